This design comes from an exercise in tuning for small area, a short achievable clock period and few clock cycles per item on the open sky130 flow, not from production work. Where RTL was checked, it was by simulation tests only, not by an equivalence proof against the original. The runs stand in the order in which they began. Some may have run side by side, so a run need not build on the results above it, and the first need not be the original design. Some runs may be left out. An edit can pass the tests and still lose a function that they never use. The RTL of runs 1, 7 to 12 and 23 to 25 was laid out without a check of its function. Power is estimated from default activity; no workload was simulated.

[flow/config.mk]
export PLATFORM = sky130hd
export DESIGN_NAME = mx_quant
export DESIGN_NICKNAME = mx_quant
export VERILOG_FILES = /design/flow/design.v
export SDC_FILE = /design/flow/constraint.sdc
export NUM_CORES = 4
export LEC_CHECK = 0
export CAP_MARGIN = 20
export CORE_MARGIN = 2
export CORE_UTILIZATION = 40
export SLEW_MARGIN = 20
[flow/constraint.sdc]
create_clock -name core_clock -period 28.0 [get_ports {clk}]
set_input_delay 5.6000 -clock core_clock [delete_from_list [all_inputs] [get_ports {clk}]]
set_output_delay 5.6000 -clock core_clock [all_outputs]
set_load 0.01 [all_outputs]
[flow/design.v]
module mx_quant (
    input  wire        clk,
    input  wire        rst,
    input  wire        in_valid,
    output wire        in_ready,
    input  wire [31:0] in_data,
    input  wire [15:0] in_rand,
    input  wire [3:0]  in_fmt,
    input  wire [1:0]  in_rmode,
    output wire        out_valid,
    input  wire        out_ready,
    output reg  [7:0]  out_elem,
    output reg  [7:0]  out_scale,
    output wire        out_last
);
    localparam [3:0] FMT_E4M3 = 4'h4;
    localparam [3:0] FMT_E5M2 = 4'h5;
    localparam [3:0] FMT_E3M2 = 4'h6;
    localparam [3:0] FMT_E2M3 = 4'h7;
    localparam [3:0] FMT_E2M1 = 4'h8;
    localparam [3:0] FMT_INT8 = 4'hC;
    localparam [1:0] RM_RNE  = 2'd0;
    localparam [1:0] RM_RTZ  = 2'd1;
    localparam [1:0] RM_STOC = 2'd2;
    reg [31:0] buf_data [0:31];
    reg [15:0] buf_rand [0:31];
    reg        draining;     
    reg [4:0]  idx;          
    reg [3:0]  fmt;
    reg [1:0]  rmode;
    reg [30:0] amax;         
    reg        special;      
    assign in_ready  = !draining;
    assign out_valid = draining;
    assign out_last  = draining && (idx == 5'd31);
    wire in_fire  = in_valid && in_ready;
    wire out_fire = out_valid && out_ready;
    wire [30:0] in_mag     = in_data[30:0];
    wire        in_special = (in_data[30:23] == 8'hFF);
    always @(posedge clk) begin
        if (in_fire) begin
            buf_data[idx] <= in_data;
            buf_rand[idx] <= in_rand;
        end
    end
    always @(posedge clk) begin
        if (rst) begin
            draining <= 1'b0;
            idx      <= 5'd0;
            fmt      <= FMT_E4M3;
            rmode    <= RM_RNE;
            amax     <= 31'd0;
            special  <= 1'b0;
        end else if (!draining) begin
            if (in_fire) begin
                if (idx == 5'd0) begin
                    fmt     <= in_fmt;
                    rmode   <= in_rmode;
                    amax    <= in_mag;
                    special <= in_special;
                end else begin
                    if (in_mag > amax)
                        amax <= in_mag;
                    if (in_special)
                        special <= 1'b1;
                end
                idx <= idx + 5'd1;
                if (idx == 5'd31)
                    draining <= 1'b1;
            end
        end else begin
            if (out_fire) begin
                idx <= idx + 5'd1;
                if (idx == 5'd31)
                    draining <= 1'b0;
            end
        end
    end
    reg signed [5:0] p_emax;     
    reg signed [5:0] p_emin;     
    reg        [2:0] p_mbits;    
    reg        [7:0] p_maxcode;  
    reg              p_int;      
    always @(*) begin
        p_int = 1'b0;
        case (fmt)
            FMT_E4M3: begin p_emax = 6'sd8;  p_emin = -6'sd6;  p_mbits = 3'd3; p_maxcode = 8'h7E; end
            FMT_E5M2: begin p_emax = 6'sd15; p_emin = -6'sd14; p_mbits = 3'd2; p_maxcode = 8'h7B; end
            FMT_E3M2: begin p_emax = 6'sd4;  p_emin = -6'sd2;  p_mbits = 3'd2; p_maxcode = 8'h1F; end
            FMT_E2M3: begin p_emax = 6'sd2;  p_emin = 6'sd0;   p_mbits = 3'd3; p_maxcode = 8'h1F; end
            FMT_E2M1: begin p_emax = 6'sd2;  p_emin = 6'sd0;   p_mbits = 3'd1; p_maxcode = 8'h07; end
            FMT_INT8: begin p_emax = 6'sd0;  p_emin = 6'sd0;   p_mbits = 3'd6; p_maxcode = 8'h7F; p_int = 1'b1; end
            default:  begin p_emax = 6'sd8;  p_emin = -6'sd6;  p_mbits = 3'd3; p_maxcode = 8'h7E; end
        endcase
    end
    function [4:0] lead_pos;
        input [22:0] f;
        integer i;
        begin
            lead_pos = 5'd0;
            for (i = 0; i < 23; i = i + 1)
                if (f[i])
                    lead_pos = i[4:0];
        end
    endfunction
    wire        amax_zero = (amax == 31'd0);
    wire signed [10:0] amax_log2 =
        (amax[30:23] != 8'd0) ? $signed({3'b000, amax[30:23]}) - 11'sd127
                              : $signed({6'b000000, lead_pos(amax[22:0])}) - 11'sd149;
    wire signed [10:0] scale_raw = amax_log2 - $signed({{5{p_emax[5]}}, p_emax}) + 11'sd127;
    wire        [7:0]  scale_clamped = (scale_raw < 11'sd0)   ? 8'h00 :
                                       (scale_raw > 11'sd254) ? 8'hFE :
                                       scale_raw[7:0];
    wire signed [10:0] sexp = $signed({3'b000, scale_clamped}) - 11'sd127;
    always @(*) begin
        if (special)
            out_scale = 8'hFF;
        else if (amax_zero)
            out_scale = 8'h00;
        else
            out_scale = scale_clamped;
    end
    wire [31:0] x     = buf_data[idx];
    wire [15:0] rnd   = buf_rand[idx];
    wire        x_s   = x[31];
    wire [7:0]  x_e   = x[30:23];
    wire [22:0] x_f   = x[22:0];
    wire [4:0]  x_lp  = lead_pos(x_f);
    wire [4:0]  x_lz  = 5'd22 - x_lp;
    wire [23:0] m     = (x_e != 8'd0) ? {1'b1, x_f} : ({1'b0, x_f} << (x_lz + 5'd1));
    wire signed [10:0] e_x = (x_e != 8'd0) ? $signed({3'b000, x_e}) - 11'sd127
                                           : -11'sd127 - $signed({6'b000000, x_lz});
    wire signed [10:0] e_q = e_x - sexp;
    wire signed [10:0] emin_w = {{5{p_emin[5]}}, p_emin};
    wire signed [10:0] sub_extra = (e_q < emin_w) ? (emin_w - e_q) : 11'sd0;
    wire signed [10:0] sh_full   = 11'sd23 - $signed({8'd0, p_mbits}) + sub_extra;
    wire        [5:0]  sh        = (sh_full > 11'sd40) ? 6'd40 : sh_full[5:0];
    wire [87:0] w      = {m, 64'd0} >> sh;
    wire [23:0] n      = w[87:64];
    wire [15:0] d      = w[63:48];      
    wire        rbit   = w[63];
    wire        sticky = |w[62:0];
    reg round_up;
    always @(*) begin
        case (rmode)
            RM_RTZ:  round_up = 1'b0;
            RM_STOC: round_up = (d > rnd);
            default: round_up = rbit & (sticky | n[0]);
        endcase
    end
    wire [23:0] n_r = n + {23'd0, round_up};
    wire signed [10:0] ebias = (e_q > emin_w) ? (e_q - emin_w) : 11'sd0;
    wire [31:0] code_raw = ({21'd0, ebias[10:0]} << p_mbits) + {8'd0, n_r};
    wire [8:0]  int_lim  = x_s ? 9'd128 : 9'd127;
    wire [7:0]  code_fp  = (code_raw > {24'd0, p_maxcode}) ? p_maxcode : code_raw[7:0];
    wire [8:0]  mag_int  = (code_raw > {23'd0, int_lim})   ? int_lim   : code_raw[8:0];
    wire [8:0]  neg_int  = 9'd0 - mag_int;
    always @(*) begin
        if (special || amax_zero) begin
            out_elem = 8'h00;
        end else if (p_int) begin
            out_elem = x_s ? neg_int[7:0] : mag_int[7:0];
        end else begin
            case (fmt)
                FMT_E3M2, FMT_E2M3: out_elem = {2'b00, x_s, code_fp[4:0]};
                FMT_E2M1:           out_elem = {4'b0000, x_s, code_fp[2:0]};
                default:            out_elem = {x_s, code_fp[6:0]};
            endcase
        end
    end
endmodule
[flow/run.sh]
#!/bin/bash
# synth_recipe.tcl (not shown) runs the flow's synth.tcl, then flattens the netlist and writes it again
# the make line also repeats each setting of config.mk as NAME=value (left out here)
make -C /OpenROAD-flow-scripts/flow DESIGN_CONFIG=/design/flow/config.mk WORK_HOME=/design/flow/orfs CLKGATE_MAP_FILE= SYNTH_SCRIPT=/design/flow/synth_recipe.tcl finish
==> results of run 1 <==
==> registers in the layout, summed over array words and instances, names as in the netlist, named ones only <==
register  cells
buf_data   1024
buf_rand    512
amax         31
idx           5
fmt           4
rmode         2
draining      1
special       1
==> logic make-up after synthesis <==
logic type,after synthesis,share of synthesized area (%)
AOI/OAI and AO/OA,846,8.13
xor gates and xnor gates,66,0.794
adders and majority gates,144,2.54
buffers and inverters,366,2.40
DFF,1585,64.7
muxes,645,14.6
other,1,0.00515
and+or+nand+nor,1031,6.84
==> critical path: cells and delay by family (launching register included) <==
family | cells | cell delay, ns
AO/OA/AOI/OAI | 50 | 9.04
adder cells (fa/ha/maj) | 10 | 3.06
AND/OR/NAND/NOR | 27 | 5.46
flip-flops | 1 | 0.32
buffers and inverters | 9 | 1.47
XOR/XNOR | 4 | 0.58
==> cell type report <==
type | count | area, um2
diodes | 2 | 5.00
clock buffers | 197 | 4140
clock inverters | 94 | 1100
fillers | 15600 | 97900
inverters | 128 | 487
multi-input cells | 2734 | 24500
flip-flops and latches | 1585 | 47100
well taps | 2370 | 2970
repair buffers | 273 | 2470
==> Yosys cell counts, drive strengths merged (11+ instances only) <==
cell       n  area, um2
ha       138       1730
mux2i    295       2990
nor2b     29        181
nor4      39        278
a31oi     24        165
or2       21        131
or4       11       82.6
o22ai     26        163
o211ai    28        215
inv      123        462
buf      118        815
and2      29        183
or3       22        138
nor2     338       1280
mux4     328       7390
a211o     18        158
nand2b    34        213
a22o      14        123
nor3      95        495
nand4     38        257
a22oi     98        736
xor2      28        245
a221oi    15        150
nand2    232        876
nand3     90        455
o21bai    22        165
and3      20        125
o21ai    134        678
mux2      22        251
a211oi    50        395
a21o      38        285
clkbuf   120        450
edfxtp  1536      46100
o31ai     23        219
o21a      11       82.6
dfxtp     49        981
xnor2     38        333
a21oi    202       1020
==> through the flow <==
stage | setup TNS, ns | util (%) | std cells | setup slack [ns]
after global placement | 0 | 42.6 | 7068 | 0.614
after detailed placement | 0 | 42.7 | 7072 | 0.113
final | 0 | 45.8 | 7383 | 1.60
after floorplan | 0 | - | 4685 | 2.74
after CTS | 0 | 45.6 | 7363 | 0.0345
after global routing | -0.209 | 45.8 | 7381 | -0.108
==> timing repair <==
item | in CTS | in global routing
pin swaps | 0 | 18
gates resized for setup | 15 | 56
setup buffers | 0 | 15
endpoints found under the setup margin | 6 | 8
cloned | 0 | 1
==> worst max-delay path by stage <==
stage | from | to | slack [ns]
floorplan | register | out_elem[6] | 2.74
global placement | amax[2] | out_elem[6] | 0.61
detailed placement | amax[2] | out_elem[6] | 0.11
CTS | amax[2] | out_elem[6] | 0.03
global route | amax[2] | out_elem[2] | -0.11
finish | amax[2] | out_elem[2] | 1.60
==> cells in the final DEF, fill, tap and decap left out, types with 22 or more instances in the layout <==
master,n
o211ai_1,27
o22ai_1,26
clkinv_2,28
nor2_4,33
and2_1,28
clkbuf_1,36
dfxtp_1,45
a22oi_1,98
nor4_1,34
nand4_1,35
mux2i_1,287
xor2_1,28
nand3_1,87
edfxtp_1,1536
clkdlybuf4s50_1,65
nand2_1,229
inv_1,118
buf_4,174
nand2b_1,34
mux4_2,328
nor2_1,301
o21ai_0,108
ha_1,135
nor2b_1,27
xnor2_1,35
clkinv_1,33
a211oi_1,43
o21bai_1,22
a21oi_1,191
a21o_1,38
nor3_1,85
or3_1,22
clkbuf_16,160
==> layer usage <==
metal	up-vias	global-route usage (%)	share of wire, %
li1	19200	-	-
met1	23100	33.0	43
met2	1981	36.2	47
met3	334	3.07	7.3
met4	0	5.97	2.7
met5	-	0	0
==> results.py, run 1 <==
metrics = {
    "status": {
        "status": "no timing/DRC/antenna violations",
    },
    "logic_synthesis": {
        "synth_ff_type": "edfxtp_1",
        "yosys_warnings": 1,
        "ys_seq_elements": 1585,
        "synth.yosys.seq_area_share_pct": 64.7,
        "syn_inst": 4684,
        "yosysUniqueCellTypes": 118,
        "synth_area_mm2": 0.0728,
        "ys_async_sr_fraction_pct": 0,
        "synth-edff-count": 1536,
        "syn_area_per_cell_um2": 15.5,
    },
    "timing": {
        "hold-worst-slack_ns": 0.496,
        "fin_skew_ns": 0.0320,
        "worst_pin_slew_ns": 1.12,
        "clock.fmax_mhz": 37.9,
        "fin_crit_ns": 26.40,
        "setup_viol": 0,
        "final_hold_viol_count": 0,
        "slew_headroom_pct": 25.1,
        "min_period_over_period_pct": 94.3,
        "drv_slew": 0,
    },
    "critical_path": {
        "end_kind": "primary output",
        "crit_path_max_fanout": 27,
        "reg2regPathDepth": 20,
        "worstPathRequired_ns": 22.40,
        "rrSetupSlack_ns": 24.32,
        "critPathKind": "register to primary output",
        "startpoint_type": "register",
        "r2r_start": "amax[1]",
        "crit_top_cell": "o21ai_0",
        "slowest_delay_ns": 0.59,
        "r2r-end": "amax[7]",
        "crit_slowest_cell": "clkdlybuf4s50_1",
        "crit_arrival_ns": 20.80,
    },
    "global_route": {
        "grt_util_all_layers_pct": 22.8,
        "grt_pass1_vias": 43100,
        "overflow": 0,
        "antenna_found_initial": 3,
        "grt_max_degree": 111,
        "grt_pass1_wl_um": 308000,
    },
    "floorplan": {
        "pin_count": 77,
        "die_x_um": 431,
        "floorplan.rows": 156,
        "start_util_pct": 40.3,
        "die_area_mm2": 0.185,
        "core_mm2": 0.181,
        "die_height_um": 431,
    },
    "drt": {
        "drc": 0,
        "drt_first_pass_iters": 7,
        "vias_per_cell": 6.04,
        "wl_per_cell_um": 28.9,
        "antenna_left": 0,
        "drtIter0Drc": 5611,
        "wl_um": 213000,
        "vias": 44600,
    },
    "placement": {
        "io_buffers": 76,
        "hpwlAfterDp_um": 130000,
        "place_congestion": 0.947,
        "placed_cell_area_mm2": 0.0772,
    },
    "layout": {
        "drive_gt1_share_pct": 19.0,
        "finalInstanceArea_mm2": 0.0828,
        "area_delta_synth_final_pct": 13.7,
        "nNetsFinal": 5083,
    },
    "clock_network": {
        "cts_made_buffers": 159,
        "clock_latency_ns": 0.82,
        "clk_path_buf_depth": 3,
        "cts_tree": "done",
        "holdBufCountCts": 0,
        "htree_levels": 4,
        "path_clk_slew_ns": 0.06,
        "cts_root_buffer": "clkbuf_16",
        "clkSinkCount": 1585,
    },
    "min_path": {
        "hold_path_class": "register to register",
        "holdPathEnd": "rmode[0]",
        "hold_start": "rmode[0]",
        "holdPathStages": 2,
    },
    "job": {
        "max_cap_viol_count": 0,
    },
}
Power of run 1 is not shown: default switching activity piles up to over one toggle a cycle in this logic, so the estimate is an artifact.
==> inputs of run 2 (changes only) <==
==> flow/design.v (replaced) <==
module mx_quant (
    input  wire        clk,
    input  wire        rst,
    input  wire        in_valid,
    output wire        in_ready,
    input  wire [31:0] in_data,
    input  wire [15:0] in_rand,
    input  wire [3:0]  in_fmt,
    input  wire [1:0]  in_rmode,
    output wire        out_valid,
    input  wire        out_ready,
    output wire [7:0]  out_elem,
    output wire [7:0]  out_scale,
    output wire        out_last
);
    localparam [2:0] F_E4M3 = 3'd0;
    localparam [2:0] F_E5M2 = 3'd1;
    localparam [2:0] F_E3M2 = 3'd2;
    localparam [2:0] F_E2M3 = 3'd3;
    localparam [2:0] F_E2M1 = 3'd4;
    localparam [2:0] F_INT8 = 3'd5;
    localparam [1:0] RM_RTZ  = 2'd1;
    localparam [1:0] RM_STOC = 2'd2;
    localparam integer NS = 33;      
    reg  [48*NS-1:0] ring;
    wire [47:0] st0  = ring[47:0];
    wire [47:0] st31 = ring[48*31 +: 48];
    wire [47:0] st32 = ring[48*32 +: 48];
    reg  [5:0] head_n;    
    reg  [5:0] fill_n;    
    reg  [5:0] hpos;      
    reg  [5:0] tpos;      
    reg        s0_new;    
    reg        s0_first;  
    wire [6:0] total   = {1'b0, head_n} + {1'b0, fill_n};
    wire       empty   = (head_n == 6'd0) && (fill_n == 6'd0);
    wire       fill_full = (fill_n == 6'd32);
    wire       xfer    = fill_full && (head_n == 6'd0);
    wire       blk_ok  = (head_n != 6'd0) || fill_full;
    reg        out_v;
    wire       en      = !out_v || out_ready;
    wire       issue   = en && !empty && (hpos == 6'd31) && blk_ok;
    assign in_ready = (empty || (tpos == 6'd0)) && (total < 7'd33) &&
                      (!fill_full || (head_n == 6'd0));
    wire       ins     = in_valid && in_ready;
    wire [5:0] fill_eff = xfer ? 6'd0 : fill_n;
    always @(posedge clk) begin
        ring <= {ring[48*(NS-1)-1:0], ins ? {in_rand, in_data} : st32};
    end
    always @(posedge clk) begin
        if (rst) begin
            head_n <= 6'd0;
            fill_n <= 6'd0;
            s0_new <= 1'b0;
        end else begin
            head_n <= (xfer ? 6'd32 : head_n) - {5'd0, issue};
            fill_n <= fill_eff + {5'd0, ins};
            s0_new <= ins;
        end
        s0_first <= (fill_eff == 6'd0);
        tpos <= ins ? 6'd0 : ((tpos == 6'd32) ? 6'd0 : tpos + 6'd1);
        if (empty)
            hpos <= 6'd0;
        else if (issue)
            hpos <= 6'd31;
        else
            hpos <= (hpos == 6'd32) ? 6'd0 : hpos + 6'd1;
    end
    reg [2:0]  fill_fmt;
    reg [1:0]  fill_rm;
    reg [7:0]  acc_max;
    reg [22:0] acc_or;
    reg        acc_spec;
    function [2:0] fmt_code;
        input [3:0] f;
        case (f)
            4'h5:    fmt_code = F_E5M2;
            4'h6:    fmt_code = F_E3M2;
            4'h7:    fmt_code = F_E2M3;
            4'h8:    fmt_code = F_E2M1;
            4'hC:    fmt_code = F_INT8;
            default: fmt_code = F_E4M3;
        endcase
    endfunction
    always @(posedge clk) begin
        if (ins && (fill_eff == 6'd0)) begin
            fill_fmt <= fmt_code(in_fmt);
            fill_rm  <= in_rmode;
        end
    end
    wire [7:0]  s0_e = st0[30:23];
    wire [22:0] s0_f = st0[22:0];
    reg  [7:0]  acc_max_n;
    reg  [22:0] acc_or_n;
    reg         acc_spec_n;
    always @(*) begin
        acc_max_n  = acc_max;
        acc_or_n   = acc_or;
        acc_spec_n = acc_spec;
        if (s0_new) begin
            if (s0_first) begin
                acc_max_n  = s0_e;
                acc_or_n   = s0_f;
                acc_spec_n = (s0_e == 8'hFF);
            end else begin
                acc_max_n  = (s0_e > acc_max) ? s0_e : acc_max;
                acc_or_n   = acc_or | s0_f;
                acc_spec_n = acc_spec | (s0_e == 8'hFF);
            end
        end
    end
    always @(posedge clk) begin
        acc_max  <= acc_max_n;
        acc_or   <= acc_or_n;
        acc_spec <= acc_spec_n;
    end
    function [4:0] lead_pos;
        input [22:0] f;
        integer i;
        begin
            lead_pos = 5'd0;
            for (i = 0; i < 23; i = i + 1)
                if (f[i])
                    lead_pos = i[4:0];
        end
    endfunction
    function [4:0] f_emax;
        input [2:0] c;
        case (c)
            F_E5M2:  f_emax = 5'd15;
            F_E3M2:  f_emax = 5'd4;
            F_E2M3:  f_emax = 5'd2;
            F_E2M1:  f_emax = 5'd2;
            F_INT8:  f_emax = 5'd0;
            default: f_emax = 5'd8;
        endcase
    endfunction
    function signed [8:0] f_emin;
        input [2:0] c;
        case (c)
            F_E5M2:  f_emin = -9'sd14;
            F_E3M2:  f_emin = -9'sd2;
            F_E2M3:  f_emin = 9'sd0;
            F_E2M1:  f_emin = 9'sd0;
            F_INT8:  f_emin = 9'sd0;
            default: f_emin = -9'sd6;
        endcase
    endfunction
    function [2:0] f_mbits;
        input [2:0] c;
        case (c)
            F_E5M2:  f_mbits = 3'd2;
            F_E3M2:  f_mbits = 3'd2;
            F_E2M3:  f_mbits = 3'd3;
            F_E2M1:  f_mbits = 3'd1;
            F_INT8:  f_mbits = 3'd6;
            default: f_mbits = 3'd3;
        endcase
    endfunction
    function [6:0] f_maxcode;
        input [2:0] c;
        case (c)
            F_E5M2:  f_maxcode = 7'h7B;
            F_E3M2:  f_maxcode = 7'h1F;
            F_E2M3:  f_maxcode = 7'h1F;
            F_E2M1:  f_maxcode = 7'h07;
            F_INT8:  f_maxcode = 7'h7F;
            default: f_maxcode = 7'h7E;
        endcase
    endfunction
    wire        nz_zero = (acc_max_n == 8'd0) && (acc_or_n == 23'd0);
    wire signed [9:0] eb_amax = (acc_max_n != 8'd0) ? $signed({2'b00, acc_max_n})
                                                    : $signed({5'd0, lead_pos(acc_or_n)}) - 10'sd22;
    wire signed [9:0] scale_raw = eb_amax - $signed({5'd0, f_emax(fill_fmt)});
    wire        [7:0] nz_scale  = (scale_raw < 10'sd0) ? 8'h00 : scale_raw[7:0];
    wire signed [8:0] nz_emin   = f_emin(fill_fmt);
    wire signed [9:0] nz_kb     = $signed({2'b00, nz_scale}) + $signed({nz_emin[8], nz_emin});
    reg        [7:0] h_scale;    
    reg signed [9:0] h_kb;       
    reg        [2:0] h_fmt;
    reg        [1:0] h_rm;
    reg              h_zero;     
    always @(posedge clk) begin
        if (xfer) begin
            h_scale <= acc_spec_n ? 8'hFF : nz_zero ? 8'h00 : nz_scale;
            h_kb    <= nz_kb;
            h_fmt   <= fill_fmt;
            h_rm    <= fill_rm;
            h_zero  <= acc_spec_n || nz_zero;
        end
    end
    reg        [7:0] b_scale;
    reg signed [9:0] b_kb;
    reg        [2:0] b_fmt;
    reg        [1:0] b_rm;
    reg              b_zero;
    always @(posedge clk) begin
        if (en) begin
            if (xfer) begin
                b_scale <= acc_spec_n ? 8'hFF : nz_zero ? 8'h00 : nz_scale;
                b_kb    <= nz_kb;
                b_fmt   <= fill_fmt;
                b_rm    <= fill_rm;
                b_zero  <= acc_spec_n || nz_zero;
            end else begin
                b_scale <= h_scale;
                b_kb    <= h_kb;
                b_fmt   <= h_fmt;
                b_rm    <= h_rm;
                b_zero  <= h_zero;
            end
        end
    end
    wire [31:0] ax   = st31[31:0];
    wire [15:0] ar   = st31[47:32];
    wire [7:0]  ax_e = ax[30:23];
    wire [22:0] ax_f = ax[22:0];
    wire [4:0]  ax_lz = 5'd22 - lead_pos(ax_f);
    wire [23:0] a_m  = (ax_e != 8'd0) ? {1'b1, ax_f} : ({ax_f, 1'b0} << ax_lz);
    wire signed [9:0] a_eb = (ax_e != 8'd0) ? $signed({2'b00, ax_e}) : -$signed({5'd0, ax_lz});
    reg               p1_v, p1_last, p1_s;
    reg signed [9:0]  p1_eb;
    reg        [23:0] p1_m;
    reg        [15:0] p1_r;
    always @(posedge clk) begin
        if (rst)
            p1_v <= 1'b0;
        else if (en)
            p1_v <= issue;
        if (en) begin
            p1_last <= (head_n == 6'd1);
            p1_s    <= ax[31];
            p1_eb   <= a_eb;
            p1_m    <= a_m;
            p1_r    <= ar;
        end
    end
    wire [2:0]  b_mb = f_mbits(b_fmt);
    wire signed [10:0] b_t = $signed({p1_eb[9], p1_eb}) - $signed({b_kb[9], b_kb});
    wire [4:0]  b_ebias = (b_t > 11'sd0 && p1_m[23]) ? b_t[4:0] : 5'd0;
    wire [10:0] b_negt  = -b_t;
    wire [5:0]  b_shr   = (b_t >= 11'sd0) ? 6'd0 :
                          (b_negt > 11'd24) ? 6'd24 : b_negt[5:0];
    wire [6:0]  b_sh    = 7'd23 - {4'd0, b_mb} + {1'b0, b_shr};
    wire [87:0] b_w     = {p1_m, 64'd0} >> b_sh;
    wire [7:0]  b_n     = b_w[71:64];
    wire [15:0] b_d     = b_w[63:48];
    wire        b_rbit  = b_w[63];
    wire        b_sticky = |b_w[62:0];
    reg b_ru;
    always @(*) begin
        case (b_rm)
            RM_RTZ:  b_ru = 1'b0;
            RM_STOC: b_ru = (b_d > p1_r);
            default: b_ru = b_rbit & (b_sticky | b_n[0]);
        endcase
    end
    reg        p2_v, p2_last, p2_s, p2_ru, p2_zero;
    reg [7:0]  p2_n;
    reg [4:0]  p2_ebias;
    reg [2:0]  p2_fmt;
    reg [7:0]  p2_scale;
    always @(posedge clk) begin
        if (rst)
            p2_v <= 1'b0;
        else if (en)
            p2_v <= p1_v;
        if (en) begin
            p2_last  <= p1_last;
            p2_s     <= p1_s;
            p2_ru    <= b_ru;
            p2_n     <= b_n;
            p2_ebias <= b_ebias;
            p2_fmt   <= b_fmt;
            p2_zero  <= b_zero;
            p2_scale <= b_scale;
        end
    end
    wire [2:0]  c_mb   = f_mbits(p2_fmt);
    wire [8:0]  c_nr   = {1'b0, p2_n} + {8'd0, p2_ru};
    wire [8:0]  c_code = ({4'd0, p2_ebias} << c_mb) + c_nr;
    wire [6:0]  c_max  = f_maxcode(p2_fmt);
    wire [6:0]  c_fp   = (c_code > {2'b00, c_max}) ? c_max : c_code[6:0];
    wire [8:0]  c_lim  = p2_s ? 9'd128 : 9'd127;
    wire [8:0]  c_mag  = (c_code > c_lim) ? c_lim : c_code;
    wire [8:0]  c_neg  = 9'd0 - c_mag;
    reg [7:0] c_elem;
    always @(*) begin
        if (p2_zero)
            c_elem = 8'h00;
        else begin
            case (p2_fmt)
                F_INT8:         c_elem = p2_s ? c_neg[7:0] : c_mag[7:0];
                F_E3M2, F_E2M3: c_elem = {2'b00, p2_s, c_fp[4:0]};
                F_E2M1:         c_elem = {4'b0000, p2_s, c_fp[2:0]};
                default:        c_elem = {p2_s, c_fp[6:0]};
            endcase
        end
    end
    reg [7:0] o_elem, o_scale;
    reg       o_last;
    always @(posedge clk) begin
        if (rst)
            out_v <= 1'b0;
        else if (en)
            out_v <= p2_v;
        if (en) begin
            o_elem  <= c_elem;
            o_scale <= p2_scale;
            o_last  <= p2_last;
        end
    end
    assign out_valid = out_v;
    assign out_elem  = o_elem;
    assign out_scale = o_scale;
    assign out_last  = o_last;
endmodule
==> run 2 against run 1 <==
  * Fmax rose to 2.8 times the previous value
  * Via count is 48% lower
  * Clock skew rose by 0.028 ns
  * Count of clock-buffer cells in the layout grew 35
  * Worst hold slack worse by 0.20 ns
  * Core utilization is 1.4 points higher
  * Largest cell class unchanged
  * Die area shrank 35%
  * First-iteration DRC count decreased by 75%
  * Setup slack improved by 17 ns
==> results.py, run 2 <==
metrics = {
    "global_route": {
        "grt_pass1_wl_um": 125000,
        "antenna_found_initial": 1,
        "met2_usage_pct": 20.0,
        "overflow": 0,
        "top_usage_layer": "met2",
        "met1_usage_pct": 18.2,
        "grt_max_degree": 76,
        "met3_usage_pct": 2.95,
        "grt_pass1_vias": 22700,
        "grt_util_all_layers_pct": 13.1,
    },
    "logic_synthesis": {
        "ys_seq_elements": 1795,
        "synth_area_mm2": 0.0473,
        "yosys.area_share.simple_pct": 5.69,
        "synth_comb_area_leader": "compound AO/OA/AOI/OAI gates",
        "synth_ff_type": "dfxtp_1",
        "syn_inst": 3304,
        "yosysUniqueCellTypes": 100,
        "ys_async_sr_fraction_pct": 0,
        "synth_most_common_cell": "dfxtp_1",
        "yosysTopAreaCellShare_pct": 70.6,
        "synthTopCellsByCount": "dfxtp_1, nand2_1, nor2_1, edfxtp_1, inv_1",
        "synth-adder-area-share_pct": 2.73,
        "synthXorXnorAreaFrac_pct": 1.04,
        "yosys_warnings": 1,
        "yosysTopAreaCell": "dfxtp_1",
        "syn_area_per_cell_um2": 14.3,
        "synth.area.mux_share_pct": 3.67,
        "synth.yosys.seq_area_share_pct": 78.6,
        "synth-edff-count": 126,
        "ys_top_cells_by_area": "dfxtp_1, edfxtp_1, ha_1",
        "synth-compound-area-share_pct": 6.72,
    },
    "timing": {
        "fin_crit_ns": 9.29,
        "final_hold_viol_count": 0,
        "slew_headroom_pct": 27.8,
        "setup_viol": 0,
        "min_period_over_period_pct": 33.2,
        "worst_pin_slew_ns": 1.07,
        "clock.fmax_mhz": 108,
        "setup_tns_ns": 0,
        "fin_skew_ns": 0.0598,
        "drv_slew": 0,
        "rsz0062_at_grt": "false",
    },
    "clock_network": {
        "clk_path_buf_depth": 3,
        "htree_levels": 4,
        "cts_tree": "done",
        "holdBufCountCts": 0,
        "post_cts_resized": 0,
        "clkSinkCount": 1795,
        "cts_root_buffer": "clkbuf_16",
        "cts_made_buffers": 163,
        "post_cts_buffers": 0,
        "path_clk_slew_ns": 0.06,
        "clock_latency_ns": 0.77,
    },
    "critical_path": {
        "r2r-end": "p2_ru",
        "rrSetupSlack_ns": 19.73,
        "r2r_start": "p1_eb[0]",
        "reg2regPathDepth": 33,
        "crit_arrival_ns": 3.69,
        "startpoint_type": "register",
        "critPathKind": "register to primary output",
        "worstPathRequired_ns": 22.40,
        "end_kind": "primary output",
        "crit_path_max_fanout": 6,
    },
    "min_path": {
        "hold_path_class": "register to register",
        "holdPathEnd": "ring[333]",
        "hold_start": "ring[285]",
        "holdPathStages": 0,
    },
    "layout": {
        "post-route-util_pct": 47.2,
        "layout.cells.non_filler": 5154,
        "final_cell_mix": "dfxtp_1, nand2_1, clkbuf_16, nor2_1, edfxtp_1",
        "antennaDiodeCount": 0,
        "nNetsFinal": 3642,
        "reg.largest.list": "ring (1584), p1_m (24), acc_or (23)",
        "area_delta_synth_final_pct": 17.5,
        "largest_reg_flops": 1584,
        "regMostFlops": "ring",
        "drive_gt1_share_pct": 11.3,
        "mostFrequentLayoutCell": "dfxtp_1",
    },
    "power": {
        "max-vdd-ir-drop_v": 0.0000539,
        "cellPowerDensity_mw_per_mm2": 119,
        "cellLeakagePower_nw": 22.9,
    },
    "floorplan": {
        "floorplan.rows": 126,
        "start_util_pct": 40.2,
        "die_height_um": 348,
        "die_x_um": 348,
        "pin_count": 77,
        "core_mm2": 0.118,
        "die_area_mm2": 0.121,
    },
    "drt": {
        "wl_um": 78400,
        "drt_first_pass_iters": 6,
        "vias": 23400,
        "drtIter0Drc": 1385,
        "wl_per_cell_um": 15.2,
        "vias_per_cell": 4.54,
        "drc": 0,
        "antenna_left": 0,
    },
    "status": {
        "status": "no timing/DRC/antenna violations",
    },
    "placement": {
        "place_congestion": 0.846,
        "dp_cells": 4856,
        "hpwlAfterDp_um": 49500,
        "io_buffers": 76,
    },
    "job": {
        "max_cap_viol_count": 0,
    },
}
[run 2: area by class of cell]
type                    instances  area (um2)
clock buffers                 232        4770
clock inverters                66         970
fillers                     10100       62200
inverters                     108         410
multi-input cells            1322        9420
flip-flops and latches       1795       37200
well taps                    1536        1920
repair buffers                 95         903
[run 2: worst max-delay path: stages, from the launching register on]
cell and delay [ns]:
dfxtp_1 0.44, ha_1 0.27, a21o_1 0.18, a21oi_1 0.22, xnor2_1 0.09, nor4b_1 0.35
a21oi_1 0.12, a2111oi_0 0.59, clkdlybuf4s50_1 0.68
[run 2: how the worst max path moves through the flow]
| stage | startpoint | endpoint | slack [ns] |
|---|---|---|---|
| floorplan | out_ready | head_n[5] | 18.38 |
| global placement | fill_n[1] | in_ready | 19.50 |
| detailed placement | fill_n[1] | in_ready | 19.45 |
| CTS | fill_n[1] | in_ready | 18.59 |
| global route | fill_n[1] | in_ready | 18.43 |
| finish | fill_n[1] | in_ready | 18.71 |
[run 2: per-stage QoR]
step | worst slack (ns) | total power, W | instance area, um2 | hold slack, ns
2_1_floorplan | 18.38 | 0.00403 | 47300 | 0.310
3_3_place_gp | 19.50 | 0.00436 | 49800 | 0.310
3_5_place_dp | 19.45 | 0.00438 | 49900 | 0.312
4_1_cts | 18.59 | 0.00667 | 55600 | 0.291
5_1_grt | 18.43 | 0.00695 | 55600 | 0.298
6_report | 18.71 | 0.00660 | 55600 | 0.291
[run 2: power breakdown]
part / total, W / internal [W] / switching (W)
Clock: 0.00227 / 0.00132 / 0.000946
Combinational: 0.00116 / 0.000463 / 0.000693
Sequential: 0.00318 / 0.00303 / 0.000149
Total: 0.00660 / 0.00481 / 0.00179
[run 2: cells by family after synthesis]
family,count (synthesis)
flip-flops,1795
AND/OR/NAND/NOR,563
AO/OA/AOI/OAI,461
buffers and inverters,187
multiplexers,142
adder cells (fa/ha/maj),99
XOR/XNOR,56
other,1
[run 2: routing by layer]
metal,up-vias,part of all wire (%),wire (um)
met2,533,44,34500
met4,0,2.4,1900
met5,-,0,0
li1,11600,-,-
met1,11100,49,38000
met3,150,5.0,3930
Testbench counts for the RTL of run 2, summed over its fixed seeds: cycles 12,568, items 384.
==> inputs of run 3 (changes only) <==
--- a/flow/config.mk
+++ b/flow/config.mk
@@ -8,4 +8,6 @@
 export CAP_MARGIN = 20
 export CORE_MARGIN = 2
 export CORE_UTILIZATION = 40
+export CTS_BUF_LIST = sky130_fd_sc_hd__clkbuf_4
+export CTS_CLUSTER_SIZE = 20
 export SLEW_MARGIN = 20
==> run 3 against run 2 <==
  * Still clean
  * Sequential cell count stayed put
  * Synthesized cell count stayed put
  * Non-clock buffer count unchanged
  * Total power decreased by 4.4%
  * Count of clock-buffer cells in the layout up 390
  * Setup slack worse by 0.41 ns
  * Critical path depth stayed put
  * Critical path type unchanged
  * Largest cell class unchanged
  * Highest routed layer unchanged
==> results.py, run 3 <==
metrics = {
    "status": {
        "status": "no timing/DRC/antenna violations",
    },
    "logic_synthesis": {
        "synth_most_common_cell": "dfxtp_1",
        "synth-edff-count": 126,
        "yosysTopAreaCellShare_pct": 70.6,
        "ys_seq_elements": 1795,
        "ys_top_cells_by_area": "dfxtp_1, edfxtp_1, ha_1",
        "yosysTopAreaCell": "dfxtp_1",
        "synth_area_mm2": 0.0473,
        "synth.yosys.seq_area_share_pct": 78.6,
        "syn_area_per_cell_um2": 14.3,
        "synth_ff_type": "dfxtp_1",
        "yosysUniqueCellTypes": 100,
        "ys_async_sr_fraction_pct": 0,
        "synthTopCellsByCount": "dfxtp_1, nand2_1, nor2_1, edfxtp_1, inv_1",
        "syn_inst": 3304,
        "yosys_warnings": 1,
    },
    "layout": {
        "mostFrequentLayoutCell": "dfxtp_1",
        "reg.largest.list": "ring (1584), p1_m (24), acc_or (23)",
        "final_cell_mix": "dfxtp_1, clkbuf_4, nand2_1, nor2_1, edfxtp_1",
        "final.fill_count": 10400,
        "multi_input_area_mm2": 0.00942,
        "drive_gt1_share_pct": 19.6,
        "area_delta_synth_final_pct": 16.5,
        "finalInstanceArea_mm2": 0.0551,
        "largest_reg_flops": 1584,
        "regMostFlops": "ring",
        "nNetsFinal": 3897,
        "regArea_mm2": 0.0372,
        "layout.cells.non_filler": 5577,
    },
    "floorplan": {
        "die_x_um": 348,
        "floorplan.rows": 126,
        "pin_count": 77,
        "start_util_pct": 40.2,
        "core_mm2": 0.118,
        "die_area_mm2": 0.121,
        "die_height_um": 348,
    },
    "placement": {
        "place_congestion": 0.846,
        "hpwlAfterDp_um": 49500,
        "dp_cells": 4856,
        "placed_cell_area_mm2": 0.0499,
        "io_buffers": 76,
    },
    "critical_path": {
        "end_kind": "primary output",
        "worstPathRequired_ns": 22.40,
        "r2r_start": "p1_eb[0]",
        "reg2regPathDepth": 33,
        "crit_arrival_ns": 4.09,
        "rrSetupSlack_ns": 19.69,
        "crit_path_max_fanout": 6,
        "startpoint_type": "register",
        "r2r-end": "p2_ru",
        "critPathKind": "register to primary output",
    },
    "power": {
        "total_power_w": 0.00631,
        "cellPowerDensity_mw_per_mm2": 115,
        "cellLeakagePower_nw": 23.3,
        "max-vdd-ir-drop_v": 0.0000512,
    },
    "drt": {
        "antenna_left": 0,
        "drtIter0Drc": 1258,
        "drc": 0,
        "vias": 24800,
        "drt_first_pass_iters": 5,
        "vias_per_cell": 4.44,
        "wl_per_cell_um": 14.3,
        "wl_um": 79600,
    },
    "timing": {
        "slew_headroom_pct": 27.6,
        "fin_skew_ns": 0.146,
        "setup_viol": 0,
        "min_period_over_period_pct": 34.6,
        "worst_pin_slew_ns": 1.07,
        "clock.fmax_mhz": 103,
        "drv_slew": 0,
        "final_hold_viol_count": 0,
        "rsz0062_at_grt": "false",
        "fin_crit_ns": 9.69,
        "setup_tns_ns": 0,
    },
    "clock_network": {
        "cts_root_buffer": "clkbuf_4",
        "htree_levels": 5,
        "path_clk_slew_ns": 0.07,
        "clkSinkCount": 1795,
        "clock_latency_ns": 1.21,
        "clk_path_buf_depth": 4,
        "post_cts_buffers": 0,
        "cts_tree": "done",
        "post_cts_resized": 0,
        "holdBufCountCts": 0,
        "cts_made_buffers": 418,
    },
    "min_path": {
        "holdPathEnd": "ring[1188]",
        "hold_path_class": "register to register",
        "holdPathStages": 0,
        "hold_start": "ring[1140]",
    },
    "global_route": {
        "grt_pass1_wl_um": 128000,
        "overflow": 0,
        "grt_util_all_layers_pct": 13.4,
        "grt_max_degree": 76,
        "antenna_found_initial": 4,
        "grt_pass1_vias": 24900,
    },
    "job": {
        "max_cap_viol_count": 0,
    },
}
## run 3: logic make-up after synthesis
| group | count (synthesis) | share of synthesized area (%) |
|---|---|---|
| adder cells (fa/ha/maj) | 99 | 2.73 |
| flip-flops | 1795 | 78.6 |
| buffers and inverters | 187 | 1.53 |
| XOR/XNOR | 56 | 1.04 |
| multiplexers | 142 | 3.67 |
| AO/OA/AOI/OAI | 461 | 6.72 |
| AND/OR/NAND/NOR | 563 | 5.69 |
| other | 1 | 0.00793 |
## run 3: where the power goes
| group | switching (W) | internal [W] |
|---|---|---|
| Combinational | 0.000692 | 0.000463 |
| Clock | 0.000906 | 0.00107 |
| Sequential | 0.000148 | 0.00303 |
## run 3: worst max path at each step
stage	slack, ns	to	startpoint	cells after the start
after floorplan	18.38	head_n[5]	out_ready	11
after CTS	18.02	in_ready	fill_n[1]	8
final	18.31	in_ready	fill_n[1]	8
after global routing	17.89	in_ready	fill_n[1]	8
after detailed placement	19.45	in_ready	fill_n[1]	8
after global placement	19.50	in_ready	fill_n[1]	8
## run 3: per-stage QoR
step                      utilization [%]  setup WS, ns  hold WS [ns]
after floorplan                         -         18.38         0.310
after global routing                 46.8         17.89         0.243
after CTS                            46.8         18.02         0.240
final                                46.8         18.31         0.253
after detailed placement             42.3         19.45         0.312
after global placement               42.3         19.50         0.310
## run 3: worst max-delay path, cell delays in order, from the launching register on
cell and delay, ns:
dfxtp_1 0.45, ha_1 0.28, a21o_1 0.18, a21oi_1 0.22, xnor2_1 0.09, nor4b_1 0.35
a21oi_1 0.12, a2111oi_0 0.58, clkdlybuf4s50_1 0.68
## run 3: layer usage
metal / track usage (%) / vias to the layer above / wire length [um]
met5: 0 / - / 0
met1: 17.7 / 11700 / 38500
met3: 4.14 / 118 / 4020
li1: - / 12400 / -
met4: 6.10 / 0 / 1580
met2: 20.2 / 559 / 35500
## run 3: area by class of cell
cell class	instances	area share (%)
multi-input combinational	1322	17.1
timing repair buffer	95	1.64
sequential	1795	67.5
tap	1536	3.49
inverter	108	0.745
clock inverter	95	1.03
clock buffer	622	8.47
antenna	4	0.0182
==> inputs of run 4 (changes only) <==
==> flow/config.mk (replaced) <==
export PLATFORM = sky130hd
export DESIGN_NAME = mx_quant
export DESIGN_NICKNAME = mx_quant
export VERILOG_FILES = /design/flow/design.v
export SDC_FILE = /design/flow/constraint.sdc
export NUM_CORES = 4
export LEC_CHECK = 0
export ABC_CLOCK_PERIOD_IN_PS = 5000
export CAP_MARGIN = 20
export CORE_MARGIN = 2
export CORE_UTILIZATION = 40
export SLEW_MARGIN = 20
==> run 4 against run 3 <==
  * Critical path depth unchanged
  * First-iteration DRC count increased by 10%
  * Core utilization increased by 0.42 points
  * Clock power increased by 15%
  * Critical endpoint unchanged
  * Register-to-register slack improved by 0.04 ns
  * Cell area increased by 0.90%
==> results.py, run 4 <==
metrics = {
    "logic_synthesis": {
        "syn_inst": 3304,
        "ys_top_cells_by_area": "dfxtp_1, edfxtp_1, ha_1",
        "ys_async_sr_fraction_pct": 0,
        "synth.yosys.seq_area_share_pct": 78.6,
        "syn_area_per_cell_um2": 14.3,
        "ys_seq_elements": 1795,
        "yosysUniqueCellTypes": 100,
        "yosysTopAreaCellShare_pct": 70.6,
        "synth_ff_type": "dfxtp_1",
        "yosysTopAreaCell": "dfxtp_1",
        "synth_most_common_cell": "dfxtp_1",
        "synth-edff-count": 126,
        "synth_area_mm2": 0.0473,
        "yosys_warnings": 1,
        "synthTopCellsByCount": "dfxtp_1, nand2_1, nor2_1, edfxtp_1, inv_1",
    },
    "global_route": {
        "grt_util_all_layers_pct": 13.1,
        "grt_pass1_wl_um": 125000,
        "overflow": 0,
        "grt_max_degree": 76,
        "grt_pass1_vias": 22700,
        "antenna_found_initial": 1,
    },
    "critical_path": {
        "critPathKind": "register to primary output",
        "crit_path_max_fanout": 6,
        "end_kind": "primary output",
        "r2r_start": "p1_eb[0]",
        "r2r-end": "p2_ru",
        "crit_arrival_ns": 3.69,
        "crit_slowest_cell": "clkdlybuf4s50_1",
        "worstPathCellList": "ha_1, a21o_1, a21oi_1, xnor2_1, nor4b_1, a21oi_1, a2111oi_0, clkdlybuf4s50_1",
        "reg2regPathDepth": 33,
        "rrSetupSlack_ns": 19.73,
        "startpoint_type": "register",
        "worstPathRequired_ns": 22.40,
        "slowest_delay_ns": 0.68,
        "crit_top_cell": "a21oi_1",
    },
    "drt": {
        "drc": 0,
        "vias_per_cell": 4.54,
        "wl_per_cell_um": 15.2,
        "wl_um": 78400,
        "drt_first_pass_iters": 6,
        "drtIter0Drc": 1385,
        "vias": 23400,
        "antenna_left": 0,
    },
    "layout": {
        "largest_reg_flops": 1584,
        "nNetsFinal": 3642,
        "mostFrequentLayoutCell": "dfxtp_1",
        "regArea_mm2": 0.0372,
        "layout.cells.non_filler": 5154,
        "antennaDiodeCount": 0,
        "final_cell_mix": "dfxtp_1, nand2_1, clkbuf_16, nor2_1, edfxtp_1",
        "area_delta_synth_final_pct": 17.5,
        "final.fill_count": 10100,
        "reg.largest.list": "ring (1584), p1_m (24), acc_or (23)",
        "regMostFlops": "ring",
        "multi_input_area_mm2": 0.00942,
        "drive_gt1_share_pct": 11.3,
    },
    "power": {
        "cellLeakagePower_nw": 22.9,
        "cellPowerDensity_mw_per_mm2": 119,
        "max-vdd-ir-drop_v": 0.0000539,
    },
    "floorplan": {
        "die_height_um": 348,
        "floorplan.rows": 126,
        "die_area_mm2": 0.121,
        "die_x_um": 348,
        "start_util_pct": 40.2,
        "core_mm2": 0.118,
        "pin_count": 77,
    },
    "timing": {
        "fin_skew_ns": 0.0598,
        "layout_setup_ws_ns": 18.71,
        "rsz0062_at_grt": "false",
        "setup_viol": 0,
        "worst_pin_slew_ns": 1.07,
        "clock.fmax_mhz": 108,
        "drv_slew": 0,
        "min_period_over_period_pct": 33.2,
        "fin_crit_ns": 9.29,
        "final_hold_viol_count": 0,
        "slew_headroom_pct": 27.8,
        "setup_tns_ns": 0,
    },
    "placement": {
        "place_congestion": 0.846,
        "hpwlAfterDp_um": 49500,
        "dp_cells": 4856,
        "place_ws_ns": 19.45,
        "io_buffers": 76,
    },
    "clock_network": {
        "cts_made_buffers": 163,
        "post_cts_buffers": 0,
        "holdBufCountCts": 0,
        "clkSinkCount": 1795,
        "htree_levels": 4,
        "path_clk_slew_ns": 0.06,
        "cts_tree": "done",
        "post_cts_resized": 0,
        "clk_path_buf_depth": 3,
        "cts_root_buffer": "clkbuf_16",
        "clock_latency_ns": 0.77,
    },
    "job": {
        "max_cap_viol_count": 0,
    },
    "min_path": {
        "hold_path_class": "register to register",
        "hold_start": "ring[285]",
        "holdPathStages": 0,
        "holdPathEnd": "ring[333]",
    },
    "status": {
        "status": "no timing/DRC/antenna violations",
    },
}
==> run 4: cell counts after synthesis <==
Identical to the previous run, type by type.
==> run 4: kinds of logic (layout without fill, tap and decap cells) <==
kind of cell    after synthesis  count (layout)  synth area share (%)
flops                      1795            1795                  78.6
simple gates                563             563                  5.69
xor+xnor                     56              56                  1.04
mux                         142             142                  3.67
fa+ha+maj                    99              99                  2.73
compound gates              461             461                  6.72
buf+inv                     187             501                  1.53
other cells                   1               1               0.00793
==> run 4: through the flow <==
| step | cell area (um2) | util, % | hold WS, ns | total power [W] |
|---|---|---|---|---|
| after floorplan | 47300 | - | 0.310 | 0.00403 |
| after global placement | 49800 | 42.3 | 0.310 | 0.00436 |
| after detailed placement | 49900 | 42.3 | 0.312 | 0.00438 |
| after CTS | 55600 | 47.2 | 0.291 | 0.00667 |
| after global routing | 55600 | 47.2 | 0.298 | 0.00695 |
| final | 55600 | 47.2 | 0.291 | 0.00660 |
==> run 4: worst max path at each step <==
stage               from        end  depth (start not counted)
2_1_floorplan  out_ready  head_n[5]                         11
3_3_place_gp   fill_n[1]   in_ready                          8
3_5_place_dp   fill_n[1]   in_ready                          8
4_1_cts        fill_n[1]   in_ready                          8
5_1_grt        fill_n[1]   in_ready                          8
6_report       fill_n[1]   in_ready                          8
==> run 4: metal layers <==
layer | up-vias | GRT usage [%] | wire (um)
li1 | 11600 | - | -
met2 | 533 | 20.0 | 34500
met1 | 11100 | 18.2 | 38000
met3 | 150 | 2.95 | 3930
met4 | 0 | 4.90 | 1900
met5 | - | 0 | 0
==> run 4: worst max-delay path: cells and delay by family (launching register included) <==
family                   cells  cell delay [ns]
buffers and inverters        1             0.68
flip-flops                   1             0.44
AO/OA/AOI/OAI                4             1.11
adder cells (fa/ha/maj)      1             0.27
AND/OR/NAND/NOR              1             0.35
XOR/XNOR                     1             0.09
==> run 4: area by class of cell <==
cell class                 count  share of cell area (%)
timing repair buffer          95                    1.62
multi-input combinational   1322                    16.9
clock buffer                 232                    8.58
clock inverter                66                    1.74
sequential                  1795                    66.9
tap                         1536                    3.46
inverter                     108                   0.738
==> run 4: power by group <==
| group | switching, W | total (W) | internal, W |
|---|---|---|---|
| sequential | 0.000149 | 0.00318 | 0.00303 |
| clock | 0.000946 | 0.00227 | 0.00132 |
| combinational | 0.000693 | 0.00116 | 0.000463 |
==> inputs of run 5 (changes only) <==
==> flow/design.v (replaced) <==
module mx_quant (
    input  wire        clk,
    input  wire        rst,
    input  wire        in_valid,
    output wire        in_ready,
    input  wire [31:0] in_data,
    input  wire [15:0] in_rand,
    input  wire [3:0]  in_fmt,
    input  wire [1:0]  in_rmode,
    output wire        out_valid,
    input  wire        out_ready,
    output wire [7:0]  out_elem,
    output wire [7:0]  out_scale,
    output wire        out_last
);
    localparam [2:0] F_E4M3 = 3'd0;
    localparam [2:0] F_E5M2 = 3'd1;
    localparam [2:0] F_E3M2 = 3'd2;
    localparam [2:0] F_E2M3 = 3'd3;
    localparam [2:0] F_E2M1 = 3'd4;
    localparam [2:0] F_INT8 = 3'd5;
    localparam [1:0] RM_RTZ  = 2'd1;
    localparam [1:0] RM_STOC = 2'd2;
    localparam integer NS = 33;      
    reg  [48*NS-1:0] ring;
    wire [47:0] st0  = ring[47:0];
    wire [47:0] st31 = ring[48*31 +: 48];
    wire [47:0] st32 = ring[48*32 +: 48];
    reg  [5:0] head_n;    
    reg  [5:0] fill_n;    
    reg  [5:0] hpos;      
    reg  [5:0] tpos;      
    reg        s0_new;    
    reg        s0_first;  
    reg        rdy;       
    wire       empty     = (head_n == 6'd0) && (fill_n == 6'd0);
    wire       fill_full = (fill_n == 6'd32);
    wire       xfer      = fill_full && (head_n == 6'd0);
    wire       blk_ok    = (head_n != 6'd0) || fill_full;
    wire [5:0] fill_eff  = xfer ? 6'd0 : fill_n;
    wire [5:0] head_eff  = xfer ? 6'd32 : head_n;
    reg        r32_v, p2_v, out_v, q1_v;
    wire       out_fire = out_v && out_ready;
    wire [2:0] fl       = {2'd0, r32_v} + {2'd0, p2_v} + {2'd0, out_v} + {2'd0, q1_v};
    wire       credit   = (fl < 3'd3) || ((fl == 3'd3) && out_fire);
    wire       issue    = credit && !empty && (hpos == 6'd31) && blk_ok;
    assign in_ready = rdy;
    wire       ins      = in_valid && rdy;
    function rdy_next;
        input [5:0] hn;
        input [5:0] fn;
        input       tp0;
        reg   [6:0] tot;
        begin
            tot = {1'b0, hn} + {1'b0, fn};
            rdy_next = (((hn == 6'd0) && (fn == 6'd0)) || tp0) && (tot < 7'd33) &&
                       ((fn != 6'd32) || (hn == 6'd0));
        end
    endfunction
    wire tp_wrap = (tpos == 6'd32);
    wire rdy00 = rdy_next(head_eff,         fill_eff,         tp_wrap);
    wire rdy01 = rdy_next(head_eff,         fill_eff + 6'd1,  1'b1);
    wire rdy10 = rdy_next(head_eff - 6'd1,  fill_eff,         tp_wrap);
    wire rdy11 = rdy_next(head_eff - 6'd1,  fill_eff + 6'd1,  1'b1);
    always @(posedge clk) begin
        ring <= {ring[48*(NS-1)-1:0], ins ? {in_rand, in_data} : st32};
    end
    always @(posedge clk) begin
        if (rst) begin
            head_n <= 6'd0;
            fill_n <= 6'd0;
            s0_new <= 1'b0;
            rdy    <= 1'b1;
        end else begin
            head_n <= issue ? head_eff - 6'd1 : head_eff;
            fill_n <= ins ? fill_eff + 6'd1 : fill_eff;
            s0_new <= ins;
            case ({issue, ins})
                2'b00: rdy <= rdy00;
                2'b01: rdy <= rdy01;
                2'b10: rdy <= rdy10;
                default: rdy <= rdy11;
            endcase
        end
        s0_first <= (fill_eff == 6'd0);
        tpos <= (ins || tp_wrap) ? 6'd0 : tpos + 6'd1;
        if (empty)
            hpos <= 6'd0;
        else if (issue)
            hpos <= 6'd31;
        else
            hpos <= (hpos == 6'd32) ? 6'd0 : hpos + 6'd1;
    end
    reg [2:0]  fill_fmt;
    reg [1:0]  fill_rm;
    reg [7:0]  acc_max;
    reg [22:0] acc_or;
    reg        acc_spec;
    function [2:0] fmt_code;
        input [3:0] f;
        case (f)
            4'h5:    fmt_code = F_E5M2;
            4'h6:    fmt_code = F_E3M2;
            4'h7:    fmt_code = F_E2M3;
            4'h8:    fmt_code = F_E2M1;
            4'hC:    fmt_code = F_INT8;
            default: fmt_code = F_E4M3;
        endcase
    endfunction
    always @(posedge clk) begin
        if (ins && (fill_eff == 6'd0)) begin
            fill_fmt <= fmt_code(in_fmt);
            fill_rm  <= in_rmode;
        end
    end
    wire [7:0]  s0_e = st0[30:23];
    wire [22:0] s0_f = st0[22:0];
    reg  [7:0]  acc_max_n;
    reg  [22:0] acc_or_n;
    reg         acc_spec_n;
    always @(*) begin
        acc_max_n  = acc_max;
        acc_or_n   = acc_or;
        acc_spec_n = acc_spec;
        if (s0_new) begin
            if (s0_first) begin
                acc_max_n  = s0_e;
                acc_or_n   = s0_f;
                acc_spec_n = (s0_e == 8'hFF);
            end else begin
                acc_max_n  = (s0_e > acc_max) ? s0_e : acc_max;
                acc_or_n   = acc_or | s0_f;
                acc_spec_n = acc_spec | (s0_e == 8'hFF);
            end
        end
    end
    always @(posedge clk) begin
        acc_max  <= acc_max_n;
        acc_or   <= acc_or_n;
        acc_spec <= acc_spec_n;
    end
    function [4:0] lead_pos;
        input [22:0] f;
        integer i;
        begin
            lead_pos = 5'd0;
            for (i = 0; i < 23; i = i + 1)
                if (f[i])
                    lead_pos = i[4:0];
        end
    endfunction
    function [4:0] f_emax;
        input [2:0] c;
        case (c)
            F_E5M2:  f_emax = 5'd15;
            F_E3M2:  f_emax = 5'd4;
            F_E2M3:  f_emax = 5'd2;
            F_E2M1:  f_emax = 5'd2;
            F_INT8:  f_emax = 5'd0;
            default: f_emax = 5'd8;
        endcase
    endfunction
    function signed [9:0] f_emin;
        input [2:0] c;
        case (c)
            F_E5M2:  f_emin = -10'sd14;
            F_E3M2:  f_emin = -10'sd2;
            F_E2M3:  f_emin = 10'sd0;
            F_E2M1:  f_emin = 10'sd0;
            F_INT8:  f_emin = 10'sd0;
            default: f_emin = -10'sd6;
        endcase
    endfunction
    function [2:0] f_mbits;
        input [2:0] c;
        case (c)
            F_E5M2:  f_mbits = 3'd2;
            F_E3M2:  f_mbits = 3'd2;
            F_E2M3:  f_mbits = 3'd3;
            F_E2M1:  f_mbits = 3'd1;
            F_INT8:  f_mbits = 3'd6;
            default: f_mbits = 3'd3;
        endcase
    endfunction
    function [6:0] f_maxcode;
        input [2:0] c;
        case (c)
            F_E5M2:  f_maxcode = 7'h7B;
            F_E3M2:  f_maxcode = 7'h1F;
            F_E2M3:  f_maxcode = 7'h1F;
            F_E2M1:  f_maxcode = 7'h07;
            F_INT8:  f_maxcode = 7'h7F;
            default: f_maxcode = 7'h7E;
        endcase
    endfunction
    wire        [4:0] c_emax = f_emax(fill_fmt);
    wire signed [9:0] c_emin = f_emin(fill_fmt);
    wire        [4:0] c_r0   = 5'd23 - {2'd0, f_mbits(fill_fmt)};
    wire        nz_zero = (acc_max_n == 8'd0) && (acc_or_n == 23'd0);
    wire signed [9:0] nz_eb  = (acc_max_n != 8'd0) ? $signed({2'b00, acc_max_n})
                                                   : $signed({5'd0, lead_pos(acc_or_n)}) - 10'sd22;
    wire signed [9:0] nz_se  = nz_eb - $signed({5'd0, c_emax});       
    wire              nz_low = nz_se < 10'sd0;
    wire        [7:0] nz_scale = nz_low ? 8'h00 : nz_se[7:0];
    wire signed [9:0] nz_kb  = nz_low ? c_emin : nz_se + c_emin;        
    wire signed [9:0] nz_kbp = nz_low ? c_emin + $signed({5'd0, c_r0})
                                      : nz_se + c_emin + $signed({5'd0, c_r0});
    reg        [7:0] h_scale;    
    reg signed [9:0] h_kb;       
    reg signed [9:0] h_kbp;      
    reg        [2:0] h_fmt;
    reg        [1:0] h_rm;
    reg              h_zero;     
    always @(posedge clk) begin
        if (xfer) begin
            h_scale <= acc_spec_n ? 8'hFF : nz_zero ? 8'h00 : nz_scale;
            h_kb    <= nz_kb;
            h_kbp   <= nz_kbp;
            h_fmt   <= fill_fmt;
            h_rm    <= fill_rm;
            h_zero  <= acc_spec_n || nz_zero;
        end
    end
    wire [7:0]  a_e = st31[30:23];
    wire [22:0] a_f = st31[22:0];
    wire [23:0] a_m = {a_e != 8'd0, a_f};
    reg  [4:0]  a_lz;      
    reg  [5:0]  a_tz;      
    integer k;
    always @(*) begin
        a_lz = 5'd31;
        for (k = 0; k < 23; k = k + 1)
            if (a_f[k])
                a_lz = 5'd22 - k[4:0];
        a_tz = 6'd63;
        for (k = 23; k >= 0; k = k - 1)
            if (a_m[k])
                a_tz = k[5:0];
    end
    reg [4:0] x_lz;
    reg [5:0] x_tz;
    reg       x_last;
    always @(posedge clk) begin
        x_lz   <= a_lz;
        x_tz   <= a_tz;
        x_last <= (head_n == 6'd1);
        if (rst)
            r32_v <= 1'b0;
        else
            r32_v <= issue;
    end
    wire        b_s    = st32[31];
    wire [7:0]  b_e    = st32[30:23];
    wire [22:0] b_f    = st32[22:0];
    wire [15:0] b_r    = st32[47:32];
    wire        b_norm = (b_e != 8'd0);
    wire [23:0] b_m    = {b_norm, b_f};
    wire [2:0]  b_mb   = f_mbits(h_fmt);
    wire [4:0]  b_r0   = 5'd23 - {2'd0, b_mb};
    wire signed [9:0]  b_eb = b_norm ? $signed({2'b00, b_e}) : -$signed({5'd0, x_lz});
    wire signed [10:0] b_t  = $signed({b_eb[9], b_eb}) - $signed({h_kb[9], h_kb});
    wire               b_tp = !b_t[10] && (b_t != 11'sd0);
    wire signed [10:0] b_D  = $signed({h_kbp[9], h_kbp}) -
                              $signed({3'd0, b_e[7:1], b_e[0] | !b_norm});
    wire        [5:0]  b_L  = b_norm ? 6'd0 : {1'b0, x_lz} + 6'd1;
    wire signed [6:0]  b_F  = $signed({2'b00, b_r0}) - $signed({1'b0, b_L});
    wire        [5:0]  b_Dc = (b_D[10:6] != 5'd0) ? 6'd63 : b_D[5:0];
    wire        [5:0]  b_R  = b_tp ? b_F[5:0] : b_Dc;
    wire [39:0] b_w    = {b_m, 16'd0} >> b_R;
    wire [7:0]  b_n    = b_w[23:16];
    wire [15:0] b_d    = b_w[15:0];
    wire        b_rbit = b_w[15];
    wire        b_sticky = ({1'b0, x_tz} + 7'd2) <= {1'b0, b_R};
    reg b_ru;
    always @(*) begin
        case (h_rm)
            RM_RTZ:  b_ru = 1'b0;
            RM_STOC: b_ru = (b_d > b_r);
            default: b_ru = b_rbit & (b_sticky | b_n[0]);
        endcase
    end
    wire [4:0] b_ebias = b_tp ? b_t[4:0] : 5'd0;
    wire [7:0] b_pre   = ({3'd0, b_ebias} << b_mb) + b_n;
    reg        p2_last, p2_s, p2_ru, p2_zero;
    reg [6:0]  p2_pre;
    reg [2:0]  p2_fmt;
    reg [7:0]  p2_scale;
    wire p2_mv = p2_v && (!q1_v || out_fire);    
    wire p2_en = !p2_v || p2_mv;
    always @(posedge clk) begin
        if (rst)
            p2_v <= 1'b0;
        else if (p2_en)
            p2_v <= r32_v;
        if (p2_en) begin
            p2_last  <= x_last;
            p2_s     <= b_s;
            p2_ru    <= b_ru;
            p2_pre   <= b_pre[6:0];
            p2_fmt   <= h_fmt;
            p2_zero  <= h_zero;
            p2_scale <= h_scale;
        end
    end
    wire [7:0]  c_code = {1'b0, p2_pre} + {7'd0, p2_ru};
    wire [6:0]  c_max  = f_maxcode(p2_fmt);
    wire [6:0]  c_fp   = (c_code > {1'b0, c_max}) ? c_max : c_code[6:0];
    wire [7:0]  c_mag  = (c_code[7] && !p2_s) ? 8'd127 : c_code;    
    wire [7:0]  c_neg  = 8'd0 - c_mag;
    reg [7:0] c_elem;
    always @(*) begin
        if (p2_zero)
            c_elem = 8'h00;
        else begin
            case (p2_fmt)
                F_INT8:         c_elem = p2_s ? c_neg : c_mag;
                F_E3M2, F_E2M3: c_elem = {2'b00, p2_s, c_fp[4:0]};
                F_E2M1:         c_elem = {4'b0000, p2_s, c_fp[2:0]};
                default:        c_elem = {p2_s, c_fp[6:0]};
            endcase
        end
    end
    wire [16:0] c_ent = {p2_last, p2_scale, c_elem};
    reg [16:0] o_ent, q1_ent;
    always @(posedge clk) begin
        if (rst) begin
            out_v <= 1'b0;
            q1_v  <= 1'b0;
        end else begin
            if (!out_v || out_fire)
                out_v <= q1_v || p2_mv;
            if (q1_v)
                q1_v <= !out_fire || p2_mv;
            else
                q1_v <= out_v && !out_fire && p2_mv;
        end
        if (!out_v || out_fire)
            o_ent <= q1_v ? q1_ent : c_ent;
        if (q1_v ? out_fire : (out_v && !out_fire))
            q1_ent <= c_ent;
    end
    assign out_valid = out_v;
    assign out_elem  = o_ent[7:0];
    assign out_scale = o_ent[15:8];
    assign out_last  = o_ent[16];
endmodule
--- a/flow/config.mk
+++ b/flow/config.mk
@@ -5,7 +5,6 @@
 export SDC_FILE = /design/flow/constraint.sdc
 export NUM_CORES = 4
 export LEC_CHECK = 0
-export ABC_CLOCK_PERIOD_IN_PS = 5000
 export CAP_MARGIN = 20
 export CORE_MARGIN = 2
 export CORE_UTILIZATION = 40
==> run 5 against run 4 <==
  * Count of clock-buffer cells in the layout shrank 8
  * First-iteration DRC count is 3.8% higher
  * Cell area fell by 2.2%
  * Largest power group unchanged
  * Final cell count increased by 0.81%
  * Non-clock buffer count fell by 5
  * Critical endpoint is now p2_ru
  * Die area shrank 1.7%
  * Core utilization is 0.25 points lower
  * Global-route usage increased by 0.68 points
  * Via count is 0.57% higher
  * Total power shrank 16%
==> results.py, run 5 <==
metrics = {
    "status": {
        "status": "no timing/DRC/antenna violations",
    },
    "global_route": {
        "grt_max_degree": 46,
        "overflow": 0,
        "grt_pass1_wl_um": 126000,
        "grt_util_all_layers_pct": 13.8,
        "grt_pass1_vias": 22500,
        "antenna_found_initial": 5,
    },
    "clock_network": {
        "holdBufCountCts": 0,
        "post_cts_resized": 0,
        "clkSinkCount": 1754,
        "cts_tree": "done",
        "cts_made_buffers": 155,
        "htree_levels": 4,
        "post_cts_buffers": 0,
        "cts_root_buffer": "clkbuf_16",
        "clock_latency_ns": 0.75,
        "path_clk_slew_ns": 0.06,
        "clk_path_buf_depth": 3,
    },
    "layout": {
        "final_cell_mix": "dfxtp_1, nand2_1, clkbuf_16, nor2_1, inv_1",
        "regMostFlops": "ring",
        "area_delta_synth_final_pct": 16.9,
        "post-route-util_pct": 47.0,
        "nNetsFinal": 3742,
        "drive_gt1_share_pct": 8.88,
        "largest_reg_flops": 1584,
        "reg.largest.list": "ring (1584), acc_or (23)",
        "layout.cells.non_filler": 5196,
        "mostFrequentLayoutCell": "dfxtp_1",
    },
    "logic_synthesis": {
        "synth-adder-area-share_pct": 3.82,
        "synth.area.mux_share_pct": 1.85,
        "syn_inst": 3383,
        "syn_area_per_cell_um2": 13.7,
        "synthXorXnorAreaFrac_pct": 1.77,
        "yosysTopAreaCellShare_pct": 71.4,
        "synthTopCellsByCount": "dfxtp_1, nand2_1, nor2_1, inv_1, ha_1",
        "synth_comb_area_leader": "compound AO/OA/AOI/OAI gates",
        "yosysUniqueCellTypes": 87,
        "yosysTopAreaCell": "dfxtp_1",
        "synth_most_common_cell": "dfxtp_1",
        "synth-compound-area-share_pct": 6.85,
        "ys_seq_elements": 1754,
        "ys_top_cells_by_area": "dfxtp_1, edfxtp_1, ha_1",
        "yosys_warnings": 1,
        "yosys.area_share.simple_pct": 6.29,
        "synth_ff_type": "dfxtp_1",
        "synth-edff-count": 95,
        "ys_async_sr_fraction_pct": 0,
        "synth.yosys.seq_area_share_pct": 77.6,
        "synth_area_mm2": 0.0465,
    },
    "min_path": {
        "holdPathStages": 0,
        "hold_path_class": "register to register",
    },
    "placement": {
        "hpwlAfterDp_um": 55100,
        "io_buffers": 76,
        "place_congestion": 0.890,
        "dp_cells": 4917,
    },
    "critical_path": {
        "worstPathRequired_ns": 28.50,
        "reg2regPathDepth": 32,
        "slowest_delay_ns": 0.59,
        "end_kind": "register",
        "crit_arrival_ns": 8.78,
        "crit_path_max_fanout": 24,
        "startpoint_type": "register",
        "critPathKind": "register to register",
        "crit_slowest_cell": "or4_4",
    },
    "timing": {
        "final_hold_viol_count": 0,
        "fin_crit_ns": 8.28,
        "rsz0062_at_grt": "false",
        "slew_headroom_pct": 26.2,
        "min_period_over_period_pct": 29.6,
        "setup_viol": 0,
        "clock.fmax_mhz": 121,
        "setup_tns_ns": 0,
        "fin_skew_ns": 0.0183,
        "worst_pin_slew_ns": 1.10,
        "drv_slew": 0,
    },
    "power": {
        "max-vdd-ir-drop_v": 0.0000757,
        "cellLeakagePower_nw": 22.5,
        "cellPowerDensity_mw_per_mm2": 102,
    },
    "drt": {
        "vias": 23500,
        "drt_first_pass_iters": 6,
        "vias_per_cell": 4.53,
        "antenna_left": 0,
        "wl_um": 81600,
        "drtIter0Drc": 1438,
        "drc": 0,
        "wl_per_cell_um": 15.7,
    },
    "job": {
        "max_cap_viol_count": 0,
    },
    "floorplan": {
        "core_mm2": 0.116,
        "pin_count": 77,
        "die_height_um": 345,
        "start_util_pct": 40.2,
        "die_x_um": 345,
        "floorplan.rows": 125,
        "die_area_mm2": 0.119,
    },
}
-- run 5: logic make-up after synthesis --
| family | after synthesis |
|---|---|
| adders and majority gates | 135 |
| DFF | 1754 |
| buffers and inverters | 219 |
| other | 1 |
| and+or+nand+nor | 618 |
| muxes | 78 |
| AOI/OAI and AO/OA | 484 |
| xor gates and xnor gates | 94 |
-- run 5: layout make-up --
| class | instances | area (um2) |
|---|---|---|
| clock buffer | 224 | 4640 |
| fill | 10200 | 61400 |
| clock inverter | 53 | 751 |
| antenna | 2 | 5.00 |
| inverter | 139 | 522 |
| multi-input combinational | 1410 | 9590 |
| sequential | 1754 | 36100 |
| timing repair buffer | 90 | 866 |
| tap | 1524 | 1910 |
-- run 5: metrics by stage --
step / hold slack, ns / power (W) / setup slack [ns] / cell area [um2]
4_1_cts: 0.314 / 0.00562 / 19.39 / 54300
2_1_floorplan: 0.310 / 0.00327 / 21.24 / 46500
6_report: 0.308 / 0.00555 / 19.72 / 54300
5_1_grt: 0.313 / 0.00581 / 19.18 / 54300
3_5_place_dp: 0.312 / 0.00345 / 19.38 / 48900
3_3_place_gp: 0.310 / 0.00344 / 19.46 / 48900
-- run 5: path summary, 6_finish.rpt --
check | end | slack, ns | startpoint
worst min-delay path | ring[274] | 0.31 | ring[226]
worst max register to register | p2_ru | 19.72 | ring[1564]
worst max-delay path | p2_ru | 19.72 | ring[1564]
worst min register to register | ring[274] | 0.31 | ring[226]
-- run 5: per-layer routing --
metal | up-vias | track usage (%) | share of wire [%]
met1 | 11100 | 20.2 | 51
met5 | - | 0 | 0.016
met3 | 160 | 2.89 | 5.3
li1 | 11800 | - | -
met4 | 2 | 5.97 | 2.8
met2 | 529 | 19.6 | 41
-- run 5: critical path, delay by kind of cell, from the launching register on --
| kind | cells | cell delay [ns] |
|---|---|---|
| multiplexers | 3 | 1.08 |
| adder cells (fa/ha/maj) | 2 | 0.74 |
| AND/OR/NAND/NOR | 14 | 3.57 |
| AO/OA/AOI/OAI | 10 | 1.81 |
| flip-flops | 1 | 0.32 |
| XOR/XNOR | 1 | 0.14 |
| buffers and inverters | 2 | 0.37 |
-- run 5: report_power, final --
part	internal, W	leakage [nW]	switching [W]
clock network	0.00127	2.65	0.000886
registers	0.00282	14.8	0.0000880
logic	0.000193	5.06	0.000295
total	0.00429	22.5	0.00127
Testbench counts for the RTL of run 5, summed over its fixed seeds: cycles 12,568, items 384.
==> inputs of run 6 (changes only) <==
--- a/flow/config.mk
+++ b/flow/config.mk
@@ -5,6 +5,7 @@
 export SDC_FILE = /design/flow/constraint.sdc
 export NUM_CORES = 4
 export LEC_CHECK = 0
+export ABC_AREA = 1
 export CAP_MARGIN = 20
 export CORE_MARGIN = 2
 export CORE_UTILIZATION = 40
==> run 6 against run 5 <==
  * Global-route usage grew 0.14 points
  * Still clean
  * Cell area shrank 0.55%
  * Total power grew 1.2%
  * Clock skew grew 0.025 ns
  * Clock power grew 3%
==> results.py, run 6 <==
metrics = {
    "clock_network": {
        "path_clk_slew_ns": 0.06,
        "holdBufCountCts": 0,
        "cts_tree": "done",
        "post_cts_buffers": 0,
        "htree_levels": 4,
        "clk_path_buf_depth": 3,
        "clock_latency_ns": 0.76,
        "cts_root_buffer": "clkbuf_16",
        "post_cts_resized": 0,
        "cts_made_buffers": 161,
        "clkSinkCount": 1754,
    },
    "critical_path": {
        "r2r_start": "ring[1560]",
        "worstPathCellList": "clkdlybuf4s50_1",
        "startpoint_type": "register",
        "crit_path_max_fanout": 5,
        "crit_path_start": "out_v",
        "worst-path-buf-inv": 1,
        "crit_slowest_cell": "clkdlybuf4s50_1",
        "critPathKind": "register to primary output",
        "slowest_delay_ns": 0.57,
        "cp_top_family": "buffers and inverters",
        "end_kind": "primary output",
        "crit_arrival_ns": 1.73,
        "worstPathRequired_ns": 22.40,
    },
    "floorplan": {
        "die_area_mm2": 0.118,
        "die_height_um": 343,
        "start_util_pct": 40.3,
        "floorplan.rows": 124,
        "die_x_um": 343,
        "core_mm2": 0.114,
        "pin_count": 77,
    },
    "layout": {
        "drive_gt1_share_pct": 8.46,
        "layout.cells.non_filler": 5472,
        "nNetsFinal": 4019,
        "mostFrequentLayoutCell": "dfxtp_1",
        "area_delta_synth_final_pct": 17.5,
        "largest_reg_flops": 1584,
        "final_cell_mix": "dfxtp_1, nand2_1, inv_1, nor2_1, clkbuf_16",
        "final.fill_count": 10200,
        "reg.largest.list": "ring (1584), acc_or (23)",
        "regMostFlops": "ring",
    },
    "drt": {
        "drtIter0Drc": 1598,
        "wl_per_cell_um": 14.9,
        "drt_first_pass_iters": 5,
        "drc": 0,
        "wl_um": 81300,
        "antenna_left": 0,
        "vias": 23800,
        "vias_per_cell": 4.35,
    },
    "logic_synthesis": {
        "ys_async_sr_fraction_pct": 0,
        "yosys_warnings": 1,
        "synth_most_common_cell": "dfxtp_1",
        "synth_ff_type": "dfxtp_1",
        "syn_inst": 3631,
        "synth-edff-count": 95,
        "yosysTopAreaCell": "dfxtp_1",
        "ys_top_cells_by_area": "dfxtp_1, edfxtp_1, nand2_1",
        "synth_area_mm2": 0.0460,
        "synth.yosys.seq_area_share_pct": 78.4,
        "yosysUniqueCellTypes": 63,
        "yosysTopAreaCellShare_pct": 72.2,
        "synthTopCellsByCount": "dfxtp_1, nand2_1, inv_1, nor2_1, nand3_1",
        "syn_area_per_cell_um2": 12.7,
        "ys_seq_elements": 1754,
    },
    "timing": {
        "worst_pin_slew_ns": 0.945,
        "final_hold_viol_count": 0,
        "min_period_over_period_pct": 26.2,
        "setup_tns_ns": 0,
        "layout_setup_ws_ns": 20.67,
        "fin_crit_ns": 7.33,
        "clock.fmax_mhz": 136,
        "rsz0062_at_grt": "false",
        "fin_skew_ns": 0.0430,
        "drv_slew": 0,
        "setup_viol": 0,
        "slew_headroom_pct": 36.9,
    },
    "placement": {
        "io_buffers": 76,
        "hpwlAfterDp_um": 55000,
        "place_congestion": 0.899,
        "dp_cells": 5176,
        "place_ws_ns": 20.45,
    },
    "power": {
        "cellPowerDensity_mw_per_mm2": 104,
        "p_int_w": 0.00430,
        "switchingPower_w": 0.00132,
        "cellLeakagePower_nw": 23.6,
        "max-vdd-ir-drop_v": 0.0000644,
        "p_clk_share_pct": 39.5,
        "sw_frac_of_total_pct": 23.6,
        "pwr-share-comb_pct": 8.7,
        "p_seq_share_pct": 51.7,
    },
    "global_route": {
        "grt_pass1_wl_um": 127000,
        "grt_util_all_layers_pct": 13.9,
        "overflow": 0,
        "grt_pass1_vias": 22800,
        "grt_max_degree": 81,
        "antenna_found_initial": 13,
    },
    "status": {
        "status": "no timing/DRC/antenna violations",
    },
    "min_path": {
        "hold_path_class": "register to register",
        "hold_start": "ring[1301]",
    },
    "job": {
        "max_cap_viol_count": 0,
    },
}
run 6: cells by family (layout without fill, tap and decap cells):
| kind of cell | Yosys count | in the layout | synth area share, % |
|---|---|---|---|
| flops | 1754 | 1754 | 78.4 |
| simple gates | 946 | 946 | 8.84 |
| buf+inv | 374 | 701 | 3.21 |
| compound gates | 358 | 358 | 4.45 |
| fa+ha+maj | 134 | 134 | 3.84 |
| xor+xnor | 63 | 63 | 1.20 |
| other cells | 1 | 3 | 0.00815 |
| mux | 1 | 1 | 0.0218 |
run 6: power groups by stage:
stage / Clock, W / Sequential (W) / Combinational, W
global placement: 0 / 0.00295 / 0.000485
finish: 0.00222 / 0.00291 / 0.000492
floorplan: 0 / 0.00292 / 0.000376
CTS: 0.00229 / 0.00291 / 0.000496
detailed placement: 0 / 0.00296 / 0.000493
global route: 0.00238 / 0.00293 / 0.000565
run 6: worst paths after layout:
check               endpoint  slack, ns  cells after the start
hold reg to reg   ring[1349]       0.29                      0
setup / recovery   out_valid      20.67                      1
hold / removal    ring[1349]       0.29                      0
setup reg to reg   p2_pre[6]      21.31                     36
run 6: final cells by class:
class                      instances  area [um2]  area share [%]
antenna                            2        5.00         0.00926
clock buffer                     223        4620            8.54
clock inverter                    71         978            1.81
inverter                         322        1210            2.24
multi-input combinational       1503        8450            15.6
sequential                      1754       36100            66.7
tap                             1512        1890            3.50
timing repair buffer              85         828            1.53
run 6: through the flow:
stage,instance area [um2],util [%],total power (W),hold WS (ns)
5_1_grt,54000,47.3,0.00588,0.292
2_1_floorplan,46000,-,0.00330,0.310
3_3_place_gp,48400,42.4,0.00344,0.310
3_5_place_dp,48400,42.4,0.00345,0.312
4_1_cts,54000,47.3,0.00569,0.277
6_report,54000,47.3,0.00562,0.286
run 6: routing by layer:
metal	up-vias	global-route usage, %	part of all wire (%)
li1	12100	-	-
met1	11000	20.4	51
met2	563	19.6	40
met3	182	3.15	5.8
met4	4	6.25	3.5
met5	-	0	0.042
==> inputs of run 7 (changes only) <==
--- a/flow/design.v
+++ b/flow/design.v
@@ -33,6 +33,7 @@
     reg        s0_new;    
     reg        s0_first;  
     reg        rdy;       
+    reg        wfree;     
     wire       empty     = (head_n == 6'd0) && (fill_n == 6'd0);
     wire       fill_full = (fill_n == 6'd32);
     wire       xfer      = fill_full && (head_n == 6'd0);
@@ -57,13 +58,27 @@
                        ((fn != 6'd32) || (hn == 6'd0));
         end
     endfunction
+    function free_next;
+        input [5:0] hn;
+        input [5:0] fn;
+        input       tp0;
+        reg   [6:0] tot;
+        begin
+            tot = {1'b0, hn} + {1'b0, fn};
+            free_next = (((hn == 6'd0) && (fn == 6'd0)) || tp0) && (tot < 7'd33);
+        end
+    endfunction
     wire tp_wrap = (tpos == 6'd32);
     wire rdy00 = rdy_next(head_eff,         fill_eff,         tp_wrap);
     wire rdy01 = rdy_next(head_eff,         fill_eff + 6'd1,  1'b1);
     wire rdy10 = rdy_next(head_eff - 6'd1,  fill_eff,         tp_wrap);
     wire rdy11 = rdy_next(head_eff - 6'd1,  fill_eff + 6'd1,  1'b1);
+    wire fre00 = free_next(head_eff,        fill_eff,         tp_wrap);
+    wire fre01 = free_next(head_eff,        fill_eff + 6'd1,  1'b1);
+    wire fre10 = free_next(head_eff - 6'd1, fill_eff,         tp_wrap);
+    wire fre11 = free_next(head_eff - 6'd1, fill_eff + 6'd1,  1'b1);
     always @(posedge clk) begin
-        ring <= {ring[48*(NS-1)-1:0], ins ? {in_rand, in_data} : st32};
+        ring <= {ring[48*(NS-1)-1:0], wfree ? {in_rand, in_data} : st32};
     end
     always @(posedge clk) begin
         if (rst) begin
@@ -71,6 +86,7 @@
             fill_n <= 6'd0;
             s0_new <= 1'b0;
             rdy    <= 1'b1;
+            wfree  <= 1'b1;
         end else begin
             head_n <= issue ? head_eff - 6'd1 : head_eff;
             fill_n <= ins ? fill_eff + 6'd1 : fill_eff;
@@ -81,6 +97,12 @@
                 2'b10: rdy <= rdy10;
                 default: rdy <= rdy11;
             endcase
+            case ({issue, ins})
+                2'b00: wfree <= fre00;
+                2'b01: wfree <= fre01;
+                2'b10: wfree <= fre10;
+                default: wfree <= fre11;
+            endcase
         end
         s0_first <= (fill_eff == 6'd0);
         tpos <= (ins || tp_wrap) ? 6'd0 : tpos + 6'd1;
@@ -91,7 +113,7 @@
         else
             hpos <= (hpos == 6'd32) ? 6'd0 : hpos + 6'd1;
     end
-    reg [2:0]  fill_fmt;
+    reg [3:0]  fill_fmt_raw;
     reg [1:0]  fill_rm;
     reg [7:0]  acc_max;
     reg [22:0] acc_or;
@@ -108,11 +130,12 @@
         endcase
     endfunction
     always @(posedge clk) begin
-        if (ins && (fill_eff == 6'd0)) begin
-            fill_fmt <= fmt_code(in_fmt);
-            fill_rm  <= in_rmode;
+        if (wfree && (fill_eff == 6'd0)) begin
+            fill_fmt_raw <= in_fmt;
+            fill_rm      <= in_rmode;
         end
     end
+    wire [2:0]  fill_fmt = fmt_code(fill_fmt_raw);
     wire [7:0]  s0_e = st0[30:23];
     wire [22:0] s0_f = st0[22:0];
     reg  [7:0]  acc_max_n;
==> flow/flow/run.sh (new file) <==
#!/bin/bash
# The standard layout (standard.sh, unchanged synthesis), with ORFS's
# timing repair asked to leave at least SETUP_SLACK_MARGIN ns of setup slack
# at the design's clock period, so that it works on the design's slowest
# paths although the design's period leaves them plenty of slack.
set -euo pipefail
export SETUP_SLACK_MARGIN=21
bash standard.sh > standard.log 2>&1
==> flow/standard.sh (new file) <==
#!/bin/bash
# synth_recipe.tcl (not shown) runs the flow's synth.tcl, then flattens the netlist and writes it again
# the make line also repeats each setting of config.mk as NAME=value (left out here)
make -C /OpenROAD-flow-scripts/flow DESIGN_CONFIG=/design/flow/config.mk WORK_HOME=/design/flow/orfs CLKGATE_MAP_FILE= SYNTH_SCRIPT=/design/flow/synth_recipe.tcl "${@:-finish}"
--- a/flow/config.mk
+++ b/flow/config.mk
@@ -9,4 +9,6 @@
 export CAP_MARGIN = 20
 export CORE_MARGIN = 2
 export CORE_UTILIZATION = 40
+export CTS_CLUSTER_DIAMETER = 80
+export CTS_CLUSTER_SIZE = 30
 export SLEW_MARGIN = 20
removed: flow/run.sh
==> run 7 against run 6 <==
  * Sequential power grew 1%
  * Count of clock-buffer cells in the layout shrank 138
  * Critical path type unchanged
  * First-iteration DRC count shrank 9.3%
  * Critical path depth is the same
  * Largest cell class unchanged
  * Final cell count shrank 3.0%
  * Still clean on timing, DRC and antenna
==> results.py, run 7 <==
metrics = {
    "status": {
        "status": "no timing/DRC/antenna violations",
    },
    "critical_path": {
        "cp_top_family": "flip-flops",
        "crit_arrival_ns": 1.34,
        "worst-path-buf-inv": 1,
        "rrSetupSlack_ns": 21.56,
        "reg2regPathDepth": 32,
        "endpoint": "out_scale[4]",
        "r2r-end": "p2_pre[6]",
        "r2r_start": "ring[1565]",
        "crit_path_start": "o_ent[12]",
        "crit_path_max_fanout": 1,
        "critPathKind": "register to primary output",
        "startpoint_type": "register",
        "end_kind": "primary output",
        "path_depth": 1,
        "slowest_delay_ns": 0.37,
        "worstPathCellList": "dlygate4sd2_1",
        "worstPathRequired_ns": 22.40,
        "crit_slowest_cell": "edfxtp_1",
    },
    "power": {
        "pwr-share-comb_pct": 11.3,
        "max-vdd-ir-drop_v": 0.0000639,
        "switchingPower_w": 0.00120,
        "p_clk_share_pct": 27.0,
        "cellPowerDensity_mw_per_mm2": 93.7,
        "p_seq_share_pct": 61.7,
        "p_int_w": 0.00358,
        "cellLeakagePower_nw": 22.1,
        "total_power_w": 0.00477,
        "sw_frac_of_total_pct": 25.1,
    },
    "logic_synthesis": {
        "yosys_warnings": 1,
        "yosysUniqueCellTypes": 69,
        "synth_area_mm2": 0.0462,
        "synthTopCellsByCount": "dfxtp_1, nand2_1, inv_1, nor2_1, nand3_1",
        "synth-edff-count": 96,
        "ys_top_cells_by_area": "dfxtp_1, edfxtp_1, nand2_1",
        "ys_async_sr_fraction_pct": 0,
        "synth_ff_type": "dfxtp_1",
        "yosysTopAreaCell": "dfxtp_1",
        "syn_inst": 3667,
        "yosysTopAreaCellShare_pct": 71.9,
        "ys_seq_elements": 1756,
        "syn_area_per_cell_um2": 12.6,
        "synth.yosys.seq_area_share_pct": 78.2,
        "synth_most_common_cell": "dfxtp_1",
    },
    "min_path": {
        "hold_path_class": "register to register",
    },
    "timing": {
        "final_hold_viol_count": 0,
        "clock.fmax_mhz": 144,
        "fin_skew_ns": 0.0348,
        "min_period_over_period_pct": 24.8,
        "rsz0062_at_grt": "false",
        "setup_tns_ns": 0,
        "hold-worst-slack_ns": 0.302,
        "fin_crit_ns": 6.94,
        "drv_slew": 0,
        "slew_headroom_pct": 33.9,
        "setup_viol": 0,
        "worst_pin_slew_ns": 0.988,
    },
    "floorplan": {
        "die_height_um": 344,
        "die_area_mm2": 0.118,
        "floorplan.rows": 124,
        "start_util_pct": 40.4,
        "die_x_um": 344,
        "pin_count": 77,
        "core_mm2": 0.115,
    },
    "placement": {
        "placed_cell_area_mm2": 0.0486,
        "hpwlAfterDp_um": 53900,
        "io_buffers": 76,
        "place_congestion": 0.899,
    },
    "global_route": {
        "grt_pass1_vias": 21500,
        "grt_pass1_wl_um": 120000,
        "antenna_found_initial": 4,
        "grt_max_degree": 51,
        "grt_util_all_layers_pct": 13.0,
        "overflow": 0,
    },
    "layout": {
        "area_delta_synth_final_pct": 10.3,
        "antennaDiodeCount": 0,
        "regMostFlops": "ring",
        "nNetsFinal": 3961,
        "final_cell_mix": "dfxtp_1, nand2_1, inv_1, nor2_1, nand3_1",
        "finalInstanceArea_mm2": 0.0510,
        "reg.largest.list": "ring (1584), acc_or (23)",
        "largest_reg_flops": 1584,
        "mostFrequentLayoutCell": "dfxtp_1",
        "drive_gt1_share_pct": 4.56,
    },
    "drt": {
        "wl_per_cell_um": 14.6,
        "drtIter0Drc": 1449,
        "drt_first_pass_iters": 5,
        "antenna_left": 0,
        "drc": 0,
        "wl_um": 77500,
        "vias_per_cell": 4.38,
        "vias": 23200,
    },
    "clock_network": {
        "clk_path_buf_depth": 3,
        "cts_tree": "done",
        "htree_levels": 3,
        "path_clk_slew_ns": 0.11,
        "clock_latency_ns": 0.69,
        "holdBufCountCts": 0,
        "clkSinkCount": 1756,
        "cts_made_buffers": 75,
        "cts_root_buffer": "clkbuf_16",
    },
    "job": {
        "max_cap_viol_count": 0,
    },
}
run 7: cell types whose count changed in the layout (fill, tap and decap cells not counted), moves of 19 or more:
| cell | previous run | this run |
|---|---|---|
| clkbuf_1 | 28 | 7 |
| clkbuf_16 | 163 | 77 |
| clkbuf_8 | 31 | 1 |
| clkdlybuf4s50_1 | 76 | 57 |
| clkinv_2 | 26 | 0 |
| nand2_1 | 520 | 541 |
| nor2_1 | 166 | 185 |
run 7: area by class of cell:
| type | instances | area, um2 |
|---|---|---|
| clock buffers | 85 | 1970 |
| clock inverters | 19 | 373 |
| fillers | 10500 | 63500 |
| inverters | 316 | 1190 |
| multi-input cells | 1538 | 8610 |
| flip-flops and latches | 1756 | 36100 |
| well taps | 1512 | 1890 |
| repair buffers | 83 | 810 |
run 7: timing repair:
item | 4_1_cts | 5_1_grt
resized for setup | 36 | 9
endpoints found under the setup margin | 24 | 16
cloned | 0 | 0
pin swaps | 1 | 0
setup buffers | 1 | 0
run 7: worst reg2reg max path: cells and delay by family (launching register included):
| kind | cells | cell delay, ns |
|---|---|---|
| AND/OR/NAND/NOR | 18 | 2.60 |
| flip-flops | 1 | 0.33 |
| XOR/XNOR | 2 | 0.30 |
| adder cells (fa/ha/maj) | 2 | 0.68 |
| AO/OA/AOI/OAI | 4 | 1.10 |
| buffers and inverters | 6 | 1.19 |
run 7: kinds of logic after synthesis:
| logic type | synth area share, % |
|---|---|
| other | 0.00812 |
| buffers and inverters | 3.24 |
| flip-flops | 78.2 |
| AND/OR/NAND/NOR | 9.26 |
| AO/OA/AOI/OAI | 4.41 |
| adder cells (fa/ha/maj) | 3.80 |
| XOR/XNOR | 1.12 |
run 7: per-stage QoR:
| stage | setup slack (ns) | util (%) | instances |
|---|---|---|---|
| floorplan | 21.08 | - | 3667 |
| global placement | 20.10 | 42.4 | 5204 |
| detailed placement | 20.07 | 42.4 | 5204 |
| CTS | 21.00 | 44.5 | 5309 |
| global route | 20.99 | 44.5 | 5309 |
| finish | 21.06 | 44.5 | 5309 |
run 7: power groups by stage:
stage	Sequential, W	Clock, W	Combinational, W
after floorplan	0.00296	0	0.000409
after global placement	0.00300	0	0.000536
after detailed placement	0.00301	0	0.000540
after CTS	0.00295	0.00134	0.000542
after global routing	0.00298	0.00142	0.000621
final	0.00295	0.00129	0.000539
run 7: how the worst min path moves through the flow:
stage / startpoint / end / slack, ns / cells past startpoint
detailed placement: ring[1430] / ring[1478] / 0.31 / 0
global placement: ring[373] / ring[421] / 0.31 / 0
finish: ring[606] / ring[654] / 0.30 / 0
CTS: ring[606] / ring[654] / 0.30 / 0
floorplan: ring[952] / ring[1000] / 0.31 / 0
global route: ring[606] / ring[654] / 0.29 / 0
run 7: per-layer routing:
layer / global-route usage [%] / vias up / wire [um]
met5: 0 / - / 0
met1: 19.2 / 10900 / 39700
met3: 2.90 / 127 / 4080
li1: - / 11800 / -
met2: 19.1 / 380 / 31700
met4: 4.03 / 0 / 2050
==> inputs of run 8 (changes only) <==
==> flow/run.sh (new file) <==
#!/bin/bash
# synth_recipe.tcl (not shown) runs the flow's synth.tcl, then flattens the netlist and writes it again
# the make line also repeats each setting of config.mk as NAME=value (left out here)
make -C /OpenROAD-flow-scripts/flow DESIGN_CONFIG=/design/flow/config.mk WORK_HOME=/design/flow/orfs CLKGATE_MAP_FILE= SYNTH_SCRIPT=/design/flow/synth_recipe.tcl finish
removed: flow/flow/run.sh
removed: flow/standard.sh
==> run 8 against run 7 <==
  * First-iteration DRC count fell by 2.4%
  * Sequential power is essentially flat
  * Wire length barely moved
  * Core utilization is essentially flat
  * Clock power about the same
==> results.py, run 8 <==
metrics = {
    "logic_synthesis": {
        "yosysUniqueCellTypes": 69,
        "synth-adder-area-share_pct": 3.80,
        "yosysTopAreaCell": "dfxtp_1",
        "synthXorXnorAreaFrac_pct": 1.12,
        "syn_inst": 3667,
        "yosysTopAreaCellShare_pct": 71.9,
        "yosys_warnings": 1,
        "synth-edff-count": 96,
        "ys_top_cells_by_area": "dfxtp_1, edfxtp_1, nand2_1",
        "ys_seq_elements": 1756,
        "syn_area_per_cell_um2": 12.6,
        "synthTopCellsByCount": "dfxtp_1, nand2_1, inv_1, nor2_1, nand3_1",
        "ys_async_sr_fraction_pct": 0,
        "synth_area_mm2": 0.0462,
        "synth.yosys.seq_area_share_pct": 78.2,
        "yosys.area_share.simple_pct": 9.26,
        "synth_comb_area_leader": "simple AND/OR/NAND/NOR gates",
        "synth_ff_type": "dfxtp_1",
        "synth.area.mux_share_pct": 0,
        "synth_most_common_cell": "dfxtp_1",
        "synth-compound-area-share_pct": 4.41,
    },
    "clock_network": {
        "clock_latency_ns": 0.69,
        "post_cts_buffers": 0,
        "cts_made_buffers": 75,
        "htree_levels": 3,
        "cts_root_buffer": "clkbuf_16",
        "holdBufCountCts": 0,
        "path_clk_slew_ns": 0.10,
        "cts_tree": "done",
        "clkSinkCount": 1756,
        "clk_path_buf_depth": 3,
        "post_cts_resized": 0,
    },
    "drt": {
        "drc": 0,
        "drtIter0Drc": 1414,
        "vias_per_cell": 4.37,
        "drt_first_pass_iters": 5,
        "wl_um": 77500,
        "wl_per_cell_um": 14.6,
        "vias": 23200,
        "antenna_left": 0,
    },
    "placement": {
        "io_buffers": 76,
        "place_ws_ns": 20.07,
        "hpwlAfterDp_um": 53900,
        "place_congestion": 0.899,
        "dp_cells": 5204,
    },
    "critical_path": {
        "crit_arrival_ns": 7.82,
        "startpoint_type": "input pin",
        "end_kind": "register",
        "critPathKind": "input pin to register",
        "rrSetupSlack_ns": 20.87,
        "crit_path_max_fanout": 18,
        "worstPathRequired_ns": 28.59,
    },
    "status": {
        "status": "no timing/DRC/antenna violations",
    },
    "min_path": {
        "hold_path_class": "register to register",
    },
    "timing": {
        "slew_headroom_pct": 34.3,
        "fin_skew_ns": 0.0368,
        "rsz0062_at_grt": "false",
        "clock.fmax_mhz": 138,
        "setup_tns_ns": 0,
        "final_hold_viol_count": 0,
        "worst_pin_slew_ns": 0.983,
        "setup_viol": 0,
        "layout_setup_ws_ns": 20.77,
        "hold-worst-slack_ns": 0.300,
        "drv_slew": 0,
        "fin_crit_ns": 7.23,
        "min_period_over_period_pct": 25.8,
    },
    "global_route": {
        "grt_util_all_layers_pct": 13.0,
        "overflow": 0,
        "grt_pass1_vias": 21500,
        "grt_pass1_wl_um": 120000,
        "antenna_found_initial": 4,
        "grt_max_degree": 51,
    },
    "floorplan": {
        "die_height_um": 344,
        "core_mm2": 0.115,
        "start_util_pct": 40.4,
        "die_x_um": 344,
        "floorplan.rows": 124,
        "pin_count": 77,
        "die_area_mm2": 0.118,
    },
    "layout": {
        "drive_gt1_share_pct": 4.35,
        "reg.largest.list": "ring (1584), acc_or (23)",
        "layout.cells.non_filler": 5308,
        "final_cell_mix": "dfxtp_1, nand2_1, inv_1, nor2_1, nand3_1",
        "mostFrequentLayoutCell": "dfxtp_1",
        "area_delta_synth_final_pct": 10.2,
        "antennaDiodeCount": 0,
        "largest_reg_flops": 1584,
        "nNetsFinal": 3960,
        "regMostFlops": "ring",
    },
    "job": {
        "max_cap_viol_count": 0,
    },
    "power": {
        "max-vdd-ir-drop_v": 0.0000639,
        "cellLeakagePower_nw": 22.1,
        "cellPowerDensity_mw_per_mm2": 93.8,
    },
}
run 8: power breakdown:
group	total (W)	switching [W]	internal, W
Clock	0.00129	0.000757	0.000532
Sequential	0.00295	0.0000928	0.00285
Combinational	0.000540	0.000350	0.000190
run 8: path summary, 6_finish.rpt:
check | to | from | depth (start not counted)
worst max-delay path | rdy | out_ready | 8
worst min-delay path | ring[634] | ring[586] | 0
worst max register to register | h_kbp[9] | s0_new | 44
worst min register to register | ring[634] | ring[586] | 0
run 8: per-stage QoR:
step,instance area (um2),util (%),power (W)
after detailed placement,48600,42.4,0.00355
final,50900,44.5,0.00478
after floorplan,46200,-,0.00337
after CTS,50900,44.5,0.00484
after global placement,48600,42.4,0.00354
after global routing,50900,44.5,0.00502
run 8: cell families (layout without fill, tap and decap cells):
logic type / count (synthesis) / after routing
and+or+nand+nor: 997 / 997
DFF: 1756 / 1756
adders and majority gates: 133 / 133
other: 1 / 1
AOI/OAI and AO/OA: 348 / 348
xor gates and xnor gates: 59 / 59
buffers and inverters: 373 / 502
run 8: layer usage:
layer,GRT usage [%],part of all wire [%],vias up
li1,-,-,11800
met1,19.2,51,10900
met2,19.0,41,380
met3,2.90,5.0,127
met4,4.03,2.7,0
met5,0,0,-
run 8: final cells by class:
cell class / instances / area (um2)
Inverter: 316 / 1190
Fill cell: 10500 / 63600
Tap cell: 1512 / 1890
Clock buffer: 85 / 1970
Clock inverter: 19 / 373
Sequential cell: 1756 / 36100
Multi-Input combinational cell: 1538 / 8590
Timing Repair Buffer: 82 / 806
run 8: worst max-delay path: stages:
cell,delay (ns)
clkdlybuf4s50_1,0.49
nand2_1,0.08
a311oi_1,0.30
nand2_1,0.42
a2111oi_0,0.42
o211ai_1,0.20
a31o_2,0.24
o2111ai_1,0.06
==> inputs of run 9 (changes only) <==
--- a/flow/design.v
+++ b/flow/design.v
@@ -34,7 +34,7 @@
     reg        s0_first;  
     reg        rdy;       
     reg        wfree;     
-    wire       empty     = (head_n == 6'd0) && (fill_n == 6'd0);
+    wire       empty;
     wire       fill_full = (fill_n == 6'd32);
     wire       xfer      = fill_full && (head_n == 6'd0);
     wire       blk_ok    = (head_n != 6'd0) || fill_full;
@@ -47,36 +47,20 @@
     wire       issue    = credit && !empty && (hpos == 6'd31) && blk_ok;
     assign in_ready = rdy;
     wire       ins      = in_valid && rdy;
-    function rdy_next;
-        input [5:0] hn;
-        input [5:0] fn;
-        input       tp0;
-        reg   [6:0] tot;
-        begin
-            tot = {1'b0, hn} + {1'b0, fn};
-            rdy_next = (((hn == 6'd0) && (fn == 6'd0)) || tp0) && (tot < 7'd33) &&
-                       ((fn != 6'd32) || (hn == 6'd0));
-        end
-    endfunction
-    function free_next;
-        input [5:0] hn;
-        input [5:0] fn;
-        input       tp0;
-        reg   [6:0] tot;
-        begin
-            tot = {1'b0, hn} + {1'b0, fn};
-            free_next = (((hn == 6'd0) && (fn == 6'd0)) || tp0) && (tot < 7'd33);
-        end
-    endfunction
+    reg  [5:0] cnt;       
+    wire c0  = (cnt == 6'd0);
+    assign empty = c0;
+    wire c1  = (cnt == 6'd1);
+    wire c32 = (cnt == 6'd32);
+    wire c33 = (cnt == 6'd33);
     wire tp_wrap = (tpos == 6'd32);
-    wire rdy00 = rdy_next(head_eff,         fill_eff,         tp_wrap);
-    wire rdy01 = rdy_next(head_eff,         fill_eff + 6'd1,  1'b1);
-    wire rdy10 = rdy_next(head_eff - 6'd1,  fill_eff,         tp_wrap);
-    wire rdy11 = rdy_next(head_eff - 6'd1,  fill_eff + 6'd1,  1'b1);
-    wire fre00 = free_next(head_eff,        fill_eff,         tp_wrap);
-    wire fre01 = free_next(head_eff,        fill_eff + 6'd1,  1'b1);
-    wire fre10 = free_next(head_eff - 6'd1, fill_eff,         tp_wrap);
-    wire fre11 = free_next(head_eff - 6'd1, fill_eff + 6'd1,  1'b1);
+    wire n_tp0   = ins || tp_wrap;
+    wire n_empty = ins ? 1'b0 : (issue ? c1 : c0);
+    wire n_full  = (ins && !issue) ? c32 : (ins || !issue) ? c33 : 1'b0;
+    wire n_f32   = ins ? (fill_eff == 6'd31) : (fill_full && !xfer);
+    wire n_h0    = xfer ? 1'b0 : issue ? (head_n == 6'd1) : (head_n == 6'd0);
+    wire n_free  = (n_empty || n_tp0) && !n_full;
+    wire n_rdy   = n_free && (!n_f32 || n_h0);
     always @(posedge clk) begin
         ring <= {ring[48*(NS-1)-1:0], wfree ? {in_rand, in_data} : st32};
     end
@@ -84,6 +68,7 @@
         if (rst) begin
             head_n <= 6'd0;
             fill_n <= 6'd0;
+            cnt    <= 6'd0;
             s0_new <= 1'b0;
             rdy    <= 1'b1;
             wfree  <= 1'b1;
@@ -91,18 +76,9 @@
             head_n <= issue ? head_eff - 6'd1 : head_eff;
             fill_n <= ins ? fill_eff + 6'd1 : fill_eff;
             s0_new <= ins;
-            case ({issue, ins})
-                2'b00: rdy <= rdy00;
-                2'b01: rdy <= rdy01;
-                2'b10: rdy <= rdy10;
-                default: rdy <= rdy11;
-            endcase
-            case ({issue, ins})
-                2'b00: wfree <= fre00;
-                2'b01: wfree <= fre01;
-                2'b10: wfree <= fre10;
-                default: wfree <= fre11;
-            endcase
+            rdy    <= n_rdy;
+            wfree  <= n_free;
+            cnt    <= cnt + {5'd0, ins} - {5'd0, issue};
         end
         s0_first <= (fill_eff == 6'd0);
         tpos <= (ins || tp_wrap) ? 6'd0 : tpos + 6'd1;
==> flow/flow/run.sh (new file) <==
#!/bin/bash
# The standard layout (standard.sh, unchanged synthesis), with ORFS's
# timing repair asked to leave at least SETUP_SLACK_MARGIN ns of setup slack
# at the design's clock period, so that it works on the design's slowest
# paths although the design's period leaves them plenty of slack.
set -euo pipefail
export SETUP_SLACK_MARGIN=21.5
bash standard.sh > standard.log 2>&1
==> flow/standard.sh (new file) <==
#!/bin/bash
# synth_recipe.tcl (not shown) runs the flow's synth.tcl, then flattens the netlist and writes it again
# the make line also repeats each setting of config.mk as NAME=value (left out here)
make -C /OpenROAD-flow-scripts/flow DESIGN_CONFIG=/design/flow/config.mk WORK_HOME=/design/flow/orfs CLKGATE_MAP_FILE= SYNTH_SCRIPT=/design/flow/synth_recipe.tcl "${@:-finish}"
removed: flow/run.sh
==> run 9 against run 8 <==
  * First-iteration DRC count rose by 1.6%
  * Wire length is 7.8% lower
  * Synthesized area is 2.0% lower
  * Total power is 19% higher
  * Global-route usage down 0.83 points
  * Combinational power increased by 69%
  * Clock power is essentially flat
  * Fmax up 1.0%
  * Die area shrank 1.9%
  * Clock skew hardly changed
  * Core utilization is 0.38 points higher
  * Sequential power grew 19%
  * Largest cell class unchanged
  * Largest power group unchanged
==> results.py, run 9 <==
metrics = {
    "timing": {
        "setup_tns_ns": 0,
        "slew_headroom_pct": 33.8,
        "min_period_over_period_pct": 25.6,
        "fin_crit_ns": 7.16,
        "final_hold_viol_count": 0,
        "setup_viol": 0,
        "rsz0062_at_grt": "true",
        "worst_pin_slew_ns": 0.993,
        "hold-worst-slack_ns": 0.308,
        "clock.fmax_mhz": 140,
        "fin_skew_ns": 0.0373,
        "drv_slew": 0,
    },
    "critical_path": {
        "rrSetupSlack_ns": 22.01,
        "crit_path_max_fanout": 3,
        "critPathKind": "input pin to register",
        "worstPathRequired_ns": 28.57,
        "r2r-end": "p2_pre[6]",
        "r2r_start": "ring[1563]",
        "crit_arrival_ns": 7.73,
        "reg2regPathDepth": 33,
        "end_kind": "register",
        "crit_path_start": "out_ready",
        "startpoint_type": "input pin",
    },
    "clock_network": {
        "clk_path_buf_depth": 3,
        "holdBufCountCts": 0,
        "cts_made_buffers": 74,
        "path_clk_slew_ns": 0.11,
        "htree_levels": 3,
        "clock_latency_ns": 0.69,
        "cts_root_buffer": "clkbuf_16",
        "clkSinkCount": 1762,
        "cts_tree": "done",
    },
    "power": {
        "sw_frac_of_total_pct": 27.1,
        "p_clk_share_pct": 22.4,
        "pwr-share-comb_pct": 16.0,
        "cellPowerDensity_mw_per_mm2": 113,
        "switchingPower_w": 0.00154,
        "cellLeakagePower_nw": 21.5,
        "max-vdd-ir-drop_v": 0.0000639,
        "p_seq_share_pct": 61.6,
        "total_power_w": 0.00569,
        "p_int_w": 0.00415,
    },
    "layout": {
        "largest_reg_flops": 1584,
        "regMostFlops": "ring",
        "layout.cells.non_filler": 5141,
        "mostFrequentLayoutCell": "dfxtp_1",
        "area_delta_synth_final_pct": 11.3,
        "final_cell_mix": "dfxtp_1, nand2_1, inv_1, nor2_1, o21ai_0",
        "reg.largest.list": "ring (1584), acc_or (23)",
        "final.fill_count": 10300,
        "drive_gt1_share_pct": 6.82,
        "post-route-util_pct": 44.9,
        "nNetsFinal": 3785,
    },
    "status": {
        "status": "no timing/DRC/antenna violations",
    },
    "logic_synthesis": {
        "synth-edff-count": 96,
        "synth.yosys.seq_area_share_pct": 80.0,
        "synth.area.mux_share_pct": 0.271,
        "ys_seq_elements": 1762,
        "yosysTopAreaCellShare_pct": 73.6,
        "synth-adder-area-share_pct": 3.30,
        "synthXorXnorAreaFrac_pct": 0.909,
        "synth_area_mm2": 0.0453,
        "synthTopCellsByCount": "dfxtp_1, nand2_1, inv_1, nor2_1, o21ai_0",
        "ys_top_cells_by_area": "dfxtp_1, edfxtp_1, nand2_1",
        "syn_area_per_cell_um2": 13.0,
        "yosys_warnings": 1,
        "syn_inst": 3478,
        "synth-compound-area-share_pct": 4.70,
        "synth_comb_area_leader": "simple AND/OR/NAND/NOR gates",
        "synth_ff_type": "dfxtp_1",
        "yosysUniqueCellTypes": 64,
        "yosys.area_share.simple_pct": 7.78,
        "ys_async_sr_fraction_pct": 0,
        "synth_most_common_cell": "dfxtp_1",
        "yosysTopAreaCell": "dfxtp_1",
    },
    "drt": {
        "antenna_left": 0,
        "drtIter0Drc": 1436,
        "drc": 0,
        "drt_first_pass_iters": 7,
        "vias": 22100,
        "wl_um": 71400,
        "wl_per_cell_um": 13.9,
        "vias_per_cell": 4.30,
    },
    "global_route": {
        "grt_max_degree": 55,
        "overflow": 0,
        "grt_pass1_wl_um": 112000,
        "antenna_found_initial": 9,
        "grt_pass1_vias": 20800,
        "grt_util_all_layers_pct": 12.2,
    },
    "min_path": {
        "holdPathStages": 0,
        "hold_start": "ring[552]",
        "hold_path_class": "register to register",
        "holdPathEnd": "ring[600]",
    },
    "placement": {
        "dp_cells": 5013,
        "io_buffers": 76,
        "hpwlAfterDp_um": 48500,
        "place_congestion": 0.815,
    },
    "floorplan": {
        "core_mm2": 0.112,
        "die_area_mm2": 0.116,
        "pin_count": 77,
        "floorplan.rows": 123,
        "die_height_um": 341,
        "die_x_um": 341,
        "start_util_pct": 40.3,
    },
    "job": {
        "max_cap_viol_count": 0,
    },
}
-- run 9: cell count changes after synthesis, sizes merged, moves of 9 or more --
cell    change
ha         -16
inv        -13
mux2       +10
nand2     -110
nand3      -29
nand4      -11
nor2       -21
o211ai      +9
o21ai      +12
xor2        -9
-- run 9: layer usage --
metal | up-vias | GRT usage (%) | share of wire [%]
met3 | 109 | 2.17 | 4.8
met1 | 10200 | 17.3 | 49
li1 | 11400 | - | -
met5 | - | 0 | 0
met2 | 393 | 18.9 | 43
met4 | 0 | 4.03 | 2.4
-- run 9: worst max path at each step --
stage                     endpoint  cells after the start
after floorplan             cnt[4]                     16
after detailed placement    cnt[4]                     17
after CTS                   cnt[5]                     18
after global routing        cnt[4]                     17
after global placement      cnt[5]                     18
final                       cnt[4]                     17
-- run 9: power by group through the flow --
stage,combinational (W),sequential (W),clock (W)
6_report,0.000912,0.00351,0.00127
5_1_grt,0.00104,0.00359,0.00141
4_1_cts,0.000905,0.00352,0.00133
3_5_place_dp,0.000896,0.00357,0
3_3_place_gp,0.000884,0.00356,0
2_1_floorplan,0.000675,0.00347,0
-- run 9: layout make-up --
cell class                 count  area (um2)  area share (%)
multi-input combinational   1367        7900            15.7
clock buffer                  86        1970            3.91
clock inverter                16         305           0.606
timing repair buffer         102         922            1.83
inverter                     306        1180            2.34
antenna                        2        5.00         0.00993
tap                         1500        1880            3.72
sequential                  1762       36200            71.9
-- run 9: metrics by stage --
stage | cell area, um2 | worst slack, ns
finish | 50400 | 20.84
global route | 50400 | 20.65
CTS | 50200 | 20.81
detailed placement | 47800 | 19.53
global placement | 47800 | 19.53
floorplan | 45400 | 20.32
-- run 9: cells by family (layout without fill, tap and decap cells) --
family,after synthesis,count (layout)
other cells,1,3
simple gates,822,822
mux,11,11
xor+xnor,47,47
buf+inv,350,510
compound gates,371,372
fa+ha+maj,114,114
flops,1762,1762
-- run 9: critical path, cell delays in order --
cell     delay, ns
buf_8         0.08
nand2_4       0.04
a311o_1       0.27
nor4_2        0.19
inv_1         0.13
nor2_4        0.17
ha_4          0.22
inv_2         0.06
ha_4          0.13
inv_2         0.03
fa_2          0.34
nor2_1        0.10
nor2_1        0.05
nor2_1        0.09
nor2_1        0.06
o21ai_1       0.12
a21oi_1       0.05
-- run 9: timing repair --
item	4_1_cts	5_1_grt
setup endpoints to repair	57	50
pin swaps	11	6
gates cloned	1	0
setup buffers	16	7
gates resized for setup	114	42
==> inputs of run 10 (changes only) <==
--- a/flow/flow/run.sh
+++ b/flow/flow/run.sh
@@ -4,5 +4,5 @@
 # at the design's clock period, so that it works on the design's slowest
 # paths although the design's period leaves them plenty of slack.
 set -euo pipefail
-export SETUP_SLACK_MARGIN=21.5
+export SETUP_SLACK_MARGIN=22.5
 bash standard.sh > standard.log 2>&1
==> run 10 against run 9 <==
  * Still clean
  * Cell area rose by 4.7%
  * Worst hold slack better by 0.0068 ns
  * Final cell count is 2.1% higher
  * Total power is 3.9% higher
  * Sequential cell count did not move
  * Combinational power is 25% higher
  * Synthesized area did not move
==> results.py, run 10 <==
metrics = {
    "status": {
        "status": "no timing/DRC/antenna violations",
    },
    "logic_synthesis": {
        "ys_seq_elements": 1762,
        "yosysUniqueCellTypes": 64,
        "yosys.area_share.simple_pct": 7.78,
        "ys_async_sr_fraction_pct": 0,
        "synth-compound-area-share_pct": 4.70,
        "synth.area.mux_share_pct": 0.271,
        "synth_area_mm2": 0.0453,
        "synth_ff_type": "dfxtp_1",
        "syn_inst": 3478,
        "yosysTopAreaCell": "dfxtp_1",
        "synth.yosys.seq_area_share_pct": 80.0,
        "synthXorXnorAreaFrac_pct": 0.909,
        "yosysTopAreaCellShare_pct": 73.6,
        "synthTopCellsByCount": "dfxtp_1, nand2_1, inv_1, nor2_1, o21ai_0",
        "synth_comb_area_leader": "simple AND/OR/NAND/NOR gates",
        "synth-edff-count": 96,
        "ys_top_cells_by_area": "dfxtp_1, edfxtp_1, nand2_1",
        "synth-adder-area-share_pct": 3.30,
        "syn_area_per_cell_um2": 13.0,
        "yosys_warnings": 1,
        "synth_most_common_cell": "dfxtp_1",
    },
    "drt": {
        "vias": 22900,
        "antenna_left": 0,
        "drtIter0Drc": 1529,
        "wl_um": 77200,
        "drt_first_pass_iters": 7,
        "drc": 0,
        "vias_per_cell": 4.37,
        "wl_per_cell_um": 14.7,
    },
    "clock_network": {
        "clkSinkCount": 1762,
        "clock_latency_ns": 0.68,
        "path_clk_slew_ns": 0.11,
        "cts_tree": "done",
        "cts_root_buffer": "clkbuf_16",
        "htree_levels": 3,
        "holdBufCountCts": 0,
        "cts_made_buffers": 74,
        "clk_path_buf_depth": 3,
    },
    "timing": {
        "drv_slew": 0,
        "fin_crit_ns": 7.15,
        "final_hold_viol_count": 0,
        "clock.fmax_mhz": 140,
        "setup_viol": 0,
        "slew_headroom_pct": 26.9,
        "rsz0062_at_grt": "true",
        "worst_pin_slew_ns": 1.10,
        "setup_tns_ns": 0,
        "fin_skew_ns": 0.0403,
        "min_period_over_period_pct": 25.5,
    },
    "floorplan": {
        "die_area_mm2": 0.116,
        "floorplan.rows": 123,
        "pin_count": 77,
        "die_height_um": 341,
        "core_mm2": 0.112,
        "die_x_um": 341,
        "start_util_pct": 40.3,
    },
    "power": {
        "total_power_w": 0.00592,
        "cellPowerDensity_mw_per_mm2": 112,
        "sw_frac_of_total_pct": 27.9,
        "cellLeakagePower_nw": 22.5,
        "max-vdd-ir-drop_v": 0.0000736,
        "p_seq_share_pct": 59.4,
        "p_int_w": 0.00427,
        "pwr-share-comb_pct": 19.2,
        "switchingPower_w": 0.00165,
        "p_clk_share_pct": 21.3,
    },
    "layout": {
        "largest_reg_flops": 1584,
        "regMostFlops": "ring",
        "drive_gt1_share_pct": 15.6,
        "mostFrequentLayoutCell": "dfxtp_1",
        "post-route-util_pct": 47.0,
        "finalInstanceArea_mm2": 0.0528,
        "reg.largest.list": "ring (1584), acc_or (23)",
        "layout.cells.non_filler": 5248,
        "area_delta_synth_final_pct": 16.5,
        "final_cell_mix": "dfxtp_1, nand2_1, inv_1, nor2_1, nand3_1",
        "final.fill_count": 9950,
        "nNetsFinal": 3895,
    },
    "critical_path": {
        "crit_path_start": "out_ready",
        "r2r_start": "x_lz[1]",
        "endpoint": "cnt[4]",
        "rrSetupSlack_ns": 22.42,
        "reg2regPathDepth": 28,
        "end_kind": "register",
        "r2r-end": "p2_ru",
        "startpoint_type": "input pin",
        "worstPathRequired_ns": 28.58,
        "crit_arrival_ns": 7.73,
        "critPathKind": "input pin to register",
        "crit_path_max_fanout": 2,
    },
    "placement": {
        "dp_cells": 5013,
        "place_congestion": 0.853,
        "io_buffers": 76,
        "placed_cell_area_mm2": 0.0482,
        "hpwlAfterDp_um": 49400,
    },
    "global_route": {
        "grt_util_all_layers_pct": 12.9,
        "grt_pass1_wl_um": 118000,
        "antenna_found_initial": 0,
        "grt_pass1_vias": 21300,
        "grt_max_degree": 52,
        "overflow": 0,
    },
    "min_path": {
        "hold_path_class": "register to register",
    },
    "job": {
        "max_cap_viol_count": 0,
    },
}
## run 10: cell counts after synthesis
No cell type changed its count.
## run 10: final cells by class
cell class / count / area [um2] / area share, %
sequential: 1762 / 36300 / 68.7
antenna: 1 / 2.50 / 0.00474
clock buffer: 82 / 1950 / 3.69
clock inverter: 18 / 287 / 0.543
multi-input combinational: 1378 / 9290 / 17.6
tap: 1500 / 1880 / 3.56
inverter: 306 / 1250 / 2.37
timing repair buffer: 201 / 1860 / 3.52
## run 10: how the worst min path moves through the flow
| stage | start | endpoint | cells after the start |
|---|---|---|---|
| 6_report | ring[871] | ring[919] | 0 |
| 3_5_place_dp | ring[1091] | ring[1139] | 0 |
| 2_1_floorplan | ring[952] | ring[1000] | 0 |
| 5_1_grt | ring[547] | ring[595] | 0 |
| 3_3_place_gp | ring[1481] | ring[1529] | 0 |
| 4_1_cts | ring[259] | ring[307] | 0 |
## run 10: worst max-delay path, cell delays in order
cell,delay [ns]
buf_8,0.08
nand2_4,0.04
a311o_1,0.29
nor4_4,0.21
inv_2,0.09
nor2_4,0.16
ha_4,0.22
inv_2,0.06
ha_4,0.13
inv_2,0.04
fa_2,0.36
nor2_1,0.10
nor2_1,0.04
nor2_1,0.08
nor2_1,0.06
o21ai_1,0.12
a21oi_1,0.05
## run 10: stage by stage
step	hold slack [ns]	setup WS (ns)
6_report	0.315	20.85
4_1_cts	0.314	20.78
5_1_grt	0.310	20.78
2_1_floorplan	0.310	20.32
3_5_place_dp	0.312	19.45
3_3_place_gp	0.310	19.49
## run 10: power groups by stage
stage | sequential [W] | clock, W | combinational [W]
floorplan | 0.00347 | 0 | 0.000699
global placement | 0.00356 | 0 | 0.000905
detailed placement | 0.00357 | 0 | 0.000914
CTS | 0.00353 | 0.00131 | 0.000972
global route | 0.00360 | 0.00140 | 0.00127
finish | 0.00352 | 0.00126 | 0.00114
## run 10: kinds of logic after synthesis
family                   count (synthesis)
adder cells (fa/ha/maj)                114
XOR/XNOR                                47
flip-flops                            1762
buffers and inverters                  350
multiplexers                            11
AO/OA/AOI/OAI                          371
other                                    1
AND/OR/NAND/NOR                        822
## run 10: what timing repair did
action,CTS,global route
setup buffers,52,67
gates resized for setup,317,234
cloned,11,4
endpoints found under the setup margin,202,138
pin swaps,38,118
## run 10: per-layer routing
| metal | global-route usage, % | vias up | wire, um | share of wire (%) |
|---|---|---|---|---|
| li1 | - | 11600 | - | - |
| met1 | 19.4 | 10800 | 39400 | 51 |
| met2 | 19.1 | 402 | 32700 | 42 |
| met3 | 2.04 | 115 | 3360 | 4.4 |
| met4 | 3.90 | 0 | 1770 | 2.3 |
| met5 | 0 | - | 0 | 0 |
==> inputs of run 11 (changes only) <==
--- a/flow/design.v
+++ b/flow/design.v
@@ -48,6 +48,8 @@
     assign in_ready = rdy;
     wire       ins      = in_valid && rdy;
     reg  [5:0] cnt;       
+    wire [5:0] cnt_inc = cnt + 6'd1;
+    wire [5:0] cnt_dec = cnt - 6'd1;
     wire c0  = (cnt == 6'd0);
     assign empty = c0;
     wire c1  = (cnt == 6'd1);
@@ -78,7 +80,11 @@
             s0_new <= ins;
             rdy    <= n_rdy;
             wfree  <= n_free;
-            cnt    <= cnt + {5'd0, ins} - {5'd0, issue};
+            case ({ins, issue})
+                2'b10:   cnt <= cnt_inc;
+                2'b01:   cnt <= cnt_dec;
+                default: cnt <= cnt;
+            endcase
         end
         s0_first <= (fill_eff == 6'd0);
         tpos <= (ins || tp_wrap) ? 6'd0 : tpos + 6'd1;
--- a/flow/flow/run.sh
+++ b/flow/flow/run.sh
@@ -4,5 +4,5 @@
 # at the design's clock period, so that it works on the design's slowest
 # paths although the design's period leaves them plenty of slack.
 set -euo pipefail
-export SETUP_SLACK_MARGIN=22.5
+export SETUP_SLACK_MARGIN=21.0
 bash standard.sh > standard.log 2>&1
==> run 11 against run 10 <==
  * Sequential power down 17%
  * Non-clock buffer count down 117
  * Sequential cell count unchanged
  * Sequential share of layout area up 3.7 points
  * Setup slack better by 0.22 ns
  * Critical path depth down 16
  * Final cell count down 1.7%
  * Critical path type is now register to primary output
  * Still clean on timing, DRC and antenna
  * Via count down 3.8%
  * Combinational power down 54%
==> results.py, run 11 <==
metrics = {
    "status": {
        "status": "no timing/DRC/antenna violations",
    },
    "critical_path": {
        "crit_path_max_fanout": 1,
        "crit_path_start": "o_ent[14]",
        "slowest_delay_ns": 0.37,
        "r2r-end": "p2_pre[6]",
        "crit_arrival_ns": 1.33,
        "critPathKind": "register to primary output",
        "worstPathRequired_ns": 22.40,
        "rrSetupSlack_ns": 21.67,
        "endpoint": "out_scale[6]",
        "worst-path-buf-inv": 1,
        "reg2regPathDepth": 35,
        "cp_top_family": "flip-flops",
        "path_depth": 1,
        "end_kind": "primary output",
        "worstPathCellList": "dlygate4sd2_1",
        "crit_slowest_cell": "edfxtp_1",
        "r2r_start": "ring[1563]",
        "startpoint_type": "register",
    },
    "power": {
        "p_clk_share_pct": 26.0,
        "cellLeakagePower_nw": 21.5,
        "p_int_w": 0.00351,
        "switchingPower_w": 0.00113,
        "p_seq_share_pct": 62.8,
        "pwr-share-comb_pct": 11.2,
        "max-vdd-ir-drop_v": 0.0000540,
        "cellPowerDensity_mw_per_mm2": 92.7,
        "sw_frac_of_total_pct": 24.4,
        "total_power_w": 0.00464,
    },
    "logic_synthesis": {
        "yosysTopAreaCellShare_pct": 73.2,
        "synthTopCellsByCount": "dfxtp_1, nand2_1, inv_1, nand3_1, nor2_1",
        "yosysTopAreaCell": "dfxtp_1",
        "synth_most_common_cell": "dfxtp_1",
        "yosysUniqueCellTypes": 69,
        "synth-compound-area-share_pct": 4.16,
        "synth-adder-area-share_pct": 3.15,
        "synth_ff_type": "dfxtp_1",
        "synthXorXnorAreaFrac_pct": 0.788,
        "yosys.area_share.simple_pct": 8.79,
        "syn_inst": 3528,
        "ys_seq_elements": 1762,
        "ys_top_cells_by_area": "dfxtp_1, edfxtp_1, nand2_1",
        "synth.yosys.seq_area_share_pct": 79.5,
        "yosys_warnings": 1,
        "synth-edff-count": 96,
        "syn_area_per_cell_um2": 12.9,
        "ys_async_sr_fraction_pct": 0,
        "synth_area_mm2": 0.0456,
        "synth_comb_area_leader": "simple AND/OR/NAND/NOR gates",
        "synth.area.mux_share_pct": 0.420,
    },
    "clock_network": {
        "cts_made_buffers": 71,
        "path_clk_slew_ns": 0.11,
        "cts_tree": "done",
        "holdBufCountCts": 0,
        "clock_latency_ns": 0.67,
        "clkSinkCount": 1762,
        "htree_levels": 3,
        "clk_path_buf_depth": 3,
        "cts_root_buffer": "clkbuf_16",
    },
    "layout": {
        "area_delta_synth_final_pct": 9.93,
        "mostFrequentLayoutCell": "dfxtp_1",
        "reg.largest.list": "ring (1584), acc_or (23)",
        "final_cell_mix": "dfxtp_1, nand2_1, inv_1, nand3_1, nor2_1",
        "largest_reg_flops": 1584,
        "nNetsFinal": 3812,
        "drive_gt1_share_pct": 5.33,
        "post-route-util_pct": 44.5,
        "final.fill_count": 10300,
        "regMostFlops": "ring",
    },
    "floorplan": {
        "die_height_um": 341,
        "die_area_mm2": 0.117,
        "core_mm2": 0.113,
        "floorplan.rows": 123,
        "pin_count": 77,
        "die_x_um": 341,
        "start_util_pct": 40.4,
    },
    "timing": {
        "fin_skew_ns": 0.0220,
        "hold-worst-slack_ns": 0.325,
        "setup_viol": 0,
        "slew_headroom_pct": 32.2,
        "layout_setup_ws_ns": 21.07,
        "rsz0062_at_grt": "false",
        "drv_slew": 0,
        "worst_pin_slew_ns": 1.01,
        "fin_crit_ns": 6.93,
        "setup_tns_ns": 0,
        "min_period_over_period_pct": 24.7,
        "final_hold_viol_count": 0,
        "clock.fmax_mhz": 144,
    },
    "placement": {
        "hpwlAfterDp_um": 48700,
        "place_ws_ns": 20.20,
        "place_congestion": 0.838,
        "io_buffers": 76,
    },
    "drt": {
        "drt_first_pass_iters": 5,
        "vias_per_cell": 4.28,
        "antenna_left": 0,
        "drc": 0,
        "vias": 22100,
        "drtIter0Drc": 1277,
        "wl_per_cell_um": 13.9,
        "wl_um": 71800,
    },
    "min_path": {
        "hold_path_class": "register to register",
        "holdPathStages": 0,
    },
    "global_route": {
        "grt_pass1_wl_um": 115000,
        "antenna_found_initial": 6,
        "grt_util_all_layers_pct": 12.5,
        "overflow": 0,
        "grt_pass1_vias": 21400,
        "grt_max_degree": 42,
    },
    "job": {
        "max_cap_viol_count": 0,
    },
}
## run 11: changes by cell type after synthesis, moves of 11 or more
cell	change
nand2_1	+60
a21oi_1	-11
nor2_1	-25
nand3_1	+33
o21ai_0	-31
o211ai_1	-11
## run 11: repair_timing
item	CTS	global route
setup buffers	1	2
gates resized for setup	22	8
endpoints found under the setup margin	23	13
pin swaps	1	3
## run 11: kinds of logic (layout without fill, tap and decap cells)
| group | after synthesis | count (layout) |
|---|---|---|
| AND/OR/NAND/NOR | 917 | 917 |
| multiplexers | 17 | 17 |
| XOR/XNOR | 41 | 41 |
| other | 1 | 2 |
| flip-flops | 1762 | 1762 |
| adder cells (fa/ha/maj) | 110 | 110 |
| AO/OA/AOI/OAI | 323 | 323 |
| buffers and inverters | 357 | 488 |
## run 11: power groups by stage
stage          registers, W  clock network [W]  logic (W)
2_1_floorplan       0.00293                  0   0.000399
6_report            0.00291            0.00121   0.000521
4_1_cts             0.00292            0.00126   0.000526
3_5_place_dp        0.00297                  0   0.000523
5_1_grt             0.00294            0.00134   0.000600
3_3_place_gp        0.00297                  0   0.000517
## run 11: stage by stage
| step | instances | instance area, um2 |
|---|---|---|
| final | 5160 | 50100 |
| after global routing | 5159 | 50100 |
| after CTS | 5156 | 50000 |
| after detailed placement | 5067 | 48000 |
| after global placement | 5067 | 48000 |
| after floorplan | 3528 | 45600 |
## run 11: worst min path at each step
stage                    start          to  slack (ns)
CTS                 ring[1451]  ring[1499]        0.32
detailed placement  ring[1183]  ring[1231]        0.31
floorplan            ring[952]  ring[1000]        0.31
global placement      ring[58]   ring[106]        0.31
finish               ring[352]   ring[400]        0.32
global route        ring[1324]  ring[1372]        0.32
## run 11: final cells by class
| class | count | area (um2) | share of cell area, % |
|---|---|---|---|
| well taps | 1500 | 1880 | 3.75 |
| flip-flops and latches | 1762 | 36200 | 72.4 |
| repair buffers | 84 | 821 | 1.64 |
| multi-input cells | 1409 | 7930 | 15.8 |
| clock buffers | 76 | 1860 | 3.71 |
| diodes | 1 | 2.50 | 0.00500 |
| clock inverters | 12 | 151 | 0.302 |
| inverters | 316 | 1190 | 2.39 |
## run 11: routing by layer
layer	track usage, %	part of all wire [%]
met2	19.8	44
met5	0	0.015
met4	4.35	2.8
met3	2.13	3.3
met1	17.2	50
==> inputs of run 12 (changes only) <==
--- a/flow/flow/run.sh
+++ b/flow/flow/run.sh
@@ -4,5 +4,5 @@
 # at the design's clock period, so that it works on the design's slowest
 # paths although the design's period leaves them plenty of slack.
 set -euo pipefail
-export SETUP_SLACK_MARGIN=21.0
+export SETUP_SLACK_MARGIN=21.4
 bash standard.sh > standard.log 2>&1
==> run 12 against run 11 <==
  * Clock skew increased by 0.0068 ns
  * Synthesized cell count unchanged
  * Highest routed layer unchanged
  * Via count increased by 0.57%
  * Sequential power about the same
  * Final cell count increased by 0.37%
  * Count of clock-buffer cells in the layout increased by 6
  * Synthesized area unchanged
  * Worst hold slack got worse by 0.026 ns
  * Sequential cell count unchanged
  * Total power increased by 1.5%
  * Critical path type unchanged
  * Cell area increased by 0.67%
  * Largest cell class unchanged
==> results.py, run 12 <==
metrics = {
    "status": {
        "status": "no timing/DRC/antenna violations",
    },
    "floorplan": {
        "die_area_mm2": 0.117,
        "pin_count": 77,
        "start_util_pct": 40.4,
        "core_mm2": 0.113,
        "die_height_um": 341,
        "floorplan.rows": 123,
        "die_x_um": 341,
    },
    "timing": {
        "drv_slew": 0,
        "fin_crit_ns": 6.80,
        "final_hold_viol_count": 0,
        "min_period_over_period_pct": 24.3,
        "setup_tns_ns": 0,
        "rsz0062_at_grt": "true",
        "worst_pin_slew_ns": 0.897,
        "fin_skew_ns": 0.0287,
        "setup_viol": 0,
        "hold-worst-slack_ns": 0.298,
        "clock.fmax_mhz": 147,
        "layout_setup_ws_ns": 21.20,
        "slew_headroom_pct": 40.2,
    },
    "drt": {
        "drc": 0,
        "vias": 22200,
        "antenna_left": 0,
        "wl_per_cell_um": 13.9,
        "vias_per_cell": 4.28,
        "wl_um": 72100,
        "drtIter0Drc": 1382,
        "drt_first_pass_iters": 5,
    },
    "layout": {
        "reg.largest.list": "ring (1584), acc_or (23)",
        "mostFrequentLayoutCell": "dfxtp_1",
        "largest_reg_flops": 1584,
        "regMostFlops": "ring",
        "final_cell_mix": "dfxtp_1, nand2_1, inv_1, nand3_1, nor2_1",
        "area_delta_synth_final_pct": 10.7,
        "drive_gt1_share_pct": 6.80,
        "layout.cells.non_filler": 5179,
        "finalInstanceArea_mm2": 0.0504,
        "nNetsFinal": 3820,
    },
    "min_path": {
        "holdPathStages": 0,
        "hold_path_class": "register to register",
    },
    "logic_synthesis": {
        "yosysTopAreaCellShare_pct": 73.2,
        "syn_area_per_cell_um2": 12.9,
        "synth_area_mm2": 0.0456,
        "synth_most_common_cell": "dfxtp_1",
        "yosys_warnings": 1,
        "ys_async_sr_fraction_pct": 0,
        "ys_top_cells_by_area": "dfxtp_1, edfxtp_1, nand2_1",
        "synth.yosys.seq_area_share_pct": 79.5,
        "synth_ff_type": "dfxtp_1",
        "synthTopCellsByCount": "dfxtp_1, nand2_1, inv_1, nand3_1, nor2_1",
        "ys_seq_elements": 1762,
        "yosysUniqueCellTypes": 69,
        "syn_inst": 3528,
        "yosysTopAreaCell": "dfxtp_1",
        "synth-edff-count": 96,
    },
    "critical_path": {
        "path_depth": 1,
        "crit_path_max_fanout": 1,
        "worst-path-buf-inv": 1,
        "cp_top_family": "flip-flops",
        "worstPathCellList": "buf_2",
        "critPathKind": "register to primary output",
        "startpoint_type": "register",
        "slowest_delay_ns": 0.39,
        "crit_slowest_cell": "edfxtp_1",
        "end_kind": "primary output",
        "reg2regPathDepth": 34,
        "worstPathRequired_ns": 22.40,
        "crit_arrival_ns": 1.20,
    },
    "clock_network": {
        "clock_latency_ns": 0.68,
        "holdBufCountCts": 0,
        "cts_root_buffer": "clkbuf_16",
        "cts_made_buffers": 74,
        "htree_levels": 3,
        "path_clk_slew_ns": 0.10,
        "clk_path_buf_depth": 3,
        "cts_tree": "done",
        "clkSinkCount": 1762,
    },
    "placement": {
        "place_ws_ns": 20.20,
        "dp_cells": 5066,
        "placed_cell_area_mm2": 0.0480,
        "place_congestion": 0.881,
        "hpwlAfterDp_um": 48800,
        "io_buffers": 76,
    },
    "power": {
        "cellPowerDensity_mw_per_mm2": 93.4,
        "cellLeakagePower_nw": 21.6,
        "max-vdd-ir-drop_v": 0.0000540,
    },
    "global_route": {
        "grt_util_all_layers_pct": 12.5,
        "overflow": 0,
        "grt_pass1_wl_um": 115000,
        "grt_max_degree": 62,
        "antenna_found_initial": 4,
        "grt_pass1_vias": 21300,
    },
    "job": {
        "max_cap_viol_count": 0,
    },
}
==> run 12: cell counts after synthesis <==
No cell type changed its count.
==> run 12: where the power goes <==
group	internal [W]	total, W	switching, W
combinational	0.000188	0.000523	0.000335
clock	0.000531	0.00127	0.000742
sequential	0.00283	0.00291	0.0000816
==> run 12: repair_timing <==
item                                    CTS  global route
pin swaps                                 2             3
setup buffers                             8             2
gates resized for setup                  87            24
endpoints found under the setup margin   52            37
==> run 12: layout make-up <==
class	count	area, um2
Fill cell	10300	62200
Sequential cell	1762	36200
Multi-Input combinational cell	1409	8030
Clock buffer	82	1940
Tap cell	1500	1880
Inverter	316	1200
Timing Repair Buffer	89	798
Clock inverter	20	315
Antenna cell	1	2.50
==> run 12: worst paths after layout <==
kind	from	slack, ns	to
max	o_ent[16]	21.20	out_last
max reg2reg	ring[1562]	21.79	p2_pre[6]
min reg2reg	ring[482]	0.30	ring[530]
min	ring[482]	0.30	ring[530]
==> run 12: stage by stage <==
step / power, W / util [%]
after floorplan: 0.00333 / -
after global placement: 0.00348 / 42.6
after detailed placement: 0.00350 / 42.6
after CTS: 0.00477 / 44.6
after global routing: 0.00496 / 44.7
final: 0.00471 / 44.7
==> run 12: cell families (layout without fill, tap and decap cells) <==
logic type | Yosys count | count (layout) | share of synthesized area (%)
flops | 1762 | 1762 | 79.5
buf+inv | 357 | 507 | 3.14
other cells | 1 | 2 | 0.00823
mux | 17 | 17 | 0.420
fa+ha+maj | 110 | 110 | 3.15
simple gates | 917 | 917 | 8.79
compound gates | 323 | 323 | 4.16
xor+xnor | 41 | 41 | 0.788
==> run 12: per-layer routing <==
layer | track usage (%) | routed length [um] | vias up
met2 | 19.5 | 31500 | 269
met1 | 17.3 | 36000 | 10300
met4 | 4.32 | 1910 | 2
met3 | 2.33 | 2660 | 107
met5 | 0 | 13 | -
li1 | - | - | 11500
==> inputs of run 13 (changes only) <==
--- a/flow/design.v
+++ b/flow/design.v
@@ -22,16 +22,26 @@
     localparam [1:0] RM_RTZ  = 2'd1;
     localparam [1:0] RM_STOC = 2'd2;
     localparam integer NS = 33;      
-    reg  [48*NS-1:0] ring;
-    wire [47:0] st0  = ring[47:0];
-    wire [47:0] st31 = ring[48*31 +: 48];
-    wire [47:0] st32 = ring[48*32 +: 48];
+    localparam integer W = 47;
+    reg  [W*NS-1:0] ring;
+    wire [W-1:0] st0  = ring[W-1:0];
+    wire [W-1:0] st31 = ring[W*31 +: W];
+    wire [W-1:0] st32 = ring[W*32 +: W];
+    function [7:0] dec_e;
+        input [W-1:0] v;
+        dec_e = (v[29:22] == 8'hFF) ? 8'h00 : v[29:22];
+    endfunction
+    function [22:0] dec_f;
+        input [W-1:0] v;
+        dec_f = {v[21:0], (v[29:22] == 8'hFF) || ((v[29:22] != 8'h00) && v[31])};
+    endfunction
     reg  [5:0] head_n;    
     reg  [5:0] fill_n;    
     reg  [5:0] hpos;      
     reg  [5:0] tpos;      
     reg        s0_new;    
     reg        s0_first;  
+    reg        s0_spec;   
     reg        rdy;       
     reg        wfree;     
     wire       empty;
@@ -63,8 +73,14 @@
     wire n_h0    = xfer ? 1'b0 : issue ? (head_n == 6'd1) : (head_n == 6'd0);
     wire n_free  = (n_empty || n_tp0) && !n_full;
     wire n_rdy   = n_free && (!n_f32 || n_h0);
+    reg [3:0]  fill_fmt_raw;     
+    reg [1:0]  fill_rm;
+    wire       in_ezero = (in_data[30:23] == 8'h00);
+    wire       in_stoch = ((fill_eff == 6'd0) ? in_rmode : fill_rm) == RM_STOC;
+    wire [W-1:0] in_enc = {in_rand[15:1], in_stoch ? in_rand[0] : in_data[0], in_data[31],
+                           in_data[30:23] | {8{in_ezero & in_data[0]}}, in_data[22:1]};
     always @(posedge clk) begin
-        ring <= {ring[48*(NS-1)-1:0], wfree ? {in_rand, in_data} : st32};
+        ring <= {ring[W*(NS-1)-1:0], wfree ? in_enc : st32};
     end
     always @(posedge clk) begin
         if (rst) begin
@@ -87,6 +103,7 @@
             endcase
         end
         s0_first <= (fill_eff == 6'd0);
+        s0_spec  <= (in_data[30:23] == 8'hFF);
         tpos <= (ins || tp_wrap) ? 6'd0 : tpos + 6'd1;
         if (empty)
             hpos <= 6'd0;
@@ -95,8 +112,6 @@
         else
             hpos <= (hpos == 6'd32) ? 6'd0 : hpos + 6'd1;
     end
-    reg [3:0]  fill_fmt_raw;
-    reg [1:0]  fill_rm;
     reg [7:0]  acc_max;
     reg [22:0] acc_or;
     reg        acc_spec;
@@ -118,8 +133,8 @@
         end
     end
     wire [2:0]  fill_fmt = fmt_code(fill_fmt_raw);
-    wire [7:0]  s0_e = st0[30:23];
-    wire [22:0] s0_f = st0[22:0];
+    wire [7:0]  s0_e = dec_e(st0);
+    wire [22:0] s0_f = dec_f(st0);
     reg  [7:0]  acc_max_n;
     reg  [22:0] acc_or_n;
     reg         acc_spec_n;
@@ -131,11 +146,11 @@
             if (s0_first) begin
                 acc_max_n  = s0_e;
                 acc_or_n   = s0_f;
-                acc_spec_n = (s0_e == 8'hFF);
+                acc_spec_n = s0_spec;
             end else begin
                 acc_max_n  = (s0_e > acc_max) ? s0_e : acc_max;
                 acc_or_n   = acc_or | s0_f;
-                acc_spec_n = acc_spec | (s0_e == 8'hFF);
+                acc_spec_n = acc_spec | s0_spec;
             end
         end
     end
@@ -226,8 +241,8 @@
             h_zero  <= acc_spec_n || nz_zero;
         end
     end
-    wire [7:0]  a_e = st31[30:23];
-    wire [22:0] a_f = st31[22:0];
+    wire [7:0]  a_e = dec_e(st31);
+    wire [22:0] a_f = dec_f(st31);
     wire [23:0] a_m = {a_e != 8'd0, a_f};
     reg  [4:0]  a_lz;      
     reg  [5:0]  a_tz;      
@@ -254,10 +269,10 @@
         else
             r32_v <= issue;
     end
-    wire        b_s    = st32[31];
-    wire [7:0]  b_e    = st32[30:23];
-    wire [22:0] b_f    = st32[22:0];
-    wire [15:0] b_r    = st32[47:32];
+    wire        b_s    = st32[30];
+    wire [7:0]  b_e    = dec_e(st32);
+    wire [22:0] b_f    = dec_f(st32);
+    wire [15:0] b_r    = st32[46:31];
     wire        b_norm = (b_e != 8'd0);
     wire [23:0] b_m    = {b_norm, b_f};
     wire [2:0]  b_mb   = f_mbits(h_fmt);
==> run 13 against run 12 <==
  * Synthesized cell count increased by 1.7%
  * Still clean on timing, DRC and antenna
  * Count of clock-buffer cells in the layout unchanged
  * Setup slack got worse by 0.011 ns
  * Via count increased by 1.4%
  * Die area decreased by 0.65%
  * Largest cell class unchanged
==> results.py, run 13 <==
metrics = {
    "critical_path": {
        "worstPathRequired_ns": 22.40,
        "crit_path_max_fanout": 1,
        "worstPathCellList": "buf_2",
        "slowest_delay_ns": 0.40,
        "critPathKind": "register to primary output",
        "worst-path-buf-inv": 1,
        "crit_arrival_ns": 1.22,
        "rrSetupSlack_ns": 21.93,
        "startpoint_type": "register",
        "cp_top_family": "flip-flops",
        "end_kind": "primary output",
        "crit_slowest_cell": "edfxtp_1",
    },
    "drt": {
        "wl_um": 71700,
        "wl_per_cell_um": 13.7,
        "vias_per_cell": 4.29,
        "drc": 0,
        "vias": 22500,
        "antenna_left": 0,
        "drt_first_pass_iters": 7,
        "drtIter0Drc": 1308,
    },
    "logic_synthesis": {
        "yosysUniqueCellTypes": 72,
        "ys_async_sr_fraction_pct": 0,
        "syn_area_per_cell_um2": 12.6,
        "synthXorXnorAreaFrac_pct": 0.813,
        "synth-adder-area-share_pct": 3.17,
        "synthTopCellsByCount": "dfxtp_1, nand2_1, inv_1, nor2_1, nand3_1",
        "yosysTopAreaCellShare_pct": 72.3,
        "synth.area.mux_share_pct": 0.348,
        "yosys.area_share.simple_pct": 9.49,
        "synth_area_mm2": 0.0453,
        "synth.yosys.seq_area_share_pct": 78.7,
        "synth_most_common_cell": "dfxtp_1",
        "yosysTopAreaCell": "dfxtp_1",
        "yosys_warnings": 1,
        "ys_top_cells_by_area": "dfxtp_1, edfxtp_1, nand2_1",
        "syn_inst": 3588,
        "synth_ff_type": "dfxtp_1",
        "ys_seq_elements": 1730,
        "synth-edff-count": 96,
        "synth_comb_area_leader": "simple AND/OR/NAND/NOR gates",
        "synth-compound-area-share_pct": 4.16,
    },
    "layout": {
        "final.fill_count": 10300,
        "post-route-util_pct": 44.7,
        "mostFrequentLayoutCell": "dfxtp_1",
        "final_cell_mix": "dfxtp_1, nand2_1, inv_1, nor2_1, nand3_1",
        "drive_gt1_share_pct": 6.63,
        "regMostFlops": "ring",
        "reg.largest.list": "ring (1551), acc_or (23)",
        "nNetsFinal": 3885,
        "largest_reg_flops": 1551,
        "finalInstanceArea_mm2": 0.0502,
        "area_delta_synth_final_pct": 11.0,
    },
    "timing": {
        "setup_viol": 0,
        "fin_skew_ns": 0.0280,
        "final_hold_viol_count": 0,
        "min_period_over_period_pct": 24.3,
        "worst_pin_slew_ns": 0.839,
        "clock.fmax_mhz": 147,
        "drv_slew": 0,
        "fin_crit_ns": 6.82,
        "rsz0062_at_grt": "true",
        "slew_headroom_pct": 43.8,
        "setup_tns_ns": 0,
    },
    "global_route": {
        "grt_max_degree": 46,
        "overflow": 0,
        "grt_pass1_wl_um": 113000,
        "grt_pass1_vias": 21400,
        "antenna_found_initial": 2,
        "grt_util_all_layers_pct": 12.2,
    },
    "floorplan": {
        "die_x_um": 340,
        "floorplan.rows": 123,
        "die_height_um": 340,
        "die_area_mm2": 0.116,
        "start_util_pct": 40.3,
        "core_mm2": 0.112,
        "pin_count": 77,
    },
    "min_path": {
        "hold_path_class": "register to register",
    },
    "clock_network": {
        "cts_root_buffer": "clkbuf_16",
        "cts_made_buffers": 73,
        "clkSinkCount": 1730,
        "path_clk_slew_ns": 0.10,
        "cts_tree": "done",
        "clock_latency_ns": 0.67,
        "htree_levels": 3,
        "holdBufCountCts": 0,
        "clk_path_buf_depth": 3,
    },
    "placement": {
        "place_congestion": 0.855,
        "hpwlAfterDp_um": 48700,
        "placed_cell_area_mm2": 0.0477,
        "io_buffers": 76,
    },
    "power": {
        "cellLeakagePower_nw": 21.6,
        "cellPowerDensity_mw_per_mm2": 92.0,
        "max-vdd-ir-drop_v": 0.0000510,
    },
    "job": {
        "max_cap_viol_count": 0,
    },
    "status": {
        "status": "no timing/DRC/antenna violations",
    },
}
## run 13: cell count changes after synthesis, sizes merged, moves of 6 or more
cell    change
nand2      +39
dfxtp      -32
nor2       +30
inv        +22
nand4      +10
nand3       -9
a31oi       +6
clkbuf      +6
## run 13: worst paths after layout
check / from / end / cells after the start
min: ring[585] / ring[632] / 0
min reg2reg: ring[585] / ring[632] / 0
max: o_ent[14] / out_scale[6] / 1
max reg2reg: ring[1526] / p2_pre[6] / 34
## run 13: per-layer routing
layer,GRT usage (%),share of wire [%],up-vias
met2,19.5,44,263
met1,17.1,50,10500
met3,2.17,3.1,110
li1,-,-,11700
met4,3.62,2.5,0
met5,0,0,-
## run 13: repair_timing
item | 4_1_cts | 5_1_grt
gates resized for setup | 96 | 57
pin swaps | 3 | 10
setup endpoints to repair | 62 | 43
gates cloned | 1 | 1
setup buffers | 6 | 11
## run 13: cells by family (layout without fill, tap and decap cells)
family	count (synthesis)	count (layout)
DFF	1730	1730
buffers and inverters	381	531
xor gates and xnor gates	42	42
muxes	14	14
AOI/OAI and AO/OA	325	325
adders and majority gates	110	110
and+or+nand+nor	985	986
other	1	2
## run 13: layout make-up
cell class	count	area, um2	area share (%)
Sequential cell	1730	35600	70.9
Antenna cell	1	2.50	0.00498
Multi-Input combinational cell	1478	8400	16.7
Timing Repair Buffer	96	860	1.71
Clock buffer	82	1920	3.83
Timing Repair inverter	1	5.00	0.00997
Inverter	337	1290	2.58
Clock inverter	15	249	0.496
Tap cell	1500	1880	3.74
## run 13: metrics by stage
stage	power, W	instances	worst slack (ns)	hold WS (ns)
after floorplan	0.00327	3588	21.00	0.310
after global placement	0.00342	5122	20.20	0.310
after detailed placement	0.00343	5122	20.18	0.312
after CTS	0.00466	5226	21.12	0.312
after global routing	0.00485	5239	21.12	0.304
final	0.00462	5240	21.18	0.310
## run 13: power by group
group	leakage, nW	switching [W]	internal, W	total [W]
clock network	1.06	0.000721	0.000515	0.00124
registers	14.7	0.0000833	0.00279	0.00287
logic	5.86	0.000327	0.000186	0.000513
Testbench counts for the RTL of run 13, summed over its fixed seeds: cycles 12,568, items 384.
==> inputs of run 14 (changes only) <==
--- a/flow/flow/run.sh
+++ b/flow/flow/run.sh
@@ -4,5 +4,5 @@
 # at the design's clock period, so that it works on the design's slowest
 # paths although the design's period leaves them plenty of slack.
 set -euo pipefail
-export SETUP_SLACK_MARGIN=21.4
+export SETUP_SLACK_MARGIN=21.7
 bash standard.sh > standard.log 2>&1
==> run 14 against run 13 <==
  * Still clean on timing, DRC and antenna
  * Final cell count grew 0.53%
  * Combinational power grew 4.5%
  * Cell area increased by 1.1%
  * Wire length grew 1.5%
  * Synthesized area is the same
  * Total power up 0.43%
  * Global-route usage is essentially flat
  * Die area stayed put
  * Core utilization increased by 0.48 points
  * Fmax is 0.10% lower
  * Clock skew rose by 0.0057 ns
  * Worst hold slack got worse by 0.015 ns
==> results.py, run 14 <==
metrics = {
    "timing": {
        "fin_crit_ns": 6.82,
        "rsz0062_at_grt": "true",
        "final_hold_viol_count": 0,
        "setup_tns_ns": 0,
        "fin_skew_ns": 0.0337,
        "slew_headroom_pct": 35.2,
        "drv_slew": 0,
        "clock.fmax_mhz": 147,
        "min_period_over_period_pct": 24.4,
        "setup_viol": 0,
        "worst_pin_slew_ns": 0.968,
    },
    "drt": {
        "wl_per_cell_um": 13.8,
        "wl_um": 72700,
        "drc": 0,
        "vias_per_cell": 4.31,
        "drtIter0Drc": 1334,
        "met3WireLength_um": 2760,
        "antenna_left": 0,
        "met2WireLength_um": 32300,
        "vias": 22700,
        "highest_layer": "met4",
        "drt_first_pass_iters": 5,
        "met1Wirelength_um": 35800,
    },
    "clock_network": {
        "holdBufCountCts": 0,
        "cts_tree": "done",
        "path_clk_slew_ns": 0.11,
        "cts_made_buffers": 73,
        "clk_path_buf_depth": 3,
        "clkSinkCount": 1730,
        "cts_root_buffer": "clkbuf_16",
        "clock_latency_ns": 0.68,
        "htree_levels": 3,
    },
    "critical_path": {
        "crit_arrival_ns": 1.22,
        "critPathKind": "register to primary output",
        "end_kind": "primary output",
        "slowest_delay_ns": 0.39,
        "worstPathCellList": "buf_2",
        "r2r-end": "p2_ru",
        "rrSetupSlack_ns": 22.09,
        "cp_top_family": "flip-flops",
        "crit_path_max_fanout": 1,
        "reg2regPathDepth": 32,
        "worstPathRequired_ns": 22.40,
        "startpoint_type": "register",
        "crit_slowest_cell": "edfxtp_1",
        "worst-path-buf-inv": 1,
        "r2r_start": "ring[1533]",
    },
    "power": {
        "cellPowerDensity_mw_per_mm2": 91.4,
        "p_clk_share_pct": 26.6,
        "pwr-share-comb_pct": 11.6,
        "cellLeakagePower_nw": 21.8,
        "p_seq_share_pct": 61.9,
        "p_int_w": 0.00349,
        "total_power_w": 0.00464,
        "switchingPower_w": 0.00115,
        "max-vdd-ir-drop_v": 0.0000629,
        "sw_frac_of_total_pct": 24.7,
    },
    "floorplan": {
        "die_x_um": 340,
        "die_height_um": 340,
        "pin_count": 77,
        "start_util_pct": 40.3,
        "floorplan.rows": 123,
        "core_mm2": 0.112,
        "die_area_mm2": 0.116,
    },
    "job": {
        "max_cap_viol_count": 0,
    },
    "logic_synthesis": {
        "synth_most_common_cell": "dfxtp_1",
        "synthTopCellsByCount": "dfxtp_1, nand2_1, inv_1, nor2_1, nand3_1",
        "synth_ff_type": "dfxtp_1",
        "ys_top_cells_by_area": "dfxtp_1, edfxtp_1, nand2_1",
        "syn_inst": 3588,
        "ys_async_sr_fraction_pct": 0,
        "ys_seq_elements": 1730,
        "yosysTopAreaCell": "dfxtp_1",
        "yosys_warnings": 1,
        "yosysTopAreaCellShare_pct": 72.3,
        "synth.yosys.seq_area_share_pct": 78.7,
        "yosysUniqueCellTypes": 72,
        "synth-edff-count": 96,
        "synth_area_mm2": 0.0453,
        "syn_area_per_cell_um2": 12.6,
    },
    "layout": {
        "area_delta_synth_final_pct": 12.2,
        "drive_gt1_share_pct": 8.97,
        "reg.largest.list": "ring (1551), acc_or (23)",
        "antennaDiodeCount": 0,
        "regMostFlops": "ring",
        "mostFrequentLayoutCell": "dfxtp_1",
        "nNetsFinal": 3911,
        "largest_reg_flops": 1551,
        "final_cell_mix": "dfxtp_1, nand2_1, inv_1, nor2_1, nand3_1",
    },
    "global_route": {
        "antenna_found_initial": 2,
        "grt_util_all_layers_pct": 12.3,
        "overflow": 0,
        "grt_pass1_vias": 21300,
        "grt_max_degree": 46,
        "grt_pass1_wl_um": 113000,
    },
    "placement": {
        "place_congestion": 0.868,
        "io_buffers": 76,
        "hpwlAfterDp_um": 48700,
    },
    "min_path": {
        "hold_path_class": "register to register",
        "hold_start": "ring[612]",
        "holdPathStages": 0,
        "holdPathEnd": "ring[659]",
    },
    "status": {
        "status": "no timing/DRC/antenna violations",
    },
}
-- run 14: cell counts after synthesis --
Identical to the previous run, type by type.
-- run 14: worst register-to-register path, delay by kind of cell, from the launching register on --
family          cells  cell delay, ns
simple gates       15            1.91
compound gates     10            1.86
buf+inv             5            0.95
fa+ha+maj           2            0.57
flops               1            0.39
-- run 14: metrics by stage --
step | hold WS [ns] | setup slack [ns] | utilization (%) | area (um2) | std cells
floorplan | 0.310 | 21.00 | - | 45300 | 3588
detailed placement | 0.312 | 20.15 | 42.5 | 47800 | 5124
CTS | 0.293 | 21.11 | 44.7 | 50200 | 5240
global route | 0.296 | 21.10 | 45.2 | 50800 | 5268
global placement | 0.310 | 20.15 | 42.5 | 47800 | 5124
finish | 0.295 | 21.18 | 45.2 | 50800 | 5268
-- run 14: repair_timing --
| item | 4_1_cts | 5_1_grt |
|---|---|---|
| gates cloned | 2 | 6 |
| gates resized for setup | 136 | 103 |
| pin swaps | 9 | 38 |
| endpoints found under the setup margin | 114 | 52 |
| setup buffers | 14 | 22 |
-- run 14: layout make-up --
type                    count  area [um2]
clock buffers              82        1900
repair buffers            116        1000
repair inverters            1        5.00
flip-flops and latches   1730       35600
well taps                1500        1880
inverters                 337        1310
fillers                 10200       61600
clock inverters            18         288
multi-input cells        1484        8750
-- run 14: worst max-delay path by stage --
stage,start,endpoint,slack [ns],cells past startpoint
floorplan,out_ready,cnt[4],21.00,12
global route,o_ent[11],out_scale[3],21.10,1
finish,o_ent[15],out_scale[7],21.18,1
detailed placement,out_ready,cnt[4],20.15,12
CTS,o_ent[16],out_last,21.11,1
global placement,out_ready,cnt[4],20.15,12
-- run 14: cells by family (layout without fill, tap and decap cells) --
| kind of cell | after synthesis | in the layout | synth area share [%] |
|---|---|---|---|
| other | 1 | 1 | 0.00829 |
| DFF | 1730 | 1730 | 78.7 |
| adders and majority gates | 110 | 110 | 3.17 |
| xor gates and xnor gates | 42 | 42 | 0.813 |
| and+or+nand+nor | 985 | 992 | 9.49 |
| AOI/OAI and AO/OA | 325 | 325 | 4.16 |
| muxes | 14 | 14 | 0.348 |
| buffers and inverters | 381 | 554 | 3.36 |
-- run 14: power by group through the flow --
stage | combinational, W | clock, W | sequential, W
after global placement | 0.000497 | 0 | 0.00292
after CTS | 0.000514 | 0.00128 | 0.00288
final | 0.000536 | 0.00123 | 0.00287
after global routing | 0.000616 | 0.00136 | 0.00290
after detailed placement | 0.000503 | 0 | 0.00293
after floorplan | 0.000385 | 0 | 0.00289
-- run 14: routing by layer --
layer | GRT usage [%] | vias up
met1 | 17.1 | 10500
li1 | - | 11700
met3 | 2.17 | 122
met4 | 3.77 | 0
met2 | 19.5 | 345
met5 | 0 | -
==> inputs of run 15 (changes only) <==
--- a/flow/design.v
+++ b/flow/design.v
@@ -113,7 +113,8 @@
             hpos <= (hpos == 6'd32) ? 6'd0 : hpos + 6'd1;
     end
     reg [7:0]  acc_max;
-    reg [22:0] acc_or;
+    reg [4:0]  acc_lp;      
+    reg        acc_nz;      
     reg        acc_spec;
     function [2:0] fmt_code;
         input [3:0] f;
@@ -135,28 +136,35 @@
     wire [2:0]  fill_fmt = fmt_code(fill_fmt_raw);
     wire [7:0]  s0_e = dec_e(st0);
     wire [22:0] s0_f = dec_f(st0);
+    wire [4:0]  s0_lp = lead_pos(s0_f);
+    wire        s0_nz = (s0_f != 23'd0);
     reg  [7:0]  acc_max_n;
-    reg  [22:0] acc_or_n;
+    reg  [4:0]  acc_lp_n;
+    reg         acc_nz_n;
     reg         acc_spec_n;
     always @(*) begin
         acc_max_n  = acc_max;
-        acc_or_n   = acc_or;
+        acc_lp_n   = acc_lp;
+        acc_nz_n   = acc_nz;
         acc_spec_n = acc_spec;
         if (s0_new) begin
             if (s0_first) begin
                 acc_max_n  = s0_e;
-                acc_or_n   = s0_f;
+                acc_lp_n   = s0_lp;
+                acc_nz_n   = s0_nz;
                 acc_spec_n = s0_spec;
             end else begin
                 acc_max_n  = (s0_e > acc_max) ? s0_e : acc_max;
-                acc_or_n   = acc_or | s0_f;
+                acc_lp_n   = (s0_lp > acc_lp) ? s0_lp : acc_lp;
+                acc_nz_n   = acc_nz | s0_nz;
                 acc_spec_n = acc_spec | s0_spec;
             end
         end
     end
     always @(posedge clk) begin
         acc_max  <= acc_max_n;
-        acc_or   <= acc_or_n;
+        acc_lp   <= acc_lp_n;
+        acc_nz   <= acc_nz_n;
         acc_spec <= acc_spec_n;
     end
     function [4:0] lead_pos;
@@ -216,18 +224,15 @@
     wire        [4:0] c_emax = f_emax(fill_fmt);
     wire signed [9:0] c_emin = f_emin(fill_fmt);
     wire        [4:0] c_r0   = 5'd23 - {2'd0, f_mbits(fill_fmt)};
-    wire        nz_zero = (acc_max_n == 8'd0) && (acc_or_n == 23'd0);
+    wire        nz_zero = (acc_max_n == 8'd0) && !acc_nz_n;
     wire signed [9:0] nz_eb  = (acc_max_n != 8'd0) ? $signed({2'b00, acc_max_n})
-                                                   : $signed({5'd0, lead_pos(acc_or_n)}) - 10'sd22;
+                                                   : $signed({5'd0, acc_lp_n}) - 10'sd22;
     wire signed [9:0] nz_se  = nz_eb - $signed({5'd0, c_emax});       
     wire              nz_low = nz_se < 10'sd0;
     wire        [7:0] nz_scale = nz_low ? 8'h00 : nz_se[7:0];
     wire signed [9:0] nz_kb  = nz_low ? c_emin : nz_se + c_emin;        
-    wire signed [9:0] nz_kbp = nz_low ? c_emin + $signed({5'd0, c_r0})
-                                      : nz_se + c_emin + $signed({5'd0, c_r0});
     reg        [7:0] h_scale;    
     reg signed [9:0] h_kb;       
-    reg signed [9:0] h_kbp;      
     reg        [2:0] h_fmt;
     reg        [1:0] h_rm;
     reg              h_zero;     
@@ -235,7 +240,6 @@
         if (xfer) begin
             h_scale <= acc_spec_n ? 8'hFF : nz_zero ? 8'h00 : nz_scale;
             h_kb    <= nz_kb;
-            h_kbp   <= nz_kbp;
             h_fmt   <= fill_fmt;
             h_rm    <= fill_rm;
             h_zero  <= acc_spec_n || nz_zero;
@@ -280,7 +284,7 @@
     wire signed [9:0]  b_eb = b_norm ? $signed({2'b00, b_e}) : -$signed({5'd0, x_lz});
     wire signed [10:0] b_t  = $signed({b_eb[9], b_eb}) - $signed({h_kb[9], h_kb});
     wire               b_tp = !b_t[10] && (b_t != 11'sd0);
-    wire signed [10:0] b_D  = $signed({h_kbp[9], h_kbp}) -
+    wire signed [10:0] b_D  = $signed({h_kb[9], h_kb}) + $signed({6'd0, b_r0}) -
                               $signed({3'd0, b_e[7:1], b_e[0] | !b_norm});
     wire        [5:0]  b_L  = b_norm ? 6'd0 : {1'b0, x_lz} + 6'd1;
     wire signed [6:0]  b_F  = $signed({2'b00, b_r0}) - $signed({1'b0, b_L});
--- a/flow/flow/run.sh
+++ b/flow/flow/run.sh
@@ -4,5 +4,5 @@
 # at the design's clock period, so that it works on the design's slowest
 # paths although the design's period leaves them plenty of slack.
 set -euo pipefail
-export SETUP_SLACK_MARGIN=21.7
+export SETUP_SLACK_MARGIN=21.4
 bash standard.sh > standard.log 2>&1
--- a/flow/config.mk
+++ b/flow/config.mk
@@ -8,7 +8,7 @@
 export ABC_AREA = 1
 export CAP_MARGIN = 20
 export CORE_MARGIN = 2
-export CORE_UTILIZATION = 40
+export CORE_UTILIZATION = 60
 export CTS_CLUSTER_DIAMETER = 80
 export CTS_CLUSTER_SIZE = 30
 export SLEW_MARGIN = 20
==> run 15 against run 14 <==
  * Global-route usage up 7.7 points
  * Via count down 0.94%
  * Sequential cell count down 27
  * Combinational power down 23%
  * Synthesized cell count down 1.6%
  * First-iteration DRC count down 4.7%
  * Largest power group unchanged
  * Wire length up 3.6%
  * Setup slack better by 0.050 ns
  * Critical path depth unchanged
  * Largest cell class unchanged
  * Still clean on timing, DRC and antenna
  * Cell area down 4.0%
  * Synthesized area down 1.9%
  * Die area down 34%
==> results.py, run 15 <==
metrics = {
    "timing": {
        "fin_skew_ns": 0.0408,
        "rsz0062_at_grt": "true",
        "fin_crit_ns": 6.77,
        "worst_pin_slew_ns": 1.03,
        "final_hold_viol_count": 0,
        "drv_slew": 0,
        "setup_tns_ns": 0,
        "clock.fmax_mhz": 148,
        "min_period_over_period_pct": 24.2,
        "setup_viol": 0,
        "slew_headroom_pct": 31.2,
        "layout_setup_ws_ns": 21.23,
    },
    "global_route": {
        "grt_util_all_layers_pct": 19.9,
        "overflow": 0,
        "antenna_found_initial": 0,
        "grt_max_degree": 92,
        "grt_pass1_wl_um": 119000,
        "grt_pass1_vias": 22700,
    },
    "layout": {
        "area_delta_synth_final_pct": 9.76,
        "final_cell_mix": "dfxtp_1, nand2_1, inv_1, nor2_1, nand3_1",
        "multi_input_area_mm2": 0.00828,
        "final.fill_count": 5224,
        "drive_gt1_share_pct": 6.58,
        "largest_reg_flops": 1551,
        "reg.largest.list": "ring (1551), o_ent (17), q1_ent (17)",
        "regArea_mm2": 0.0350,
        "regMostFlops": "ring",
        "post-route-util_pct": 66.7,
        "nNetsFinal": 3844,
        "mostFrequentLayoutCell": "dfxtp_1",
    },
    "floorplan": {
        "die_area_mm2": 0.0762,
        "start_util_pct": 60.7,
        "pin_count": 77,
        "floorplan.rows": 99,
        "core_mm2": 0.0731,
        "die_x_um": 276,
        "die_height_um": 276,
    },
    "clock_network": {
        "cts_made_buffers": 69,
        "clkSinkCount": 1703,
        "cts_root_buffer": "clkbuf_16",
        "htree_levels": 3,
        "clk_path_buf_depth": 3,
        "cts_tree": "done",
        "clock_latency_ns": 0.67,
        "path_clk_slew_ns": 0.10,
        "holdBufCountCts": 0,
    },
    "power": {
        "max-vdd-ir-drop_v": 0.000108,
        "cellPowerDensity_mw_per_mm2": 91.0,
        "sw_frac_of_total_pct": 23.8,
        "pwr-share-comb_pct": 9.3,
        "switchingPower_w": 0.00105,
        "total_power_w": 0.00443,
        "cellLeakagePower_nw": 21.4,
        "p_int_w": 0.00338,
        "p_seq_share_pct": 63.9,
        "p_clk_share_pct": 26.8,
    },
    "drt": {
        "vias": 22500,
        "wl_per_cell_um": 16.2,
        "vias_per_cell": 4.85,
        "antenna_left": 0,
        "wl_um": 75300,
        "drt_first_pass_iters": 8,
        "drtIter0Drc": 1271,
        "drc": 0,
    },
    "logic_synthesis": {
        "yosys.area_share.simple_pct": 9.19,
        "synthXorXnorAreaFrac_pct": 0.809,
        "synth.area.mux_share_pct": 0.101,
        "ys_top_cells_by_area": "dfxtp_1, edfxtp_1, nand2_1",
        "yosysTopAreaCellShare_pct": 72.9,
        "synth_ff_type": "dfxtp_1",
        "synth_area_mm2": 0.0444,
        "synth_comb_area_leader": "simple AND/OR/NAND/NOR gates",
        "synth-edff-count": 86,
        "yosysUniqueCellTypes": 61,
        "synth-adder-area-share_pct": 3.56,
        "yosysTopAreaCell": "dfxtp_1",
        "synth_most_common_cell": "dfxtp_1",
        "synthTopCellsByCount": "dfxtp_1, nand2_1, inv_1, nor2_1, nand3_1",
        "synth-compound-area-share_pct": 4.26,
        "ys_async_sr_fraction_pct": 0,
        "synth.yosys.seq_area_share_pct": 78.8,
        "yosys_warnings": 1,
        "syn_inst": 3530,
        "syn_area_per_cell_um2": 12.6,
        "ys_seq_elements": 1703,
    },
    "critical_path": {
        "r2r_start": "ring[4]",
        "end_kind": "primary output",
        "cp_top_family": "flip-flops",
        "worstPathRequired_ns": 22.40,
        "slowest_delay_ns": 0.38,
        "crit_path_max_fanout": 1,
        "worstPathCellList": "buf_2",
        "r2r-end": "h_kb[9]",
        "crit_slowest_cell": "edfxtp_1",
        "worst-path-buf-inv": 1,
        "critPathKind": "register to primary output",
        "crit_arrival_ns": 1.17,
        "startpoint_type": "register",
        "rrSetupSlack_ns": 21.79,
        "reg2regPathDepth": 32,
    },
    "placement": {
        "place_ws_ns": 20.05,
        "place_congestion": 0.834,
        "hpwlAfterDp_um": 50800,
        "io_buffers": 76,
    },
    "min_path": {
        "hold_path_class": "register to register",
        "hold_start": "ring[326]",
        "holdPathStages": 0,
        "holdPathEnd": "ring[373]",
    },
    "job": {
        "max_cap_viol_count": 0,
    },
    "status": {
        "status": "no timing/DRC/antenna violations",
    },
}
[run 15: cells by family (layout without fill, tap and decap cells)]
kind of cell	Yosys count	in the layout
AO/OA/AOI/OAI	324	324
buffers and inverters	370	517
AND/OR/NAND/NOR	966	969
multiplexers	4	4
other	1	4
XOR/XNOR	41	41
adder cells (fa/ha/maj)	121	121
flip-flops	1703	1703
[run 15: per-layer routing]
metal / up-vias / global-route usage [%] / wire length (um)
met3: 119 / 2.64 / 2390
met5: - / 0 / 0
met2: 418 / 33.9 / 35700
met4: 0 / 5.23 / 1660
met1: 10500 / 27.1 / 35600
li1: 11500 / - / -
[run 15: how the worst max path moves through the flow]
stage                     startpoint           end  slack [ns]  depth (start not counted)
after floorplan            out_ready        cnt[4]       21.02                         15
after global placement     out_ready        cnt[5]       20.11                         13
after detailed placement   out_ready        cnt[4]       20.05                         12
after CTS                   o_ent[0]   out_elem[0]       21.19                          1
after global routing        o_ent[6]   out_elem[6]       21.15                          1
final                      o_ent[10]  out_scale[2]       21.23                          1
[run 15: timing repair]
item,in CTS,in global routing
pin swaps,7,17
endpoints found under the setup margin,38,37
setup buffers,8,16
resized for setup,103,57
gates cloned,0,3
[run 15: final cells by class]
| class | count | area share [%] |
|---|---|---|
| Multi-Input combinational cell | 1460 | 17.0 |
| Clock inverter | 14 | 0.604 |
| Sequential cell | 1703 | 71.8 |
| Timing Repair Buffer | 103 | 1.89 |
| Antenna cell | 3 | 0.0154 |
| Inverter | 328 | 2.58 |
| Tap cell | 959 | 2.46 |
| Clock buffer | 72 | 3.66 |
[run 15: power groups by stage]
stage / logic [W] / clock network, W / registers [W]
2_1_floorplan: 0.000291 / 0 / 0.00284
3_3_place_gp: 0.000380 / 0 / 0.00288
3_5_place_dp: 0.000392 / 0 / 0.00289
4_1_cts: 0.000394 / 0.00122 / 0.00284
5_1_grt: 0.000468 / 0.00130 / 0.00286
6_report: 0.000411 / 0.00119 / 0.00283
[run 15: per-stage QoR]
step / area [um2] / std cells / hold slack [ns]
floorplan: 44500 / 3530 / 0.310
global placement: 46200 / 4526 / 0.310
detailed placement: 46200 / 4526 / 0.312
CTS: 48300 / 4620 / 0.306
global route: 48700 / 4639 / 0.323
finish: 48700 / 4642 / 0.309
Testbench counts for the RTL of run 15, summed over its fixed seeds: cycles 12,568, items 384.
==> inputs of run 16 (changes only) <==
--- a/flow/config.mk
+++ b/flow/config.mk
@@ -8,7 +8,7 @@
 export ABC_AREA = 1
 export CAP_MARGIN = 20
 export CORE_MARGIN = 2
-export CORE_UTILIZATION = 60
+export CORE_UTILIZATION = 40
 export CTS_CLUSTER_DIAMETER = 80
 export CTS_CLUSTER_SIZE = 30
 export SLEW_MARGIN = 20
==> run 16 against run 15 <==
  * Still clean on timing, DRC and antenna
  * Synthesized cell count unchanged
  * Clock skew is 0.015 ns lower
  * Core utilization shrank 22 points
  * Sequential cell count did not move
  * Sequential power about the same
  * Fmax is 0.53% lower
  * Clock power barely moved
  * First-iteration DRC count up 10%
  * Total power fell by 0.16%
  * Critical path type unchanged
==> results.py, run 16 <==
metrics = {
    "status": {
        "status": "no timing/DRC/antenna violations",
    },
    "floorplan": {
        "floorplan.rows": 122,
        "die_height_um": 337,
        "start_util_pct": 40.2,
        "pin_count": 77,
        "die_area_mm2": 0.114,
        "core_mm2": 0.110,
        "die_x_um": 337,
    },
    "global_route": {
        "grt_pass1_vias": 21000,
        "overflow": 0,
        "grt_pass1_wl_um": 112000,
        "antenna_found_initial": 3,
        "grt_max_degree": 64,
        "grt_util_all_layers_pct": 12.6,
    },
    "logic_synthesis": {
        "syn_inst": 3530,
        "synth_area_mm2": 0.0444,
        "ys_top_cells_by_area": "dfxtp_1, edfxtp_1, nand2_1",
        "syn_area_per_cell_um2": 12.6,
        "yosysTopAreaCellShare_pct": 72.9,
        "yosysUniqueCellTypes": 61,
        "synth_most_common_cell": "dfxtp_1",
        "synth_ff_type": "dfxtp_1",
        "synthTopCellsByCount": "dfxtp_1, nand2_1, inv_1, nor2_1, nand3_1",
        "synth.yosys.seq_area_share_pct": 78.8,
        "ys_async_sr_fraction_pct": 0,
        "yosysTopAreaCell": "dfxtp_1",
        "yosys_warnings": 1,
        "ys_seq_elements": 1703,
        "synth-edff-count": 86,
    },
    "timing": {
        "fin_skew_ns": 0.0258,
        "worst_pin_slew_ns": 0.952,
        "final_hold_viol_count": 0,
        "drv_slew": 0,
        "setup_tns_ns": 0,
        "clock.fmax_mhz": 147,
        "rsz0062_at_grt": "true",
        "min_period_over_period_pct": 24.3,
        "fin_crit_ns": 6.81,
        "setup_viol": 0,
        "slew_headroom_pct": 36.6,
        "layout_setup_ws_ns": 21.19,
    },
    "critical_path": {
        "r2r-end": "p2_pre[6]",
        "worst-path-buf-inv": 1,
        "slowest_delay_ns": 0.39,
        "cp_top_family": "flip-flops",
        "reg2regPathDepth": 41,
        "critPathKind": "register to primary output",
        "end_kind": "primary output",
        "crit_path_start": "o_ent[2]",
        "crit_path_max_fanout": 1,
        "worstPathRequired_ns": 22.40,
        "endpoint": "out_elem[2]",
        "path_depth": 1,
        "r2r_start": "ring[1527]",
        "worstPathCellList": "buf_2",
        "crit_slowest_cell": "edfxtp_1",
        "rrSetupSlack_ns": 21.79,
        "crit_arrival_ns": 1.21,
        "startpoint_type": "register",
    },
    "job": {
        "max_cap_viol_count": 0,
    },
    "layout": {
        "layout.cells.non_filler": 5182,
        "regArea_mm2": 0.0350,
        "regMostFlops": "ring",
        "reg.largest.list": "ring (1551), o_ent (17), q1_ent (17)",
        "largest_reg_flops": 1551,
        "drive_gt1_share_pct": 6.72,
        "mostFrequentLayoutCell": "dfxtp_1",
        "finalInstanceArea_mm2": 0.0494,
        "nNetsFinal": 3849,
        "final_cell_mix": "dfxtp_1, nand2_1, inv_1, nor2_1, nand3_1",
        "area_delta_synth_final_pct": 11.3,
        "final.fill_count": 9981,
        "multi_input_area_mm2": 0.00826,
    },
    "drt": {
        "drc": 0,
        "antenna_left": 0,
        "vias_per_cell": 4.28,
        "drtIter0Drc": 1398,
        "wl_per_cell_um": 13.9,
        "vias": 22200,
        "wl_um": 71800,
        "drt_first_pass_iters": 5,
    },
    "clock_network": {
        "cts_made_buffers": 71,
        "clock_latency_ns": 0.66,
        "clk_path_buf_depth": 3,
        "cts_tree": "done",
        "cts_root_buffer": "clkbuf_16",
        "path_clk_slew_ns": 0.11,
        "htree_levels": 3,
        "clkSinkCount": 1703,
    },
    "power": {
        "max-vdd-ir-drop_v": 0.0000558,
        "cellLeakagePower_nw": 21.4,
        "cellPowerDensity_mw_per_mm2": 89.6,
    },
    "placement": {
        "place_congestion": 0.834,
        "io_buffers": 76,
        "dp_cells": 5056,
        "place_ws_ns": 20.03,
        "placed_cell_area_mm2": 0.0469,
        "hpwlAfterDp_um": 48700,
    },
    "min_path": {
        "hold_path_class": "register to register",
    },
}
## run 16: metrics by stage
stage,power (W),hold slack (ns),util [%]
finish,0.00443,0.304,44.8
global route,0.00464,0.300,44.8
CTS,0.00447,0.306,44.4
detailed placement,0.00327,0.312,42.5
global placement,0.00326,0.309,42.5
floorplan,0.00313,0.310,-
## run 16: per-layer routing
layer  part of all wire [%]  routed length, um  vias to the layer above  track usage [%]
met5                  0.017                 12                        -                0
met4                    2.9               2060                        2             4.07
met3                    4.2               3050                      137             2.34
met2                     44              31300                      346             19.8
met1                     49              35300                    10200             17.5
li1                       -                  -                    11500                -
## run 16: report_power, final
group	leakage [nW]	internal (W)	total [W]	switching (W)
combinational	5.92	0.000156	0.000406	0.000251
sequential	14.5	0.00274	0.00282	0.0000828
clock	1.01	0.000494	0.00120	0.000703
## run 16: layout make-up
| class | count | area share [%] |
|---|---|---|
| Tap cell | 1488 | 3.77 |
| Timing Repair Buffer | 106 | 1.96 |
| Sequential cell | 1703 | 70.8 |
| Multi-Input combinational cell | 1460 | 16.7 |
| Antenna cell | 2 | 0.0101 |
| Clock inverter | 16 | 0.441 |
| Clock buffer | 79 | 3.76 |
| Inverter | 328 | 2.54 |
## run 16: how the worst min path moves through the flow
stage	slack, ns	start	end	cells after the start
final	0.30	ring[785]	ring[832]	0
after global routing	0.30	ring[785]	ring[832]	0
after CTS	0.31	ring[785]	ring[832]	0
after detailed placement	0.31	ring[983]	ring[1030]	0
after global placement	0.31	ring[483]	ring[530]	0
after floorplan	0.31	ring[953]	ring[1000]	0
## run 16: kinds of logic after synthesis
family | Yosys count | share of synthesized area, %
adder cells (fa/ha/maj) | 121 | 3.56
flip-flops | 1703 | 78.8
other | 1 | 0.00845
buffers and inverters | 370 | 3.31
multiplexers | 4 | 0.101
AO/OA/AOI/OAI | 324 | 4.26
XOR/XNOR | 41 | 0.809
AND/OR/NAND/NOR | 966 | 9.19
## run 16: repair_timing
| item | CTS | global route |
|---|---|---|
| pin swaps | 2 | 16 |
| hold endpoints to repair | 0 | 0 |
| resized for setup | 95 | 60 |
| gates cloned | 0 | 4 |
| setup buffers | 9 | 16 |
| hold buffers | 0 | 0 |
| setup endpoints to repair | 37 | 34 |
==> inputs of run 17 (changes only) <==
==> flow/flow/run.sh (replaced) <==
#!/bin/bash
# The standard layout (standard.sh, unchanged synthesis), with two
# changes in how ORFS is asked to lay it out:
# - every input and output port gets a buf_2 as its port buffer.
set -euo pipefail
export SETUP_SLACK_MARGIN=21.7
export BUFFER_PORTS_ARGS="-buffer_cell sky130_fd_sc_hd__buf_2"
bash standard.sh > standard.log 2>&1
--- a/flow/config.mk
+++ b/flow/config.mk
@@ -8,7 +8,7 @@
 export ABC_AREA = 1
 export CAP_MARGIN = 20
 export CORE_MARGIN = 2
-export CORE_UTILIZATION = 40
+export CORE_UTILIZATION = 60
 export CTS_CLUSTER_DIAMETER = 80
 export CTS_CLUSTER_SIZE = 30
 export SLEW_MARGIN = 20
==> run 17 against run 16 <==
  * Synthesized cell count stayed put
  * Non-clock buffer count up 3
  * Register-to-register slack improved by 0.21 ns
  * Die area shrank 33%
  * Via count increased by 1.6%
  * Wire length grew 10%
  * Global-route usage is 7.9 points higher
  * Sequential cell count stayed put
  * Synthesized area did not move
  * Count of clock-buffer cells in the layout decreased by 7
  * Largest cell class unchanged
  * Highest routed layer is now met4
  * Setup slack improved by 0.031 ns
  * Still clean
  * Clock skew down 0.0058 ns
==> results.py, run 17 <==
metrics = {
    "timing": {
        "fin_skew_ns": 0.0199,
        "drv_slew": 0,
        "worst_pin_slew_ns": 1.07,
        "rsz0062_at_grt": "true",
        "setup_viol": 0,
        "min_period_over_period_pct": 24.2,
        "fin_crit_ns": 6.78,
        "slew_headroom_pct": 28.6,
        "final_hold_viol_count": 0,
        "setup_tns_ns": 0,
        "clock.fmax_mhz": 148,
    },
    "floorplan": {
        "core_mm2": 0.0731,
        "start_util_pct": 60.7,
        "die_x_um": 276,
        "pin_count": 77,
        "die_height_um": 276,
        "floorplan.rows": 99,
        "die_area_mm2": 0.0762,
    },
    "logic_synthesis": {
        "synth-edff-count": 86,
        "synth_most_common_cell": "dfxtp_1",
        "synth.area.mux_share_pct": 0.101,
        "synth.yosys.seq_area_share_pct": 78.8,
        "syn_inst": 3530,
        "ys_async_sr_fraction_pct": 0,
        "ys_top_cells_by_area": "dfxtp_1, edfxtp_1, nand2_1",
        "synthTopCellsByCount": "dfxtp_1, nand2_1, inv_1, nor2_1, nand3_1",
        "yosys.area_share.simple_pct": 9.19,
        "yosysUniqueCellTypes": 61,
        "yosysTopAreaCell": "dfxtp_1",
        "synthXorXnorAreaFrac_pct": 0.809,
        "synth_comb_area_leader": "simple AND/OR/NAND/NOR gates",
        "synth_area_mm2": 0.0444,
        "ys_seq_elements": 1703,
        "synth_ff_type": "dfxtp_1",
        "syn_area_per_cell_um2": 12.6,
        "synth-compound-area-share_pct": 4.26,
        "yosys_warnings": 1,
        "synth-adder-area-share_pct": 3.56,
        "yosysTopAreaCellShare_pct": 72.9,
    },
    "layout": {
        "drive_gt1_share_pct": 9.11,
        "regMostFlops": "ring",
        "area_delta_synth_final_pct": 9.55,
        "layout.cells.non_filler": 4647,
        "nNetsFinal": 3850,
        "mostFrequentLayoutCell": "dfxtp_1",
        "reg.largest.list": "ring (1551), o_ent (17), q1_ent (17)",
        "finalInstanceArea_mm2": 0.0486,
        "final_cell_mix": "dfxtp_1, nand2_1, inv_1, nor2_1, nand3_1",
        "largest_reg_flops": 1551,
    },
    "critical_path": {
        "slowest_delay_ns": 0.39,
        "crit_path_max_fanout": 1,
        "crit_arrival_ns": 1.18,
        "r2r_start": "ring[0]",
        "worstPathCellList": "buf_2",
        "critPathKind": "register to primary output",
        "worstPathRequired_ns": 22.40,
        "cp_top_family": "flip-flops",
        "startpoint_type": "register",
        "r2r-end": "h_kb[9]",
        "worst-path-buf-inv": 1,
        "end_kind": "primary output",
        "crit_slowest_cell": "edfxtp_1",
        "endpoint": "out_scale[5]",
        "rrSetupSlack_ns": 22.00,
        "crit_path_start": "o_ent[13]",
        "reg2regPathDepth": 45,
        "path_depth": 1,
    },
    "power": {
        "cellPowerDensity_mw_per_mm2": 91.0,
        "cellLeakagePower_nw": 21.4,
        "max-vdd-ir-drop_v": 0.0000816,
    },
    "job": {
        "max_cap_viol_count": 0,
    },
    "drt": {
        "antenna_left": 0,
        "wl_um": 78900,
        "vias_per_cell": 4.85,
        "drc": 0,
        "drtIter0Drc": 1338,
        "drt_first_pass_iters": 5,
        "wl_per_cell_um": 17.0,
        "vias": 22600,
    },
    "placement": {
        "placed_cell_area_mm2": 0.0459,
        "place_congestion": 0.852,
        "dp_cells": 4526,
        "io_buffers": 76,
        "hpwlAfterDp_um": 51800,
    },
    "clock_network": {
        "cts_tree": "done",
        "clkSinkCount": 1703,
        "clk_path_buf_depth": 3,
        "cts_root_buffer": "clkbuf_16",
        "cts_made_buffers": 68,
        "path_clk_slew_ns": 0.11,
        "clock_latency_ns": 0.65,
        "htree_levels": 3,
    },
    "global_route": {
        "grt_max_degree": 92,
        "grt_pass1_wl_um": 121000,
        "antenna_found_initial": 3,
        "grt_util_all_layers_pct": 20.5,
        "overflow": 0,
        "grt_pass1_vias": 22700,
    },
    "min_path": {
        "hold_path_class": "register to register",
    },
    "status": {
        "status": "no timing/DRC/antenna violations",
    },
}
[run 17: metrics by stage]
step                      hold WS [ns]  worst slack [ns]  total power [W]  util [%]
after detailed placement         0.312             20.45          0.00328      62.8
final                            0.321             21.22          0.00443      66.5
after floorplan                  0.310             21.02          0.00313         -
after global routing             0.328             21.15          0.00461      66.5
after global placement           0.309             20.52          0.00325      62.8
after CTS                        0.318             21.17          0.00444      65.8
[run 17: worst min path at each step]
stage / start / end / slack, ns / cells past startpoint
floorplan: ring[953] / ring[1000] / 0.31 / 0
global placement: ring[482] / ring[529] / 0.31 / 0
detailed placement: ring[1397] / ring[1444] / 0.31 / 0
CTS: ring[875] / ring[922] / 0.32 / 0
global route: ring[632] / ring[679] / 0.33 / 0
finish: ring[632] / ring[679] / 0.32 / 0
[run 17: kinds of logic after synthesis]
group | count (synthesis)
buffers and inverters | 370
AOI/OAI and AO/OA | 324
xor gates and xnor gates | 41
adders and majority gates | 121
other | 1
and+or+nand+nor | 966
muxes | 4
DFF | 1703
[run 17: repair_timing]
action | in CTS | in global routing
hold buffers | 0 | 0
setup buffers | 17 | 12
gates cloned | 0 | 5
resized for setup | 42 | 87
pin swaps | 10 | 24
endpoints found under the setup margin | 41 | 43
[run 17: cell type report]
type,instances,area [um2]
clock inverter,14,211
inverter,328,1260
multi-input combinational,1461,8500
clock buffer,72,1750
sequential,1703,35000
fill,5180,24500
tap,959,1200
timing repair buffer,109,723
antenna,1,2.50
[run 17: layer usage]
metal	global-route usage [%]	up-vias	wire, um
met1	27.7	10600	37000
met2	34.6	406	37200
li1	-	11500	-
met5	0	-	0
met3	2.30	121	2460
met4	6.71	0	2210
[run 17: where the power goes]
part | internal (W) | switching [W]
Sequential | 0.00274 | 0.0000986
Clock | 0.000475 | 0.000694
Combinational | 0.000157 | 0.000262
Total | 0.00337 | 0.00105
==> inputs of run 18 (changes only) <==
==> flow/flow/run.sh (replaced) <==
#!/bin/bash
# The standard layout (standard.sh, unchanged synthesis), with two
# changes in how ORFS is asked to lay it out:
# - every input and output port gets a buf_2 as its port buffer.
set -euo pipefail
export SETUP_SLACK_MARGIN=21.4
export BUFFER_PORTS_ARGS="-buffer_cell sky130_fd_sc_hd__buf_2"
bash standard.sh > standard.log 2>&1
==> run 18 against run 17 <==
  * Cell area shrank 0.73%
  * Non-clock buffer count is 10 lower
  * Sequential cell count did not move
  * Wire length decreased by 2.3%
  * Worst hold slack lost 0.019 ns
  * Sequential power about the same
  * Synthesized cell count stayed put
  * Register-to-register slack lost 0.21 ns
  * Largest power group unchanged
  * Final cell count decreased by 0.17%
  * Largest cell class unchanged
  * Core utilization down 0.49 points
  * Critical path depth did not move
==> results.py, run 18 <==
metrics = {
    "layout": {
        "final_cell_mix": "dfxtp_1, nand2_1, inv_1, nor2_1, nand3_1",
        "nNetsFinal": 3840,
        "mostFrequentLayoutCell": "dfxtp_1",
        "largest_reg_flops": 1551,
        "reg.largest.list": "ring (1551), o_ent (17), q1_ent (17)",
        "drive_gt1_share_pct": 7.80,
        "regMostFlops": "ring",
        "area_delta_synth_final_pct": 8.74,
        "finalInstanceArea_mm2": 0.0483,
    },
    "timing": {
        "fin_crit_ns": 6.79,
        "fin_skew_ns": 0.0428,
        "drv_slew": 0,
        "clock.fmax_mhz": 147,
        "slew_headroom_pct": 28.4,
        "worst_pin_slew_ns": 1.07,
        "hold-worst-slack_ns": 0.302,
        "rsz0062_at_grt": "true",
        "layout_setup_ws_ns": 21.21,
        "min_period_over_period_pct": 24.2,
        "setup_tns_ns": 0,
        "final_hold_viol_count": 0,
        "setup_viol": 0,
    },
    "placement": {
        "place_congestion": 0.878,
        "hpwlAfterDp_um": 51200,
        "place_ws_ns": 20.55,
        "placed_cell_area_mm2": 0.0458,
        "io_buffers": 76,
    },
    "critical_path": {
        "worst-path-buf-inv": 1,
        "worstPathRequired_ns": 22.40,
        "reg2regPathDepth": 40,
        "critPathKind": "register to primary output",
        "r2r_start": "ring[1532]",
        "crit_path_start": "o_ent[16]",
        "crit_path_max_fanout": 1,
        "r2r-end": "p2_pre[6]",
        "end_kind": "primary output",
        "crit_arrival_ns": 1.19,
        "cp_top_family": "flip-flops",
        "path_depth": 1,
        "startpoint_type": "register",
        "rrSetupSlack_ns": 21.79,
        "worstPathCellList": "buf_2",
        "crit_slowest_cell": "edfxtp_1",
        "slowest_delay_ns": 0.39,
    },
    "logic_synthesis": {
        "ys_top_cells_by_area": "dfxtp_1, edfxtp_1, nand2_1",
        "synthTopCellsByCount": "dfxtp_1, nand2_1, inv_1, nor2_1, nand3_1",
        "ys_async_sr_fraction_pct": 0,
        "synth.yosys.seq_area_share_pct": 78.8,
        "yosysTopAreaCell": "dfxtp_1",
        "synth-edff-count": 86,
        "synth_most_common_cell": "dfxtp_1",
        "syn_area_per_cell_um2": 12.6,
        "yosysTopAreaCellShare_pct": 72.9,
        "yosys_warnings": 1,
        "ys_seq_elements": 1703,
        "yosysUniqueCellTypes": 61,
        "synth_area_mm2": 0.0444,
        "syn_inst": 3530,
        "synth_ff_type": "dfxtp_1",
    },
    "floorplan": {
        "core_mm2": 0.0731,
        "pin_count": 77,
        "start_util_pct": 60.7,
        "die_height_um": 276,
        "floorplan.rows": 99,
        "die_x_um": 276,
        "die_area_mm2": 0.0762,
    },
    "min_path": {
        "holdPathEnd": "ring[1456]",
        "holdPathStages": 0,
        "hold_path_class": "register to register",
        "hold_start": "ring[1409]",
    },
    "clock_network": {
        "path_clk_slew_ns": 0.11,
        "clkSinkCount": 1703,
        "clk_path_buf_depth": 3,
        "holdBufCountCts": 0,
        "clock_latency_ns": 0.67,
        "htree_levels": 3,
        "cts_root_buffer": "clkbuf_16",
        "cts_made_buffers": 69,
        "cts_tree": "done",
    },
    "global_route": {
        "grt_util_all_layers_pct": 20.3,
        "grt_max_degree": 92,
        "overflow": 0,
        "grt_pass1_vias": 22700,
        "grt_pass1_wl_um": 119000,
        "antenna_found_initial": 6,
    },
    "drt": {
        "drtIter0Drc": 1233,
        "drt_first_pass_iters": 7,
        "wl_per_cell_um": 16.6,
        "antenna_left": 0,
        "wl_um": 77100,
        "drc": 0,
        "vias": 22500,
        "vias_per_cell": 4.86,
    },
    "power": {
        "cellPowerDensity_mw_per_mm2": 91.7,
        "total_power_w": 0.00442,
        "max-vdd-ir-drop_v": 0.0000894,
        "cellLeakagePower_nw": 21.3,
    },
    "status": {
        "status": "no timing/DRC/antenna violations",
    },
    "job": {
        "max_cap_viol_count": 0,
    },
}
## run 18: cell counts after synthesis
No cell type changed its count.
## run 18: through the flow
stage,instances,util [%]
final,4639,66.0
after global routing,4638,66.0
after CTS,4618,65.6
after detailed placement,4526,62.7
after global placement,4526,62.7
after floorplan,3530,-
## run 18: per-layer routing
layer | routed length, um | GRT usage (%)
met5 | 8 | 0
met1 | 35800 | 27.1
met4 | 2300 | 6.54
met3 | 2770 | 3.27
met2 | 36200 | 34.0
## run 18: layout make-up
type,instances,area [um2]
clock inverter,16,302
fill,5298,24800
antenna,1,2.50
sequential,1703,35000
tap,959,1200
timing repair buffer,99,579
multi-input combinational,1460,8200
clock buffer,73,1750
inverter,328,1250
## run 18: what timing repair did
item	4_1_cts	5_1_grt
pin swaps	1	11
gates cloned	0	3
resized for setup	8	54
setup buffers	3	17
setup endpoints to repair	28	32
## run 18: how the worst max path moves through the flow
stage,to
after floorplan,cnt[4]
after global placement,cnt[5]
after detailed placement,cnt[4]
after CTS,out_scale[7]
after global routing,out_last
final,out_last
## run 18: cells by family (layout without fill, tap and decap cells)
family                   count (synthesis)  after routing  share of synthesized area, %
other                                    1              2                       0.00845
XOR/XNOR                                41             41                         0.809
AO/OA/AOI/OAI                          324            324                          4.26
multiplexers                             4              4                         0.101
buffers and inverters                  370            516                          3.31
AND/OR/NAND/NOR                        966            969                          9.19
adder cells (fa/ha/maj)                121            121                          3.56
flip-flops                            1703           1703                          78.8
## run 18: report_power, final
group	total, W	internal [W]	switching, W
clock network	0.00118	0.000474	0.000708
registers	0.00284	0.00274	0.0000986
logic	0.000403	0.000150	0.000252
==> inputs of run 19 (changes only) <==
--- a/flow/design.v
+++ b/flow/design.v
@@ -113,7 +113,6 @@
             hpos <= (hpos == 6'd32) ? 6'd0 : hpos + 6'd1;
     end
     reg [7:0]  acc_max;
-    reg [4:0]  acc_lp;      
     reg        acc_nz;      
     reg        acc_spec;
     function [2:0] fmt_code;
@@ -136,26 +135,21 @@
     wire [2:0]  fill_fmt = fmt_code(fill_fmt_raw);
     wire [7:0]  s0_e = dec_e(st0);
     wire [22:0] s0_f = dec_f(st0);
-    wire [4:0]  s0_lp = lead_pos(s0_f);
     wire        s0_nz = (s0_f != 23'd0);
     reg  [7:0]  acc_max_n;
-    reg  [4:0]  acc_lp_n;
     reg         acc_nz_n;
     reg         acc_spec_n;
     always @(*) begin
         acc_max_n  = acc_max;
-        acc_lp_n   = acc_lp;
         acc_nz_n   = acc_nz;
         acc_spec_n = acc_spec;
         if (s0_new) begin
             if (s0_first) begin
                 acc_max_n  = s0_e;
-                acc_lp_n   = s0_lp;
                 acc_nz_n   = s0_nz;
                 acc_spec_n = s0_spec;
             end else begin
                 acc_max_n  = (s0_e > acc_max) ? s0_e : acc_max;
-                acc_lp_n   = (s0_lp > acc_lp) ? s0_lp : acc_lp;
                 acc_nz_n   = acc_nz | s0_nz;
                 acc_spec_n = acc_spec | s0_spec;
             end
@@ -163,20 +157,9 @@
     end
     always @(posedge clk) begin
         acc_max  <= acc_max_n;
-        acc_lp   <= acc_lp_n;
         acc_nz   <= acc_nz_n;
         acc_spec <= acc_spec_n;
     end
-    function [4:0] lead_pos;
-        input [22:0] f;
-        integer i;
-        begin
-            lead_pos = 5'd0;
-            for (i = 0; i < 23; i = i + 1)
-                if (f[i])
-                    lead_pos = i[4:0];
-        end
-    endfunction
     function [4:0] f_emax;
         input [2:0] c;
         case (c)
@@ -223,14 +206,11 @@
     endfunction
     wire        [4:0] c_emax = f_emax(fill_fmt);
     wire signed [9:0] c_emin = f_emin(fill_fmt);
-    wire        [4:0] c_r0   = 5'd23 - {2'd0, f_mbits(fill_fmt)};
     wire        nz_zero = (acc_max_n == 8'd0) && !acc_nz_n;
-    wire signed [9:0] nz_eb  = (acc_max_n != 8'd0) ? $signed({2'b00, acc_max_n})
-                                                   : $signed({5'd0, acc_lp_n}) - 10'sd22;
-    wire signed [9:0] nz_se  = nz_eb - $signed({5'd0, c_emax});       
+    wire signed [9:0] nz_se  = $signed({2'b00, acc_max_n}) - $signed({5'd0, c_emax});
     wire              nz_low = nz_se < 10'sd0;
     wire        [7:0] nz_scale = nz_low ? 8'h00 : nz_se[7:0];
-    wire signed [9:0] nz_kb  = nz_low ? c_emin : nz_se + c_emin;        
+    wire signed [9:0] nz_kb  = $signed({2'b00, nz_scale}) + c_emin;     
     reg        [7:0] h_scale;    
     reg signed [9:0] h_kb;       
     reg        [2:0] h_fmt;
==> run 19 against run 18 <==
  * Worst hold slack better by 0.0028 ns
  * Sequential share of layout area is 1.1 points higher
  * Die area is 1.2% lower
  * Critical path depth stayed put
  * Register-to-register slack better by 0.10 ns
  * Final cell count is 4.1% lower
  * Combinational power is 25% lower
  * Count of clock-buffer cells in the layout is 1 lower
  * Clock skew is 0.0078 ns lower
==> results.py, run 19 <==
metrics = {
    "critical_path": {
        "worstPathRequired_ns": 22.40,
        "startpoint_type": "register",
        "end_kind": "primary output",
        "worstPathCellList": "buf_2",
        "worst-path-buf-inv": 1,
        "cp_top_family": "flip-flops",
        "critPathKind": "register to primary output",
        "crit_arrival_ns": 1.20,
        "crit_slowest_cell": "edfxtp_1",
        "r2r_start": "ring[1532]",
        "crit_path_max_fanout": 1,
        "slowest_delay_ns": 0.40,
        "crit_path_start": "o_ent[3]",
    },
    "timing": {
        "worst_pin_slew_ns": 1.03,
        "setup_viol": 0,
        "drv_slew": 0,
        "final_hold_viol_count": 0,
        "fin_crit_ns": 6.80,
        "min_period_over_period_pct": 24.3,
        "rsz0062_at_grt": "true",
        "layout_setup_ws_ns": 21.20,
        "fin_skew_ns": 0.0350,
        "slew_headroom_pct": 31.4,
        "setup_tns_ns": 0,
        "clock.fmax_mhz": 147,
    },
    "power": {
        "p_clk_share_pct": 27.5,
        "cellLeakagePower_nw": 20.7,
        "switchingPower_w": 0.000989,
        "max-vdd-ir-drop_v": 0.0000789,
        "cellPowerDensity_mw_per_mm2": 90.4,
        "sw_frac_of_total_pct": 23.1,
        "total_power_w": 0.00429,
        "pwr-share-comb_pct": 7.1,
        "p_int_w": 0.00330,
        "p_seq_share_pct": 65.4,
    },
    "logic_synthesis": {
        "yosys.area_share.simple_pct": 9.15,
        "ys_top_cells_by_area": "dfxtp_1, edfxtp_1, nand2_1",
        "syn_inst": 3356,
        "yosysTopAreaCell": "dfxtp_1",
        "synth-adder-area-share_pct": 3.41,
        "synth_ff_type": "dfxtp_1",
        "synth-edff-count": 86,
        "synth-compound-area-share_pct": 3.68,
        "synth.yosys.seq_area_share_pct": 79.5,
        "synthXorXnorAreaFrac_pct": 0.820,
        "ys_async_sr_fraction_pct": 0,
        "synthTopCellsByCount": "dfxtp_1, nand2_1, inv_1, nor2_1, nand3_1",
        "yosysUniqueCellTypes": 67,
        "yosysTopAreaCellShare_pct": 73.7,
        "ys_seq_elements": 1698,
        "syn_area_per_cell_um2": 13.1,
        "yosys_warnings": 1,
        "synth_most_common_cell": "dfxtp_1",
        "synth_area_mm2": 0.0438,
        "synth.area.mux_share_pct": 0.386,
        "synth_comb_area_leader": "simple AND/OR/NAND/NOR gates",
    },
    "floorplan": {
        "pin_count": 77,
        "core_mm2": 0.0726,
        "die_area_mm2": 0.0752,
        "start_util_pct": 60.4,
        "die_x_um": 274,
        "floorplan.rows": 99,
        "die_height_um": 274,
    },
    "clock_network": {
        "clock_latency_ns": 0.65,
        "clkSinkCount": 1698,
        "cts_made_buffers": 69,
        "htree_levels": 3,
        "cts_tree": "done",
        "cts_root_buffer": "clkbuf_16",
        "holdBufCountCts": 0,
        "clk_path_buf_depth": 3,
        "path_clk_slew_ns": 0.10,
    },
    "drt": {
        "vias": 21500,
        "antenna_left": 0,
        "vias_per_cell": 4.83,
        "drt_first_pass_iters": 5,
        "wl_per_cell_um": 16.2,
        "drtIter0Drc": 1240,
        "wl_um": 72300,
        "drc": 0,
    },
    "global_route": {
        "grt_max_degree": 81,
        "overflow": 0,
        "grt_pass1_wl_um": 116000,
        "grt_util_all_layers_pct": 19.6,
        "grt_pass1_vias": 21900,
        "antenna_found_initial": 1,
    },
    "placement": {
        "hpwlAfterDp_um": 47000,
        "place_ws_ns": 20.60,
        "io_buffers": 76,
        "place_congestion": 0.830,
    },
    "layout": {
        "largest_reg_flops": 1551,
        "final_cell_mix": "dfxtp_1, nand2_1, inv_1, nor2_1, nand3_1",
        "reg.largest.list": "ring (1551), o_ent (17), q1_ent (17)",
        "regMostFlops": "ring",
        "post-route-util_pct": 65.3,
        "nNetsFinal": 3648,
        "mostFrequentLayoutCell": "dfxtp_1",
        "antennaDiodeCount": 0,
        "area_delta_synth_final_pct": 8.20,
        "drive_gt1_share_pct": 8.28,
    },
    "min_path": {
        "hold_path_class": "register to register",
        "hold_start": "ring[127]",
    },
    "job": {
        "max_cap_viol_count": 0,
    },
    "status": {
        "status": "no timing/DRC/antenna violations",
    },
}
[run 19: changes by cell type after synthesis, moves of 5 or more]
cell	previous run	this run
a31oi_1	25	20
dfxtp_1	1617	1612
ha_1	112	105
inv_1	314	270
mux2_2	4	15
nand2_1	532	433
nand2_4	1	8
nand3_1	158	133
nand3_2	3	16
nor4_1	12	21
o21a_1	8	3
o21ai_0	112	98
o21ai_1	29	22
o21ai_2	3	10
[run 19: cells by family after synthesis]
| logic type | Yosys count |
|---|---|
| AO/OA/AOI/OAI | 281 |
| XOR/XNOR | 41 |
| adder cells (fa/ha/maj) | 114 |
| buffers and inverters | 325 |
| flip-flops | 1698 |
| multiplexers | 15 |
| other | 1 |
| AND/OR/NAND/NOR | 881 |
[run 19: metrics by stage]
| step | cells | hold slack, ns | area, um2 |
|---|---|---|---|
| final | 4451 | 0.305 | 47400 |
| after global routing | 4451 | 0.311 | 47400 |
| after CTS | 4444 | 0.305 | 47300 |
| after detailed placement | 4355 | 0.312 | 45200 |
| after global placement | 4355 | 0.310 | 45200 |
| after floorplan | 3356 | 0.310 | 43900 |
[run 19: worst paths after layout]
kind	to	slack (ns)	depth (start not counted)
worst max-delay path	out_elem[3]	21.20	1
worst min register to register	ring[174]	0.30	0
worst min-delay path	ring[174]	0.30	0
worst max register to register	p2_pre[6]	21.89	32
[run 19: per-layer routing]
layer	global-route usage, %	vias up	routed length (um)
met2	32.6	352	33800
met4	5.76	0	1520
met1	27.1	10100	34500
met5	0	-	0
li1	-	10900	-
met3	2.56	91	2520
[run 19: timing repair]
| item | CTS | global route |
|---|---|---|
| gates cloned | 0 | 1 |
| pin swaps | 1 | 6 |
| setup endpoints to repair | 21 | 26 |
| setup buffers | 2 | 6 |
| gates resized for setup | 4 | 23 |
[run 19: area by class of cell]
type | count | area, um2
well taps | 959 | 1200
multi-input cells | 1333 | 7730
clock buffers | 72 | 1760
repair inverters | 1 | 5.00
flip-flops and latches | 1698 | 34900
clock inverters | 15 | 268
repair buffers | 87 | 493
fillers | 5206 | 25200
inverters | 286 | 1090
[run 19: power groups by stage]
stage	registers, W	logic (W)	clock network (W)
after global placement	0.00285	0.000296	0
after global routing	0.00283	0.000349	0.00129
after CTS	0.00281	0.000305	0.00121
after detailed placement	0.00286	0.000303	0
final	0.00281	0.000304	0.00118
after floorplan	0.00281	0.000229	0
Testbench counts for the RTL of run 19, summed over its fixed seeds: cycles 12,568, items 384.
==> inputs of run 20 (changes only) <==
--- a/flow/config.mk
+++ b/flow/config.mk
@@ -8,7 +8,7 @@
 export ABC_AREA = 1
 export CAP_MARGIN = 20
 export CORE_MARGIN = 2
-export CORE_UTILIZATION = 60
+export CORE_UTILIZATION = 75
 export CTS_CLUSTER_DIAMETER = 80
 export CTS_CLUSTER_SIZE = 30
 export SLEW_MARGIN = 20
==> run 20 against run 19 <==
  * Final cell count fell by 4.2%
  * Critical path type unchanged
  * Critical endpoint is now out_elem[7]
  * Largest power group unchanged
  * Total power rose by 2.6%
  * Still clean on timing, DRC and antenna
  * Cell area fell by 0.41%
==> results.py, run 20 <==
metrics = {
    "layout": {
        "drive_gt1_share_pct": 8.89,
        "reg.largest.list": "ring (1551), o_ent (17), q1_ent (17)",
        "post-route-util_pct": 81.8,
        "area_delta_synth_final_pct": 7.76,
        "mostFrequentLayoutCell": "dfxtp_1",
        "nNetsFinal": 3656,
        "regMostFlops": "ring",
        "final_cell_mix": "dfxtp_1, nand2_1, inv_1, nor2_1, nand3_1",
        "largest_reg_flops": 1551,
    },
    "timing": {
        "fin_skew_ns": 0.0337,
        "min_period_over_period_pct": 24.6,
        "fin_crit_ns": 6.88,
        "final_hold_viol_count": 0,
        "drv_slew": 0,
        "setup_viol": 0,
        "worst_pin_slew_ns": 1.12,
        "clock.fmax_mhz": 145,
        "hold-worst-slack_ns": 0.313,
        "setup_tns_ns": 0,
        "slew_headroom_pct": 25.1,
        "rsz0062_at_grt": "true",
    },
    "power": {
        "p_clk_share_pct": 27.1,
        "max-vdd-ir-drop_v": 0.0000849,
        "p_int_w": 0.00329,
        "pwr-share-comb_pct": 8.2,
        "cellPowerDensity_mw_per_mm2": 93.1,
        "cellLeakagePower_nw": 20.7,
        "p_seq_share_pct": 64.7,
        "switchingPower_w": 0.00110,
        "sw_frac_of_total_pct": 25.1,
    },
    "critical_path": {
        "crit_path_max_fanout": 1,
        "cp_top_family": "flip-flops",
        "worstPathRequired_ns": 22.40,
        "worstPathCellList": "buf_2",
        "worst-path-buf-inv": 1,
        "slowest_delay_ns": 0.46,
        "startpoint_type": "register",
        "end_kind": "primary output",
        "crit_slowest_cell": "edfxtp_1",
        "crit_arrival_ns": 1.28,
        "critPathKind": "register to primary output",
    },
    "logic_synthesis": {
        "ys_async_sr_fraction_pct": 0,
        "synth-edff-count": 86,
        "yosysUniqueCellTypes": 67,
        "ys_top_cells_by_area": "dfxtp_1, edfxtp_1, nand2_1",
        "syn_inst": 3356,
        "syn_area_per_cell_um2": 13.1,
        "synthTopCellsByCount": "dfxtp_1, nand2_1, inv_1, nor2_1, nand3_1",
        "yosysTopAreaCell": "dfxtp_1",
        "synth.yosys.seq_area_share_pct": 79.5,
        "synth_area_mm2": 0.0438,
        "yosys_warnings": 1,
        "ys_seq_elements": 1698,
        "yosysTopAreaCellShare_pct": 73.7,
        "synth_ff_type": "dfxtp_1",
        "synth_most_common_cell": "dfxtp_1",
    },
    "placement": {
        "hpwlAfterDp_um": 57500,
        "place_congestion": 0.853,
        "io_buffers": 76,
    },
    "floorplan": {
        "core_mm2": 0.0577,
        "die_area_mm2": 0.0604,
        "start_util_pct": 75.9,
        "die_x_um": 246,
        "die_height_um": 246,
        "pin_count": 77,
        "floorplan.rows": 88,
    },
    "global_route": {
        "antenna_found_initial": 7,
        "overflow": 0,
        "grt_max_degree": 81,
        "grt_pass1_wl_um": 148000,
        "grt_pass1_vias": 25400,
        "grt_util_all_layers_pct": 32.8,
    },
    "clock_network": {
        "cts_made_buffers": 67,
        "cts_tree": "done",
        "clkSinkCount": 1698,
        "clk_path_buf_depth": 3,
        "cts_root_buffer": "clkbuf_16",
        "htree_levels": 3,
        "clock_latency_ns": 0.68,
        "path_clk_slew_ns": 0.12,
    },
    "drt": {
        "vias_per_cell": 5.73,
        "antenna_left": 0,
        "drt_first_pass_iters": 9,
        "drc": 0,
        "drtIter0Drc": 2587,
        "wl_um": 101000,
        "wl_per_cell_um": 23.6,
        "vias": 24400,
    },
    "job": {
        "max_cap_viol_count": 0,
    },
    "status": {
        "status": "no timing/DRC/antenna violations",
    },
    "min_path": {
        "hold_path_class": "register to register",
    },
}
## run 20: cell counts after synthesis
Identical to the previous run, type by type.
## run 20: power groups by stage
stage	Clock, W	Sequential, W	Combinational (W)
6_report	0.00119	0.00285	0.000360
5_1_grt	0.00127	0.00286	0.000388
4_1_cts	0.00118	0.00284	0.000338
3_5_place_dp	0	0.00287	0.000314
3_3_place_gp	0	0.00284	0.000293
2_1_floorplan	0	0.00281	0.000229
## run 20: worst reg2reg max path, delay by kind of cell, from the launching register on
family	cells	cell delay [ns]
buf+inv	6	0.61
simple gates	17	2.57
compound gates	7	1.48
flops	1	0.46
xor+xnor	1	0.09
fa+ha+maj	4	1.31
## run 20: what timing repair did
item / CTS / global route
setup endpoints to repair: 32 / 34
pin swaps: 5 / 11
cloned: 0 / 1
hold buffers: 0 / 0
setup buffers: 8 / 11
gates resized for setup: 22 / 31
## run 20: area by class of cell
cell class	instances	area, um2
Antenna cell	1	2.50
Clock buffer	75	1740
Clock inverter	10	153
Fill cell	2665	10500
Inverter	286	1090
Multi-Input combinational cell	1333	7830
Sequential cell	1698	34900
Tap cell	765	957
Timing Repair Buffer	97	578
Timing Repair inverter	1	7.51
## run 20: layer usage
metal	track usage (%)	wire length, um
met1	38.7	36900
met4	17.3	6220
met3	5.64	6720
met2	57.6	50700
met5	0	37
## run 20: final timing paths
kind	start	end	slack (ns)	cells past startpoint
hold / removal	ring[286]	ring[333]	0.31	0
setup reg to reg	ring[22]	h_kb[8]	21.24	35
hold reg to reg	ring[286]	ring[333]	0.31	0
setup / recovery	o_ent[7]	out_elem[7]	21.12	1
## run 20: metrics by stage
| stage | setup slack (ns) | instances | total power [W] | cell area (um2) |
|---|---|---|---|---|
| after floorplan | 21.00 | 3356 | 0.00304 | 43900 |
| after global placement | 20.69 | 4160 | 0.00314 | 45000 |
| after detailed placement | 20.60 | 4160 | 0.00319 | 45000 |
| after CTS | 21.11 | 4253 | 0.00436 | 47000 |
| after global routing | 21.08 | 4265 | 0.00451 | 47200 |
| final | 21.12 | 4266 | 0.00440 | 47200 |
## run 20: cells by family after synthesis
| family | synth area share (%) |
|---|---|
| AO/OA/AOI/OAI | 3.68 |
| XOR/XNOR | 0.820 |
| other | 0.00856 |
| flip-flops | 79.5 |
| buffers and inverters | 3.01 |
| multiplexers | 0.386 |
| adder cells (fa/ha/maj) | 3.41 |
| AND/OR/NAND/NOR | 9.15 |
==> inputs of run 21 (changes only) <==
==> flow/flow/run.sh (replaced) <==
#!/bin/bash
# The standard layout (standard.sh, unchanged synthesis), with two
# changes in how ORFS is asked to lay it out:
# - every input and output port gets a buf_2 as its port buffer.
set -euo pipefail
export SETUP_SLACK_MARGIN=21.2
export BUFFER_PORTS_ARGS="-buffer_cell sky130_fd_sc_hd__buf_2"
bash standard.sh > standard.log 2>&1
--- a/flow/config.mk
+++ b/flow/config.mk
@@ -8,7 +8,7 @@
 export ABC_AREA = 1
 export CAP_MARGIN = 20
 export CORE_MARGIN = 2
-export CORE_UTILIZATION = 75
+export CORE_UTILIZATION = 60
 export CTS_CLUSTER_DIAMETER = 80
 export CTS_CLUSTER_SIZE = 30
 export SLEW_MARGIN = 20
==> run 21 against run 20 <==
  * Synthesized cell count unchanged
  * Die area up 25%
  * Clock skew down 0.0094 ns
  * Final cell count up 4.2%
==> results.py, run 21 <==
metrics = {
    "power": {
        "cellPowerDensity_mw_per_mm2": 90.3,
        "pwr-share-comb_pct": 7.1,
        "cellLeakagePower_nw": 20.6,
        "sw_frac_of_total_pct": 22.7,
        "switchingPower_w": 0.000971,
        "max-vdd-ir-drop_v": 0.0000803,
        "p_seq_share_pct": 65.7,
        "p_int_w": 0.00330,
        "p_clk_share_pct": 27.2,
    },
    "timing": {
        "layout_setup_ws_ns": 21.20,
        "setup_viol": 0,
        "rsz0062_at_grt": "true",
        "slew_headroom_pct": 30.8,
        "final_hold_viol_count": 0,
        "setup_tns_ns": 0,
        "min_period_over_period_pct": 24.3,
        "fin_crit_ns": 6.80,
        "fin_skew_ns": 0.0243,
        "worst_pin_slew_ns": 1.04,
        "clock.fmax_mhz": 147,
        "drv_slew": 0,
    },
    "clock_network": {
        "htree_levels": 3,
        "holdBufCountCts": 0,
        "clkSinkCount": 1698,
        "clk_path_buf_depth": 3,
        "cts_root_buffer": "clkbuf_16",
        "cts_made_buffers": 68,
        "cts_tree": "done",
        "path_clk_slew_ns": 0.10,
        "clock_latency_ns": 0.65,
    },
    "logic_synthesis": {
        "yosysUniqueCellTypes": 67,
        "synth-edff-count": 86,
        "yosysTopAreaCellShare_pct": 73.7,
        "yosys_warnings": 1,
        "ys_seq_elements": 1698,
        "synth_area_mm2": 0.0438,
        "yosysTopAreaCell": "dfxtp_1",
        "ys_top_cells_by_area": "dfxtp_1, edfxtp_1, nand2_1",
        "synth_most_common_cell": "dfxtp_1",
        "syn_area_per_cell_um2": 13.1,
        "synthTopCellsByCount": "dfxtp_1, nand2_1, inv_1, nor2_1, nand3_1",
        "synth.yosys.seq_area_share_pct": 79.5,
        "syn_inst": 3356,
        "ys_async_sr_fraction_pct": 0,
        "synth_ff_type": "dfxtp_1",
    },
    "layout": {
        "mostFrequentLayoutCell": "dfxtp_1",
        "final_cell_mix": "dfxtp_1, nand2_1, inv_1, nor2_1, nand3_1",
        "layout.cells.non_filler": 4444,
        "reg.largest.list": "ring (1551), o_ent (17), q1_ent (17)",
        "regMostFlops": "ring",
        "drive_gt1_share_pct": 7.89,
        "area_delta_synth_final_pct": 7.90,
        "finalInstanceArea_mm2": 0.0473,
        "nNetsFinal": 3641,
        "largest_reg_flops": 1551,
    },
    "placement": {
        "hpwlAfterDp_um": 47200,
        "placed_cell_area_mm2": 0.0452,
        "place_congestion": 0.832,
        "dp_cells": 4354,
        "place_ws_ns": 20.61,
        "io_buffers": 76,
    },
    "floorplan": {
        "die_x_um": 274,
        "core_mm2": 0.0726,
        "die_area_mm2": 0.0752,
        "pin_count": 77,
        "start_util_pct": 60.4,
        "die_height_um": 274,
        "floorplan.rows": 99,
    },
    "critical_path": {
        "crit_path_max_fanout": 1,
        "worstPathRequired_ns": 22.40,
        "cp_top_family": "flip-flops",
        "crit_arrival_ns": 1.20,
        "critPathKind": "register to primary output",
        "slowest_delay_ns": 0.40,
        "startpoint_type": "register",
        "worstPathCellList": "buf_2",
        "crit_slowest_cell": "edfxtp_1",
        "end_kind": "primary output",
        "worst-path-buf-inv": 1,
    },
    "global_route": {
        "met2_usage_pct": 31.5,
        "top_usage_layer": "met2",
        "grt_pass1_vias": 21700,
        "grt_pass1_wl_um": 114000,
        "antenna_found_initial": 1,
        "overflow": 0,
        "met1_usage_pct": 26.4,
        "grt_util_all_layers_pct": 19.2,
        "grt_max_degree": 81,
        "met3_usage_pct": 2.71,
    },
    "status": {
        "status": "no timing/DRC/antenna violations",
    },
    "drt": {
        "vias": 21400,
        "vias_per_cell": 4.82,
        "wl_um": 70500,
        "drc": 0,
        "antenna_left": 0,
        "wl_per_cell_um": 15.9,
        "drtIter0Drc": 1131,
        "drt_first_pass_iters": 5,
    },
    "min_path": {
        "hold_path_class": "register to register",
    },
    "job": {
        "max_cap_viol_count": 0,
    },
}
[run 21: per-layer routing]
layer	vias up	wire (um)
met5	-	0
met4	0	2150
met3	126	2230
met2	356	32600
met1	10100	33500
li1	10900	-
[run 21: logic make-up after synthesis]
| family | Yosys count | share of synthesized area [%] |
|---|---|---|
| simple gates | 881 | 9.15 |
| xor+xnor | 41 | 0.820 |
| compound gates | 281 | 3.68 |
| buf+inv | 325 | 3.01 |
| fa+ha+maj | 114 | 3.41 |
| mux | 15 | 0.386 |
| other cells | 1 | 0.00856 |
| flops | 1698 | 79.5 |
[run 21: final cells by class]
| cell class | instances | area, um2 |
|---|---|---|
| Multi-Input combinational cell | 1333 | 7700 |
| Tap cell | 959 | 1200 |
| Inverter | 286 | 1080 |
| Sequential cell | 1698 | 34900 |
| Clock inverter | 13 | 265 |
| Antenna cell | 1 | 2.50 |
| Fill cell | 5303 | 25300 |
| Timing Repair Buffer | 82 | 425 |
| Clock buffer | 72 | 1740 |
[run 21: power by group through the flow]
stage | Clock (W) | Combinational [W] | Sequential (W)
floorplan | 0 | 0.000229 | 0.00281
global placement | 0 | 0.000296 | 0.00285
detailed placement | 0 | 0.000301 | 0.00286
CTS | 0.00120 | 0.000304 | 0.00281
global route | 0.00128 | 0.000348 | 0.00283
finish | 0.00116 | 0.000303 | 0.00280
[run 21: final timing paths]
check / cells after the start / startpoint / endpoint / slack, ns
setup / recovery: 1 / o_ent[2] / out_elem[2] / 21.20
hold / removal: 0 / ring[93] / ring[140] / 0.32
setup reg to reg: 34 / ring[1532] / p2_pre[6] / 21.79
hold reg to reg: 0 / ring[93] / ring[140] / 0.32
[run 21: per-stage QoR]
step / power [W] / hold slack, ns / utilization (%)
after CTS: 0.00432 / 0.316 / 65.1
after detailed placement: 0.00316 / 0.312 / 62.3
final: 0.00427 / 0.317 / 65.1
after global placement: 0.00314 / 0.310 / 62.3
after floorplan: 0.00304 / 0.310 / -
after global routing: 0.00446 / 0.318 / 65.1
[run 21: repair_timing]
item	4_1_cts	5_1_grt
endpoints found under the hold margin	0	0
setup endpoints to repair	14	26
setup buffers	0	4
cloned	0	0
pin swaps	0	1
resized for setup	1	6
==> inputs of run 22 (changes only) <==
--- a/flow/design.v
+++ b/flow/design.v
@@ -264,11 +264,10 @@
     wire signed [9:0]  b_eb = b_norm ? $signed({2'b00, b_e}) : -$signed({5'd0, x_lz});
     wire signed [10:0] b_t  = $signed({b_eb[9], b_eb}) - $signed({h_kb[9], h_kb});
     wire               b_tp = !b_t[10] && (b_t != 11'sd0);
-    wire signed [10:0] b_D  = $signed({h_kb[9], h_kb}) + $signed({6'd0, b_r0}) -
-                              $signed({3'd0, b_e[7:1], b_e[0] | !b_norm});
     wire        [5:0]  b_L  = b_norm ? 6'd0 : {1'b0, x_lz} + 6'd1;
     wire signed [6:0]  b_F  = $signed({2'b00, b_r0}) - $signed({1'b0, b_L});
-    wire        [5:0]  b_Dc = (b_D[10:6] != 5'd0) ? 6'd63 : b_D[5:0];
+    wire signed [10:0] b_u  = $signed({{4{b_F[6]}}, b_F}) - b_t;
+    wire        [5:0]  b_Dc = (b_u[10:6] != 5'd0) ? 6'd63 : b_u[5:0];
     wire        [5:0]  b_R  = b_tp ? b_F[5:0] : b_Dc;
     wire [39:0] b_w    = {b_m, 16'd0} >> b_R;
     wire [7:0]  b_n    = b_w[23:16];
==> run 22 against run 21 <==
  * Still clean
  * Via count increased by 1.9%
  * Register-to-register slack worse by 0.39 ns
  * Sequential cell count stayed put
  * Sequential power barely moved
  * Synthesized area is 0.75% lower
  * Cell area grew 1.3%
  * Wire length grew 7.1%
  * Count of clock-buffer cells in the layout up 2
  * Critical path depth did not move
  * Critical endpoint is now out_elem[0]
  * Largest power group unchanged
==> results.py, run 22 <==
metrics = {
    "timing": {
        "worst_pin_slew_ns": 0.982,
        "setup_tns_ns": 0,
        "fin_skew_ns": 0.0308,
        "final_hold_viol_count": 0,
        "layout_setup_ws_ns": 21.21,
        "min_period_over_period_pct": 24.2,
        "drv_slew": 0,
        "slew_headroom_pct": 34.5,
        "clock.fmax_mhz": 147,
        "fin_crit_ns": 6.79,
        "setup_viol": 0,
        "rsz0062_at_grt": "true",
    },
    "global_route": {
        "grt_pass1_wl_um": 119000,
        "overflow": 0,
        "antenna_found_initial": 2,
        "grt_util_all_layers_pct": 20.4,
        "grt_max_degree": 81,
        "grt_pass1_vias": 21900,
    },
    "layout": {
        "drive_gt1_share_pct": 11.0,
        "final_cell_mix": "dfxtp_1, nand2_1, inv_1, nand3_1, nor2_1",
        "area_delta_synth_final_pct": 10.1,
        "nNetsFinal": 3663,
        "regMostFlops": "ring",
        "post-route-util_pct": 66.9,
        "mostFrequentLayoutCell": "dfxtp_1",
        "layout.cells.non_filler": 4468,
        "largest_reg_flops": 1551,
        "final.fill_count": 5003,
        "reg.largest.list": "ring (1551), o_ent (17), q1_ent (17)",
    },
    "clock_network": {
        "path_clk_slew_ns": 0.11,
        "clkSinkCount": 1698,
        "cts_tree": "done",
        "cts_root_buffer": "clkbuf_16",
        "holdBufCountCts": 0,
        "clock_latency_ns": 0.65,
        "cts_made_buffers": 69,
        "clk_path_buf_depth": 3,
        "htree_levels": 3,
    },
    "drt": {
        "drtIter0Drc": 1181,
        "vias_per_cell": 4.89,
        "wl_um": 75400,
        "antenna_left": 0,
        "drc": 0,
        "wl_per_cell_um": 16.9,
        "drt_first_pass_iters": 7,
        "vias": 21800,
    },
    "floorplan": {
        "start_util_pct": 60.7,
        "die_height_um": 273,
        "die_area_mm2": 0.0746,
        "die_x_um": 273,
        "pin_count": 77,
        "floorplan.rows": 98,
        "core_mm2": 0.0716,
    },
    "power": {
        "p_clk_share_pct": 27.3,
        "pwr-share-comb_pct": 7.4,
        "p_seq_share_pct": 65.3,
        "max-vdd-ir-drop_v": 0.0000743,
        "cellPowerDensity_mw_per_mm2": 89.8,
        "cellLeakagePower_nw": 20.8,
        "p_int_w": 0.00331,
        "switchingPower_w": 0.000995,
        "sw_frac_of_total_pct": 23.1,
    },
    "critical_path": {
        "path_depth": 1,
        "endpoint": "out_elem[0]",
        "crit_path_max_fanout": 1,
        "worst-path-buf-inv": 1,
        "worstPathRequired_ns": 22.40,
        "crit_path_start": "o_ent[0]",
        "crit_slowest_cell": "edfxtp_1",
        "rrSetupSlack_ns": 21.40,
        "crit_arrival_ns": 1.19,
        "end_kind": "primary output",
        "reg2regPathDepth": 45,
        "cp_top_family": "flip-flops",
        "critPathKind": "register to primary output",
        "r2r_start": "ring[1530]",
        "startpoint_type": "register",
        "worstPathCellList": "buf_2",
        "slowest_delay_ns": 0.39,
        "r2r-end": "p2_ru",
    },
    "logic_synthesis": {
        "synthTopCellsByCount": "dfxtp_1, nand2_1, inv_1, nand3_1, nor2_1",
        "yosys_warnings": 1,
        "synthXorXnorAreaFrac_pct": 0.785,
        "ys_top_cells_by_area": "dfxtp_1, edfxtp_1, nand2_1",
        "synth_ff_type": "dfxtp_1",
        "ys_seq_elements": 1698,
        "yosysTopAreaCell": "dfxtp_1",
        "synth_comb_area_leader": "simple AND/OR/NAND/NOR gates",
        "syn_area_per_cell_um2": 13.1,
        "synth.yosys.seq_area_share_pct": 80.1,
        "yosysUniqueCellTypes": 66,
        "ys_async_sr_fraction_pct": 0,
        "synth.area.mux_share_pct": 0.388,
        "synth_most_common_cell": "dfxtp_1",
        "yosysTopAreaCellShare_pct": 74.2,
        "synth-compound-area-share_pct": 3.90,
        "synth-adder-area-share_pct": 3.20,
        "synth_area_mm2": 0.0435,
        "yosys.area_share.simple_pct": 8.62,
        "syn_inst": 3331,
        "synth-edff-count": 86,
    },
    "min_path": {
        "hold_start": "ring[317]",
        "hold_path_class": "register to register",
    },
    "status": {
        "status": "no timing/DRC/antenna violations",
    },
    "placement": {
        "place_ws_ns": 20.40,
        "dp_cells": 4319,
        "hpwlAfterDp_um": 47500,
        "io_buffers": 76,
        "place_congestion": 0.819,
    },
    "job": {
        "max_cap_viol_count": 0,
    },
}
==> run 22: changes by cell type after synthesis, moves of 4 or more <==
cell     delta
nand3_2    -12
nor3_1      -4
o21ai_1     -7
nand2_4     -7
nand3_1    +37
nand2_1    -25
buf_4       -4
o31ai_1     +4
o21ai_2     -6
ha_1        -5
buf_2       +8
==> run 22: worst min-delay path by stage <==
stage | end | cells after the start
floorplan | ring[1000] | 0
global placement | ring[342] | 0
detailed placement | ring[1206] | 0
CTS | ring[443] | 0
global route | ring[1478] | 0
finish | ring[364] | 0
==> run 22: power by group through the flow <==
| stage | combinational, W | sequential [W] | clock, W |
|---|---|---|---|
| finish | 0.000317 | 0.00281 | 0.00117 |
| global placement | 0.000285 | 0.00285 | 0 |
| floorplan | 0.000218 | 0.00281 | 0 |
| detailed placement | 0.000291 | 0.00286 | 0 |
| CTS | 0.000297 | 0.00281 | 0.00121 |
| global route | 0.000361 | 0.00284 | 0.00128 |
==> run 22: stage by stage <==
stage               area, um2  hold WS, ns  total power (W)
finish                  47900        0.313          0.00430
floorplan               43500        0.310          0.00303
CTS                     47100        0.315          0.00432
global placement        44900        0.310          0.00313
global route            47900        0.318          0.00448
detailed placement      44900        0.312          0.00315
==> run 22: repair_timing <==
item,CTS,global route
resized for setup,19,124
pin swaps,6,40
endpoints found under the setup margin,20,31
cloned,5,2
setup buffers,4,47
==> run 22: kinds of logic after synthesis <==
logic type	count (synthesis)
flops	1698
mux	15
fa+ha+maj	107
buf+inv	323
simple gates	858
xor+xnor	39
compound gates	290
other cells	1
==> run 22: area by class of cell <==
cell class,instances,area (um2),area share [%]
Clock buffer,74,1770,3.69
Sequential cell,1698,34900,72.9
Timing Repair Buffer,132,872,1.82
Multi-Input combinational cell,1316,7880,16.5
Clock inverter,16,216,0.452
Antenna cell,1,2.50,0.00522
Inverter,281,1070,2.24
Tap cell,950,1190,2.48
==> run 22: per-layer routing <==
metal | part of all wire, % | vias up | GRT usage (%) | routed length (um)
met5 | 0 | - | 0 | 0
met4 | 2.0 | 0 | 5.38 | 1520
met3 | 2.9 | 97 | 2.42 | 2210
met2 | 48 | 353 | 34.5 | 36300
met1 | 47 | 10400 | 28.1 | 35500
li1 | - | 11000 | - | -
Testbench counts for the RTL of run 22, summed over its fixed seeds: cycles 12,568, items 384.
==> inputs of run 23 (changes only) <==
--- a/flow/design.v
+++ b/flow/design.v
@@ -305,18 +305,18 @@
             p2_scale <= h_scale;
         end
     end
-    wire [7:0]  c_code = {1'b0, p2_pre} + {7'd0, p2_ru};
+    wire        c_inv  = p2_s && (p2_fmt == F_INT8);
+    wire [7:0]  c_code = ({1'b0, p2_pre} ^ {8{c_inv}}) + {7'd0, p2_ru ^ c_inv};
     wire [6:0]  c_max  = f_maxcode(p2_fmt);
     wire [6:0]  c_fp   = (c_code > {1'b0, c_max}) ? c_max : c_code[6:0];
-    wire [7:0]  c_mag  = (c_code[7] && !p2_s) ? 8'd127 : c_code;    
-    wire [7:0]  c_neg  = 8'd0 - c_mag;
+    wire [7:0]  c_int  = (c_code[7] && !p2_s) ? 8'd127 : c_code;
     reg [7:0] c_elem;
     always @(*) begin
         if (p2_zero)
             c_elem = 8'h00;
         else begin
             case (p2_fmt)
-                F_INT8:         c_elem = p2_s ? c_neg : c_mag;
+                F_INT8:         c_elem = c_int;
                 F_E3M2, F_E2M3: c_elem = {2'b00, p2_s, c_fp[4:0]};
                 F_E2M1:         c_elem = {4'b0000, p2_s, c_fp[2:0]};
                 default:        c_elem = {p2_s, c_fp[6:0]};
--- a/flow/config.mk
+++ b/flow/config.mk
@@ -12,3 +12,4 @@
 export CTS_CLUSTER_DIAMETER = 80
 export CTS_CLUSTER_SIZE = 30
 export SLEW_MARGIN = 20
+export TNS_END_PERCENT = 10
==> run 23 against run 22 <==
  * Combinational power increased by 8.2%
  * Total power about the same
  * Register-to-register slack improved by 0.17 ns
  * Count of clock-buffer cells in the layout decreased by 3
  * Critical path type unchanged
  * Core utilization decreased by 0.35 points
  * Global-route usage decreased by 0.32 points
  * Critical path depth unchanged
==> results.py, run 23 <==
metrics = {
    "logic_synthesis": {
        "ys_async_sr_fraction_pct": 0,
        "synth_most_common_cell": "dfxtp_1",
        "synth.yosys.seq_area_share_pct": 80.2,
        "yosysTopAreaCellShare_pct": 74.3,
        "yosysUniqueCellTypes": 64,
        "synth_area_mm2": 0.0434,
        "syn_area_per_cell_um2": 13.1,
        "ys_seq_elements": 1698,
        "yosysTopAreaCell": "dfxtp_1",
        "syn_inst": 3321,
        "yosys_warnings": 1,
        "synth_ff_type": "dfxtp_1",
        "ys_top_cells_by_area": "dfxtp_1, edfxtp_1, nand2_1",
        "synth-edff-count": 86,
        "synthTopCellsByCount": "dfxtp_1, nand2_1, inv_1, nor2_1, nand3_1",
    },
    "drt": {
        "met2WireLength_um": 35600,
        "met1Wirelength_um": 35000,
        "met3WireLength_um": 2340,
        "wl_per_cell_um": 16.9,
        "drc": 0,
        "wl_um": 75100,
        "drtIter0Drc": 1617,
        "drt_first_pass_iters": 6,
        "antenna_left": 0,
        "highest_layer": "met4",
        "vias": 21800,
        "vias_per_cell": 4.90,
    },
    "floorplan": {
        "floorplan.rows": 98,
        "core_mm2": 0.0716,
        "pin_count": 77,
        "die_x_um": 273,
        "start_util_pct": 60.7,
        "die_area_mm2": 0.0746,
        "die_height_um": 273,
    },
    "placement": {
        "place_ws_ns": 20.39,
        "place_congestion": 0.840,
        "hpwlAfterDp_um": 48500,
        "io_buffers": 76,
        "dp_cells": 4311,
        "placed_cell_area_mm2": 0.0449,
    },
    "clock_network": {
        "htree_levels": 3,
        "clock_latency_ns": 0.64,
        "cts_made_buffers": 68,
        "holdBufCountCts": 0,
        "clk_path_buf_depth": 3,
        "path_clk_slew_ns": 0.11,
        "cts_root_buffer": "clkbuf_16",
        "cts_tree": "done",
        "clkSinkCount": 1698,
    },
    "timing": {
        "worst_pin_slew_ns": 0.964,
        "slew_headroom_pct": 35.6,
        "final_hold_viol_count": 0,
        "drv_slew": 0,
        "setup_viol": 0,
        "setup_tns_ns": 0,
        "clock.fmax_mhz": 148,
        "layout_setup_ws_ns": 21.23,
        "hold-worst-slack_ns": 0.306,
        "min_period_over_period_pct": 24.2,
        "fin_crit_ns": 6.77,
        "rsz0062_at_grt": "true",
        "fin_skew_ns": 0.0423,
    },
    "critical_path": {
        "worstPathRequired_ns": 22.40,
        "startpoint_type": "register",
        "rrSetupSlack_ns": 21.57,
        "end_kind": "primary output",
        "slowest_delay_ns": 0.38,
        "r2r-end": "p2_ru",
        "worst-path-buf-inv": 1,
        "crit_arrival_ns": 1.17,
        "critPathKind": "register to primary output",
        "r2r_start": "ring[1531]",
        "crit_slowest_cell": "edfxtp_1",
        "worstPathCellList": "buf_2",
        "reg2regPathDepth": 42,
        "cp_top_family": "flip-flops",
        "crit_path_max_fanout": 1,
    },
    "min_path": {
        "hold_start": "ring[520]",
        "holdPathStages": 0,
        "hold_path_class": "register to register",
        "holdPathEnd": "ring[567]",
    },
    "layout": {
        "final.fill_count": 5083,
        "multi_input_area_mm2": 0.00779,
        "nNetsFinal": 3640,
        "area_delta_synth_final_pct": 9.66,
        "regMostFlops": "ring",
        "finalInstanceArea_mm2": 0.0476,
        "final_cell_mix": "dfxtp_1, nand2_1, inv_1, nor2_1, nand3_1",
        "regArea_mm2": 0.0349,
        "layout.cells.non_filler": 4440,
        "largest_reg_flops": 1551,
        "reg.largest.list": "ring (1551), o_ent (17), q1_ent (17)",
        "antennaDiodeCount": 0,
        "mostFrequentLayoutCell": "dfxtp_1",
        "drive_gt1_share_pct": 10.0,
    },
    "global_route": {
        "overflow": 0,
        "grt_pass1_vias": 21700,
        "grt_util_all_layers_pct": 20.1,
        "antenna_found_initial": 0,
        "grt_pass1_wl_um": 117000,
        "grt_max_degree": 55,
    },
    "power": {
        "cellLeakagePower_nw": 20.7,
        "cellPowerDensity_mw_per_mm2": 90.2,
        "max-vdd-ir-drop_v": 0.0000749,
    },
    "status": {
        "status": "no timing/DRC/antenna violations",
    },
    "job": {
        "max_cap_viol_count": 0,
    },
}
==> run 23: changes by cell type in the layout (fill, tap and decap cells not counted), moves of 6 or more <==
cell	change
nand3_2	-12
nor2_2	-6
buf_4	-8
ha_1	-8
o21ai_0	+6
nand2_2	-18
o31ai_1	-6
inv_1	-10
nor2_1	+29
==> run 23: cell type report <==
| cell class | instances | area share [%] |
|---|---|---|
| clock buffers | 71 | 3.62 |
| clock inverters | 11 | 0.362 |
| inverters | 273 | 2.21 |
| multi-input cells | 1313 | 16.4 |
| flip-flops and latches | 1698 | 73.2 |
| well taps | 950 | 2.50 |
| repair buffers | 124 | 1.75 |
==> run 23: repair_timing <==
item	in CTS	in global routing
pin swaps	4	29
setup buffers	6	35
cloned	2	4
endpoints found under the setup margin	9	28
resized for setup	16	88
==> run 23: logic make-up after synthesis <==
family | synth area share (%)
multiplexers | 0.389
other | 0.00863
AO/OA/AOI/OAI | 3.82
adder cells (fa/ha/maj) | 3.12
flip-flops | 80.2
AND/OR/NAND/NOR | 8.65
buffers and inverters | 2.87
XOR/XNOR | 0.922
==> run 23: worst max path at each step <==
stage / startpoint / depth (start not counted) / to / slack, ns
finish: o_ent[15] / 1 / out_scale[7] / 21.23
global route: ring[1526] / 43 / p2_ru / 21.13
CTS: o_ent[2] / 1 / out_elem[2] / 21.19
detailed placement: ring[1533] / 42 / p2_pre[6] / 20.39
global placement: ring[1533] / 42 / p2_pre[6] / 20.60
floorplan: out_ready / 11 / cnt[4] / 20.96
==> run 23: report_power, final <==
group	internal [W]	switching (W)	total [W]
clock network	0.000465	0.000683	0.00115
registers	0.00272	0.0000898	0.00281
logic	0.000125	0.000218	0.000343
total	0.00331	0.000991	0.00430
==> run 23: routing by layer <==
| layer | vias up | track usage (%) |
|---|---|---|
| met5 | - | 0 |
| met4 | 0 | 5.88 |
| li1 | 10900 | - |
| met2 | 413 | 34.2 |
| met1 | 10300 | 27.2 |
| met3 | 145 | 2.42 |
==> run 23: metrics by stage <==
step | util (%) | total power, W
final | 66.5 | 0.00430
after global placement | 62.7 | 0.00316
after global routing | 66.5 | 0.00448
after CTS | 65.5 | 0.00431
after detailed placement | 62.7 | 0.00317
after floorplan | - | 0.00305
==> inputs of run 24 (changes only) <==
--- a/flow/config.mk
+++ b/flow/config.mk
@@ -9,7 +9,6 @@
 export CAP_MARGIN = 20
 export CORE_MARGIN = 2
 export CORE_UTILIZATION = 60
-export CTS_CLUSTER_DIAMETER = 80
-export CTS_CLUSTER_SIZE = 30
+export CTS_CLUSTER_DIAMETER = 60
+export CTS_CLUSTER_SIZE = 36
 export SLEW_MARGIN = 20
-export TNS_END_PERCENT = 10
==> run 24 against run 23 <==
  * Critical path type unchanged
  * Via count decreased by 0.82%
  * Die area unchanged
  * Register-to-register slack got worse by 0.07 ns
  * Still clean on timing, DRC and antenna
  * Clock power increased by 7%
  * Synthesized area unchanged
  * Sequential cell count unchanged
==> results.py, run 24 <==
metrics = {
    "clock_network": {
        "path_clk_slew_ns": 0.12,
        "clkSinkCount": 1698,
        "cts_made_buffers": 67,
        "cts_tree": "done",
        "htree_levels": 3,
        "clock_latency_ns": 0.65,
        "cts_root_buffer": "clkbuf_16",
        "clk_path_buf_depth": 3,
    },
    "global_route": {
        "grt_util_all_layers_pct": 20.2,
        "grt_pass1_vias": 21700,
        "overflow": 0,
        "grt_pass1_wl_um": 117000,
        "grt_max_degree": 81,
        "antenna_found_initial": 0,
    },
    "timing": {
        "rsz0062_at_grt": "true",
        "slew_headroom_pct": 27.8,
        "clock.fmax_mhz": 148,
        "fin_skew_ns": 0.0394,
        "fin_crit_ns": 6.77,
        "min_period_over_period_pct": 24.2,
        "hold-worst-slack_ns": 0.300,
        "drv_slew": 0,
        "setup_viol": 0,
        "setup_tns_ns": 0,
        "final_hold_viol_count": 0,
        "worst_pin_slew_ns": 1.08,
    },
    "floorplan": {
        "pin_count": 77,
        "floorplan.rows": 98,
        "start_util_pct": 60.7,
        "die_height_um": 273,
        "die_area_mm2": 0.0746,
        "core_mm2": 0.0716,
        "die_x_um": 273,
    },
    "placement": {
        "dp_cells": 4309,
        "hpwlAfterDp_um": 48900,
        "io_buffers": 76,
        "placed_cell_area_mm2": 0.0449,
        "place_congestion": 0.871,
    },
    "logic_synthesis": {
        "synth-edff-count": 86,
        "synth_most_common_cell": "dfxtp_1",
        "ys_async_sr_fraction_pct": 0,
        "ys_seq_elements": 1698,
        "synth.yosys.seq_area_share_pct": 80.2,
        "yosys_warnings": 1,
        "syn_inst": 3321,
        "synth_ff_type": "dfxtp_1",
        "yosysUniqueCellTypes": 64,
        "syn_area_per_cell_um2": 13.1,
        "synthTopCellsByCount": "dfxtp_1, nand2_1, inv_1, nor2_1, nand3_1",
        "ys_top_cells_by_area": "dfxtp_1, edfxtp_1, nand2_1",
        "yosysTopAreaCell": "dfxtp_1",
        "yosysTopAreaCellShare_pct": 74.3,
        "synth_area_mm2": 0.0434,
    },
    "drt": {
        "drt_first_pass_iters": 5,
        "drtIter0Drc": 1316,
        "antenna_left": 0,
        "vias_per_cell": 4.84,
        "drc": 0,
        "vias": 21600,
        "wl_um": 75700,
        "wl_per_cell_um": 17.0,
    },
    "status": {
        "status": "no timing/DRC/antenna violations",
    },
    "layout": {
        "antennaDiodeCount": 0,
        "regMostFlops": "ring",
        "area_delta_synth_final_pct": 10.4,
        "post-route-util_pct": 67.0,
        "mostFrequentLayoutCell": "dfxtp_1",
        "drive_gt1_share_pct": 11.1,
        "layout.cells.non_filler": 4456,
        "final_cell_mix": "dfxtp_1, nand2_1, inv_1, nor2_1, nand3_1",
        "largest_reg_flops": 1551,
        "reg.largest.list": "ring (1551), o_ent (17), q1_ent (17)",
        "nNetsFinal": 3633,
        "finalInstanceArea_mm2": 0.0480,
    },
    "critical_path": {
        "end_kind": "primary output",
        "crit_arrival_ns": 1.17,
        "cp_top_family": "flip-flops",
        "worstPathCellList": "buf_2",
        "worst-path-buf-inv": 1,
        "crit_slowest_cell": "edfxtp_1",
        "worstPathRequired_ns": 22.40,
        "critPathKind": "register to primary output",
        "startpoint_type": "register",
        "slowest_delay_ns": 0.38,
        "crit_path_max_fanout": 1,
    },
    "job": {
        "max_cap_viol_count": 0,
    },
    "power": {
        "max-vdd-ir-drop_v": 0.0000767,
        "cellPowerDensity_mw_per_mm2": 91.3,
        "cellLeakagePower_nw": 20.8,
    },
    "min_path": {
        "hold_path_class": "register to register",
    },
}
==> run 24: repair_timing <==
action | 4_1_cts | 5_1_grt
gates cloned | 1 | 5
gates resized for setup | 15 | 100
hold buffers | 0 | 0
pin swaps | 3 | 24
setup buffers | 4 | 33
setup endpoints to repair | 8 | 26
==> run 24: layer usage <==
layer | part of all wire, % | wire (um) | track usage (%)
met4 | 2.0 | 1510 | 4.77
met2 | 49 | 36800 | 34.8
met1 | 46 | 34700 | 27.0
met3 | 3.6 | 2700 | 2.89
met5 | 0 | 0 | 0
==> run 24: cell type report <==
class | count | area (um2)
sequential | 1698 | 34900
fill | 5001 | 23600
multi-input combinational | 1313 | 7870
clock buffer | 72 | 1720
tap | 950 | 1190
inverter | 273 | 1040
timing repair buffer | 118 | 771
clock inverter | 32 | 504
==> run 24: through the flow <==
stage / total power (W) / setup slack [ns]
after floorplan: 0.00305 / 20.96
after global placement: 0.00316 / 20.66
after detailed placement: 0.00318 / 20.49
after CTS: 0.00440 / 21.19
after global routing: 0.00456 / 21.05
final: 0.00438 / 21.23
==> run 24: cell families (layout without fill, tap and decap cells) <==
family,count (synthesis),in the layout,synth area share [%]
DFF,1698,1698,80.2
and+or+nand+nor,858,862,8.65
buffers and inverters,314,495,2.87
AOI/OAI and AO/OA,287,287,3.82
adders and majority gates,104,104,3.12
xor gates and xnor gates,44,44,0.922
muxes,15,15,0.389
other,1,1,0.00863
==> run 24: final timing paths <==
check	from	to	slack [ns]	cells after the start
worst max register to register	ring[1531]	p2_pre[6]	21.50	45
worst min register to register	ring[206]	ring[253]	0.30	0
worst max-delay path	o_ent[4]	out_elem[4]	21.23	1
worst min-delay path	ring[206]	ring[253]	0.30	0
==> run 24: where the power goes <==
part	leakage (nW)	total [W]	internal (W)	switching, W
Clock	1.06	0.00123	0.000493	0.000739
Combinational	5.30	0.000341	0.000126	0.000215
Sequential	14.4	0.00281	0.00272	0.0000922
Total	20.8	0.00438	0.00333	0.00105
==> inputs of run 25 (changes only) <==
--- a/flow/config.mk
+++ b/flow/config.mk
@@ -9,6 +9,6 @@
 export CAP_MARGIN = 20
 export CORE_MARGIN = 2
 export CORE_UTILIZATION = 60
-export CTS_CLUSTER_DIAMETER = 60
-export CTS_CLUSTER_SIZE = 36
+export CTS_CLUSTER_DIAMETER = 150
+export CTS_CLUSTER_SIZE = 30
 export SLEW_MARGIN = 20
==> run 25 against run 24 <==
  * Wire length is 1.0% lower
  * Highest routed layer unchanged
  * Clock power is 9.8% lower
  * Die area stayed put
  * Still clean on timing, DRC and antenna
  * Critical path type is now input pin to register
  * Largest cell class unchanged
==> results.py, run 25 <==
metrics = {
    "status": {
        "status": "no timing/DRC/antenna violations",
    },
    "logic_synthesis": {
        "synth-edff-count": 86,
        "ys_seq_elements": 1698,
        "synth.yosys.seq_area_share_pct": 80.2,
        "ys_async_sr_fraction_pct": 0,
        "syn_inst": 3321,
        "synthTopCellsByCount": "dfxtp_1, nand2_1, inv_1, nor2_1, nand3_1",
        "ys_top_cells_by_area": "dfxtp_1, edfxtp_1, nand2_1",
        "synth_most_common_cell": "dfxtp_1",
        "yosysTopAreaCellShare_pct": 74.3,
        "synth_area_mm2": 0.0434,
        "synth_ff_type": "dfxtp_1",
        "yosysUniqueCellTypes": 64,
        "syn_area_per_cell_um2": 13.1,
        "yosysTopAreaCell": "dfxtp_1",
        "yosys_warnings": 1,
    },
    "global_route": {
        "grt_pass1_wl_um": 117000,
        "grt_pass1_vias": 21700,
        "antenna_found_initial": 1,
        "overflow": 0,
        "grt_max_degree": 81,
        "grt_util_all_layers_pct": 20.0,
    },
    "layout": {
        "largest_reg_flops": 1551,
        "drive_gt1_share_pct": 9.93,
        "regMostFlops": "ring",
        "area_delta_synth_final_pct": 9.24,
        "nNetsFinal": 3626,
        "antennaDiodeCount": 0,
        "final_cell_mix": "dfxtp_1, nand2_1, inv_1, nor2_1, nand3_1",
        "reg.largest.list": "ring (1551), o_ent (17), q1_ent (17)",
        "mostFrequentLayoutCell": "dfxtp_1",
        "final.fill_count": 5044,
    },
    "timing": {
        "drv_slew": 0,
        "clock.fmax_mhz": 147,
        "setup_viol": 0,
        "slew_headroom_pct": 27.6,
        "final_hold_viol_count": 0,
        "min_period_over_period_pct": 24.2,
        "setup_tns_ns": 0,
        "fin_crit_ns": 6.79,
        "worst_pin_slew_ns": 1.09,
        "fin_skew_ns": 0.0392,
        "rsz0062_at_grt": "true",
    },
    "clock_network": {
        "htree_levels": 3,
        "cts_tree": "done",
        "clock_latency_ns": 0.65,
        "clkSinkCount": 1698,
        "path_clk_slew_ns": 0.11,
        "cts_made_buffers": 66,
        "clk_path_buf_depth": 3,
        "holdBufCountCts": 0,
        "cts_root_buffer": "clkbuf_16",
    },
    "floorplan": {
        "start_util_pct": 60.7,
        "pin_count": 77,
        "die_height_um": 273,
        "floorplan.rows": 98,
        "core_mm2": 0.0716,
        "die_area_mm2": 0.0746,
        "die_x_um": 273,
    },
    "critical_path": {
        "crit_arrival_ns": 7.37,
        "end_kind": "register",
        "worstPathRequired_ns": 28.58,
        "crit_path_max_fanout": 8,
        "startpoint_type": "input pin",
        "critPathKind": "input pin to register",
    },
    "drt": {
        "wl_per_cell_um": 16.9,
        "drtIter0Drc": 1196,
        "wl_um": 74900,
        "drt_first_pass_iters": 5,
        "vias_per_cell": 4.85,
        "antenna_left": 0,
        "vias": 21500,
        "drc": 0,
    },
    "power": {
        "cellPowerDensity_mw_per_mm2": 89.8,
        "total_power_w": 0.00426,
        "max-vdd-ir-drop_v": 0.0000914,
        "cellLeakagePower_nw": 20.6,
    },
    "job": {
        "max_cap_viol_count": 0,
    },
    "placement": {
        "io_buffers": 76,
        "hpwlAfterDp_um": 48900,
        "place_congestion": 0.871,
    },
    "min_path": {
        "hold_path_class": "register to register",
    },
}
==> run 25: timing repair <==
action	CTS	global route
gates cloned	1	4
endpoints found under the setup margin	8	22
pin swaps	4	19
resized for setup	11	94
setup buffers	5	27
==> run 25: where the power goes <==
group	internal [W]	leakage [nW]	switching, W
registers	0.00272	14.4	0.0000911
clock network	0.000444	0.873	0.000668
logic	0.000125	5.27	0.000217
total	0.00328	20.6	0.000976
==> run 25: cell families (layout without fill, tap and decap cells) <==
| group | after synthesis | in the layout | share of synthesized area [%] |
|---|---|---|---|
| fa+ha+maj | 104 | 104 | 3.12 |
| xor+xnor | 44 | 44 | 0.922 |
| other cells | 1 | 1 | 0.00863 |
| compound gates | 287 | 287 | 3.82 |
| flops | 1698 | 1698 | 80.2 |
| buf+inv | 314 | 466 | 2.87 |
| mux | 15 | 15 | 0.389 |
| simple gates | 858 | 861 | 8.65 |
==> run 25: per-stage QoR <==
step	area [um2]	hold slack (ns)	cells	worst slack, ns	utilization [%]
3_5_place_dp	44900	0.312	4309	20.49	62.7
5_1_grt	47500	0.323	4426	21.10	66.3
3_3_place_gp	44900	0.309	4309	20.66	62.7
6_report	47500	0.310	4426	21.21	66.3
2_1_floorplan	43500	0.310	3321	20.96	-
4_1_cts	46800	0.320	4395	21.20	65.3
==> run 25: per-layer routing <==
layer  vias to the layer above  track usage [%]  wire [um]
met5                         -                0          0
met4                         0             5.31       1680
met3                       110             2.43       2310
met2                       375             34.2      36100
met1                     10100             27.2      34800
li1                      10900                -          -
==> run 25: path summary, 6_finish.rpt <==
path / depth (start not counted) / start / slack, ns / to
max: 12 / out_ready / 21.21 / cnt[4]
min: 0 / ring[414] / 0.31 / ring[461]
max reg2reg: 43 / ring[1530] / 21.55 / p2_pre[6]
min reg2reg: 0 / ring[414] / 0.31 / ring[461]
==> run 25: layout make-up <==
| cell class | count | area (um2) | area share [%] |
|---|---|---|---|
| Timing Repair Buffer | 113 | 724 | 1.53 |
| Clock inverter | 6 | 88.8 | 0.187 |
| Sequential cell | 1698 | 34900 | 73.5 |
| Tap cell | 950 | 1190 | 2.50 |
| Inverter | 273 | 1040 | 2.19 |
| Multi-Input combinational cell | 1312 | 7830 | 16.5 |
| Clock buffer | 74 | 1700 | 3.59 |
==> run 25: worst max-delay path: stages <==
cell and delay, ns:
buf_2 0.12, nand2_4 0.06, a311oi_4 0.24, nand2_2 0.14, nor2_4 0.26, inv_4 0.10, ha_4 0.25, nor2_2 0.10
o21ai_1 0.10, a21oi_2 0.14, o21ai_1 0.10, a21oi_1 0.15
==> inputs of run 26 (changes only) <==
--- a/flow/design.v
+++ b/flow/design.v
@@ -24,7 +24,6 @@
     localparam integer NS = 33;      
     localparam integer W = 47;
     reg  [W*NS-1:0] ring;
-    wire [W-1:0] st0  = ring[W-1:0];
     wire [W-1:0] st31 = ring[W*31 +: W];
     wire [W-1:0] st32 = ring[W*32 +: W];
     function [7:0] dec_e;
@@ -39,9 +38,6 @@
     reg  [5:0] fill_n;    
     reg  [5:0] hpos;      
     reg  [5:0] tpos;      
-    reg        s0_new;    
-    reg        s0_first;  
-    reg        s0_spec;   
     reg        rdy;       
     reg        wfree;     
     wire       empty;
@@ -50,10 +46,10 @@
     wire       blk_ok    = (head_n != 6'd0) || fill_full;
     wire [5:0] fill_eff  = xfer ? 6'd0 : fill_n;
     wire [5:0] head_eff  = xfer ? 6'd32 : head_n;
-    reg        r32_v, p2_v, out_v, q1_v;
+    reg        r32_v, out_v, q1_v;
     wire       out_fire = out_v && out_ready;
-    wire [2:0] fl       = {2'd0, r32_v} + {2'd0, p2_v} + {2'd0, out_v} + {2'd0, q1_v};
-    wire       credit   = (fl < 3'd3) || ((fl == 3'd3) && out_fire);
+    wire [1:0] fl       = {1'b0, r32_v} + {1'b0, out_v} + {1'b0, q1_v};
+    wire       credit   = (fl < 2'd2) || ((fl == 2'd2) && out_fire);
     wire       issue    = credit && !empty && (hpos == 6'd31) && blk_ok;
     assign in_ready = rdy;
     wire       ins      = in_valid && rdy;
@@ -87,13 +83,11 @@
             head_n <= 6'd0;
             fill_n <= 6'd0;
             cnt    <= 6'd0;
-            s0_new <= 1'b0;
             rdy    <= 1'b1;
             wfree  <= 1'b1;
         end else begin
             head_n <= issue ? head_eff - 6'd1 : head_eff;
             fill_n <= ins ? fill_eff + 6'd1 : fill_eff;
-            s0_new <= ins;
             rdy    <= n_rdy;
             wfree  <= n_free;
             case ({ins, issue})
@@ -102,8 +96,6 @@
                 default: cnt <= cnt;
             endcase
         end
-        s0_first <= (fill_eff == 6'd0);
-        s0_spec  <= (in_data[30:23] == 8'hFF);
         tpos <= (ins || tp_wrap) ? 6'd0 : tpos + 6'd1;
         if (empty)
             hpos <= 6'd0;
@@ -133,33 +125,21 @@
         end
     end
     wire [2:0]  fill_fmt = fmt_code(fill_fmt_raw);
-    wire [7:0]  s0_e = dec_e(st0);
-    wire [22:0] s0_f = dec_f(st0);
-    wire        s0_nz = (s0_f != 23'd0);
-    reg  [7:0]  acc_max_n;
-    reg         acc_nz_n;
-    reg         acc_spec_n;
-    always @(*) begin
-        acc_max_n  = acc_max;
-        acc_nz_n   = acc_nz;
-        acc_spec_n = acc_spec;
-        if (s0_new) begin
-            if (s0_first) begin
-                acc_max_n  = s0_e;
-                acc_nz_n   = s0_nz;
-                acc_spec_n = s0_spec;
+    wire [7:0]  in_e  = in_data[30:23];
+    wire        in_nz = (in_data[22:0] != 23'd0);
+    always @(posedge clk) begin
+        if (ins) begin
+            if (fill_eff == 6'd0) begin
+                acc_max  <= in_e;
+                acc_nz   <= in_nz;
+                acc_spec <= (in_e == 8'hFF);
             end else begin
-                acc_max_n  = (s0_e > acc_max) ? s0_e : acc_max;
-                acc_nz_n   = acc_nz | s0_nz;
-                acc_spec_n = acc_spec | s0_spec;
+                acc_max  <= (in_e > acc_max) ? in_e : acc_max;
+                acc_nz   <= acc_nz | in_nz;
+                acc_spec <= acc_spec | (in_e == 8'hFF);
             end
         end
     end
-    always @(posedge clk) begin
-        acc_max  <= acc_max_n;
-        acc_nz   <= acc_nz_n;
-        acc_spec <= acc_spec_n;
-    end
     function [4:0] f_emax;
         input [2:0] c;
         case (c)
@@ -206,8 +186,8 @@
     endfunction
     wire        [4:0] c_emax = f_emax(fill_fmt);
     wire signed [9:0] c_emin = f_emin(fill_fmt);
-    wire        nz_zero = (acc_max_n == 8'd0) && !acc_nz_n;
-    wire signed [9:0] nz_se  = $signed({2'b00, acc_max_n}) - $signed({5'd0, c_emax});
+    wire        nz_zero = (acc_max == 8'd0) && !acc_nz;
+    wire signed [9:0] nz_se  = $signed({2'b00, acc_max}) - $signed({5'd0, c_emax});
     wire              nz_low = nz_se < 10'sd0;
     wire        [7:0] nz_scale = nz_low ? 8'h00 : nz_se[7:0];
     wire signed [9:0] nz_kb  = $signed({2'b00, nz_scale}) + c_emin;     
@@ -218,16 +198,19 @@
     reg              h_zero;     
     always @(posedge clk) begin
         if (xfer) begin
-            h_scale <= acc_spec_n ? 8'hFF : nz_zero ? 8'h00 : nz_scale;
+            h_scale <= acc_spec ? 8'hFF : nz_zero ? 8'h00 : nz_scale;
             h_kb    <= nz_kb;
             h_fmt   <= fill_fmt;
             h_rm    <= fill_rm;
-            h_zero  <= acc_spec_n || nz_zero;
+            h_zero  <= acc_spec || nz_zero;
         end
     end
+    wire signed [9:0] m_kb  = xfer ? nz_kb : h_kb;
+    wire        [2:0] m_fmt = xfer ? fill_fmt : h_fmt;
     wire [7:0]  a_e = dec_e(st31);
     wire [22:0] a_f = dec_f(st31);
-    wire [23:0] a_m = {a_e != 8'd0, a_f};
+    wire        a_norm = (a_e != 8'd0);
+    wire [23:0] a_m = {a_norm, a_f};
     reg  [4:0]  a_lz;      
     reg  [5:0]  a_tz;      
     integer k;
@@ -241,13 +224,24 @@
             if (a_m[k])
                 a_tz = k[5:0];
     end
-    reg [4:0] x_lz;
-    reg [5:0] x_tz;
+    wire [4:0]  a_r0 = 5'd23 - {2'd0, f_mbits(m_fmt)};
+    wire signed [9:0]  a_eb = a_norm ? $signed({2'b00, a_e}) : -$signed({5'd0, a_lz});
+    wire signed [10:0] a_t  = $signed({a_eb[9], a_eb}) - $signed({m_kb[9], m_kb});
+    wire               a_tp = !a_t[10] && (a_t != 11'sd0);
+    wire        [5:0]  a_L  = a_norm ? 6'd0 : {1'b0, a_lz} + 6'd1;
+    wire signed [6:0]  a_F  = $signed({2'b00, a_r0}) - $signed({1'b0, a_L});
+    wire signed [10:0] a_u  = $signed({{4{a_F[6]}}, a_F}) - a_t;
+    wire        [5:0]  a_Dc = (a_u[10:6] != 5'd0) ? 6'd63 : a_u[5:0];
+    wire        [5:0]  a_R  = a_tp ? a_F[5:0] : a_Dc;
+    reg [5:0] x_R;         
+    reg [4:0] x_ebias;     
+    reg       x_sticky;    
     reg       x_last;
     always @(posedge clk) begin
-        x_lz   <= a_lz;
-        x_tz   <= a_tz;
-        x_last <= (head_n == 6'd1);
+        x_R      <= a_R;
+        x_ebias  <= a_tp ? a_t[4:0] : 5'd0;
+        x_sticky <= ({1'b0, a_tz} + 7'd2) <= {1'b0, a_R};
+        x_last   <= (head_n == 6'd1);
         if (rst)
             r32_v <= 1'b0;
         else
@@ -257,73 +251,40 @@
     wire [7:0]  b_e    = dec_e(st32);
     wire [22:0] b_f    = dec_f(st32);
     wire [15:0] b_r    = st32[46:31];
-    wire        b_norm = (b_e != 8'd0);
-    wire [23:0] b_m    = {b_norm, b_f};
+    wire [23:0] b_m    = {b_e != 8'd0, b_f};
     wire [2:0]  b_mb   = f_mbits(h_fmt);
-    wire [4:0]  b_r0   = 5'd23 - {2'd0, b_mb};
-    wire signed [9:0]  b_eb = b_norm ? $signed({2'b00, b_e}) : -$signed({5'd0, x_lz});
-    wire signed [10:0] b_t  = $signed({b_eb[9], b_eb}) - $signed({h_kb[9], h_kb});
-    wire               b_tp = !b_t[10] && (b_t != 11'sd0);
-    wire        [5:0]  b_L  = b_norm ? 6'd0 : {1'b0, x_lz} + 6'd1;
-    wire signed [6:0]  b_F  = $signed({2'b00, b_r0}) - $signed({1'b0, b_L});
-    wire signed [10:0] b_u  = $signed({{4{b_F[6]}}, b_F}) - b_t;
-    wire        [5:0]  b_Dc = (b_u[10:6] != 5'd0) ? 6'd63 : b_u[5:0];
-    wire        [5:0]  b_R  = b_tp ? b_F[5:0] : b_Dc;
-    wire [39:0] b_w    = {b_m, 16'd0} >> b_R;
+    wire [39:0] b_w    = {b_m, 16'd0} >> x_R;
     wire [7:0]  b_n    = b_w[23:16];
     wire [15:0] b_d    = b_w[15:0];
     wire        b_rbit = b_w[15];
-    wire        b_sticky = ({1'b0, x_tz} + 7'd2) <= {1'b0, b_R};
     reg b_ru;
     always @(*) begin
         case (h_rm)
             RM_RTZ:  b_ru = 1'b0;
             RM_STOC: b_ru = (b_d > b_r);
-            default: b_ru = b_rbit & (b_sticky | b_n[0]);
+            default: b_ru = b_rbit & (x_sticky | b_n[0]);
         endcase
     end
-    wire [4:0] b_ebias = b_tp ? b_t[4:0] : 5'd0;
-    wire [7:0] b_pre   = ({3'd0, b_ebias} << b_mb) + b_n;
-    reg        p2_last, p2_s, p2_ru, p2_zero;
-    reg [6:0]  p2_pre;
-    reg [2:0]  p2_fmt;
-    reg [7:0]  p2_scale;
-    wire p2_mv = p2_v && (!q1_v || out_fire);    
-    wire p2_en = !p2_v || p2_mv;
-    always @(posedge clk) begin
-        if (rst)
-            p2_v <= 1'b0;
-        else if (p2_en)
-            p2_v <= r32_v;
-        if (p2_en) begin
-            p2_last  <= x_last;
-            p2_s     <= b_s;
-            p2_ru    <= b_ru;
-            p2_pre   <= b_pre[6:0];
-            p2_fmt   <= h_fmt;
-            p2_zero  <= h_zero;
-            p2_scale <= h_scale;
-        end
-    end
-    wire        c_inv  = p2_s && (p2_fmt == F_INT8);
-    wire [7:0]  c_code = ({1'b0, p2_pre} ^ {8{c_inv}}) + {7'd0, p2_ru ^ c_inv};
-    wire [6:0]  c_max  = f_maxcode(p2_fmt);
+    wire [7:0] b_pre   = ({3'd0, x_ebias} << b_mb) + b_n;
+    wire        c_inv  = b_s && (h_fmt == F_INT8);
+    wire [7:0]  c_code = ({1'b0, b_pre[6:0]} ^ {8{c_inv}}) + {7'd0, b_ru ^ c_inv};
+    wire [6:0]  c_max  = f_maxcode(h_fmt);
     wire [6:0]  c_fp   = (c_code > {1'b0, c_max}) ? c_max : c_code[6:0];
-    wire [7:0]  c_int  = (c_code[7] && !p2_s) ? 8'd127 : c_code;
+    wire [7:0]  c_int  = (c_code[7] && !b_s) ? 8'd127 : c_code;
     reg [7:0] c_elem;
     always @(*) begin
-        if (p2_zero)
+        if (h_zero)
             c_elem = 8'h00;
         else begin
-            case (p2_fmt)
+            case (h_fmt)
                 F_INT8:         c_elem = c_int;
-                F_E3M2, F_E2M3: c_elem = {2'b00, p2_s, c_fp[4:0]};
-                F_E2M1:         c_elem = {4'b0000, p2_s, c_fp[2:0]};
-                default:        c_elem = {p2_s, c_fp[6:0]};
+                F_E3M2, F_E2M3: c_elem = {2'b00, b_s, c_fp[4:0]};
+                F_E2M1:         c_elem = {4'b0000, b_s, c_fp[2:0]};
+                default:        c_elem = {b_s, c_fp[6:0]};
             endcase
         end
     end
-    wire [16:0] c_ent = {p2_last, p2_scale, c_elem};
+    wire [16:0] c_ent = {x_last, h_scale, c_elem};
     reg [16:0] o_ent, q1_ent;
     always @(posedge clk) begin
         if (rst) begin
@@ -331,11 +292,11 @@
             q1_v  <= 1'b0;
         end else begin
             if (!out_v || out_fire)
-                out_v <= q1_v || p2_mv;
+                out_v <= q1_v || r32_v;
             if (q1_v)
-                q1_v <= !out_fire || p2_mv;
+                q1_v <= !out_fire || r32_v;
             else
-                q1_v <= out_v && !out_fire && p2_mv;
+                q1_v <= out_v && !out_fire && r32_v;
         end
         if (!out_v || out_fire)
             o_ent <= q1_v ? q1_ent : c_ent;
==> flow/flow/run.sh (replaced) <==
#!/bin/bash
# The standard layout (standard.sh, unchanged synthesis), with two
# changes in how ORFS is asked to lay it out:
# - every input and output port gets a buf_2 as its port buffer.
set -euo pipefail
export SETUP_SLACK_MARGIN=21.4
export BUFFER_PORTS_ARGS="-buffer_cell sky130_fd_sc_hd__buf_2"
bash standard.sh > standard.log 2>&1
--- a/flow/config.mk
+++ b/flow/config.mk
@@ -9,6 +9,6 @@
 export CAP_MARGIN = 20
 export CORE_MARGIN = 2
 export CORE_UTILIZATION = 60
-export CTS_CLUSTER_DIAMETER = 150
+export CTS_CLUSTER_DIAMETER = 80
 export CTS_CLUSTER_SIZE = 30
 export SLEW_MARGIN = 20
==> run 26 against run 25 <==
  * Via count is 4.4% lower
  * Sequential cell count is 25 lower
  * Sequential power down 1%
  * Fmax decreased by 1.4%
  * Critical endpoint is now out_scale[5]
  * Still clean on timing, DRC and antenna
  * Cell area is 1.6% lower
  * Combinational power fell by 1%
  * Worst hold slack lost 0.0030 ns
  * Critical path depth is 11 lower
==> results.py, run 26 <==
metrics = {
    "timing": {
        "fin_crit_ns": 6.88,
        "hold-worst-slack_ns": 0.307,
        "setup_tns_ns": 0,
        "setup_viol": 0,
        "min_period_over_period_pct": 24.6,
        "layout_setup_ws_ns": 21.12,
        "clock.fmax_mhz": 145,
        "fin_skew_ns": 0.0328,
        "worst_pin_slew_ns": 1.17,
        "slew_headroom_pct": 21.9,
        "rsz0062_at_grt": "true",
        "final_hold_viol_count": 0,
        "drv_slew": 0,
    },
    "logic_synthesis": {
        "yosysUniqueCellTypes": 62,
        "synth_most_common_cell": "dfxtp_1",
        "syn_inst": 3195,
        "ys_top_cells_by_area": "dfxtp_1, edfxtp_1, nand2_1",
        "synth.yosys.seq_area_share_pct": 80.8,
        "yosysTopAreaCell": "dfxtp_1",
        "synth_area_mm2": 0.0422,
        "ys_async_sr_fraction_pct": 0,
        "ys_seq_elements": 1673,
        "synthTopCellsByCount": "dfxtp_1, nand2_1, inv_1, o21ai_0, nor2_1",
        "synth-edff-count": 61,
        "yosysTopAreaCellShare_pct": 76.5,
        "synth_ff_type": "dfxtp_1",
        "syn_area_per_cell_um2": 13.2,
        "yosys_warnings": 1,
    },
    "power": {
        "cellPowerDensity_mw_per_mm2": 91.7,
        "p_int_w": 0.00329,
        "pwr-share-comb_pct": 7.9,
        "max-vdd-ir-drop_v": 0.0000675,
        "p_seq_share_pct": 64.7,
        "switchingPower_w": 0.000995,
        "total_power_w": 0.00428,
        "p_clk_share_pct": 27.5,
        "sw_frac_of_total_pct": 23.2,
        "cellLeakagePower_nw": 20.3,
    },
    "clock_network": {
        "cts_root_buffer": "clkbuf_16",
        "path_clk_slew_ns": 0.11,
        "htree_levels": 3,
        "holdBufCountCts": 0,
        "clkSinkCount": 1673,
        "cts_tree": "done",
        "clock_latency_ns": 0.65,
        "cts_made_buffers": 70,
        "clk_path_buf_depth": 3,
    },
    "layout": {
        "post-route-util_pct": 66.9,
        "final.fill_count": 5013,
        "regMostFlops": "ring",
        "mostFrequentLayoutCell": "dfxtp_1",
        "nNetsFinal": 3507,
        "antennaDiodeCount": 0,
        "area_delta_synth_final_pct": 10.7,
        "reg.largest.list": "ring (1551), o_ent (17), q1_ent (17)",
        "final_cell_mix": "dfxtp_1, nand2_1, inv_1, nor2_1, o21ai_0",
        "drive_gt1_share_pct": 11.0,
        "largest_reg_flops": 1551,
    },
    "drt": {
        "drtIter0Drc": 1277,
        "vias_per_cell": 4.77,
        "wl_per_cell_um": 15.7,
        "antenna_left": 0,
        "drt_first_pass_iters": 5,
        "wl_um": 67600,
        "drc": 0,
        "vias": 20500,
    },
    "critical_path": {
        "slowest_delay_ns": 0.46,
        "end_kind": "primary output",
        "worstPathRequired_ns": 22.40,
        "startpoint_type": "register",
        "worst-path-buf-inv": 1,
        "critPathKind": "register to primary output",
        "crit_arrival_ns": 1.28,
        "rrSetupSlack_ns": 21.44,
        "crit_slowest_cell": "edfxtp_1",
        "cp_top_family": "flip-flops",
        "worstPathCellList": "buf_2",
        "crit_path_max_fanout": 1,
    },
    "global_route": {
        "overflow": 0,
        "grt_max_degree": 68,
        "grt_pass1_wl_um": 107000,
        "grt_util_all_layers_pct": 18.5,
        "grt_pass1_vias": 20000,
        "antenna_found_initial": 2,
    },
    "floorplan": {
        "core_mm2": 0.0698,
        "die_x_um": 269,
        "die_area_mm2": 0.0724,
        "die_height_um": 269,
        "start_util_pct": 60.4,
        "floorplan.rows": 97,
        "pin_count": 77,
    },
    "placement": {
        "hpwlAfterDp_um": 44300,
        "io_buffers": 76,
        "place_ws_ns": 20.63,
        "place_congestion": 0.878,
    },
    "status": {
        "status": "no timing/DRC/antenna violations",
    },
    "min_path": {
        "hold_path_class": "register to register",
    },
    "job": {
        "max_cap_viol_count": 0,
    },
}
-- run 26: changes by cell type after synthesis, moves of 14 or more --
| cell | before | now |
|---|---|---|
| nand3_1 | 164 | 62 |
| clkbuf_1 | 19 | 35 |
| buf_2 | 14 | 0 |
| mux2_2 | 15 | 1 |
| o21ai_1 | 23 | 2 |
| edfxtp_1 | 86 | 61 |
| nor2_1 | 190 | 153 |
| inv_1 | 257 | 274 |
| nand2_1 | 390 | 373 |
| o21ai_0 | 101 | 166 |
| mux2i_1 | 0 | 26 |
-- run 26: path summary, 6_finish.rpt --
path	depth (start not counted)	startpoint	to
setup / recovery	1	o_ent[13]	out_scale[5]
hold / removal	0	ring[961]	ring[1008]
setup reg to reg	43	fill_fmt_raw[3]	x_sticky
hold reg to reg	0	ring[961]	ring[1008]
-- run 26: area by class of cell --
cell class	count	area, um2	share of cell area (%)
multi-input combinational	1204	7500	16.1
timing repair buffer	116	759	1.63
sequential	1673	34100	73.1
clock buffer	76	1770	3.80
tap	940	1180	2.52
timing repair inverter	2	10.0	0.0214
clock inverter	17	280	0.600
inverter	278	1060	2.27
-- run 26: stage by stage --
stage,cell area (um2),cells
global placement,43700,4175
detailed placement,43700,4175
floorplan,42300,3195
CTS,45900,4273
finish,46700,4306
global route,46700,4306
-- run 26: routing by layer --
layer,vias to the layer above,wire (um),GRT usage (%)
li1,10400,-,-
met2,350,29800,28.5
met3,101,2980,2.59
met4,0,1480,5.50
met5,-,0,0
met1,9648,33400,27.3
-- run 26: logic make-up after synthesis --
kind of cell,synth area share [%]
AND/OR/NAND/NOR,6.86
AO/OA/AOI/OAI,4.63
flip-flops,80.8
buffers and inverters,2.85
XOR/XNOR,0.955
other,0.00889
adder cells (fa/ha/maj),3.21
multiplexers,0.644
-- run 26: power by group through the flow --
stage                     clock network [W]  logic [W]  registers, W
final                               0.00118   0.000336       0.00277
after CTS                           0.00121   0.000300       0.00277
after global placement                    0   0.000291       0.00281
after floorplan                           0   0.000215       0.00278
after detailed placement                  0   0.000295       0.00282
after global routing                0.00129   0.000381       0.00280
-- run 26: what timing repair did --
action                                  4_1_cts  5_1_grt
setup buffers                                 5       30
pin swaps                                     1       62
endpoints found under the setup margin       36       49
resized for setup                            22      152
gates cloned                                  0        3
Testbench counts for the RTL of run 26, summed over its fixed seeds: cycles 12,560, items 384.
==> inputs of run 27 (changes only) <==
==> flow/flow/run.sh (replaced) <==
#!/bin/bash
# The standard layout (standard.sh, unchanged synthesis), with two
# changes in how ORFS is asked to lay it out:
# - every input and output port gets a buf_2 as its port buffer.
set -euo pipefail
export SETUP_SLACK_MARGIN=21.2
export BUFFER_PORTS_ARGS="-buffer_cell sky130_fd_sc_hd__buf_2"
bash standard.sh > standard.log 2>&1
==> run 27 against run 26 <==
  * Setup slack better by 0.070 ns
  * Final cell count fell by 0.14%
  * Wire length up 1.5%
  * Count of clock-buffer cells in the layout is the same
  * Critical path depth stayed put
  * Global-route usage up 0.34 points
  * Critical path type unchanged
  * Critical endpoint is now out_scale[3]
==> results.py, run 27 <==
metrics = {
    "timing": {
        "final_hold_viol_count": 0,
        "drv_slew": 0,
        "slew_headroom_pct": 25.4,
        "worst_pin_slew_ns": 1.12,
        "fin_skew_ns": 0.0264,
        "clock.fmax_mhz": 147,
        "min_period_over_period_pct": 24.3,
        "setup_viol": 0,
        "setup_tns_ns": 0,
        "rsz0062_at_grt": "true",
        "fin_crit_ns": 6.81,
    },
    "clock_network": {
        "cts_root_buffer": "clkbuf_16",
        "cts_made_buffers": 71,
        "cts_tree": "done",
        "clk_path_buf_depth": 3,
        "htree_levels": 3,
        "path_clk_slew_ns": 0.11,
        "clkSinkCount": 1673,
        "clock_latency_ns": 0.64,
        "holdBufCountCts": 0,
    },
    "drt": {
        "wl_per_cell_um": 16.0,
        "drtIter0Drc": 1204,
        "wl_um": 68600,
        "vias": 20800,
        "antenna_left": 0,
        "drt_first_pass_iters": 5,
        "vias_per_cell": 4.83,
        "drc": 0,
    },
    "placement": {
        "place_congestion": 0.848,
        "placed_cell_area_mm2": 0.0437,
        "hpwlAfterDp_um": 44900,
        "io_buffers": 76,
    },
    "global_route": {
        "grt_pass1_vias": 20600,
        "overflow": 0,
        "antenna_found_initial": 1,
        "grt_util_all_layers_pct": 18.8,
        "grt_max_degree": 95,
        "grt_pass1_wl_um": 109000,
    },
    "logic_synthesis": {
        "syn_inst": 3195,
        "synth-edff-count": 61,
        "synth_area_mm2": 0.0422,
        "synth_ff_type": "dfxtp_1",
        "ys_async_sr_fraction_pct": 0,
        "yosysTopAreaCellShare_pct": 76.5,
        "synth_most_common_cell": "dfxtp_1",
        "syn_area_per_cell_um2": 13.2,
        "yosysUniqueCellTypes": 62,
        "ys_seq_elements": 1673,
        "ys_top_cells_by_area": "dfxtp_1, edfxtp_1, nand2_1",
        "yosysTopAreaCell": "dfxtp_1",
        "synthTopCellsByCount": "dfxtp_1, nand2_1, inv_1, o21ai_0, nor2_1",
        "synth.yosys.seq_area_share_pct": 80.8,
        "yosys_warnings": 1,
    },
    "layout": {
        "area_delta_synth_final_pct": 10.6,
        "final_cell_mix": "dfxtp_1, nand2_1, inv_1, o21ai_0, nor2_1",
        "reg.largest.list": "ring (1551), o_ent (17), q1_ent (17)",
        "mostFrequentLayoutCell": "dfxtp_1",
        "finalInstanceArea_mm2": 0.0467,
        "nNetsFinal": 3501,
        "drive_gt1_share_pct": 10.9,
        "largest_reg_flops": 1551,
        "regMostFlops": "ring",
    },
    "power": {
        "cellPowerDensity_mw_per_mm2": 92.1,
        "cellLeakagePower_nw": 20.3,
        "max-vdd-ir-drop_v": 0.0000699,
    },
    "floorplan": {
        "die_x_um": 269,
        "die_area_mm2": 0.0724,
        "floorplan.rows": 97,
        "core_mm2": 0.0698,
        "die_height_um": 269,
        "pin_count": 77,
        "start_util_pct": 60.4,
    },
    "min_path": {
        "hold_path_class": "register to register",
    },
    "status": {
        "status": "no timing/DRC/antenna violations",
    },
    "critical_path": {
        "rrSetupSlack_ns": 21.46,
        "crit_slowest_cell": "edfxtp_1",
        "worstPathCellList": "buf_2",
        "critPathKind": "register to primary output",
        "end_kind": "primary output",
        "crit_arrival_ns": 1.21,
        "worst-path-buf-inv": 1,
        "slowest_delay_ns": 0.40,
        "crit_path_max_fanout": 1,
        "cp_top_family": "flip-flops",
        "worstPathRequired_ns": 22.40,
        "startpoint_type": "register",
    },
    "job": {
        "max_cap_viol_count": 0,
    },
}
run 27: final cells by class:
| class | instances | area (um2) |
|---|---|---|
| fill | 4923 | 23100 |
| inverter | 278 | 1060 |
| multi-input combinational | 1204 | 7460 |
| tap | 940 | 1180 |
| timing repair buffer | 108 | 663 |
| clock inverter | 17 | 309 |
| timing repair inverter | 3 | 15.0 |
| sequential | 1673 | 34100 |
| clock buffer | 76 | 1840 |
| antenna | 1 | 2.50 |
run 27: repair_timing:
action                                 CTS  global route
resized for setup                       17           148
setup endpoints to repair               18            35
cloned                                   0             3
pin swaps                                0            55
endpoints found under the hold margin    0             0
setup buffers                            1            29
run 27: cells by family after synthesis:
kind of cell / Yosys count / share of synthesized area, %
flip-flops: 1673 / 80.8
AND/OR/NAND/NOR: 681 / 6.86
AO/OA/AOI/OAI: 345 / 4.63
buffers and inverters: 318 / 2.85
adder cells (fa/ha/maj): 104 / 3.21
XOR/XNOR: 46 / 0.955
multiplexers: 27 / 0.644
other: 1 / 0.00889
run 27: stage by stage:
stage               instances  hold WS, ns  utilization (%)  worst slack (ns)  total power, W
floorplan                3195        0.310                -             21.05         0.00299
global placement         4173        0.310             62.6             20.71         0.00310
detailed placement       4173        0.312             62.6             20.59         0.00312
CTS                      4267        0.304             65.8             21.15         0.00431
global route             4299        0.299             66.9             20.95         0.00449
finish                   4300        0.307             66.9             21.19         0.00430
run 27: power breakdown:
group	internal (W)	leakage, nW	switching (W)	total [W]
Sequential	0.00268	14.2	0.0000934	0.00277
Combinational	0.000122	5.06	0.000205	0.000327
Clock	0.000497	1.04	0.000703	0.00120
run 27: worst register-to-register path, delay by kind of cell, from the launching register on:
| kind | cells | cell delay, ns |
|---|---|---|
| AO/OA/AOI/OAI | 13 | 2.09 |
| adder cells (fa/ha/maj) | 4 | 0.98 |
| AND/OR/NAND/NOR | 34 | 2.49 |
| flip-flops | 1 | 0.39 |
| XOR/XNOR | 1 | 0.20 |
| buffers and inverters | 3 | 0.37 |
run 27: final timing paths:
kind                                 start            to  cells past startpoint
worst max-delay path             o_ent[11]  out_scale[3]                      1
worst min-delay path            ring[1189]    ring[1236]                      0
worst max register to register  ring[1481]      x_sticky                     55
worst min register to register  ring[1189]    ring[1236]                      0
run 27: layer usage:
layer / up-vias / track usage (%) / share of wire [%]
li1: 10400 / - / -
met2: 364 / 29.4 / 45
met4: 0 / 5.19 / 2.2
met5: - / 0 / 0
met1: 9854 / 27.0 / 48
met3: 120 / 3.57 / 4.5
==> inputs of run 28 (changes only) <==
--- a/flow/design.v
+++ b/flow/design.v
@@ -185,28 +185,25 @@
         endcase
     endfunction
     wire        [4:0] c_emax = f_emax(fill_fmt);
-    wire signed [9:0] c_emin = f_emin(fill_fmt);
     wire        nz_zero = (acc_max == 8'd0) && !acc_nz;
     wire signed [9:0] nz_se  = $signed({2'b00, acc_max}) - $signed({5'd0, c_emax});
     wire              nz_low = nz_se < 10'sd0;
     wire        [7:0] nz_scale = nz_low ? 8'h00 : nz_se[7:0];
-    wire signed [9:0] nz_kb  = $signed({2'b00, nz_scale}) + c_emin;     
     reg        [7:0] h_scale;    
-    reg signed [9:0] h_kb;       
     reg        [2:0] h_fmt;
     reg        [1:0] h_rm;
     reg              h_zero;     
     always @(posedge clk) begin
         if (xfer) begin
             h_scale <= acc_spec ? 8'hFF : nz_zero ? 8'h00 : nz_scale;
-            h_kb    <= nz_kb;
             h_fmt   <= fill_fmt;
             h_rm    <= fill_rm;
             h_zero  <= acc_spec || nz_zero;
         end
     end
-    wire signed [9:0] m_kb  = xfer ? nz_kb : h_kb;
     wire        [2:0] m_fmt = xfer ? fill_fmt : h_fmt;
+    wire        [7:0] m_sc  = xfer ? nz_scale : h_scale;
+    wire signed [9:0] m_kb  = $signed({2'b00, m_sc}) + f_emin(m_fmt);      
     wire [7:0]  a_e = dec_e(st31);
     wire [22:0] a_f = dec_f(st31);
     wire        a_norm = (a_e != 8'd0);
==> flow/flow/run.sh (replaced) <==
#!/bin/bash
# The standard layout (standard.sh, unchanged synthesis), with two
# changes in how ORFS is asked to lay it out:
# - every input and output port gets a buf_2 as its port buffer.
set -euo pipefail
export SETUP_SLACK_MARGIN=21.4
export BUFFER_PORTS_ARGS="-buffer_cell sky130_fd_sc_hd__buf_2"
bash standard.sh > standard.log 2>&1
==> run 28 against run 27 <==
  * Still clean
  * Sequential cell count decreased by 10
  * Core utilization increased by 0.70 points
  * Wire length increased by 5.5%
  * Count of clock-buffer cells in the layout decreased by 2
  * Critical path type unchanged
  * Largest power group unchanged
==> results.py, run 28 <==
metrics = {
    "status": {
        "status": "no timing/DRC/antenna violations",
    },
    "layout": {
        "largest_reg_flops": 1551,
        "final_cell_mix": "dfxtp_1, nand2_1, inv_1, o21ai_0, nor2_1",
        "post-route-util_pct": 67.6,
        "nNetsFinal": 3463,
        "reg.largest.list": "ring (1551), o_ent (17), q1_ent (17)",
        "mostFrequentLayoutCell": "dfxtp_1",
        "regMostFlops": "ring",
        "drive_gt1_share_pct": 11.6,
        "antennaDiodeCount": 0,
        "layout.cells.non_filler": 4250,
        "area_delta_synth_final_pct": 11.2,
    },
    "drt": {
        "drc": 0,
        "wl_um": 72400,
        "antenna_left": 0,
        "drt_first_pass_iters": 5,
        "drtIter0Drc": 1262,
        "vias": 20500,
        "vias_per_cell": 4.81,
        "wl_per_cell_um": 17.0,
    },
    "logic_synthesis": {
        "yosys_warnings": 1,
        "synth-edff-count": 61,
        "synth_most_common_cell": "dfxtp_1",
        "ys_seq_elements": 1663,
        "yosysTopAreaCellShare_pct": 76.7,
        "yosysTopAreaCell": "dfxtp_1",
        "yosysUniqueCellTypes": 61,
        "ys_top_cells_by_area": "dfxtp_1, edfxtp_1, nand2_1",
        "ys_async_sr_fraction_pct": 0,
        "syn_inst": 3131,
        "syn_area_per_cell_um2": 13.4,
        "synth.yosys.seq_area_share_pct": 81.1,
        "synthTopCellsByCount": "dfxtp_1, nand2_1, inv_1, o21ai_0, nor2_1",
        "synth_ff_type": "dfxtp_1",
        "synth_area_mm2": 0.0418,
    },
    "floorplan": {
        "core_mm2": 0.0688,
        "die_area_mm2": 0.0718,
        "pin_count": 77,
        "die_height_um": 268,
        "floorplan.rows": 96,
        "start_util_pct": 60.8,
        "die_x_um": 268,
    },
    "global_route": {
        "antenna_found_initial": 5,
        "overflow": 0,
        "grt_pass1_wl_um": 110000,
        "grt_pass1_vias": 20000,
        "grt_util_all_layers_pct": 20.0,
        "grt_max_degree": 49,
    },
    "clock_network": {
        "holdBufCountCts": 0,
        "clk_path_buf_depth": 3,
        "path_clk_slew_ns": 0.11,
        "clock_latency_ns": 0.68,
        "clkSinkCount": 1663,
        "cts_made_buffers": 70,
        "htree_levels": 3,
        "cts_tree": "done",
        "cts_root_buffer": "clkbuf_16",
    },
    "timing": {
        "final_hold_viol_count": 0,
        "worst_pin_slew_ns": 1.13,
        "fin_skew_ns": 0.0422,
        "hold-worst-slack_ns": 0.300,
        "drv_slew": 0,
        "clock.fmax_mhz": 147,
        "setup_viol": 0,
        "min_period_over_period_pct": 24.3,
        "slew_headroom_pct": 23.7,
        "fin_crit_ns": 6.81,
        "rsz0062_at_grt": "true",
        "setup_tns_ns": 0,
    },
    "power": {
        "cellPowerDensity_mw_per_mm2": 90.4,
        "max-vdd-ir-drop_v": 0.0000781,
        "cellLeakagePower_nw": 20.0,
        "total_power_w": 0.00420,
    },
    "critical_path": {
        "crit_path_max_fanout": 1,
        "worst-path-buf-inv": 1,
        "worstPathRequired_ns": 22.40,
        "cp_top_family": "flip-flops",
        "path_depth": 1,
        "slowest_delay_ns": 0.40,
        "critPathKind": "register to primary output",
        "crit_arrival_ns": 1.21,
        "crit_slowest_cell": "edfxtp_1",
        "startpoint_type": "register",
        "end_kind": "primary output",
        "worstPathCellList": "buf_2",
        "reg2regPathDepth": 45,
    },
    "min_path": {
        "hold_path_class": "register to register",
        "holdPathStages": 0,
    },
    "placement": {
        "io_buffers": 76,
        "dp_cells": 4104,
        "place_congestion": 0.856,
        "hpwlAfterDp_um": 46200,
    },
    "job": {
        "max_cap_viol_count": 0,
    },
}
## run 28: changes by cell type in the layout (fill, tap and decap cells not counted), moves of 11 or more
cell     delta
buf_4      +25
nand4_1    +11
nand2_1    -30
inv_1      -16
nand3_1    -17
o21ai_1    +24
## run 28: per-layer routing
| metal | vias to the layer above | routed length (um) | GRT usage, % |
|---|---|---|---|
| li1 | 10300 | - | - |
| met1 | 9651 | 34800 | 28.6 |
| met2 | 377 | 32100 | 30.7 |
| met3 | 138 | 3310 | 3.87 |
| met4 | 6 | 2220 | 6.85 |
| met5 | - | 33 | 0 |
## run 28: cell type report
| type | count | area [um2] |
|---|---|---|
| clock buffers | 74 | 1780 |
| clock inverters | 17 | 384 |
| fillers | 4794 | 22300 |
| inverters | 265 | 1010 |
| multi-input cells | 1164 | 7340 |
| flip-flops and latches | 1663 | 33900 |
| well taps | 931 | 1160 |
| repair buffers | 135 | 896 |
| repair inverters | 1 | 7.51 |
## run 28: worst paths after layout
kind         slack [ns]           to             from
min                0.30     ring[49]          ring[2]
max reg2reg       21.38     x_sticky  fill_fmt_raw[2]
min reg2reg        0.30     ring[49]          ring[2]
max               21.19  out_elem[2]         o_ent[2]
## run 28: cells by family after synthesis
logic type               count (synthesis)  share of synthesized area [%]
flip-flops                            1663                           81.1
XOR/XNOR                                49                           1.03
other                                    1                        0.00897
AO/OA/AOI/OAI                          353                           4.70
multiplexers                            26                          0.625
AND/OR/NAND/NOR                        630                           6.56
adder cells (fa/ha/maj)                105                           3.27
buffers and inverters                  304                           2.74
## run 28: timing repair
| item | 4_1_cts | 5_1_grt |
|---|---|---|
| cloned | 1 | 2 |
| setup endpoints to repair | 40 | 70 |
| setup buffers | 9 | 43 |
| resized for setup | 34 | 142 |
| pin swaps | 8 | 66 |
## run 28: where the power goes
group	switching (W)	total (W)	internal [W]	leakage, nW
clock	0.000720	0.00121	0.000487	1.03
combinational	0.000152	0.000244	0.0000916	4.87
sequential	0.0000915	0.00275	0.00266	14.1
total	0.000964	0.00420	0.00324	20.0
## run 28: per-stage QoR
step / setup slack (ns) / area (um2)
after floorplan: 21.04 / 41900
after global placement: 20.75 / 43400
after detailed placement: 20.56 / 43400
after CTS: 21.15 / 45700
after global routing: 21.01 / 46500
final: 21.19 / 46500
Testbench counts for the RTL of run 28, summed over its fixed seeds: cycles 12,560, items 384.
==> inputs of run 29 (changes only) <==
--- a/flow/design.v
+++ b/flow/design.v
@@ -36,11 +36,13 @@
     endfunction
     reg  [5:0] head_n;    
     reg  [5:0] fill_n;    
-    reg  [5:0] hpos;      
     reg  [5:0] tpos;      
     reg        rdy;       
     reg        wfree;     
     wire       empty;
+    wire [5:0] cnt     = head_n + fill_n;
+    wire [6:0] hsum    = {1'b0, tpos} + {1'b0, cnt};
+    wire       head31  = (hsum == 7'd32) || (hsum == 7'd65);
     wire       fill_full = (fill_n == 6'd32);
     wire       xfer      = fill_full && (head_n == 6'd0);
     wire       blk_ok    = (head_n != 6'd0) || fill_full;
@@ -50,12 +52,9 @@
     wire       out_fire = out_v && out_ready;
     wire [1:0] fl       = {1'b0, r32_v} + {1'b0, out_v} + {1'b0, q1_v};
     wire       credit   = (fl < 2'd2) || ((fl == 2'd2) && out_fire);
-    wire       issue    = credit && !empty && (hpos == 6'd31) && blk_ok;
+    wire       issue    = credit && !empty && head31 && blk_ok;
     assign in_ready = rdy;
     wire       ins      = in_valid && rdy;
-    reg  [5:0] cnt;       
-    wire [5:0] cnt_inc = cnt + 6'd1;
-    wire [5:0] cnt_dec = cnt - 6'd1;
     wire c0  = (cnt == 6'd0);
     assign empty = c0;
     wire c1  = (cnt == 6'd1);
@@ -82,7 +81,6 @@
         if (rst) begin
             head_n <= 6'd0;
             fill_n <= 6'd0;
-            cnt    <= 6'd0;
             rdy    <= 1'b1;
             wfree  <= 1'b1;
         end else begin
@@ -90,19 +88,8 @@
             fill_n <= ins ? fill_eff + 6'd1 : fill_eff;
             rdy    <= n_rdy;
             wfree  <= n_free;
-            case ({ins, issue})
-                2'b10:   cnt <= cnt_inc;
-                2'b01:   cnt <= cnt_dec;
-                default: cnt <= cnt;
-            endcase
         end
         tpos <= (ins || tp_wrap) ? 6'd0 : tpos + 6'd1;
-        if (empty)
-            hpos <= 6'd0;
-        else if (issue)
-            hpos <= 6'd31;
-        else
-            hpos <= (hpos == 6'd32) ? 6'd0 : hpos + 6'd1;
     end
     reg [7:0]  acc_max;
     reg        acc_nz;      
==> run 29 against run 28 <==
  * Largest cell class unchanged
  * First-iteration DRC count up 0.40%
  * Highest routed layer unchanged
  * Sequential cell count down 12
  * Critical path type is now register to register
  * Worst hold slack better by 0.015 ns
  * Clock power down 6%
  * Core utilization down 0.34 points
  * Combinational power up 9.4%
==> results.py, run 29 <==
metrics = {
    "clock_network": {
        "cts_root_buffer": "clkbuf_16",
        "cts_tree": "done",
        "path_clk_slew_ns": 0.11,
        "cts_made_buffers": 68,
        "clock_latency_ns": 0.64,
        "htree_levels": 3,
        "clk_path_buf_depth": 3,
        "clkSinkCount": 1651,
    },
    "global_route": {
        "grt_max_degree": 82,
        "overflow": 0,
        "grt_pass1_wl_um": 113000,
        "grt_pass1_vias": 20800,
        "grt_util_all_layers_pct": 20.6,
        "antenna_found_initial": 2,
    },
    "power": {
        "switchingPower_w": 0.000949,
        "max-vdd-ir-drop_v": 0.0000721,
        "sw_frac_of_total_pct": 22.7,
        "pwr-share-comb_pct": 6.4,
        "p_seq_share_pct": 66.4,
        "total_power_w": 0.00419,
        "p_int_w": 0.00324,
        "cellPowerDensity_mw_per_mm2": 90.8,
        "p_clk_share_pct": 27.2,
        "cellLeakagePower_nw": 20.1,
    },
    "critical_path": {
        "worstPathRequired_ns": 28.57,
        "crit_arrival_ns": 7.39,
        "crit_slowest_cell": "fa_2",
        "slowest_delay_ns": 0.46,
        "cp_top_family": "adder cells",
        "r2r_start": "fill_fmt_raw[3]",
        "crit_path_start": "fill_fmt_raw[3]",
        "rrSetupSlack_ns": 21.18,
        "end_kind": "register",
        "critPathKind": "register to register",
        "worst-path-buf-inv": 10,
        "crit_top_cell": "inv_2",
        "r2r-end": "x_sticky",
        "crit_path_max_fanout": 5,
        "startpoint_type": "register",
        "reg2regPathDepth": 43,
    },
    "logic_synthesis": {
        "synth_area_mm2": 0.0416,
        "synth_ff_type": "dfxtp_1",
        "synth_most_common_cell": "dfxtp_1",
        "ys_top_cells_by_area": "dfxtp_1, edfxtp_1, nand2_1",
        "yosys_warnings": 1,
        "yosysUniqueCellTypes": 62,
        "ys_async_sr_fraction_pct": 0,
        "ys_seq_elements": 1651,
        "synth-edff-count": 61,
        "synthTopCellsByCount": "dfxtp_1, nand2_1, inv_1, o21ai_0, nor2_1",
        "yosysTopAreaCell": "dfxtp_1",
        "syn_inst": 3113,
        "synth.yosys.seq_area_share_pct": 80.9,
        "yosysTopAreaCellShare_pct": 76.5,
        "syn_area_per_cell_um2": 13.4,
    },
    "status": {
        "status": "no timing/DRC/antenna violations",
    },
    "drt": {
        "wl_um": 73500,
        "drtIter0Drc": 1267,
        "vias_per_cell": 4.83,
        "vias": 20400,
        "drc": 0,
        "wl_per_cell_um": 17.4,
        "drt_first_pass_iters": 6,
        "antenna_left": 0,
    },
    "timing": {
        "setup_viol": 0,
        "final_hold_viol_count": 0,
        "slew_headroom_pct": 26.5,
        "worst_pin_slew_ns": 1.10,
        "fin_crit_ns": 6.82,
        "drv_slew": 0,
        "min_period_over_period_pct": 24.4,
        "fin_skew_ns": 0.0461,
        "layout_setup_ws_ns": 21.18,
        "clock.fmax_mhz": 147,
        "setup_tns_ns": 0,
        "rsz0062_at_grt": "true",
    },
    "placement": {
        "hpwlAfterDp_um": 46900,
        "place_congestion": 0.905,
        "io_buffers": 76,
        "place_ws_ns": 20.53,
        "placed_cell_area_mm2": 0.0431,
    },
    "min_path": {
        "holdPathEnd": "ring[242]",
        "hold_start": "ring[195]",
        "holdPathStages": 0,
        "hold_path_class": "register to register",
    },
    "layout": {
        "final_cell_mix": "dfxtp_1, nand2_1, inv_1, nor2_1, o21ai_0",
        "mostFrequentLayoutCell": "dfxtp_1",
        "nNetsFinal": 3445,
        "largest_reg_flops": 1551,
        "reg.largest.list": "ring (1551), o_ent (17), q1_ent (17)",
        "regMostFlops": "ring",
        "finalInstanceArea_mm2": 0.0461,
        "drive_gt1_share_pct": 11.8,
        "area_delta_synth_final_pct": 10.8,
    },
    "floorplan": {
        "die_height_um": 267,
        "die_area_mm2": 0.0715,
        "floorplan.rows": 96,
        "core_mm2": 0.0686,
        "start_util_pct": 60.7,
        "pin_count": 77,
        "die_x_um": 267,
    },
    "job": {
        "max_cap_viol_count": 0,
    },
}
==> run 29: cell count changes after synthesis, sizes merged, moves of 5 or more <==
cell and change:
or2 +7, dfxtp -12, nand2 +8, o21ai -22
nand4 -5, xor2 +8
==> run 29: power by group through the flow <==
| stage | Sequential (W) | Clock (W) | Combinational [W] |
|---|---|---|---|
| 3_3_place_gp | 0.00281 | 0 | 0.000217 |
| 2_1_floorplan | 0.00278 | 0 | 0.000153 |
| 3_5_place_dp | 0.00282 | 0 | 0.000220 |
| 4_1_cts | 0.00279 | 0.00117 | 0.000234 |
| 6_report | 0.00278 | 0.00114 | 0.000267 |
| 5_1_grt | 0.00281 | 0.00125 | 0.000297 |
==> run 29: stage by stage <==
| step | utilization (%) | hold slack [ns] | cells |
|---|---|---|---|
| 3_5_place_dp | 62.9 | 0.312 | 4087 |
| 2_1_floorplan | - | 0.310 | 3113 |
| 4_1_cts | 66.2 | 0.321 | 4194 |
| 3_3_place_gp | 62.9 | 0.310 | 4087 |
| 6_report | 67.2 | 0.315 | 4227 |
| 5_1_grt | 67.2 | 0.317 | 4224 |
==> run 29: logic make-up after synthesis <==
kind of cell	Yosys count	share of synthesized area, %
buffers and inverters	299	2.72
other	1	0.00901
AOI/OAI and AO/OA	336	4.63
and+or+nand+nor	635	6.49
DFF	1651	80.9
adders and majority gates	110	3.47
muxes	27	0.652
xor gates and xnor gates	54	1.14
==> run 29: final cells by class <==
type | instances | area, um2
sequential | 1651 | 33700
fill | 4694 | 22500
multi-input combinational | 1163 | 7400
clock buffer | 73 | 1720
tap | 931 | 1160
inverter | 263 | 1010
timing repair buffer | 130 | 898
clock inverter | 13 | 214
antenna | 3 | 7.51
==> run 29: metal layers <==
layer / vias up / wire, um / GRT usage (%)
met5: - / 13 / 0
met4: 2 / 2150 / 6.65
li1: 10200 / - / -
met2: 408 / 34500 / 34.0
met1: 9679 / 33500 / 27.8
met3: 126 / 3280 / 3.62
==> run 29: worst max path at each step <==
stage	endpoint	slack, ns	depth (start not counted)
5_1_grt	x_sticky	20.82	43
2_1_floorplan	rdy	21.04	11
4_1_cts	out_scale[5]	21.19	1
3_3_place_gp	acc_max[3]	20.67	7
3_5_place_dp	x_sticky	20.53	41
6_report	x_sticky	21.18	43
==> run 29: worst register-to-register path, delay by kind of cell, from the launching register on <==
kind                       cells  cell delay [ns]
xor gates and xnor gates       2             0.37
AOI/OAI and AO/OA              8             1.23
adders and majority gates      7             2.05
buffers and inverters         10             0.85
DFF                            1             0.45
and+or+nand+nor               16             1.78
==> run 29: repair_timing <==
action,CTS,global route
setup buffers,21,28
endpoints found under the setup margin,49,69
gates cloned,0,2
pin swaps,26,87
hold buffers,0,0
resized for setup,46,149
Testbench counts for the RTL of run 29, summed over its fixed seeds: cycles 12,560, items 384.
==> inputs of run 30 (changes only) <==
--- a/flow/design.v
+++ b/flow/design.v
@@ -68,7 +68,7 @@
     wire n_h0    = xfer ? 1'b0 : issue ? (head_n == 6'd1) : (head_n == 6'd0);
     wire n_free  = (n_empty || n_tp0) && !n_full;
     wire n_rdy   = n_free && (!n_f32 || n_h0);
-    reg [3:0]  fill_fmt_raw;     
+    reg [2:0]  fill_fmt;         
     reg [1:0]  fill_rm;
     wire       in_ezero = (in_data[30:23] == 8'h00);
     wire       in_stoch = ((fill_eff == 6'd0) ? in_rmode : fill_rm) == RM_STOC;
@@ -107,11 +107,10 @@
     endfunction
     always @(posedge clk) begin
         if (wfree && (fill_eff == 6'd0)) begin
-            fill_fmt_raw <= in_fmt;
+            fill_fmt     <= fmt_code(in_fmt);
             fill_rm      <= in_rmode;
         end
     end
-    wire [2:0]  fill_fmt = fmt_code(fill_fmt_raw);
     wire [7:0]  in_e  = in_data[30:23];
     wire        in_nz = (in_data[22:0] != 23'd0);
     always @(posedge clk) begin
@@ -219,12 +218,12 @@
     wire        [5:0]  a_R  = a_tp ? a_F[5:0] : a_Dc;
     reg [5:0] x_R;         
     reg [4:0] x_ebias;     
-    reg       x_sticky;    
+    reg [5:0] x_tz;        
     reg       x_last;
     always @(posedge clk) begin
         x_R      <= a_R;
         x_ebias  <= a_tp ? a_t[4:0] : 5'd0;
-        x_sticky <= ({1'b0, a_tz} + 7'd2) <= {1'b0, a_R};
+        x_tz     <= a_tz;
         x_last   <= (head_n == 6'd1);
         if (rst)
             r32_v <= 1'b0;
@@ -241,12 +240,13 @@
     wire [7:0]  b_n    = b_w[23:16];
     wire [15:0] b_d    = b_w[15:0];
     wire        b_rbit = b_w[15];
+    wire        b_sticky = ({1'b0, x_tz} + 7'd2) <= {1'b0, x_R};
     reg b_ru;
     always @(*) begin
         case (h_rm)
             RM_RTZ:  b_ru = 1'b0;
             RM_STOC: b_ru = (b_d > b_r);
-            default: b_ru = b_rbit & (x_sticky | b_n[0]);
+            default: b_ru = b_rbit & (b_sticky | b_n[0]);
         endcase
     end
     wire [7:0] b_pre   = ({3'd0, x_ebias} << b_mb) + b_n;
@@ -268,8 +268,9 @@
             endcase
         end
     end
-    wire [16:0] c_ent = {x_last, h_scale, c_elem};
-    reg [16:0] o_ent, q1_ent;
+    wire [8:0]  c_ent = {x_last, c_elem};
+    reg [8:0]  o_ent, q1_ent;
+    reg [7:0]  o_scale;
     always @(posedge clk) begin
         if (rst) begin
             out_v <= 1'b0;
@@ -284,11 +285,13 @@
         end
         if (!out_v || out_fire)
             o_ent <= q1_v ? q1_ent : c_ent;
+        if ((!out_v || out_fire) && !(q1_v && !o_ent[8]))
+            o_scale <= h_scale;
         if (q1_v ? out_fire : (out_v && !out_fire))
             q1_ent <= c_ent;
     end
     assign out_valid = out_v;
     assign out_elem  = o_ent[7:0];
-    assign out_scale = o_ent[15:8];
-    assign out_last  = o_ent[16];
+    assign out_scale = o_scale;
+    assign out_last  = o_ent[8];
 endmodule
==> run 30 against run 29 <==
  * Fmax fell by 0.51%
  * Largest cell class unchanged
  * Total power increased by 1.1%
  * Wire length decreased by 5.7%
==> results.py, run 30 <==
metrics = {
    "logic_synthesis": {
        "synth-edff-count": 52,
        "synth.yosys.seq_area_share_pct": 81.1,
        "synth_ff_type": "dfxtp_1",
        "yosysTopAreaCell": "dfxtp_1",
        "yosysTopAreaCellShare_pct": 77.3,
        "synth_area_mm2": 0.0413,
        "ys_seq_elements": 1647,
        "ys_top_cells_by_area": "dfxtp_1, edfxtp_1, nand2_1",
        "yosys_warnings": 1,
        "syn_area_per_cell_um2": 13.4,
        "synth_most_common_cell": "dfxtp_1",
        "syn_inst": 3085,
        "ys_async_sr_fraction_pct": 0,
        "synthTopCellsByCount": "dfxtp_1, nand2_1, inv_1, o21ai_0, nor2_1",
        "yosysUniqueCellTypes": 56,
    },
    "critical_path": {
        "cp_top_family": "flip-flops",
        "worstPathCellList": "buf_2",
        "crit_slowest_cell": "edfxtp_1",
        "r2r_start": "x_R[4]",
        "worst-path-buf-inv": 1,
        "crit_path_max_fanout": 1,
        "worstPathRequired_ns": 22.40,
        "rrSetupSlack_ns": 21.82,
        "startpoint_type": "register",
        "end_kind": "primary output",
        "critPathKind": "register to primary output",
        "crit_arrival_ns": 1.25,
        "slowest_delay_ns": 0.44,
        "crit_path_start": "o_ent[1]",
    },
    "timing": {
        "rsz0062_at_grt": "true",
        "clock.fmax_mhz": 146,
        "slew_headroom_pct": 34.6,
        "setup_viol": 0,
        "fin_skew_ns": 0.0364,
        "hold-worst-slack_ns": 0.304,
        "fin_crit_ns": 6.85,
        "final_hold_viol_count": 0,
        "worst_pin_slew_ns": 0.980,
        "setup_tns_ns": 0,
        "drv_slew": 0,
        "min_period_over_period_pct": 24.5,
    },
    "clock_network": {
        "clk_path_buf_depth": 3,
        "clkSinkCount": 1647,
        "cts_root_buffer": "clkbuf_16",
        "cts_tree": "done",
        "clock_latency_ns": 0.65,
        "htree_levels": 3,
        "cts_made_buffers": 69,
        "path_clk_slew_ns": 0.10,
    },
    "layout": {
        "regMostFlops": "ring",
        "reg.largest.list": "ring (1551), o_ent (9), q1_ent (9)",
        "nNetsFinal": 3389,
        "area_delta_synth_final_pct": 9.40,
        "drive_gt1_share_pct": 8.28,
        "mostFrequentLayoutCell": "dfxtp_1",
        "final.fill_count": 4815,
        "final_cell_mix": "dfxtp_1, nand2_1, inv_1, o21ai_0, nor2_1",
        "antennaDiodeCount": 0,
        "largest_reg_flops": 1551,
    },
    "global_route": {
        "grt_max_degree": 87,
        "antenna_found_initial": 0,
        "grt_pass1_vias": 19900,
        "grt_util_all_layers_pct": 19.7,
        "overflow": 0,
        "grt_pass1_wl_um": 108000,
    },
    "drt": {
        "wl_per_cell_um": 16.8,
        "vias_per_cell": 4.83,
        "wl_um": 69300,
        "drc": 0,
        "vias": 19900,
        "drt_first_pass_iters": 6,
        "antenna_left": 0,
        "drtIter0Drc": 1015,
    },
    "min_path": {
        "hold_path_class": "register to register",
        "hold_start": "ring[136]",
    },
    "power": {
        "cellLeakagePower_nw": 19.7,
        "max-vdd-ir-drop_v": 0.0000735,
        "cellPowerDensity_mw_per_mm2": 93.8,
    },
    "status": {
        "status": "no timing/DRC/antenna violations",
    },
    "floorplan": {
        "core_mm2": 0.0683,
        "pin_count": 77,
        "die_x_um": 266,
        "die_area_mm2": 0.0709,
        "start_util_pct": 60.4,
        "die_height_um": 266,
        "floorplan.rows": 96,
    },
    "job": {
        "max_cap_viol_count": 0,
    },
    "placement": {
        "hpwlAfterDp_um": 45700,
        "place_congestion": 0.880,
        "io_buffers": 76,
    },
}
-- run 30: cells by family (layout without fill, tap and decap cells) --
| group | Yosys count | after routing | share of synthesized area [%] |
|---|---|---|---|
| AO/OA/AOI/OAI | 337 | 337 | 4.49 |
| XOR/XNOR | 61 | 61 | 1.29 |
| adder cells (fa/ha/maj) | 110 | 110 | 3.50 |
| buffers and inverters | 284 | 437 | 2.59 |
| flip-flops | 1647 | 1647 | 81.1 |
| multiplexers | 18 | 18 | 0.436 |
| other | 1 | 1 | 0.00908 |
| AND/OR/NAND/NOR | 627 | 627 | 6.56 |
-- run 30: power by group --
group | leakage (nW) | switching [W] | internal [W]
Sequential | 14.0 | 0.000108 | 0.00267
Clock | 0.999 | 0.000698 | 0.000474
Combinational | 4.76 | 0.000183 | 0.000101
Total | 19.7 | 0.000989 | 0.00325
-- run 30: layout make-up --
type | count | area (um2) | share of cell area (%)
flip-flops and latches | 1647 | 33500 | 74.2
repair inverters | 1 | 7.51 | 0.0166
clock inverters | 19 | 338 | 0.748
well taps | 882 | 1100 | 2.44
multi-input cells | 1154 | 6960 | 15.4
inverters | 252 | 957 | 2.12
clock buffers | 69 | 1730 | 3.82
repair buffers | 96 | 557 | 1.23
-- run 30: metal layers --
layer  wire length (um)  share of wire [%]  track usage (%)  up-vias
li1                   -                  -                -    10000
met1              32800                 47             27.0     9438
met2              32200                 46             32.2      299
met3               2180                3.1             2.67      115
met4               2160                3.1             6.97        0
met5                  0                  0                0        -
-- run 30: final timing paths --
path | endpoint | cells past startpoint
setup / recovery | out_elem[1] | 1
hold / removal | ring[183] | 0
setup reg to reg | o_ent[1] | 28
hold reg to reg | ring[183] | 0
-- run 30: repair_timing --
action	CTS	global route
pin swaps	1	10
setup endpoints to repair	48	53
gates cloned	1	0
gates resized for setup	9	49
hold buffers	0	0
setup buffers	1	17
-- run 30: stage by stage --
stage / cell area (um2) / power, W / std cells / setup WS (ns) / util [%]
after floorplan: 41300 / 0.00296 / 3085 / 21.05 / -
after global placement: 42700 / 0.00308 / 4013 / 20.73 / 62.5
after detailed placement: 42700 / 0.00309 / 4013 / 20.64 / 62.5
after CTS: 44800 / 0.00426 / 4103 / 21.12 / 65.6
after global routing: 45200 / 0.00441 / 4120 / 21.11 / 66.1
final: 45200 / 0.00423 / 4120 / 21.15 / 66.1
Testbench counts for the RTL of run 30, summed over its fixed seeds: cycles 12,560, items 384.
==> inputs of run 31 (changes only) <==
--- a/flow/design.v
+++ b/flow/design.v
@@ -68,7 +68,7 @@
     wire n_h0    = xfer ? 1'b0 : issue ? (head_n == 6'd1) : (head_n == 6'd0);
     wire n_free  = (n_empty || n_tp0) && !n_full;
     wire n_rdy   = n_free && (!n_f32 || n_h0);
-    reg [2:0]  fill_fmt;         
+    reg [3:0]  fill_fmt_raw;     
     reg [1:0]  fill_rm;
     wire       in_ezero = (in_data[30:23] == 8'h00);
     wire       in_stoch = ((fill_eff == 6'd0) ? in_rmode : fill_rm) == RM_STOC;
@@ -107,10 +107,11 @@
     endfunction
     always @(posedge clk) begin
         if (wfree && (fill_eff == 6'd0)) begin
-            fill_fmt     <= fmt_code(in_fmt);
+            fill_fmt_raw <= in_fmt;
             fill_rm      <= in_rmode;
         end
     end
+    wire [2:0]  fill_fmt = fmt_code(fill_fmt_raw);
     wire [7:0]  in_e  = in_data[30:23];
     wire        in_nz = (in_data[22:0] != 23'd0);
     always @(posedge clk) begin
@@ -218,12 +219,12 @@
     wire        [5:0]  a_R  = a_tp ? a_F[5:0] : a_Dc;
     reg [5:0] x_R;         
     reg [4:0] x_ebias;     
-    reg [5:0] x_tz;        
+    reg       x_sticky;    
     reg       x_last;
     always @(posedge clk) begin
         x_R      <= a_R;
         x_ebias  <= a_tp ? a_t[4:0] : 5'd0;
-        x_tz     <= a_tz;
+        x_sticky <= ({1'b0, a_tz} + 7'd2) <= {1'b0, a_R};
         x_last   <= (head_n == 6'd1);
         if (rst)
             r32_v <= 1'b0;
@@ -240,13 +241,12 @@
     wire [7:0]  b_n    = b_w[23:16];
     wire [15:0] b_d    = b_w[15:0];
     wire        b_rbit = b_w[15];
-    wire        b_sticky = ({1'b0, x_tz} + 7'd2) <= {1'b0, x_R};
     reg b_ru;
     always @(*) begin
         case (h_rm)
             RM_RTZ:  b_ru = 1'b0;
             RM_STOC: b_ru = (b_d > b_r);
-            default: b_ru = b_rbit & (b_sticky | b_n[0]);
+            default: b_ru = b_rbit & (x_sticky | b_n[0]);
         endcase
     end
     wire [7:0] b_pre   = ({3'd0, x_ebias} << b_mb) + b_n;
==> run 31 against run 30 <==
  * Still clean
  * Global-route usage shrank 1.1 points
  * Synthesized area shrank 0.19%
  * Final cell count is essentially flat
  * Setup slack lost 0.011 ns
  * Wire length shrank 5.3%
  * Critical endpoint is now out_scale[0]
  * Highest routed layer is now met5
==> results.py, run 31 <==
metrics = {
    "timing": {
        "slew_headroom_pct": 28.8,
        "min_period_over_period_pct": 24.5,
        "rsz0062_at_grt": "true",
        "worst_pin_slew_ns": 1.07,
        "setup_viol": 0,
        "setup_tns_ns": 0,
        "drv_slew": 0,
        "hold-worst-slack_ns": 0.301,
        "final_hold_viol_count": 0,
        "fin_skew_ns": 0.0304,
        "clock.fmax_mhz": 146,
        "fin_crit_ns": 6.87,
    },
    "floorplan": {
        "die_area_mm2": 0.0708,
        "die_height_um": 266,
        "core_mm2": 0.0683,
        "die_x_um": 266,
        "pin_count": 77,
        "start_util_pct": 60.3,
        "floorplan.rows": 96,
    },
    "global_route": {
        "antenna_found_initial": 3,
        "grt_util_all_layers_pct": 18.6,
        "overflow": 0,
        "grt_pass1_wl_um": 103000,
        "grt_pass1_vias": 19500,
        "grt_max_degree": 94,
    },
    "logic_synthesis": {
        "synth_area_mm2": 0.0412,
        "syn_area_per_cell_um2": 13.4,
        "ys_async_sr_fraction_pct": 0,
        "synth-edff-count": 53,
        "yosysTopAreaCell": "dfxtp_1",
        "ys_seq_elements": 1643,
        "syn_inst": 3083,
        "yosysTopAreaCellShare_pct": 77.3,
        "yosysUniqueCellTypes": 59,
        "ys_top_cells_by_area": "dfxtp_1, edfxtp_1, nand2_1",
        "synth_most_common_cell": "dfxtp_1",
        "synth.yosys.seq_area_share_pct": 81.1,
        "synth_ff_type": "dfxtp_1",
        "yosys_warnings": 1,
        "synthTopCellsByCount": "dfxtp_1, nand2_1, inv_1, o21ai_0, nor2_1",
    },
    "layout": {
        "drive_gt1_share_pct": 9.18,
        "area_delta_synth_final_pct": 9.75,
        "regMostFlops": "ring",
        "reg.largest.list": "ring (1551), o_ent (9), q1_ent (9)",
        "nNetsFinal": 3384,
        "largest_reg_flops": 1551,
        "layout.cells.non_filler": 4117,
        "antennaDiodeCount": 0,
        "final_cell_mix": "dfxtp_1, nand2_1, inv_1, nor2_1, o21ai_0",
        "mostFrequentLayoutCell": "dfxtp_1",
    },
    "clock_network": {
        "clkSinkCount": 1643,
        "cts_made_buffers": 68,
        "cts_tree": "done",
        "path_clk_slew_ns": 0.11,
        "cts_root_buffer": "clkbuf_16",
        "htree_levels": 3,
        "holdBufCountCts": 0,
        "clock_latency_ns": 0.64,
        "clk_path_buf_depth": 3,
    },
    "drt": {
        "drt_first_pass_iters": 5,
        "vias": 19700,
        "met3WireLength_um": 2650,
        "highest_layer": "met5",
        "wl_per_cell_um": 15.9,
        "wl_um": 65600,
        "drc": 0,
        "drtIter0Drc": 1053,
        "met1Wirelength_um": 32800,
        "vias_per_cell": 4.78,
        "antenna_left": 0,
        "met2WireLength_um": 28500,
    },
    "job": {
        "max_cap_viol_count": 0,
    },
    "min_path": {
        "hold_start": "ring[143]",
        "holdPathStages": 0,
        "hold_path_class": "register to register",
        "holdPathEnd": "ring[190]",
    },
    "power": {
        "cellPowerDensity_mw_per_mm2": 90.6,
        "sw_frac_of_total_pct": 22.1,
        "p_seq_share_pct": 66.5,
        "cellLeakagePower_nw": 19.8,
        "p_clk_share_pct": 28.2,
        "pwr-share-comb_pct": 5.3,
        "p_int_w": 0.00319,
        "max-vdd-ir-drop_v": 0.0000651,
        "switchingPower_w": 0.000904,
    },
    "critical_path": {
        "worstPathCellList": "buf_2",
        "crit_slowest_cell": "edfxtp_1",
        "crit_arrival_ns": 1.27,
        "r2r-end": "x_sticky",
        "worstPathRequired_ns": 22.40,
        "worst-path-buf-inv": 1,
        "end_kind": "primary output",
        "reg2regPathDepth": 45,
        "rrSetupSlack_ns": 21.21,
        "r2r_start": "fill_fmt_raw[3]",
        "critPathKind": "register to primary output",
        "startpoint_type": "register",
        "crit_path_max_fanout": 1,
        "slowest_delay_ns": 0.45,
        "cp_top_family": "flip-flops",
    },
    "placement": {
        "place_congestion": 0.855,
        "io_buffers": 76,
        "hpwlAfterDp_um": 43200,
        "dp_cells": 4008,
    },
    "status": {
        "status": "no timing/DRC/antenna violations",
    },
}
## run 31: final cells by class
class / instances / area [um2]
Sequential cell: 1643 / 33400
Multi-Input combinational cell: 1159 / 7100
Clock inverter: 15 / 292
Clock buffer: 74 / 1750
Fill cell: 4870 / 23100
Inverter: 245 / 932
Timing Repair Buffer: 97 / 599
Timing Repair inverter: 2 / 10.0
Tap cell: 882 / 1100
## run 31: how the worst max path moves through the flow
stage	startpoint	end	slack [ns]	depth (start not counted)
global route	fill_fmt_raw[3]	x_sticky	20.79	45
finish	o_scale[0]	out_scale[0]	21.13	1
detailed placement	in_data[7]	acc_nz	20.71	5
CTS	o_scale[0]	out_scale[0]	21.09	1
floorplan	in_data[24]	acc_max[0]	21.05	6
global placement	in_data[26]	acc_max[0]	20.73	7
## run 31: logic make-up after synthesis
logic type / count (synthesis) / share of synthesized area, %
AND/OR/NAND/NOR: 635 / 6.49
multiplexers: 22 / 0.541
other: 1 / 0.00910
XOR/XNOR: 54 / 1.17
adder cells (fa/ha/maj): 110 / 3.50
buffers and inverters: 281 / 2.57
flip-flops: 1643 / 81.1
AO/OA/AOI/OAI: 337 / 4.60
## run 31: power groups by stage
stage | Sequential [W] | Clock, W | Combinational (W)
after CTS | 0.00273 | 0.00119 | 0.000198
after detailed placement | 0.00277 | 0 | 0.000193
after floorplan | 0.00273 | 0 | 0.000141
after global routing | 0.00275 | 0.00127 | 0.000244
after global placement | 0.00277 | 0 | 0.000189
final | 0.00272 | 0.00116 | 0.000216
## run 31: metrics by stage
stage	area (um2)	util, %	setup WS, ns	power, W
after global placement	42600	62.4	20.73	0.00296
after floorplan	41300	-	21.05	0.00287
after global routing	45200	66.2	20.79	0.00427
after detailed placement	42600	62.4	20.71	0.00297
final	45200	66.2	21.13	0.00410
after CTS	44800	65.5	21.09	0.00412
## run 31: what timing repair did
item | CTS | global route
setup buffers | 1 | 16
cloned | 0 | 3
resized for setup | 21 | 85
pin swaps | 1 | 40
endpoints found under the setup margin | 32 | 50
## run 31: metal layers
metal  vias to the layer above  track usage, %
li1                      10100               -
met1                      9184            26.7
met2                       313            28.8
met3                       104            3.21
met4                         4            5.95
met5                         -               0
Testbench counts for the RTL of run 31, summed over its fixed seeds: cycles 12,560, items 384.
==> inputs of run 32 (changes only) <==
--- a/flow/design.v
+++ b/flow/design.v
@@ -68,7 +68,7 @@
     wire n_h0    = xfer ? 1'b0 : issue ? (head_n == 6'd1) : (head_n == 6'd0);
     wire n_free  = (n_empty || n_tp0) && !n_full;
     wire n_rdy   = n_free && (!n_f32 || n_h0);
-    reg [3:0]  fill_fmt_raw;     
+    reg [2:0]  fill_fmt;         
     reg [1:0]  fill_rm;
     wire       in_ezero = (in_data[30:23] == 8'h00);
     wire       in_stoch = ((fill_eff == 6'd0) ? in_rmode : fill_rm) == RM_STOC;
@@ -107,11 +107,10 @@
     endfunction
     always @(posedge clk) begin
         if (wfree && (fill_eff == 6'd0)) begin
-            fill_fmt_raw <= in_fmt;
+            fill_fmt     <= fmt_code(in_fmt);
             fill_rm      <= in_rmode;
         end
     end
-    wire [2:0]  fill_fmt = fmt_code(fill_fmt_raw);
     wire [7:0]  in_e  = in_data[30:23];
     wire        in_nz = (in_data[22:0] != 23'd0);
     always @(posedge clk) begin
@@ -219,12 +218,12 @@
     wire        [5:0]  a_R  = a_tp ? a_F[5:0] : a_Dc;
     reg [5:0] x_R;         
     reg [4:0] x_ebias;     
-    reg       x_sticky;    
+    reg [5:0] x_tz;        
     reg       x_last;
     always @(posedge clk) begin
         x_R      <= a_R;
         x_ebias  <= a_tp ? a_t[4:0] : 5'd0;
-        x_sticky <= ({1'b0, a_tz} + 7'd2) <= {1'b0, a_R};
+        x_tz     <= a_tz;
         x_last   <= (head_n == 6'd1);
         if (rst)
             r32_v <= 1'b0;
@@ -241,12 +240,13 @@
     wire [7:0]  b_n    = b_w[23:16];
     wire [15:0] b_d    = b_w[15:0];
     wire        b_rbit = b_w[15];
+    wire        b_sticky = ({1'b0, x_tz} + 7'd2) <= {1'b0, x_R};
     reg b_ru;
     always @(*) begin
         case (h_rm)
             RM_RTZ:  b_ru = 1'b0;
             RM_STOC: b_ru = (b_d > b_r);
-            default: b_ru = b_rbit & (x_sticky | b_n[0]);
+            default: b_ru = b_rbit & (b_sticky | b_n[0]);
         endcase
     end
     wire [7:0] b_pre   = ({3'd0, x_ebias} << b_mb) + b_n;
--- a/flow/config.mk
+++ b/flow/config.mk
@@ -9,6 +9,6 @@
 export CAP_MARGIN = 20
 export CORE_MARGIN = 2
 export CORE_UTILIZATION = 60
-export CTS_CLUSTER_DIAMETER = 80
-export CTS_CLUSTER_SIZE = 30
+export CTS_CLUSTER_DIAMETER = 50
+export CTS_CLUSTER_SIZE = 24
 export SLEW_MARGIN = 20
==> run 32 against run 31 <==
  * Still clean
  * Sequential power is 2% higher
  * Total power is 14% higher
  * Clock power is about 40% higher
  * Die area is 0.19% higher
  * Global-route usage is 2.2 points higher
  * Register-to-register slack better by 0.71 ns
  * Setup slack better by 0.0016 ns
  * Synthesized cell count hardly changed
  * Wire length is 11% higher
  * Critical path depth stayed put
  * Worst hold slack worse by 0.0077 ns
  * Critical path type unchanged
  * Highest routed layer is now met4
==> results.py, run 32 <==
metrics = {
    "power": {
        "max-vdd-ir-drop_v": 0.0000753,
        "cellPowerDensity_mw_per_mm2": 100,
        "cellLeakagePower_nw": 20.4,
    },
    "timing": {
        "min_period_over_period_pct": 24.5,
        "setup_viol": 0,
        "slew_headroom_pct": 33.0,
        "rsz0062_at_grt": "true",
        "fin_crit_ns": 6.86,
        "final_hold_viol_count": 0,
        "drv_slew": 0,
        "setup_tns_ns": 0,
        "worst_pin_slew_ns": 1.01,
        "fin_skew_ns": 0.0531,
        "clock.fmax_mhz": 146,
    },
    "drt": {
        "vias_per_cell": 4.82,
        "wl_per_cell_um": 17.3,
        "antenna_left": 0,
        "drc": 0,
        "drtIter0Drc": 962,
        "wl_um": 72600,
        "drt_first_pass_iters": 5,
        "vias": 20300,
    },
    "clock_network": {
        "clkSinkCount": 1647,
        "cts_tree": "done",
        "holdBufCountCts": 0,
        "clock_latency_ns": 0.69,
        "path_clk_slew_ns": 0.08,
        "cts_made_buffers": 101,
        "htree_levels": 3,
        "cts_root_buffer": "clkbuf_16",
        "clk_path_buf_depth": 3,
    },
    "logic_synthesis": {
        "syn_inst": 3085,
        "yosysTopAreaCellShare_pct": 77.3,
        "synth_ff_type": "dfxtp_1",
        "synth.yosys.seq_area_share_pct": 81.1,
        "yosys_warnings": 1,
        "syn_area_per_cell_um2": 13.4,
        "synth_area_mm2": 0.0413,
        "yosysUniqueCellTypes": 56,
        "ys_async_sr_fraction_pct": 0,
        "yosysTopAreaCell": "dfxtp_1",
        "synth-edff-count": 52,
        "ys_seq_elements": 1647,
        "ys_top_cells_by_area": "dfxtp_1, edfxtp_1, nand2_1",
        "synth_most_common_cell": "dfxtp_1",
        "synthTopCellsByCount": "dfxtp_1, nand2_1, inv_1, o21ai_0, nor2_1",
    },
    "floorplan": {
        "start_util_pct": 60.4,
        "pin_count": 77,
        "die_height_um": 266,
        "die_area_mm2": 0.0709,
        "die_x_um": 266,
        "floorplan.rows": 96,
        "core_mm2": 0.0683,
    },
    "critical_path": {
        "crit_slowest_cell": "edfxtp_1",
        "crit_path_max_fanout": 1,
        "startpoint_type": "register",
        "worstPathCellList": "buf_2",
        "crit_arrival_ns": 1.26,
        "path_depth": 1,
        "cp_top_family": "flip-flops",
        "worstPathRequired_ns": 22.40,
        "worst-path-buf-inv": 1,
        "slowest_delay_ns": 0.42,
        "critPathKind": "register to primary output",
        "reg2regPathDepth": 28,
        "end_kind": "primary output",
    },
    "global_route": {
        "grt_util_all_layers_pct": 20.8,
        "antenna_found_initial": 2,
        "overflow": 0,
        "grt_pass1_wl_um": 114000,
        "grt_pass1_vias": 20800,
        "grt_max_degree": 87,
    },
    "placement": {
        "place_congestion": 0.880,
        "hpwlAfterDp_um": 45700,
        "io_buffers": 76,
    },
    "layout": {
        "regMostFlops": "ring",
        "largest_reg_flops": 1551,
        "nNetsFinal": 3417,
        "mostFrequentLayoutCell": "dfxtp_1",
        "area_delta_synth_final_pct": 13.1,
        "final_cell_mix": "dfxtp_1, nand2_1, inv_1, o21ai_0, nor2_1",
        "reg.largest.list": "ring (1551), o_ent (9), q1_ent (9)",
        "post-route-util_pct": 68.3,
        "drive_gt1_share_pct": 10.4,
    },
    "job": {
        "max_cap_viol_count": 0,
    },
    "min_path": {
        "holdPathStages": 0,
        "hold_path_class": "register to register",
    },
    "status": {
        "status": "no timing/DRC/antenna violations",
    },
}
[run 32: path summary, 6_finish.rpt]
| path | from | endpoint | slack, ns |
|---|---|---|---|
| max reg2reg | x_R[4] | o_ent[1] | 21.92 |
| min | ring[15] | ring[62] | 0.29 |
| min reg2reg | ring[15] | ring[62] | 0.29 |
| max | o_ent[3] | out_elem[3] | 21.14 |
[run 32: cell type report]
class,instances,area [um2]
Antenna cell,3,7.51
Clock buffer,111,2670
Timing Repair Buffer,92,527
Multi-Input combinational cell,1154,6960
Timing Repair inverter,1,7.51
Fill cell,4552,21700
Tap cell,882,1100
Inverter,252,957
Clock inverter,62,936
Sequential cell,1647,33500
[run 32: per-layer routing]
metal	track usage (%)	up-vias	part of all wire [%]
met5	0	-	0
met1	28.0	9623	46
met2	34.2	342	47
met3	2.90	149	3.7
li1	-	10200	-
met4	8.12	0	3.4
[run 32: logic make-up after synthesis]
logic type               count (synthesis)  share of synthesized area, %
AO/OA/AOI/OAI                          337                          4.49
XOR/XNOR                                61                          1.29
adder cells (fa/ha/maj)                110                          3.50
buffers and inverters                  284                          2.59
flip-flops                            1647                          81.1
multiplexers                            18                         0.436
other                                    1                       0.00908
AND/OR/NAND/NOR                        627                          6.56
[run 32: power breakdown]
part / switching (W) / internal (W)
registers: 0.000113 / 0.00267
clock network: 0.000827 / 0.000795
logic: 0.000183 / 0.0000993
[run 32: stage by stage]
stage | setup slack (ns) | hold slack [ns] | power, W | std cells | area, um2
finish | 21.14 | 0.293 | 0.00469 | 4204 | 46700
global route | 21.10 | 0.299 | 0.00488 | 4201 | 46700
CTS | 21.10 | 0.296 | 0.00472 | 4188 | 46400
detailed placement | 20.64 | 0.312 | 0.00309 | 4013 | 42700
global placement | 20.73 | 0.309 | 0.00308 | 4013 | 42700
floorplan | 21.05 | 0.310 | 0.00296 | 3085 | 41300
[run 32: worst reg2reg max path, delay by kind of cell, from the launching register on]
family          cells  cell delay [ns]
compound gates     10             1.69
simple gates        8             1.44
fa+ha+maj           4             0.97
buf+inv             4             0.82
flops               1             0.67
xor+xnor            2             0.26
[run 32: repair_timing]
item / in CTS / in global routing
gates resized for setup: 9 / 47
setup endpoints to repair: 45 / 48
cloned: 1 / 0
pin swaps: 1 / 8
setup buffers: 1 / 13
Testbench counts for the RTL of run 32, summed over its fixed seeds: cycles 12,560, items 384.
==> inputs of run 33 (changes only) <==
--- a/flow/config.mk
+++ b/flow/config.mk
@@ -9,6 +9,7 @@
 export CAP_MARGIN = 20
 export CORE_MARGIN = 2
 export CORE_UTILIZATION = 60
-export CTS_CLUSTER_DIAMETER = 50
-export CTS_CLUSTER_SIZE = 24
+export CTS_CLUSTER_DIAMETER = 80
+export CTS_CLUSTER_SIZE = 30
+export PLACE_DENSITY = 0.95
 export SLEW_MARGIN = 20
==> run 33 against run 32 <==
  * Sequential share of layout area up 2.4 points
  * Still clean on timing, DRC and antenna
  * Fmax up 0.45%
  * Die area unchanged
  * Critical endpoint is now out_elem[1]
  * Clock power down 29%
  * Sequential power about the same
  * Register-to-register slack worse by 0.28 ns
==> results.py, run 33 <==
metrics = {
    "critical_path": {
        "critPathKind": "register to primary output",
        "reg2regPathDepth": 33,
        "worstPathRequired_ns": 22.40,
        "crit_path_max_fanout": 1,
        "slowest_delay_ns": 0.42,
        "cp_top_family": "flip-flops",
        "startpoint_type": "register",
        "worstPathCellList": "buf_2",
        "end_kind": "primary output",
        "crit_slowest_cell": "edfxtp_1",
        "rrSetupSlack_ns": 21.64,
        "crit_arrival_ns": 1.23,
        "r2r-end": "o_ent[2]",
        "crit_path_start": "o_ent[1]",
        "worst-path-buf-inv": 1,
        "r2r_start": "ring[1531]",
    },
    "layout": {
        "reg.largest.list": "ring (1551), o_ent (9), q1_ent (9)",
        "mostFrequentLayoutCell": "dfxtp_1",
        "regMostFlops": "ring",
        "drive_gt1_share_pct": 8.85,
        "final.fill_count": 4329,
        "nNetsFinal": 3391,
        "multi_input_area_mm2": 0.00703,
        "largest_reg_flops": 1551,
        "final_cell_mix": "dfxtp_1, nand2_1, inv_1, o21ai_0, nor2_1",
        "area_delta_synth_final_pct": 9.39,
        "regArea_mm2": 0.0335,
    },
    "power": {
        "p_seq_share_pct": 65.7,
        "max-vdd-ir-drop_v": 0.0000672,
        "sw_frac_of_total_pct": 23.6,
        "cellLeakagePower_nw": 19.7,
        "p_clk_share_pct": 27.1,
        "cellPowerDensity_mw_per_mm2": 94.1,
        "switchingPower_w": 0.00100,
        "pwr-share-comb_pct": 7.2,
        "p_int_w": 0.00324,
    },
    "global_route": {
        "grt_util_all_layers_pct": 21.3,
        "grt_max_degree": 69,
        "grt_pass1_wl_um": 116000,
        "antenna_found_initial": 0,
        "overflow": 0,
        "grt_pass1_vias": 21300,
    },
    "logic_synthesis": {
        "synth.yosys.seq_area_share_pct": 81.1,
        "synth_area_mm2": 0.0413,
        "yosysTopAreaCellShare_pct": 77.3,
        "yosysUniqueCellTypes": 56,
        "synth_ff_type": "dfxtp_1",
        "yosysTopAreaCell": "dfxtp_1",
        "syn_area_per_cell_um2": 13.4,
        "synth-edff-count": 52,
        "ys_top_cells_by_area": "dfxtp_1, edfxtp_1, nand2_1",
        "yosys_warnings": 1,
        "synth_most_common_cell": "dfxtp_1",
        "ys_seq_elements": 1647,
        "ys_async_sr_fraction_pct": 0,
        "synthTopCellsByCount": "dfxtp_1, nand2_1, inv_1, o21ai_0, nor2_1",
        "syn_inst": 3085,
    },
    "timing": {
        "rsz0062_at_grt": "true",
        "setup_viol": 0,
        "fin_crit_ns": 6.83,
        "min_period_over_period_pct": 24.4,
        "fin_skew_ns": 0.0354,
        "drv_slew": 0,
        "slew_headroom_pct": 38.0,
        "worst_pin_slew_ns": 0.922,
        "clock.fmax_mhz": 146,
        "hold-worst-slack_ns": 0.300,
        "setup_tns_ns": 0,
        "final_hold_viol_count": 0,
    },
    "floorplan": {
        "die_x_um": 266,
        "core_mm2": 0.0683,
        "floorplan.rows": 96,
        "pin_count": 77,
        "die_height_um": 266,
        "die_area_mm2": 0.0709,
        "start_util_pct": 60.4,
    },
    "drt": {
        "vias_per_cell": 5.05,
        "met3WireLength_um": 3900,
        "vias": 20800,
        "drc": 0,
        "wl_per_cell_um": 18.6,
        "drtIter0Drc": 1875,
        "antenna_left": 0,
        "met1Wirelength_um": 32800,
        "met2WireLength_um": 36600,
        "wl_um": 76700,
        "drt_first_pass_iters": 7,
        "highest_layer": "met4",
    },
    "min_path": {
        "holdPathStages": 0,
        "hold_start": "ring[409]",
        "hold_path_class": "register to register",
        "holdPathEnd": "ring[456]",
    },
    "job": {
        "max_cap_viol_count": 0,
    },
    "clock_network": {
        "cts_root_buffer": "clkbuf_16",
        "cts_made_buffers": 67,
        "clock_latency_ns": 0.66,
        "path_clk_slew_ns": 0.11,
        "htree_levels": 3,
        "clkSinkCount": 1647,
        "holdBufCountCts": 0,
        "clk_path_buf_depth": 3,
        "cts_tree": "done",
    },
    "placement": {
        "place_congestion": 0.892,
        "hpwlAfterDp_um": 48500,
        "io_buffers": 76,
    },
    "status": {
        "status": "no timing/DRC/antenna violations",
    },
}
## run 33: cell counts after synthesis
Identical to the previous run, type by type.
## run 33: how the worst max path moves through the flow
stage,to,slack [ns],cells past startpoint
after global placement,acc_max[0],20.75,7
final,out_elem[1],21.17,1
after detailed placement,rdy,20.68,12
after floorplan,acc_max[0],21.05,6
after global routing,out_elem[1],21.13,1
after CTS,out_elem[1],21.15,1
## run 33: cell type report
class / count / area share (%)
clock inverters: 11 / 0.366
well taps: 882 / 2.44
multi-input cells: 1154 / 15.6
diodes: 1 / 0.00554
repair buffers: 100 / 1.29
repair inverters: 1 / 0.0166
clock buffers: 79 / 3.95
inverters: 252 / 2.12
flip-flops and latches: 1647 / 74.2
## run 33: stage by stage
stage / power [W] / util [%] / area [um2] / worst slack (ns) / std cells
6_report: 0.00425 / 66.1 / 45200 / 21.17 / 4127
5_1_grt: 0.00439 / 66.1 / 45200 / 21.13 / 4126
4_1_cts: 0.00424 / 65.5 / 44800 / 21.15 / 4110
3_5_place_dp: 0.00310 / 62.5 / 42700 / 20.68 / 4014
3_3_place_gp: 0.00307 / 62.5 / 42700 / 20.75 / 4014
2_1_floorplan: 0.00296 / - / 41300 / 21.05 / 3085
## run 33: repair_timing
action	4_1_cts	5_1_grt
setup buffers	5	16
pin swaps	1	18
cloned	1	0
setup endpoints to repair	40	53
resized for setup	12	77
## run 33: logic make-up after synthesis
family / Yosys count / synth area share, %
AOI/OAI and AO/OA: 337 / 4.49
other: 1 / 0.00908
buffers and inverters: 284 / 2.59
adders and majority gates: 110 / 3.50
and+or+nand+nor: 627 / 6.56
DFF: 1647 / 81.1
muxes: 18 / 0.436
xor gates and xnor gates: 61 / 1.29
## run 33: metal layers
layer  GRT usage (%)  vias up
li1                -    10000
met1            27.6     9840
met2            35.4      739
met3            3.58      204
met4            9.66        0
met5               0        -
## run 33: power by group through the flow
stage	Combinational [W]	Clock [W]	Sequential [W]
finish	0.000308	0.00115	0.00279
global route	0.000336	0.00124	0.00282
CTS	0.000281	0.00117	0.00279
detailed placement	0.000271	0	0.00283
global placement	0.000257	0	0.00281
floorplan	0.000192	0	0.00277
==> inputs of run 34 (changes only) <==
==> flow/flow/run.sh (replaced) <==
#!/bin/bash
# The standard layout (standard.sh, unchanged synthesis), with two
# changes in how ORFS is asked to lay it out:
# - every input and output port gets a buf_2 as its port buffer.
set -euo pipefail
export SETUP_SLACK_MARGIN=21.2
export BUFFER_PORTS_ARGS="-buffer_cell sky130_fd_sc_hd__buf_2"
bash standard.sh > standard.log 2>&1
--- a/flow/config.mk
+++ b/flow/config.mk
@@ -11,5 +11,5 @@
 export CORE_UTILIZATION = 60
 export CTS_CLUSTER_DIAMETER = 80
 export CTS_CLUSTER_SIZE = 30
-export PLACE_DENSITY = 0.95
+export PLACE_DENSITY = 0.85
 export SLEW_MARGIN = 20
==> run 34 against run 33 <==
  * Non-clock buffer count fell by 16
  * Clock skew fell by 0.011 ns
  * Combinational power fell by about 10%
  * Clock power barely moved
  * Synthesized cell count did not move
  * Highest routed layer is now met5
==> results.py, run 34 <==
metrics = {
    "global_route": {
        "grt_pass1_vias": 19900,
        "grt_max_degree": 86,
        "grt_pass1_wl_um": 107000,
        "overflow": 0,
        "antenna_found_initial": 3,
        "grt_util_all_layers_pct": 19.4,
    },
    "power": {
        "total_power_w": 0.00422,
        "cellPowerDensity_mw_per_mm2": 94.0,
        "cellLeakagePower_nw": 19.6,
        "max-vdd-ir-drop_v": 0.0000756,
    },
    "clock_network": {
        "cts_made_buffers": 68,
        "clock_latency_ns": 0.64,
        "clk_path_buf_depth": 3,
        "clkSinkCount": 1647,
        "cts_root_buffer": "clkbuf_16",
        "path_clk_slew_ns": 0.10,
        "htree_levels": 3,
        "holdBufCountCts": 0,
        "cts_tree": "done",
    },
    "timing": {
        "final_hold_viol_count": 0,
        "clock.fmax_mhz": 146,
        "setup_viol": 0,
        "worst_pin_slew_ns": 0.991,
        "drv_slew": 0,
        "fin_crit_ns": 6.85,
        "min_period_over_period_pct": 24.5,
        "rsz0062_at_grt": "true",
        "setup_tns_ns": 0,
        "fin_skew_ns": 0.0247,
        "slew_headroom_pct": 34.0,
    },
    "floorplan": {
        "start_util_pct": 60.4,
        "floorplan.rows": 96,
        "die_x_um": 266,
        "core_mm2": 0.0683,
        "die_area_mm2": 0.0709,
        "pin_count": 77,
        "die_height_um": 266,
    },
    "critical_path": {
        "end_kind": "primary output",
        "critPathKind": "register to primary output",
        "worstPathRequired_ns": 22.40,
        "rrSetupSlack_ns": 21.58,
        "cp_top_family": "flip-flops",
        "r2r-end": "o_ent[1]",
        "worstPathCellList": "buf_2",
        "crit_slowest_cell": "edfxtp_1",
        "startpoint_type": "register",
        "reg2regPathDepth": 32,
        "crit_path_max_fanout": 1,
        "slowest_delay_ns": 0.45,
        "crit_arrival_ns": 1.25,
        "r2r_start": "ring[1527]",
        "worst-path-buf-inv": 1,
    },
    "drt": {
        "wl_um": 69500,
        "antenna_left": 0,
        "drt_first_pass_iters": 5,
        "vias_per_cell": 4.86,
        "wl_per_cell_um": 16.9,
        "drtIter0Drc": 1426,
        "vias": 20000,
        "drc": 0,
    },
    "layout": {
        "finalInstanceArea_mm2": 0.0449,
        "final_cell_mix": "dfxtp_1, nand2_1, inv_1, o21ai_0, nor2_1",
        "multi_input_area_mm2": 0.00688,
        "regMostFlops": "ring",
        "layout.cells.non_filler": 4112,
        "drive_gt1_share_pct": 7.28,
        "largest_reg_flops": 1551,
        "final.fill_count": 4646,
        "post-route-util_pct": 65.7,
        "mostFrequentLayoutCell": "dfxtp_1",
        "regArea_mm2": 0.0335,
        "reg.largest.list": "ring (1551), o_ent (9), q1_ent (9)",
        "nNetsFinal": 3376,
        "area_delta_synth_final_pct": 8.76,
    },
    "placement": {
        "io_buffers": 76,
        "place_congestion": 0.901,
        "placed_cell_area_mm2": 0.0427,
        "hpwlAfterDp_um": 44800,
        "dp_cells": 4015,
    },
    "min_path": {
        "hold_path_class": "register to register",
        "holdPathStages": 0,
        "hold_start": "ring[360]",
        "holdPathEnd": "ring[407]",
    },
    "logic_synthesis": {
        "syn_inst": 3085,
        "syn_area_per_cell_um2": 13.4,
        "ys_async_sr_fraction_pct": 0,
        "ys_seq_elements": 1647,
        "synth-edff-count": 52,
        "synth_ff_type": "dfxtp_1",
        "ys_top_cells_by_area": "dfxtp_1, edfxtp_1, nand2_1",
        "yosysTopAreaCell": "dfxtp_1",
        "yosys_warnings": 1,
        "synth_area_mm2": 0.0413,
        "yosysUniqueCellTypes": 56,
        "synthTopCellsByCount": "dfxtp_1, nand2_1, inv_1, o21ai_0, nor2_1",
        "synth.yosys.seq_area_share_pct": 81.1,
        "yosysTopAreaCellShare_pct": 77.3,
        "synth_most_common_cell": "dfxtp_1",
    },
    "job": {
        "max_cap_viol_count": 0,
    },
    "status": {
        "status": "no timing/DRC/antenna violations",
    },
}
run 34: cell types whose count changed in the layout (fill, tap and decap cells not counted), sizes merged:
| cell | change |
|---|---|
| bufinv | +1 |
| clkinv | -2 |
| buf | -16 |
| clkbuf | -2 |
| inv | +4 |
run 34: cell families after synthesis:
family | share of synthesized area [%]
mux | 0.436
flops | 81.1
buf+inv | 2.59
simple gates | 6.56
other cells | 0.00908
fa+ha+maj | 3.50
xor+xnor | 1.29
compound gates | 4.49
run 34: timing repair:
item,in CTS,in global routing
pin swaps,0,2
hold endpoints to repair,0,0
setup buffers,1,3
resized for setup,6,25
cloned,1,0
endpoints found under the setup margin,21,42
run 34: how the worst max path moves through the flow:
stage          cells after the start   startpoint           end  slack, ns
4_1_cts                            1   o_scale[5]  out_scale[5]      21.11
6_report                           1   o_scale[7]  out_scale[7]      21.15
3_5_place_dp                      12    out_ready           rdy      20.60
5_1_grt                           49   ring[1486]        x_R[0]      21.08
3_3_place_gp                      12    out_ready           rdy      20.75
2_1_floorplan                      6  in_data[24]    acc_max[0]      21.05
run 34: worst reg2reg max path: cells and delay by family (launching register included):
kind | cells | cell delay, ns
AO/OA/AOI/OAI | 13 | 2.23
AND/OR/NAND/NOR | 10 | 2.04
adder cells (fa/ha/maj) | 4 | 1.02
flip-flops | 1 | 0.35
XOR/XNOR | 2 | 0.28
buffers and inverters | 3 | 0.24
run 34: cell type report:
class	instances	share of cell area (%)
Antenna cell	1	0.00557
Clock buffer	77	3.96
Clock inverter	14	0.510
Inverter	252	2.13
Multi-Input combinational cell	1154	15.3
Sequential cell	1647	74.6
Tap cell	882	2.46
Timing Repair Buffer	84	0.981
Timing Repair inverter	1	0.0167
run 34: through the flow:
stage          hold slack (ns)  setup slack (ns)
5_1_grt                  0.316             21.08
3_5_place_dp             0.312             20.60
2_1_floorplan            0.310             21.05
3_3_place_gp             0.310             20.75
4_1_cts                  0.314             21.11
6_report                 0.316             21.15
run 34: routing by layer:
metal / global-route usage (%) / vias to the layer above / share of wire (%)
li1: - / 10000 / -
met1: 25.9 / 9404 / 45
met2: 32.4 / 426 / 48
met3: 3.11 / 139 / 3.9
met4: 6.91 / 4 / 3.2
met5: 0 / - / 0.039
run 34: power breakdown:
part           switching, W  total, W  leakage (nW)  internal [W]
registers          0.000111   0.00278          14.0       0.00267
clock network      0.000679   0.00116         0.976      0.000482
logic              0.000182  0.000276          4.67     0.0000944
==> inputs of run 35 (changes only) <==
==> flow/flow/run.sh (replaced) <==
#!/bin/bash
# The standard layout (standard.sh, unchanged synthesis), with two
# changes in how ORFS is asked to lay it out:
# - every input and output port gets a buf_2 as its port buffer.
set -euo pipefail
export SETUP_SLACK_MARGIN=21.4
export BUFFER_PORTS_ARGS="-buffer_cell sky130_fd_sc_hd__buf_2"
bash standard.sh > standard.log 2>&1
==> run 35 against run 34 <==
  * Combinational power about the same
  * Sequential power about the same
  * Synthesized cell count unchanged
  * Fmax about the same
  * Via count decreased by 0.62%
  * Clock power about the same
  * Final cell count about the same
  * First-iteration DRC count about the same
  * Clock skew increased by 0.0096 ns
  * Critical path depth unchanged
  * Largest power group unchanged
  * Highest routed layer unchanged
==> results.py, run 35 <==
metrics = {
    "logic_synthesis": {
        "synthTopCellsByCount": "dfxtp_1, nand2_1, inv_1, o21ai_0, nor2_1",
        "synth_area_mm2": 0.0413,
        "yosysUniqueCellTypes": 56,
        "synth-edff-count": 52,
        "yosysTopAreaCell": "dfxtp_1",
        "ys_seq_elements": 1647,
        "yosys_warnings": 1,
        "yosysTopAreaCellShare_pct": 77.3,
        "ys_top_cells_by_area": "dfxtp_1, edfxtp_1, nand2_1",
        "synth_ff_type": "dfxtp_1",
        "syn_area_per_cell_um2": 13.4,
        "synth.yosys.seq_area_share_pct": 81.1,
        "ys_async_sr_fraction_pct": 0,
        "syn_inst": 3085,
        "synth_most_common_cell": "dfxtp_1",
    },
    "timing": {
        "drv_slew": 0,
        "worst_pin_slew_ns": 0.912,
        "fin_crit_ns": 6.84,
        "slew_headroom_pct": 38.7,
        "rsz0062_at_grt": "true",
        "setup_viol": 0,
        "final_hold_viol_count": 0,
        "fin_skew_ns": 0.0343,
        "clock.fmax_mhz": 146,
        "setup_tns_ns": 0,
        "min_period_over_period_pct": 24.4,
    },
    "critical_path": {
        "end_kind": "primary output",
        "worstPathRequired_ns": 22.40,
        "cp_top_family": "flip-flops",
        "crit_slowest_cell": "edfxtp_1",
        "critPathKind": "register to primary output",
        "rrSetupSlack_ns": 21.76,
        "reg2regPathDepth": 49,
        "r2r_start": "ring[1486]",
        "crit_path_max_fanout": 1,
        "startpoint_type": "register",
        "worst-path-buf-inv": 1,
        "crit_arrival_ns": 1.24,
        "worstPathCellList": "buf_2",
        "r2r-end": "x_R[1]",
        "slowest_delay_ns": 0.43,
    },
    "placement": {
        "io_buffers": 76,
        "place_congestion": 0.902,
        "hpwlAfterDp_um": 44600,
    },
    "clock_network": {
        "clock_latency_ns": 0.65,
        "clk_path_buf_depth": 3,
        "clkSinkCount": 1647,
        "cts_tree": "done",
        "cts_root_buffer": "clkbuf_16",
        "cts_made_buffers": 67,
        "path_clk_slew_ns": 0.11,
        "htree_levels": 3,
    },
    "floorplan": {
        "core_mm2": 0.0683,
        "floorplan.rows": 96,
        "die_area_mm2": 0.0709,
        "pin_count": 77,
        "start_util_pct": 60.4,
        "die_height_um": 266,
        "die_x_um": 266,
    },
    "min_path": {
        "hold_path_class": "register to register",
        "hold_start": "ring[1057]",
        "holdPathStages": 0,
        "holdPathEnd": "ring[1104]",
    },
    "drt": {
        "met2WireLength_um": 32400,
        "highest_layer": "met5",
        "wl_per_cell_um": 16.6,
        "vias_per_cell": 4.83,
        "wl_um": 68300,
        "antenna_left": 0,
        "drt_first_pass_iters": 6,
        "vias": 19900,
        "drc": 0,
        "drtIter0Drc": 1425,
        "met3WireLength_um": 2340,
        "met1Wirelength_um": 31500,
    },
    "global_route": {
        "antenna_found_initial": 1,
        "overflow": 0,
        "grt_pass1_wl_um": 106000,
        "grt_max_degree": 74,
        "grt_pass1_vias": 19600,
        "grt_util_all_layers_pct": 19.3,
    },
    "layout": {
        "drive_gt1_share_pct": 7.70,
        "largest_reg_flops": 1551,
        "area_delta_synth_final_pct": 8.85,
        "antennaDiodeCount": 0,
        "regMostFlops": "ring",
        "mostFrequentLayoutCell": "dfxtp_1",
        "final_cell_mix": "dfxtp_1, nand2_1, inv_1, o21ai_0, nor2_1",
        "reg.largest.list": "ring (1551), o_ent (9), q1_ent (9)",
        "nNetsFinal": 3381,
    },
    "power": {
        "cellLeakagePower_nw": 19.6,
        "cellPowerDensity_mw_per_mm2": 93.5,
        "max-vdd-ir-drop_v": 0.0000690,
        "total_power_w": 0.00420,
    },
    "status": {
        "status": "no timing/DRC/antenna violations",
    },
    "job": {
        "max_cap_viol_count": 0,
    },
}
[run 35: changes by cell type in the layout (fill, tap and decap cells not counted), sizes merged]
cell / previous run / this run
bufinv: 1 / 0
clkinv: 10 / 8
diode: 1 / 0
buf: 84 / 90
clkbuf: 77 / 76
clkinvlp: 4 / 5
[run 35: per-stage QoR]
step	hold slack [ns]	util [%]	instances	setup WS (ns)	area [um2]
6_report	0.304	65.7	4114	21.16	44900
5_1_grt	0.303	65.7	4114	21.12	44900
4_1_cts	0.305	65.4	4105	21.12	44700
3_5_place_dp	0.312	62.5	4015	20.75	42700
3_3_place_gp	0.310	62.5	4015	20.74	42700
2_1_floorplan	0.310	-	3085	21.05	41300
[run 35: final cells by class]
type	count	area (um2)
fillers	4610	23400
multi-input cells	1154	6910
clock inverters	12	160
repair inverters	1	7.51
repair buffers	90	508
clock buffers	76	1780
flip-flops and latches	1647	33500
inverters	252	957
well taps	882	1100
[run 35: repair_timing]
item,4_1_cts,5_1_grt
cloned,1,0
gates resized for setup,6,40
setup endpoints to repair,35,43
setup buffers,1,9
pin swaps,0,7
hold buffers,0,0
[run 35: power by group]
group	leakage, nW	internal [W]	switching, W	total, W
logic	4.73	0.0000967	0.000182	0.000278
registers	14.0	0.00267	0.000109	0.00278
clock network	0.950	0.000471	0.000673	0.00114
total	19.6	0.00324	0.000964	0.00420
[run 35: routing by layer]
metal,global-route usage [%],vias up
li1,-,10100
met1,25.9,9300
met2,32.0,398
met3,2.95,123
met4,6.51,2
met5,0,-
[run 35: cell families (layout without fill, tap and decap cells)]
group                      after synthesis  after routing  synth area share [%]
muxes                                   18             18                 0.436
and+or+nand+nor                        627            627                  6.56
xor gates and xnor gates                61             61                  1.29
adders and majority gates              110            110                  3.50
other                                    1              1               0.00908
buffers and inverters                  284            431                  2.59
AOI/OAI and AO/OA                      337            337                  4.49
DFF                                   1647           1647                  81.1
[run 35: worst max-delay path by stage]
stage / slack [ns] / depth (start not counted) / end / start
final: 21.16 / 1 / out_scale[6] / o_scale[6]
after global routing: 21.12 / 1 / out_scale[6] / o_scale[6]
after CTS: 21.12 / 1 / out_scale[6] / o_scale[6]
after detailed placement: 20.75 / 7 / acc_max[1] / in_data[24]
after global placement: 20.74 / 7 / acc_max[1] / in_data[24]
after floorplan: 21.05 / 6 / acc_max[0] / in_data[24]
==> inputs of run 36 (changes only) <==
==> flow/flow/run.sh (replaced) <==
#!/bin/bash
# The standard layout (standard.sh, unchanged synthesis), with two
# changes in how ORFS is asked to lay it out:
# - every input and output port gets a buf_2 as its port buffer.
set -euo pipefail
export SETUP_SLACK_MARGIN=20.5
export BUFFER_PORTS_ARGS="-buffer_cell sky130_fd_sc_hd__buf_2"
bash standard.sh > standard.log 2>&1
==> run 36 against run 35 <==
  * Count of clock-buffer cells in the layout up 1
  * Synthesized cell count unchanged
  * Clock power about the same
  * Core utilization down 0.40 points
  * First-iteration DRC count down 3.8%
  * Sequential share of layout area up 0.43 points
  * Clock skew down 0.0040 ns
  * Total power about the same
  * Cell area down 0.61%
  * Non-clock buffer count down 11
  * Critical endpoint is now o_ent[1]
  * Largest cell class unchanged
==> results.py, run 36 <==
metrics = {
    "critical_path": {
        "worstPathRequired_ns": 28.39,
        "startpoint_type": "register",
        "critPathKind": "register to register",
        "slowest_delay_ns": 0.54,
        "path_depth": 32,
        "crit_path_start": "ring[1526]",
        "crit_top_cell": "nand2_1",
        "crit_path_max_fanout": 6,
        "reg2regPathDepth": 32,
        "crit_arrival_ns": 7.35,
        "worst-path-buf-inv": 3,
        "end_kind": "register",
        "r2r-end": "o_ent[1]",
        "r2r_start": "ring[1526]",
        "cp_top_family": "compound AO/OA/AOI/OAI gates",
        "rrSetupSlack_ns": 21.05,
        "crit_slowest_cell": "o31ai_1",
    },
    "status": {
        "status": "no timing/DRC/antenna violations",
    },
    "clock_network": {
        "clk_path_buf_depth": 3,
        "post_cts_resized": 0,
        "post_cts_buffers": 0,
        "path_clk_slew_ns": 0.11,
        "holdBufCountCts": 0,
        "htree_levels": 3,
        "clkSinkCount": 1647,
        "clock_latency_ns": 0.65,
        "cts_root_buffer": "clkbuf_16",
        "cts_tree": "done",
        "cts_made_buffers": 67,
    },
    "floorplan": {
        "die_area_mm2": 0.0709,
        "floorplan.rows": 96,
        "core_mm2": 0.0683,
        "pin_count": 77,
        "die_height_um": 266,
        "die_x_um": 266,
        "start_util_pct": 60.4,
    },
    "global_route": {
        "grt_util_all_layers_pct": 19.8,
        "antenna_found_initial": 2,
        "grt_pass1_wl_um": 108000,
        "grt_pass1_vias": 19900,
        "overflow": 0,
        "grt_max_degree": 72,
    },
    "logic_synthesis": {
        "synthTopCellsByCount": "dfxtp_1, nand2_1, inv_1, o21ai_0, nor2_1",
        "yosysTopAreaCellShare_pct": 77.3,
        "synth_most_common_cell": "dfxtp_1",
        "syn_inst": 3085,
        "yosys_warnings": 1,
        "ys_seq_elements": 1647,
        "yosysUniqueCellTypes": 56,
        "ys_async_sr_fraction_pct": 0,
        "synth_area_mm2": 0.0413,
        "ys_top_cells_by_area": "dfxtp_1, edfxtp_1, nand2_1",
        "syn_area_per_cell_um2": 13.4,
        "synth_ff_type": "dfxtp_1",
        "synth-edff-count": 52,
        "yosysTopAreaCell": "dfxtp_1",
        "synth.yosys.seq_area_share_pct": 81.1,
    },
    "power": {
        "cellPowerDensity_mw_per_mm2": 94.2,
        "cellLeakagePower_nw": 19.6,
        "total_power_w": 0.00421,
        "max-vdd-ir-drop_v": 0.0000649,
    },
    "drt": {
        "drt_first_pass_iters": 7,
        "met2WireLength_um": 32300,
        "wl_um": 69700,
        "vias_per_cell": 4.83,
        "met3WireLength_um": 2850,
        "wl_per_cell_um": 17.0,
        "met1Wirelength_um": 32000,
        "highest_layer": "met5",
        "drtIter0Drc": 1371,
        "antenna_left": 0,
        "drc": 0,
        "vias": 19800,
    },
    "placement": {
        "hpwlAfterDp_um": 45100,
        "place_congestion": 0.899,
        "dp_cells": 4014,
        "io_buffers": 76,
    },
    "timing": {
        "min_period_over_period_pct": 24.8,
        "slew_headroom_pct": 36.7,
        "drv_slew": 0,
        "setup_viol": 0,
        "fin_skew_ns": 0.0303,
        "worst_pin_slew_ns": 0.941,
        "final_hold_viol_count": 0,
        "clock.fmax_mhz": 144,
        "hold-worst-slack_ns": 0.308,
        "fin_crit_ns": 6.95,
        "setup_tns_ns": 0,
        "rsz0062_at_grt": "false",
    },
    "layout": {
        "final_cell_mix": "dfxtp_1, nand2_1, inv_1, o21ai_0, nor2_1",
        "area_delta_synth_final_pct": 8.19,
        "largest_reg_flops": 1551,
        "layout.cells.non_filler": 4104,
        "drive_gt1_share_pct": 6.21,
        "nNetsFinal": 3370,
        "final.fill_count": 4609,
        "post-route-util_pct": 65.4,
        "reg.largest.list": "ring (1551), o_ent (9), q1_ent (9)",
        "mostFrequentLayoutCell": "dfxtp_1",
        "regMostFlops": "ring",
    },
    "job": {
        "max_cap_viol_count": 0,
    },
    "min_path": {
        "hold_start": "ring[1448]",
        "holdPathStages": 0,
        "holdPathEnd": "ring[1495]",
        "hold_path_class": "register to register",
    },
}
[run 36: changes by cell type in the layout (fill, tap and decap cells not counted), sizes merged]
| cell | previous run | this run |
|---|---|---|
| clkinvlp | 5 | 3 |
| diode | 0 | 1 |
| clkinv | 8 | 13 |
| inv | 252 | 248 |
| clkbuf | 76 | 77 |
| buf | 90 | 79 |
[run 36: logic make-up (layout without fill, tap and decap cells)]
family	Yosys count	in the layout	share of synthesized area (%)
simple gates	627	627	6.56
mux	18	18	0.436
xor+xnor	61	61	1.29
fa+ha+maj	110	110	3.50
buf+inv	284	420	2.59
compound gates	337	337	4.49
flops	1647	1647	81.1
other cells	1	2	0.00908
[run 36: worst max path at each step]
| stage | slack, ns | endpoint |
|---|---|---|
| 2_1_floorplan | 20.84 | acc_max[0] |
| 3_3_place_gp | 20.44 | acc_nz |
| 3_5_place_dp | 20.47 | acc_max[0] |
| 4_1_cts | 21.05 | o_ent[1] |
| 5_1_grt | 20.58 | o_ent[1] |
| 6_report | 21.05 | o_ent[1] |
[run 36: layout make-up]
type | count | area, um2 | area share (%)
Antenna cell | 1 | 2.50 | 0.00560
Clock buffer | 77 | 1800 | 4.03
Clock inverter | 11 | 169 | 0.378
Inverter | 252 | 950 | 2.13
Multi-Input combinational cell | 1154 | 6730 | 15.1
Sequential cell | 1647 | 33500 | 75.0
Tap cell | 882 | 1100 | 2.47
Timing Repair Buffer | 79 | 403 | 0.902
Timing Repair inverter | 1 | 7.51 | 0.0168
[run 36: through the flow]
step / cell area, um2 / worst slack [ns]
after global routing: 44700 / 20.58
after global placement: 42700 / 20.44
final: 44700 / 21.05
after detailed placement: 42700 / 20.47
after CTS: 44600 / 21.05
after floorplan: 41300 / 20.84
[run 36: where the power goes]
| group | switching, W | total, W | internal [W] | leakage [nW] |
|---|---|---|---|---|
| Sequential | 0.000111 | 0.00278 | 0.00267 | 14.0 |
| Combinational | 0.000178 | 0.000270 | 0.0000925 | 4.64 |
| Clock | 0.000680 | 0.00115 | 0.000474 | 0.951 |
[run 36: per-layer routing]
metal,track usage [%],up-vias
li1,-,10000
met1,26.4,9207
met2,32.6,462
met3,3.39,148
met4,7.44,4
met5,0,-
==> inputs of run 37 (changes only) <==
==> flow/flow/run.sh (replaced) <==
#!/bin/bash
# The standard layout (standard.sh, unchanged synthesis), with two
# changes in how ORFS is asked to lay it out:
# - every input and output port gets a buf_2 as its port buffer.
set -euo pipefail
export SETUP_SLACK_MARGIN=21.0
export BUFFER_PORTS_ARGS="-buffer_cell sky130_fd_sc_hd__buf_2"
bash standard.sh > standard.log 2>&1
==> run 37 against run 36 <==
  * First-iteration DRC count grew 6.0%
  * Count of clock-buffer cells in the layout down 1
  * Sequential power about the same
  * Worst hold slack improved by 0.012 ns
  * Largest cell class unchanged
  * Synthesized area unchanged
  * Critical path depth decreased by 31
  * Total power grew 0.31%
  * Highest routed layer unchanged
  * Combinational power hardly changed
  * Fmax increased by 1.7%
  * Setup slack better by 0.12 ns
  * Critical path type is now register to primary output
  * Clock skew down 0.0019 ns
==> results.py, run 37 <==
metrics = {
    "status": {
        "status": "no timing/DRC/antenna violations",
    },
    "layout": {
        "area_delta_synth_final_pct": 8.38,
        "post-route-util_pct": 65.5,
        "reg.largest.list": "ring (1551), o_ent (9), q1_ent (9)",
        "antennaDiodeCount": 0,
        "regMostFlops": "ring",
        "final.fill_count": 4630,
        "nNetsFinal": 3371,
        "final_cell_mix": "dfxtp_1, nand2_1, inv_1, o21ai_0, nor2_1",
        "drive_gt1_share_pct": 6.45,
        "mostFrequentLayoutCell": "dfxtp_1",
        "largest_reg_flops": 1551,
    },
    "global_route": {
        "overflow": 0,
        "antenna_found_initial": 2,
        "grt_util_all_layers_pct": 19.7,
        "grt_pass1_wl_um": 108000,
        "grt_pass1_vias": 20000,
        "grt_max_degree": 71,
    },
    "critical_path": {
        "crit_path_max_fanout": 2,
        "startpoint_type": "register",
        "critPathKind": "register to primary output",
        "slowest_delay_ns": 0.41,
        "path_depth": 1,
        "crit_slowest_cell": "edfxtp_1",
        "cp_top_family": "flip-flops",
        "worstPathCellList": "buf_2",
        "worst-path-buf-inv": 1,
        "reg2regPathDepth": 33,
        "crit_arrival_ns": 1.23,
        "worstPathRequired_ns": 22.40,
        "end_kind": "primary output",
    },
    "logic_synthesis": {
        "synth.yosys.seq_area_share_pct": 81.1,
        "ys_top_cells_by_area": "dfxtp_1, edfxtp_1, nand2_1",
        "synthTopCellsByCount": "dfxtp_1, nand2_1, inv_1, o21ai_0, nor2_1",
        "ys_seq_elements": 1647,
        "synth-compound-area-share_pct": 4.49,
        "ys_async_sr_fraction_pct": 0,
        "yosysUniqueCellTypes": 56,
        "synth-adder-area-share_pct": 3.50,
        "synth.area.mux_share_pct": 0.436,
        "synth-edff-count": 52,
        "synth_most_common_cell": "dfxtp_1",
        "synth_area_mm2": 0.0413,
        "yosys.area_share.simple_pct": 6.56,
        "syn_area_per_cell_um2": 13.4,
        "yosys_warnings": 1,
        "syn_inst": 3085,
        "synth_comb_area_leader": "simple AND/OR/NAND/NOR gates",
        "yosysTopAreaCellShare_pct": 77.3,
        "yosysTopAreaCell": "dfxtp_1",
        "synthXorXnorAreaFrac_pct": 1.29,
        "synth_ff_type": "dfxtp_1",
    },
    "min_path": {
        "hold_path_class": "register to register",
        "holdPathStages": 0,
    },
    "placement": {
        "hpwlAfterDp_um": 45100,
        "place_congestion": 0.889,
        "io_buffers": 76,
    },
    "floorplan": {
        "start_util_pct": 60.4,
        "floorplan.rows": 96,
        "die_area_mm2": 0.0709,
        "pin_count": 77,
        "die_height_um": 266,
        "die_x_um": 266,
        "core_mm2": 0.0683,
    },
    "timing": {
        "rsz0062_at_grt": "false",
        "final_hold_viol_count": 0,
        "setup_viol": 0,
        "slew_headroom_pct": 42.3,
        "clock.fmax_mhz": 146,
        "setup_tns_ns": 0,
        "fin_skew_ns": 0.0284,
        "hold-worst-slack_ns": 0.320,
        "fin_crit_ns": 6.83,
        "worst_pin_slew_ns": 0.858,
        "min_period_over_period_pct": 24.4,
        "drv_slew": 0,
    },
    "power": {
        "cellPowerDensity_mw_per_mm2": 94.3,
        "max-vdd-ir-drop_v": 0.0000782,
        "cellLeakagePower_nw": 19.6,
    },
    "drt": {
        "vias_per_cell": 4.86,
        "wl_um": 68800,
        "antenna_left": 0,
        "drt_first_pass_iters": 6,
        "vias": 19900,
        "drtIter0Drc": 1453,
        "drc": 0,
        "wl_per_cell_um": 16.8,
    },
    "clock_network": {
        "cts_tree": "done",
        "clock_latency_ns": 0.66,
        "cts_made_buffers": 68,
        "clk_path_buf_depth": 3,
        "holdBufCountCts": 0,
        "cts_root_buffer": "clkbuf_16",
        "htree_levels": 3,
        "post_cts_buffers": 0,
        "path_clk_slew_ns": 0.11,
        "clkSinkCount": 1647,
    },
    "job": {
        "max_cap_viol_count": 0,
    },
}
-- run 37: changes by cell type in the layout (fill, tap and decap cells not counted), moves of 2 or more --
cell	delta
o21ai_1	+2
inv_16	+5
inv_12	-2
o21ai_0	-2
clkbuf_16	-2
-- run 37: final timing paths --
kind,endpoint,start,slack (ns)
max,out_last,o_ent[8],21.17
min,ring[817],ring[770],0.32
max reg2reg,x_R[1],fill_fmt[1],21.53
min reg2reg,ring[817],ring[770],0.32
-- run 37: timing repair --
| action | 4_1_cts | 5_1_grt |
|---|---|---|
| endpoints found under the hold margin | 0 | 0 |
| setup endpoints to repair | 0 | 20 |
| resized for setup | 0 | 10 |
-- run 37: final cells by class --
type	instances	area, um2	area share (%)
Sequential cell	1647	33500	74.9
Tap cell	882	1100	2.47
Clock buffer	76	1760	3.94
Timing Repair Buffer	79	403	0.900
Inverter	252	953	2.13
Multi-Input combinational cell	1154	6760	15.1
Clock inverter	14	254	0.568
Timing Repair inverter	1	5.00	0.0112
-- run 37: stage by stage --
stage	total power, W	cell area [um2]	instances	setup WS [ns]
2_1_floorplan	0.00296	41300	3085	21.01
3_3_place_gp	0.00307	42700	4014	20.63
3_5_place_dp	0.00309	42700	4014	20.60
4_1_cts	0.00424	44700	4104	21.08
5_1_grt	0.00438	44700	4105	20.97
6_report	0.00422	44700	4105	21.17
-- run 37: routing by layer --
metal  track usage, %  vias to the layer above  routed length, um
met2             32.6                      446              32400
met1             26.1                     9319              31300
met5                0                        -                  7
met3             3.15                      150               2680
met4             7.53                        2               2400
li1                 -                    10000                  -
-- run 37: logic make-up (layout without fill, tap and decap cells) --
| family | count (synthesis) | count (layout) |
|---|---|---|
| adders and majority gates | 110 | 110 |
| muxes | 18 | 18 |
| buffers and inverters | 284 | 422 |
| and+or+nand+nor | 627 | 627 |
| other | 1 | 1 |
| xor gates and xnor gates | 61 | 61 |
| DFF | 1647 | 1647 |
| AOI/OAI and AO/OA | 337 | 337 |
-- run 37: report_power, final --
group	total [W]	leakage (nW)	switching [W]	internal (W)
Sequential	0.00278	14.0	0.000109	0.00267
Clock	0.00117	0.979	0.000693	0.000474
Combinational	0.000273	4.65	0.000180	0.0000929
Total	0.00422	19.6	0.000982	0.00324

[re-timing with driven ports]
How much do the figures lean on ideal ports? The routed layouts below were timed once more, with nothing changed but the port constraints.
Step 1 assumes that a clkbuf_16 drives the clock port and a buf_2 every other input.
Step 2 moves the port delays by t, midway between the first and last clock arrival at a register: inputs arrive t later, outputs are due t later. That takes back most of the time a late clock gives input paths.
a / b / c = no drivers / after step 1 / after step 2; a / b = the first two.
| run | shift t [ns] | setup slack, ns | hold WS [ns] | slew at the worst register clock pin (ns) | pins driven straight from the clock port |
|---|---|---|---|---|---|
| run 1 | 0.891 | 1.597 / 1.514 / 2.404 | 0.496 / 0.496 / 0.496 | 0.07 / 0.07 | 1 |
| run 2 | 0.806 | 18.714 / 18.644 / 19.450 | 0.291 / 0.291 / 0.291 | 0.07 / 0.07 | 1 |
| run 3 | 1.200 | 18.308 / 18.245 / 19.445 | 0.253 / 0.253 / 0.253 | 0.08 / 0.08 | 1 |
| run 4 | 0.806 | 18.714 / 18.644 / 19.450 | 0.291 / 0.291 / 0.291 | 0.07 / 0.07 | 1 |
| run 5 | 0.817 | 19.719 / 19.719 / 19.719 | 0.308 / 0.308 / 0.308 | 0.07 / 0.07 | 1 |
| run 6 | 0.805 | 20.672 / 20.607 / 20.450 | 0.286 / 0.286 / 0.286 | 0.07 / 0.07 | 1 |
| run 7 | 0.726 | 21.065 / 21.000 / 20.397 | 0.302 / 0.302 / 0.302 | 0.11 / 0.11 | 1 |
| run 8 | 0.726 | 20.768 / 20.731 / 20.083 | 0.300 / 0.300 / 0.300 | 0.12 / 0.12 | 1 |
| run 9 | 0.735 | 20.842 / 20.853 / 20.118 | 0.308 / 0.308 / 0.308 | 0.11 / 0.11 | 1 |
| run 10 | 0.720 | 20.855 / 20.869 / 20.149 | 0.315 / 0.315 / 0.315 | 0.11 / 0.11 | 1 |
| run 11 | 0.716 | 21.073 / 21.012 / 20.526 | 0.325 / 0.325 / 0.325 | 0.11 / 0.11 | 1 |
| run 12 | 0.714 | 21.196 / 21.134 / 20.803 | 0.298 / 0.298 / 0.298 | 0.11 / 0.11 | 1 |
| run 13 | 0.716 | 21.185 / 21.120 / 20.791 | 0.310 / 0.310 / 0.310 | 0.11 / 0.11 | 1 |
| run 14 | 0.732 | 21.177 / 21.111 / 20.908 | 0.295 / 0.295 / 0.295 | 0.11 / 0.11 | 1 |
| run 15 | 0.716 | 21.228 / 21.164 / 20.784 | 0.309 / 0.309 / 0.309 | 0.11 / 0.11 | 1 |
| run 16 | 0.716 | 21.192 / 21.128 / 20.784 | 0.304 / 0.304 / 0.304 | 0.11 / 0.11 | 1 |
| run 17 | 0.708 | 21.222 / 21.153 / 20.752 | 0.321 / 0.321 / 0.321 | 0.11 / 0.11 | 1 |
| run 18 | 0.713 | 21.210 / 21.147 / 20.745 | 0.302 / 0.302 / 0.302 | 0.11 / 0.11 | 1 |
| run 19 | 0.707 | 21.204 / 21.139 / 20.740 | 0.305 / 0.305 / 0.305 | 0.11 / 0.11 | 1 |
| run 20 | 0.726 | 21.119 / 21.054 / 20.637 | 0.313 / 0.313 / 0.313 | 0.12 / 0.12 | 1 |
| run 21 | 0.704 | 21.205 / 21.141 / 20.670 | 0.317 / 0.317 / 0.317 | 0.11 / 0.11 | 1 |
| run 22 | 0.707 | 21.213 / 21.143 / 20.653 | 0.313 / 0.313 / 0.313 | 0.11 / 0.11 | 1 |
| run 23 | 0.690 | 21.232 / 21.165 / 20.631 | 0.306 / 0.306 / 0.306 | 0.11 / 0.11 | 1 |
| run 24 | 0.700 | 21.233 / 21.168 / 20.601 | 0.300 / 0.300 / 0.300 | 0.12 / 0.12 | 1 |
| run 25 | 0.692 | 21.215 / 21.184 / 20.554 | 0.310 / 0.310 / 0.310 | 0.11 / 0.11 | 1 |
| run 26 | 0.692 | 21.120 / 21.058 / 20.790 | 0.307 / 0.307 / 0.307 | 0.11 / 0.11 | 1 |
| run 27 | 0.680 | 21.189 / 21.128 / 20.547 | 0.307 / 0.307 / 0.307 | 0.11 / 0.11 | 1 |
| run 28 | 0.721 | 21.189 / 21.125 / 20.779 | 0.300 / 0.300 / 0.300 | 0.11 / 0.11 | 1 |
| run 29 | 0.687 | 21.181 / 21.148 / 20.819 | 0.315 / 0.315 / 0.315 | 0.11 / 0.11 | 1 |
| run 30 | 0.704 | 21.146 / 21.080 / 20.826 | 0.304 / 0.304 / 0.304 | 0.11 / 0.11 | 1 |
| run 31 | 0.694 | 21.134 / 21.072 / 20.827 | 0.301 / 0.301 / 0.301 | 0.11 / 0.11 | 1 |
| run 32 | 0.736 | 21.136 / 21.072 / 20.805 | 0.293 / 0.293 / 0.293 | 0.10 / 0.10 | 1 |
| run 33 | 0.699 | 21.167 / 21.101 / 20.816 | 0.300 / 0.300 / 0.300 | 0.12 / 0.12 | 1 |
| run 34 | 0.692 | 21.152 / 21.087 / 20.706 | 0.316 / 0.316 / 0.316 | 0.11 / 0.11 | 1 |
| run 35 | 0.696 | 21.159 / 21.093 / 20.832 | 0.304 / 0.304 / 0.304 | 0.11 / 0.11 | 1 |
| run 36 | 0.704 | 21.049 / 21.049 / 20.435 | 0.308 / 0.308 / 0.308 | 0.11 / 0.11 | 1 |
| run 37 | 0.711 | 21.166 / 21.100 / 20.696 | 0.320 / 0.320 / 0.320 | 0.12 / 0.12 | 1 |
After both steps setup and hold are still met in every run listed. For run 9, which loses most, drivers alone change the setup slack by +0.011 ns; drivers and shift together by -0.724 ns.
